What follows belongs to an exercise in optimizing a design on an open flow for small area, a short achievable clock period and few clock cycles per item; a production flow would make more cautious choices. At most, simulation tests tie the RTL to the original design; equivalence was not proved. Runs are listed by start time; runs that overlapped did not see each other's results, and the first one shown may already differ from the original design. Not every run is shown, and edits may drop behaviour that the tests do not exercise. No functional check of the RTL was part of runs 7, 8 and 12 to 14.

$ cat flow/config.mk
export PLATFORM = sky130hd
export DESIGN_NAME = rs_group_codec
export DESIGN_NICKNAME = rs_group_codec
export VERILOG_FILES = /design/flow/design.v
export SDC_FILE = /design/flow/constraint.sdc
export NUM_CORES = 4
export LEC_CHECK = 0
export CAP_MARGIN = 20
export CORE_AREA = 5 5 455 455
export DIE_AREA = 0 0 460 460
export PLACE_DENSITY = 0.35
export SLEW_MARGIN = 20
$ cat flow/constraint.sdc
create_clock -name core_clock -period 15.0 [get_ports {clk}]
set_input_delay 3.0000 -clock core_clock [delete_from_list [all_inputs] [get_ports {clk}]]
set_output_delay 3.0000 -clock core_clock [all_outputs]
set_load 0.01 [all_outputs]
$ cat flow/design.v
module rs_encoder (
    input  wire [255:0] data,     
    input  wire [31:0]  addr,     
    output wire [23:0]  check     
);
    function automatic [7:0] gf_mul;
        input [7:0] a;
        input [7:0] b;
        integer i;
        reg [7:0] p;
        reg [7:0] x;
        begin
            p = 8'h00;
            x = a;
            for (i = 0; i < 8; i = i + 1) begin
                if (b[i])
                    p = p ^ x;
                x = {x[6:0], 1'b0} ^ (x[7] ? 8'h1D : 8'h00);
            end
            gf_mul = p;
        end
    endfunction
    function automatic [7:0] alpha_pow;
        input integer n;
        integer i;
        reg [7:0] x;
        begin
            x = 8'h01;
            for (i = 0; i < n; i = i + 1)
                x = {x[6:0], 1'b0} ^ (x[7] ? 8'h1D : 8'h00);
            alpha_pow = x;
        end
    endfunction
    localparam [7:0] W00 = 8'hC4, W01 = 8'h53, W02 = 8'h96;
    localparam [7:0] W10 = 8'h53, W11 = 8'h8E, W12 = 8'hDD;
    localparam [7:0] W20 = 8'h96, W21 = 8'hDD, W22 = 8'h4B;
    wire [36*8-1:0] msg = {addr, data};
    wire [23:0] m;    
    genvar j, k;
    generate
        for (j = 0; j < 3; j = j + 1) begin : g_sum
            wire [36*8-1:0] terms;
            for (k = 0; k < 36; k = k + 1) begin : g_term
                assign terms[8*k +: 8] = gf_mul(msg[8*k +: 8], alpha_pow((j * (k + 3)) % 255));
            end
            reg [7:0] acc;
            integer n;
            always @* begin
                acc = 8'h00;
                for (n = 0; n < 36; n = n + 1)
                    acc = acc ^ terms[8*n +: 8];
            end
            assign m[8*j +: 8] = acc;
        end
    endgenerate
    wire [7:0] m0 = m[7:0];
    wire [7:0] m1 = m[15:8];
    wire [7:0] m2 = m[23:16];
    assign check[7:0]   = gf_mul(m0, W00) ^ gf_mul(m1, W01) ^ gf_mul(m2, W02);
    assign check[15:8]  = gf_mul(m0, W10) ^ gf_mul(m1, W11) ^ gf_mul(m2, W12);
    assign check[23:16] = gf_mul(m0, W20) ^ gf_mul(m1, W21) ^ gf_mul(m2, W22);
endmodule
module rs_decoder (
    input  wire [255:0] data,         
    input  wire [23:0]  check,        
    input  wire [31:0]  addr,         
    output reg  [255:0] data_out,     
    output reg  [23:0]  check_out,    
    output reg  [1:0]   status,
    output reg  [5:0]   pos           
);
    function automatic [7:0] gf_mul;
        input [7:0] a;
        input [7:0] b;
        integer i;
        reg [7:0] p;
        reg [7:0] x;
        begin
            p = 8'h00;
            x = a;
            for (i = 0; i < 8; i = i + 1) begin
                if (b[i])
                    p = p ^ x;
                x = {x[6:0], 1'b0} ^ (x[7] ? 8'h1D : 8'h00);
            end
            gf_mul = p;
        end
    endfunction
    function automatic [7:0] alpha_pow;
        input integer n;
        integer i;
        reg [7:0] x;
        begin
            x = 8'h01;
            for (i = 0; i < n; i = i + 1)
                x = {x[6:0], 1'b0} ^ (x[7] ? 8'h1D : 8'h00);
            alpha_pow = x;
        end
    endfunction
    function automatic [7:0] gf_log;
        input [7:0] v;
        begin
            case (v)
                8'h01: gf_log = 8'd0;
                8'h02: gf_log = 8'd1;
                8'h03: gf_log = 8'd25;
                8'h04: gf_log = 8'd2;
                8'h05: gf_log = 8'd50;
                8'h06: gf_log = 8'd26;
                8'h07: gf_log = 8'd198;
                8'h08: gf_log = 8'd3;
                8'h09: gf_log = 8'd223;
                8'h0A: gf_log = 8'd51;
                8'h0B: gf_log = 8'd238;
                8'h0C: gf_log = 8'd27;
                8'h0D: gf_log = 8'd104;
                8'h0E: gf_log = 8'd199;
                8'h0F: gf_log = 8'd75;
                8'h10: gf_log = 8'd4;
                8'h11: gf_log = 8'd100;
                8'h12: gf_log = 8'd224;
                8'h13: gf_log = 8'd14;
                8'h14: gf_log = 8'd52;
                8'h15: gf_log = 8'd141;
                8'h16: gf_log = 8'd239;
                8'h17: gf_log = 8'd129;
                8'h18: gf_log = 8'd28;
                8'h19: gf_log = 8'd193;
                8'h1A: gf_log = 8'd105;
                8'h1B: gf_log = 8'd248;
                8'h1C: gf_log = 8'd200;
                8'h1D: gf_log = 8'd8;
                8'h1E: gf_log = 8'd76;
                8'h1F: gf_log = 8'd113;
                8'h20: gf_log = 8'd5;
                8'h21: gf_log = 8'd138;
                8'h22: gf_log = 8'd101;
                8'h23: gf_log = 8'd47;
                8'h24: gf_log = 8'd225;
                8'h25: gf_log = 8'd36;
                8'h26: gf_log = 8'd15;
                8'h27: gf_log = 8'd33;
                8'h28: gf_log = 8'd53;
                8'h29: gf_log = 8'd147;
                8'h2A: gf_log = 8'd142;
                8'h2B: gf_log = 8'd218;
                8'h2C: gf_log = 8'd240;
                8'h2D: gf_log = 8'd18;
                8'h2E: gf_log = 8'd130;
                8'h2F: gf_log = 8'd69;
                8'h30: gf_log = 8'd29;
                8'h31: gf_log = 8'd181;
                8'h32: gf_log = 8'd194;
                8'h33: gf_log = 8'd125;
                8'h34: gf_log = 8'd106;
                8'h35: gf_log = 8'd39;
                8'h36: gf_log = 8'd249;
                8'h37: gf_log = 8'd185;
                8'h38: gf_log = 8'd201;
                8'h39: gf_log = 8'd154;
                8'h3A: gf_log = 8'd9;
                8'h3B: gf_log = 8'd120;
                8'h3C: gf_log = 8'd77;
                8'h3D: gf_log = 8'd228;
                8'h3E: gf_log = 8'd114;
                8'h3F: gf_log = 8'd166;
                8'h40: gf_log = 8'd6;
                8'h41: gf_log = 8'd191;
                8'h42: gf_log = 8'd139;
                8'h43: gf_log = 8'd98;
                8'h44: gf_log = 8'd102;
                8'h45: gf_log = 8'd221;
                8'h46: gf_log = 8'd48;
                8'h47: gf_log = 8'd253;
                8'h48: gf_log = 8'd226;
                8'h49: gf_log = 8'd152;
                8'h4A: gf_log = 8'd37;
                8'h4B: gf_log = 8'd179;
                8'h4C: gf_log = 8'd16;
                8'h4D: gf_log = 8'd145;
                8'h4E: gf_log = 8'd34;
                8'h4F: gf_log = 8'd136;
                8'h50: gf_log = 8'd54;
                8'h51: gf_log = 8'd208;
                8'h52: gf_log = 8'd148;
                8'h53: gf_log = 8'd206;
                8'h54: gf_log = 8'd143;
                8'h55: gf_log = 8'd150;
                8'h56: gf_log = 8'd219;
                8'h57: gf_log = 8'd189;
                8'h58: gf_log = 8'd241;
                8'h59: gf_log = 8'd210;
                8'h5A: gf_log = 8'd19;
                8'h5B: gf_log = 8'd92;
                8'h5C: gf_log = 8'd131;
                8'h5D: gf_log = 8'd56;
                8'h5E: gf_log = 8'd70;
                8'h5F: gf_log = 8'd64;
                8'h60: gf_log = 8'd30;
                8'h61: gf_log = 8'd66;
                8'h62: gf_log = 8'd182;
                8'h63: gf_log = 8'd163;
                8'h64: gf_log = 8'd195;
                8'h65: gf_log = 8'd72;
                8'h66: gf_log = 8'd126;
                8'h67: gf_log = 8'd110;
                8'h68: gf_log = 8'd107;
                8'h69: gf_log = 8'd58;
                8'h6A: gf_log = 8'd40;
                8'h6B: gf_log = 8'd84;
                8'h6C: gf_log = 8'd250;
                8'h6D: gf_log = 8'd133;
                8'h6E: gf_log = 8'd186;
                8'h6F: gf_log = 8'd61;
                8'h70: gf_log = 8'd202;
                8'h71: gf_log = 8'd94;
                8'h72: gf_log = 8'd155;
                8'h73: gf_log = 8'd159;
                8'h74: gf_log = 8'd10;
                8'h75: gf_log = 8'd21;
                8'h76: gf_log = 8'd121;
                8'h77: gf_log = 8'd43;
                8'h78: gf_log = 8'd78;
                8'h79: gf_log = 8'd212;
                8'h7A: gf_log = 8'd229;
                8'h7B: gf_log = 8'd172;
                8'h7C: gf_log = 8'd115;
                8'h7D: gf_log = 8'd243;
                8'h7E: gf_log = 8'd167;
                8'h7F: gf_log = 8'd87;
                8'h80: gf_log = 8'd7;
                8'h81: gf_log = 8'd112;
                8'h82: gf_log = 8'd192;
                8'h83: gf_log = 8'd247;
                8'h84: gf_log = 8'd140;
                8'h85: gf_log = 8'd128;
                8'h86: gf_log = 8'd99;
                8'h87: gf_log = 8'd13;
                8'h88: gf_log = 8'd103;
                8'h89: gf_log = 8'd74;
                8'h8A: gf_log = 8'd222;
                8'h8B: gf_log = 8'd237;
                8'h8C: gf_log = 8'd49;
                8'h8D: gf_log = 8'd197;
                8'h8E: gf_log = 8'd254;
                8'h8F: gf_log = 8'd24;
                8'h90: gf_log = 8'd227;
                8'h91: gf_log = 8'd165;
                8'h92: gf_log = 8'd153;
                8'h93: gf_log = 8'd119;
                8'h94: gf_log = 8'd38;
                8'h95: gf_log = 8'd184;
                8'h96: gf_log = 8'd180;
                8'h97: gf_log = 8'd124;
                8'h98: gf_log = 8'd17;
                8'h99: gf_log = 8'd68;
                8'h9A: gf_log = 8'd146;
                8'h9B: gf_log = 8'd217;
                8'h9C: gf_log = 8'd35;
                8'h9D: gf_log = 8'd32;
                8'h9E: gf_log = 8'd137;
                8'h9F: gf_log = 8'd46;
                8'hA0: gf_log = 8'd55;
                8'hA1: gf_log = 8'd63;
                8'hA2: gf_log = 8'd209;
                8'hA3: gf_log = 8'd91;
                8'hA4: gf_log = 8'd149;
                8'hA5: gf_log = 8'd188;
                8'hA6: gf_log = 8'd207;
                8'hA7: gf_log = 8'd205;
                8'hA8: gf_log = 8'd144;
                8'hA9: gf_log = 8'd135;
                8'hAA: gf_log = 8'd151;
                8'hAB: gf_log = 8'd178;
                8'hAC: gf_log = 8'd220;
                8'hAD: gf_log = 8'd252;
                8'hAE: gf_log = 8'd190;
                8'hAF: gf_log = 8'd97;
                8'hB0: gf_log = 8'd242;
                8'hB1: gf_log = 8'd86;
                8'hB2: gf_log = 8'd211;
                8'hB3: gf_log = 8'd171;
                8'hB4: gf_log = 8'd20;
                8'hB5: gf_log = 8'd42;
                8'hB6: gf_log = 8'd93;
                8'hB7: gf_log = 8'd158;
                8'hB8: gf_log = 8'd132;
                8'hB9: gf_log = 8'd60;
                8'hBA: gf_log = 8'd57;
                8'hBB: gf_log = 8'd83;
                8'hBC: gf_log = 8'd71;
                8'hBD: gf_log = 8'd109;
                8'hBE: gf_log = 8'd65;
                8'hBF: gf_log = 8'd162;
                8'hC0: gf_log = 8'd31;
                8'hC1: gf_log = 8'd45;
                8'hC2: gf_log = 8'd67;
                8'hC3: gf_log = 8'd216;
                8'hC4: gf_log = 8'd183;
                8'hC5: gf_log = 8'd123;
                8'hC6: gf_log = 8'd164;
                8'hC7: gf_log = 8'd118;
                8'hC8: gf_log = 8'd196;
                8'hC9: gf_log = 8'd23;
                8'hCA: gf_log = 8'd73;
                8'hCB: gf_log = 8'd236;
                8'hCC: gf_log = 8'd127;
                8'hCD: gf_log = 8'd12;
                8'hCE: gf_log = 8'd111;
                8'hCF: gf_log = 8'd246;
                8'hD0: gf_log = 8'd108;
                8'hD1: gf_log = 8'd161;
                8'hD2: gf_log = 8'd59;
                8'hD3: gf_log = 8'd82;
                8'hD4: gf_log = 8'd41;
                8'hD5: gf_log = 8'd157;
                8'hD6: gf_log = 8'd85;
                8'hD7: gf_log = 8'd170;
                8'hD8: gf_log = 8'd251;
                8'hD9: gf_log = 8'd96;
                8'hDA: gf_log = 8'd134;
                8'hDB: gf_log = 8'd177;
                8'hDC: gf_log = 8'd187;
                8'hDD: gf_log = 8'd204;
                8'hDE: gf_log = 8'd62;
                8'hDF: gf_log = 8'd90;
                8'hE0: gf_log = 8'd203;
                8'hE1: gf_log = 8'd89;
                8'hE2: gf_log = 8'd95;
                8'hE3: gf_log = 8'd176;
                8'hE4: gf_log = 8'd156;
                8'hE5: gf_log = 8'd169;
                8'hE6: gf_log = 8'd160;
                8'hE7: gf_log = 8'd81;
                8'hE8: gf_log = 8'd11;
                8'hE9: gf_log = 8'd245;
                8'hEA: gf_log = 8'd22;
                8'hEB: gf_log = 8'd235;
                8'hEC: gf_log = 8'd122;
                8'hED: gf_log = 8'd117;
                8'hEE: gf_log = 8'd44;
                8'hEF: gf_log = 8'd215;
                8'hF0: gf_log = 8'd79;
                8'hF1: gf_log = 8'd174;
                8'hF2: gf_log = 8'd213;
                8'hF3: gf_log = 8'd233;
                8'hF4: gf_log = 8'd230;
                8'hF5: gf_log = 8'd231;
                8'hF6: gf_log = 8'd173;
                8'hF7: gf_log = 8'd232;
                8'hF8: gf_log = 8'd116;
                8'hF9: gf_log = 8'd214;
                8'hFA: gf_log = 8'd244;
                8'hFB: gf_log = 8'd234;
                8'hFC: gf_log = 8'd168;
                8'hFD: gf_log = 8'd80;
                8'hFE: gf_log = 8'd88;
                8'hFF: gf_log = 8'd175;
                default: gf_log = 8'd0;
            endcase
        end
    endfunction
    localparam [1:0] ST_CLEAN   = 2'd0;
    localparam [1:0] ST_CORR    = 2'd1;
    localparam [1:0] ST_UNCORR  = 2'd2;
    localparam [1:0] ST_MISADDR = 2'd3;
    wire [39*8-1:0] cw = {addr, data, check};
    wire [23:0] syn;    
    genvar j, k;
    generate
        for (j = 0; j < 3; j = j + 1) begin : g_syn
            wire [39*8-1:0] terms;
            for (k = 0; k < 39; k = k + 1) begin : g_term
                assign terms[8*k +: 8] = gf_mul(cw[8*k +: 8], alpha_pow((j * k) % 255));
            end
            reg [7:0] acc;
            integer n;
            always @* begin
                acc = 8'h00;
                for (n = 0; n < 39; n = n + 1)
                    acc = acc ^ terms[8*n +: 8];
            end
            assign syn[8*j +: 8] = acc;
        end
    endgenerate
    wire [7:0] s0 = syn[7:0];
    wire [7:0] s1 = syn[15:8];
    wire [7:0] s2 = syn[23:16];
    wire clean  = (syn == 24'h000000);
    wire single = (s0 != 8'h00) && (s1 != 8'h00) && (s2 != 8'h00) &&
                  (gf_mul(s1, s1) == gf_mul(s0, s2));
    wire [7:0] log0 = gf_log(s0);
    wire [7:0] log1 = gf_log(s1);
    wire [8:0] kdiff = (log1 >= log0) ? ({1'b0, log1} - {1'b0, log0})
                                      : ({1'b0, log1} + 9'd255 - {1'b0, log0});
    wire [7:0] kpos = kdiff[7:0];
    integer i;
    always @* begin
        data_out  = data;
        check_out = check;
        pos       = 6'd0;
        if (clean) begin
            status = ST_CLEAN;
        end else if (single && kpos <= 8'd34) begin
            status = ST_CORR;
            pos    = kpos[5:0];
            for (i = 0; i < 3; i = i + 1)
                if (kpos == i)
                    check_out[8*i +: 8] = check[8*i +: 8] ^ s0;
            for (i = 0; i < 32; i = i + 1)
                if (kpos == i + 3)
                    data_out[8*i +: 8] = data[8*i +: 8] ^ s0;
        end else if (single && kpos >= 8'd35 && kpos <= 8'd38) begin
            status = ST_MISADDR;
            pos    = kpos[5:0];
        end else begin
            status = ST_UNCORR;
        end
    end
endmodule
module rs_group_codec (
    input  wire         clk,
    input  wire         rst_n,         
    input  wire         in_valid,
    output wire         in_ready,
    input  wire         in_op,         
    input  wire [255:0] in_data,
    input  wire [23:0]  in_check,      
    input  wire [31:0]  in_addr,       
    output reg          out_valid,
    input  wire         out_ready,
    output reg  [255:0] out_data,
    output reg  [23:0]  out_check,
    output reg  [1:0]   out_status,
    output reg  [5:0]   out_pos
);
    wire [23:0]  enc_check;
    rs_encoder u_enc (
        .data  (in_data),
        .addr  (in_addr),
        .check (enc_check)
    );
    wire [255:0] dec_data;
    wire [23:0]  dec_check;
    wire [1:0]   dec_status;
    wire [5:0]   dec_pos;
    rs_decoder u_dec (
        .data      (in_data),
        .check     (in_check),
        .addr      (in_addr),
        .data_out  (dec_data),
        .check_out (dec_check),
        .status    (dec_status),
        .pos       (dec_pos)
    );
    assign in_ready = !out_valid || out_ready;
    wire accept = in_valid && in_ready;
    always @(posedge clk) begin
        if (!rst_n) begin
            out_valid <= 1'b0;
        end else if (accept) begin
            out_valid <= 1'b1;
        end else if (out_ready) begin
            out_valid <= 1'b0;
        end
    end
    always @(posedge clk) begin
        if (accept) begin
            if (in_op) begin
                out_data   <= dec_data;
                out_check  <= dec_check;
                out_status <= dec_status;
                out_pos    <= dec_pos;
            end else begin
                out_data   <= in_data;
                out_check  <= enc_check;
                out_status <= 2'd0;
                out_pos    <= 6'd0;
            end
        end
    end
endmodule
$ cat flow/run.sh
#!/bin/bash
# synth_recipe.tcl (not shown) runs the flow's synth.tcl, then flattens the netlist and writes it again
# the make line also repeats each setting of config.mk as NAME=value (left out here)
make -C /OpenROAD-flow-scripts/flow DESIGN_CONFIG=/design/flow/config.mk WORK_HOME=/design/flow/orfs CLKGATE_MAP_FILE= SYNTH_SCRIPT=/design/flow/synth_recipe.tcl finish
==> results of run 1 <==
final cells by class:
| cell class | count | share of cell area (%) |
|---|---|---|
| diodes | 6 | 0.0288 |
| repair buffers | 1039 | 19.2 |
| well taps | 2672 | 6.42 |
| inverters | 39 | 0.284 |
| clock inverters | 24 | 0.507 |
| flip-flops and latches | 289 | 16.7 |
| clock buffers | 53 | 2.18 |
| multi-input cells | 3360 | 54.7 |
state kept, by name (all words and copies together) (netlist names):
name	flops
out_check	24
out_pos	6
out_data	256
out_status	2
out_valid	1
synth_stat cells, types with 5 or more instances:
library cell | instances | area share (%)
sky130_fd_sc_hd__a22oi_1 | 13 | 0.25
sky130_fd_sc_hd__xnor3_2 | 6 | 0.37
sky130_fd_sc_hd__a211oi_1 | 32 | 0.63
sky130_fd_sc_hd__clkbuf_1 | 275 | 2.7
sky130_fd_sc_hd__o31ai_1 | 7 | 0.14
sky130_fd_sc_hd__mux2_2 | 7 | 0.21
sky130_fd_sc_hd__nor2_1 | 478 | 4.7
sky130_fd_sc_hd__ha_1 | 35 | 1.1
sky130_fd_sc_hd__o211ai_1 | 46 | 0.90
sky130_fd_sc_hd__o2111ai_1 | 6 | 0.14
sky130_fd_sc_hd__a21oi_1 | 143 | 1.9
sky130_fd_sc_hd__o311ai_0 | 18 | 0.41
sky130_fd_sc_hd__a31oi_1 | 37 | 0.60
sky130_fd_sc_hd__or3_1 | 6 | 0.098
sky130_fd_sc_hd__o21ai_0 | 162 | 2.1
sky130_fd_sc_hd__buf_2 | 42 | 0.55
sky130_fd_sc_hd__a311oi_1 | 19 | 0.43
sky130_fd_sc_hd__nor4_1 | 9 | 0.15
sky130_fd_sc_hd__nand2_1 | 189 | 1.8
sky130_fd_sc_hd__a211o_1 | 6 | 0.14
sky130_fd_sc_hd__xor3_1 | 17 | 1.1
sky130_fd_sc_hd__edfxtp_1 | 288 | 23
sky130_fd_sc_hd__a2111oi_0 | 7 | 0.16
sky130_fd_sc_hd__or4_1 | 6 | 0.12
sky130_fd_sc_hd__nand4_1 | 26 | 0.42
sky130_fd_sc_hd__o22ai_1 | 18 | 0.29
sky130_fd_sc_hd__xnor2_1 | 995 | 23
sky130_fd_sc_hd__xor2_1 | 503 | 11
sky130_fd_sc_hd__o311a_1 | 5 | 0.13
sky130_fd_sc_hd__nor2b_1 | 10 | 0.16
sky130_fd_sc_hd__buf_1 | 24 | 0.23
sky130_fd_sc_hd__nor3_1 | 66 | 0.86
sky130_fd_sc_hd__inv_1 | 34 | 0.33
sky130_fd_sc_hd__mux2i_1 | 27 | 0.70
sky130_fd_sc_hd__a32oi_1 | 5 | 0.11
sky130_fd_sc_hd__nand2b_1 | 15 | 0.24
sky130_fd_sc_hd__o221ai_1 | 20 | 0.46
sky130_fd_sc_hd__xnor2_2 | 10 | 0.42
sky130_fd_sc_hd__and2_1 | 13 | 0.21
sky130_fd_sc_hd__a221oi_1 | 17 | 0.39
sky130_fd_sc_hd__mux4_2 | 10 | 0.59
sky130_fd_sc_hd__xnor3_1 | 247 | 14
sky130_fd_sc_hd__nand3_1 | 52 | 0.68
final timing paths:
path,startpoint,endpoint,slack [ps],depth (start not counted)
setup / recovery,in_data[105],out_data[242],900,39
hold / removal,out_valid,out_valid,660,2
setup reg to reg,out_valid,out_data[163],11690,4
hold reg to reg,out_valid,out_valid,660,2
cells by family after synthesis:
family / count (synthesis) / synth area share [%]
xor gates and xnor gates: 1783 / 50.8
AOI/OAI and AO/OA: 604 / 10.2
and+or+nand+nor: 892 / 9.87
adders and majority gates: 37 / 1.24
DFF: 289 / 22.6
muxes: 44 / 1.50
buffers and inverters: 382 / 3.88
worst reg2reg max path, stage by stage (launching register included):
cell	delay, ps
sky130_fd_sc_hd__dfxtp_1	300
sky130_fd_sc_hd__nand2b_1	180
sky130_fd_sc_hd__and2_4	740
sky130_fd_sc_hd__buf_12	650
sky130_fd_sc_hd__buf_4	1010
metal layers:
layer	vias up	GRT usage [%]	part of all wire, %
li1	15200	-	-
met1	18200	31.8	40
met2	1880	43.5	47
met3	415	4.15	6.5
met4	12	12.6	6.1
met5	-	0	0.029
through the flow:
step / area, um2 / instances / hold slack, ps / setup slack (ps)
2_1_floorplan: 38400 / 4031 / 610 / 2460
3_5_place_dp: 50600 / 7399 / 681 / 587
4_1_cts: 52000 / 7476 / 691 / 1220
6_report: 52100 / 7482 / 655 / 902
3_3_place_gp: 50600 / 7399 / 675 / 287
5_1_grt: 52000 / 7477 / 734 / 593
layout by cell type, fill, tap and decap left out, drive strengths merged, types with 26 or more instances in the layout:
cell,n
clkbuf,53
inv,38
clkdlybuf4s50,605
a31oi,37
nand4,26
buf,434
nor3,67
a21oi,143
nor2,479
a211oi,32
mux2i,27
nand2,189
xor2,507
o21ai,163
xnor2,1006
ha,35
edfxtp,288
o211ai,46
xnor3,253
nand3,52
==> out/summary.log, run 1 <==
INFO  sta            post-route-period-util=94.0%
INFO  clock_tree     htree_num_levels=2
INFO  clock_tree     cts_made_buffers=44
INFO  clock_tree     cts.repair_timing.setup_buffer_count=0
INFO  clock_tree     clock_sink_count=289
INFO  clock_tree     clk_transition_reported_paths=50ps
INFO  sta            final_hold_viol_count=0
INFO  worst_setup_path crit_path_max_fanout=13
INFO  synth          ys.warnings.count=3
INFO  worst_setup_path worstSetupPathType=input pin to register
INFO  finish         final_net_count=5127
INFO  sta            fin_crit=14100ps
INFO  synth          netlist_area=0.0384mm2
INFO  global_route   grt_pass1_wl=363000um
INFO  worst_setup_path largest_incremental_delay_on_the_critical_path=920ps
INFO  sta            setup_total_negative_slack=0ps
INFO  synth          synth_edf_count=288
INFO  clock_tree     clk-insertion-delay-late=640ps
INFO  finish         flow.area_growth_from_synthesis=35.6%
INFO  place          routability_congestion_estimate_from_global_placement=1.05
INFO  clock_tree     cts_resized=0
INFO  sta            rsz0062_at_grt=no
INFO  floorplanning  die_y=460um
INFO  finish         drive_gt1_share=11.8%
INFO  global_route   grt.overflow.total=0
INFO  drt            num_vias=35.7k
INFO  worst_setup_path worst_path_top_cell_family_by_delay=XOR/XNOR gates
INFO  job            drv.max_cap_violation_count=0
INFO  global_route   grt_max_degree=135
INFO  sta            fin_worst_skew=30.7ps
INFO  worst_setup_path required=15380ps
INFO  global_route   track_usage=25.7%
INFO  worst_setup_path arrival=14470ps
INFO  sta            report.final.slew_viol_count=0
INFO  clock_tree     cts_root_buffer=sky130_fd_sc_hd__clkbuf_16
INFO  clock_tree     cts.path.max_buffers=3
INFO  global_route   number_of_global_route_vias_before_repair=35.3k
INFO  synth          syn_inst=4031
INFO  sta            setup_violations=0
INFO  global_route   initial_antenna_violation_count=22
INFO  worst_setup_path startpoint_class=input pin
INFO  finish         n_fill_cell=21.8k
INFO  drt            routed_wl=284000um
INFO  drt            initialDrtViolationCount=3854
INFO  floorplanning  rows=165
INFO  drt            remaining_drc_errors=0
INFO  sta            worst_slew_pin_slew=1210ps
INFO  floorplanning  ios=607
INFO  outcome        status=complete, no violations
INFO  drt            drt_pre_antenna_iters=6
INFO  synth          syn_avg_cell_area=9.53um2
INFO  sta            maxSlewHeadroom=19.0%
INFO  synth          synth_cell_types=79
INFO  synth          yosysSeqAreaShare=22.6%
INFO  worst_setup_path cp.buffers_inverters=8
INFO  sta            max_freq=0.0709GHz
INFO  place          post_dp_hpwl=235000um
INFO  floorplanning  starting_density_of_the_core=19.0%
INFO  synth          ys_seq_elements=289
INFO  drt            antenna_violating_nets_post_route=0
INFO  finish         multi_input_area=0.0285mm2
INFO  finish         register_area=0.00867mm2
INFO  hold_path      hold_class=register to register
INFO  floorplanning  die-area=0.212mm2
INFO  worst_setup_path setup.worst_path.end_class=register
INFO  synth          postSynth.asyncResetShare=0%
INFO  place          port-buffer-count=606
INFO  clock_tree     cts_tree=built
INFO  floorplanning  placeableCoreArea=0.202mm2
INFO  clock_tree     postCtsHoldBufs=0
INFO  floorplanning  die_w=460um
INFO  drt            number_of_vias_per_cell=4.78
INFO  drt            drt-wirelength-per-cell=37.9um
INFO  finish         finish.utilization=25.8%
INFO  worst_setup_path cell_at_the_slowest_stage_of_the_critical_path=sky130_fd_sc_hd__xnor2_1
INFO  synth          syn-num-nets=4385
INFO  synth          postSynth.topFlopCell=sky130_fd_sc_hd__edfxtp_1
Testbench counts, summed over its fixed seeds: cycles 9,608, items 9,600.
Power of run 1 is not shown: default switching activity piles up to over one toggle a cycle in this logic, so the estimate is an artifact.
==> inputs of run 2 (changes only) <==
--- a/flow/design.v
+++ b/flow/design.v
@@ -1,102 +1,1034 @@
 module rs_encoder (
     input  wire [255:0] data,     
+    input  wire [23:0]  check,    
     input  wire [31:0]  addr,     
-    output wire [23:0]  check     
+    output wire [23:0]  syn       
 );
-    function automatic [7:0] gf_mul;
-        input [7:0] a;
-        input [7:0] b;
-        integer i;
-        reg [7:0] p;
-        reg [7:0] x;
-        begin
-            p = 8'h00;
-            x = a;
-            for (i = 0; i < 8; i = i + 1) begin
-                if (b[i])
-                    p = p ^ x;
-                x = {x[6:0], 1'b0} ^ (x[7] ? 8'h1D : 8'h00);
-            end
-            gf_mul = p;
-        end
-    endfunction
-    function automatic [7:0] alpha_pow;
-        input integer n;
-        integer i;
-        reg [7:0] x;
-        begin
-            x = 8'h01;
-            for (i = 0; i < n; i = i + 1)
-                x = {x[6:0], 1'b0} ^ (x[7] ? 8'h1D : 8'h00);
-            alpha_pow = x;
-        end
-    endfunction
-    localparam [7:0] W00 = 8'hC4, W01 = 8'h53, W02 = 8'h96;
-    localparam [7:0] W10 = 8'h53, W11 = 8'h8E, W12 = 8'hDD;
-    localparam [7:0] W20 = 8'h96, W21 = 8'hDD, W22 = 8'h4B;
-    wire [36*8-1:0] msg = {addr, data};
-    wire [23:0] m;    
-    genvar j, k;
-    generate
-        for (j = 0; j < 3; j = j + 1) begin : g_sum
-            wire [36*8-1:0] terms;
-            for (k = 0; k < 36; k = k + 1) begin : g_term
-                assign terms[8*k +: 8] = gf_mul(msg[8*k +: 8], alpha_pow((j * (k + 3)) % 255));
-            end
-            reg [7:0] acc;
-            integer n;
-            always @* begin
-                acc = 8'h00;
-                for (n = 0; n < 36; n = n + 1)
-                    acc = acc ^ terms[8*n +: 8];
-            end
-            assign m[8*j +: 8] = acc;
-        end
-    endgenerate
-    wire [7:0] m0 = m[7:0];
-    wire [7:0] m1 = m[15:8];
-    wire [7:0] m2 = m[23:16];
-    assign check[7:0]   = gf_mul(m0, W00) ^ gf_mul(m1, W01) ^ gf_mul(m2, W02);
-    assign check[15:8]  = gf_mul(m0, W10) ^ gf_mul(m1, W11) ^ gf_mul(m2, W12);
-    assign check[23:16] = gf_mul(m0, W20) ^ gf_mul(m1, W21) ^ gf_mul(m2, W22);
+    wire [39*8-1:0] cw = {addr, data, check};
+    wire x0 = cw[302] ^ cw[308];
+    wire x1 = cw[88] ^ cw[176];
+    wire x2 = cw[96] ^ cw[184];
+    wire x3 = cw[256] ^ cw[280];
+    wire x4 = cw[81] ^ cw[169];
+    wire x5 = cw[82] ^ cw[170];
+    wire x6 = cw[90] ^ cw[178];
+    wire x7 = cw[75] ^ cw[163];
+    wire x8 = cw[76] ^ cw[164];
+    wire x9 = cw[69] ^ cw[157];
+    wire x10 = cw[229] ^ cw[309];
+    wire x11 = cw[223] ^ cw[303];
+    wire x12 = cw[80] ^ cw[168];
+    wire x13 = cw[257] ^ cw[281];
+    wire x14 = cw[74] ^ cw[162];
+    wire x15 = cw[250] ^ cw[274];
+    wire x16 = cw[251] ^ cw[275];
+    wire x17 = cw[68] ^ cw[156];
+    wire x18 = cw[244] ^ cw[268];
+    wire x19 = cw[245] ^ cw[269];
+    wire x20 = cw[62] ^ cw[150];
+    wire x21 = cw[230] ^ cw[310];
+    wire x22 = cw[238] ^ cw[262];
+    wire x23 = cw[15] ^ cw[207];
+    wire x24 = cw[119] ^ cw[263];
+    wire x25 = cw[214] ^ cw[235];
+    wire x26 = cw[221] ^ cw[242];
+    wire x27 = cw[128] ^ cw[272];
+    wire x28 = cw[89] ^ cw[177];
+    wire x29 = cw[129] ^ cw[273];
+    wire x30 = cw[122] ^ cw[266];
+    wire x31 = cw[83] ^ cw[171];
+    wire x32 = cw[123] ^ cw[267];
+    wire x33 = cw[36] ^ cw[116];
+    wire x34 = cw[84] ^ cw[172];
+    wire x35 = cw[117] ^ cw[261];
+    wire x36 = cw[133] ^ cw[277];
+    wire x37 = cw[30] ^ cw[110];
+    wire x38 = cw[70] ^ cw[158];
+    wire x39 = cw[78] ^ cw[166];
+    wire x40 = cw[126] ^ cw[270];
+    wire x41 = cw[63] ^ cw[151];
+    wire x42 = cw[111] ^ cw[255];
+    wire x43 = cw[127] ^ cw[271];
+    wire x44 = cw[215] ^ cw[295];
+    wire x45 = cw[239] ^ cw[287];
+    wire x46 = cw[140] ^ cw[161];
+    wire x47 = cw[228] ^ cw[249];
+    wire x48 = cw[294] ^ cw[301];
+    wire x49 = cw[134] ^ cw[155];
+    wire x50 = cw[136] ^ x3;
+    wire x51 = cw[137] ^ x13;
+    wire x52 = cw[130] ^ x15;
+    wire x53 = cw[131] ^ x16;
+    wire x54 = cw[124] ^ x18;
+    wire x55 = cw[236] ^ x8;
+    wire x56 = cw[125] ^ x19;
+    wire x57 = cw[118] ^ x22;
+    wire x58 = cw[135] ^ x7;
+    wire x59 = cw[142] ^ x5;
+    wire x60 = cw[147] ^ x0;
+    wire x61 = cw[141] ^ x4;
+    wire x62 = cw[148] ^ x1;
+    wire x63 = x9 ^ x10;
+    wire x64 = cw[104] ^ cw[192];
+    wire x65 = cw[144] ^ cw[288];
+    wire x66 = cw[97] ^ cw[185];
+    wire x67 = cw[145] ^ cw[289];
+    wire x68 = cw[153] ^ cw[305];
+    wire x69 = cw[66] ^ cw[154];
+    wire x70 = cw[138] ^ cw[282];
+    wire x71 = cw[43] ^ cw[291];
+    wire x72 = cw[139] ^ cw[283];
+    wire x73 = cw[132] ^ cw[276];
+    wire x74 = cw[260] ^ cw[284];
+    wire x75 = cw[37] ^ cw[285];
+    wire x76 = cw[61] ^ cw[149];
+    wire x77 = cw[254] ^ cw[278];
+    wire x78 = cw[31] ^ cw[279];
+    wire x79 = cw[47] ^ cw[143];
+    wire x80 = cw[222] ^ cw[243];
+    wire x81 = cw[292] ^ cw[299];
+    wire x82 = cw[286] ^ cw[293];
+    wire x83 = cw[300] ^ cw[307];
+    wire x84 = cw[54] ^ cw[60];
+    wire x85 = cw[213] ^ cw[311];
+    wire x86 = cw[248] ^ x2;
+    wire x87 = cw[29] ^ x25;
+    wire x88 = cw[298] ^ x24;
+    wire x89 = cw[258] ^ x11;
+    wire x90 = cw[265] ^ x21;
+    wire x91 = cw[231] ^ x47;
+    wire x92 = cw[259] ^ x26;
+    wire x93 = x6 ^ x34;
+    wire x94 = x12 ^ x46;
+    wire x95 = x14 ^ x17;
+    wire x96 = cw[67] ^ x62;
+    wire x97 = x40 ^ x60;
+    wire x98 = x58 ^ x61;
+    wire x99 = cw[32] ^ cw[224];
+    wire x100 = cw[72] ^ cw[232];
+    wire x101 = cw[120] ^ cw[264];
+    wire x102 = cw[160] ^ cw[304];
+    wire x103 = cw[33] ^ cw[225];
+    wire x104 = cw[73] ^ cw[233];
+    wire x105 = cw[241] ^ cw[297];
+    wire x106 = cw[26] ^ cw[218];
+    wire x107 = cw[58] ^ cw[306];
+    wire x108 = cw[27] ^ cw[219];
+    wire x109 = cw[20] ^ cw[212];
+    wire x110 = cw[108] ^ cw[252];
+    wire x111 = cw[77] ^ cw[165];
+    wire x112 = cw[109] ^ cw[253];
+    wire x113 = cw[14] ^ cw[206];
+    wire x114 = cw[22] ^ cw[102];
+    wire x115 = cw[23] ^ cw[71];
+    wire x116 = cw[103] ^ cw[247];
+    wire x117 = cw[234] ^ cw[240];
+    wire x118 = cw[296] ^ x27;
+    wire x119 = cw[57] ^ x29;
+    wire x120 = cw[290] ^ x30;
+    wire x121 = cw[237] ^ x35;
+    wire x122 = cw[55] ^ x23;
+    wire x123 = cw[95] ^ x45;
+    wire x124 = cw[152] ^ x49;
+    wire x125 = x32 ^ x71;
+    wire x126 = x33 ^ x74;
+    wire x127 = x37 ^ x39;
+    wire x128 = x42 ^ x78;
+    wire x129 = x43 ^ x67;
+    wire x130 = x48 ^ x83;
+    wire x131 = cw[64] ^ x50;
+    wire x132 = cw[59] ^ x94;
+    wire x133 = cw[146] ^ x56;
+    wire x134 = x36 ^ x52;
+    wire x135 = x38 ^ x55;
+    wire x136 = x41 ^ x63;
+    wire x137 = x53 ^ x81;
+    wire x138 = x57 ^ x72;
+    wire x139 = x51 ^ x88;
+    wire x140 = x54 ^ x129;
+    wire x141 = cw[46] ^ x96;
+    wire x142 = x65 ^ x97;
+    wire x143 = x84 ^ x98;
+    wire x144 = cw[105] ^ cw[193];
+    wire x145 = cw[98] ^ cw[186];
+    wire x146 = cw[91] ^ cw[179];
+    wire x147 = cw[99] ^ cw[187];
+    wire x148 = cw[92] ^ cw[180];
+    wire x149 = cw[85] ^ cw[173];
+    wire x150 = cw[93] ^ cw[181];
+    wire x151 = cw[86] ^ cw[174];
+    wire x152 = cw[79] ^ cw[167];
+    wire x153 = cw[87] ^ cw[175];
+    wire x154 = cw[44] ^ cw[51];
+    wire x155 = cw[38] ^ cw[45];
+    wire x156 = cw[53] ^ cw[65];
+    wire x157 = cw[220] ^ cw[226];
+    wire x158 = cw[42] ^ cw[48];
+    wire x159 = cw[49] ^ x105;
+    wire x160 = cw[113] ^ x68;
+    wire x161 = cw[121] ^ x28;
+    wire x162 = cw[246] ^ x114;
+    wire x163 = cw[159] ^ x44;
+    wire x164 = cw[52] ^ x69;
+    wire x165 = cw[227] ^ x85;
+    wire x166 = x20 ^ x31;
+    wire x167 = x64 ^ x66;
+    wire x168 = cw[114] ^ x89;
+    wire x169 = cw[39] ^ x59;
+    wire x170 = cw[115] ^ x92;
+    wire x171 = x77 ^ x127;
+    wire x172 = x70 ^ x121;
+    wire x173 = x90 ^ x116;
+    wire x174 = x73 ^ x91;
+    wire x175 = x95 ^ x124;
+    wire x176 = x82 ^ x133;
+    wire x177 = x102 ^ x138;
+    wire x178 = x93 ^ x135;
+    wire x179 = x80 ^ x142;
+    wire x180 = cw[50] ^ cw[202];
+    wire x181 = cw[21] ^ cw[101];
+    wire x182 = cw[100] ^ cw[107];
+    wire x183 = cw[28] ^ cw[34];
+    wire x184 = cw[35] ^ cw[41];
+    wire x185 = cw[40] ^ x101;
+    wire x186 = cw[112] ^ x99;
+    wire x187 = cw[106] ^ x106;
+    wire x188 = cw[94] ^ x113;
+    wire x189 = cw[197] ^ x100;
+    wire x190 = cw[198] ^ x104;
+    wire x191 = x75 ^ x149;
+    wire x192 = x111 ^ x112;
+    wire x193 = x76 ^ x79;
+    wire x194 = x107 ^ x115;
+    wire x195 = x108 ^ x117;
+    wire x196 = cw[217] ^ x119;
+    wire x197 = cw[209] ^ x87;
+    wire x198 = x103 ^ x160;
+    wire x199 = x125 ^ x146;
+    wire x200 = x128 ^ x152;
+    wire x201 = x155 ^ x164;
+    wire x202 = x110 ^ x130;
+    wire x203 = x86 ^ x118;
+    wire x204 = x122 ^ x123;
+    wire x205 = x166 ^ x167;
+    wire x206 = cw[200] ^ x136;
+    wire x207 = x131 ^ x153;
+    wire x208 = x109 ^ x137;
+    wire x209 = x161 ^ x173;
+    wire x210 = x134 ^ x139;
+    wire x211 = x132 ^ x201;
+    wire x212 = x140 ^ x141;
+    wire x213 = x143 ^ x169;
+    wire x214 = cw[8] ^ cw[208];
+    wire x215 = cw[16] ^ cw[216];
+    wire x216 = cw[1] ^ cw[201];
+    wire x217 = cw[2] ^ cw[194];
+    wire x218 = cw[10] ^ cw[210];
+    wire x219 = cw[3] ^ cw[195];
+    wire x220 = cw[11] ^ cw[203];
+    wire x221 = cw[19] ^ cw[211];
+    wire x222 = cw[4] ^ cw[196];
+    wire x223 = cw[12] ^ cw[204];
+    wire x224 = cw[5] ^ cw[205];
+    wire x225 = cw[182] ^ cw[190];
+    wire x226 = cw[7] ^ cw[199];
+    wire x227 = cw[183] ^ cw[191];
+    wire x228 = cw[188] ^ x148;
+    wire x229 = cw[189] ^ x150;
+    wire x230 = cw[23] ^ x23;
+    wire x231 = cw[241] ^ x157;
+    wire x232 = x180 ^ x218;
+    wire x233 = x144 ^ x145;
+    wire x234 = x20 ^ x183;
+    wire x235 = x0 ^ x158;
+    wire x236 = cw[54] ^ x162;
+    wire x237 = cw[222] ^ x188;
+    wire x238 = cw[160] ^ x185;
+    wire x239 = cw[306] ^ x195;
+    wire x240 = cw[56] ^ x159;
+    wire x241 = x79 ^ x163;
+    wire x242 = x156 ^ x187;
+    wire x243 = x184 ^ x235;
+    wire x244 = x120 ^ x126;
+    wire x245 = cw[17] ^ x196;
+    wire x246 = cw[50] ^ x199;
+    wire x247 = x168 ^ x182;
+    wire x248 = x165 ^ x175;
+    wire x249 = x170 ^ x202;
+    wire x250 = x171 ^ x244;
+    wire x251 = cw[61] ^ x177;
+    wire x252 = cw[22] ^ x176;
+    wire x253 = x206 ^ x233;
+    wire x254 = x174 ^ x179;
+    wire x255 = x172 ^ x213;
+    wire x256 = x209 ^ x212;
+    wire x257 = cw[25] ^ cw[65];
+    wire x258 = cw[42] ^ cw[234];
+    wire x259 = cw[146] ^ cw[226];
+    wire x260 = cw[51] ^ cw[107];
+    wire x261 = cw[155] ^ cw[227];
+    wire x262 = cw[28] ^ cw[220];
+    wire x263 = cw[44] ^ cw[228];
+    wire x264 = cw[100] ^ cw[300];
+    wire x265 = cw[13] ^ cw[29];
+    wire x266 = cw[45] ^ cw[293];
+    wire x267 = cw[6] ^ cw[302];
+    wire x268 = cw[0] ^ cw[168];
+    wire x269 = cw[57] ^ cw[64];
+    wire x270 = cw[256] ^ cw[264];
+    wire x271 = cw[55] ^ cw[143];
+    wire x272 = cw[72] ^ cw[176];
+    wire x273 = cw[162] ^ cw[194];
+    wire x274 = cw[169] ^ cw[257];
+    wire x275 = cw[9] ^ cw[73];
+    wire x276 = cw[71] ^ cw[244];
+    wire x277 = cw[89] ^ cw[201];
+    wire x278 = cw[195] ^ cw[251];
+    wire x279 = cw[24] ^ cw[192];
+    wire x280 = cw[94] ^ cw[101];
+    wire x281 = cw[150] ^ cw[182];
+    wire x282 = cw[157] ^ cw[245];
+    wire x283 = cw[164] ^ cw[196];
+    wire x284 = cw[188] ^ cw[238];
+    wire x285 = cw[216] ^ cw[224];
+    wire x286 = cw[18] ^ cw[36];
+    wire x287 = cw[37] ^ cw[225];
+    wire x288 = cw[183] ^ cw[189];
+    wire x289 = cw[210] ^ cw[218];
+    wire x290 = cw[211] ^ cw[295];
+    wire x291 = cw[30] ^ cw[212];
+    wire x292 = cw[31] ^ cw[219];
+    wire x293 = cw[39] ^ cw[236];
+    wire x294 = cw[116] ^ cw[190];
+    wire x295 = cw[246] ^ cw[310];
+    wire x296 = cw[47] ^ cw[285];
+    wire x297 = cw[191] ^ cw[199];
+    wire x298 = cw[205] ^ cw[309];
+    wire x299 = cw[207] ^ cw[303];
+    wire x300 = cw[40] ^ cw[304];
+    wire x301 = cw[230] ^ cw[242];
+    wire x302 = cw[56] ^ x215;
+    wire x303 = cw[161] ^ x4;
+    wire x304 = cw[298] ^ x145;
+    wire x305 = cw[59] ^ x147;
+    wire x306 = cw[235] ^ x108;
+    wire x307 = cw[299] ^ x220;
+    wire x308 = cw[307] ^ x221;
+    wire x309 = cw[52] ^ x73;
+    wire x310 = cw[60] ^ x223;
+    wire x311 = cw[308] ^ x262;
+    wire x312 = cw[53] ^ x76;
+    wire x313 = cw[301] ^ x265;
+    wire x314 = cw[38] ^ x21;
+    wire x315 = cw[46] ^ x151;
+    wire x316 = cw[311] ^ x2;
+    wire x317 = cw[106] ^ x101;
+    wire x318 = cw[250] ^ x111;
+    wire x319 = cw[208] ^ x3;
+    wire x320 = cw[252] ^ x276;
+    wire x321 = cw[273] ^ x275;
+    wire x322 = cw[43] ^ x156;
+    wire x323 = cw[178] ^ x30;
+    wire x324 = cw[203] ^ x219;
+    wire x325 = cw[58] ^ x68;
+    wire x326 = cw[204] ^ x222;
+    wire x327 = cw[291] ^ x227;
+    wire x328 = cw[153] ^ x25;
+    wire x329 = cw[66] ^ x99;
+    wire x330 = cw[21] ^ x103;
+    wire x331 = x64 ^ x214;
+    wire x332 = x104 ^ x216;
+    wire x333 = x6 ^ x217;
+    wire x334 = x14 ^ x259;
+    wire x335 = x7 ^ x31;
+    wire x336 = x181 ^ x224;
+    wire x337 = x24 ^ x115;
+    wire x338 = x26 ^ x44;
+    wire x339 = x28 ^ x268;
+    wire x340 = x147 ^ x272;
+    wire x341 = x148 ^ x154;
+    wire x342 = x39 ^ x151;
+    wire x343 = x33 ^ x75;
+    wire x344 = x37 ^ x154;
+    wire x345 = x279 ^ x285;
+    wire x346 = x281 ^ x284;
+    wire x347 = x286 ^ x289;
+    wire x348 = x82 ^ x296;
+    wire x349 = x8 ^ x42;
+    wire x350 = x9 ^ x181;
+    wire x351 = x226 ^ x299;
+    wire x352 = x106 ^ x113;
+    wire x353 = x11 ^ x35;
+    wire x354 = x45 ^ x301;
+    wire x355 = cw[152] ^ x186;
+    wire x356 = cw[141] ^ x191;
+    wire x357 = cw[154] ^ x59;
+    wire x358 = cw[185] ^ x230;
+    wire x359 = cw[77] ^ x189;
+    wire x360 = cw[287] ^ x120;
+    wire x361 = cw[110] ^ x190;
+    wire x362 = cw[206] ^ x231;
+    wire x363 = x52 ^ x70;
+    wire x364 = x107 ^ x232;
+    wire x365 = x260 ^ x307;
+    wire x366 = x261 ^ x335;
+    wire x367 = x17 ^ x126;
+    wire x368 = x266 ^ x336;
+    wire x369 = x57 ^ x225;
+    wire x370 = x270 ^ x316;
+    wire x371 = x89 ^ x273;
+    wire x372 = x163 ^ x271;
+    wire x373 = x274 ^ x341;
+    wire x374 = x27 ^ x130;
+    wire x375 = x90 ^ x278;
+    wire x376 = x125 ^ x150;
+    wire x377 = x277 ^ x321;
+    wire x378 = x280 ^ x344;
+    wire x379 = x283 ^ x343;
+    wire x380 = x32 ^ x123;
+    wire x381 = x190 ^ x291;
+    wire x382 = x29 ^ x328;
+    wire x383 = x93 ^ x158;
+    wire x384 = x234 ^ x300;
+    wire x385 = x53 ^ x308;
+    wire x386 = x54 ^ x228;
+    wire x387 = x56 ^ x229;
+    wire x388 = x192 ^ x313;
+    wire x389 = x87 ^ x192;
+    wire x390 = x193 ^ x338;
+    wire x391 = x92 ^ x342;
+    wire x392 = x91 ^ x322;
+    wire x393 = x118 ^ x346;
+    wire x394 = x128 ^ x325;
+    wire x395 = x194 ^ x327;
+    wire x396 = x50 ^ x86;
+    wire x397 = x95 ^ x349;
+    wire x398 = x329 ^ x352;
+    wire x399 = x119 ^ x353;
+    wire x400 = x122 ^ x330;
+    wire x401 = cw[48] ^ x203;
+    wire x402 = cw[294] ^ x237;
+    wire x403 = cw[112] ^ x205;
+    wire x404 = cw[237] ^ x241;
+    wire x405 = x41 ^ x204;
+    wire x406 = x204 ^ x269;
+    wire x407 = x198 ^ x294;
+    wire x408 = x239 ^ x297;
+    wire x409 = x85 ^ x197;
+    wire x410 = x309 ^ x386;
+    wire x411 = x315 ^ x369;
+    wire x412 = x339 ^ x370;
+    wire x413 = x172 ^ x318;
+    wire x414 = x194 ^ x372;
+    wire x415 = x200 ^ x320;
+    wire x416 = x319 ^ x374;
+    wire x417 = x189 ^ x238;
+    wire x418 = x165 ^ x240;
+    wire x419 = x186 ^ x242;
+    wire x420 = x136 ^ x162;
+    wire x421 = x357 ^ x389;
+    wire x422 = x140 ^ x373;
+    wire x423 = x375 ^ x391;
+    wire x424 = x170 ^ x392;
+    wire x425 = x175 ^ x379;
+    wire x426 = x174 ^ x360;
+    wire x427 = x383 ^ x398;
+    wire x428 = x139 ^ x384;
+    wire x429 = x203 ^ x243;
+    wire x430 = cw[305] ^ x178;
+    wire x431 = cw[297] ^ x211;
+    wire x432 = cw[239] ^ x178;
+    wire x433 = x48 ^ x210;
+    wire x434 = x77 ^ x247;
+    wire x435 = x49 ^ x141;
+    wire x436 = x248 ^ x298;
+    wire x437 = x117 ^ x250;
+    wire x438 = x207 ^ x324;
+    wire x439 = x249 ^ x347;
+    wire x440 = x208 ^ x348;
+    wire x441 = x191 ^ x246;
+    wire x442 = x198 ^ x245;
+    wire x443 = x236 ^ x406;
+    wire x444 = x371 ^ x413;
+    wire x445 = x176 ^ x205;
+    wire x446 = x210 ^ x377;
+    wire x447 = x207 ^ x394;
+    wire x448 = x380 ^ x417;
+    wire x449 = x396 ^ x418;
+    wire x450 = x168 ^ x420;
+    wire x451 = x177 ^ x426;
+    wire x452 = x143 ^ x427;
+    wire x453 = x208 ^ x428;
+    wire x454 = x253 ^ x340;
+    wire x455 = x252 ^ x326;
+    wire x456 = x251 ^ x400;
+    wire x457 = x179 ^ x433;
+    wire x458 = x256 ^ x345;
+    wire x459 = x255 ^ x358;
+    wire x460 = x254 ^ x415;
+    wire x461 = cw[0] ^ cw[24];
+    wire x462 = cw[200] ^ cw[240];
+    wire x463 = x1 ^ x12;
+    wire x464 = x65 ^ x100;
+    wire x465 = x102 ^ x461;
+    wire x466 = x462 ^ x185;
+    wire x467 = x302 ^ x331;
+    wire x468 = x463 ^ x464;
+    wire x469 = x465 ^ x131;
+    wire x470 = x355 ^ x466;
+    wire x471 = x467 ^ x468;
+    wire x472 = x401 ^ x469;
+    wire x473 = x470 ^ x471;
+    wire x474 = x472 ^ x473;
+    wire x475 = cw[9] ^ cw[41];
+    wire x476 = cw[209] ^ cw[249];
+    wire x477 = cw[265] ^ x66;
+    wire x478 = x67 ^ x144;
+    wire x479 = x257 ^ x475;
+    wire x480 = x476 ^ x51;
+    wire x481 = x159 ^ x161;
+    wire x482 = x303 ^ x332;
+    wire x483 = x477 ^ x478;
+    wire x484 = x479 ^ x480;
+    wire x485 = x481 ^ x482;
+    wire x486 = x483 ^ x484;
+    wire x487 = x485 ^ x442;
+    wire x488 = x486 ^ x487;
+    wire x489 = cw[18] ^ cw[34];
+    wire x490 = cw[114] ^ cw[242];
+    wire x491 = cw[258] ^ x5;
+    wire x492 = x69 ^ x258;
+    wire x493 = x489 ^ x490;
+    wire x494 = x120 ^ x187;
+    wire x495 = x304 ^ x333;
+    wire x496 = x334 ^ x491;
+    wire x497 = x492 ^ x493;
+    wire x498 = x363 ^ x364;
+    wire x499 = x494 ^ x495;
+    wire x500 = x496 ^ x497;
+    wire x501 = x498 ^ x499;
+    wire x502 = x500 ^ x501;
+    wire x503 = cw[35] ^ cw[67];
+    wire x504 = cw[115] ^ cw[147];
+    wire x505 = cw[243] ^ cw[259];
+    wire x506 = x72 ^ x219;
+    wire x507 = x503 ^ x504;
+    wire x508 = x505 ^ x305;
+    wire x509 = x306 ^ x506;
+    wire x510 = x507 ^ x199;
+    wire x511 = x365 ^ x366;
+    wire x512 = x385 ^ x508;
+    wire x513 = x509 ^ x510;
+    wire x514 = x511 ^ x512;
+    wire x515 = x513 ^ x514;
+    wire x516 = cw[140] ^ cw[148];
+    wire x517 = cw[292] ^ x34;
+    wire x518 = x109 ^ x110;
+    wire x519 = x222 ^ x263;
+    wire x520 = x264 ^ x516;
+    wire x521 = x55 ^ x310;
+    wire x522 = x311 ^ x517;
+    wire x523 = x518 ^ x519;
+    wire x524 = x520 ^ x367;
+    wire x525 = x521 ^ x522;
+    wire x526 = x523 ^ x410;
+    wire x527 = x524 ^ x525;
+    wire x528 = x526 ^ x527;
+    wire x529 = cw[197] ^ cw[213];
+    wire x530 = cw[221] ^ x36;
+    wire x531 = x529 ^ x63;
+    wire x532 = x121 ^ x312;
+    wire x533 = x530 ^ x356;
+    wire x534 = x368 ^ x387;
+    wire x535 = x388 ^ x531;
+    wire x536 = x532 ^ x533;
+    wire x537 = x534 ^ x535;
+    wire x538 = x536 ^ x537;
+    wire x539 = cw[134] ^ cw[142];
+    wire x540 = cw[198] ^ cw[214];
+    wire x541 = cw[286] ^ x20;
+    wire x542 = x38 ^ x40;
+    wire x543 = x267 ^ x539;
+    wire x544 = x540 ^ x314;
+    wire x545 = x541 ^ x542;
+    wire x546 = x543 ^ x171;
+    wire x547 = x236 ^ x544;
+    wire x548 = x545 ^ x402;
+    wire x549 = x411 ^ x546;
+    wire x550 = x547 ^ x548;
+    wire x551 = x549 ^ x550;
+    wire x552 = cw[39] ^ cw[135];
+    wire x553 = cw[231] ^ cw[311];
+    wire x554 = x11 ^ x43;
+    wire x555 = x116 ^ x153;
+    wire x556 = x226 ^ x227;
+    wire x557 = x552 ^ x553;
+    wire x558 = x337 ^ x554;
+    wire x559 = x555 ^ x556;
+    wire x560 = x557 ^ x200;
+    wire x561 = x241 ^ x558;
+    wire x562 = x559 ^ x405;
+    wire x563 = x560 ^ x561;
+    wire x564 = x562 ^ x563;
+    wire x565 = x46 ^ x47;
+    wire x566 = x58 ^ x565;
+    wire x567 = x367 ^ x390;
+    wire x568 = x566 ^ x246;
+    wire x569 = x403 ^ x412;
+    wire x570 = x421 ^ x567;
+    wire x571 = x253 ^ x430;
+    wire x572 = x443 ^ x568;
+    wire x573 = x569 ^ x570;
+    wire x574 = x457 ^ x571;
+    wire x575 = x572 ^ x573;
+    wire x576 = x574 ^ x575;
+    wire x577 = cw[65] ^ cw[113];
+    wire x578 = cw[148] ^ cw[272];
+    wire x579 = cw[296] ^ cw[302];
+    wire x580 = x80 ^ x146;
+    wire x581 = x214 ^ x216;
+    wire x582 = x577 ^ x578;
+    wire x583 = x579 ^ x124;
+    wire x584 = x317 ^ x580;
+    wire x585 = x581 ^ x582;
+    wire x586 = x137 ^ x171;
+    wire x587 = x173 ^ x356;
+    wire x588 = x583 ^ x584;
+    wire x589 = x585 ^ x178;
+    wire x590 = x403 ^ x414;
+    wire x591 = x422 ^ x586;
+    wire x592 = x587 ^ x588;
+    wire x593 = x444 ^ x589;
+    wire x594 = x590 ^ x591;
+    wire x595 = x592 ^ x454;
+    wire x596 = x593 ^ x594;
+    wire x597 = x595 ^ x596;
+    wire x598 = cw[68] ^ cw[75];
+    wire x599 = cw[82] ^ cw[96];
+    wire x600 = cw[121] ^ cw[266];
+    wire x601 = cw[290] ^ x112;
+    wire x602 = x147 ^ x149;
+    wire x603 = x180 ^ x215;
+    wire x604 = x598 ^ x599;
+    wire x605 = x600 ^ x55;
+    wire x606 = x63 ^ x126;
+    wire x607 = x160 ^ x228;
+    wire x608 = x317 ^ x333;
+    wire x609 = x601 ^ x602;
+    wire x610 = x603 ^ x604;
+    wire x611 = x197 ^ x376;
+    wire x612 = x605 ^ x606;
+    wire x613 = x607 ^ x608;
+    wire x614 = x609 ^ x610;
+    wire x615 = x247 ^ x404;
+    wire x616 = x416 ^ x423;
+    wire x617 = x611 ^ x612;
+    wire x618 = x613 ^ x614;
+    wire x619 = x251 ^ x431;
+    wire x620 = x443 ^ x445;
+    wire x621 = x446 ^ x615;
+    wire x622 = x616 ^ x617;
+    wire x623 = x618 ^ x619;
+    wire x624 = x620 ^ x621;
+    wire x625 = x622 ^ x460;
+    wire x626 = x623 ^ x624;
+    wire x627 = x625 ^ x626;
+    wire x628 = cw[72] ^ cw[95];
+    wire x629 = cw[109] ^ cw[123];
+    wire x630 = cw[130] ^ cw[137];
+    wire x631 = cw[144] ^ cw[171];
+    wire x632 = x2 ^ x110;
+    wire x633 = x114 ^ x151;
+    wire x634 = x152 ^ x282;
+    wire x635 = x628 ^ x629;
+    wire x636 = x630 ^ x631;
+    wire x637 = x193 ^ x229;
+    wire x638 = x323 ^ x632;
+    wire x639 = x633 ^ x634;
+    wire x640 = x635 ^ x636;
+    wire x641 = x137 ^ x197;
+    wire x642 = x364 ^ x378;
+    wire x643 = x393 ^ x637;
+    wire x644 = x638 ^ x639;
+    wire x645 = x640 ^ x245;
+    wire x646 = x424 ^ x425;
+    wire x647 = x641 ^ x642;
+    wire x648 = x643 ^ x644;
+    wire x649 = x434 ^ x438;
+    wire x650 = x645 ^ x646;
+    wire x651 = x647 ^ x648;
+    wire x652 = x649 ^ x650;
+    wire x653 = x651 ^ x458;
+    wire x654 = x459 ^ x652;
+    wire x655 = x653 ^ x654;
+    wire x656 = cw[50] ^ cw[63];
+    wire x657 = cw[70] ^ cw[73];
+    wire x658 = cw[84] ^ cw[91];
+    wire x659 = cw[98] ^ cw[103];
+    wire x660 = cw[105] ^ cw[117];
+    wire x661 = cw[124] ^ cw[131];
+    wire x662 = cw[138] ^ cw[145];
+    wire x663 = cw[284] ^ cw[309];
+    wire x664 = x36 ^ x71;
+    wire x665 = x220 ^ x225;
+    wire x666 = x257 ^ x287;
+    wire x667 = x288 ^ x290;
+    wire x668 = x656 ^ x657;
+    wire x669 = x658 ^ x659;
+    wire x670 = x660 ^ x661;
+    wire x671 = x662 ^ x663;
+    wire x672 = x87 ^ x88;
+    wire x673 = x230 ^ x664;
+    wire x674 = x665 ^ x666;
+    wire x675 = x667 ^ x668;
+    wire x676 = x669 ^ x670;
+    wire x677 = x671 ^ x97;
+    wire x678 = x196 ^ x355;
+    wire x679 = x359 ^ x378;
+    wire x680 = x672 ^ x673;
+    wire x681 = x674 ^ x675;
+    wire x682 = x676 ^ x677;
+    wire x683 = x678 ^ x679;
+    wire x684 = x680 ^ x681;
+    wire x685 = x431 ^ x439;
+    wire x686 = x447 ^ x451;
+    wire x687 = x682 ^ x683;
+    wire x688 = x684 ^ x455;
+    wire x689 = x685 ^ x686;
+    wire x690 = x687 ^ x688;
+    wire x691 = x689 ^ x690;
+    wire x692 = cw[78] ^ cw[85];
+    wire x693 = cw[92] ^ cw[99];
+    wire x694 = cw[102] ^ cw[111];
+    wire x695 = cw[118] ^ cw[125];
+    wire x696 = cw[132] ^ cw[139];
+    wire x697 = cw[240] ^ cw[278];
+    wire x698 = cw[303] ^ x10;
+    wire x699 = x43 ^ x44;
+    wire x700 = x74 ^ x75;
+    wire x701 = x81 ^ x112;
+    wire x702 = x154 ^ x221;
+    wire x703 = x224 ^ x292;
+    wire x704 = x293 ^ x295;
+    wire x705 = x692 ^ x693;
+    wire x706 = x694 ^ x695;
+    wire x707 = x696 ^ x697;
+    wire x708 = x61 ^ x310;
+    wire x709 = x334 ^ x698;
+    wire x710 = x699 ^ x700;
+    wire x711 = x701 ^ x702;
+    wire x712 = x703 ^ x704;
+    wire x713 = x705 ^ x706;
+    wire x714 = x707 ^ x242;
+    wire x715 = x381 ^ x395;
+    wire x716 = x708 ^ x709;
+    wire x717 = x710 ^ x711;
+    wire x718 = x712 ^ x713;
+    wire x719 = x211 ^ x407;
+    wire x720 = x714 ^ x715;
+    wire x721 = x716 ^ x717;
+    wire x722 = x718 ^ x435;
+    wire x723 = x448 ^ x719;
+    wire x724 = x720 ^ x721;
+    wire x725 = x457 ^ x722;
+    wire x726 = x723 ^ x724;
+    wire x727 = x725 ^ x726;
+    wire x728 = cw[13] ^ cw[34];
+    wire x729 = cw[41] ^ cw[79];
+    wire x730 = cw[86] ^ cw[93];
+    wire x731 = cw[119] ^ cw[126];
+    wire x732 = cw[133] ^ cw[147];
+    wire x733 = cw[295] ^ x78;
+    wire x734 = x83 ^ x267;
+    wire x735 = x728 ^ x729;
+    wire x736 = x730 ^ x731;
+    wire x737 = x732 ^ x312;
+    wire x738 = x733 ^ x734;
+    wire x739 = x735 ^ x736;
+    wire x740 = x361 ^ x362;
+    wire x741 = x737 ^ x738;
+    wire x742 = x739 ^ x211;
+    wire x743 = x401 ^ x408;
+    wire x744 = x740 ^ x741;
+    wire x745 = x434 ^ x436;
+    wire x746 = x440 ^ x742;
+    wire x747 = x743 ^ x744;
+    wire x748 = x255 ^ x256;
+    wire x749 = x745 ^ x746;
+    wire x750 = x747 ^ x748;
+    wire x751 = x749 ^ x750;
+    wire x752 = cw[35] ^ cw[53];
+    wire x753 = cw[55] ^ cw[87];
+    wire x754 = cw[127] ^ cw[279];
+    wire x755 = cw[310] ^ x6;
+    wire x756 = x28 ^ x258;
+    wire x757 = x752 ^ x753;
+    wire x758 = x754 ^ x188;
+    wire x759 = x193 ^ x311;
+    wire x760 = x350 ^ x351;
+    wire x761 = x755 ^ x756;
+    wire x762 = x757 ^ x382;
+    wire x763 = x397 ^ x758;
+    wire x764 = x759 ^ x760;
+    wire x765 = x761 ^ x249;
+    wire x766 = x762 ^ x763;
+    wire x767 = x764 ^ x213;
+    wire x768 = x435 ^ x445;
+    wire x769 = x449 ^ x451;
+    wire x770 = x765 ^ x766;
+    wire x771 = x767 ^ x768;
+    wire x772 = x769 ^ x770;
+    wire x773 = x771 ^ x772;
+    wire x774 = cw[38] ^ cw[44];
+    wire x775 = cw[156] ^ cw[159];
+    wire x776 = x31 ^ x66;
+    wire x777 = x100 ^ x109;
+    wire x778 = x157 ^ x295;
+    wire x779 = x774 ^ x775;
+    wire x780 = x776 ^ x777;
+    wire x781 = x778 ^ x779;
+    wire x782 = x240 ^ x382;
+    wire x783 = x393 ^ x780;
+    wire x784 = x781 ^ x206;
+    wire x785 = x412 ^ x782;
+    wire x786 = x783 ^ x437;
+    wire x787 = x441 ^ x444;
+    wire x788 = x452 ^ x784;
+    wire x789 = x785 ^ x786;
+    wire x790 = x787 ^ x788;
+    wire x791 = x460 ^ x789;
+    wire x792 = x790 ^ x791;
+    wire x793 = cw[151] ^ cw[154];
+    wire x794 = cw[163] ^ cw[215];
+    wire x795 = cw[247] ^ cw[253];
+    wire x796 = cw[286] ^ cw[292];
+    wire x797 = x10 ^ x155;
+    wire x798 = x282 ^ x288;
+    wire x799 = x793 ^ x794;
+    wire x800 = x795 ^ x796;
+    wire x801 = x167 ^ x304;
+    wire x802 = x306 ^ x332;
+    wire x803 = x797 ^ x798;
+    wire x804 = x799 ^ x800;
+    wire x805 = x96 ^ x134;
+    wire x806 = x169 ^ x200;
+    wire x807 = x399 ^ x801;
+    wire x808 = x802 ^ x803;
+    wire x809 = x804 ^ x422;
+    wire x810 = x423 ^ x805;
+    wire x811 = x806 ^ x807;
+    wire x812 = x808 ^ x432;
+    wire x813 = x441 ^ x449;
+    wire x814 = x809 ^ x810;
+    wire x815 = x811 ^ x456;
+    wire x816 = x812 ^ x813;
+    wire x817 = x814 ^ x815;
+    wire x818 = x816 ^ x817;
+    wire x819 = cw[45] ^ cw[51];
+    wire x820 = cw[122] ^ cw[128];
+    wire x821 = cw[143] ^ cw[149];
+    wire x822 = cw[158] ^ cw[170];
+    wire x823 = cw[202] ^ cw[235];
+    wire x824 = x217 ^ x293;
+    wire x825 = x819 ^ x820;
+    wire x826 = x821 ^ x822;
+    wire x827 = x823 ^ x86;
+    wire x828 = x94 ^ x127;
+    wire x829 = x159 ^ x331;
+    wire x830 = x354 ^ x824;
+    wire x831 = x825 ^ x826;
+    wire x832 = x363 ^ x376;
+    wire x833 = x399 ^ x827;
+    wire x834 = x828 ^ x829;
+    wire x835 = x830 ^ x831;
+    wire x836 = x142 ^ x410;
+    wire x837 = x411 ^ x425;
+    wire x838 = x832 ^ x833;
+    wire x839 = x834 ^ x835;
+    wire x840 = x252 ^ x447;
+    wire x841 = x452 ^ x453;
+    wire x842 = x836 ^ x837;
+    wire x843 = x838 ^ x839;
+    wire x844 = x454 ^ x840;
+    wire x845 = x841 ^ x842;
+    wire x846 = x843 ^ x844;
+    wire x847 = x845 ^ x846;
+    wire x848 = cw[83] ^ cw[223];
+    wire x849 = cw[228] ^ cw[229];
+    wire x850 = cw[255] ^ cw[261];
+    wire x851 = cw[267] ^ cw[279];
+    wire x852 = x84 ^ x105;
+    wire x853 = x144 ^ x157;
+    wire x854 = x264 ^ x848;
+    wire x855 = x849 ^ x850;
+    wire x856 = x851 ^ x59;
+    wire x857 = x164 ^ x195;
+    wire x858 = x305 ^ x354;
+    wire x859 = x852 ^ x853;
+    wire x860 = x854 ^ x855;
+    wire x861 = x359 ^ x387;
+    wire x862 = x395 ^ x856;
+    wire x863 = x857 ^ x858;
+    wire x864 = x859 ^ x860;
+    wire x865 = x250 ^ x402;
+    wire x866 = x409 ^ x419;
+    wire x867 = x429 ^ x861;
+    wire x868 = x862 ^ x863;
+    wire x869 = x864 ^ x212;
+    wire x870 = x430 ^ x438;
+    wire x871 = x440 ^ x446;
+    wire x872 = x865 ^ x866;
+    wire x873 = x867 ^ x868;
+    wire x874 = x456 ^ x869;
+    wire x875 = x870 ^ x871;
+    wire x876 = x872 ^ x873;
+    wire x877 = x874 ^ x875;
+    wire x878 = x876 ^ x877;
+    wire x879 = cw[67] ^ cw[166];
+    wire x880 = cw[172] ^ cw[184];
+    wire x881 = cw[236] ^ cw[248];
+    wire x882 = cw[254] ^ cw[260];
+    wire x883 = x15 ^ x18;
+    wire x884 = x22 ^ x182;
+    wire x885 = x263 ^ x879;
+    wire x886 = x880 ^ x881;
+    wire x887 = x882 ^ x60;
+    wire x888 = x232 ^ x302;
+    wire x889 = x314 ^ x323;
+    wire x890 = x350 ^ x883;
+    wire x891 = x884 ^ x885;
+    wire x892 = x886 ^ x98;
+    wire x893 = x132 ^ x237;
+    wire x894 = x239 ^ x361;
+    wire x895 = x390 ^ x887;
+    wire x896 = x888 ^ x889;
+    wire x897 = x890 ^ x891;
+    wire x898 = x248 ^ x405;
+    wire x899 = x407 ^ x416;
+    wire x900 = x419 ^ x892;
+    wire x901 = x893 ^ x894;
+    wire x902 = x895 ^ x896;
+    wire x903 = x897 ^ x453;
+    wire x904 = x898 ^ x899;
+    wire x905 = x900 ^ x901;
+    wire x906 = x902 ^ x455;
+    wire x907 = x903 ^ x904;
+    wire x908 = x905 ^ x906;
+    wire x909 = x907 ^ x908;
+    wire x910 = cw[167] ^ cw[173];
+    wire x911 = cw[179] ^ cw[263];
+    wire x912 = x12 ^ x13;
+    wire x913 = x16 ^ x19;
+    wire x914 = x38 ^ x69;
+    wire x915 = x184 ^ x290;
+    wire x916 = x910 ^ x911;
+    wire x917 = x62 ^ x231;
+    wire x918 = x234 ^ x912;
+    wire x919 = x913 ^ x914;
+    wire x920 = x915 ^ x916;
+    wire x921 = x202 ^ x365;
+    wire x922 = x368 ^ x397;
+    wire x923 = x917 ^ x918;
+    wire x924 = x919 ^ x920;
+    wire x925 = x408 ^ x409;
+    wire x926 = x921 ^ x922;
+    wire x927 = x923 ^ x924;
+    wire x928 = x442 ^ x448;
+    wire x929 = x450 ^ x925;
+    wire x930 = x926 ^ x927;
+    wire x931 = x254 ^ x928;
+    wire x932 = x929 ^ x930;
+    wire x933 = x459 ^ x931;
+    wire x934 = x932 ^ x933;
+    wire x935 = cw[6] ^ cw[52];
+    wire x936 = cw[174] ^ cw[180];
+    wire x937 = cw[186] ^ cw[232];
+    wire x938 = cw[248] ^ cw[270];
+    wire x939 = cw[276] ^ cw[282];
+    wire x940 = cw[288] ^ x76;
+    wire x941 = x183 ^ x223;
+    wire x942 = x935 ^ x936;
+    wire x943 = x937 ^ x938;
+    wire x944 = x939 ^ x303;
+    wire x945 = x940 ^ x941;
+    wire x946 = x942 ^ x943;
+    wire x947 = x131 ^ x134;
+    wire x948 = x135 ^ x138;
+    wire x949 = x238 ^ x243;
+    wire x950 = x362 ^ x366;
+    wire x951 = x381 ^ x944;
+    wire x952 = x945 ^ x946;
+    wire x953 = x414 ^ x421;
+    wire x954 = x947 ^ x948;
+    wire x955 = x949 ^ x950;
+    wire x956 = x951 ^ x952;
+    wire x957 = x439 ^ x450;
+    wire x958 = x953 ^ x954;
+    wire x959 = x955 ^ x956;
+    wire x960 = x957 ^ x958;
+    wire x961 = x959 ^ x458;
+    wire x962 = x960 ^ x961;
+    wire x963 = cw[25] ^ cw[49];
+    wire x964 = cw[149] ^ cw[175];
+    wire x965 = cw[181] ^ cw[187];
+    wire x966 = cw[193] ^ cw[217];
+    wire x967 = cw[233] ^ cw[271];
+    wire x968 = cw[277] ^ cw[283];
+    wire x969 = cw[289] ^ x1;
+    wire x970 = x5 ^ x80;
+    wire x971 = x287 ^ x292;
+    wire x972 = x963 ^ x964;
+    wire x973 = x965 ^ x966;
+    wire x974 = x967 ^ x968;
+    wire x975 = x51 ^ x166;
+    wire x976 = x337 ^ x351;
+    wire x977 = x969 ^ x970;
+    wire x978 = x971 ^ x972;
+    wire x979 = x973 ^ x974;
+    wire x980 = x132 ^ x133;
+    wire x981 = x385 ^ x388;
+    wire x982 = x975 ^ x976;
+    wire x983 = x977 ^ x978;
+    wire x984 = x979 ^ x209;
+    wire x985 = x404 ^ x424;
+    wire x986 = x429 ^ x980;
+    wire x987 = x981 ^ x982;
+    wire x988 = x983 ^ x432;
+    wire x989 = x436 ^ x437;
+    wire x990 = x984 ^ x985;
+    wire x991 = x986 ^ x987;
+    wire x992 = x988 ^ x989;
+    wire x993 = x990 ^ x991;
+    wire x994 = x992 ^ x993;
+    assign syn[0] = x474;
+    assign syn[1] = x488;
+    assign syn[2] = x502;
+    assign syn[3] = x515;
+    assign syn[4] = x528;
+    assign syn[5] = x538;
+    assign syn[6] = x551;
+    assign syn[7] = x564;
+    assign syn[8] = x576;
+    assign syn[9] = x597;
+    assign syn[10] = x627;
+    assign syn[11] = x655;
+    assign syn[12] = x691;
+    assign syn[13] = x727;
+    assign syn[14] = x751;
+    assign syn[15] = x773;
+    assign syn[16] = x792;
+    assign syn[17] = x818;
+    assign syn[18] = x847;
+    assign syn[19] = x878;
+    assign syn[20] = x909;
+    assign syn[21] = x934;
+    assign syn[22] = x962;
+    assign syn[23] = x994;
 endmodule
-module rs_decoder (
-    input  wire [255:0] data,         
-    input  wire [23:0]  check,        
-    input  wire [31:0]  addr,         
-    output reg  [255:0] data_out,     
-    output reg  [23:0]  check_out,    
-    output reg  [1:0]   status,
-    output reg  [5:0]   pos           
+module rs_log (
+    input  wire [7:0] v,
+    output reg  [7:0] l
 );
-    function automatic [7:0] gf_mul;
-        input [7:0] a;
-        input [7:0] b;
-        integer i;
-        reg [7:0] p;
-        reg [7:0] x;
-        begin
-            p = 8'h00;
-            x = a;
-            for (i = 0; i < 8; i = i + 1) begin
-                if (b[i])
-                    p = p ^ x;
-                x = {x[6:0], 1'b0} ^ (x[7] ? 8'h1D : 8'h00);
-            end
-            gf_mul = p;
-        end
-    endfunction
-    function automatic [7:0] alpha_pow;
-        input integer n;
-        integer i;
-        reg [7:0] x;
-        begin
-            x = 8'h01;
-            for (i = 0; i < n; i = i + 1)
-                x = {x[6:0], 1'b0} ^ (x[7] ? 8'h1D : 8'h00);
-            alpha_pow = x;
-        end
-    endfunction
     function automatic [7:0] gf_log;
         input [7:0] v;
         begin
@@ -360,63 +1292,193 @@
             endcase
         end
     endfunction
-    localparam [1:0] ST_CLEAN   = 2'd0;
-    localparam [1:0] ST_CORR    = 2'd1;
-    localparam [1:0] ST_UNCORR  = 2'd2;
-    localparam [1:0] ST_MISADDR = 2'd3;
-    wire [39*8-1:0] cw = {addr, data, check};
-    wire [23:0] syn;    
-    genvar j, k;
-    generate
-        for (j = 0; j < 3; j = j + 1) begin : g_syn
-            wire [39*8-1:0] terms;
-            for (k = 0; k < 39; k = k + 1) begin : g_term
-                assign terms[8*k +: 8] = gf_mul(cw[8*k +: 8], alpha_pow((j * k) % 255));
-            end
-            reg [7:0] acc;
-            integer n;
-            always @* begin
-                acc = 8'h00;
-                for (n = 0; n < 39; n = n + 1)
-                    acc = acc ^ terms[8*n +: 8];
+    always @* l = gf_log(v);
+endmodule
+module rs_decoder (
+    input  wire         op,           
+    input  wire [255:0] data,         
+    input  wire [23:0]  check,        
+    input  wire [23:0]  syn,          
+    input  wire [7:0]   log0,         
+    input  wire [7:0]   log1,         
+    output wire [255:0] data_out,
+    output wire [23:0]  check_out,
+    output wire [1:0]   status,
+    output wire [5:0]   pos
+);
+    function automatic [7:0] gf_mul;
+        input [7:0] a;
+        input [7:0] b;
+        integer i;
+        reg [7:0] p;
+        reg [7:0] x;
+        begin
+            p = 8'h00;
+            x = a;
+            for (i = 0; i < 8; i = i + 1) begin
+                if (b[i])
+                    p = p ^ x;
+                x = {x[6:0], 1'b0} ^ (x[7] ? 8'h1D : 8'h00);
             end
-            assign syn[8*j +: 8] = acc;
+            gf_mul = p;
         end
-    endgenerate
+    endfunction
     wire [7:0] s0 = syn[7:0];
     wire [7:0] s1 = syn[15:8];
     wire [7:0] s2 = syn[23:16];
-    wire clean  = (syn == 24'h000000);
-    wire single = (s0 != 8'h00) && (s1 != 8'h00) && (s2 != 8'h00) &&
-                  (gf_mul(s1, s1) == gf_mul(s0, s2));
-    wire [7:0] log0 = gf_log(s0);
-    wire [7:0] log1 = gf_log(s1);
-    wire [8:0] kdiff = (log1 >= log0) ? ({1'b0, log1} - {1'b0, log0})
-                                      : ({1'b0, log1} + 9'd255 - {1'b0, log0});
-    wire [7:0] kpos = kdiff[7:0];
-    integer i;
-    always @* begin
-        data_out  = data;
-        check_out = check;
-        pos       = 6'd0;
-        if (clean) begin
-            status = ST_CLEAN;
-        end else if (single && kpos <= 8'd34) begin
-            status = ST_CORR;
-            pos    = kpos[5:0];
-            for (i = 0; i < 3; i = i + 1)
-                if (kpos == i)
-                    check_out[8*i +: 8] = check[8*i +: 8] ^ s0;
-            for (i = 0; i < 32; i = i + 1)
-                if (kpos == i + 3)
-                    data_out[8*i +: 8] = data[8*i +: 8] ^ s0;
-        end else if (single && kpos >= 8'd35 && kpos <= 8'd38) begin
-            status = ST_MISADDR;
-            pos    = kpos[5:0];
-        end else begin
-            status = ST_UNCORR;
+    wire clean  = ~|syn;
+    wire single = (|s0) & (|s1) & (gf_mul(s1, s1) == gf_mul(s0, s2));
+    wire [8:0] kd = {1'b0, log1} - {1'b0, log0};
+    wire [7:0] k  = kd[8] ? kd[7:0] - 8'd1 : kd[7:0];
+    wire corr = op & single & (k <= 8'd34);
+    wire mis  = op & single & (k >= 8'd35) & (k <= 8'd38);
+    assign status = (!op || clean) ? 2'd0 : corr ? 2'd1 : mis ? 2'd3 : 2'd2;
+    assign pos    = (corr | mis) ? k[5:0] : 6'd0;
+    wire w0 = syn[2] ^ syn[6];
+    wire w1 = syn[3] ^ syn[7];
+    wire w2 = syn[4] ^ syn[22];
+    wire w3 = syn[1] ^ syn[5];
+    wire w4 = syn[8] ^ syn[21];
+    wire w5 = syn[19] ^ syn[23];
+    wire w6 = syn[16] ^ w0;
+    wire w7 = syn[12] ^ syn[14];
+    wire w8 = syn[9] ^ syn[11];
+    wire w9 = syn[13] ^ syn[15];
+    wire w10 = syn[0] ^ syn[20];
+    wire w11 = syn[17] ^ w4;
+    wire w12 = syn[10] ^ w7;
+    wire w13 = syn[18] ^ w2;
+    wire w14 = w8 ^ w9;
+    wire w15 = w3 ^ w5;
+    wire w16 = syn[22] ^ w14;
+    wire w17 = w1 ^ w15;
+    wire w18 = w6 ^ w10;
+    wire w19 = syn[6] ^ syn[8];
+    wire w20 = syn[20] ^ w12;
+    wire w21 = syn[15] ^ w13;
+    wire w22 = syn[18] ^ w16;
+    wire w23 = syn[5] ^ syn[17];
+    wire w24 = syn[14] ^ syn[21];
+    wire w25 = syn[7] ^ syn[16];
+    wire w26 = syn[0] ^ syn[10];
+    wire w27 = syn[5] ^ syn[23];
+    wire w28 = syn[4] ^ w10;
+    wire w29 = w1 ^ w2;
+    wire w30 = syn[0] ^ w12;
+    wire w31 = syn[9] ^ w13;
+    wire w32 = w3 ^ w11;
+    wire w33 = w1 ^ w6;
+    wire w34 = w14 ^ w28;
+    wire w35 = syn[7] ^ w18;
+    wire w36 = w11 ^ w17;
+    wire w37 = w21 ^ w30;
+    wire w38 = w0 ^ w20;
+    wire w39 = w32 ^ w38;
+    wire w40 = w4 ^ w33;
+    wire w41 = w22 ^ w40;
+    wire w42 = syn[9] ^ syn[21];
+    wire w43 = w2 ^ w42;
+    wire w44 = w43 ^ w17;
+    wire w45 = w18 ^ w44;
+    wire w46 = syn[23] ^ w7;
+    wire w47 = w29 ^ w46;
+    wire w48 = syn[1] ^ syn[4];
+    wire w49 = syn[23] ^ w9;
+    wire w50 = w48 ^ w6;
+    wire w51 = w11 ^ w49;
+    wire w52 = w20 ^ w50;
+    wire w53 = w51 ^ w52;
+    wire w54 = syn[2] ^ w1;
+    wire w55 = w23 ^ w24;
+    wire w56 = w54 ^ w55;
+    wire w57 = w56 ^ w22;
+    wire w58 = syn[3] ^ w5;
+    wire w59 = w19 ^ w58;
+    wire w60 = w59 ^ w37;
+    wire w61 = w25 ^ w15;
+    wire w62 = w34 ^ w61;
+    wire w63 = syn[17] ^ w18;
+    wire w64 = w31 ^ w63;
+    wire w65 = syn[18] ^ w26;
+    wire w66 = w65 ^ w36;
+    wire w67 = syn[1] ^ syn[8];
+    wire w68 = syn[11] ^ syn[16];
+    wire w69 = syn[17] ^ syn[19];
+    wire w70 = w67 ^ w68;
+    wire w71 = w69 ^ w70;
+    wire w72 = syn[12] ^ syn[16];
+    wire w73 = w2 ^ w19;
+    wire w74 = w72 ^ w73;
+    wire w75 = syn[13] ^ w27;
+    wire w76 = w13 ^ w75;
+    wire w77 = w76 ^ w35;
+    wire w78 = syn[6] ^ syn[17];
+    wire w79 = w24 ^ w78;
+    wire w80 = w79 ^ w17;
+    wire w81 = w21 ^ w35;
+    wire w82 = syn[16] ^ w36;
+    wire w83 = syn[16] ^ w3;
+    wire w84 = w4 ^ w12;
+    wire w85 = w83 ^ w31;
+    wire w86 = w84 ^ w85;
+    wire w87 = w5 ^ w23;
+    wire w88 = w26 ^ w6;
+    wire w89 = w87 ^ w16;
+    wire w90 = w88 ^ w89;
+    wire w91 = syn[6] ^ w8;
+    wire w92 = w10 ^ w27;
+    wire w93 = w11 ^ w29;
+    wire w94 = w91 ^ w92;
+    wire w95 = w93 ^ w94;
+    wire w96 = syn[14] ^ syn[23];
+    wire w97 = w19 ^ w25;
+    wire w98 = w96 ^ w97;
+    wire w99 = syn[7] ^ w32;
+    wire w100 = w37 ^ w99;
+    wire w101 = w0 ^ w15;
+    wire w102 = w101 ^ w22;
+    wire w103 = syn[8] ^ w5;
+    wire w104 = w103 ^ w20;
+    wire w105 = w33 ^ w104;
+    wire w106 = w1 ^ w11;
+    wire w107 = w34 ^ w106;
+    wire [23:0] penc;
+    assign penc[0] = w39;
+    assign penc[1] = w41;
+    assign penc[2] = w45;
+    assign penc[3] = w47;
+    assign penc[4] = w53;
+    assign penc[5] = w57;
+    assign penc[6] = w60;
+    assign penc[7] = w62;
+    assign penc[8] = w64;
+    assign penc[9] = w66;
+    assign penc[10] = w71;
+    assign penc[11] = w74;
+    assign penc[12] = w77;
+    assign penc[13] = w80;
+    assign penc[14] = w81;
+    assign penc[15] = w82;
+    assign penc[16] = w86;
+    assign penc[17] = w90;
+    assign penc[18] = w95;
+    assign penc[19] = w98;
+    assign penc[20] = w100;
+    assign penc[21] = w102;
+    assign penc[22] = w105;
+    assign penc[23] = w107;
+    genvar n;
+    generate
+        for (n = 0; n < 35; n = n + 1) begin : g_fix
+            wire hit = corr & (k[5:0] == n);
+            if (n < 3) begin : g_c
+                assign check_out[8*n +: 8] = check[8*n +: 8] ^
+                                             (op ? ({8{hit}} & s0) : penc[8*n +: 8]);
+            end else begin : g_d
+                assign data_out[8*(n-3) +: 8] = data[8*(n-3) +: 8] ^ ({8{hit}} & s0);
+            end
         end
-    end
+    endgenerate
 endmodule
 module rs_group_codec (
     input  wire         clk,
@@ -429,30 +1491,21 @@
     input  wire [31:0]  in_addr,       
     output reg          out_valid,
     input  wire         out_ready,
-    output reg  [255:0] out_data,
-    output reg  [23:0]  out_check,
-    output reg  [1:0]   out_status,
-    output reg  [5:0]   out_pos
+    output wire [255:0] out_data,
+    output wire [23:0]  out_check,
+    output wire [1:0]   out_status,
+    output wire [5:0]   out_pos
 );
-    wire [23:0]  enc_check;
-    rs_encoder u_enc (
+    wire [23:0] syn;
+    rs_encoder u_syn (
         .data  (in_data),
+        .check (in_check),
         .addr  (in_addr),
-        .check (enc_check)
-    );
-    wire [255:0] dec_data;
-    wire [23:0]  dec_check;
-    wire [1:0]   dec_status;
-    wire [5:0]   dec_pos;
-    rs_decoder u_dec (
-        .data      (in_data),
-        .check     (in_check),
-        .addr      (in_addr),
-        .data_out  (dec_data),
-        .check_out (dec_check),
-        .status    (dec_status),
-        .pos       (dec_pos)
+        .syn   (syn)
     );
+    wire [7:0] log0, log1;
+    rs_log u_log0 (.v(syn[7:0]),  .l(log0));
+    rs_log u_log1 (.v(syn[15:8]), .l(log1));
     assign in_ready = !out_valid || out_ready;
     wire accept = in_valid && in_ready;
     always @(posedge clk) begin
@@ -464,19 +1517,31 @@
             out_valid <= 1'b0;
         end
     end
+    reg          op_q;
+    reg  [255:0] data_q;
+    reg  [23:0]  check_q;
+    reg  [23:0]  syn_q;
+    reg  [7:0]   log0_q, log1_q;
     always @(posedge clk) begin
         if (accept) begin
-            if (in_op) begin
-                out_data   <= dec_data;
-                out_check  <= dec_check;
-                out_status <= dec_status;
-                out_pos    <= dec_pos;
-            end else begin
-                out_data   <= in_data;
-                out_check  <= enc_check;
-                out_status <= 2'd0;
-                out_pos    <= 6'd0;
-            end
+            op_q    <= in_op;
+            data_q  <= in_data;
+            check_q <= in_check;
+            syn_q   <= syn;
+            log0_q  <= log0;
+            log1_q  <= log1;
         end
     end
+    rs_decoder u_dec (
+        .op        (op_q),
+        .data      (data_q),
+        .check     (check_q),
+        .syn       (syn_q),
+        .log0      (log0_q),
+        .log1      (log1_q),
+        .data_out  (out_data),
+        .check_out (out_check),
+        .status    (out_status),
+        .pos       (out_pos)
+    );
 endmodule
==> flow/config.mk (replaced) <==
export PLATFORM = sky130hd
export DESIGN_NAME = rs_group_codec
export DESIGN_NICKNAME = rs_group_codec
export VERILOG_FILES = /design/flow/design.v
export SDC_FILE = /design/flow/constraint.sdc
export NUM_CORES = 4
export LEC_CHECK = 0
export ABC_AREA = 1
export CAP_MARGIN = 20
export CORE_AREA = 5 5 225 225
export DIE_AREA = 0 0 230 230
export PLACE_DENSITY = 0.7
export SLEW_MARGIN = 20
==> run 2 against run 1 <==
Effect of this change:
- the run now fails in global placement (3_3_place_gp)
- synthesized cell count increased by 43%
- area after synthesis increased by 1.2%
==> out/summary.log, run 2 <==
INFO  outcome        status=aborted with a tool error
INFO  outcome        failed_stage=global placement (3_3_place_gp)
INFO  outcome        error_message=[ERROR GPL-0301] Utilization 103.019 % exceeds 100%.
INFO  synth          dominant_cells_by_area_after_synthesis=sky130_fd_sc_hd__edfxtp_1 25%, sky130_fd_sc_hd__nand2_1 20%, sky130_fd_sc_hd__xor2_1 15%
INFO  floorplanning  die_y=230um
INFO  synth          syn-num-nets=6118
INFO  synth          postSynth.topFlopCell=sky130_fd_sc_hd__edfxtp_1
INFO  synth          netlist_area=0.0389mm2
INFO  synth          synthDominantCellAreaShare=24.8%
INFO  synth          synthMostInstantiatedCell=sky130_fd_sc_hd__nand2_1
INFO  synth          syn_avg_cell_area=6.75um2
INFO  synth          leading_post_synthesis_cells_by_instance_count=2076 x sky130_fd_sc_hd__nand2_1, 680 x sky130_fd_sc_hd__nand3_1, 664 x sky130_fd_sc_hd__xor2_1, 510 x sky130_fd_sc_hd__inv_1, 409 x sky130_fd_sc_hd__xnor2_1
INFO  synth          ys.warnings.count=3
INFO  synth          syn_inst=5757
INFO  floorplanning  rows=80
INFO  floorplanning  die_w=230um
INFO  floorplanning  starting_density_of_the_core=81.3%
INFO  synth          ys_seq_elements=322
INFO  synth          postSynth.asyncResetShare=0%
INFO  synth          synth_cell_types=59
INFO  synth          synth_top_area_cell=sky130_fd_sc_hd__edfxtp_1
INFO  place          port-buffer-count=606
INFO  floorplanning  ios=607
INFO  synth          yosysSeqAreaShare=24.8%
INFO  synth          synth_edf_count=321
==> run 2: kinds of logic after synthesis <==
family	Yosys count	synth area share (%)
xor+xnor	1088	24.9
fa+ha+maj	44	1.44
buf+inv	694	7.15
simple gates	3381	38.4
flops	322	24.8
compound gates	228	3.20
Testbench counts for the RTL of run 2, summed over its fixed seeds: cycles 9,608, items 9,600.
==> inputs of run 3 (changes only) <==
==> flow/flow/run.sh (new file) <==
#!/bin/bash
set -euo pipefail
MARGIN=$(cat flow/margin.txt)
bash standard.sh \
  "BUFFER_PORTS_ARGS=-buffer_cell sky130_fd_sc_hd__buf_1" \
  "SETUP_SLACK_MARGIN=$MARGIN" \
  finish > standard.log 2>&1
==> flow/flow/margin.txt (new file) <==
8
==> flow/standard.sh (new file) <==
#!/bin/bash
# synth_recipe.tcl (not shown) runs the flow's synth.tcl, then flattens the netlist and writes it again
# the make line also repeats each setting of config.mk as NAME=value (left out here)
make -C /OpenROAD-flow-scripts/flow DESIGN_CONFIG=/design/flow/config.mk WORK_HOME=/design/flow/orfs CLKGATE_MAP_FILE= SYNTH_SCRIPT=/design/flow/synth_recipe.tcl "${@:-finish}"
==> flow/config.mk (replaced) <==
export PLATFORM = sky130hd
export DESIGN_NAME = rs_group_codec
export DESIGN_NICKNAME = rs_group_codec
export VERILOG_FILES = /design/flow/design.v
export SDC_FILE = /design/flow/constraint.sdc
export NUM_CORES = 4
export LEC_CHECK = 0
export CAP_MARGIN = 20
export CORE_AREA = 5 5 265 265
export DIE_AREA = 0 0 270 270
export PLACE_DENSITY = 0.6
export SLEW_MARGIN = 20
removed: flow/run.sh
==> run 3 against run 2 <==
Effect of this change:
- the run now finishes clean
- synthesized cell count decreased by 37%
- area after synthesis decreased by 13%
==> out/summary.log, run 3 <==
INFO  outcome        status=complete, no violations
INFO  worst_setup_path cp.buffers_inverters=8
INFO  clock_tree     cts.path.max_buffers=3
INFO  floorplanning  rows=95
INFO  finish         largest_register_ffs=256
INFO  worst_setup_path worstSetupPathType=register to output pin
INFO  worst_setup_path crit_path_max_fanout=5
INFO  finish         final_net_count=4742
INFO  drt            antenna_violating_nets_post_route=0
INFO  job            drv.max_cap_violation_count=0
INFO  drt            number_of_vias_per_cell=6.91
INFO  worst_setup_path startpoint_class=register
INFO  finish         drive_gt1_share=34.7%
INFO  floorplanning  placeableCoreArea=0.0672mm2
INFO  synth          synth_edf_count=321
INFO  place          post_dp_hpwl=136000um
INFO  synth          synthMostInstantiatedCell=sky130_fd_sc_hd__xnor2_1
INFO  sta            max_freq=0.125GHz
INFO  hold_path      hold_class=register to register
INFO  sta            post-route-period-util=53.3%
INFO  sta            setup_violations=0
INFO  global_route   track_usage=51.4%
INFO  synth          postSynth.asyncResetShare=0%
INFO  drt            drt-wirelength-per-cell=39.3um
INFO  worst_setup_path setup.worst_path.end_class=output pin
INFO  finish         finish.utilization=72.9%
INFO  place          routability_congestion_estimate_from_global_placement=1.10
INFO  drt            routed_wl=208000um
INFO  clock_tree     cts_root_buffer=sky130_fd_sc_hd__clkbuf_16
INFO  synth          ys_seq_elements=322
INFO  sta            fin_crit=8000ps
INFO  hold_path      worst_hold_start=out_valid
INFO  clock_tree     clk_transition_reported_paths=70ps
INFO  worst_setup_path arrival=5000ps
INFO  drt            drt_pre_antenna_iters=7
INFO  finish         most-common-layout-cells=728 x sky130_fd_sc_hd__xnor2_1, 367 x sky130_fd_sc_hd__xor2_1, 321 x sky130_fd_sc_hd__edfxtp_1
INFO  floorplanning  die_y=270um
INFO  clock_tree     clk-insertion-delay-late=590ps
INFO  sta            worst_slew_pin_slew=1250ps
INFO  finish         reg_top3=data_q: 256 flops, check_q: 24 flops, syn_q: 24 flops
INFO  global_route   grt_pass1_wl=269000um
INFO  finish         final_common_cell=sky130_fd_sc_hd__xnor2_1
INFO  worst_setup_path worst-path-stages=21
INFO  synth          synth_cell_types=91
INFO  global_route   initial_antenna_violation_count=17
INFO  clock_tree     cts_made_buffers=37
INFO  finish         regMostFlops=data_q
INFO  floorplanning  ios=607
INFO  synth          synthDominantCellAreaShare=28.4%
INFO  drt            num_vias=36.5k
INFO  global_route   number_of_global_route_vias_before_repair=34.1k
INFO  place          port-buffer-count=606
INFO  clock_tree     clock_sink_count=322
INFO  global_route   grt.overflow.total=0
INFO  worst_setup_path r2r-start=out_valid
INFO  sta            maxSlewHeadroom=16.6%
INFO  synth          syn_inst=3599
INFO  worst_setup_path worst_path_top_cell_family_by_delay=simple AND/OR/NAND/NOR gates
INFO  floorplanning  die-area=0.0729mm2
INFO  worst_setup_path critical_path.most_common_cell=sky130_fd_sc_hd__buf_12
INFO  worst_setup_path ff2ff_path_depth=4
INFO  finish         flow.area_growth_from_synthesis=44.1%
INFO  synth          ys.warnings.count=3
INFO  synth          dominant_cells_by_area_after_synthesis=sky130_fd_sc_hd__edfxtp_1 28%, sky130_fd_sc_hd__xnor2_1 22%, sky130_fd_sc_hd__xor2_1 12%
INFO  global_route   grt_max_degree=84
INFO  clock_tree     cts_tree=built
INFO  place          placed_instance_area=0.0373mm2
INFO  worst_setup_path required=12000ps
INFO  sta            rsz0062_at_grt=yes
INFO  worst_setup_path cell_by_cell_listing_of_the_critical_path=inv_1, ha_2, inv_2, fa_2, a21o_1, a21oi_4, xnor2_2, or3_4, a211oi_4, buf_6, a31oi_4, nor3b_4, buf_12, nor2b_4, buf_12, buf_6, buf_12, nand2_8, nor2_4, xor2_1, buf_2
INFO  worst_setup_path largest_incremental_delay_on_the_critical_path=550ps
INFO  sta            final_hold_viol_count=0
INFO  synth          yosysSeqAreaShare=28.4%
INFO  synth          postSynth.topFlopCell=sky130_fd_sc_hd__edfxtp_1
INFO  floorplanning  starting_density_of_the_core=50.6%
INFO  synth          leading_post_synthesis_cells_by_instance_count=843 x sky130_fd_sc_hd__xnor2_1, 462 x sky130_fd_sc_hd__xor2_1, 390 x sky130_fd_sc_hd__nor2_1, 321 x sky130_fd_sc_hd__edfxtp_1, 300 x sky130_fd_sc_hd__nand2_1
INFO  synth          syn-num-nets=3960
INFO  worst_setup_path cp-startpoint=log1_q[0]
INFO  sta            setup_total_negative_slack=0ps
INFO  sta            report.final.slew_viol_count=0
INFO  synth          syn_avg_cell_area=9.44um2
INFO  hold_path      number_of_cells_traversed_by_the_worst_hold_path=2
INFO  clock_tree     postCtsHoldBufs=0
INFO  synth          synth_top_area_cell=sky130_fd_sc_hd__edfxtp_1
INFO  floorplanning  die_w=270um
INFO  sta            fin_worst_skew=33.6ps
INFO  synth          netlist_area=0.0340mm2
INFO  worst_setup_path cell_at_the_slowest_stage_of_the_critical_path=sky130_fd_sc_hd__edfxtp_1
INFO  finish         finalInstanceArea=0.0490mm2
INFO  drt            initialDrtViolationCount=6546
INFO  clock_tree     htree_num_levels=2
INFO  drt            remaining_drc_errors=0
-- run 3: cell types whose count changed after synthesis, moves of 54 or more --
cell                       change
sky130_fd_sc_hd__xnor3_1     +114
sky130_fd_sc_hd__xnor2_1     +434
sky130_fd_sc_hd__inv_1       -462
sky130_fd_sc_hd__nand3_1     -585
sky130_fd_sc_hd__a21oi_1      +54
sky130_fd_sc_hd__xor2_1      -202
sky130_fd_sc_hd__clkbuf_1    +101
sky130_fd_sc_hd__nor2_2      -164
sky130_fd_sc_hd__nand3b_1     -62
sky130_fd_sc_hd__nand2_1    -1776
sky130_fd_sc_hd__nor2_1      +140
-- run 3: path summary, 6_finish.rpt --
| check | to | slack (ps) |
|---|---|---|
| hold reg to reg | out_valid | 560 |
| setup / recovery | out_data[97] | 7000 |
| setup reg to reg | data_q[41] | 11730 |
| hold / removal | out_valid | 560 |
-- run 3: worst register-to-register path, delay by kind of cell (launching register included) --
kind                   cells  cell delay (ps)
buffers and inverters      2             2030
AND/OR/NAND/NOR            2              460
flip-flops                 1              320
-- run 3: per-stage QoR --
step | hold slack [ps] | instances | setup WS (ps)
after floorplan | 618 | 3599 | 8000
after global placement | 539 | 4937 | 5450
after detailed placement | 557 | 4939 | 5580
after CTS | 562 | 5189 | 7290
after global routing | 605 | 5285 | 6770
final | 562 | 5291 | 7000
-- run 3: cells by family after synthesis --
kind of cell | after synthesis | synth area share (%)
adders and majority gates | 44 | 1.64
DFF | 322 | 28.4
and+or+nand+nor | 918 | 11.5
AOI/OAI and AO/OA | 560 | 11.2
buffers and inverters | 276 | 3.31
muxes | 31 | 0.932
xor gates and xnor gates | 1448 | 43.0
-- run 3: timing repair --
item	CTS	global route
gates resized for setup	1412	341
cloned	38	5
pin swaps	327	186
setup buffers	149	84
endpoints found under the setup margin	304	304
-- run 3: final cells by class --
type	count	area (um2)
multi-input combinational	3003	29100
fill	4511	18200
sequential	322	9660
timing repair buffer	959	7590
tap	873	1090
clock buffer	49	992
inverter	56	292
clock inverter	14	221
antenna	13	32.5
timing repair inverter	2	21.3
-- run 3: routing by layer --
layer	share of wire [%]	vias up	global-route usage (%)
li1	-	13900	-
met1	30	17100	58.3
met2	41	3997	78.1
met3	15	1513	15.8
met4	13	4	46.0
met5	0.016	-	0.0658
Power of run 3 is left out for the same reason.
==> inputs of run 4 (changes only) <==
==> flow/run.sh (new file) <==
#!/bin/bash
# synth_recipe.tcl (not shown) runs the flow's synth.tcl, then flattens the netlist and writes it again
# the make line also repeats each setting of config.mk as NAME=value (left out here)
make -C /OpenROAD-flow-scripts/flow DESIGN_CONFIG=/design/flow/config.mk WORK_HOME=/design/flow/orfs CLKGATE_MAP_FILE= SYNTH_SCRIPT=/design/flow/synth_recipe.tcl finish
removed: flow/flow/run.sh
removed: flow/flow/margin.txt
removed: flow/standard.sh
==> run 4 against run 3 <==
Effect of this change:
- core utilization is 9.9 points lower
- critical path depth fell by 6
- setup slack got worse by 2000 ps
- largest cell class unchanged
- non-clock buffer count shrank 281
- area after synthesis unchanged
- highest routed layer unchanged
- die area did not move
- via count fell by 9.7%
- sequential share of layout area up 3.1 points
- routed wire length decreased by 14%
- first-iteration DRC count decreased by 9.3%
==> out/summary.log, run 4 <==
INFO  outcome        status=complete, no violations
INFO  synth          syn-num-nets=3960
INFO  floorplanning  placeableCoreArea=0.0672mm2
INFO  worst_setup_path critical_path.most_common_cell=sky130_fd_sc_hd__xnor2_1
INFO  synth          ys.warnings.count=3
INFO  synth          dominant_cells_by_area_after_synthesis=sky130_fd_sc_hd__edfxtp_1 28%, sky130_fd_sc_hd__xnor2_1 22%, sky130_fd_sc_hd__xor2_1 12%
INFO  sta            max_freq=0.0998GHz
INFO  worst_setup_path cell_at_the_slowest_stage_of_the_critical_path=sky130_fd_sc_hd__edfxtp_1
INFO  drt            num_vias=33.0k
INFO  drt            number_of_vias_per_cell=6.59
INFO  place          pre_cts_slack=5670ps
INFO  worst_setup_path rr_endpoint=data_q[55]
INFO  sta            hold_slack=547ps
INFO  floorplanning  rows=95
INFO  finish         most-common-layout-cells=839 x sky130_fd_sc_hd__xnor2_1, 606 x sky130_fd_sc_hd__clkdlybuf4s50_1, 457 x sky130_fd_sc_hd__xor2_1
INFO  worst_setup_path required=12000ps
INFO  synth          netlist_area=0.0340mm2
INFO  sta            post-route-period-util=66.8%
INFO  finish         reg_top3=data_q: 256 flops, check_q: 24 flops, syn_q: 24 flops
INFO  finish         largest_register_ffs=256
INFO  clock_tree     cts_root_buffer=sky130_fd_sc_hd__clkbuf_16
INFO  worst_setup_path setup.reg_to_reg.worst_slack=12000ps
INFO  drt            routed_wl=179000um
INFO  finish         regMostFlops=data_q
INFO  worst_setup_path r2r-start=out_valid
INFO  clock_tree     cts_resized=0
INFO  synth          postSynth.topFlopCell=sky130_fd_sc_hd__edfxtp_1
INFO  sta            report.final.slew_viol_count=0
INFO  worst_setup_path setup.worst_path.end_class=output pin
INFO  worst_setup_path ff2ff_path_depth=4
INFO  synth          synthDominantCellAreaShare=28.4%
INFO  clock_tree     htree_num_levels=2
INFO  worst_setup_path crit_path_max_fanout=33
INFO  worst_setup_path largest_incremental_delay_on_the_critical_path=1030ps
INFO  sta            rsz0062_at_grt=no
INFO  finish         drive_gt1_share=4.41%
INFO  global_route   initial_antenna_violation_count=14
INFO  drt            remaining_drc_errors=0
INFO  worst_setup_path cell_by_cell_listing_of_the_critical_path=ha_1, xnor2_1, nand2_1, xor2_1, xnor2_1, xnor2_1, xnor2_1, nand4_1, nor4_1, o31a_1, nand3_4, buf_4, nor2_1, xor2_1, clkdlybuf4s50_1
INFO  synth          postSynth.asyncResetShare=0%
INFO  worst_setup_path worstSetupPathType=register to output pin
INFO  global_route   grt_pass1_wl=244000um
INFO  worst_setup_path worst_path_top_cell_family_by_delay=simple AND/OR/NAND/NOR gates
INFO  synth          ys_seq_elements=322
INFO  sta            maxSlewHeadroom=11.8%
INFO  job            drv.max_cap_violation_count=0
INFO  finish         final_common_cell=sky130_fd_sc_hd__xnor2_1
INFO  hold_path      hold_class=register to register
INFO  clock_tree     cts_made_buffers=39
INFO  synth          synth_cell_types=91
INFO  finish         final_net_count=4459
INFO  hold_path      min_delay_worst_endpoint=out_valid
INFO  place          routability_congestion_estimate_from_global_placement=1.12
INFO  worst_setup_path cp.buffers_inverters=2
INFO  synth          synthMostInstantiatedCell=sky130_fd_sc_hd__xnor2_1
INFO  global_route   grt.overflow.total=0
INFO  synth          synth_top_area_cell=sky130_fd_sc_hd__edfxtp_1
INFO  drt            antenna_violating_nets_post_route=0
INFO  synth          syn_inst=3599
INFO  clock_tree     cts.repair_timing.setup_buffer_count=0
INFO  sta            final_hold_viol_count=0
INFO  clock_tree     clock_sink_count=322
INFO  sta            setup_total_negative_slack=0ps
INFO  clock_tree     postCtsHoldBufs=0
INFO  synth          synth_edf_count=321
INFO  sta            fin_crit=10020ps
INFO  worst_setup_path startpoint_class=register
INFO  drt            initialDrtViolationCount=5935
INFO  hold_path      worst_hold_start=out_valid
INFO  clock_tree     clk_transition_reported_paths=60ps
INFO  clock_tree     cts.path.max_buffers=3
INFO  drt            drt-wirelength-per-cell=35.7um
INFO  floorplanning  ios=607
INFO  sta            setup_violations=0
INFO  global_route   track_usage=46.5%
INFO  clock_tree     clk-insertion-delay-late=580ps
INFO  synth          yosysSeqAreaShare=28.4%
INFO  global_route   grt_max_degree=169
INFO  worst_setup_path arrival=7020ps
INFO  sta            fin_worst_skew=27.4ps
INFO  floorplanning  starting_density_of_the_core=50.6%
INFO  floorplanning  die_w=270um
INFO  floorplanning  die_y=270um
INFO  clock_tree     cts_tree=built
INFO  floorplanning  die-area=0.0729mm2
INFO  place          post_dp_hpwl=138000um
INFO  sta            finalWorstSetupSlack=4980ps
INFO  sta            worst_slew_pin_slew=1320ps
INFO  drt            drt_pre_antenna_iters=8
INFO  hold_path      number_of_cells_traversed_by_the_worst_hold_path=2
INFO  finish         flow.area_growth_from_synthesis=24.5%
INFO  global_route   number_of_global_route_vias_before_repair=31.0k
INFO  synth          leading_post_synthesis_cells_by_instance_count=843 x sky130_fd_sc_hd__xnor2_1, 462 x sky130_fd_sc_hd__xor2_1, 390 x sky130_fd_sc_hd__nor2_1, 321 x sky130_fd_sc_hd__edfxtp_1, 300 x sky130_fd_sc_hd__nand2_1
INFO  place          port-buffer-count=606
INFO  synth          syn_avg_cell_area=9.44um2
[run 4: cell types whose count changed in the layout (fill, tap and decap cells not counted), moves of 111 or more]
cell | before | now
sky130_fd_sc_hd__buf_1 | 217 | 0
sky130_fd_sc_hd__buf_2 | 312 | 0
sky130_fd_sc_hd__buf_4 | 183 | 70
sky130_fd_sc_hd__clkdlybuf4s50_1 | 0 | 606
sky130_fd_sc_hd__nor2_1 | 150 | 390
sky130_fd_sc_hd__nor2_4 | 196 | 0
sky130_fd_sc_hd__xnor2_1 | 728 | 839
[run 4: worst register-to-register path: stages, from the launching register on]
cell and delay (ps):
sky130_fd_sc_hd__dfxtp_1 310, sky130_fd_sc_hd__nand2b_1 100, sky130_fd_sc_hd__and2_4 350, sky130_fd_sc_hd__buf_4 780, sky130_fd_sc_hd__buf_4 1000
[run 4: layout make-up]
type | count | area (um2)
diodes | 10 | 25.0
clock buffers | 49 | 1030
clock inverters | 20 | 255
fillers | 5561 | 24900
inverters | 56 | 218
multi-input cells | 3001 | 23400
flip-flops and latches | 322 | 9660
well taps | 873 | 1090
repair buffers | 678 | 6620
[run 4: cell families after synthesis]
kind of cell    Yosys count  synth area share, %
simple gates            918                 11.5
flops                   322                 28.4
xor+xnor               1448                 43.0
buf+inv                 276                 3.31
fa+ha+maj                44                 1.64
compound gates          560                 11.2
mux                      31                0.932
[run 4: worst max-delay path by stage]
stage	startpoint	to	depth (start not counted)
final	syn_q[15]	out_data[8]	15
after floorplan	out_ready	check_q[0]	2
after CTS	syn_q[15]	out_data[156]	15
after global routing	syn_q[15]	out_data[156]	15
after global placement	in_data[140]	log1_q[0]	16
after detailed placement	syn_q[15]	out_data[156]	15
[run 4: through the flow]
step / std cells / area, um2 / utilization [%]
floorplan: 3599 / 34000 / -
global placement: 4929 / 41000 / 61.0
detailed placement: 4930 / 41000 / 61.0
CTS: 4999 / 42300 / 62.9
global route: 5004 / 42300 / 63.0
finish: 5009 / 42300 / 63.0
[run 4: routing by layer]
metal | wire, um | track usage [%] | up-vias
li1 | - | - | 13400
met3 | 22800 | 12.4 | 893
met2 | 78000 | 72.6 | 3129
met1 | 58800 | 54.4 | 15600
met5 | 21 | 0 | -
met4 | 19200 | 36.3 | 4
Power of run 4 is left out for the same reason.
==> inputs of run 5 (changes only) <==
==> flow/flow/run.sh (new file) <==
#!/bin/bash
set -euo pipefail
MARGIN=$(cat flow/margin.txt)
bash standard.sh \
  "BUFFER_PORTS_ARGS=-buffer_cell sky130_fd_sc_hd__buf_1" \
  "SETUP_SLACK_MARGIN=$MARGIN" \
  finish > standard.log 2>&1
==> flow/flow/margin.txt (new file) <==
6
==> flow/standard.sh (new file) <==
#!/bin/bash
# synth_recipe.tcl (not shown) runs the flow's synth.tcl, then flattens the netlist and writes it again
# the make line also repeats each setting of config.mk as NAME=value (left out here)
make -C /OpenROAD-flow-scripts/flow DESIGN_CONFIG=/design/flow/config.mk WORK_HOME=/design/flow/orfs CLKGATE_MAP_FILE= SYNTH_SCRIPT=/design/flow/synth_recipe.tcl "${@:-finish}"
removed: flow/run.sh
==> run 5 against run 4 <==
Effect of this change:
- sequential share of layout area rose by 2.1 points
- hold slack got worse by 2.7 ps
- setup slack gained 1200 ps
- flip-flop and latch count is the same
- cell count up 0.34%
- core utilization shrank 5.3 points
==> out/summary.log, run 5 <==
INFO  outcome        status=complete, no violations
INFO  hold_path      worst_hold_start=out_valid
INFO  synth          dominant_cells_by_area_after_synthesis=sky130_fd_sc_hd__edfxtp_1 28%, sky130_fd_sc_hd__xnor2_1 22%, sky130_fd_sc_hd__xor2_1 12%
INFO  worst_setup_path setup.worst_path.end_class=output pin
INFO  global_route   track_usage=45.2%
INFO  drt            remaining_drc_errors=0
INFO  global_route   grt_max_degree=167
INFO  clock_tree     cts_tree=built
INFO  clock_tree     cts_root_buffer=sky130_fd_sc_hd__clkbuf_16
INFO  synth          yosysSeqAreaShare=28.4%
INFO  sta            post-route-period-util=59.0%
INFO  synth          synth_cell_types=91
INFO  finish         regMostFlops=data_q
INFO  synth          leading_post_synthesis_cells_by_instance_count=843 x sky130_fd_sc_hd__xnor2_1, 462 x sky130_fd_sc_hd__xor2_1, 390 x sky130_fd_sc_hd__nor2_1, 321 x sky130_fd_sc_hd__edfxtp_1, 300 x sky130_fd_sc_hd__nand2_1
INFO  synth          ys_seq_elements=322
INFO  sta            final_hold_viol_count=0
INFO  synth          netlist_area=0.0340mm2
INFO  sta            fin_crit=8850ps
INFO  synth          synth_edf_count=321
INFO  finish         final_common_cell=sky130_fd_sc_hd__xnor2_1
INFO  drt            antenna_violating_nets_post_route=0
INFO  sta            rsz0062_at_grt=yes
INFO  finish         most-common-layout-cells=836 x sky130_fd_sc_hd__xnor2_1, 606 x sky130_fd_sc_hd__buf_1, 456 x sky130_fd_sc_hd__xor2_1
INFO  worst_setup_path arrival=5850ps
INFO  floorplanning  die-area=0.0729mm2
INFO  sta            setup_violations=0
INFO  global_route   grt.overflow.total=0
INFO  finish         drive_gt1_share=5.12%
INFO  worst_setup_path rr_endpoint=data_q[87]
INFO  finish         final_net_count=4471
INFO  floorplanning  starting_density_of_the_core=50.6%
INFO  floorplanning  die_w=270um
INFO  global_route   number_of_global_route_vias_before_repair=30.5k
INFO  drt            routed_wl=174000um
INFO  worst_setup_path r2r-start=out_valid
INFO  clock_tree     clk_transition_reported_paths=70ps
INFO  place          post_dp_hpwl=134000um
INFO  sta            max_freq=0.113GHz
INFO  synth          synthMostInstantiatedCell=sky130_fd_sc_hd__xnor2_1
INFO  place          port-buffer-count=606
INFO  drt            drt_pre_antenna_iters=7
INFO  clock_tree     cts_made_buffers=40
INFO  synth          syn_avg_cell_area=9.44um2
INFO  synth          synthDominantCellAreaShare=28.4%
INFO  hold_path      hold_class=register to register
INFO  sta            worst_slew_pin_slew=1190ps
INFO  finish         largest_register_ffs=256
INFO  sta            setup_total_negative_slack=0ps
INFO  synth          syn-num-nets=3960
INFO  worst_setup_path required=12000ps
INFO  floorplanning  placeableCoreArea=0.0672mm2
INFO  sta            report.final.slew_viol_count=0
INFO  synth          ys.warnings.count=3
INFO  sta            maxSlewHeadroom=20.7%
INFO  clock_tree     htree_num_levels=2
INFO  place          routability_congestion_estimate_from_global_placement=1.12
INFO  clock_tree     clock_sink_count=322
INFO  drt            number_of_vias_per_cell=6.46
INFO  sta            fin_worst_skew=20.5ps
INFO  global_route   initial_antenna_violation_count=15
INFO  clock_tree     clk-insertion-delay-late=580ps
INFO  worst_setup_path worstSetupPathType=register to output pin
INFO  synth          postSynth.asyncResetShare=0%
INFO  worst_setup_path crit_path_max_fanout=33
INFO  worst_setup_path setup.reg_to_reg.worst_slack=12010ps
INFO  worst_setup_path ff2ff_path_depth=4
INFO  synth          synth_top_area_cell=sky130_fd_sc_hd__edfxtp_1
INFO  drt            num_vias=32.5k
INFO  synth          postSynth.topFlopCell=sky130_fd_sc_hd__edfxtp_1
INFO  global_route   grt_pass1_wl=238000um
INFO  drt            initialDrtViolationCount=5661
INFO  floorplanning  rows=95
INFO  worst_setup_path startpoint_class=register
INFO  hold_path      number_of_cells_traversed_by_the_worst_hold_path=2
INFO  drt            drt-wirelength-per-cell=34.6um
INFO  job            drv.max_cap_violation_count=0
INFO  hold_path      min_delay_worst_endpoint=out_valid
INFO  clock_tree     cts.path.max_buffers=3
INFO  floorplanning  die_y=270um
INFO  synth          syn_inst=3599
INFO  floorplanning  ios=607
INFO  finish         reg_top3=data_q: 256 flops, check_q: 24 flops, syn_q: 24 flops
INFO  finish         flow.area_growth_from_synthesis=14.0%
-- run 5: cell counts after synthesis --
No cell type changed its count.
-- run 5: cell families after synthesis --
group                      count (synthesis)  share of synthesized area [%]
AOI/OAI and AO/OA                        560                           11.2
muxes                                     31                          0.932
buffers and inverters                    276                           3.31
and+or+nand+nor                          918                           11.5
adders and majority gates                 44                           1.64
xor gates and xnor gates                1448                           43.0
DFF                                      322                           28.4
-- run 5: layer usage --
metal | track usage (%) | up-vias | share of wire (%)
li1 | - | 13400 | -
met1 | 55.0 | 15600 | 35
met2 | 72.3 | 2813 | 45
met3 | 9.55 | 695 | 12
met4 | 30.7 | 0 | 9.0
met5 | 0 | - | 0
-- run 5: through the flow --
| step | hold slack (ps) | cells | util, % | area, um2 | setup slack (ps) |
|---|---|---|---|---|---|
| finish | 544 | 5026 | 57.7 | 38700 | 6150 |
| global route | 582 | 5023 | 57.7 | 38700 | 5970 |
| floorplan | 609 | 3599 | - | 34000 | 7420 |
| CTS | 546 | 5013 | 57.5 | 38600 | 5990 |
| global placement | 524 | 4938 | 55.4 | 37200 | 5260 |
| detailed placement | 533 | 4939 | 55.5 | 37200 | 5940 |
-- run 5: critical path, cell delays in order, from the launching register on --
cell and delay, ps:
sky130_fd_sc_hd__edfxtp_1 510, sky130_fd_sc_hd__inv_1 110, sky130_fd_sc_hd__ha_1 170, sky130_fd_sc_hd__inv_1 60, sky130_fd_sc_hd__fa_1 420, sky130_fd_sc_hd__a21o_1 180, sky130_fd_sc_hd__a21oi_1 210, sky130_fd_sc_hd__o21ai_1 80
sky130_fd_sc_hd__a21oi_1 240, sky130_fd_sc_hd__o21ai_1 200, sky130_fd_sc_hd__a2111oi_2 510, sky130_fd_sc_hd__xnor2_2 250, sky130_fd_sc_hd__nor3b_2 320, sky130_fd_sc_hd__buf_12 290, sky130_fd_sc_hd__nor2b_4 380, sky130_fd_sc_hd__buf_8 200
sky130_fd_sc_hd__and4_4 480, sky130_fd_sc_hd__nand2_1 150, sky130_fd_sc_hd__xnor2_2 290, sky130_fd_sc_hd__buf_1 200
-- run 5: cell type report --
type	instances	area [um2]
antenna	13	32.5
clock buffer	46	1040
clock inverter	26	298
fill	6107	28400
inverter	56	218
multi-input combinational	3002	23500
sequential	322	9660
tap	873	1090
timing repair buffer	688	2930
-- run 5: worst max path at each step --
stage                     cells past startpoint       from            to
after floorplan                               2  out_ready    check_q[0]
after global placement                       18  log1_q[0]   out_data[3]
after detailed placement                     19  log1_q[0]   out_data[3]
after CTS                                    19  log1_q[0]   out_data[3]
after global routing                         18  log1_q[0]  out_data[84]
final                                        19  log1_q[0]   out_data[3]
-- run 5: timing repair --
item | in CTS | in global routing
pin swaps | 1 | 0
resized for setup | 9 | 14
setup endpoints to repair | 57 | 62
hold buffers | 0 | 0
gates cloned | 1 | 0
setup buffers | 1 | 0
Power of run 5 is left out for the same reason.
==> inputs of run 6 (changes only) <==
--- a/flow/design.v
+++ b/flow/design.v
@@ -1025,286 +1025,15 @@
     assign syn[22] = x962;
     assign syn[23] = x994;
 endmodule
-module rs_log (
-    input  wire [7:0] v,
-    output reg  [7:0] l
-);
-    function automatic [7:0] gf_log;
-        input [7:0] v;
-        begin
-            case (v)
-                8'h01: gf_log = 8'd0;
-                8'h02: gf_log = 8'd1;
-                8'h03: gf_log = 8'd25;
-                8'h04: gf_log = 8'd2;
-                8'h05: gf_log = 8'd50;
-                8'h06: gf_log = 8'd26;
-                8'h07: gf_log = 8'd198;
-                8'h08: gf_log = 8'd3;
-                8'h09: gf_log = 8'd223;
-                8'h0A: gf_log = 8'd51;
-                8'h0B: gf_log = 8'd238;
-                8'h0C: gf_log = 8'd27;
-                8'h0D: gf_log = 8'd104;
-                8'h0E: gf_log = 8'd199;
-                8'h0F: gf_log = 8'd75;
-                8'h10: gf_log = 8'd4;
-                8'h11: gf_log = 8'd100;
-                8'h12: gf_log = 8'd224;
-                8'h13: gf_log = 8'd14;
-                8'h14: gf_log = 8'd52;
-                8'h15: gf_log = 8'd141;
-                8'h16: gf_log = 8'd239;
-                8'h17: gf_log = 8'd129;
-                8'h18: gf_log = 8'd28;
-                8'h19: gf_log = 8'd193;
-                8'h1A: gf_log = 8'd105;
-                8'h1B: gf_log = 8'd248;
-                8'h1C: gf_log = 8'd200;
-                8'h1D: gf_log = 8'd8;
-                8'h1E: gf_log = 8'd76;
-                8'h1F: gf_log = 8'd113;
-                8'h20: gf_log = 8'd5;
-                8'h21: gf_log = 8'd138;
-                8'h22: gf_log = 8'd101;
-                8'h23: gf_log = 8'd47;
-                8'h24: gf_log = 8'd225;
-                8'h25: gf_log = 8'd36;
-                8'h26: gf_log = 8'd15;
-                8'h27: gf_log = 8'd33;
-                8'h28: gf_log = 8'd53;
-                8'h29: gf_log = 8'd147;
-                8'h2A: gf_log = 8'd142;
-                8'h2B: gf_log = 8'd218;
-                8'h2C: gf_log = 8'd240;
-                8'h2D: gf_log = 8'd18;
-                8'h2E: gf_log = 8'd130;
-                8'h2F: gf_log = 8'd69;
-                8'h30: gf_log = 8'd29;
-                8'h31: gf_log = 8'd181;
-                8'h32: gf_log = 8'd194;
-                8'h33: gf_log = 8'd125;
-                8'h34: gf_log = 8'd106;
-                8'h35: gf_log = 8'd39;
-                8'h36: gf_log = 8'd249;
-                8'h37: gf_log = 8'd185;
-                8'h38: gf_log = 8'd201;
-                8'h39: gf_log = 8'd154;
-                8'h3A: gf_log = 8'd9;
-                8'h3B: gf_log = 8'd120;
-                8'h3C: gf_log = 8'd77;
-                8'h3D: gf_log = 8'd228;
-                8'h3E: gf_log = 8'd114;
-                8'h3F: gf_log = 8'd166;
-                8'h40: gf_log = 8'd6;
-                8'h41: gf_log = 8'd191;
-                8'h42: gf_log = 8'd139;
-                8'h43: gf_log = 8'd98;
-                8'h44: gf_log = 8'd102;
-                8'h45: gf_log = 8'd221;
-                8'h46: gf_log = 8'd48;
-                8'h47: gf_log = 8'd253;
-                8'h48: gf_log = 8'd226;
-                8'h49: gf_log = 8'd152;
-                8'h4A: gf_log = 8'd37;
-                8'h4B: gf_log = 8'd179;
-                8'h4C: gf_log = 8'd16;
-                8'h4D: gf_log = 8'd145;
-                8'h4E: gf_log = 8'd34;
-                8'h4F: gf_log = 8'd136;
-                8'h50: gf_log = 8'd54;
-                8'h51: gf_log = 8'd208;
-                8'h52: gf_log = 8'd148;
-                8'h53: gf_log = 8'd206;
-                8'h54: gf_log = 8'd143;
-                8'h55: gf_log = 8'd150;
-                8'h56: gf_log = 8'd219;
-                8'h57: gf_log = 8'd189;
-                8'h58: gf_log = 8'd241;
-                8'h59: gf_log = 8'd210;
-                8'h5A: gf_log = 8'd19;
-                8'h5B: gf_log = 8'd92;
-                8'h5C: gf_log = 8'd131;
-                8'h5D: gf_log = 8'd56;
-                8'h5E: gf_log = 8'd70;
-                8'h5F: gf_log = 8'd64;
-                8'h60: gf_log = 8'd30;
-                8'h61: gf_log = 8'd66;
-                8'h62: gf_log = 8'd182;
-                8'h63: gf_log = 8'd163;
-                8'h64: gf_log = 8'd195;
-                8'h65: gf_log = 8'd72;
-                8'h66: gf_log = 8'd126;
-                8'h67: gf_log = 8'd110;
-                8'h68: gf_log = 8'd107;
-                8'h69: gf_log = 8'd58;
-                8'h6A: gf_log = 8'd40;
-                8'h6B: gf_log = 8'd84;
-                8'h6C: gf_log = 8'd250;
-                8'h6D: gf_log = 8'd133;
-                8'h6E: gf_log = 8'd186;
-                8'h6F: gf_log = 8'd61;
-                8'h70: gf_log = 8'd202;
-                8'h71: gf_log = 8'd94;
-                8'h72: gf_log = 8'd155;
-                8'h73: gf_log = 8'd159;
-                8'h74: gf_log = 8'd10;
-                8'h75: gf_log = 8'd21;
-                8'h76: gf_log = 8'd121;
-                8'h77: gf_log = 8'd43;
-                8'h78: gf_log = 8'd78;
-                8'h79: gf_log = 8'd212;
-                8'h7A: gf_log = 8'd229;
-                8'h7B: gf_log = 8'd172;
-                8'h7C: gf_log = 8'd115;
-                8'h7D: gf_log = 8'd243;
-                8'h7E: gf_log = 8'd167;
-                8'h7F: gf_log = 8'd87;
-                8'h80: gf_log = 8'd7;
-                8'h81: gf_log = 8'd112;
-                8'h82: gf_log = 8'd192;
-                8'h83: gf_log = 8'd247;
-                8'h84: gf_log = 8'd140;
-                8'h85: gf_log = 8'd128;
-                8'h86: gf_log = 8'd99;
-                8'h87: gf_log = 8'd13;
-                8'h88: gf_log = 8'd103;
-                8'h89: gf_log = 8'd74;
-                8'h8A: gf_log = 8'd222;
-                8'h8B: gf_log = 8'd237;
-                8'h8C: gf_log = 8'd49;
-                8'h8D: gf_log = 8'd197;
-                8'h8E: gf_log = 8'd254;
-                8'h8F: gf_log = 8'd24;
-                8'h90: gf_log = 8'd227;
-                8'h91: gf_log = 8'd165;
-                8'h92: gf_log = 8'd153;
-                8'h93: gf_log = 8'd119;
-                8'h94: gf_log = 8'd38;
-                8'h95: gf_log = 8'd184;
-                8'h96: gf_log = 8'd180;
-                8'h97: gf_log = 8'd124;
-                8'h98: gf_log = 8'd17;
-                8'h99: gf_log = 8'd68;
-                8'h9A: gf_log = 8'd146;
-                8'h9B: gf_log = 8'd217;
-                8'h9C: gf_log = 8'd35;
-                8'h9D: gf_log = 8'd32;
-                8'h9E: gf_log = 8'd137;
-                8'h9F: gf_log = 8'd46;
-                8'hA0: gf_log = 8'd55;
-                8'hA1: gf_log = 8'd63;
-                8'hA2: gf_log = 8'd209;
-                8'hA3: gf_log = 8'd91;
-                8'hA4: gf_log = 8'd149;
-                8'hA5: gf_log = 8'd188;
-                8'hA6: gf_log = 8'd207;
-                8'hA7: gf_log = 8'd205;
-                8'hA8: gf_log = 8'd144;
-                8'hA9: gf_log = 8'd135;
-                8'hAA: gf_log = 8'd151;
-                8'hAB: gf_log = 8'd178;
-                8'hAC: gf_log = 8'd220;
-                8'hAD: gf_log = 8'd252;
-                8'hAE: gf_log = 8'd190;
-                8'hAF: gf_log = 8'd97;
-                8'hB0: gf_log = 8'd242;
-                8'hB1: gf_log = 8'd86;
-                8'hB2: gf_log = 8'd211;
-                8'hB3: gf_log = 8'd171;
-                8'hB4: gf_log = 8'd20;
-                8'hB5: gf_log = 8'd42;
-                8'hB6: gf_log = 8'd93;
-                8'hB7: gf_log = 8'd158;
-                8'hB8: gf_log = 8'd132;
-                8'hB9: gf_log = 8'd60;
-                8'hBA: gf_log = 8'd57;
-                8'hBB: gf_log = 8'd83;
-                8'hBC: gf_log = 8'd71;
-                8'hBD: gf_log = 8'd109;
-                8'hBE: gf_log = 8'd65;
-                8'hBF: gf_log = 8'd162;
-                8'hC0: gf_log = 8'd31;
-                8'hC1: gf_log = 8'd45;
-                8'hC2: gf_log = 8'd67;
-                8'hC3: gf_log = 8'd216;
-                8'hC4: gf_log = 8'd183;
-                8'hC5: gf_log = 8'd123;
-                8'hC6: gf_log = 8'd164;
-                8'hC7: gf_log = 8'd118;
-                8'hC8: gf_log = 8'd196;
-                8'hC9: gf_log = 8'd23;
-                8'hCA: gf_log = 8'd73;
-                8'hCB: gf_log = 8'd236;
-                8'hCC: gf_log = 8'd127;
-                8'hCD: gf_log = 8'd12;
-                8'hCE: gf_log = 8'd111;
-                8'hCF: gf_log = 8'd246;
-                8'hD0: gf_log = 8'd108;
-                8'hD1: gf_log = 8'd161;
-                8'hD2: gf_log = 8'd59;
-                8'hD3: gf_log = 8'd82;
-                8'hD4: gf_log = 8'd41;
-                8'hD5: gf_log = 8'd157;
-                8'hD6: gf_log = 8'd85;
-                8'hD7: gf_log = 8'd170;
-                8'hD8: gf_log = 8'd251;
-                8'hD9: gf_log = 8'd96;
-                8'hDA: gf_log = 8'd134;
-                8'hDB: gf_log = 8'd177;
-                8'hDC: gf_log = 8'd187;
-                8'hDD: gf_log = 8'd204;
-                8'hDE: gf_log = 8'd62;
-                8'hDF: gf_log = 8'd90;
-                8'hE0: gf_log = 8'd203;
-                8'hE1: gf_log = 8'd89;
-                8'hE2: gf_log = 8'd95;
-                8'hE3: gf_log = 8'd176;
-                8'hE4: gf_log = 8'd156;
-                8'hE5: gf_log = 8'd169;
-                8'hE6: gf_log = 8'd160;
-                8'hE7: gf_log = 8'd81;
-                8'hE8: gf_log = 8'd11;
-                8'hE9: gf_log = 8'd245;
-                8'hEA: gf_log = 8'd22;
-                8'hEB: gf_log = 8'd235;
-                8'hEC: gf_log = 8'd122;
-                8'hED: gf_log = 8'd117;
-                8'hEE: gf_log = 8'd44;
-                8'hEF: gf_log = 8'd215;
-                8'hF0: gf_log = 8'd79;
-                8'hF1: gf_log = 8'd174;
-                8'hF2: gf_log = 8'd213;
-                8'hF3: gf_log = 8'd233;
-                8'hF4: gf_log = 8'd230;
-                8'hF5: gf_log = 8'd231;
-                8'hF6: gf_log = 8'd173;
-                8'hF7: gf_log = 8'd232;
-                8'hF8: gf_log = 8'd116;
-                8'hF9: gf_log = 8'd214;
-                8'hFA: gf_log = 8'd244;
-                8'hFB: gf_log = 8'd234;
-                8'hFC: gf_log = 8'd168;
-                8'hFD: gf_log = 8'd80;
-                8'hFE: gf_log = 8'd88;
-                8'hFF: gf_log = 8'd175;
-                default: gf_log = 8'd0;
-            endcase
-        end
-    endfunction
-    always @* l = gf_log(v);
-endmodule
-module rs_decoder (
-    input  wire         op,           
-    input  wire [255:0] data,         
-    input  wire [23:0]  check,        
-    input  wire [23:0]  syn,          
-    input  wire [7:0]   log0,         
-    input  wire [7:0]   log1,         
-    output wire [255:0] data_out,
-    output wire [23:0]  check_out,
-    output wire [1:0]   status,
-    output wire [5:0]   pos
+module rs_front (
+    input  wire        op,           
+    input  wire [23:0] syn,          
+    input  wire [23:0] check,        
+    output wire        clean,        
+    output wire        single,       
+    output wire [7:0]  inv0,         
+    output wire [7:0]  s1c,          
+    output wire [23:0] check_hold    
 );
     function automatic [7:0] gf_mul;
         input [7:0] a;
@@ -1323,17 +1052,78 @@
             gf_mul = p;
         end
     endfunction
+    function automatic [3:0] g16_mul;
+        input [3:0] a;
+        input [3:0] b;
+        reg [6:0] p;
+        integer i;
+        begin
+            p = 7'd0;
+            for (i = 0; i < 4; i = i + 1)
+                if (b[i]) p = p ^ ({3'd0, a} << i);
+            for (i = 6; i >= 4; i = i - 1)
+                if (p[i]) p = p ^ (7'b0010011 << (i - 4));
+            g16_mul = p[3:0];
+        end
+    endfunction
+    function automatic [3:0] g16_inv;
+        input [3:0] a;
+        begin
+            case (a)
+                4'h0: g16_inv = 4'h0;
+                4'h1: g16_inv = 4'h1;
+                4'h2: g16_inv = 4'h9;
+                4'h3: g16_inv = 4'hE;
+                4'h4: g16_inv = 4'hD;
+                4'h5: g16_inv = 4'hB;
+                4'h6: g16_inv = 4'h7;
+                4'h7: g16_inv = 4'h6;
+                4'h8: g16_inv = 4'hF;
+                4'h9: g16_inv = 4'h2;
+                4'hA: g16_inv = 4'hC;
+                4'hB: g16_inv = 4'h5;
+                4'hC: g16_inv = 4'hA;
+                4'hD: g16_inv = 4'h4;
+                4'hE: g16_inv = 4'h3;
+                4'hF: g16_inv = 4'h8;
+                default: g16_inv = 4'h0;
+            endcase
+        end
+    endfunction
+    function automatic [7:0] t_inv;
+        input [7:0] a;
+        reg [3:0] d;
+        reg [3:0] di;
+        begin
+            d  = g16_mul(g16_mul(a[7:4], a[7:4]), 4'd8) ^ g16_mul(a[7:4], a[3:0]) ^
+                 g16_mul(a[3:0], a[3:0]);
+            di = g16_inv(d);
+            t_inv = {g16_mul(a[7:4], di), g16_mul(a[3:0] ^ a[7:4], di)};
+        end
+    endfunction
     wire [7:0] s0 = syn[7:0];
     wire [7:0] s1 = syn[15:8];
     wire [7:0] s2 = syn[23:16];
-    wire clean  = ~|syn;
-    wire single = (|s0) & (|s1) & (gf_mul(s1, s1) == gf_mul(s0, s2));
-    wire [8:0] kd = {1'b0, log1} - {1'b0, log0};
-    wire [7:0] k  = kd[8] ? kd[7:0] - 8'd1 : kd[7:0];
-    wire corr = op & single & (k <= 8'd34);
-    wire mis  = op & single & (k >= 8'd35) & (k <= 8'd38);
-    assign status = (!op || clean) ? 2'd0 : corr ? 2'd1 : mis ? 2'd3 : 2'd2;
-    assign pos    = (corr | mis) ? k[5:0] : 6'd0;
+    assign clean  = !op || (syn == 24'h000000);
+    assign single = op && (|s0) && (|s1) && (gf_mul(s1, s1) == gf_mul(s0, s2));
+    wire [7:0] s0c;
+    assign s0c[0] = s0[0] ^ s0[1] ^ s0[2] ^ s0[3] ^ s0[4] ^ s0[6] ^ s0[7];
+    assign s0c[1] = s0[2] ^ s0[3] ^ s0[6] ^ s0[7];
+    assign s0c[2] = s0[2] ^ s0[4] ^ s0[6];
+    assign s0c[3] = s0[3] ^ s0[4] ^ s0[5] ^ s0[6];
+    assign s0c[4] = s0[4] ^ s0[7];
+    assign s0c[5] = s0[1] ^ s0[3] ^ s0[4];
+    assign s0c[6] = s0[2] ^ s0[5] ^ s0[6];
+    assign s0c[7] = s0[5];
+    assign s1c[0] = s1[0] ^ s1[1] ^ s1[2] ^ s1[3] ^ s1[4] ^ s1[6] ^ s1[7];
+    assign s1c[1] = s1[2] ^ s1[3] ^ s1[6] ^ s1[7];
+    assign s1c[2] = s1[2] ^ s1[4] ^ s1[6];
+    assign s1c[3] = s1[3] ^ s1[4] ^ s1[5] ^ s1[6];
+    assign s1c[4] = s1[4] ^ s1[7];
+    assign s1c[5] = s1[1] ^ s1[3] ^ s1[4];
+    assign s1c[6] = s1[2] ^ s1[5] ^ s1[6];
+    assign s1c[7] = s1[5];
+    assign inv0 = t_inv(s0c);
     wire w0 = syn[2] ^ syn[6];
     wire w1 = syn[3] ^ syn[7];
     wire w2 = syn[4] ^ syn[22];
@@ -1443,39 +1233,129 @@
     wire w106 = w1 ^ w11;
     wire w107 = w34 ^ w106;
     wire [23:0] penc;
-    assign penc[0] = w39;
-    assign penc[1] = w41;
-    assign penc[2] = w45;
-    assign penc[3] = w47;
-    assign penc[4] = w53;
-    assign penc[5] = w57;
-    assign penc[6] = w60;
-    assign penc[7] = w62;
-    assign penc[8] = w64;
-    assign penc[9] = w66;
-    assign penc[10] = w71;
-    assign penc[11] = w74;
-    assign penc[12] = w77;
-    assign penc[13] = w80;
-    assign penc[14] = w81;
-    assign penc[15] = w82;
-    assign penc[16] = w86;
-    assign penc[17] = w90;
-    assign penc[18] = w95;
-    assign penc[19] = w98;
-    assign penc[20] = w100;
-    assign penc[21] = w102;
-    assign penc[22] = w105;
-    assign penc[23] = w107;
+    assign penc[0] = w39 ^ check[0];
+    assign penc[1] = w41 ^ check[1];
+    assign penc[2] = w45 ^ check[2];
+    assign penc[3] = w47 ^ check[3];
+    assign penc[4] = w53 ^ check[4];
+    assign penc[5] = w57 ^ check[5];
+    assign penc[6] = w60 ^ check[6];
+    assign penc[7] = w62 ^ check[7];
+    assign penc[8] = w64 ^ check[8];
+    assign penc[9] = w66 ^ check[9];
+    assign penc[10] = w71 ^ check[10];
+    assign penc[11] = w74 ^ check[11];
+    assign penc[12] = w77 ^ check[12];
+    assign penc[13] = w80 ^ check[13];
+    assign penc[14] = w81 ^ check[14];
+    assign penc[15] = w82 ^ check[15];
+    assign penc[16] = w86 ^ check[16];
+    assign penc[17] = w90 ^ check[17];
+    assign penc[18] = w95 ^ check[18];
+    assign penc[19] = w98 ^ check[19];
+    assign penc[20] = w100 ^ check[20];
+    assign penc[21] = w102 ^ check[21];
+    assign penc[22] = w105 ^ check[22];
+    assign penc[23] = w107 ^ check[23];
+    assign check_hold = op ? check : penc;
+endmodule
+module rs_decoder (
+    input  wire         clean,        
+    input  wire         single,       
+    input  wire [7:0]   s0,           
+    input  wire [7:0]   inv0,         
+    input  wire [7:0]   s1c,          
+    input  wire [255:0] data,         
+    input  wire [23:0]  check,        
+    output wire [255:0] data_out,
+    output wire [23:0]  check_out,
+    output wire [1:0]   status,
+    output wire [5:0]   pos
+);
+    function automatic [3:0] g16_mul;
+        input [3:0] a;
+        input [3:0] b;
+        reg [6:0] p;
+        integer i;
+        begin
+            p = 7'd0;
+            for (i = 0; i < 4; i = i + 1)
+                if (b[i]) p = p ^ ({3'd0, a} << i);
+            for (i = 6; i >= 4; i = i - 1)
+                if (p[i]) p = p ^ (7'b0010011 << (i - 4));
+            g16_mul = p[3:0];
+        end
+    endfunction
+    function automatic [7:0] t_mul;
+        input [7:0] a;
+        input [7:0] b;
+        reg [3:0] hh;
+        begin
+            hh    = g16_mul(a[7:4], b[7:4]);
+            t_mul = {g16_mul(a[7:4] ^ a[3:0], b[7:4] ^ b[3:0]) ^ g16_mul(a[3:0], b[3:0]),
+                     g16_mul(hh, 4'd8) ^ g16_mul(a[3:0], b[3:0])};
+        end
+    endfunction
+    wire [7:0]  r = t_mul(s1c, inv0);
+    wire [38:0] hit;
+    assign hit[0] = (r == 8'h01);
+    assign hit[1] = (r == 8'h21);
+    assign hit[2] = (r == 8'h47);
+    assign hit[3] = (r == 8'h2B);
+    assign hit[4] = (r == 8'h3D);
+    assign hit[5] = (r == 8'hC8);
+    assign hit[6] = (r == 8'h4F);
+    assign hit[7] = (r == 8'h13);
+    assign hit[8] = (r == 8'h50);
+    assign hit[9] = (r == 8'hFF);
+    assign hit[10] = (r == 8'hFD);
+    assign hit[11] = (r == 8'hBF);
+    assign hit[12] = (r == 8'h31);
+    assign hit[13] = (r == 8'h74);
+    assign hit[14] = (r == 8'h1D);
+    assign hit[15] = (r == 8'hAE);
+    assign hit[16] = (r == 8'h23);
+    assign hit[17] = (r == 8'h05);
+    assign hit[18] = (r == 8'hA5);
+    assign hit[19] = (r == 8'h78);
+    assign hit[20] = (r == 8'hA1);
+    assign hit[21] = (r == 8'hFC);
+    assign hit[22] = (r == 8'h9E);
+    assign hit[23] = (r == 8'h76);
+    assign hit[24] = (r == 8'h5F);
+    assign hit[25] = (r == 8'h20);
+    assign hit[26] = (r == 8'h66);
+    assign hit[27] = (r == 8'h6C);
+    assign hit[28] = (r == 8'h16);
+    assign hit[29] = (r == 8'hF5);
+    assign hit[30] = (r == 8'h87);
+    assign hit[31] = (r == 8'h5C);
+    assign hit[32] = (r == 8'h43);
+    assign hit[33] = (r == 8'hAF);
+    assign hit[34] = (r == 8'h02);
+    assign hit[35] = (r == 8'h42);
+    assign hit[36] = (r == 8'h8E);
+    assign hit[37] = (r == 8'h45);
+    assign hit[38] = (r == 8'h69);
+    wire corr = single & (|hit[34:0]);
+    wire mis  = single & (|hit[38:35]);
+    reg [5:0] kpos;
+    integer i;
+    always @* begin
+        kpos = 6'd0;
+        for (i = 0; i < 39; i = i + 1)
+            if (hit[i]) kpos = kpos | i[5:0];
+    end
+    assign status = clean ? 2'd0 : corr ? 2'd1 : mis ? 2'd3 : 2'd2;
+    assign pos    = single ? kpos : 6'd0;
     genvar n;
     generate
         for (n = 0; n < 35; n = n + 1) begin : g_fix
-            wire hit = corr & (k[5:0] == n);
+            wire fix = single & hit[n];
             if (n < 3) begin : g_c
-                assign check_out[8*n +: 8] = check[8*n +: 8] ^
-                                             (op ? ({8{hit}} & s0) : penc[8*n +: 8]);
+                assign check_out[8*n +: 8] = check[8*n +: 8] ^ ({8{fix}} & s0);
             end else begin : g_d
-                assign data_out[8*(n-3) +: 8] = data[8*(n-3) +: 8] ^ ({8{hit}} & s0);
+                assign data_out[8*(n-3) +: 8] = data[8*(n-3) +: 8] ^ ({8{fix}} & s0);
             end
         end
     endgenerate
@@ -1503,9 +1383,19 @@
         .addr  (in_addr),
         .syn   (syn)
     );
-    wire [7:0] log0, log1;
-    rs_log u_log0 (.v(syn[7:0]),  .l(log0));
-    rs_log u_log1 (.v(syn[15:8]), .l(log1));
+    wire        clean, single;
+    wire [7:0]  inv0, s1c;
+    wire [23:0] check_hold;
+    rs_front u_front (
+        .op         (in_op),
+        .syn        (syn),
+        .check      (in_check),
+        .clean      (clean),
+        .single     (single),
+        .inv0       (inv0),
+        .s1c        (s1c),
+        .check_hold (check_hold)
+    );
     assign in_ready = !out_valid || out_ready;
     wire accept = in_valid && in_ready;
     always @(posedge clk) begin
@@ -1517,28 +1407,29 @@
             out_valid <= 1'b0;
         end
     end
-    reg          op_q;
     reg  [255:0] data_q;
     reg  [23:0]  check_q;
-    reg  [23:0]  syn_q;
-    reg  [7:0]   log0_q, log1_q;
+    reg  [7:0]   s0_q, inv0_q, s1c_q;
+    reg          clean_q, single_q;
     always @(posedge clk) begin
         if (accept) begin
-            op_q    <= in_op;
-            data_q  <= in_data;
-            check_q <= in_check;
-            syn_q   <= syn;
-            log0_q  <= log0;
-            log1_q  <= log1;
+            data_q   <= in_data;
+            check_q  <= check_hold;
+            s0_q     <= syn[7:0];
+            inv0_q   <= inv0;
+            s1c_q    <= s1c;
+            clean_q  <= clean;
+            single_q <= single;
         end
     end
     rs_decoder u_dec (
-        .op        (op_q),
+        .clean     (clean_q),
+        .single    (single_q),
+        .s0        (s0_q),
+        .inv0      (inv0_q),
+        .s1c       (s1c_q),
         .data      (data_q),
         .check     (check_q),
-        .syn       (syn_q),
-        .log0      (log0_q),
-        .log1      (log1_q),
         .data_out  (out_data),
         .check_out (out_check),
         .status    (out_status),
==> run 6 against run 5 <==
Effect of this change:
- largest cell class unchanged
- register-to-register slack worse by 420 ps
- cell count is 16% lower
- global-route usage is 7.3 points lower
- non-clock buffer count is 1 lower
==> out/summary.log, run 6 <==
INFO  finish         drive_gt1_share=6.79%
INFO  synth          netlist_area=0.0288mm2
INFO  global_route   initial_antenna_violation_count=8
INFO  finish         final_net_count=3669
INFO  floorplanning  die-area=0.0729mm2
INFO  finish         n_fill_cell=6238
INFO  drt            routed-wl-met2=64100um
INFO  floorplanning  placeableCoreArea=0.0672mm2
INFO  drt            number_of_vias_per_cell=5.69
INFO  sta            worst_slew_pin_slew=1330ps
INFO  sta            fin_worst_skew=26.3ps
INFO  drt            antenna_violating_nets_post_route=0
INFO  sta            maxSlewHeadroom=11.0%
INFO  sta            setup_violations=0
INFO  global_route   grt.overflow.total=0
INFO  floorplanning  rows=95
INFO  clock_tree     cts.path.max_buffers=3
INFO  sta            rsz0062_at_grt=no
INFO  finish         multi_input_area=0.0194mm2
INFO  hold_path      hold_class=register to register
INFO  outcome        status=complete, no violations
INFO  synth          synth_edf_count=306
INFO  place          routability_congestion_estimate_from_global_placement=1.10
INFO  finish         largest_register_ffs=256
INFO  clock_tree     clk_transition_reported_paths=60ps
INFO  clock_tree     clock_sink_count=307
INFO  synth          syn-num-nets=3026
INFO  synth          synthDominantCellAreaShare=34.3%
INFO  worst_setup_path ff2ff_path_depth=4
INFO  synth          yosysSeqAreaShare=32.0%
INFO  synth          syn_avg_cell_area=10.7um2
INFO  clock_tree     cts_root_buffer=sky130_fd_sc_hd__clkbuf_16
INFO  finish         final_common_cell=sky130_fd_sc_hd__xnor2_1
INFO  place          port-buffer-count=606
INFO  synth          ys_seq_elements=307
INFO  sta            fin_crit=8730ps
INFO  worst_setup_path startpoint_class=input pin
INFO  synth          leading_post_synthesis_cells_by_instance_count=1127 x sky130_fd_sc_hd__xnor2_1, 354 x sky130_fd_sc_hd__nand2_1, 306 x sky130_fd_sc_hd__edfxtp_1, 222 x sky130_fd_sc_hd__xor2_1, 162 x sky130_fd_sc_hd__nor2_1
INFO  global_route   number_of_global_route_vias_before_repair=23.4k
INFO  clock_tree     cts_tree=built
INFO  drt            dr.max_layer_used=met5
INFO  global_route   grt_pass1_wl=193000um
INFO  worst_setup_path r2r-start=out_valid
INFO  sta            setup_total_negative_slack=0ps
INFO  drt            drt_pre_antenna_iters=6
INFO  finish         reg_top3=data_q: 256 flops, check_q: 24 flops
INFO  floorplanning  die_y=270um
INFO  floorplanning  ios=607
INFO  drt            drt-wirelength-per-cell=34.1um
INFO  floorplanning  starting_density_of_the_core=42.8%
INFO  drt            met3_length=16900um
INFO  place          post-place-cells=4154
INFO  finish         instances_no_fill=4235
INFO  sta            report.final.slew_viol_count=0
INFO  sta            max_freq=0.115GHz
INFO  synth          ys.warnings.count=3
INFO  worst_setup_path setup.reg_to_reg.worst_slack=11590ps
INFO  hold_path      min_delay_worst_endpoint=out_valid
INFO  clock_tree     htree_num_levels=2
INFO  synth          synthMostInstantiatedCell=sky130_fd_sc_hd__xnor2_1
INFO  synth          syn_inst=2692
INFO  drt            met1Wirelength=55600um
INFO  worst_setup_path required=15320ps
INFO  synth          postSynth.asyncResetShare=0%
INFO  sta            post-route-period-util=58.2%
INFO  synth          dominant_cells_by_area_after_synthesis=sky130_fd_sc_hd__xnor2_1 34%, sky130_fd_sc_hd__edfxtp_1 32%, sky130_fd_sc_hd__xnor3_1 10%
INFO  job            drv.max_cap_violation_count=0
INFO  drt            remaining_drc_errors=0
INFO  synth          synth_top_area_cell=sky130_fd_sc_hd__xnor2_1
INFO  drt            num_vias=24.1k
INFO  synth          postSynth.topFlopCell=sky130_fd_sc_hd__edfxtp_1
INFO  clock_tree     cts_made_buffers=38
INFO  synth          synth_cell_types=69
INFO  worst_setup_path arrival=9060ps
INFO  global_route   grt_max_degree=79
INFO  worst_setup_path crit_path_max_fanout=12
INFO  worst_setup_path setup.worst_path.end_class=register
INFO  finish         flow.area_growth_from_synthesis=18.1%
INFO  place          post_dp_hpwl=119000um
INFO  finish         most-common-layout-cells=1112 x sky130_fd_sc_hd__xnor2_1, 605 x sky130_fd_sc_hd__buf_1, 354 x sky130_fd_sc_hd__nand2_1
INFO  floorplanning  die_w=270um
INFO  clock_tree     clk-insertion-delay-late=590ps
INFO  worst_setup_path rr_endpoint=data_q[12]
INFO  hold_path      number_of_cells_traversed_by_the_worst_hold_path=2
INFO  clock_tree     postCtsHoldBufs=0
INFO  drt            initialDrtViolationCount=3356
INFO  drt            routed_wl=144000um
INFO  global_route   track_usage=37.9%
INFO  worst_setup_path worstSetupPathType=input pin to register
INFO  finish         regMostFlops=data_q
INFO  finish         register_area=0.00921mm2
INFO  sta            final_hold_viol_count=0
INFO  hold_path      worst_hold_start=out_valid
-- run 6: changes by cell type after synthesis, moves of 24 or more --
cell,before,now
sky130_fd_sc_hd__xnor2_1,843,1127
sky130_fd_sc_hd__nand3_1,95,12
sky130_fd_sc_hd__a211oi_1,45,2
sky130_fd_sc_hd__ha_1,43,17
sky130_fd_sc_hd__o211ai_1,31,6
sky130_fd_sc_hd__clkbuf_1,158,38
sky130_fd_sc_hd__a31oi_1,31,5
sky130_fd_sc_hd__xor2_1,462,222
sky130_fd_sc_hd__o21ai_0,100,17
sky130_fd_sc_hd__nor2_1,390,162
sky130_fd_sc_hd__a21oi_1,102,18
sky130_fd_sc_hd__o22ai_1,38,4
sky130_fd_sc_hd__nand2_1,300,354
sky130_fd_sc_hd__inv_1,48,24
-- run 6: how the worst max path moves through the flow --
stage | startpoint | to | slack [ps] | cells past startpoint
floorplan | in_addr[1] | inv0_q[2] | 6610 | 21
global placement | in_data[13] | inv0_q[1] | 4950 | 19
detailed placement | in_data[188] | inv0_q[1] | 4990 | 21
CTS | in_data[12] | inv0_q[7] | 6000 | 22
global route | in_data[13] | inv0_q[1] | 6040 | 20
finish | in_data[233] | inv0_q[1] | 6270 | 21
-- run 6: worst max-delay path, stage by stage --
cell	delay [ps]
sky130_fd_sc_hd__buf_1	230
sky130_fd_sc_hd__xor3_1	400
sky130_fd_sc_hd__xnor3_1	440
sky130_fd_sc_hd__xnor3_1	370
sky130_fd_sc_hd__xnor3_2	600
sky130_fd_sc_hd__inv_1	220
sky130_fd_sc_hd__ha_1	360
sky130_fd_sc_hd__xor2_1	170
sky130_fd_sc_hd__xnor3_1	310
sky130_fd_sc_hd__clkinv_1	140
sky130_fd_sc_hd__ha_1	210
sky130_fd_sc_hd__xnor2_1	160
sky130_fd_sc_hd__xnor3_1	460
sky130_fd_sc_hd__xor2_2	220
sky130_fd_sc_hd__ha_1	350
sky130_fd_sc_hd__mux2_1	340
sky130_fd_sc_hd__mux2i_4	390
sky130_fd_sc_hd__xnor2_1	190
sky130_fd_sc_hd__nor2b_1	170
sky130_fd_sc_hd__xnor2_1	210
sky130_fd_sc_hd__xnor2_1	90
-- run 6: area by class of cell --
type | count | area share (%)
Timing Repair Buffer | 687 | 8.52
Sequential cell | 307 | 27.1
Inverter | 30 | 0.332
Clock buffer | 47 | 3.02
Antenna cell | 2 | 0.0147
Multi-Input combinational cell | 2271 | 57.3
Tap cell | 873 | 3.22
Clock inverter | 18 | 0.512
-- run 6: cell families (layout without fill, tap and decap cells) --
logic type               after synthesis  count (layout)  synth area share (%)
XOR/XNOR                            1507            1507                  53.3
AND/OR/NAND/NOR                      626             626                  8.99
flip-flops                           307             307                  32.0
buffers and inverters                114             782                  1.56
AO/OA/AOI/OAI                         94              94                  2.32
multiplexers                          27              27                  1.05
adder cells (fa/ha/maj)               17              17                 0.740
other                                  0               2                     0
-- run 6: what timing repair did --
action / 4_1_cts / 5_1_grt
pin swaps: 0 / 2
endpoints found under the setup margin: 8 / 8
resized for setup: 7 / 6
setup buffers: 0 / 12
gates cloned: 0 / 0
-- run 6: per-layer routing --
| metal | track usage (%) | vias to the layer above |
|---|---|---|
| li1 | - | 10100 |
| met1 | 49.3 | 11900 |
| met2 | 59.4 | 1766 |
| met3 | 10.6 | 333 |
| met4 | 16.3 | 4 |
| met5 | 0 | - |
-- run 6: metrics by stage --
stage               utilization [%]  setup WS (ps)  hold slack [ps]  instance area [um2]
floorplan                         -           6610              609                28800
global placement               48.4           4950              515                32500
detailed placement             48.5           4990              547                32600
CTS                            50.3           6000              557                33800
global route                   50.6           6040              587                34000
finish                         50.6           6270              551                34000
Testbench counts for the RTL of run 6, summed over its fixed seeds: cycles 9,608, items 9,600.
Power of run 6 is left out for the same reason.
==> inputs of run 7 (changes only) <==
--- a/flow/design.v
+++ b/flow/design.v
@@ -1031,8 +1031,8 @@
     input  wire [23:0] check,        
     output wire        clean,        
     output wire        single,       
-    output wire [7:0]  inv0,         
-    output wire [7:0]  s1c,          
+    output wire [7:0]  num,          
+    output wire [3:0]  dinv,         
     output wire [23:0] check_hold    
 );
     function automatic [7:0] gf_mul;
@@ -1101,12 +1101,23 @@
             t_inv = {g16_mul(a[7:4], di), g16_mul(a[3:0] ^ a[7:4], di)};
         end
     endfunction
+    function automatic [7:0] t_mul;
+        input [7:0] a;
+        input [7:0] b;
+        reg [3:0] hh;
+        begin
+            hh    = g16_mul(a[7:4], b[7:4]);
+            t_mul = {g16_mul(a[7:4] ^ a[3:0], b[7:4] ^ b[3:0]) ^ g16_mul(a[3:0], b[3:0]),
+                     g16_mul(hh, 4'd8) ^ g16_mul(a[3:0], b[3:0])};
+        end
+    endfunction
     wire [7:0] s0 = syn[7:0];
     wire [7:0] s1 = syn[15:8];
     wire [7:0] s2 = syn[23:16];
     assign clean  = !op || (syn == 24'h000000);
     assign single = op && (|s0) && (|s1) && (gf_mul(s1, s1) == gf_mul(s0, s2));
     wire [7:0] s0c;
+    wire [7:0] s1c;
     assign s0c[0] = s0[0] ^ s0[1] ^ s0[2] ^ s0[3] ^ s0[4] ^ s0[6] ^ s0[7];
     assign s0c[1] = s0[2] ^ s0[3] ^ s0[6] ^ s0[7];
     assign s0c[2] = s0[2] ^ s0[4] ^ s0[6];
@@ -1123,7 +1134,10 @@
     assign s1c[5] = s1[1] ^ s1[3] ^ s1[4];
     assign s1c[6] = s1[2] ^ s1[5] ^ s1[6];
     assign s1c[7] = s1[5];
-    assign inv0 = t_inv(s0c);
+    wire [3:0] nrm = g16_mul(g16_mul(s0c[7:4], s0c[7:4]), 4'd8) ^
+                     g16_mul(s0c[7:4], s0c[3:0]) ^ g16_mul(s0c[3:0], s0c[3:0]);
+    assign dinv = g16_inv(nrm);
+    assign num  = t_mul(s1c, {s0c[7:4], s0c[3:0] ^ s0c[7:4]});
     wire w0 = syn[2] ^ syn[6];
     wire w1 = syn[3] ^ syn[7];
     wire w2 = syn[4] ^ syn[22];
@@ -1263,8 +1277,8 @@
     input  wire         clean,        
     input  wire         single,       
     input  wire [7:0]   s0,           
-    input  wire [7:0]   inv0,         
-    input  wire [7:0]   s1c,          
+    input  wire [7:0]   num,          
+    input  wire [3:0]   dinv,         
     input  wire [255:0] data,         
     input  wire [23:0]  check,        
     output wire [255:0] data_out,
@@ -1286,17 +1300,7 @@
             g16_mul = p[3:0];
         end
     endfunction
-    function automatic [7:0] t_mul;
-        input [7:0] a;
-        input [7:0] b;
-        reg [3:0] hh;
-        begin
-            hh    = g16_mul(a[7:4], b[7:4]);
-            t_mul = {g16_mul(a[7:4] ^ a[3:0], b[7:4] ^ b[3:0]) ^ g16_mul(a[3:0], b[3:0]),
-                     g16_mul(hh, 4'd8) ^ g16_mul(a[3:0], b[3:0])};
-        end
-    endfunction
-    wire [7:0]  r = t_mul(s1c, inv0);
+    wire [7:0]  r = {g16_mul(num[7:4], dinv), g16_mul(num[3:0], dinv)};
     wire [38:0] hit;
     assign hit[0] = (r == 8'h01);
     assign hit[1] = (r == 8'h21);
@@ -1384,7 +1388,8 @@
         .syn   (syn)
     );
     wire        clean, single;
-    wire [7:0]  inv0, s1c;
+    wire [7:0]  num;
+    wire [3:0]  dinv;
     wire [23:0] check_hold;
     rs_front u_front (
         .op         (in_op),
@@ -1392,8 +1397,8 @@
         .check      (in_check),
         .clean      (clean),
         .single     (single),
-        .inv0       (inv0),
-        .s1c        (s1c),
+        .num        (num),
+        .dinv       (dinv),
         .check_hold (check_hold)
     );
     assign in_ready = !out_valid || out_ready;
@@ -1409,15 +1414,16 @@
     end
     reg  [255:0] data_q;
     reg  [23:0]  check_q;
-    reg  [7:0]   s0_q, inv0_q, s1c_q;
+    reg  [7:0]   s0_q, num_q;
+    reg  [3:0]   dinv_q;
     reg          clean_q, single_q;
     always @(posedge clk) begin
         if (accept) begin
             data_q   <= in_data;
             check_q  <= check_hold;
             s0_q     <= syn[7:0];
-            inv0_q   <= inv0;
-            s1c_q    <= s1c;
+            num_q    <= num;
+            dinv_q   <= dinv;
             clean_q  <= clean;
             single_q <= single;
         end
@@ -1426,8 +1432,8 @@
         .clean     (clean_q),
         .single    (single_q),
         .s0        (s0_q),
-        .inv0      (inv0_q),
-        .s1c       (s1c_q),
+        .num       (num_q),
+        .dinv      (dinv_q),
         .data      (data_q),
         .check     (check_q),
         .data_out  (out_data),
==> flow/flow/margin.txt (replaced) <==
8
==> run 7 against run 6 <==
Effect of this change:
- cell area increased by 22%
- non-clock buffer count increased by 240
- first-iteration DRC count increased by 15%
- clock skew decreased by 3.5 ps
- register-to-register slack got worse by 710 ps
- cell count increased by 7.5%
- synthesized cell count increased by 2.9%
- maximum frequency increased by 23%
- still clean
- core utilization increased by 11 points
- global-route usage increased by 3.8 points
- routed wire length increased by 11%
- die area unchanged
==> out/summary.log, run 7 <==
INFO  outcome        status=complete, no violations
INFO  finish         final_net_count=3978
INFO  drt            drt-wirelength-per-cell=35.1um
INFO  clock_tree     cts_made_buffers=36
INFO  worst_setup_path rr_endpoint=data_q[190]
INFO  synth          synthDominantCellAreaShare=29.7%
INFO  sta            final_hold_viol_count=0
INFO  drt            num_vias=26.6k
INFO  clock_tree     htree_num_levels=2
INFO  synth          synth_top_area_cell=sky130_fd_sc_hd__edfxtp_1
INFO  finish         flow.area_growth_from_synthesis=36.0%
INFO  sta            max_freq=0.140GHz
INFO  synth          synth_compound_area_share=3.00%
INFO  global_route   number_of_global_route_vias_before_repair=25.2k
INFO  synth          synthMostInstantiatedCell=sky130_fd_sc_hd__xnor2_1
INFO  synth          synthAdderAreaFrac=0.779%
INFO  finish         largest_register_ffs=256
INFO  worst_setup_path cell_by_cell_listing_of_the_critical_path=clkbuf_2, xnor3_2, buf_4, xor2_4, xnor3_1, xnor3_2, xor2_4, buf_12, xnor3_2, xnor2_4, nand2_2, xnor3_2, xnor3_2, xnor2_2, xnor2_1
INFO  synth          synth_cell_types=71
INFO  drt            drt_pre_antenna_iters=6
INFO  place          port-buffer-count=606
INFO  drt            antenna_violating_nets_post_route=0
INFO  drt            remaining_drc_errors=0
INFO  job            drv.max_cap_violation_count=0
INFO  finish         most-common-layout-cells=807 x sky130_fd_sc_hd__xnor2_1, 424 x sky130_fd_sc_hd__buf_1, 400 x sky130_fd_sc_hd__nand2_1
INFO  synth          muxShareOfSynthArea=1.12%
INFO  sta            post-route-period-util=47.5%
INFO  place          post_dp_hpwl=128000um
INFO  floorplanning  starting_density_of_the_core=45.5%
INFO  worst_setup_path cp-endpoint=num_q[1]
INFO  worst_setup_path cell_at_the_slowest_stage_of_the_critical_path=sky130_fd_sc_hd__xnor3_2
INFO  drt            initialDrtViolationCount=3852
INFO  worst_setup_path required=15300ps
INFO  global_route   grt.overflow.total=0
INFO  worst_setup_path critical_path.most_common_cell=sky130_fd_sc_hd__xnor3_2
INFO  sta            report.final.slew_viol_count=0
INFO  clock_tree     clock_sink_count=303
INFO  clock_tree     cts_tree=built
INFO  clock_tree     postCtsHoldBufs=0
INFO  worst_setup_path setup.worst_path.end_class=register
INFO  floorplanning  rows=95
INFO  finish         regMostFlops=data_q
INFO  synth          postSynth.asyncResetShare=0%
INFO  synth          dominant_cells_by_area_after_synthesis=sky130_fd_sc_hd__edfxtp_1 30%, sky130_fd_sc_hd__xnor2_1 29%, sky130_fd_sc_hd__xnor3_1 16%
INFO  synth          postSynth.topFlopCell=sky130_fd_sc_hd__edfxtp_1
INFO  global_route   initial_antenna_violation_count=16
INFO  finish         n_fill_cell=5629
INFO  global_route   grt_pass1_wl=211000um
INFO  synth          yosysSeqAreaShare=29.8%
INFO  global_route   grt_max_degree=76
INFO  worst_setup_path ff2ff_path_depth=5
INFO  synth          synth_simple_gate_area_share=9.17%
INFO  synth          ys.warnings.count=3
INFO  finish         final_common_cell=sky130_fd_sc_hd__xnor2_1
INFO  sta            maxSlewHeadroom=17.5%
INFO  finish         reg_top3=data_q: 256 flops, check_q: 24 flops
INFO  synth          synth_edf_count=302
INFO  clock_tree     clk-insertion-delay-late=570ps
INFO  worst_setup_path largest_incremental_delay_on_the_critical_path=580ps
INFO  global_route   track_usage=41.7%
INFO  worst_setup_path setup.reg_to_reg.worst_slack=10880ps
INFO  synth          syn_inst=2769
INFO  finish         register_area=0.00909mm2
INFO  sta            setup_violations=0
INFO  floorplanning  ios=607
INFO  finish         multi_input_area=0.0245mm2
INFO  floorplanning  die_w=270um
INFO  sta            setup_total_negative_slack=0ps
INFO  drt            number_of_vias_per_cell=5.85
INFO  synth          leading_post_synthesis_cells_by_instance_count=999 x sky130_fd_sc_hd__xnor2_1, 403 x sky130_fd_sc_hd__nand2_1, 302 x sky130_fd_sc_hd__edfxtp_1, 217 x sky130_fd_sc_hd__xnor3_1, 187 x sky130_fd_sc_hd__xor2_1
INFO  synth          ys_seq_elements=303
INFO  sta            fin_crit=7120ps
INFO  synth          synth_xor_xnor_area_share=54.5%
INFO  drt            routed_wl=160000um
INFO  worst_setup_path cp-startpoint=in_data[232]
INFO  floorplanning  die-area=0.0729mm2
INFO  floorplanning  placeableCoreArea=0.0672mm2
INFO  worst_setup_path crit_path_max_fanout=11
INFO  sta            rsz0062_at_grt=yes
INFO  sta            fin_worst_skew=22.8ps
INFO  synth          syn-num-nets=3105
INFO  floorplanning  die_y=270um
INFO  clock_tree     clk_transition_reported_paths=60ps
INFO  synth          syn_avg_cell_area=11.0um2
INFO  clock_tree     cts_root_buffer=sky130_fd_sc_hd__clkbuf_16
INFO  place          routability_congestion_estimate_from_global_placement=1.11
INFO  worst_setup_path startpoint_class=input pin
INFO  worst_setup_path arrival=7420ps
INFO  finish         drive_gt1_share=28.5%
INFO  hold_path      hold_class=register to register
INFO  synth          netlist_area=0.0305mm2
INFO  clock_tree     cts.path.max_buffers=3
INFO  synth          largest_family_of_logic_cells_by_synthesized_area=XOR/XNOR gates
INFO  worst_setup_path worstSetupPathType=input pin to register
INFO  worst_setup_path r2r-start=out_valid
INFO  sta            worst_slew_pin_slew=1240ps
[run 7: worst min path at each step]
| stage | from | to | slack (ps) | cells after the start |
|---|---|---|---|---|
| 2_1_floorplan | out_valid | out_valid | 620 | 2 |
| 3_3_place_gp | out_valid | out_valid | 510 | 2 |
| 3_5_place_dp | out_valid | out_valid | 560 | 2 |
| 4_1_cts | out_valid | out_valid | 570 | 2 |
| 5_1_grt | out_valid | out_valid | 600 | 2 |
| 6_report | out_valid | out_valid | 570 | 2 |
[run 7: kinds of logic after synthesis]
kind of cell    after synthesis
compound gates              138
flops                       303
simple gates                678
mux                          33
xor+xnor                   1469
buf+inv                     129
fa+ha+maj                    19
[run 7: cell type report]
cell class | count | area share (%)
flip-flops and latches | 303 | 21.9
repair buffers | 927 | 13.4
clock inverters | 16 | 0.404
diodes | 14 | 0.0844
multi-input cells | 2339 | 59.0
clock buffers | 46 | 2.26
well taps | 873 | 2.63
inverters | 35 | 0.380
[run 7: stage by stage]
step	utilization, %	instances	cell area, um2	setup WS [ps]	hold slack [ps]
floorplan	-	2769	31100	7950	618
global placement	51.2	4200	34400	6190	514
detailed placement	51.3	4201	34400	6120	558
CTS	57.8	4399	38800	7880	565
global route	61.8	4545	41500	7820	599
finish	61.8	4553	41500	7880	572
[run 7: per-layer routing]
metal	up-vias	global-route usage, %	part of all wire, %
li1	10900	-	-
met1	13300	55.5	37
met2	2028	65.6	45
met3	394	10.2	12
met4	4	17.7	5.8
met5	-	0	0.042
[run 7: critical path: cells and delay by family]
kind                   cells  cell delay [ps]
AND/OR/NAND/NOR            1               90
XOR/XNOR                  11             3730
buffers and inverters      3              590
[run 7: repair_timing]
| item | CTS | global route |
|---|---|---|
| pin swaps | 93 | 122 |
| endpoints found under the setup margin | 310 | 254 |
| setup buffers | 133 | 137 |
| gates cloned | 3 | 3 |
| gates resized for setup | 448 | 309 |
Power of run 7 is left out for the same reason.
==> inputs of run 8 (changes only) <==
==> flow/flow/margin.txt (replaced) <==
7
==> run 8 against run 7 <==
Effect of this change:
- still clean
- clock skew fell by 6.4 ps
- core utilization shrank 8.3 points
- hold slack worse by 14 ps
- register-to-register slack barely moved
- sequential share of layout area is 3.4 points higher
- global-route usage down 1.3 points
- non-clock buffer count down 244
==> out/summary.log, run 8 <==
INFO  global_route   track_usage=40.5%
INFO  sta            report.final.slew_viol_count=0
INFO  worst_setup_path cell_at_the_slowest_stage_of_the_critical_path=sky130_fd_sc_hd__xnor2_1
INFO  synth          synthDominantCellAreaShare=29.7%
INFO  synth          postSynth.asyncResetShare=0%
INFO  floorplanning  die_w=270um
INFO  synth          synthMostInstantiatedCell=sky130_fd_sc_hd__xnor2_1
INFO  global_route   grt.overflow.total=0
INFO  sta            fin_worst_skew=16.3ps
INFO  worst_setup_path arrival=8440ps
INFO  sta            post-route-period-util=53.7%
INFO  synth          synth_edf_count=302
INFO  job            drv.max_cap_violation_count=0
INFO  clock_tree     clk-insertion-delay-late=580ps
INFO  sta            rsz0062_at_grt=yes
INFO  synth          postSynth.topFlopCell=sky130_fd_sc_hd__edfxtp_1
INFO  finish         finalInstanceArea=0.0359mm2
INFO  worst_setup_path r2r-start=out_valid
INFO  global_route   number_of_global_route_vias_before_repair=24.3k
INFO  synth          ys.warnings.count=3
INFO  finish         n_fill_cell=6120
INFO  sta            final_hold_viol_count=0
INFO  place          placed_instance_area=0.0341mm2
INFO  worst_setup_path worstSetupPathType=input pin to register
INFO  drt            num_vias=25.2k
INFO  synth          netlist_area=0.0305mm2
INFO  drt            antenna_violating_nets_post_route=0
INFO  clock_tree     clock_sink_count=303
INFO  sta            setup_violations=0
INFO  global_route   initial_antenna_violation_count=12
INFO  drt            initialDrtViolationCount=3693
INFO  place          routability_congestion_estimate_from_global_placement=1.10
INFO  floorplanning  die-area=0.0729mm2
INFO  worst_setup_path cp-startpoint=in_data[20]
INFO  clock_tree     htree_num_levels=2
INFO  drt            remaining_drc_errors=0
INFO  place          post_dp_hpwl=127000um
INFO  clock_tree     postCtsHoldBufs=0
INFO  clock_tree     cts_root_buffer=sky130_fd_sc_hd__clkbuf_16
INFO  finish         register_area=0.00909mm2
INFO  worst_setup_path crit_path_max_fanout=8
INFO  floorplanning  ios=607
INFO  worst_setup_path required=15390ps
INFO  finish         reg_top3=data_q: 256 flops, check_q: 24 flops
INFO  global_route   grt_max_degree=80
INFO  finish         final_common_cell=sky130_fd_sc_hd__xnor2_1
INFO  floorplanning  rows=95
INFO  worst_setup_path setup.worst_path.end_class=register
INFO  worst_setup_path rr_endpoint=data_q[202]
INFO  drt            number_of_vias_per_cell=5.85
INFO  sta            worst_slew_pin_slew=1150ps
INFO  worst_setup_path setup.reg_to_reg.worst_slack=10880ps
INFO  synth          syn-num-nets=3105
INFO  clock_tree     cts_tree=built
INFO  finish         largest_register_ffs=256
INFO  synth          yosysSeqAreaShare=29.8%
INFO  hold_path      hold_class=register to register
INFO  sta            max_freq=0.124GHz
INFO  outcome        status=complete, no violations
INFO  clock_tree     clk_transition_reported_paths=60ps
INFO  place          port-buffer-count=606
INFO  finish         multi_input_area=0.0215mm2
INFO  synth          synth_cell_types=71
INFO  sta            setup_total_negative_slack=0ps
INFO  synth          synth_top_area_cell=sky130_fd_sc_hd__edfxtp_1
INFO  drt            drt_pre_antenna_iters=5
INFO  worst_setup_path largest_incremental_delay_on_the_critical_path=740ps
INFO  worst_setup_path cp-endpoint=single_q
INFO  finish         drive_gt1_share=7.82%
INFO  worst_setup_path ff2ff_path_depth=5
INFO  synth          dominant_cells_by_area_after_synthesis=sky130_fd_sc_hd__edfxtp_1 30%, sky130_fd_sc_hd__xnor2_1 29%, sky130_fd_sc_hd__xnor3_1 16%
INFO  global_route   grt_pass1_wl=206000um
INFO  clock_tree     cts_made_buffers=37
INFO  sta            maxSlewHeadroom=23.2%
INFO  floorplanning  placeableCoreArea=0.0672mm2
INFO  finish         final_net_count=3735
INFO  floorplanning  starting_density_of_the_core=45.5%
INFO  drt            drt-wirelength-per-cell=35.9um
INFO  synth          syn_inst=2769
INFO  finish         most-common-layout-cells=974 x sky130_fd_sc_hd__xnor2_1, 596 x sky130_fd_sc_hd__buf_1, 403 x sky130_fd_sc_hd__nand2_1
INFO  synth          leading_post_synthesis_cells_by_instance_count=999 x sky130_fd_sc_hd__xnor2_1, 403 x sky130_fd_sc_hd__nand2_1, 302 x sky130_fd_sc_hd__edfxtp_1, 217 x sky130_fd_sc_hd__xnor3_1, 187 x sky130_fd_sc_hd__xor2_1
INFO  drt            routed_wl=155000um
INFO  worst_setup_path critical_path.most_common_cell=sky130_fd_sc_hd__xnor2_1
INFO  clock_tree     cts.path.max_buffers=3
INFO  synth          ys_seq_elements=303
INFO  worst_setup_path startpoint_class=input pin
INFO  sta            fin_crit=8050ps
INFO  finish         flow.area_growth_from_synthesis=17.8%
INFO  floorplanning  die_y=270um
INFO  synth          syn_avg_cell_area=11.0um2
INFO  worst_setup_path cell_by_cell_listing_of_the_critical_path=buf_1, xnor2_1, xnor2_1, xnor3_1, xnor2_1, xnor3_1, xnor2_2, o221ai_1, a211oi_1, xor2_1, xnor2_1, xnor3_1, xnor2_1, nor4_1
INFO  finish         regMostFlops=data_q
run 8: metal layers:
layer  global-route usage, %  share of wire, %  vias up
met5                       0             0.058        -
met4                    15.6               4.9        6
met3                    8.72                11      340
met2                    65.2                46     1811
met1                    53.7                38    12600
li1                        -                 -    10400
run 8: area by class of cell:
cell class | count | share of cell area [%]
Antenna cell | 7 | 0.0487
Sequential cell | 303 | 25.3
Clock inverter | 26 | 0.804
Multi-Input combinational cell | 2339 | 59.7
Tap cell | 873 | 3.04
Inverter | 35 | 0.390
Clock buffer | 42 | 2.66
Timing Repair Buffer | 683 | 8.03
run 8: critical path: cells and delay by family:
| family | cells | cell delay [ps] |
|---|---|---|
| XOR/XNOR | 10 | 3860 |
| AO/OA/AOI/OAI | 2 | 690 |
| buffers and inverters | 1 | 590 |
| AND/OR/NAND/NOR | 1 | 270 |
run 8: through the flow:
step	instances	hold slack [ps]	util (%)	worst slack (ps)
6_report	4308	558	53.5	6950
5_1_grt	4303	573	53.5	6820
4_1_cts	4285	557	52.9	6780
3_5_place_dp	4214	549	50.7	5830
3_3_place_gp	4212	520	50.7	5920
2_1_floorplan	2769	609	-	7050
run 8: cells by family after synthesis:
family | share of synthesized area, %
xor+xnor | 54.5
simple gates | 9.17
flops | 29.8
compound gates | 3.00
buf+inv | 1.65
mux | 1.12
fa+ha+maj | 0.779
run 8: worst min-delay path by stage:
stage,start,endpoint,cells past startpoint,slack (ps)
floorplan,out_valid,out_valid,2,610
global placement,out_valid,out_valid,2,520
detailed placement,out_valid,out_valid,2,550
CTS,out_valid,out_valid,2,560
global route,out_valid,out_valid,2,570
finish,out_valid,out_valid,2,560
run 8: repair_timing:
| action | CTS | global route |
|---|---|---|
| gates cloned | 0 | 2 |
| resized for setup | 33 | 45 |
| setup endpoints to repair | 19 | 50 |
| hold endpoints to repair | 0 | 0 |
| pin swaps | 1 | 6 |
| setup buffers | 3 | 14 |
Power of run 8 is left out for the same reason.
==> inputs of run 9 (changes only) <==
==> flow/design.v: back to that of run 6 <==
==> run 9 against run 8 <==
Effect of this change:
- still clean on timing, DRC and antenna
- first-iteration DRC count down 7.0%
- die area unchanged
- core utilization down 1.0 points
- flip-flop and latch count up 4
- maximum frequency up 1.0%
- synthesized cell count down 2.8%
- critical path type unchanged
- critical endpoint is now check_q[9]
==> out/summary.log, run 9 <==
INFO  job            drv.max_cap_violation_count=0
INFO  clock_tree     cts_tree=built
INFO  synth          yosysSeqAreaShare=32.0%
INFO  synth          synthDominantCellAreaShare=34.3%
INFO  synth          dominant_cells_by_area_after_synthesis=sky130_fd_sc_hd__xnor2_1 34%, sky130_fd_sc_hd__edfxtp_1 32%, sky130_fd_sc_hd__xnor3_1 10%
INFO  drt            remaining_drc_errors=0
INFO  synth          ys_seq_elements=307
INFO  finish         instances_no_fill=4283
INFO  global_route   grt_max_degree=74
INFO  global_route   number_of_global_route_vias_before_repair=23.5k
INFO  synth          syn-num-nets=3026
INFO  place          post-place-cells=4155
INFO  clock_tree     postCtsHoldBufs=0
INFO  clock_tree     clock_sink_count=307
INFO  drt            antenna_violating_nets_post_route=0
INFO  floorplanning  rows=95
INFO  finish         register_area=0.00921mm2
INFO  synth          syn_avg_cell_area=10.7um2
INFO  sta            final_hold_viol_count=0
INFO  synth          netlist_area=0.0288mm2
INFO  worst_setup_path startpoint_class=input pin
INFO  floorplanning  placeableCoreArea=0.0672mm2
INFO  finish         flow.area_growth_from_synthesis=22.6%
INFO  clock_tree     clk_transition_reported_paths=60ps
INFO  drt            initialDrtViolationCount=3434
INFO  place          post_dp_hpwl=121000um
INFO  finish         n_fill_cell=6198
INFO  sta            worst_slew_pin_slew=1150ps
INFO  finish         multi_input_area=0.0203mm2
INFO  worst_setup_path cp.buffers_inverters=1
INFO  finish         most-common-layout-cells=1053 x sky130_fd_sc_hd__xnor2_1, 552 x sky130_fd_sc_hd__buf_1, 354 x sky130_fd_sc_hd__nand2_1
INFO  floorplanning  die-area=0.0729mm2
INFO  clock_tree     cts_root_buffer=sky130_fd_sc_hd__clkbuf_16
INFO  global_route   track_usage=38.7%
INFO  place          routability_congestion_estimate_from_global_placement=1.12
INFO  worst_setup_path largest_incremental_delay_on_the_critical_path=640ps
INFO  clock_tree     cts.path.max_buffers=3
INFO  worst_setup_path critical_path.most_common_cell=sky130_fd_sc_hd__xnor2_1
INFO  synth          ys.warnings.count=3
INFO  synth          synth_cell_types=69
INFO  synth          synth_top_area_cell=sky130_fd_sc_hd__xnor2_1
INFO  drt            drt_pre_antenna_iters=5
INFO  global_route   initial_antenna_violation_count=14
INFO  clock_tree     cts_made_buffers=37
INFO  synth          syn_inst=2692
INFO  synth          leading_post_synthesis_cells_by_instance_count=1127 x sky130_fd_sc_hd__xnor2_1, 354 x sky130_fd_sc_hd__nand2_1, 306 x sky130_fd_sc_hd__edfxtp_1, 222 x sky130_fd_sc_hd__xor2_1, 162 x sky130_fd_sc_hd__nor2_1
INFO  floorplanning  ios=607
INFO  clock_tree     clk-insertion-delay-late=580ps
INFO  sta            report.final.slew_viol_count=0
INFO  synth          postSynth.asyncResetShare=0%
INFO  sta            maxSlewHeadroom=23.2%
INFO  floorplanning  die_y=270um
INFO  synth          postSynth.topFlopCell=sky130_fd_sc_hd__edfxtp_1
INFO  finish         final_net_count=3705
INFO  synth          synthMostInstantiatedCell=sky130_fd_sc_hd__xnor2_1
INFO  worst_setup_path worstSetupPathType=input pin to register
INFO  worst_setup_path cell_by_cell_listing_of_the_critical_path=buf_1, xnor3_1, xnor3_1, xor2_2, xnor3_1, xnor2_1, xnor2_1, xnor3_4, xnor2_2, xor2_1, xnor2_1, xnor2_2, xnor2_1, nor2_1, xor2_1
INFO  sta            max_freq=0.126GHz
INFO  global_route   grt_pass1_wl=196000um
INFO  outcome        status=complete, no violations
INFO  worst_setup_path worst_path_top_cell_family_by_delay=XOR/XNOR gates
INFO  sta            fin_worst_skew=11.0ps
INFO  sta            fin_crit=7970ps
INFO  finish         drive_gt1_share=12.6%
INFO  drt            num_vias=24.3k
INFO  synth          synth_edf_count=306
INFO  worst_setup_path setup.reg_to_reg.worst_slack=10980ps
INFO  finish         reg_top3=data_q: 256 flops, check_q: 24 flops
INFO  worst_setup_path required=15300ps
INFO  worst_setup_path cell_at_the_slowest_stage_of_the_critical_path=sky130_fd_sc_hd__xnor3_4
INFO  floorplanning  starting_density_of_the_core=42.8%
INFO  finish         largest_register_ffs=256
INFO  clock_tree     htree_num_levels=2
INFO  sta            post-route-period-util=53.1%
INFO  hold_path      hold_class=register to register
INFO  sta            setup_total_negative_slack=0ps
INFO  worst_setup_path crit_path_max_fanout=17
INFO  worst_setup_path setup.worst_path.end_class=register
INFO  drt            number_of_vias_per_cell=5.68
INFO  drt            routed_wl=148000um
INFO  worst_setup_path arrival=8270ps
INFO  drt            drt-wirelength-per-cell=34.5um
INFO  finish         final_common_cell=sky130_fd_sc_hd__xnor2_1
INFO  global_route   grt.overflow.total=0
INFO  place          port-buffer-count=606
INFO  sta            rsz0062_at_grt=yes
INFO  sta            setup_violations=0
INFO  floorplanning  die_w=270um
INFO  finish         regMostFlops=data_q
==> run 9: final timing paths <==
| kind | from | to | depth (start not counted) |
|---|---|---|---|
| setup / recovery | in_data[196] | check_q[9] | 15 |
| hold / removal | out_valid | out_valid | 2 |
| setup reg to reg | out_valid | check_q[9] | 5 |
| hold reg to reg | out_valid | out_valid | 2 |
==> run 9: through the flow <==
step | worst slack [ps] | instance area [um2] | hold slack (ps) | utilization [%]
5_1_grt | 6970 | 35300 | 659 | 52.5
4_1_cts | 6800 | 34400 | 617 | 51.3
3_5_place_dp | 5190 | 32600 | 559 | 48.5
6_report | 7030 | 35300 | 629 | 52.5
2_1_floorplan | 7060 | 28800 | 609 | -
3_3_place_gp | 5150 | 32600 | 517 | 48.5
==> run 9: logic make-up after synthesis <==
logic type	synth area share, %
buffers and inverters	1.56
adders and majority gates	0.740
and+or+nand+nor	8.99
xor gates and xnor gates	53.3
muxes	1.05
DFF	32.0
AOI/OAI and AO/OA	2.32
==> run 9: worst reg2reg max path, cell delays in order (launching register included) <==
cell                       delay (ps)
sky130_fd_sc_hd__dfxtp_1          330
sky130_fd_sc_hd__nand2b_1         120
sky130_fd_sc_hd__and2_4           650
sky130_fd_sc_hd__buf_4            810
sky130_fd_sc_hd__buf_4            760
sky130_fd_sc_hd__buf_4            900
==> run 9: layout make-up <==
type                            count  area share, %
Multi-Input combinational cell   2272           57.6
Sequential cell                   307           26.1
Timing Repair Buffer              723           9.37
Tap cell                          873           3.10
Clock buffer                       46           2.84
Clock inverter                     21          0.518
Inverter                           30          0.348
Antenna cell                       11         0.0780
==> run 9: per-layer routing <==
layer  vias to the layer above  routed length (um)  track usage, %
met5                         -                  13               0
met4                         2                6140            12.7
met3                       291               17100            9.63
met2                      1797               66200            61.1
met1                     12100               58400            52.5
li1                      10200                   -               -
==> run 9: repair_timing <==
item                       CTS  global route
resized for setup           90           129
setup endpoints to repair  164            99
cloned                       1             0
setup buffers               24            25
pin swaps                   13            30
Testbench counts for the RTL of run 9, summed over its fixed seeds: cycles 9,608, items 9,600.
Power of run 9 is left out for the same reason.
==> inputs of run 10 (changes only) <==
--- a/flow/config.mk
+++ b/flow/config.mk
@@ -6,7 +6,7 @@
 export NUM_CORES = 4
 export LEC_CHECK = 0
 export CAP_MARGIN = 20
-export CORE_AREA = 5 5 265 265
-export DIE_AREA = 0 0 270 270
-export PLACE_DENSITY = 0.6
+export CORE_AREA = 5 5 235 235
+export DIE_AREA = 0 0 240 240
+export PLACE_DENSITY = 0.65
 export SLEW_MARGIN = 20
==> run 10 against run 9 <==
Effect of this change:
- cell count decreased by 4.6%
- clock skew up 18 ps
- critical path type unchanged
- still clean
- die area decreased by 21%
- count of clock-buffer cells in the layout fell by 4
- area after synthesis stayed put
- first-iteration DRC count decreased by 1.4%
- critical endpoint is now check_q[1]
- register-to-register slack better by 1300 ps
- cell area fell by 1.8%
- critical path depth shrank 1
- core utilization rose by 14 points
- setup slack worse by 42 ps
==> out/summary.log, run 10 <==
INFO  outcome        status=complete, no violations
INFO  global_route   grt.overflow.total=0
INFO  worst_setup_path arrival=8290ps
INFO  clock_tree     cts_tree=built
INFO  sta            maxSlewHeadroom=15.4%
INFO  drt            drt_pre_antenna_iters=6
INFO  drt            drt-wirelength-per-cell=32.6um
INFO  finish         flow.area_growth_from_synthesis=20.5%
INFO  clock_tree     cts_root_buffer=sky130_fd_sc_hd__clkbuf_16
INFO  clock_tree     postCtsHoldBufs=0
INFO  drt            routed_wl=133000um
INFO  clock_tree     htree_num_levels=2
INFO  drt            remaining_drc_errors=0
INFO  sta            report.final.slew_viol_count=0
INFO  synth          syn_avg_cell_area=10.7um2
INFO  worst_setup_path worst_path_top_cell_family_by_delay=XOR/XNOR gates
INFO  synth          synthMostInstantiatedCell=sky130_fd_sc_hd__xnor2_1
INFO  finish         final_common_cell=sky130_fd_sc_hd__xnor2_1
INFO  floorplanning  starting_density_of_the_core=54.8%
INFO  place          post_dp_hpwl=107000um
INFO  job            drv.max_cap_violation_count=0
INFO  synth          syn_inst=2692
INFO  finish         final_net_count=3697
INFO  worst_setup_path setup.worst_path.end_class=register
INFO  synth          dominant_cells_by_area_after_synthesis=sky130_fd_sc_hd__xnor2_1 34%, sky130_fd_sc_hd__edfxtp_1 32%, sky130_fd_sc_hd__xnor3_1 10%
INFO  clock_tree     clk_transition_reported_paths=60ps
INFO  synth          leading_post_synthesis_cells_by_instance_count=1127 x sky130_fd_sc_hd__xnor2_1, 354 x sky130_fd_sc_hd__nand2_1, 306 x sky130_fd_sc_hd__edfxtp_1, 222 x sky130_fd_sc_hd__xor2_1, 162 x sky130_fd_sc_hd__nor2_1
INFO  synth          yosysSeqAreaShare=32.0%
INFO  synth          largest_family_of_logic_cells_by_synthesized_area=XOR/XNOR gates
INFO  worst_setup_path cell_at_the_slowest_stage_of_the_critical_path=sky130_fd_sc_hd__xor2_1
INFO  sta            hold_slack=559ps
INFO  floorplanning  rows=84
INFO  worst_setup_path startpoint_class=input pin
INFO  worst_setup_path largest_incremental_delay_on_the_critical_path=760ps
INFO  finish         register_area=0.00921mm2
INFO  synth          synth_edf_count=306
INFO  worst_setup_path worstSetupPathType=input pin to register
INFO  global_route   number_of_global_route_vias_before_repair=23.2k
INFO  sta            fin_worst_skew=29.2ps
INFO  finish         largest_register_ffs=256
INFO  clock_tree     cts_made_buffers=36
INFO  finish         regMostFlops=data_q
INFO  finish         drive_gt1_share=10.8%
INFO  sta            setup_violations=0
INFO  drt            initialDrtViolationCount=3386
INFO  finish         multi_input_area=0.0200mm2
INFO  worst_setup_path required=15290ps
INFO  synth          synth_simple_gate_area_share=8.99%
INFO  synth          postSynth.topFlopCell=sky130_fd_sc_hd__edfxtp_1
INFO  drt            antenna_violating_nets_post_route=0
INFO  worst_setup_path cell_by_cell_listing_of_the_critical_path=buf_1, xor2_1, xnor2_1, xnor2_1, xor2_1, xnor2_1, xnor2_1, xnor2_2, xnor2_1, xnor2_1, xnor2_1, xnor2_1, nor2_1, xor2_1
INFO  floorplanning  placeableCoreArea=0.0524mm2
INFO  clock_tree     clk-insertion-delay-late=590ps
INFO  synth          synthDominantCellAreaShare=34.3%
INFO  finish         finalInstanceArea=0.0346mm2
INFO  global_route   track_usage=44.5%
INFO  hold_path      hold_class=register to register
INFO  place          routability_congestion_estimate_from_global_placement=1.10
INFO  floorplanning  die-area=0.0576mm2
INFO  sta            max_freq=0.125GHz
INFO  synth          synth_compound_area_share=2.32%
INFO  floorplanning  die_w=240um
INFO  global_route   initial_antenna_violation_count=7
INFO  sta            setup_total_negative_slack=0ps
INFO  worst_setup_path crit_path_max_fanout=12
INFO  finish         reg_top3=data_q: 256 flops, check_q: 24 flops
INFO  clock_tree     clock_sink_count=307
INFO  finish         most-common-layout-cells=1073 x sky130_fd_sc_hd__xnor2_1, 577 x sky130_fd_sc_hd__buf_1, 354 x sky130_fd_sc_hd__nand2_1
INFO  worst_setup_path cp.buffers_inverters=1
INFO  synth          synth_top_area_cell=sky130_fd_sc_hd__xnor2_1
INFO  synth          synth_cell_types=69
INFO  sta            post-route-period-util=53.4%
INFO  sta            fin_crit=8010ps
INFO  worst_setup_path critical_path.most_common_cell=sky130_fd_sc_hd__xnor2_1
INFO  place          placed_instance_area=0.0322mm2
INFO  synth          ys.warnings.count=3
INFO  sta            rsz0062_at_grt=yes
INFO  place          port-buffer-count=606
INFO  global_route   grt_pass1_wl=179000um
INFO  drt            num_vias=24.4k
INFO  synth          muxShareOfSynthArea=1.05%
INFO  synth          syn-num-nets=3026
INFO  finish         n_fill_cell=4176
INFO  floorplanning  ios=607
INFO  drt            number_of_vias_per_cell=5.98
INFO  synth          ys_seq_elements=307
INFO  sta            worst_slew_pin_slew=1270ps
INFO  clock_tree     cts.path.max_buffers=3
INFO  synth          postSynth.asyncResetShare=0%
INFO  global_route   grt_max_degree=166
INFO  synth          synthAdderAreaFrac=0.740%
INFO  sta            final_hold_viol_count=0
INFO  floorplanning  die_y=240um
INFO  synth          netlist_area=0.0288mm2
INFO  synth          synth_xor_xnor_area_share=53.3%
INFO  finish         finish.utilization=66.1%
-- run 10: cell counts after synthesis --
No cell type changed its count.
-- run 10: final timing paths --
check / start / end / slack [ps] / depth (start not counted)
setup reg to reg: out_valid / data_q[9] / 12290 / 3
setup / recovery: in_data[103] / check_q[1] / 6990 / 14
hold reg to reg: out_valid / out_valid / 560 / 2
hold / removal: out_valid / out_valid / 560 / 2
-- run 10: area by class of cell --
class                   count  share of cell area (%)
multi-input cells        2272                    57.8
flip-flops and latches    307                    26.6
repair buffers            716                    9.37
clock buffers              42                    2.67
well taps                 688                    2.48
clock inverters            24                   0.675
inverters                  30                   0.347
diodes                      5                  0.0361
-- run 10: worst register-to-register path, cell delays in order (launching register included) --
cell,delay (ps)
sky130_fd_sc_hd__dfxtp_1,310
sky130_fd_sc_hd__nand2b_1,110
sky130_fd_sc_hd__and2_4,780
sky130_fd_sc_hd__buf_4,1040
-- run 10: logic make-up (layout without fill, tap and decap cells) --
logic type,after synthesis,count (layout)
AOI/OAI and AO/OA,94,94
xor gates and xnor gates,1507,1508
adders and majority gates,17,17
buffers and inverters,114,812
DFF,307,307
muxes,27,27
other,0,5
and+or+nand+nor,626,626
-- run 10: routing by layer --
layer | GRT usage (%) | routed length (um) | vias to the layer above
met5 | 0 | 17 | -
met4 | 23.6 | 9060 | 2
met3 | 13.1 | 18800 | 404
met2 | 66.0 | 56800 | 2025
met1 | 59.2 | 48600 | 11900
li1 | - | - | 10100
-- run 10: repair_timing --
action / 4_1_cts / 5_1_grt
pin swaps: 11 / 14
setup buffers: 27 / 22
endpoints found under the setup margin: 57 / 112
resized for setup: 63 / 93
cloned: 1 / 0
-- run 10: per-stage QoR --
stage | setup WS [ps] | cells
after CTS | 7000 | 4056
final | 6990 | 4084
after global routing | 6950 | 4082
after detailed placement | 5310 | 3962
after global placement | 5230 | 3961
after floorplan | 7060 | 2692
Power of run 10 is left out for the same reason.
==> inputs of run 11 (changes only) <==
==> flow/flow/margin.txt (replaced) <==
7.5
==> run 11 against run 10 <==
Effect of this change:
- synthesized cell count is the same
- core utilization increased by 5.4 points
- sequential share of layout area shrank 2.0 points
- routed wire length up 6.5%
==> out/summary.log, run 11 <==
INFO  worst_setup_path setup.worst_path.end_class=register
INFO  worst_setup_path cell_at_the_slowest_stage_of_the_critical_path=sky130_fd_sc_hd__xnor2_2
INFO  global_route   initial_antenna_violation_count=6
INFO  synth          ys.warnings.count=3
INFO  sta            setup_total_negative_slack=0ps
INFO  synth          synthDominantCellAreaShare=34.3%
INFO  sta            report.final.slew_viol_count=0
INFO  worst_setup_path arrival=8170ps
INFO  sta            fin_crit=7850ps
INFO  synth          dominant_cells_by_area_after_synthesis=sky130_fd_sc_hd__xnor2_1 34%, sky130_fd_sc_hd__edfxtp_1 32%, sky130_fd_sc_hd__xnor3_1 10%
INFO  place          routability_congestion_estimate_from_global_placement=1.15
INFO  floorplanning  ios=607
INFO  clock_tree     htree_num_levels=2
INFO  synth          synth_edf_count=306
INFO  synth          syn_avg_cell_area=10.7um2
INFO  sta            worst_slew_pin_slew=1200ps
INFO  synth          netlist_area=0.0288mm2
INFO  sta            fin_worst_skew=24.8ps
INFO  sta            final_hold_viol_count=0
INFO  worst_setup_path cp.buffers_inverters=7
INFO  drt            number_of_vias_per_cell=6.08
INFO  clock_tree     clk-insertion-delay-late=580ps
INFO  synth          syn_inst=2692
INFO  worst_setup_path ff2ff_path_depth=3
INFO  drt            remaining_drc_errors=0
INFO  floorplanning  rows=84
INFO  worst_setup_path worstSetupPathType=input pin to register
INFO  drt            initialDrtViolationCount=3845
INFO  synth          synth_cell_types=69
INFO  floorplanning  die_y=240um
INFO  global_route   number_of_global_route_vias_before_repair=24.2k
INFO  worst_setup_path worst_path_top_cell_family_by_delay=XOR/XNOR gates
INFO  sta            rsz0062_at_grt=yes
INFO  hold_path      min_delay_worst_endpoint=out_valid
INFO  finish         most-common-layout-cells=1002 x sky130_fd_sc_hd__xnor2_1, 491 x sky130_fd_sc_hd__buf_1, 352 x sky130_fd_sc_hd__nand2_1
INFO  floorplanning  placeableCoreArea=0.0524mm2
INFO  clock_tree     cts_made_buffers=37
INFO  finish         drive_gt1_share=20.8%
INFO  worst_setup_path r2r-start=out_valid
INFO  worst_setup_path required=15320ps
INFO  synth          leading_post_synthesis_cells_by_instance_count=1127 x sky130_fd_sc_hd__xnor2_1, 354 x sky130_fd_sc_hd__nand2_1, 306 x sky130_fd_sc_hd__edfxtp_1, 222 x sky130_fd_sc_hd__xor2_1, 162 x sky130_fd_sc_hd__nor2_1
INFO  synth          syn-num-nets=3026
INFO  job            drv.max_cap_violation_count=0
INFO  drt            drt-wirelength-per-cell=33.7um
INFO  sta            setup_violations=0
INFO  hold_path      hold_class=register to register
INFO  worst_setup_path crit_path_max_fanout=13
INFO  synth          synthMostInstantiatedCell=sky130_fd_sc_hd__xnor2_1
INFO  clock_tree     clk_transition_reported_paths=60ps
INFO  drt            antenna_violating_nets_post_route=0
INFO  clock_tree     postCtsHoldBufs=0
INFO  finish         final_common_cell=sky130_fd_sc_hd__xnor2_1
INFO  worst_setup_path rr_endpoint=data_q[26]
INFO  synth          postSynth.topFlopCell=sky130_fd_sc_hd__edfxtp_1
INFO  global_route   grt_pass1_wl=187000um
INFO  global_route   grt.overflow.total=0
INFO  clock_tree     cts_root_buffer=sky130_fd_sc_hd__clkbuf_16
INFO  place          port-buffer-count=606
INFO  synth          ys_seq_elements=307
INFO  clock_tree     clock_sink_count=307
INFO  finish         reg_top3=data_q: 256 flops, check_q: 24 flops
INFO  drt            drt_pre_antenna_iters=9
INFO  drt            num_vias=25.6k
INFO  hold_path      number_of_cells_traversed_by_the_worst_hold_path=2
INFO  global_route   track_usage=46.7%
INFO  floorplanning  die-area=0.0576mm2
INFO  finish         largest_register_ffs=256
INFO  sta            max_freq=0.127GHz
INFO  finish         flow.area_growth_from_synthesis=30.4%
INFO  finish         instances_no_fill=4213
INFO  worst_setup_path startpoint_class=input pin
INFO  drt            routed_wl=142000um
INFO  sta            post-route-period-util=52.3%
INFO  synth          postSynth.asyncResetShare=0%
INFO  worst_setup_path setup.reg_to_reg.worst_slack=12290ps
INFO  clock_tree     cts_tree=built
INFO  finish         n_fill_cell=3785
INFO  place          post_dp_hpwl=110000um
INFO  finish         regMostFlops=data_q
INFO  clock_tree     cts.path.max_buffers=3
INFO  floorplanning  die_w=240um
INFO  hold_path      worst_hold_start=out_valid
INFO  worst_setup_path largest_incremental_delay_on_the_critical_path=520ps
INFO  synth          synth_top_area_cell=sky130_fd_sc_hd__xnor2_1
INFO  finish         final_net_count=3828
INFO  floorplanning  starting_density_of_the_core=54.8%
INFO  global_route   grt_max_degree=163
INFO  worst_setup_path cell_by_cell_listing_of_the_critical_path=buf_1, xnor2_2, xnor2_1, xnor3_1, xnor3_1, buf_8, xnor2_2, xnor3_2, clkinv_4, ha_4, xnor2_2, xnor3_1, xor2_2, buf_4, buf_6, buf_4, mux2_4, mux2i_4, buf_12, xor2_1, mux2i_1, a21oi_1, xnor2_1
INFO  sta            maxSlewHeadroom=20.1%
INFO  synth          yosysSeqAreaShare=32.0%
INFO  place          post-place-cells=3957
INFO  outcome        status=complete, no violations
run 11: cell types whose count changed in the layout (fill, tap and decap cells not counted), moves of 9 or more:
cell / change
sky130_fd_sc_hd__nor2_4: +9
sky130_fd_sc_hd__xor2_1: -13
sky130_fd_sc_hd__xnor2_1: -71
sky130_fd_sc_hd__buf_6: +24
sky130_fd_sc_hd__xor2_4: +9
sky130_fd_sc_hd__nor2_1: -9
sky130_fd_sc_hd__buf_12: +15
sky130_fd_sc_hd__buf_4: +96
sky130_fd_sc_hd__xnor3_1: -10
sky130_fd_sc_hd__xnor2_2: +51
sky130_fd_sc_hd__xnor2_4: +21
sky130_fd_sc_hd__buf_1: -86
sky130_fd_sc_hd__clkbuf_2: +22
sky130_fd_sc_hd__buf_2: +54
run 11: per-layer routing:
metal	routed length, um	track usage [%]	share of wire (%)
met2	60800	70.3	43
met5	92	0.421	0.065
met3	21800	16.1	15
met4	9970	23.5	7.0
met1	49200	60.1	35
run 11: final cells by class:
cell class | instances | area [um2] | share of cell area (%)
Clock inverter | 21 | 201 | 0.537
Timing Repair Buffer | 845 | 4650 | 12.4
Multi-Input combinational cell | 2273 | 21400 | 57.2
Tap cell | 688 | 861 | 2.30
Clock buffer | 46 | 970 | 2.59
Inverter | 30 | 159 | 0.424
Sequential cell | 307 | 9210 | 24.6
Antenna cell | 3 | 7.51 | 0.0200
run 11: timing repair:
item / 4_1_cts / 5_1_grt
cloned: 2 / 4
endpoints found under the setup margin: 283 / 186
resized for setup: 288 / 194
pin swaps: 69 / 67
setup buffers: 94 / 86
run 11: cells by family after synthesis:
family | share of synthesized area [%]
XOR/XNOR | 53.3
AO/OA/AOI/OAI | 2.32
adder cells (fa/ha/maj) | 0.740
buffers and inverters | 1.56
flip-flops | 32.0
AND/OR/NAND/NOR | 8.99
multiplexers | 1.05
run 11: how the worst max path moves through the flow:
stage / start / end / slack [ps] / cells past startpoint
3_5_place_dp: in_data[13] / inv0_q[6] / 5510 / 18
4_1_cts: in_data[113] / inv0_q[7] / 7320 / 23
3_3_place_gp: in_data[13] / inv0_q[6] / 5530 / 18
5_1_grt: in_data[179] / inv0_q[7] / 7090 / 24
6_report: in_data[234] / inv0_q[5] / 7150 / 23
2_1_floorplan: in_data[97] / inv0_q[7] / 7400 / 21
run 11: stage by stage:
stage | cell area [um2] | setup WS (ps) | util, % | hold slack [ps]
6_report | 37500 | 7150 | 71.5 | 543
5_1_grt | 37500 | 7090 | 71.5 | 586
4_1_cts | 35800 | 7320 | 68.3 | 550
3_5_place_dp | 32400 | 5510 | 61.8 | 535
3_3_place_gp | 32400 | 5530 | 61.8 | 514
2_1_floorplan | 29000 | 7400 | - | 609
run 11: worst reg2reg max path: stages, from the launching register on:
cell	delay [ps]
sky130_fd_sc_hd__dfxtp_1	310
sky130_fd_sc_hd__nand2b_1	100
sky130_fd_sc_hd__and2_4	830
sky130_fd_sc_hd__buf_4	1020
Power of run 11 is left out for the same reason.
==> inputs of run 12 (changes only) <==
--- a/flow/design.v
+++ b/flow/design.v
@@ -1028,12 +1028,10 @@
 module rs_front (
     input  wire        op,           
     input  wire [23:0] syn,          
-    input  wire [23:0] check,        
     output wire        clean,        
     output wire        single,       
-    output wire [7:0]  inv0,         
-    output wire [7:0]  s1c,          
-    output wire [23:0] check_hold    
+    output wire [7:0]  num,          
+    output wire [3:0]  dinv          
 );
     function automatic [7:0] gf_mul;
         input [7:0] a;
@@ -1101,12 +1099,23 @@
             t_inv = {g16_mul(a[7:4], di), g16_mul(a[3:0] ^ a[7:4], di)};
         end
     endfunction
+    function automatic [7:0] t_mul;
+        input [7:0] a;
+        input [7:0] b;
+        reg [3:0] hh;
+        begin
+            hh    = g16_mul(a[7:4], b[7:4]);
+            t_mul = {g16_mul(a[7:4] ^ a[3:0], b[7:4] ^ b[3:0]) ^ g16_mul(a[3:0], b[3:0]),
+                     g16_mul(hh, 4'd8) ^ g16_mul(a[3:0], b[3:0])};
+        end
+    endfunction
     wire [7:0] s0 = syn[7:0];
     wire [7:0] s1 = syn[15:8];
     wire [7:0] s2 = syn[23:16];
     assign clean  = !op || (syn == 24'h000000);
     assign single = op && (|s0) && (|s1) && (gf_mul(s1, s1) == gf_mul(s0, s2));
     wire [7:0] s0c;
+    wire [7:0] s1c;
     assign s0c[0] = s0[0] ^ s0[1] ^ s0[2] ^ s0[3] ^ s0[4] ^ s0[6] ^ s0[7];
     assign s0c[1] = s0[2] ^ s0[3] ^ s0[6] ^ s0[7];
     assign s0c[2] = s0[2] ^ s0[4] ^ s0[6];
@@ -1123,7 +1132,40 @@
     assign s1c[5] = s1[1] ^ s1[3] ^ s1[4];
     assign s1c[6] = s1[2] ^ s1[5] ^ s1[6];
     assign s1c[7] = s1[5];
-    assign inv0 = t_inv(s0c);
+    wire [3:0] nrm = g16_mul(g16_mul(s0c[7:4], s0c[7:4]), 4'd8) ^
+                     g16_mul(s0c[7:4], s0c[3:0]) ^ g16_mul(s0c[3:0], s0c[3:0]);
+    assign dinv = g16_inv(nrm);
+    assign num  = t_mul(s1c, {s0c[7:4], s0c[3:0] ^ s0c[7:4]});
+endmodule
+module rs_decoder (
+    input  wire         clean,        
+    input  wire         single,       
+    input  wire         op,           
+    input  wire [23:0]  syn,          
+    input  wire [7:0]   num,          
+    input  wire [3:0]   dinv,         
+    input  wire [255:0] data,         
+    input  wire [23:0]  check,        
+    output wire [255:0] data_out,
+    output wire [23:0]  check_out,
+    output wire [1:0]   status,
+    output wire [5:0]   pos
+);
+    function automatic [3:0] g16_mul;
+        input [3:0] a;
+        input [3:0] b;
+        reg [6:0] p;
+        integer i;
+        begin
+            p = 7'd0;
+            for (i = 0; i < 4; i = i + 1)
+                if (b[i]) p = p ^ ({3'd0, a} << i);
+            for (i = 6; i >= 4; i = i - 1)
+                if (p[i]) p = p ^ (7'b0010011 << (i - 4));
+            g16_mul = p[3:0];
+        end
+    endfunction
+    wire [7:0] s0 = syn[7:0];
     wire w0 = syn[2] ^ syn[6];
     wire w1 = syn[3] ^ syn[7];
     wire w2 = syn[4] ^ syn[22];
@@ -1257,46 +1299,7 @@
     assign penc[21] = w102 ^ check[21];
     assign penc[22] = w105 ^ check[22];
     assign penc[23] = w107 ^ check[23];
-    assign check_hold = op ? check : penc;
-endmodule
-module rs_decoder (
-    input  wire         clean,        
-    input  wire         single,       
-    input  wire [7:0]   s0,           
-    input  wire [7:0]   inv0,         
-    input  wire [7:0]   s1c,          
-    input  wire [255:0] data,         
-    input  wire [23:0]  check,        
-    output wire [255:0] data_out,
-    output wire [23:0]  check_out,
-    output wire [1:0]   status,
-    output wire [5:0]   pos
-);
-    function automatic [3:0] g16_mul;
-        input [3:0] a;
-        input [3:0] b;
-        reg [6:0] p;
-        integer i;
-        begin
-            p = 7'd0;
-            for (i = 0; i < 4; i = i + 1)
-                if (b[i]) p = p ^ ({3'd0, a} << i);
-            for (i = 6; i >= 4; i = i - 1)
-                if (p[i]) p = p ^ (7'b0010011 << (i - 4));
-            g16_mul = p[3:0];
-        end
-    endfunction
-    function automatic [7:0] t_mul;
-        input [7:0] a;
-        input [7:0] b;
-        reg [3:0] hh;
-        begin
-            hh    = g16_mul(a[7:4], b[7:4]);
-            t_mul = {g16_mul(a[7:4] ^ a[3:0], b[7:4] ^ b[3:0]) ^ g16_mul(a[3:0], b[3:0]),
-                     g16_mul(hh, 4'd8) ^ g16_mul(a[3:0], b[3:0])};
-        end
-    endfunction
-    wire [7:0]  r = t_mul(s1c, inv0);
+    wire [7:0]  r = {g16_mul(num[7:4], dinv), g16_mul(num[3:0], dinv)};
     wire [38:0] hit;
     assign hit[0] = (r == 8'h01);
     assign hit[1] = (r == 8'h21);
@@ -1353,7 +1356,8 @@
         for (n = 0; n < 35; n = n + 1) begin : g_fix
             wire fix = single & hit[n];
             if (n < 3) begin : g_c
-                assign check_out[8*n +: 8] = check[8*n +: 8] ^ ({8{fix}} & s0);
+                assign check_out[8*n +: 8] = op ? check[8*n +: 8] ^ ({8{fix}} & s0)
+                                                : penc[8*n +: 8];
             end else begin : g_d
                 assign data_out[8*(n-3) +: 8] = data[8*(n-3) +: 8] ^ ({8{fix}} & s0);
             end
@@ -1384,17 +1388,15 @@
         .syn   (syn)
     );
     wire        clean, single;
-    wire [7:0]  inv0, s1c;
-    wire [23:0] check_hold;
+    wire [7:0]  num;
+    wire [3:0]  dinv;
     rs_front u_front (
         .op         (in_op),
         .syn        (syn),
-        .check      (in_check),
         .clean      (clean),
         .single     (single),
-        .inv0       (inv0),
-        .s1c        (s1c),
-        .check_hold (check_hold)
+        .num        (num),
+        .dinv       (dinv)
     );
     assign in_ready = !out_valid || out_ready;
     wire accept = in_valid && in_ready;
@@ -1409,15 +1411,19 @@
     end
     reg  [255:0] data_q;
     reg  [23:0]  check_q;
-    reg  [7:0]   s0_q, inv0_q, s1c_q;
+    reg  [23:0]  syn_q;
+    reg  [7:0]   num_q;
+    reg          op_q;
+    reg  [3:0]   dinv_q;
     reg          clean_q, single_q;
     always @(posedge clk) begin
         if (accept) begin
             data_q   <= in_data;
-            check_q  <= check_hold;
-            s0_q     <= syn[7:0];
-            inv0_q   <= inv0;
-            s1c_q    <= s1c;
+            op_q     <= in_op;
+            check_q  <= in_check;
+            syn_q    <= syn;
+            num_q    <= num;
+            dinv_q   <= dinv;
             clean_q  <= clean;
             single_q <= single;
         end
@@ -1425,9 +1431,10 @@
     rs_decoder u_dec (
         .clean     (clean_q),
         .single    (single_q),
-        .s0        (s0_q),
-        .inv0      (inv0_q),
-        .s1c       (s1c_q),
+        .op        (op_q),
+        .syn       (syn_q),
+        .num       (num_q),
+        .dinv      (dinv_q),
         .data      (data_q),
         .check     (check_q),
         .data_out  (out_data),
==> flow/flow/margin.txt (replaced) <==
7
--- a/flow/config.mk
+++ b/flow/config.mk
@@ -7,6 +7,7 @@
 export LEC_CHECK = 0
 export CAP_MARGIN = 20
 export CORE_AREA = 5 5 235 235
+export CTS_BUF_LIST = sky130_fd_sc_hd__clkbuf_8
 export DIE_AREA = 0 0 240 240
 export PLACE_DENSITY = 0.65
 export SLEW_MARGIN = 20
==> run 12 against run 11 <==
Effect of this change:
- register-to-register slack worse by 500 ps
- synthesized cell count up 0.63%
- count of clock-buffer cells in the layout grew 10
- maximum frequency is 2.5% lower
- hold slack improved by 2.7 ps
- flip-flop and latch count rose by 13
- core utilization decreased by 4.3 points
- cell count decreased by 3.3%
- cell area is 6.0% lower
- die area unchanged
- critical path depth shrank 6
- critical path type unchanged
- via count up 1.2%
==> out/summary.log, run 12 <==
INFO  sta            max_freq=0.124GHz
INFO  worst_setup_path setup.reg_to_reg.worst_slack=11790ps
INFO  drt            remaining_drc_errors=0
INFO  sta            fin_crit=8050ps
INFO  finish         flow.area_growth_from_synthesis=15.9%
INFO  global_route   initial_antenna_violation_count=9
INFO  worst_setup_path arrival=8460ps
INFO  worst_setup_path ff2ff_path_depth=4
INFO  hold_path      min_delay_worst_endpoint=out_valid
INFO  floorplanning  die_w=240um
INFO  place          post_dp_hpwl=115000um
INFO  finish         reg_top3=data_q: 256 flops, check_q: 24 flops, syn_q: 24 flops
INFO  clock_tree     htree_num_levels=2
INFO  sta            worst_slew_pin_slew=1330ps
INFO  synth          postSynth.asyncResetShare=0%
INFO  sta            finalWorstSetupSlack=6950ps
INFO  synth          synthMostInstantiatedCell=sky130_fd_sc_hd__xnor2_1
INFO  clock_tree     clk-insertion-delay-late=720ps
INFO  global_route   number_of_global_route_vias_before_repair=24.7k
INFO  finish         final_net_count=3675
INFO  synth          synth_compound_area_share=3.15%
INFO  worst_setup_path cell_by_cell_listing_of_the_critical_path=buf_1, xnor3_1, xor2_2, xor2_1, xnor2_1, xnor2_1, xnor3_1, buf_4, ha_4, xnor3_1, nor2_1, xnor3_1, xnor3_1, xnor2_1, xor3_1, nor4b_2, and4bb_1
INFO  global_route   grt_pass1_wl=191000um
INFO  synth          yosysSeqAreaShare=31.5%
INFO  synth          postSynth.topFlopCell=sky130_fd_sc_hd__edfxtp_1
INFO  worst_setup_path cell_at_the_slowest_stage_of_the_critical_path=sky130_fd_sc_hd__xor2_2
INFO  place          placed_instance_area=0.0337mm2
INFO  synth          ys_seq_elements=320
INFO  synth          synth_simple_gate_area_share=8.86%
INFO  drt            drt_pre_antenna_iters=6
INFO  clock_tree     cts.path.max_buffers=3
INFO  floorplanning  die_y=240um
INFO  drt            drt-wirelength-per-cell=35.2um
INFO  sta            report.final.slew_viol_count=0
INFO  synth          synth_edf_count=319
INFO  place          routability_congestion_estimate_from_global_placement=1.13
INFO  worst_setup_path worstSetupPathType=input pin to register
INFO  synth          synthAdderAreaFrac=0.740%
INFO  floorplanning  die-area=0.0576mm2
INFO  global_route   grt_max_degree=85
INFO  sta            fin_worst_skew=69.3ps
INFO  synth          synth_cell_types=68
INFO  clock_tree     clock_sink_count=320
INFO  drt            routed_wl=143000um
INFO  sta            hold_slack=546ps
INFO  place          pre_cts_slack=5590ps
INFO  synth          leading_post_synthesis_cells_by_instance_count=948 x sky130_fd_sc_hd__xnor2_1, 381 x sky130_fd_sc_hd__nand2_1, 319 x sky130_fd_sc_hd__edfxtp_1, 239 x sky130_fd_sc_hd__xnor3_1, 201 x sky130_fd_sc_hd__xor2_1
INFO  place          port-buffer-count=606
INFO  outcome        status=complete, no violations
INFO  finish         drive_gt1_share=7.60%
INFO  floorplanning  starting_density_of_the_core=58.0%
INFO  finish         finalInstanceArea=0.0353mm2
INFO  worst_setup_path crit_path_max_fanout=21
INFO  synth          syn_avg_cell_area=11.2um2
INFO  clock_tree     clk_transition_reported_paths=60ps
INFO  finish         regMostFlops=data_q
INFO  hold_path      hold_class=register to register
INFO  worst_setup_path critical_path.most_common_cell=sky130_fd_sc_hd__xnor3_1
INFO  worst_setup_path setup.worst_path.end_class=register
INFO  floorplanning  ios=607
INFO  synth          largest_family_of_logic_cells_by_synthesized_area=XOR/XNOR gates
INFO  floorplanning  placeableCoreArea=0.0524mm2
INFO  synth          syn_inst=2709
INFO  sta            final_hold_viol_count=0
INFO  hold_path      number_of_cells_traversed_by_the_worst_hold_path=2
INFO  sta            setup_total_negative_slack=0ps
INFO  synth          synth_xor_xnor_area_share=53.4%
INFO  clock_tree     cts_root_buffer=sky130_fd_sc_hd__clkbuf_8
INFO  synth          syn-num-nets=3044
INFO  sta            maxSlewHeadroom=11.0%
INFO  sta            rsz0062_at_grt=yes
INFO  drt            number_of_vias_per_cell=6.36
INFO  worst_setup_path largest_incremental_delay_on_the_critical_path=530ps
INFO  finish         final_common_cell=sky130_fd_sc_hd__xnor2_1
INFO  hold_path      worst_hold_start=out_valid
INFO  synth          netlist_area=0.0304mm2
INFO  finish         largest_register_ffs=256
INFO  global_route   grt.overflow.total=0
INFO  worst_setup_path rr_endpoint=data_q[185]
INFO  clock_tree     cts_made_buffers=55
INFO  drt            num_vias=25.9k
INFO  drt            initialDrtViolationCount=4084
INFO  sta            setup_violations=0
INFO  job            drv.max_cap_violation_count=0
INFO  synth          ys.warnings.count=3
INFO  clock_tree     cts_tree=built
INFO  synth          synth_top_area_cell=sky130_fd_sc_hd__edfxtp_1
INFO  worst_setup_path startpoint_class=input pin
INFO  floorplanning  rows=84
INFO  worst_setup_path r2r-start=out_valid
INFO  worst_setup_path required=15410ps
INFO  global_route   track_usage=47.9%
INFO  sta            post-route-period-util=53.7%
INFO  synth          dominant_cells_by_area_after_synthesis=sky130_fd_sc_hd__edfxtp_1 31%, sky130_fd_sc_hd__xnor2_1 27%, sky130_fd_sc_hd__xnor3_1 18%
INFO  finish         most-common-layout-cells=913 x sky130_fd_sc_hd__xnor2_1, 588 x sky130_fd_sc_hd__buf_1, 381 x sky130_fd_sc_hd__nand2_1
INFO  synth          muxShareOfSynthArea=0.641%
INFO  synth          synthDominantCellAreaShare=31.5%
INFO  drt            antenna_violating_nets_post_route=0
==> run 12: cell types whose count changed after synthesis, moves of 21 or more <==
| cell | delta |
|---|---|
| sky130_fd_sc_hd__nor2_1 | -38 |
| sky130_fd_sc_hd__o21ai_0 | +41 |
| sky130_fd_sc_hd__xnor2_1 | -179 |
| sky130_fd_sc_hd__xor2_1 | -21 |
| sky130_fd_sc_hd__nand2_1 | +27 |
| sky130_fd_sc_hd__xnor3_1 | +108 |
| sky130_fd_sc_hd__nand3_1 | +32 |
==> run 12: how the worst max path moves through the flow <==
stage	startpoint	end	cells past startpoint
after CTS	in_data[214]	single_q	19
after floorplan	in_addr[15]	single_q	20
after global routing	in_data[231]	single_q	18
after global placement	in_data[124]	single_q	16
after detailed placement	in_data[124]	single_q	16
final	in_data[241]	single_q	17
==> run 12: per-layer routing <==
layer	up-vias	wire length, um	GRT usage, %
li1	10300	-	-
met1	12500	49100	61.9
met2	2538	60300	70.4
met3	547	23300	16.9
met4	6	10400	26.4
met5	-	197	2.10
==> run 12: per-stage QoR <==
stage	std cells	utilization (%)
6_report	4074	67.2
5_1_grt	4071	67.2
4_1_cts	4059	66.5
3_5_place_dp	3961	64.3
3_3_place_gp	3960	64.2
2_1_floorplan	2709	-
==> run 12: cell families (layout without fill, tap and decap cells) <==
family	Yosys count	count (layout)
AOI/OAI and AO/OA	153	153
xor gates and xnor gates	1427	1427
adders and majority gates	18	18
buffers and inverters	130	801
DFF	320	320
muxes	18	18
other	0	6
and+or+nand+nor	643	643
==> run 12: area by class of cell <==
class / instances / area, um2
well taps: 688 / 861
clock buffers: 56 / 771
flip-flops and latches: 320 / 9600
fillers: 4026 / 17200
inverters: 41 / 158
repair buffers: 663 / 2750
multi-input cells: 2259 / 20900
clock inverters: 41 / 196
diodes: 6 / 15.0
==> run 12: what timing repair did <==
action,CTS,global route
pin swaps,0,2
setup buffers,1,7
resized for setup,36,52
setup endpoints to repair,12,12
hold buffers,0,0
==> run 12: worst max-delay path, delay by kind of cell <==
family,cells,cell delay [ps]
adders and majority gates,1,350
buffers and inverters,2,580
and+or+nand+nor,3,490
xor gates and xnor gates,11,4000
Power of run 12 is left out for the same reason.
==> inputs of run 13 (changes only) <==
==> flow/design.v: back to that of run 7 <==
==> run 13 against run 12 <==
Effect of this change:
- sequential share of layout area shrank 1.5 points
- still clean on timing, DRC and antenna
- critical path depth shrank 3
- register-to-register slack gained 550 ps
- maximum frequency shrank 0.84%
- core utilization grew 0.10 points
- synthesized cell count grew 2.2%
- count of clock-buffer cells in the layout is the same
- non-clock buffer count grew 1
- flip-flop and latch count shrank 17
- routed wire length grew 0.38%
- area after synthesis grew 0.28%
- cell area grew 0.15%
==> out/summary.log, run 13 <==
INFO  synth          synth_edf_count=302
INFO  sta            report.final.slew_viol_count=0
INFO  drt            num_vias=26.0k
INFO  drt            routed_wl=144000um
INFO  sta            fin_crit=8120ps
INFO  synth          synth_cell_types=71
INFO  place          port-buffer-count=606
INFO  worst_setup_path worstSetupPathType=input pin to register
INFO  global_route   grt.overflow.total=0
INFO  floorplanning  ios=607
INFO  sta            fin_worst_skew=27.9ps
INFO  global_route   initial_antenna_violation_count=16
INFO  worst_setup_path startpoint_class=input pin
INFO  floorplanning  rows=84
INFO  synth          syn_inst=2769
INFO  drt            drt-wirelength-per-cell=34.8um
INFO  sta            rsz0062_at_grt=yes
INFO  clock_tree     cts_root_buffer=sky130_fd_sc_hd__clkbuf_8
INFO  floorplanning  die-area=0.0576mm2
INFO  hold_path      number_of_cells_traversed_by_the_worst_hold_path=2
INFO  drt            initialDrtViolationCount=3801
INFO  worst_setup_path crit_path_max_fanout=9
INFO  clock_tree     clock_sink_count=303
INFO  hold_path      hold_class=register to register
INFO  clock_tree     clk-insertion-delay-late=680ps
INFO  outcome        status=complete, no violations
INFO  sta            finalWorstSetupSlack=6880ps
INFO  finish         most-common-layout-cells=979 x sky130_fd_sc_hd__xnor2_1, 597 x sky130_fd_sc_hd__buf_1, 403 x sky130_fd_sc_hd__nand2_1
INFO  clock_tree     cts.path.max_buffers=3
INFO  worst_setup_path ff2ff_path_depth=4
INFO  synth          postSynth.topFlopCell=sky130_fd_sc_hd__edfxtp_1
INFO  synth          syn_avg_cell_area=11.0um2
INFO  global_route   number_of_global_route_vias_before_repair=25.0k
INFO  sta            max_freq=0.123GHz
INFO  finish         drive_gt1_share=7.60%
INFO  sta            hold_slack=556ps
INFO  synth          postSynth.asyncResetShare=0%
INFO  drt            remaining_drc_errors=0
INFO  drt            dr.max_layer_used=met5
INFO  synth          ys.warnings.count=3
INFO  drt            number_of_vias_per_cell=6.30
INFO  sta            post-route-period-util=54.2%
INFO  global_route   track_usage=48.0%
INFO  finish         flow.area_growth_from_synthesis=15.7%
INFO  finish         reg_top3=data_q: 256 flops, check_q: 24 flops
INFO  finish         final_common_cell=sky130_fd_sc_hd__xnor2_1
INFO  place          post_dp_hpwl=115000um
INFO  finish         final_net_count=3728
INFO  sta            setup_violations=0
INFO  worst_setup_path setup.worst_path.end_class=register
INFO  finish         n_fill_cell=3969
INFO  worst_setup_path required=15430ps
INFO  place          routability_congestion_estimate_from_global_placement=1.11
INFO  synth          ys_seq_elements=303
INFO  clock_tree     postCtsHoldBufs=0
INFO  drt            met1Wirelength=49000um
INFO  drt            met3_length=23300um
INFO  sta            maxSlewHeadroom=13.1%
INFO  floorplanning  die_w=240um
INFO  synth          leading_post_synthesis_cells_by_instance_count=999 x sky130_fd_sc_hd__xnor2_1, 403 x sky130_fd_sc_hd__nand2_1, 302 x sky130_fd_sc_hd__edfxtp_1, 217 x sky130_fd_sc_hd__xnor3_1, 187 x sky130_fd_sc_hd__xor2_1
INFO  drt            antenna_violating_nets_post_route=0
INFO  sta            final_hold_viol_count=0
INFO  floorplanning  starting_density_of_the_core=58.2%
INFO  sta            worst_slew_pin_slew=1300ps
INFO  global_route   grt_max_degree=173
INFO  clock_tree     clk_transition_reported_paths=70ps
INFO  clock_tree     cts_made_buffers=51
INFO  finish         largest_register_ffs=256
INFO  synth          dominant_cells_by_area_after_synthesis=sky130_fd_sc_hd__edfxtp_1 30%, sky130_fd_sc_hd__xnor2_1 29%, sky130_fd_sc_hd__xnor3_1 16%
INFO  synth          synthMostInstantiatedCell=sky130_fd_sc_hd__xnor2_1
INFO  synth          yosysSeqAreaShare=29.8%
INFO  worst_setup_path setup.reg_to_reg.worst_slack=12340ps
INFO  synth          syn-num-nets=3105
INFO  clock_tree     htree_num_levels=2
INFO  place          pre_cts_slack=5870ps
INFO  job            drv.max_cap_violation_count=0
INFO  clock_tree     cts_tree=built
INFO  global_route   grt_pass1_wl=192000um
INFO  floorplanning  die_y=240um
INFO  drt            drt_pre_antenna_iters=7
INFO  finish         regMostFlops=data_q
INFO  synth          synth_top_area_cell=sky130_fd_sc_hd__edfxtp_1
INFO  synth          synthDominantCellAreaShare=29.7%
INFO  worst_setup_path arrival=8550ps
INFO  drt            routed-wl-met2=60300um
INFO  sta            setup_total_negative_slack=0ps
INFO  synth          netlist_area=0.0305mm2
INFO  floorplanning  placeableCoreArea=0.0524mm2
## run 13: changes by cell type in the layout (fill, tap and decap cells not counted), moves of 22 or more
| cell | change |
|---|---|
| sky130_fd_sc_hd__nand2_1 | +22 |
| sky130_fd_sc_hd__nand3_1 | -26 |
| sky130_fd_sc_hd__nor2_1 | +29 |
| sky130_fd_sc_hd__o21ai_0 | -27 |
| sky130_fd_sc_hd__xnor2_1 | +66 |
| sky130_fd_sc_hd__xnor3_1 | -25 |
## run 13: kinds of logic after synthesis
| family | count (synthesis) | share of synthesized area, % |
|---|---|---|
| DFF | 303 | 29.8 |
| muxes | 33 | 1.12 |
| and+or+nand+nor | 678 | 9.17 |
| xor gates and xnor gates | 1469 | 54.5 |
| buffers and inverters | 129 | 1.65 |
| AOI/OAI and AO/OA | 138 | 3.00 |
| adders and majority gates | 19 | 0.779 |
## run 13: path summary, 6_finish.rpt
kind,from,end
max,in_data[201],num_q[7]
min,out_valid,out_valid
max reg2reg,out_valid,data_q[2]
min reg2reg,out_valid,out_valid
## run 13: layout make-up
class	instances	area (um2)	area share [%]
antenna	12	30.0	0.0850
clock buffer	56	771	2.18
clock inverter	40	352	0.995
inverter	35	139	0.393
multi-input combinational	2337	21300	60.4
sequential	303	9090	25.7
tap	688	861	2.44
timing repair buffer	664	2760	7.81
## run 13: what timing repair did
item                                    in CTS  in global routing
setup buffers                                0                  9
endpoints found under the setup margin      22                 63
pin swaps                                    0                  0
gates resized for setup                     18                 51
## run 13: metal layers
| metal | vias to the layer above | track usage (%) |
|---|---|---|
| met5 | - | 0 |
| met2 | 2553 | 69.9 |
| met3 | 590 | 17.7 |
| met1 | 12400 | 61.6 |
| li1 | 10400 | - |
| met4 | 18 | 28.2 |
## run 13: stage by stage
step / cell area [um2] / std cells / utilization [%]
6_report: 35300 / 4135 / 67.3
2_1_floorplan: 30500 / 2769 / -
3_3_place_gp: 33700 / 4018 / 64.3
5_1_grt: 35300 / 4130 / 67.3
3_5_place_dp: 33700 / 4018 / 64.4
4_1_cts: 35000 / 4114 / 66.7
## run 13: critical path: stages
cell                      delay [ps]
sky130_fd_sc_hd__buf_1           190
sky130_fd_sc_hd__xnor2_1         620
sky130_fd_sc_hd__xnor3_1         570
sky130_fd_sc_hd__xnor3_1         410
sky130_fd_sc_hd__xnor3_1         910
sky130_fd_sc_hd__inv_1           250
sky130_fd_sc_hd__ha_1            360
sky130_fd_sc_hd__xor3_1          530
sky130_fd_sc_hd__ha_1            470
sky130_fd_sc_hd__xnor2_1         350
sky130_fd_sc_hd__nand2_1         110
sky130_fd_sc_hd__xor2_1          240
sky130_fd_sc_hd__xor2_1          130
sky130_fd_sc_hd__xnor2_1         400
Power of run 13 is left out for the same reason.
==> inputs of run 14 (changes only) <==
==> flow/flow/margin.txt (replaced) <==
6.5
==> run 14 against run 13 <==
Effect of this change:
- global-route usage barely moved
- synthesized cell count unchanged
- cell area shrank 1.1%
- count of clock-buffer cells in the layout unchanged
- clock skew increased by 9.3 ps
- flip-flop and latch count unchanged
- setup slack worse by 410 ps
- routed wire length shrank 0.44%
- critical path type is now register to output pin
==> out/summary.log, run 14 <==
INFO  outcome        status=complete, no violations
INFO  place          routability_congestion_estimate_from_global_placement=1.11
INFO  finish         drive_gt1_share=5.98%
INFO  synth          leading_post_synthesis_cells_by_instance_count=999 x sky130_fd_sc_hd__xnor2_1, 403 x sky130_fd_sc_hd__nand2_1, 302 x sky130_fd_sc_hd__edfxtp_1, 217 x sky130_fd_sc_hd__xnor3_1, 187 x sky130_fd_sc_hd__xor2_1
INFO  worst_setup_path rr_endpoint=num_q[4]
INFO  drt            met1Wirelength=49200um
INFO  drt            number_of_vias_per_cell=6.31
INFO  finish         register_area=0.00909mm2
INFO  clock_tree     cts_made_buffers=51
INFO  drt            num_vias=26.0k
INFO  sta            final_hold_viol_count=0
INFO  worst_setup_path largest_incremental_delay_on_the_critical_path=950ps
INFO  global_route   grt_max_degree=173
INFO  sta            fin_crit=8530ps
INFO  worst_setup_path cell_by_cell_listing_of_the_critical_path=nand2_1, xor2_1, xnor2_1, mux2i_1, nor2b_1, nand2_1, nor2_2, nand2_1, xnor2_1, buf_1
INFO  drt            initialDrtViolationCount=3691
INFO  finish         flow.area_growth_from_synthesis=14.5%
INFO  worst_setup_path worst-path-stages=10
INFO  global_route   initial_antenna_violation_count=16
INFO  synth          ys.warnings.count=3
INFO  synth          synthMostInstantiatedCell=sky130_fd_sc_hd__xnor2_1
INFO  floorplanning  rows=84
INFO  clock_tree     clk-insertion-delay-late=690ps
INFO  global_route   track_usage=48.0%
INFO  finish         instances_no_fill=4123
INFO  drt            routed_wl=143000um
INFO  hold_path      min_delay_worst_endpoint=out_valid
INFO  drt            drt_pre_antenna_iters=6
INFO  drt            dr.max_layer_used=met5
INFO  finish         multi_input_area=0.0211mm2
INFO  worst_setup_path setup.reg_to_reg.worst_slack=12330ps
INFO  hold_path      worst_hold_start=out_valid
INFO  sta            rsz0062_at_grt=no
INFO  global_route   grt.overflow.total=0
INFO  synth          synthDominantCellAreaShare=29.7%
INFO  place          port-buffer-count=606
INFO  synth          postSynth.topFlopCell=sky130_fd_sc_hd__edfxtp_1
INFO  clock_tree     htree_num_levels=2
INFO  synth          postSynth.asyncResetShare=0%
INFO  synth          dominant_cells_by_area_after_synthesis=sky130_fd_sc_hd__edfxtp_1 30%, sky130_fd_sc_hd__xnor2_1 29%, sky130_fd_sc_hd__xnor3_1 16%
INFO  floorplanning  die_y=240um
INFO  worst_setup_path crit_path_max_fanout=13
INFO  clock_tree     cts_root_buffer=sky130_fd_sc_hd__clkbuf_8
INFO  synth          syn-num-nets=3105
INFO  sta            fin_worst_skew=37.2ps
INFO  worst_setup_path worst_path_top_cell_family_by_delay=simple AND/OR/NAND/NOR gates
INFO  sta            maxSlewHeadroom=12.3%
INFO  hold_path      hold_class=register to register
INFO  worst_setup_path setup.worst_path.end_class=output pin
INFO  place          post-place-cells=4018
INFO  synth          netlist_area=0.0305mm2
INFO  worst_setup_path worstSetupPathType=register to output pin
INFO  sta            worst_slew_pin_slew=1310ps
INFO  worst_setup_path cell_at_the_slowest_stage_of_the_critical_path=sky130_fd_sc_hd__nor2_2
INFO  drt            remaining_drc_errors=0
INFO  finish         n_fill_cell=4003
INFO  finish         most-common-layout-cells=995 x sky130_fd_sc_hd__xnor2_1, 606 x sky130_fd_sc_hd__buf_1, 403 x sky130_fd_sc_hd__nand2_1
INFO  worst_setup_path startpoint_class=register
INFO  floorplanning  ios=607
INFO  worst_setup_path critical_path.most_common_cell=sky130_fd_sc_hd__nand2_1
INFO  sta            post-route-period-util=56.9%
INFO  synth          synth_top_area_cell=sky130_fd_sc_hd__edfxtp_1
INFO  synth          ys_seq_elements=303
INFO  synth          syn_inst=2769
INFO  finish         regMostFlops=data_q
INFO  synth          synth_cell_types=71
INFO  synth          synth_edf_count=302
INFO  floorplanning  placeableCoreArea=0.0524mm2
INFO  worst_setup_path r2r-start=out_valid
INFO  sta            max_freq=0.117GHz
INFO  finish         largest_register_ffs=256
INFO  clock_tree     cts_tree=built
INFO  floorplanning  die_w=240um
INFO  drt            met3_length=23200um
INFO  sta            setup_violations=0
INFO  clock_tree     cts.path.max_buffers=3
INFO  clock_tree     clk_transition_reported_paths=70ps
INFO  place          post_dp_hpwl=115000um
INFO  worst_setup_path cp.buffers_inverters=1
INFO  clock_tree     clock_sink_count=303
INFO  sta            setup_total_negative_slack=0ps
INFO  finish         reg_top3=data_q: 256 flops, check_q: 24 flops
INFO  finish         final_common_cell=sky130_fd_sc_hd__xnor2_1
INFO  synth          yosysSeqAreaShare=29.8%
INFO  worst_setup_path required=12000ps
INFO  job            drv.max_cap_violation_count=0
INFO  synth          syn_avg_cell_area=11.0um2
INFO  drt            antenna_violating_nets_post_route=0
INFO  worst_setup_path ff2ff_path_depth=4
INFO  drt            drt-wirelength-per-cell=34.7um
INFO  global_route   number_of_global_route_vias_before_repair=25.0k
INFO  drt            routed-wl-met2=59700um
INFO  floorplanning  die-area=0.0576mm2
INFO  finish         final_net_count=3719
INFO  worst_setup_path arrival=5530ps
INFO  global_route   grt_pass1_wl=192000um
INFO  sta            report.final.slew_viol_count=0
INFO  floorplanning  starting_density_of_the_core=58.2%
INFO  hold_path      number_of_cells_traversed_by_the_worst_hold_path=2
==> run 14: cell counts after synthesis <==
No cell type changed its count.
==> run 14: worst max path at each step <==
stage | start | endpoint | slack, ps
floorplan | in_data[153] | single_q | 7050
global placement | in_data[226] | dinv_q[3] | 6000
detailed placement | in_data[226] | dinv_q[3] | 5870
CTS | in_data[226] | dinv_q[3] | 6580
global route | in_data[226] | dinv_q[3] | 6490
finish | dinv_q[3] | out_data[54] | 6470
==> run 14: layout make-up <==
| type | count | share of cell area [%] |
|---|---|---|
| Timing Repair Buffer | 655 | 7.60 |
| Sequential cell | 303 | 26.0 |
| Antenna cell | 9 | 0.0645 |
| Clock inverter | 40 | 1.01 |
| Multi-Input combinational cell | 2337 | 60.3 |
| Inverter | 35 | 0.376 |
| Tap cell | 688 | 2.46 |
| Clock buffer | 56 | 2.21 |
==> run 14: worst min-delay path, delay by kind of cell (launching register included) <==
family | cells | cell delay, ps
and+or+nand+nor | 1 | 100
AOI/OAI and AO/OA | 1 | 100
DFF | 1 | 310
==> run 14: metrics by stage <==
| stage | instance area (um2) | hold WS [ps] | setup WS [ps] | util [%] |
|---|---|---|---|---|
| 6_report | 34900 | 560 | 6470 | 66.6 |
| 5_1_grt | 34900 | 595 | 6490 | 66.6 |
| 4_1_cts | 34900 | 563 | 6580 | 66.5 |
| 3_3_place_gp | 33700 | 512 | 6000 | 64.3 |
| 3_5_place_dp | 33700 | 555 | 5870 | 64.4 |
| 2_1_floorplan | 30500 | 609 | 7050 | - |
==> run 14: metal layers <==
metal  vias up  track usage (%)
li1      10400                -
met1     12400             62.0
met2      2602             69.9
met3       572             17.3
met4        10             27.6
met5         -                0
==> run 14: cells by family (layout without fill, tap and decap cells) <==
kind of cell | after synthesis | count (layout) | share of synthesized area (%)
AO/OA/AOI/OAI | 138 | 138 | 3.00
XOR/XNOR | 1469 | 1469 | 54.5
adder cells (fa/ha/maj) | 19 | 19 | 0.779
buffers and inverters | 129 | 786 | 1.65
flip-flops | 303 | 303 | 29.8
multiplexers | 33 | 33 | 1.12
other | 0 | 9 | 0
AND/OR/NAND/NOR | 678 | 678 | 9.17
==> run 14: timing repair <==
| item | CTS | global route |
|---|---|---|
| endpoints found under the setup margin | 0 | 8 |
| gates resized for setup | 0 | 8 |
| hold buffers | 0 | 0 |
| setup buffers | 0 | 0 |
Power of run 14 is left out for the same reason.
==> inputs of run 15 (changes only) <==
==> flow/design.v: back to that of run 6 <==
==> flow/flow/margin.txt (replaced) <==
7
==> run 15 against run 14 <==
Effect of this change:
- cell area down 0.95%
- critical path depth is 5 higher
- core utilization fell by 0.63 points
- critical endpoint is now check_q[1]
==> out/summary.log, run 15 <==
INFO  synth          leading_post_synthesis_cells_by_instance_count=1127 x sky130_fd_sc_hd__xnor2_1, 354 x sky130_fd_sc_hd__nand2_1, 306 x sky130_fd_sc_hd__edfxtp_1, 222 x sky130_fd_sc_hd__xor2_1, 162 x sky130_fd_sc_hd__nor2_1
INFO  global_route   number_of_global_route_vias_before_repair=23.2k
INFO  sta            max_freq=0.126GHz
INFO  worst_setup_path worstSetupPathType=input pin to register
INFO  sta            report.final.slew_viol_count=0
INFO  drt            number_of_vias_per_cell=5.97
INFO  clock_tree     cts_root_buffer=sky130_fd_sc_hd__clkbuf_8
INFO  global_route   initial_antenna_violation_count=8
INFO  global_route   grt.overflow.total=0
INFO  synth          synthMostInstantiatedCell=sky130_fd_sc_hd__xnor2_1
INFO  floorplanning  die_y=240um
INFO  synth          synth_compound_area_share=2.32%
INFO  worst_setup_path cell_by_cell_listing_of_the_critical_path=buf_1, xnor3_1, xnor2_1, xnor2_1, xnor2_1, xnor2_1, xnor3_1, xnor2_2, xnor2_1, xnor2_1, xnor2_1, xnor2_1, xnor2_1, nor2_1, xor2_1
INFO  synth          postSynth.asyncResetShare=0%
INFO  floorplanning  ios=607
INFO  worst_setup_path largest_incremental_delay_on_the_critical_path=890ps
INFO  synth          dominant_cells_by_area_after_synthesis=sky130_fd_sc_hd__xnor2_1 34%, sky130_fd_sc_hd__edfxtp_1 32%, sky130_fd_sc_hd__xnor3_1 10%
INFO  worst_setup_path setup.worst_path.end_class=register
INFO  place          routability_congestion_estimate_from_global_placement=1.10
INFO  synth          postSynth.topFlopCell=sky130_fd_sc_hd__edfxtp_1
INFO  hold_path      hold_class=register to register
INFO  sta            rsz0062_at_grt=yes
INFO  finish         final_common_cell=sky130_fd_sc_hd__xnor2_1
INFO  synth          netlist_area=0.0288mm2
INFO  clock_tree     htree_num_levels=2
INFO  global_route   grt_max_degree=166
INFO  synth          muxShareOfSynthArea=1.05%
INFO  finish         regMostFlops=data_q
INFO  sta            fin_crit=7960ps
INFO  place          post_dp_hpwl=107000um
INFO  clock_tree     clk_transition_reported_paths=60ps
INFO  finish         final_net_count=3718
INFO  clock_tree     cts_made_buffers=54
INFO  worst_setup_path worst_path_top_cell_family_by_delay=XOR/XNOR gates
INFO  synth          largest_family_of_logic_cells_by_synthesized_area=XOR/XNOR gates
INFO  worst_setup_path critical_path.most_common_cell=sky130_fd_sc_hd__xnor2_1
INFO  global_route   track_usage=44.4%
INFO  sta            hold_slack=565ps
INFO  clock_tree     cts.path.max_buffers=3
INFO  sta            worst_slew_pin_slew=1150ps
INFO  synth          yosysSeqAreaShare=32.0%
INFO  finish         flow.area_growth_from_synthesis=20.3%
INFO  clock_tree     cts_tree=built
INFO  synth          ys.warnings.count=3
INFO  sta            final_hold_viol_count=0
INFO  floorplanning  placeableCoreArea=0.0524mm2
INFO  clock_tree     postCtsHoldBufs=0
INFO  finish         reg_top3=data_q: 256 flops, check_q: 24 flops
INFO  finish         instances_no_fill=4119
INFO  worst_setup_path startpoint_class=input pin
INFO  synth          ys_seq_elements=307
INFO  worst_setup_path cell_at_the_slowest_stage_of_the_critical_path=sky130_fd_sc_hd__xnor2_2
INFO  synth          synth_cell_types=69
INFO  outcome        status=complete, no violations
INFO  sta            setup_violations=0
INFO  drt            num_vias=24.6k
INFO  worst_setup_path required=15410ps
INFO  finish         register_area=0.00921mm2
INFO  floorplanning  starting_density_of_the_core=54.8%
INFO  drt            drt_pre_antenna_iters=5
INFO  job            drv.max_cap_violation_count=0
INFO  synth          synth_xor_xnor_area_share=53.3%
INFO  floorplanning  rows=84
INFO  synth          synth_edf_count=306
INFO  synth          synth_simple_gate_area_share=8.99%
INFO  place          port-buffer-count=606
INFO  floorplanning  die-area=0.0576mm2
INFO  drt            remaining_drc_errors=0
INFO  synth          synth_top_area_cell=sky130_fd_sc_hd__xnor2_1
INFO  finish         drive_gt1_share=11.1%
INFO  drt            drt-wirelength-per-cell=32.4um
INFO  sta            setup_total_negative_slack=0ps
INFO  synth          syn_inst=2692
INFO  worst_setup_path arrival=8370ps
INFO  place          post-place-cells=3962
INFO  sta            post-route-period-util=53.1%
INFO  place          placed_instance_area=0.0322mm2
INFO  global_route   grt_pass1_wl=179000um
INFO  finish         most-common-layout-cells=1080 x sky130_fd_sc_hd__xnor2_1, 578 x sky130_fd_sc_hd__buf_1, 354 x sky130_fd_sc_hd__nand2_1
INFO  drt            antenna_violating_nets_post_route=0
INFO  synth          syn-num-nets=3026
INFO  synth          synthDominantCellAreaShare=34.3%
INFO  clock_tree     clock_sink_count=307
INFO  drt            routed_wl=133000um
INFO  synth          syn_avg_cell_area=10.7um2
INFO  worst_setup_path crit_path_max_fanout=13
INFO  finish         multi_input_area=0.0200mm2
INFO  synth          synthAdderAreaFrac=0.740%
INFO  drt            initialDrtViolationCount=3500
INFO  sta            fin_worst_skew=25.2ps
INFO  finish         n_fill_cell=4206
INFO  worst_setup_path cp.buffers_inverters=1
INFO  clock_tree     clk-insertion-delay-late=680ps
INFO  floorplanning  die_w=240um
INFO  finish         largest_register_ffs=256
INFO  sta            maxSlewHeadroom=23.6%
INFO  finish         finalInstanceArea=0.0346mm2
[run 15: cell types whose count changed after synthesis, moves of 8 or more]
cell                      previous run  this run
sky130_fd_sc_hd__a21oi_1            35        18
sky130_fd_sc_hd__nor4_1              3        11
sky130_fd_sc_hd__o21ai_0            31        17
sky130_fd_sc_hd__xnor2_2            24         8
sky130_fd_sc_hd__nand2_1           403       354
sky130_fd_sc_hd__xor3_1             27        14
sky130_fd_sc_hd__xor2_1            187       222
sky130_fd_sc_hd__xnor3_1           217       131
sky130_fd_sc_hd__xnor2_1           999      1127
sky130_fd_sc_hd__or2_2               3        11
[run 15: cells by family after synthesis]
logic type               count (synthesis)
multiplexers                            27
adder cells (fa/ha/maj)                 17
flip-flops                             307
XOR/XNOR                              1507
buffers and inverters                  114
AO/OA/AOI/OAI                           94
AND/OR/NAND/NOR                        626
[run 15: layout make-up]
class | count | area share (%)
Clock buffer | 54 | 2.15
Clock inverter | 44 | 1.08
Sequential cell | 307 | 26.6
Tap cell | 688 | 2.49
Multi-Input combinational cell | 2272 | 57.8
Timing Repair Buffer | 719 | 9.53
Inverter | 30 | 0.347
Antenna cell | 5 | 0.0362
[run 15: per-stage QoR]
stage / utilization [%] / setup slack, ps
after detailed placement: 61.5 / 5310
after CTS: 64.6 / 6910
after global routing: 66.0 / 6790
after global placement: 61.5 / 5230
after floorplan: - / 7060
final: 66.0 / 7040
[run 15: timing repair]
action                                  CTS  global route
setup buffers                            25            27
endpoints found under the setup margin  117           107
pin swaps                                 8            25
cloned                                    1             0
gates resized for setup                  51            99
[run 15: worst min-delay path, cell delays in order (launching register included)]
cell	delay, ps
sky130_fd_sc_hd__dfxtp_1	310
sky130_fd_sc_hd__nand2b_1	110
sky130_fd_sc_hd__a21boi_0	90
[run 15: final timing paths]
kind | cells after the start | slack (ps) | to | startpoint
setup / recovery | 15 | 7040 | check_q[1] | in_data[207]
hold / removal | 2 | 560 | out_valid | out_valid
setup reg to reg | 3 | 12300 | data_q[4] | out_valid
hold reg to reg | 2 | 560 | out_valid | out_valid
[run 15: metal layers]
layer  wire (um)  share of wire (%)  track usage, %
met1       48100                 36            60.1
met2       57400                 43            66.4
met3       19200                 14            11.5
met4        8550                6.4            22.4
met5          13             0.0098               0
Testbench counts for the RTL of run 15, summed over its fixed seeds: cycles 9,608, items 9,600.
Power of run 15 is left out for the same reason.
==> inputs of run 16 (changes only) <==
--- a/flow/config.mk
+++ b/flow/config.mk
@@ -6,8 +6,8 @@
 export NUM_CORES = 4
 export LEC_CHECK = 0
 export CAP_MARGIN = 20
-export CORE_AREA = 5 5 235 235
+export CORE_AREA = 5 5 220 220
 export CTS_BUF_LIST = sky130_fd_sc_hd__clkbuf_8
-export DIE_AREA = 0 0 240 240
-export PLACE_DENSITY = 0.65
+export DIE_AREA = 0 0 225 225
+export PLACE_DENSITY = 0.75
 export SLEW_MARGIN = 20
==> run 16 against run 15 <==
Effect of this change:
- area after synthesis unchanged
- first-iteration DRC count increased by 28%
- cell area decreased by 0.96%
- setup slack got worse by 66 ps
- critical path type is now register to output pin
- via count increased by 4.9%
==> out/summary.log, run 16 <==
INFO  sta            post-route-period-util=53.5%
INFO  synth          ys.warnings.count=3
INFO  global_route   initial_antenna_violation_count=14
INFO  finish         drive_gt1_share=10.2%
INFO  synth          syn-num-nets=3026
INFO  synth          netlist_area=0.0288mm2
INFO  sta            report.final.slew_viol_count=0
INFO  worst_setup_path startpoint_class=register
INFO  sta            max_freq=0.125GHz
INFO  floorplanning  die_w=225um
INFO  synth          yosysSeqAreaShare=32.0%
INFO  synth          syn_avg_cell_area=10.7um2
INFO  sta            fin_worst_skew=38.5ps
INFO  drt            drt-wirelength-per-cell=33.7um
INFO  floorplanning  rows=78
INFO  clock_tree     clock_sink_count=307
INFO  sta            setup_total_negative_slack=0ps
INFO  global_route   grt.overflow.total=0
INFO  drt            num_vias=25.8k
INFO  synth          largest_family_of_logic_cells_by_synthesized_area=XOR/XNOR gates
INFO  sta            maxSlewHeadroom=22.5%
INFO  worst_setup_path cp.buffers_inverters=1
INFO  floorplanning  die_y=225um
INFO  worst_setup_path critical_path.most_common_cell=sky130_fd_sc_hd__xnor2_1
INFO  sta            setup_violations=0
INFO  synth          leading_post_synthesis_cells_by_instance_count=1127 x sky130_fd_sc_hd__xnor2_1, 354 x sky130_fd_sc_hd__nand2_1, 306 x sky130_fd_sc_hd__edfxtp_1, 222 x sky130_fd_sc_hd__xor2_1, 162 x sky130_fd_sc_hd__nor2_1
INFO  hold_path      min_delay_worst_endpoint=out_valid
INFO  synth          synthDominantCellAreaShare=34.3%
INFO  synth          synthAdderAreaFrac=0.740%
INFO  synth          muxShareOfSynthArea=1.05%
INFO  clock_tree     cts_made_buffers=54
INFO  finish         final_common_cell=sky130_fd_sc_hd__xnor2_1
INFO  floorplanning  placeableCoreArea=0.0456mm2
INFO  synth          synth_compound_area_share=2.32%
INFO  hold_path      hold_class=register to register
INFO  worst_setup_path largest_incremental_delay_on_the_critical_path=760ps
INFO  clock_tree     clk_transition_reported_paths=60ps
INFO  global_route   track_usage=51.1%
INFO  floorplanning  starting_density_of_the_core=63.1%
INFO  synth          synth_xor_xnor_area_share=53.3%
INFO  place          pre_cts_slack=5580ps
INFO  place          post-place-cells=3876
INFO  sta            worst_slew_pin_slew=1160ps
INFO  worst_setup_path cell_at_the_slowest_stage_of_the_critical_path=sky130_fd_sc_hd__nor3_4
INFO  finish         instances_no_fill=4030
INFO  clock_tree     cts_root_buffer=sky130_fd_sc_hd__clkbuf_8
INFO  drt            remaining_drc_errors=0
INFO  clock_tree     clk-insertion-delay-late=690ps
INFO  synth          dominant_cells_by_area_after_synthesis=sky130_fd_sc_hd__xnor2_1 34%, sky130_fd_sc_hd__edfxtp_1 32%, sky130_fd_sc_hd__xnor3_1 10%
INFO  drt            drt_pre_antenna_iters=7
INFO  drt            number_of_vias_per_cell=6.40
INFO  clock_tree     postCtsHoldBufs=0
INFO  floorplanning  ios=607
INFO  floorplanning  die-area=0.0506mm2
INFO  sta            fin_crit=8030ps
INFO  finish         reg_top3=data_q: 256 flops, check_q: 24 flops
INFO  synth          postSynth.topFlopCell=sky130_fd_sc_hd__edfxtp_1
INFO  synth          syn_inst=2692
INFO  clock_tree     htree_num_levels=2
INFO  worst_setup_path worst_path_top_cell_family_by_delay=simple AND/OR/NAND/NOR gates
INFO  sta            final_hold_viol_count=0
INFO  drt            routed_wl=136000um
INFO  synth          synth_simple_gate_area_share=8.99%
INFO  hold_path      worst_hold_start=out_valid
INFO  finish         regMostFlops=data_q
INFO  synth          ys_seq_elements=307
INFO  finish         largest_register_ffs=256
INFO  global_route   grt_pass1_wl=182000um
INFO  sta            finalWorstSetupSlack=6970ps
INFO  synth          synth_top_area_cell=sky130_fd_sc_hd__xnor2_1
INFO  finish         final_net_count=3712
INFO  worst_setup_path worstSetupPathType=register to output pin
INFO  drt            antenna_violating_nets_post_route=0
INFO  synth          synth_cell_types=69
INFO  clock_tree     cts_tree=built
INFO  drt            initialDrtViolationCount=4494
INFO  finish         most-common-layout-cells=1081 x sky130_fd_sc_hd__xnor2_1, 588 x sky130_fd_sc_hd__buf_1, 354 x sky130_fd_sc_hd__nand2_1
INFO  worst_setup_path setup.worst_path.end_class=output pin
INFO  worst_setup_path r2r-start=out_valid
INFO  outcome        status=complete, no violations
INFO  job            drv.max_cap_violation_count=0
INFO  synth          synthMostInstantiatedCell=sky130_fd_sc_hd__xnor2_1
INFO  synth          postSynth.asyncResetShare=0%
INFO  place          port-buffer-count=606
INFO  finish         finalInstanceArea=0.0343mm2
INFO  clock_tree     cts.path.max_buffers=3
INFO  worst_setup_path arrival=5030ps
INFO  worst_setup_path ff2ff_path_depth=3
INFO  worst_setup_path rr_endpoint=check_q[0]
INFO  worst_setup_path setup.reg_to_reg.worst_slack=12440ps
INFO  sta            rsz0062_at_grt=yes
INFO  place          post_dp_hpwl=108000um
INFO  worst_setup_path required=12000ps
INFO  synth          synth_edf_count=306
INFO  worst_setup_path cell_by_cell_listing_of_the_critical_path=nand2b_1, xnor2_1, a21oi_1, xnor2_1, xor2_1, xnor2_2, nand2_1, or3_1, nor3_4, nand2_1, xnor2_1, buf_1
INFO  global_route   number_of_global_route_vias_before_repair=24.7k
INFO  worst_setup_path crit_path_max_fanout=8
INFO  finish         flow.area_growth_from_synthesis=19.2%
INFO  place          placed_instance_area=0.0321mm2
INFO  place          routability_congestion_estimate_from_global_placement=1.17
INFO  hold_path      number_of_cells_traversed_by_the_worst_hold_path=2
INFO  global_route   grt_max_degree=176
-- run 16: cell counts after synthesis --
Identical to the previous run, type by type.
-- run 16: how the worst max path moves through the flow --
stage | from | cells after the start | endpoint | slack [ps]
finish | s1c_q[2] | 12 | out_data[154] | 6970
CTS | inv0_q[7] | 13 | out_data[38] | 7000
global route | inv0_q[7] | 16 | out_status[1] | 6810
floorplan | in_data[243] | 22 | inv0_q[5] | 7060
global placement | in_data[188] | 23 | inv0_q[5] | 5550
detailed placement | in_data[188] | 21 | inv0_q[1] | 5580
-- run 16: cell families (layout without fill, tap and decap cells) --
| family | after synthesis | in the layout |
|---|---|---|
| xor gates and xnor gates | 1507 | 1508 |
| and+or+nand+nor | 626 | 626 |
| DFF | 307 | 307 |
| buffers and inverters | 114 | 841 |
| AOI/OAI and AO/OA | 94 | 94 |
| muxes | 27 | 27 |
| adders and majority gates | 17 | 17 |
| other | 0 | 10 |
-- run 16: timing repair --
action | 4_1_cts | 5_1_grt
gates resized for setup | 47 | 93
setup endpoints to repair | 128 | 156
setup buffers | 20 | 24
cloned | 0 | 1
pin swaps | 5 | 25
-- run 16: layout make-up --
cell class | instances | area [um2]
timing repair buffer | 713 | 3180
inverter | 30 | 120
multi-input combinational | 2272 | 20000
clock inverter | 42 | 236
fill | 3048 | 11300
clock buffer | 56 | 771
sequential | 307 | 9210
antenna | 10 | 25.0
tap | 600 | 751
-- run 16: metal layers --
metal / global-route usage (%) / part of all wire [%]
met1: 62.5 / 33
met4: 31.7 / 8.8
met3: 22.4 / 17
met5: 0 / 0.049
met2: 74.3 / 41
-- run 16: worst reg2reg max path, delay by kind of cell, from the launching register on --
family        cells  cell delay [ps]
buf+inv           1              960
simple gates      2              840
flops             1              320
-- run 16: per-stage QoR --
step | util, % | hold WS, ps
floorplan | - | 609
global placement | 70.5 | 514
detailed placement | 70.5 | 540
CTS | 73.6 | 554
global route | 75.2 | 617
finish | 75.2 | 554
Power of run 16 is left out for the same reason.
==> inputs of run 17 (changes only) <==
==> flow/run.sh (new file) <==
#!/bin/bash
# synth_recipe.tcl (not shown) runs the flow's synth.tcl, then flattens the netlist and writes it again
# the make line also repeats each setting of config.mk as NAME=value (left out here)
make -C /OpenROAD-flow-scripts/flow DESIGN_CONFIG=/design/flow/config.mk WORK_HOME=/design/flow/orfs CLKGATE_MAP_FILE= SYNTH_SCRIPT=/design/flow/synth_recipe.tcl finish
--- a/flow/config.mk
+++ b/flow/config.mk
@@ -6,8 +6,9 @@
 export NUM_CORES = 4
 export LEC_CHECK = 0
 export CAP_MARGIN = 20
-export CORE_AREA = 5 5 220 220
+export CORE_AREA = 5 5 235 235
 export CTS_BUF_LIST = sky130_fd_sc_hd__clkbuf_8
-export DIE_AREA = 0 0 225 225
-export PLACE_DENSITY = 0.75
+export DIE_AREA = 0 0 240 240
+export PLACE_DENSITY = 0.65
+export SETUP_SLACK_MARGIN = 5
 export SLEW_MARGIN = 20
removed: flow/flow/run.sh
removed: flow/flow/margin.txt
removed: flow/standard.sh
==> run 17 against run 16 <==
Effect of this change:
- flip-flop and latch count stayed put
- routed wire length is 2.8% higher
- hold slack worse by 15 ps
- die area is 14% higher
- first-iteration DRC count is 17% lower
- global-route usage is 4.5 points lower
- area after synthesis stayed put
- cell count is 0.82% higher
- register-to-register slack worse by 180 ps
- critical endpoint is now inv0_q[6]
==> out/summary.log, run 17 <==
INFO  outcome        status=complete, no violations
INFO  worst_setup_path cell_at_the_slowest_stage_of_the_critical_path=sky130_fd_sc_hd__clkdlybuf4s50_1
INFO  drt            initialDrtViolationCount=3724
INFO  finish         drive_gt1_share=5.89%
INFO  worst_setup_path rr_endpoint=data_q[247]
INFO  worst_setup_path cp-endpoint=inv0_q[6]
INFO  synth          synth_top_area_cell=sky130_fd_sc_hd__xnor2_1
INFO  sta            maxSlewHeadroom=11.2%
INFO  drt            num_vias=25.2k
INFO  floorplanning  die_w=240um
INFO  place          post_dp_hpwl=111000um
INFO  sta            setup_total_negative_slack=0ps
INFO  synth          leading_post_synthesis_cells_by_instance_count=1127 x sky130_fd_sc_hd__xnor2_1, 354 x sky130_fd_sc_hd__nand2_1, 306 x sky130_fd_sc_hd__edfxtp_1, 222 x sky130_fd_sc_hd__xor2_1, 162 x sky130_fd_sc_hd__nor2_1
INFO  sta            final_hold_viol_count=0
INFO  worst_setup_path cell_by_cell_listing_of_the_critical_path=clkdlybuf4s50_1, xnor2_1, xnor2_1, xor3_1, xnor3_1, xnor2_2, buf_4, inv_2, xnor3_1, ha_1, xnor2_1, xnor2_1, xnor2_2, xor2_1, a211oi_4, inv_1, a221oi_1, o21ai_1, xnor2_1
INFO  floorplanning  die_y=240um
INFO  worst_setup_path ff2ff_path_depth=4
INFO  sta            worst_slew_pin_slew=1330ps
INFO  worst_setup_path cp-startpoint=in_data[13]
INFO  clock_tree     cts_tree=built
INFO  finish         finalInstanceArea=0.0371mm2
INFO  sta            rsz0062_at_grt=no
INFO  global_route   grt.overflow.total=0
INFO  clock_tree     cts_root_buffer=sky130_fd_sc_hd__clkbuf_8
INFO  finish         regMostFlops=data_q
INFO  sta            post-route-period-util=64.6%
INFO  clock_tree     cts.path.max_buffers=3
INFO  floorplanning  ios=607
INFO  synth          syn-num-nets=3026
INFO  place          port-buffer-count=606
INFO  finish         largest_register_ffs=256
INFO  finish         most-common-layout-cells=1121 x sky130_fd_sc_hd__xnor2_1, 606 x sky130_fd_sc_hd__clkdlybuf4s50_1, 354 x sky130_fd_sc_hd__nand2_1
INFO  clock_tree     cts.repair_timing.setup_buffer_count=0
INFO  floorplanning  placeableCoreArea=0.0524mm2
INFO  clock_tree     clk_transition_reported_paths=60ps
INFO  sta            fin_worst_skew=33.9ps
INFO  clock_tree     postCtsHoldBufs=0
INFO  floorplanning  rows=84
INFO  synth          yosysSeqAreaShare=32.0%
INFO  synth          syn_avg_cell_area=10.7um2
INFO  worst_setup_path setup.worst_path.end_class=register
INFO  synth          synthDominantCellAreaShare=34.3%
INFO  place          routability_congestion_estimate_from_global_placement=1.12
INFO  synth          dominant_cells_by_area_after_synthesis=sky130_fd_sc_hd__xnor2_1 34%, sky130_fd_sc_hd__edfxtp_1 32%, sky130_fd_sc_hd__xnor3_1 10%
INFO  drt            drt-wirelength-per-cell=34.3um
INFO  drt            drt_pre_antenna_iters=6
INFO  finish         final_net_count=3659
INFO  sta            report.final.slew_viol_count=0
INFO  sta            fin_crit=9690ps
INFO  synth          syn_inst=2692
INFO  global_route   track_usage=46.5%
INFO  place          placed_instance_area=0.0360mm2
INFO  finish         multi_input_area=0.0193mm2
INFO  finish         register_area=0.00921mm2
INFO  synth          postSynth.asyncResetShare=0%
INFO  worst_setup_path critical_path.most_common_cell=sky130_fd_sc_hd__xnor2_1
INFO  worst_setup_path arrival=10090ps
INFO  synth          ys.warnings.count=3
INFO  sta            max_freq=0.103GHz
INFO  synth          postSynth.topFlopCell=sky130_fd_sc_hd__edfxtp_1
INFO  worst_setup_path setup.reg_to_reg.worst_slack=12260ps
INFO  clock_tree     cts_made_buffers=52
INFO  synth          netlist_area=0.0288mm2
INFO  synth          ys_seq_elements=307
INFO  finish         n_fill_cell=3652
INFO  worst_setup_path startpoint_class=input pin
INFO  synth          synth_cell_types=69
INFO  drt            antenna_violating_nets_post_route=0
INFO  synth          synth_edf_count=306
INFO  finish         final_common_cell=sky130_fd_sc_hd__xnor2_1
INFO  drt            routed_wl=139000um
INFO  finish         flow.area_growth_from_synthesis=28.8%
INFO  global_route   grt_pass1_wl=187000um
INFO  clock_tree     htree_num_levels=2
INFO  hold_path      hold_class=register to register
INFO  global_route   grt_max_degree=172
INFO  finish         reg_top3=data_q: 256 flops, check_q: 24 flops
INFO  clock_tree     clock_sink_count=307
INFO  sta            setup_violations=0
INFO  drt            remaining_drc_errors=0
INFO  global_route   number_of_global_route_vias_before_repair=24.3k
INFO  floorplanning  die-area=0.0576mm2
INFO  drt            number_of_vias_per_cell=6.20
INFO  synth          synthMostInstantiatedCell=sky130_fd_sc_hd__xnor2_1
INFO  job            drv.max_cap_violation_count=0
INFO  worst_setup_path crit_path_max_fanout=26
INFO  global_route   initial_antenna_violation_count=12
INFO  worst_setup_path largest_incremental_delay_on_the_critical_path=850ps
INFO  worst_setup_path worstSetupPathType=input pin to register
INFO  clock_tree     clk-insertion-delay-late=680ps
INFO  floorplanning  starting_density_of_the_core=54.8%
INFO  worst_setup_path required=15400ps
INFO  worst_setup_path r2r-start=out_valid
INFO  clock_tree     cts_resized=0
[run 17: critical path, delay by kind of cell]
family | cells | cell delay [ps]
XOR/XNOR | 11 | 4010
adder cells (fa/ha/maj) | 1 | 270
AO/OA/AOI/OAI | 3 | 1170
buffers and inverters | 4 | 1610
[run 17: kinds of logic (layout without fill, tap and decap cells)]
logic type	count (synthesis)	count (layout)	share of synthesized area (%)
xor+xnor	1507	1507	53.3
simple gates	626	626	8.99
flops	307	307	32.0
buf+inv	114	786	1.56
compound gates	94	94	2.32
mux	27	27	1.05
fa+ha+maj	17	17	0.740
other cells	0	11	0
[run 17: final cells by class]
cell class / count / area share [%]
multi-input combinational: 2271 / 52.2
sequential: 307 / 24.9
timing repair buffer: 663 / 17.6
tap: 688 / 2.32
clock buffer: 55 / 2.04
clock inverter: 38 / 0.665
inverter: 30 / 0.304
antenna: 11 / 0.0743
[run 17: layer usage]
layer | global-route usage, % | vias to the layer above | share of wire, %
met5 | 0 | - | 0.021
met4 | 29.6 | 4 | 8.1
met3 | 15.2 | 603 | 15
met2 | 68.9 | 2477 | 42
met1 | 59.0 | 12000 | 35
li1 | - | 10100 | -
[run 17: how the worst min path moves through the flow]
stage	cells after the start	slack [ps]	end	from
after floorplan	2	610	out_valid	out_valid
after detailed placement	2	540	out_valid	out_valid
after global placement	2	520	out_valid	out_valid
after CTS	2	540	out_valid	out_valid
final	2	540	out_valid	out_valid
after global routing	2	600	out_valid	out_valid
[run 17: metrics by stage]
step	util (%)	hold slack (ps)	setup slack (ps)	cells
finish	70.6	539	5310	4063
global route	70.6	605	5240	4058
CTS	70.6	544	5590	4052
detailed placement	68.7	536	4920	3959
global placement	68.7	516	5030	3959
floorplan	-	609	6610	2692
Power of run 17 is left out for the same reason.
==> inputs of run 18 (changes only) <==
==> flow/flow/run.sh (new file) <==
#!/bin/bash
set -euo pipefail
MARGIN=$(cat flow/margin.txt)
bash standard.sh \
  "BUFFER_PORTS_ARGS=-buffer_cell sky130_fd_sc_hd__buf_1" \
  "SETUP_SLACK_MARGIN=$MARGIN" \
  finish > standard.log 2>&1
==> flow/flow/margin.txt (new file) <==
7
==> flow/standard.sh (new file) <==
#!/bin/bash
# synth_recipe.tcl (not shown) runs the flow's synth.tcl, then flattens the netlist and writes it again
# the make line also repeats each setting of config.mk as NAME=value (left out here)
make -C /OpenROAD-flow-scripts/flow DESIGN_CONFIG=/design/flow/config.mk WORK_HOME=/design/flow/orfs CLKGATE_MAP_FILE= SYNTH_SCRIPT=/design/flow/synth_recipe.tcl "${@:-finish}"
--- a/flow/config.mk
+++ b/flow/config.mk
@@ -10,5 +10,5 @@
 export CTS_BUF_LIST = sky130_fd_sc_hd__clkbuf_8
 export DIE_AREA = 0 0 240 240
 export PLACE_DENSITY = 0.65
-export SETUP_SLACK_MARGIN = 5
 export SLEW_MARGIN = 20
+export TNS_END_PERCENT = 5
removed: flow/run.sh
==> run 18 against run 17 <==
Effect of this change:
- global-route usage shrank 1.1 points
- largest cell class unchanged
- register-to-register slack worse by 530 ps
- maximum frequency grew 17%
- core utilization shrank 5.8 points
==> out/summary.log, run 18 <==
INFO  outcome        status=complete, no violations
INFO  finish         finalInstanceArea=0.0340mm2
INFO  finish         finish.utilization=64.9%
INFO  place          port-buffer-count=606
INFO  global_route   number_of_global_route_vias_before_repair=23.6k
INFO  floorplanning  die_y=240um
INFO  finish         final_net_count=3690
INFO  worst_setup_path crit_path_max_fanout=8
INFO  clock_tree     cts.path.max_buffers=3
INFO  hold_path      min_delay_worst_endpoint=out_valid
INFO  worst_setup_path r2r-start=out_valid
INFO  worst_setup_path worstSetupPathType=register to output pin
INFO  drt            remaining_drc_errors=0
INFO  global_route   grt_pass1_wl=182000um
INFO  synth          synthDominantCellAreaShare=34.3%
INFO  synth          synth_cell_types=69
INFO  synth          syn_avg_cell_area=10.7um2
INFO  clock_tree     clk-insertion-delay-late=680ps
INFO  place          placed_instance_area=0.0322mm2
INFO  synth          synth_xor_xnor_area_share=53.3%
INFO  synth          synth_top_area_cell=sky130_fd_sc_hd__xnor2_1
INFO  sta            rsz0062_at_grt=yes
INFO  worst_setup_path cp.buffers_inverters=2
INFO  finish         regMostFlops=data_q
INFO  synth          dominant_cells_by_area_after_synthesis=sky130_fd_sc_hd__xnor2_1 34%, sky130_fd_sc_hd__edfxtp_1 32%, sky130_fd_sc_hd__xnor3_1 10%
INFO  global_route   initial_antenna_violation_count=9
INFO  clock_tree     clock_sink_count=307
INFO  floorplanning  die_w=240um
INFO  synth          synthMostInstantiatedCell=sky130_fd_sc_hd__xnor2_1
INFO  drt            routed_wl=137000um
INFO  clock_tree     clk_transition_reported_paths=60ps
INFO  sta            maxSlewHeadroom=21.5%
INFO  drt            num_vias=24.7k
INFO  worst_setup_path setup.worst_path.end_class=output pin
INFO  floorplanning  ios=607
INFO  hold_path      worst_hold_start=out_valid
INFO  drt            number_of_vias_per_cell=6.03
INFO  sta            post-route-period-util=55.1%
INFO  worst_setup_path critical_path.most_common_cell=sky130_fd_sc_hd__xnor2_1
INFO  synth          synthAdderAreaFrac=0.740%
INFO  worst_setup_path cell_at_the_slowest_stage_of_the_critical_path=sky130_fd_sc_hd__nor3_4
INFO  finish         reg_top3=data_q: 256 flops, check_q: 24 flops
INFO  hold_path      number_of_cells_traversed_by_the_worst_hold_path=2
INFO  synth          yosysSeqAreaShare=32.0%
INFO  finish         largest_register_ffs=256
INFO  job            drv.max_cap_violation_count=0
INFO  synth          postSynth.topFlopCell=sky130_fd_sc_hd__edfxtp_1
INFO  sta            fin_worst_skew=26.8ps
INFO  synth          synth_simple_gate_area_share=8.99%
INFO  drt            initialDrtViolationCount=3963
INFO  synth          netlist_area=0.0288mm2
INFO  synth          postSynth.asyncResetShare=0%
INFO  synth          synth_edf_count=306
INFO  drt            antenna_violating_nets_post_route=0
INFO  global_route   grt_max_degree=79
INFO  finish         final_common_cell=sky130_fd_sc_hd__xnor2_1
INFO  place          routability_congestion_estimate_from_global_placement=1.12
INFO  sta            setup_violations=0
INFO  sta            max_freq=0.121GHz
INFO  sta            fin_crit=8270ps
INFO  worst_setup_path worst_path_top_cell_family_by_delay=simple AND/OR/NAND/NOR gates
INFO  clock_tree     cts_root_buffer=sky130_fd_sc_hd__clkbuf_8
INFO  worst_setup_path required=12000ps
INFO  worst_setup_path largest_incremental_delay_on_the_critical_path=960ps
INFO  clock_tree     htree_num_levels=2
INFO  worst_setup_path setup.reg_to_reg.worst_slack=11730ps
INFO  sta            hold_slack=572ps
INFO  synth          syn-num-nets=3026
INFO  sta            worst_slew_pin_slew=1170ps
INFO  global_route   grt.overflow.total=0
INFO  synth          synth_compound_area_share=2.32%
INFO  synth          ys_seq_elements=307
INFO  finish         n_fill_cell=4211
INFO  hold_path      hold_class=register to register
INFO  drt            drt_pre_antenna_iters=8
INFO  clock_tree     cts_tree=built
INFO  finish         flow.area_growth_from_synthesis=18.3%
INFO  worst_setup_path ff2ff_path_depth=4
INFO  worst_setup_path arrival=5270ps
INFO  synth          ys.warnings.count=3
INFO  clock_tree     cts_made_buffers=53
INFO  floorplanning  rows=84
INFO  place          post_dp_hpwl=110000um
INFO  sta            report.final.slew_viol_count=0
INFO  global_route   track_usage=45.5%
INFO  sta            final_hold_viol_count=0
INFO  synth          leading_post_synthesis_cells_by_instance_count=1127 x sky130_fd_sc_hd__xnor2_1, 354 x sky130_fd_sc_hd__nand2_1, 306 x sky130_fd_sc_hd__edfxtp_1, 222 x sky130_fd_sc_hd__xor2_1, 162 x sky130_fd_sc_hd__nor2_1
INFO  finish         drive_gt1_share=8.83%
INFO  floorplanning  die-area=0.0576mm2
INFO  finish         most-common-layout-cells=1087 x sky130_fd_sc_hd__xnor2_1, 595 x sky130_fd_sc_hd__buf_1, 354 x sky130_fd_sc_hd__nand2_1
INFO  synth          largest_family_of_logic_cells_by_synthesized_area=XOR/XNOR gates
INFO  synth          muxShareOfSynthArea=1.05%
INFO  floorplanning  placeableCoreArea=0.0524mm2
INFO  worst_setup_path startpoint_class=register
INFO  drt            drt-wirelength-per-cell=33.4um
INFO  worst_setup_path cell_by_cell_listing_of_the_critical_path=buf_4, xnor2_1, a21oi_1, xnor2_1, xor2_1, xnor2_1, nand2b_1, or2_2, nor3_4, nand2_1, xnor2_1, buf_1
INFO  sta            setup_total_negative_slack=0ps
INFO  worst_setup_path rr_endpoint=data_q[171]
INFO  synth          syn_inst=2692
INFO  floorplanning  starting_density_of_the_core=54.8%
## run 18: through the flow
stage	setup slack, ps	instances
2_1_floorplan	6610	2692
3_3_place_gp	4930	3961
3_5_place_dp	4860	3961
4_1_cts	6670	4073
5_1_grt	6720	4089
6_report	6730	4092
## run 18: layer usage
metal	GRT usage [%]	vias up	wire, um
met1	59.8	11800	48500
li1	-	10100	-
met4	22.6	12	8880
met2	68.8	2226	58900
met5	0	-	132
met3	13.6	459	20300
## run 18: worst min-delay path, cell delays in order, from the launching register on
cell	delay [ps]
sky130_fd_sc_hd__dfxtp_1	320
sky130_fd_sc_hd__nand2b_1	120
sky130_fd_sc_hd__a21boi_0	90
## run 18: how the worst max path moves through the flow
stage                 from  slack, ps       endpoint  depth (start not counted)
2_1_floorplan   in_addr[1]       6610      inv0_q[2]                         21
3_3_place_gp   in_data[13]       4930      inv0_q[5]                         21
3_5_place_dp   in_data[13]       4860      inv0_q[1]                         19
4_1_cts          inv0_q[7]       6670  out_data[170]                         11
5_1_grt          inv0_q[5]       6720  out_data[167]                         12
6_report         inv0_q[2]       6730  out_data[167]                         12
## run 18: logic make-up after synthesis
family          count (synthesis)
compound gates                 94
simple gates                  626
mux                            27
xor+xnor                     1507
flops                         307
buf+inv                       114
fa+ha+maj                      17
## run 18: timing repair
action	CTS	global route
hold buffers	0	0
pin swaps	8	6
setup buffers	15	9
gates cloned	0	1
gates resized for setup	60	28
endpoints found under the setup margin	105	155
## run 18: cell type report
class	instances	area (um2)	share of cell area [%]
clock inverters	42	277	0.813
flip-flops and latches	307	9210	27.1
well taps	688	861	2.53
diodes	6	15.0	0.0441
inverters	30	118	0.346
clock buffers	55	757	2.22
repair buffers	692	2990	8.79
multi-input cells	2272	19800	58.2
Power of run 18 is left out for the same reason.
==> inputs of run 19 (changes only) <==
==> flow/flow/margin.txt (replaced) <==
6.75
--- a/flow/config.mk
+++ b/flow/config.mk
@@ -11,4 +11,3 @@
 export DIE_AREA = 0 0 240 240
 export PLACE_DENSITY = 0.65
 export SLEW_MARGIN = 20
-export TNS_END_PERCENT = 5
==> run 19 against run 18 <==
Effect of this change:
- still clean
- non-clock buffer count is 27 higher
- synthesized cell count unchanged
- global-route usage is 0.30 points lower
- setup slack better by 9.9 ps
- routed wire length decreased by 0.36%
- flip-flop and latch count did not move
- critical endpoint is now single_q
- highest routed layer unchanged
==> out/summary.log, run 19 <==
INFO  sta            fin_crit=8260ps
INFO  worst_setup_path largest_incremental_delay_on_the_critical_path=720ps
INFO  synth          syn_avg_cell_area=10.7um2
INFO  finish         n_fill_cell=4204
INFO  clock_tree     htree_num_levels=2
INFO  global_route   initial_antenna_violation_count=11
INFO  synth          syn-num-nets=3026
INFO  floorplanning  starting_density_of_the_core=54.8%
INFO  hold_path      worst_hold_start=out_valid
INFO  place          port-buffer-count=606
INFO  synth          ys_seq_elements=307
INFO  floorplanning  die_w=240um
INFO  floorplanning  die_y=240um
INFO  drt            initialDrtViolationCount=3519
INFO  finish         most-common-layout-cells=1083 x sky130_fd_sc_hd__xnor2_1, 589 x sky130_fd_sc_hd__buf_1, 354 x sky130_fd_sc_hd__nand2_1
INFO  finish         drive_gt1_share=10.2%
INFO  worst_setup_path critical_path.most_common_cell=sky130_fd_sc_hd__xnor2_1
INFO  worst_setup_path arrival=8650ps
INFO  drt            routed_wl=136000um
INFO  worst_setup_path setup.worst_path.end_class=register
INFO  sta            setup_violations=0
INFO  hold_path      hold_class=register to register
INFO  synth          synth_edf_count=306
INFO  worst_setup_path setup.reg_to_reg.worst_slack=12420ps
INFO  synth          yosysSeqAreaShare=32.0%
INFO  global_route   track_usage=45.2%
INFO  worst_setup_path required=15390ps
INFO  sta            max_freq=0.121GHz
INFO  worst_setup_path cp-startpoint=in_data[223]
INFO  synth          dominant_cells_by_area_after_synthesis=sky130_fd_sc_hd__xnor2_1 34%, sky130_fd_sc_hd__edfxtp_1 32%, sky130_fd_sc_hd__xnor3_1 10%
INFO  synth          ys.warnings.count=3
INFO  clock_tree     clock_sink_count=307
INFO  finish         reg_top3=data_q: 256 flops, check_q: 24 flops
INFO  synth          postSynth.asyncResetShare=0%
INFO  sta            rsz0062_at_grt=yes
INFO  sta            final_hold_viol_count=0
INFO  drt            antenna_violating_nets_post_route=0
INFO  clock_tree     postCtsHoldBufs=0
INFO  sta            setup_total_negative_slack=0ps
INFO  place          post_dp_hpwl=110000um
INFO  worst_setup_path worstSetupPathType=input pin to register
INFO  clock_tree     cts_made_buffers=53
INFO  synth          synthDominantCellAreaShare=34.3%
INFO  outcome        status=complete, no violations
INFO  finish         flow.area_growth_from_synthesis=19.8%
INFO  finish         final_net_count=3718
INFO  drt            remaining_drc_errors=0
INFO  floorplanning  die-area=0.0576mm2
INFO  finish         regMostFlops=data_q
INFO  synth          synth_cell_types=69
INFO  worst_setup_path crit_path_max_fanout=12
INFO  sta            worst_slew_pin_slew=1250ps
INFO  clock_tree     clk-insertion-delay-late=680ps
INFO  floorplanning  placeableCoreArea=0.0524mm2
INFO  clock_tree     cts.path.max_buffers=3
INFO  synth          syn_inst=2692
INFO  clock_tree     cts_tree=built
INFO  synth          synthMostInstantiatedCell=sky130_fd_sc_hd__xnor2_1
INFO  drt            number_of_vias_per_cell=5.99
INFO  finish         largest_register_ffs=256
INFO  global_route   grt.overflow.total=0
INFO  drt            num_vias=24.7k
INFO  worst_setup_path r2r-start=out_valid
INFO  sta            report.final.slew_viol_count=0
INFO  synth          netlist_area=0.0288mm2
INFO  sta            fin_worst_skew=34.6ps
INFO  global_route   grt_max_degree=176
INFO  clock_tree     clk_transition_reported_paths=70ps
INFO  synth          leading_post_synthesis_cells_by_instance_count=1127 x sky130_fd_sc_hd__xnor2_1, 354 x sky130_fd_sc_hd__nand2_1, 306 x sky130_fd_sc_hd__edfxtp_1, 222 x sky130_fd_sc_hd__xor2_1, 162 x sky130_fd_sc_hd__nor2_1
INFO  floorplanning  rows=84
INFO  global_route   grt_pass1_wl=181000um
INFO  drt            drt_pre_antenna_iters=7
INFO  sta            post-route-period-util=55.1%
INFO  clock_tree     cts_root_buffer=sky130_fd_sc_hd__clkbuf_8
INFO  job            drv.max_cap_violation_count=0
INFO  worst_setup_path startpoint_class=input pin
INFO  synth          postSynth.topFlopCell=sky130_fd_sc_hd__edfxtp_1
INFO  sta            maxSlewHeadroom=16.5%
INFO  drt            drt-wirelength-per-cell=33.0um
INFO  floorplanning  ios=607
INFO  worst_setup_path cell_at_the_slowest_stage_of_the_critical_path=sky130_fd_sc_hd__xnor2_1
INFO  finish         final_common_cell=sky130_fd_sc_hd__xnor2_1
INFO  place          routability_congestion_estimate_from_global_placement=1.08
INFO  synth          synth_top_area_cell=sky130_fd_sc_hd__xnor2_1
INFO  global_route   number_of_global_route_vias_before_repair=23.6k
INFO  worst_setup_path cell_by_cell_listing_of_the_critical_path=buf_1, xnor2_1, xnor3_1, xnor2_1, xor2_1, xnor2_1, xnor2_1, buf_4, inv_1, ha_1, xnor2_1, xor2_1, nand2_1, xnor3_1, xnor2_1, nor3_1, nand4_1, nor3_1
-- run 19: kinds of logic (layout without fill, tap and decap cells) --
| logic type | count (synthesis) | count (layout) | synth area share (%) |
|---|---|---|---|
| other | 0 | 11 | 0 |
| AO/OA/AOI/OAI | 94 | 94 | 2.32 |
| AND/OR/NAND/NOR | 626 | 626 | 8.99 |
| adder cells (fa/ha/maj) | 17 | 17 | 0.740 |
| XOR/XNOR | 1507 | 1509 | 53.3 |
| flip-flops | 307 | 307 | 32.0 |
| buffers and inverters | 114 | 848 | 1.56 |
| multiplexers | 27 | 27 | 1.05 |
-- run 19: metal layers --
layer,track usage [%],part of all wire (%)
met4,23.5,6.6
met1,59.8,36
met2,67.7,43
met3,13.2,14
met5,0,0.056
-- run 19: path summary, 6_finish.rpt --
path / end / cells past startpoint
min reg2reg: out_valid / 2
max reg2reg: data_q[11] / 3
max: single_q / 18
min: out_valid / 2
-- run 19: area by class of cell --
type	count	area [um2]	share of cell area [%]
Sequential cell	307	9210	26.7
Tap cell	688	861	2.50
Timing Repair Buffer	719	3220	9.35
Clock buffer	53	729	2.12
Multi-Input combinational cell	2273	19900	57.8
Antenna cell	11	27.5	0.0799
Clock inverter	46	380	1.10
Inverter	30	118	0.341
-- run 19: per-stage QoR --
stage	hold slack, ps	std cells	setup WS (ps)	instance area [um2]	util [%]
floorplan	609	2692	6790	28800	-
global placement	516	3968	4980	32300	61.5
detailed placement	564	3969	4950	32300	61.6
CTS	572	4084	6750	33700	64.3
global route	636	4122	6630	34400	65.7
finish	582	4127	6740	34400	65.7
-- run 19: what timing repair did --
action | in CTS | in global routing
pin swaps | 5 | 21
setup buffers | 16 | 29
gates resized for setup | 34 | 77
endpoints found under the setup margin | 21 | 57
gates cloned | 0 | 2
-- run 19: worst max-delay path, delay by kind of cell --
kind	cells	cell delay, ps
fa+ha+maj	1	340
buf+inv	3	500
simple gates	4	1050
xor+xnor	10	3720
Power of run 19 is left out for the same reason.
==> inputs of run 20 (changes only) <==
==> flow/flow/margin.txt (replaced) <==
7.25
==> run 20 against run 19 <==
Effect of this change:
- die area unchanged
- maximum frequency increased by 5.6%
- sequential share of layout area down 0.85 points
- routed wire length is 1.5% higher
- synthesized cell count is the same
- count of clock-buffer cells in the layout up 2
- critical path depth shrank 2
- register-to-register slack got worse by 570 ps
- first-iteration DRC count increased by 3.0%
- setup slack better by 440 ps
- clock skew decreased by 15 ps
- global-route usage rose by 0.70 points
==> out/summary.log, run 20 <==
INFO  global_route   track_usage=45.9%
INFO  sta            setup_violations=0
INFO  floorplanning  ios=607
INFO  place          port-buffer-count=606
INFO  synth          dominant_cells_by_area_after_synthesis=sky130_fd_sc_hd__xnor2_1 34%, sky130_fd_sc_hd__edfxtp_1 32%, sky130_fd_sc_hd__xnor3_1 10%
INFO  synth          synth_edf_count=306
INFO  finish         drive_gt1_share=15.4%
INFO  worst_setup_path r2r-start=out_valid
INFO  drt            met1Wirelength=49400um
INFO  global_route   grt.overflow.total=0
INFO  drt            dr.max_layer_used=met5
INFO  worst_setup_path cp-startpoint=in_data[111]
INFO  place          pre_cts_slack=5400ps
INFO  sta            post-route-period-util=52.1%
INFO  drt            number_of_vias_per_cell=6.00
INFO  place          routability_congestion_estimate_from_global_placement=1.11
INFO  synth          syn_avg_cell_area=10.7um2
INFO  finish         final_common_cell=sky130_fd_sc_hd__xnor2_1
INFO  outcome        status=complete, no violations
INFO  worst_setup_path crit_path_max_fanout=12
INFO  sta            max_freq=0.128GHz
INFO  clock_tree     cts_tree=built
INFO  clock_tree     cts.path.max_buffers=3
INFO  drt            routed_wl=138000um
INFO  drt            initialDrtViolationCount=3624
INFO  global_route   number_of_global_route_vias_before_repair=23.7k
INFO  worst_setup_path cell_by_cell_listing_of_the_critical_path=buf_1, xnor3_1, xor3_1, xnor3_1, xnor2_1, xnor2_1, xnor2_1, xor2_1, buf_4, xnor2_1, xnor2_1, xnor2_1, xnor2_1, xnor2_1, nor2_1, xor2_1
INFO  sta            finalWorstSetupSlack=7180ps
INFO  clock_tree     cts_root_buffer=sky130_fd_sc_hd__clkbuf_8
INFO  synth          ys.warnings.count=3
INFO  global_route   grt_max_degree=83
INFO  drt            routed-wl-met2=59800um
INFO  floorplanning  die_w=240um
INFO  finish         most-common-layout-cells=1034 x sky130_fd_sc_hd__xnor2_1, 539 x sky130_fd_sc_hd__buf_1, 354 x sky130_fd_sc_hd__nand2_1
INFO  sta            report.final.slew_viol_count=0
INFO  place          post_dp_hpwl=110000um
INFO  hold_path      hold_class=register to register
INFO  finish         finish.utilization=67.8%
INFO  synth          yosysSeqAreaShare=32.0%
INFO  synth          netlist_area=0.0288mm2
INFO  synth          syn-num-nets=3026
INFO  finish         reg_top3=data_q: 256 flops, check_q: 24 flops
INFO  clock_tree     htree_num_levels=2
INFO  synth          synth_top_area_cell=sky130_fd_sc_hd__xnor2_1
INFO  synth          leading_post_synthesis_cells_by_instance_count=1127 x sky130_fd_sc_hd__xnor2_1, 354 x sky130_fd_sc_hd__nand2_1, 306 x sky130_fd_sc_hd__edfxtp_1, 222 x sky130_fd_sc_hd__xor2_1, 162 x sky130_fd_sc_hd__nor2_1
INFO  clock_tree     clk_transition_reported_paths=60ps
INFO  hold_path      number_of_cells_traversed_by_the_worst_hold_path=2
INFO  hold_path      worst_hold_start=out_valid
INFO  sta            fin_worst_skew=19.5ps
INFO  drt            num_vias=25.0k
INFO  clock_tree     cts_made_buffers=53
INFO  sta            final_hold_viol_count=0
INFO  finish         largest_register_ffs=256
INFO  synth          ys_seq_elements=307
INFO  finish         final_net_count=3761
INFO  synth          synthMostInstantiatedCell=sky130_fd_sc_hd__xnor2_1
INFO  floorplanning  starting_density_of_the_core=54.8%
INFO  worst_setup_path largest_incremental_delay_on_the_critical_path=560ps
INFO  finish         regMostFlops=data_q
INFO  synth          postSynth.asyncResetShare=0%
INFO  clock_tree     clock_sink_count=307
INFO  sta            maxSlewHeadroom=28.2%
INFO  worst_setup_path setup.reg_to_reg.worst_slack=11850ps
INFO  sta            rsz0062_at_grt=yes
INFO  sta            worst_slew_pin_slew=1080ps
INFO  sta            setup_total_negative_slack=0ps
INFO  global_route   initial_antenna_violation_count=10
INFO  finish         n_fill_cell=4036
INFO  drt            drt_pre_antenna_iters=7
INFO  finish         flow.area_growth_from_synthesis=23.7%
INFO  synth          postSynth.topFlopCell=sky130_fd_sc_hd__edfxtp_1
INFO  job            drv.max_cap_violation_count=0
INFO  worst_setup_path required=15390ps
INFO  worst_setup_path ff2ff_path_depth=4
INFO  drt            met3_length=20200um
INFO  sta            fin_crit=7820ps
INFO  floorplanning  rows=84
INFO  clock_tree     postCtsHoldBufs=0
INFO  synth          synth_cell_types=69
INFO  worst_setup_path worst_path_top_cell_family_by_delay=XOR/XNOR gates
INFO  floorplanning  die-area=0.0576mm2
INFO  synth          synthDominantCellAreaShare=34.3%
INFO  floorplanning  placeableCoreArea=0.0524mm2
INFO  worst_setup_path setup.worst_path.end_class=register
INFO  clock_tree     clk-insertion-delay-late=670ps
INFO  sta            hold_slack=539ps
INFO  drt            remaining_drc_errors=0
INFO  worst_setup_path rr_endpoint=data_q[4]
INFO  worst_setup_path arrival=8210ps
INFO  global_route   grt_pass1_wl=184000um
INFO  synth          syn_inst=2692
INFO  drt            drt-wirelength-per-cell=33.2um
INFO  drt            antenna_violating_nets_post_route=0
INFO  hold_path      min_delay_worst_endpoint=out_valid
INFO  worst_setup_path cell_at_the_slowest_stage_of_the_critical_path=sky130_fd_sc_hd__xnor3_1
INFO  worst_setup_path startpoint_class=input pin
INFO  worst_setup_path critical_path.most_common_cell=sky130_fd_sc_hd__xnor2_1
INFO  floorplanning  die_y=240um
INFO  worst_setup_path cp.buffers_inverters=2
INFO  worst_setup_path worstSetupPathType=input pin to register
## run 20: final cells by class
type	instances	area [um2]	area share [%]
sequential	307	9210	25.9
tap	688	861	2.42
multi-input combinational	2273	20700	58.2
timing repair buffer	762	3660	10.3
clock buffer	55	757	2.13
clock inverter	41	215	0.605
antenna	10	25.0	0.0703
inverter	30	128	0.359
## run 20: layer usage
metal	vias up	GRT usage (%)
met5	-	0
met4	4	21.3
met3	428	14.5
met2	2255	69.8
met1	12000	60.2
li1	10300	-
## run 20: worst max-delay path by stage
stage                         to  slack [ps]  cells past startpoint
floorplan              inv0_q[2]        7260                     21
global placement       inv0_q[5]        5550                     19
detailed placement     inv0_q[5]        5400                     19
CTS                 out_data[63]        7110                     12
global route           inv0_q[7]        7180                     22
finish               check_q[22]        7180                     16
## run 20: worst register-to-register path, delay by kind of cell, from the launching register on
kind	cells	cell delay (ps)
buf+inv	2	1900
flops	1	310
simple gates	2	500
## run 20: stage by stage
stage	area, um2	std cells
3_3_place_gp	32300	3962
4_1_cts	34300	4099
2_1_floorplan	28900	2692
3_5_place_dp	32300	3962
6_report	35600	4166
5_1_grt	35600	4161
## run 20: what timing repair did
item                                    in CTS  in global routing
endpoints found under the hold margin        0                  0
endpoints found under the setup margin     251                109
pin swaps                                   22                 49
cloned                                       1                  1
setup buffers                               40                 56
resized for setup                          129                167
## run 20: logic make-up after synthesis
family / after synthesis / share of synthesized area (%)
flops: 307 / 32.0
simple gates: 626 / 8.99
xor+xnor: 1507 / 53.3
mux: 27 / 1.05
compound gates: 94 / 2.32
fa+ha+maj: 17 / 0.740
buf+inv: 114 / 1.56
Power of run 20 is left out for the same reason.
==> inputs of run 21 (changes only) <==
==> flow/flow/margin.txt (replaced) <==
7
--- a/flow/config.mk
+++ b/flow/config.mk
@@ -9,5 +9,6 @@
 export CORE_AREA = 5 5 235 235
 export CTS_BUF_LIST = sky130_fd_sc_hd__clkbuf_8
 export DIE_AREA = 0 0 240 240
+export GPL_ROUTABILITY_DRIVEN = 0
 export PLACE_DENSITY = 0.65
 export SLEW_MARGIN = 20
==> run 21 against run 20 <==
Effect of this change:
- sequential share of layout area is 0.99 points higher
- synthesized cell count stayed put
- still clean
- clock skew is 0.63 ps higher
- highest routed layer unchanged
- maximum frequency is 2.1% lower
- register-to-register slack better by 470 ps
- non-clock buffer count is 55 lower
- core utilization is 2.5 points lower
==> out/summary.log, run 21 <==
INFO  worst_setup_path arrival=8380ps
INFO  sta            rsz0062_at_grt=yes
INFO  sta            maxSlewHeadroom=19.7%
INFO  drt            number_of_vias_per_cell=5.95
INFO  synth          synthMostInstantiatedCell=sky130_fd_sc_hd__xnor2_1
INFO  finish         most-common-layout-cells=1078 x sky130_fd_sc_hd__xnor2_1, 579 x sky130_fd_sc_hd__buf_1, 354 x sky130_fd_sc_hd__nand2_1
INFO  global_route   most_crowded_layer_after_global_routing=met2
INFO  global_route   initial_antenna_violation_count=13
INFO  drt            initialDrtViolationCount=3604
INFO  drt            drt-wirelength-per-cell=31.3um
INFO  global_route   grt.met3_usage=14.4%
INFO  synth          syn_avg_cell_area=10.7um2
INFO  floorplanning  die-area=0.0576mm2
INFO  finish         final_net_count=3704
INFO  drt            routed_wl=128000um
INFO  floorplanning  rows=84
INFO  worst_setup_path ff2ff_path_depth=3
INFO  sta            worst_slew_pin_slew=1210ps
INFO  global_route   grt_max_degree=162
INFO  job            drv.max_cap_violation_count=0
INFO  synth          yosysSeqAreaShare=32.0%
INFO  outcome        status=complete, no violations
INFO  sta            fin_crit=7990ps
INFO  global_route   grt_pass1_wl=172000um
INFO  floorplanning  die_w=240um
INFO  worst_setup_path setup.worst_path.end_class=register
INFO  sta            setup_total_negative_slack=0ps
INFO  hold_path      hold_class=register to register
INFO  worst_setup_path required=15390ps
INFO  synth          syn-num-nets=3026
INFO  sta            final_hold_viol_count=0
INFO  place          port-buffer-count=606
INFO  synth          synth_edf_count=306
INFO  place          post_dp_hpwl=103000um
INFO  clock_tree     clk-insertion-delay-late=650ps
INFO  hold_path      worst_hold_start=out_valid
INFO  clock_tree     clock_sink_count=307
INFO  sta            setup_violations=0
INFO  sta            report.final.slew_viol_count=0
INFO  floorplanning  die_y=240um
INFO  floorplanning  starting_density_of_the_core=54.8%
INFO  finish         final_common_cell=sky130_fd_sc_hd__xnor2_1
INFO  synth          ys_seq_elements=307
INFO  hold_path      min_delay_worst_endpoint=out_valid
INFO  synth          postSynth.topFlopCell=sky130_fd_sc_hd__edfxtp_1
INFO  worst_setup_path r2r-start=out_valid
INFO  clock_tree     cts_root_buffer=sky130_fd_sc_hd__clkbuf_8
INFO  finish         n_fill_cell=4355
INFO  global_route   grt.overflow.total=0
INFO  finish         flow.area_growth_from_synthesis=19.1%
INFO  sta            post-route-period-util=53.3%
INFO  synth          netlist_area=0.0288mm2
INFO  sta            fin_worst_skew=20.1ps
INFO  finish         regMostFlops=data_q
INFO  synth          dominant_cells_by_area_after_synthesis=sky130_fd_sc_hd__xnor2_1 34%, sky130_fd_sc_hd__edfxtp_1 32%, sky130_fd_sc_hd__xnor3_1 10%
INFO  drt            remaining_drc_errors=0
INFO  worst_setup_path rr_endpoint=s1c_q[3]
INFO  global_route   grt_use_met2=63.1%
INFO  synth          synth_top_area_cell=sky130_fd_sc_hd__xnor2_1
INFO  finish         reg_top3=data_q: 256 flops, check_q: 24 flops
INFO  sta            max_freq=0.125GHz
INFO  synth          synthDominantCellAreaShare=34.3%
INFO  finish         largest_register_ffs=256
INFO  sta            hold_slack=543ps
INFO  clock_tree     cts_tree=built
INFO  floorplanning  placeableCoreArea=0.0524mm2
INFO  clock_tree     htree_num_levels=2
INFO  synth          postSynth.asyncResetShare=0%
INFO  synth          syn_inst=2692
INFO  synth          leading_post_synthesis_cells_by_instance_count=1127 x sky130_fd_sc_hd__xnor2_1, 354 x sky130_fd_sc_hd__nand2_1, 306 x sky130_fd_sc_hd__edfxtp_1, 222 x sky130_fd_sc_hd__xor2_1, 162 x sky130_fd_sc_hd__nor2_1
INFO  clock_tree     cts_made_buffers=52
INFO  global_route   track_usage=42.5%
INFO  clock_tree     cts.path.max_buffers=3
INFO  hold_path      number_of_cells_traversed_by_the_worst_hold_path=2
INFO  finish         register_area=0.00921mm2
INFO  clock_tree     clk_transition_reported_paths=60ps
INFO  worst_setup_path setup.reg_to_reg.worst_slack=12320ps
INFO  worst_setup_path startpoint_class=input pin
INFO  worst_setup_path crit_path_max_fanout=26
INFO  global_route   number_of_global_route_vias_before_repair=23.2k
INFO  synth          ys.warnings.count=3
INFO  drt            drt_pre_antenna_iters=8
INFO  synth          synth_cell_types=69
INFO  drt            antenna_violating_nets_post_route=0
INFO  finish         multi_input_area=0.0200mm2
INFO  floorplanning  ios=607
INFO  drt            num_vias=24.4k
INFO  finish         drive_gt1_share=10.4%
INFO  worst_setup_path worstSetupPathType=input pin to register
INFO  global_route   met1_usage=54.5%
[run 21: critical path, stage by stage]
cell and delay (ps):
sky130_fd_sc_hd__buf_1 430, sky130_fd_sc_hd__xor2_1 160, sky130_fd_sc_hd__xnor2_1 380, sky130_fd_sc_hd__xor3_1 430, sky130_fd_sc_hd__xnor3_1 410, sky130_fd_sc_hd__xnor2_2 160, sky130_fd_sc_hd__buf_6 290, sky130_fd_sc_hd__inv_4 180
sky130_fd_sc_hd__xnor3_1 510, sky130_fd_sc_hd__ha_1 230, sky130_fd_sc_hd__xnor3_1 490, sky130_fd_sc_hd__xnor2_4 280, sky130_fd_sc_hd__mux2_2 400, sky130_fd_sc_hd__mux2i_4 230, sky130_fd_sc_hd__inv_2 90, sky130_fd_sc_hd__a221o_1 320
sky130_fd_sc_hd__a221oi_2 260, sky130_fd_sc_hd__xnor2_1 100
[run 21: logic make-up after synthesis]
group | Yosys count | share of synthesized area, %
buffers and inverters | 114 | 1.56
adder cells (fa/ha/maj) | 17 | 0.740
flip-flops | 307 | 32.0
AND/OR/NAND/NOR | 626 | 8.99
AO/OA/AOI/OAI | 94 | 2.32
XOR/XNOR | 1507 | 53.3
multiplexers | 27 | 1.05
[run 21: what timing repair did]
item | 4_1_cts | 5_1_grt
setup endpoints to repair | 26 | 136
pin swaps | 6 | 25
gates cloned | 0 | 1
setup buffers | 17 | 28
hold buffers | 0 | 0
gates resized for setup | 37 | 105
[run 21: worst max path at each step]
stage                 start            end  slack, ps  depth (start not counted)
6_report       in_data[197]      inv0_q[7]       7010                         18
5_1_grt           inv0_q[1]  out_data[215]       6950                         12
4_1_cts        in_data[136]      inv0_q[5]       7000                         21
3_5_place_dp    in_data[13]      inv0_q[6]       5260                         18
3_3_place_gp    in_data[13]      inv0_q[5]       5090                         19
2_1_floorplan  in_data[243]      inv0_q[5]       7060                         22
[run 21: per-layer routing]
layer,vias to the layer above,share of wire (%)
li1,10200,-
met3,461,15
met4,8,7.1
met2,2101,43
met1,11700,35
met5,-,0.037
[run 21: through the flow]
stage	worst slack, ps	cell area (um2)	std cells	utilization, %
2_1_floorplan	7060	28800	2692	-
3_3_place_gp	5090	32200	3958	61.4
3_5_place_dp	5260	32200	3958	61.4
4_1_cts	7000	33500	4068	63.9
5_1_grt	6950	34300	4100	65.3
6_report	7010	34300	4104	65.3
[run 21: area by class of cell]
type | instances | area share (%)
multi-input combinational | 2272 | 58.3
tap | 688 | 2.51
clock inverter | 40 | 0.577
sequential | 307 | 26.9
timing repair buffer | 707 | 9.16
clock buffer | 53 | 2.13
inverter | 30 | 0.343
antenna | 7 | 0.0511
Power of run 21 is left out for the same reason.
==> inputs of run 22 (changes only) <==
--- a/flow/config.mk
+++ b/flow/config.mk
@@ -9,6 +9,5 @@
 export CORE_AREA = 5 5 235 235
 export CTS_BUF_LIST = sky130_fd_sc_hd__clkbuf_8
 export DIE_AREA = 0 0 240 240
-export GPL_ROUTABILITY_DRIVEN = 0
-export PLACE_DENSITY = 0.65
+export PLACE_DENSITY = 0.8
 export SLEW_MARGIN = 20
==> run 22 against run 21 <==
Effect of this change:
- register-to-register slack got worse by 1400 ps
- cell count rose by 0.44%
- core utilization is 0.44 points higher
- via count is 1.2% higher
- critical endpoint unchanged
- cell area up 0.67%
- global-route usage increased by 2.8 points
- first-iteration DRC count is 3.8% higher
- clock skew increased by 9.0 ps
- count of clock-buffer cells in the layout unchanged
- largest cell class unchanged
- maximum frequency grew 0.37%
- die area stayed put
==> out/summary.log, run 22 <==
INFO  clock_tree     cts_root_buffer=sky130_fd_sc_hd__clkbuf_8
INFO  worst_setup_path cell_by_cell_listing_of_the_critical_path=buf_1, xor2_1, xnor2_1, xnor2_1, xnor2_1, xnor3_2, ha_1, xor2_1, xnor3_2, inv_2, ha_2, xnor2_2, xnor3_1, xor2_2, ha_2, nor2_1, mux2_2, mux2i_4, inv_2, a221o_1, a221oi_2, xnor2_1
INFO  worst_setup_path rr_endpoint=check_q[1]
INFO  floorplanning  die_y=240um
INFO  floorplanning  ios=607
INFO  sta            setup_violations=0
INFO  worst_setup_path critical_path.most_common_cell=sky130_fd_sc_hd__xnor2_1
INFO  synth          synth_top_area_cell=sky130_fd_sc_hd__xnor2_1
INFO  floorplanning  starting_density_of_the_core=54.8%
INFO  synth          syn-num-nets=3026
INFO  sta            post-route-period-util=53.1%
INFO  finish         flow.area_growth_from_synthesis=19.9%
INFO  sta            setup_total_negative_slack=0ps
INFO  clock_tree     cts_made_buffers=52
INFO  finish         drive_gt1_share=11.1%
INFO  floorplanning  die_w=240um
INFO  sta            rsz0062_at_grt=no
INFO  hold_path      number_of_cells_traversed_by_the_worst_hold_path=2
INFO  clock_tree     htree_num_levels=2
INFO  synth          netlist_area=0.0288mm2
INFO  drt            remaining_drc_errors=0
INFO  drt            num_vias=24.7k
INFO  synth          postSynth.asyncResetShare=0%
INFO  global_route   grt_pass1_wl=181000um
INFO  job            drv.max_cap_violation_count=0
INFO  floorplanning  placeableCoreArea=0.0524mm2
INFO  drt            drt_pre_antenna_iters=6
INFO  global_route   track_usage=45.3%
INFO  clock_tree     cts.path.max_buffers=3
INFO  synth          syn_avg_cell_area=10.7um2
INFO  global_route   grt.overflow.total=0
INFO  synth          synth_edf_count=306
INFO  synth          ys.warnings.count=3
INFO  sta            max_freq=0.126GHz
INFO  hold_path      worst_hold_start=out_valid
INFO  synth          synth_cell_types=69
INFO  drt            initialDrtViolationCount=3740
INFO  drt            drt-wirelength-per-cell=33.0um
INFO  sta            report.final.slew_viol_count=0
INFO  finish         final_net_count=3714
INFO  synth          leading_post_synthesis_cells_by_instance_count=1127 x sky130_fd_sc_hd__xnor2_1, 354 x sky130_fd_sc_hd__nand2_1, 306 x sky130_fd_sc_hd__edfxtp_1, 222 x sky130_fd_sc_hd__xor2_1, 162 x sky130_fd_sc_hd__nor2_1
INFO  worst_setup_path worstSetupPathType=input pin to register
INFO  worst_setup_path setup.reg_to_reg.worst_slack=10910ps
INFO  worst_setup_path cell_at_the_slowest_stage_of_the_critical_path=sky130_fd_sc_hd__buf_1
INFO  finish         finish.utilization=65.8%
INFO  finish         most-common-layout-cells=1071 x sky130_fd_sc_hd__xnor2_1, 573 x sky130_fd_sc_hd__buf_1, 354 x sky130_fd_sc_hd__nand2_1
INFO  worst_setup_path largest_incremental_delay_on_the_critical_path=490ps
INFO  synth          synthDominantCellAreaShare=34.3%
INFO  sta            final_hold_viol_count=0
INFO  drt            routed_wl=136000um
INFO  floorplanning  rows=84
INFO  worst_setup_path ff2ff_path_depth=5
INFO  place          post-place-cells=3971
INFO  finish         largest_register_ffs=256
INFO  hold_path      min_delay_worst_endpoint=out_valid
INFO  floorplanning  die-area=0.0576mm2
INFO  sta            worst_slew_pin_slew=1240ps
INFO  synth          ys_seq_elements=307
INFO  place          routability_congestion_estimate_from_global_placement=1.06
INFO  sta            fin_worst_skew=29.1ps
INFO  outcome        status=complete, no violations
INFO  clock_tree     cts_tree=built
INFO  synth          dominant_cells_by_area_after_synthesis=sky130_fd_sc_hd__xnor2_1 34%, sky130_fd_sc_hd__edfxtp_1 32%, sky130_fd_sc_hd__xnor3_1 10%
INFO  place          port-buffer-count=606
INFO  worst_setup_path required=15400ps
INFO  drt            number_of_vias_per_cell=6.00
INFO  synth          yosysSeqAreaShare=32.0%
INFO  finish         instances_no_fill=4122
INFO  place          post_dp_hpwl=110000um
INFO  sta            fin_crit=7960ps
INFO  worst_setup_path setup.worst_path.end_class=register
INFO  synth          synthMostInstantiatedCell=sky130_fd_sc_hd__xnor2_1
INFO  finish         regMostFlops=data_q
INFO  hold_path      hold_class=register to register
INFO  synth          postSynth.topFlopCell=sky130_fd_sc_hd__edfxtp_1
INFO  sta            hold_slack=591ps
INFO  sta            maxSlewHeadroom=16.7%
INFO  clock_tree     clk_transition_reported_paths=60ps
INFO  global_route   number_of_global_route_vias_before_repair=23.1k
INFO  finish         reg_top3=data_q: 256 flops, check_q: 24 flops
INFO  clock_tree     clk-insertion-delay-late=690ps
INFO  global_route   initial_antenna_violation_count=15
INFO  worst_setup_path r2r-start=out_valid
INFO  worst_setup_path startpoint_class=input pin
INFO  drt            antenna_violating_nets_post_route=0
INFO  worst_setup_path arrival=8360ps
INFO  worst_setup_path crit_path_max_fanout=4
INFO  global_route   grt_max_degree=76
INFO  finish         final_common_cell=sky130_fd_sc_hd__xnor2_1
INFO  clock_tree     clock_sink_count=307
INFO  synth          syn_inst=2692
==> run 22: kinds of logic (layout without fill, tap and decap cells) <==
family | after synthesis | count (layout) | synth area share [%]
AOI/OAI and AO/OA | 94 | 94 | 2.32
xor gates and xnor gates | 1507 | 1508 | 53.3
adders and majority gates | 17 | 17 | 0.740
buffers and inverters | 114 | 838 | 1.56
DFF | 307 | 307 | 32.0
muxes | 27 | 27 | 1.05
other | 0 | 17 | 0
and+or+nand+nor | 626 | 626 | 8.99
==> run 22: how the worst max path moves through the flow <==
stage,start,end,slack [ps]
floorplan,in_data[243],inv0_q[5],7060
global placement,in_data[188],inv0_q[1],5490
detailed placement,in_data[188],inv0_q[1],5380
CTS,inv0_q[3],out_data[168],6830
global route,in_data[144],inv0_q[1],6940
finish,in_data[128],inv0_q[7],7040
==> run 22: layout make-up <==
class                   instances  area (um2)
diodes                         17        42.5
multi-input cells            2272       20100
fillers                      4228       18000
clock buffers                  53         729
repair buffers                717        3230
flip-flops and latches        307        9210
inverters                      30         120
well taps                     688         861
clock inverters                38         200
==> run 22: critical path, delay by kind of cell <==
family	cells	cell delay, ps
AOI/OAI and AO/OA	2	560
xor gates and xnor gates	11	2850
adders and majority gates	3	770
muxes	2	500
buffers and inverters	3	660
and+or+nand+nor	1	40
==> run 22: through the flow <==
| step | worst slack, ps | instance area, um2 |
|---|---|---|
| 2_1_floorplan | 7060 | 28800 |
| 3_3_place_gp | 5490 | 32300 |
| 3_5_place_dp | 5380 | 32300 |
| 4_1_cts | 6830 | 33600 |
| 5_1_grt | 6940 | 34500 |
| 6_report | 7040 | 34500 |
==> run 22: per-layer routing <==
metal	up-vias	share of wire, %	GRT usage [%]
li1	10200	-	-
met1	11800	35	59.8
met2	2218	43	66.7
met3	487	15	14.1
met4	8	6.9	24.8
met5	-	0.041	0
==> run 22: what timing repair did <==
action	4_1_cts	5_1_grt
resized for setup	41	121
setup buffers	15	26
hold buffers	0	0
setup endpoints to repair	62	122
pin swaps	6	32
cloned	0	1
Power of run 22 is left out for the same reason.
==> inputs of run 23 (changes only) <==
--- a/flow/config.mk
+++ b/flow/config.mk
@@ -9,5 +9,6 @@
 export CORE_AREA = 5 5 235 235
 export CTS_BUF_LIST = sky130_fd_sc_hd__clkbuf_8
 export DIE_AREA = 0 0 240 240
+export GPL_ROUTABILITY_DRIVEN = 0
 export PLACE_DENSITY = 0.8
 export SLEW_MARGIN = 20
==> run 23 against run 22 <==
Effect of this change:
- non-clock buffer count down 5
- core utilization about the same
- register-to-register slack better by 1400 ps
- hold slack better by 10 ps
- cell area about the same
- highest routed layer unchanged
- routed wire length down 4.1%
==> out/summary.log, run 23 <==
INFO  outcome        status=complete, no violations
INFO  synth          dominant_cells_by_area_after_synthesis=sky130_fd_sc_hd__xnor2_1 34%, sky130_fd_sc_hd__edfxtp_1 32%, sky130_fd_sc_hd__xnor3_1 10%
INFO  clock_tree     postCtsHoldBufs=0
INFO  floorplanning  starting_density_of_the_core=54.8%
INFO  sta            maxSlewHeadroom=15.7%
INFO  synth          netlist_area=0.0288mm2
INFO  synth          leading_post_synthesis_cells_by_instance_count=1127 x sky130_fd_sc_hd__xnor2_1, 354 x sky130_fd_sc_hd__nand2_1, 306 x sky130_fd_sc_hd__edfxtp_1, 222 x sky130_fd_sc_hd__xor2_1, 162 x sky130_fd_sc_hd__nor2_1
INFO  global_route   grt_max_degree=164
INFO  worst_setup_path required=15390ps
INFO  sta            fin_worst_skew=54.1ps
INFO  synth          postSynth.topFlopCell=sky130_fd_sc_hd__edfxtp_1
INFO  finish         flow.area_growth_from_synthesis=19.9%
INFO  synth          synth_cell_types=69
INFO  finish         final_common_cell=sky130_fd_sc_hd__xnor2_1
INFO  finish         reg_top3=data_q: 256 flops, check_q: 24 flops
INFO  drt            num_vias=25.5k
INFO  global_route   track_usage=42.4%
INFO  finish         finish.utilization=65.8%
INFO  worst_setup_path crit_path_max_fanout=26
INFO  synth          ys.warnings.count=3
INFO  synth          syn_avg_cell_area=10.7um2
INFO  worst_setup_path rr_endpoint=data_q[190]
INFO  sta            final_hold_viol_count=0
INFO  worst_setup_path worstSetupPathType=input pin to register
INFO  worst_setup_path cp-endpoint=inv0_q[7]
INFO  sta            fin_crit=8080ps
INFO  floorplanning  die-area=0.0576mm2
INFO  global_route   number_of_global_route_vias_before_repair=23.4k
INFO  drt            initialDrtViolationCount=4366
INFO  sta            worst_slew_pin_slew=1250ps
INFO  clock_tree     cts_made_buffers=54
INFO  worst_setup_path cp-startpoint=in_data[117]
INFO  sta            rsz0062_at_grt=yes
INFO  job            drv.max_cap_violation_count=0
INFO  synth          yosysSeqAreaShare=32.0%
INFO  finish         final_net_count=3712
INFO  worst_setup_path ff2ff_path_depth=3
INFO  place          port-buffer-count=606
INFO  finish         largest_register_ffs=256
INFO  synth          synth_top_area_cell=sky130_fd_sc_hd__xnor2_1
INFO  place          post_dp_hpwl=103000um
INFO  sta            setup_violations=0
INFO  clock_tree     cts_root_buffer=sky130_fd_sc_hd__clkbuf_8
INFO  drt            remaining_drc_errors=0
INFO  worst_setup_path setup.worst_path.end_class=register
INFO  floorplanning  placeableCoreArea=0.0524mm2
INFO  worst_setup_path largest_incremental_delay_on_the_critical_path=530ps
INFO  clock_tree     clk-insertion-delay-late=700ps
INFO  drt            drt_pre_antenna_iters=7
INFO  hold_path      number_of_cells_traversed_by_the_worst_hold_path=2
INFO  clock_tree     cts.path.max_buffers=3
INFO  drt            drt-wirelength-per-cell=31.6um
INFO  clock_tree     clock_sink_count=307
INFO  sta            post-route-period-util=53.9%
INFO  floorplanning  die_y=240um
INFO  worst_setup_path cell_at_the_slowest_stage_of_the_critical_path=sky130_fd_sc_hd__xnor3_1
INFO  worst_setup_path arrival=8470ps
INFO  synth          ys_seq_elements=307
INFO  synth          syn-num-nets=3026
INFO  hold_path      hold_class=register to register
INFO  sta            report.final.slew_viol_count=0
INFO  finish         regMostFlops=data_q
INFO  worst_setup_path r2r-start=out_valid
INFO  clock_tree     clk_transition_reported_paths=50ps
INFO  synth          synth_edf_count=306
INFO  drt            number_of_vias_per_cell=6.19
INFO  synth          postSynth.asyncResetShare=0%
INFO  clock_tree     htree_num_levels=2
INFO  synth          synthMostInstantiatedCell=sky130_fd_sc_hd__xnor2_1
INFO  global_route   grt.overflow.total=0
INFO  global_route   grt_pass1_wl=171000um
INFO  worst_setup_path startpoint_class=input pin
INFO  finish         most-common-layout-cells=1068 x sky130_fd_sc_hd__xnor2_1, 574 x sky130_fd_sc_hd__buf_1, 354 x sky130_fd_sc_hd__nand2_1
INFO  floorplanning  die_w=240um
INFO  worst_setup_path cell_by_cell_listing_of_the_critical_path=buf_1, xor2_2, xnor2_2, xor3_1, xnor3_1, xnor2_2, buf_4, inv_4, xnor3_1, ha_1, xnor2_1, xnor2_1, xnor2_2, buf_4, mux2i_2, mux2i_2, a221o_1, a221oi_2, xnor2_1
INFO  global_route   initial_antenna_violation_count=15
INFO  sta            max_freq=0.124GHz
INFO  drt            antenna_violating_nets_post_route=0
INFO  clock_tree     cts_tree=built
INFO  sta            setup_total_negative_slack=0ps
INFO  drt            routed_wl=130000um
INFO  worst_setup_path setup.reg_to_reg.worst_slack=12320ps
INFO  finish         drive_gt1_share=11.0%
INFO  synth          syn_inst=2692
INFO  synth          synthDominantCellAreaShare=34.3%
INFO  floorplanning  rows=84
INFO  floorplanning  ios=607
-- run 23: final cells by class --
class | instances | area, um2
Sequential cell | 307 | 9210
Multi-Input combinational cell | 2273 | 20000
Clock buffer | 55 | 757
Antenna cell | 14 | 35.0
Clock inverter | 40 | 263
Timing Repair Buffer | 712 | 3200
Inverter | 30 | 120
Fill cell | 4132 | 17900
Tap cell | 688 | 861
-- run 23: worst min-delay path by stage --
stage | startpoint | endpoint
global route | out_valid | out_valid
CTS | out_valid | out_valid
detailed placement | out_valid | out_valid
finish | out_valid | out_valid
floorplan | out_valid | out_valid
global placement | out_valid | out_valid
-- run 23: logic make-up (layout without fill, tap and decap cells) --
logic type | after synthesis | in the layout | share of synthesized area [%]
xor+xnor | 1507 | 1508 | 53.3
simple gates | 626 | 626 | 8.99
flops | 307 | 307 | 32.0
buf+inv | 114 | 837 | 1.56
compound gates | 94 | 94 | 2.32
mux | 27 | 28 | 1.05
fa+ha+maj | 17 | 17 | 0.740
other cells | 0 | 14 | 0
-- run 23: metrics by stage --
step	hold WS, ps	std cells	cell area (um2)	setup WS (ps)
2_1_floorplan	609	2692	28800	7060
3_3_place_gp	530	3959	32200	5560
3_5_place_dp	588	3959	32200	5650
4_1_cts	595	4071	33600	6940
5_1_grt	622	4111	34500	6880
6_report	601	4119	34500	6920
-- run 23: critical path, delay by kind of cell --
family	cells	cell delay, ps
xor+xnor	10	2940
compound gates	2	640
fa+ha+maj	1	270
buf+inv	4	1040
mux	2	560
-- run 23: layer usage --
metal / up-vias / share of wire, % / track usage (%)
met2: 2594 / 41 / 61.0
met5: - / 0.10 / 0.842
met3: 715 / 16 / 15.9
met1: 12000 / 33 / 51.9
li1: 10200 / - / -
met4: 12 / 9.6 / 31.5
-- run 23: what timing repair did --
action | 4_1_cts | 5_1_grt
endpoints found under the hold margin | 0 | 0
gates resized for setup | 38 | 115
gates cloned | 0 | 2
pin swaps | 4 | 21
setup endpoints to repair | 13 | 80
setup buffers | 17 | 32
Power of run 23 is left out for the same reason.

-- port drivers added, routing unchanged --
Ports are ideal in the flow. The routed layouts listed here were re-timed in OpenROAD. Step 1: set_driving_cell puts a clkbuf_16 on clk and a buf_2 on each other input, an assumption about the parent block. Step 2 times the ports against the registers' clock, not the clock port: input delays grow and output delays shrink by t, the midpoint of the rising clock arrivals with the driver on. a / b / c = no drivers / after step 1 / after step 2; a / b = the first two.
run | t, ns | slack for setup (ns) | latest minus earliest clock arrival (ns) | cell pins on the clock port's net
run 1 | 0.718 | 0.902 / 0.959 / 0.241 | 0.046 / 0.046 | 1
run 3 | 0.621 | 7.001 / 6.950 / 6.729 | 0.035 / 0.035 | 1
run 4 | 0.629 | 4.985 / 4.922 / 5.229 | 0.033 / 0.034 | 1
run 5 | 0.619 | 6.152 / 6.102 / 5.635 | 0.027 / 0.027 | 1
run 6 | 0.636 | 6.269 / 6.299 / 5.663 | 0.030 / 0.030 | 1
run 7 | 0.623 | 7.879 / 7.871 / 7.249 | 0.037 / 0.037 | 1
run 8 | 0.641 | 6.951 / 6.988 / 6.346 | 0.023 / 0.023 | 1
run 9 | 0.625 | 7.034 / 7.062 / 6.437 | 0.018 / 0.018 | 1
run 10 | 0.633 | 6.992 / 6.974 / 6.391 | 0.035 / 0.034 | 1
run 11 | 0.635 | 7.150 / 7.185 / 6.550 | 0.025 / 0.025 | 1
run 12 | 0.742 | 6.945 / 6.971 / 6.229 | 0.070 / 0.069 | 1
run 13 | 0.727 | 6.877 / 6.871 / 6.144 | 0.029 / 0.028 | 1
run 14 | 0.733 | 6.467 / 6.406 / 5.926 | 0.042 / 0.042 | 1
run 15 | 0.735 | 7.038 / 7.035 / 6.330 | 0.034 / 0.034 | 1
run 16 | 0.717 | 6.972 / 6.919 / 6.288 | 0.047 / 0.046 | 1
run 17 | 0.724 | 5.309 / 5.337 / 4.613 | 0.052 / 0.052 | 1
run 18 | 0.716 | 6.732 / 6.675 / 6.082 | 0.052 / 0.052 | 1
run 19 | 0.716 | 6.742 / 6.743 / 6.056 | 0.041 / 0.040 | 1
run 20 | 0.710 | 7.180 / 7.209 / 6.499 | 0.022 / 0.022 | 1
run 21 | 0.707 | 7.010 / 7.023 / 6.316 | 0.040 / 0.040 | 1
run 22 | 0.722 | 7.040 / 6.996 / 6.346 | 0.043 / 0.043 | 1
run 23 | 0.731 | 6.921 / 6.934 / 6.221 | 0.059 / 0.058 | 1
After both steps every run listed still meets setup and hold. For run 13, which loses most, drivers alone change the setup slack by -0.006 ns; drivers and shift together by -0.733 ns.
